This design comes from an exercise in tuning for small area on the open sky130 flow, not from production work. RTL that was checked went through simulation tests only; none was proved equivalent to the original. Runs are listed by start time; runs that overlapped did not see each other's results, and the first one shown may already differ from the original design. Not every run is shown, and edits may drop behaviour that the tests do not exercise. Function not checked in runs 2 and 3: the RTL went through the layout flow alone.

==> flow/design.v <==
module rdsp_acc_unit (
    input  wire        clk,
    input  wire        rst,
    input  wire        in_valid,
    input  wire [3:0]  in_op,
    input  wire [1:0]  in_ad,
    input  wire [1:0]  in_as,
    input  wire [31:0] in_s,
    input  wire [31:0] in_t,
    input  wire [31:0] in_x,
    input  wire [4:0]  in_sh,
    input  wire [1:0]  in_w,
    input  wire [4:0]  in_b,
    input  wire        in_sat,
    input  wire        clr_sticky,
    output reg         out_xv,
    output reg  [31:0] out_x,
    output reg         out_fv,
    output reg         out_z,
    output reg         out_n,
    output reg         out_av,
    output reg         out_lv
);
    localparam OP_MPY2 = 4'd0;
    localparam OP_MAC2 = 4'd1;
    localparam OP_MSU2 = 4'd2;
    localparam OP_MACD = 4'd3;
    localparam OP_MACX = 4'd4;
    localparam OP_MACL = 4'd5;
    localparam OP_MACH = 4'd6;
    localparam OP_NOPM = 4'd7;
    localparam OP_CLR  = 4'd8;
    localparam OP_MVXA = 4'd9;
    localparam OP_STAX = 4'd10;
    localparam OP_ADDA = 4'd11;
    localparam OP_SUBA = 4'd12;
    localparam OP_SRA  = 4'd13;
    localparam OP_ABSA = 4'd14;
    localparam OP_BITA = 4'd15;
    reg [39:0] acc [0:3];
    reg        s1_valid;
    reg [3:0]  s1_op;
    reg [1:0]  s1_ad;
    reg [1:0]  s1_as;
    reg [31:0] s1_s;
    reg [31:0] s1_t;
    reg [31:0] s1_x;
    reg [4:0]  s1_sh;
    reg [1:0]  s1_w;
    reg [4:0]  s1_b;
    reg        s1_sat;
    always @(posedge clk) begin
        if (rst) begin
            s1_valid <= 1'b0;
        end else begin
            s1_valid <= in_valid;
        end
        s1_op  <= in_op;
        s1_ad  <= in_ad;
        s1_as  <= in_as;
        s1_s   <= in_s;
        s1_t   <= in_t;
        s1_x   <= in_x;
        s1_sh  <= in_sh;
        s1_w   <= in_w;
        s1_b   <= in_b;
        s1_sat <= in_sat;
    end
    wire signed [15:0] s_l = s1_s[15:0];
    wire signed [15:0] s_h = s1_s[31:16];
    wire signed [15:0] t_l = s1_t[15:0];
    wire signed [15:0] t_h = s1_t[31:16];
    wire signed [31:0] p_ll = s_l * t_l;
    wire signed [31:0] p_hh = s_h * t_h;
    wire signed [31:0] p_lh = s_l * t_h;
    wire signed [31:0] p_hl = s_h * t_l;
    reg signed [33:0] mac_term;
    always @(*) begin
        case (s1_op)
            OP_MPY2: mac_term = p_ll + p_hh;
            OP_MAC2: mac_term = p_ll + p_hh;
            OP_MSU2: mac_term = -(p_ll + p_hh);
            OP_MACD: mac_term = p_ll - p_hh;
            OP_MACX: mac_term = p_lh + p_hl;
            OP_MACL: mac_term = p_ll;
            OP_MACH: mac_term = p_hh;
            default: mac_term = 34'sd0;
        endcase
    end
    wire s1_is_mac = (s1_op <= OP_MACH);
    wire signed [39:0] a_d = acc[s1_ad];
    wire signed [39:0] a_s = acc[s1_as];
    wire signed [40:0] add_full = {a_d[39], a_d} + {a_s[39], a_s};
    wire signed [40:0] sub_full = {a_d[39], a_d} - {a_s[39], a_s};
    wire signed [40:0] abs_full = a_d[39] ? -{a_d[39], a_d} : {a_d[39], a_d};
    wire signed [39:0] sra_val = a_d >>> s1_sh;
    wire signed [39:0] stax_floor = a_d >>> s1_sh;
    wire [39:0]        stax_mask  = (40'd1 << s1_sh) - 40'd1;
    wire [39:0]        stax_frac  = a_d & stax_mask;
    wire [39:0]        stax_half  = (s1_sh == 5'd0) ? 40'd0 : (40'd1 << (s1_sh - 5'd1));
    wire               stax_up    = (s1_sh != 5'd0) &&
                                    ((stax_frac > stax_half) ||
                                     ((stax_frac == stax_half) && stax_floor[0]));
    wire signed [40:0] stax_r     = {stax_floor[39], stax_floor} + {40'd0, stax_up};
    wire stax_half_dst = (s1_w == 2'b01) || (s1_w == 2'b10);
    wire stax_ovf32 = (stax_r > 41'sd2147483647) || (stax_r < -41'sd2147483648);
    wire stax_ovf16 = (stax_r > 41'sd32767) || (stax_r < -41'sd32768);
    wire stax_ovf   = stax_half_dst ? stax_ovf16 : stax_ovf32;
    reg [31:0] stax_v32;
    reg [15:0] stax_v16;
    always @(*) begin
        if (stax_ovf32 && s1_sat)
            stax_v32 = stax_r[40] ? 32'h8000_0000 : 32'h7FFF_FFFF;
        else
            stax_v32 = stax_r[31:0];
        if (stax_ovf16 && s1_sat)
            stax_v16 = stax_r[40] ? 16'h8000 : 16'h7FFF;
        else
            stax_v16 = stax_r[15:0];
    end
    reg [31:0] stax_x;
    always @(*) begin
        case (s1_w)
            2'b01:   stax_x = {s1_x[31:16], stax_v16};
            2'b10:   stax_x = {stax_v16, s1_x[15:0]};
            default: stax_x = stax_v32;
        endcase
    end
    reg [31:0] bita_x;
    always @(*) begin
        bita_x = s1_x;
        bita_x[s1_b] = ~a_d[39];
    end
    reg [39:0] s1_acc_val;
    reg        s1_acc_we;
    reg        s1_wrap;
    reg [31:0] s1_xval;
    reg        s1_x_we;
    reg        s1_lv;
    always @(*) begin
        s1_acc_val = 40'd0;
        s1_acc_we  = 1'b0;
        s1_wrap    = 1'b0;
        s1_xval    = 32'd0;
        s1_x_we    = 1'b0;
        s1_lv      = 1'b0;
        case (s1_op)
            OP_CLR: begin
                s1_acc_val = 40'd0;
                s1_acc_we  = 1'b1;
            end
            OP_MVXA: begin
                s1_acc_val = {{8{s1_x[31]}}, s1_x};
                s1_acc_we  = 1'b1;
            end
            OP_STAX: begin
                s1_xval = stax_x;
                s1_x_we = 1'b1;
                s1_lv   = stax_ovf;
            end
            OP_ADDA: begin
                s1_acc_val = add_full[39:0];
                s1_acc_we  = 1'b1;
                s1_wrap    = add_full[40] != add_full[39];
            end
            OP_SUBA: begin
                s1_acc_val = sub_full[39:0];
                s1_acc_we  = 1'b1;
                s1_wrap    = sub_full[40] != sub_full[39];
            end
            OP_SRA: begin
                s1_acc_val = sra_val;
                s1_acc_we  = 1'b1;
            end
            OP_ABSA: begin
                s1_acc_val = abs_full[39:0];
                s1_acc_we  = 1'b1;
                s1_wrap    = abs_full[40] != abs_full[39];
            end
            OP_BITA: begin
                s1_xval = bita_x;
                s1_x_we = 1'b1;
            end
            default: ;
        endcase
    end
    reg        s2_valid;
    reg [3:0]  s2_op;
    reg [1:0]  s2_ad;
    reg        s2_is_mac;
    reg signed [33:0] s2_term;
    reg [39:0] s2_acc_val;
    reg        s2_acc_we;
    reg        s2_wrap;
    reg [31:0] s2_xval;
    reg        s2_x_we;
    reg        s2_lv;
    always @(posedge clk) begin
        if (rst) begin
            s2_valid <= 1'b0;
        end else begin
            s2_valid <= s1_valid && (s1_op != OP_NOPM);
        end
        s2_op      <= s1_op;
        s2_ad      <= s1_ad;
        s2_is_mac  <= s1_is_mac;
        s2_term    <= mac_term;
        s2_acc_val <= s1_acc_val;
        s2_acc_we  <= s1_acc_we;
        s2_wrap    <= s1_wrap;
        s2_xval    <= s1_xval;
        s2_x_we    <= s1_x_we;
        s2_lv      <= s1_lv;
    end
    wire signed [39:0] mac_base = (s2_op == OP_MPY2) ? 40'sd0 : acc[s2_ad];
    wire signed [41:0] mac_full = {{2{mac_base[39]}}, mac_base} + {{8{s2_term[33]}}, s2_term};
    wire               mac_wrap = (mac_full[41:39] != 3'b000) && (mac_full[41:39] != 3'b111);
    wire [39:0] wb_val  = s2_is_mac ? mac_full[39:0] : s2_acc_val;
    wire        wb_we   = s2_valid && (s2_is_mac || s2_acc_we);
    wire        wb_wrap = s2_valid && (s2_is_mac ? mac_wrap : s2_wrap);
    wire        wb_xv   = s2_valid && s2_x_we;
    wire        wb_lv   = s2_valid && s2_lv;
    integer i;
    always @(posedge clk) begin
        if (rst) begin
            for (i = 0; i < 4; i = i + 1)
                acc[i] <= 40'd0;
        end else if (wb_we) begin
            acc[s2_ad] <= wb_val;
        end
    end
    always @(posedge clk) begin
        if (rst) begin
            out_xv <= 1'b0;
            out_fv <= 1'b0;
            out_av <= 1'b0;
            out_lv <= 1'b0;
            out_x  <= 32'd0;
            out_z  <= 1'b0;
            out_n  <= 1'b0;
        end else begin
            out_xv <= wb_xv;
            out_fv <= wb_we || wb_xv && (s2_op == OP_BITA);
            out_av <= (out_av && !clr_sticky) || wb_wrap;
            out_lv <= (out_lv && !clr_sticky) || wb_lv;
            if (wb_xv)
                out_x <= s2_xval;
            if (wb_we) begin
                out_z <= (wb_val == 40'd0);
                out_n <= wb_val[39];
            end else if (wb_xv && (s2_op == OP_BITA)) begin
                out_z <= (s2_xval == 32'd0);
                out_n <= s2_xval[31];
            end
        end
    end
endmodule
==> flow/run.sh <==
#!/bin/bash
# synth_recipe.tcl (not shown) runs the flow's synth.tcl, then flattens the netlist and writes it again
# the make line also repeats each setting of config.mk as NAME=value (left out here)
make -C /OpenROAD-flow-scripts/flow DESIGN_CONFIG=/design/flow/config.mk WORK_HOME=/design/flow/orfs CLKGATE_MAP_FILE= SYNTH_SCRIPT=/design/flow/synth_recipe.tcl finish
==> flow/config.mk <==
export PLATFORM = sky130hd
export DESIGN_NAME = rdsp_acc_unit
export DESIGN_NICKNAME = rdsp_acc_unit
export VERILOG_FILES = /design/flow/design.v
export SDC_FILE = /design/flow/constraint.sdc
export NUM_CORES = 4
export LEC_CHECK = 0
export CAP_MARGIN = 20
export CORE_MARGIN = 2
export CORE_UTILIZATION = 40
export PLACE_DENSITY = 0.6
export SLEW_MARGIN = 20
==> flow/constraint.sdc <==
create_clock -name core_clock -period 12.0 [get_ports {clk}]
set_input_delay 2.4000 -clock core_clock [delete_from_list [all_inputs] [get_ports {clk}]]
set_output_delay 2.4000 -clock core_clock [all_outputs]
set_load 0.01 [all_outputs]
==> key figures, run 1 <==
Detailed routing
  • Detailed router's first-iteration violation count: 5,908
  • Vias after detailed routing: 65,400
  • Drt pass-1 iters: 12
  • Post-DR vias/cell: 5.81
  • Post-DRT Antenna Nets: 0
  • DRC: 0
  • WL/cell: ~26 um
  • Routed wire length: 295,000 um

Synthesis
  • Sequential-to-total area share from yosys stat: around an eighth
  • Cell count after synthesis: 8,741
  • Area leader, netlist: fa_1
  • Top FF cell, synth: dfxtp_1
  • Post-synth top cells: inv_1, fa_1, nand2_1
  • Post-synth EDFFs: 160
  • Yosys top cell area share: 28.8%
  • Yosys warnings: 1
  • Synthesized flop and latch total: ~430
  • Mapped cell area: 77,300 sq um
  • Synth Net Count: 10,500
  • Top cells by area, synth: fa_1, ha_1, dfxtp_1
  • Syn_area_per_cell: 8.84 sq um
  • Netlist cell types: 128
  • Most common cell in the synthesized netlist: inv_1
  • Async set or reset register ratio after synthesis: 0%

Final layout
  • Share of cells above drive strength 1: 6.87%
  • FF+latch area: 10,300 sq um
  • Layout area overhead: 8.08%
  • # fillers: 18,900
  • NumNets Final: 10,400
  • Multi-input logic area: roughly 60,000 sq um

Timing
  • Endpoints failing hold: 0
  • Final number of setup-violating endpoints: 0
  • Slew margin rel.: 18.4%
  • RSZ-0062 raised after global routing: false
  • Peak Freq: 93.2 MHz
  • Fin crit share: 89.4%
  • Max Clock Skew: 0.0603 ns
  • Total Neg Setup Slack: 0 ns
  • Min cycle time layout: 10.73 ns
  • Worst-margin pin slew: 1.22 ns
  • Max-slew violation count: 0

Critical path
  • Most used cell, CP: inv_1
  • Top delay family on crit path: adder cells
  • WP buf/inv: 7
  • Worst EP required: 12.58 ns
  • Slowest cell on the critical path: dfxtp_1
  • Critical Path End Type: register
  • Worst path max stage delay: 0.92 ns
  • Critical path type: reg2reg
  • CP arrival: 11.30 ns
  • Max Fanout on Critical Path: 19
  • Worst Setup Start Kind: register

Outcome
  • Status: finished clean

GRT
  • Total Routing Usage GR: 29.7%
  • First-pass GRT wire length: 441,000 um
  • Initial antenna violation count: 16
  • GRT Residual Overflow: 0
  • Number of global-route vias before repair: 68,200
  • Pin count of the biggest net entering global routing: 65

Job
  • Max-cap violation count: 0

Hold path
  • Hold WC Path Type: reg2reg

Die
  • CORE AREA: 192,000 sq um
  • I/O pins: 159
  • Starting Density: 40.2%
  • Die ar.: 197,000 sq um
  • Row cnt: 161
  • Die Wd: between 400 and 500 um
  • Die Ht: 443 um

Clock tree
  • Htree depth: 2
  • Setup bufs post-CTS: 0
  • Root buf cell: clkbuf_16
  • CTS tree: done
  • Post-cts sizing count: 0
  • Clock sinks: 434
  • Clk pin slew, worst setup/hold paths: 0.06 ns
  • Cts hold-fix bufs: 0
  • Maximum root-to-sink buffer count: 3
  • Total CTS buffers: 55
  • Clk latency of the worst-skew pair: 0.73 ns

Place
  • Dpl hpwl: 239,000 um
  • Routability congestion estimate from global placement: between 0.9 and 1
  • IO Port Bufs: 158
-- cells in the final DEF (no fill, tap or decap), types with 31 or more instances in the layout --
master,count
inv_1,1385
fa_1,1113
nand2_1,1021
ha_1,539
nor2_1,536
and2_1,397
a21oi_1,339
o21ai_0,284
dfxtp_1,256
xnor2_1,213
buf_4,181
edfxtp_1,160
clkdlybuf4s50_1,158
mux4_2,140
mux2i_1,127
nand2b_1,121
nor2b_1,119
nor3_1,119
nand3_1,101
o22ai_1,78
xor2_1,76
a21o_1,68
a221oi_1,64
and3_1,56
a31oi_1,55
clkbuf_16,55
o21bai_1,49
mux2_2,47
nand4_1,43
or3_1,41
a22oi_1,41
a211oi_1,40
nor4_1,38
o211ai_1,34
o221ai_1,31
-- logic make-up after synthesis --
kind of cell,count (synthesis),synth area share (%)
DFF,434,13.3
adders and majority gates,1652,37.6
and+or+nand+nor,2742,17.2
buffers and inverters,1859,9.38
AOI/OAI and AO/OA,1426,12.5
other,2,0.00972
xor gates and xnor gates,289,3.28
muxes,337,6.78
-- metrics by stage --
stage | hold WS [ns] | instance area [sq um] | std cells | setup slack, ns | util (%)
after detailed placement | 0.450 | 81500 | 11100 | 1.35 | 42.4
final | 0.458 | 83500 | 11200 | 1.27 | 43.4
after floorplan | 0.329 | 77300 | 8741 | 2.69 | -
after global routing | 0.467 | 83500 | 11200 | 0.706 | 43.4
after CTS | 0.456 | 83500 | 11200 | 1.37 | 43.4
after global placement | 0.448 | 81500 | 11100 | 1.40 | 42.4
-- worst reg2reg max path: cells and delay by family (launching register included) --
kind	cells	cell delay (ns)
compound gates	12	3.69
simple gates	6	1.42
flops	1	0.92
mux	1	0.25
buf+inv	7	0.39
fa+ha+maj	8	3.79
xor+xnor	1	0.17
-- flip-flops by register name, indices dropped and copies added (netlist names), 2 cells and up, named ones only --
| signal | flops |
|---|---|
| s1_op | 4 |
| s2_xval | 32 |
| s1_w | 2 |
| s1_x | 32 |
| s2_term | 34 |
| s1_b | 5 |
| out_x | 32 |
| s1_sh | 5 |
| s2_acc_val | 40 |
| s2_ad | 2 |
| s1_ad | 2 |
| s2_op | 4 |
| acc | 160 |
| s1_s | 32 |
| s1_t | 32 |
-- cell type report --
class / instances / area share (%)
diodes: 3 / 0.00899
repair buffers: 343 / 3.61
well taps: 2526 / 3.79
clock inverters: 35 / 0.578
clock buffers: 69 / 1.78
flip-flops and latches: 434 / 12.4
inverters: 1391 / 6.25
multi-input cells: 6448 / 71.6
-- layer usage --
| metal | part of all wire, % | vias up | track usage, % |
|---|---|---|---|
| met5 | 0.020 | - | 0 |
| met4 | 6.4 | 10 | 16.1 |
| met3 | 6.5 | 680 | 3.97 |
| met2 | 47 | 2735 | 49.0 |
| met1 | 40 | 33300 | 37.8 |
| li1 | - | 28700 | - |
-- path summary, 6_finish.rpt --
path	startpoint	endpoint	slack, ns	cells past startpoint
hold / removal	out_x[31]	out_x[31]	0.46	2
hold reg to reg	out_x[31]	out_x[31]	0.46	2
setup / recovery	s1_s[8]	s2_term[32]	1.27	35
setup reg to reg	s1_s[8]	s2_term[32]	1.27	35
Power of run 1 is not shown: default switching activity piles up to over one toggle a cycle in this logic, so the estimate is an artifact.
==> run 2: too many edits to list; what changed since run 1 <==
flow/design.v: 257 -> 1254 lines; modules unchanged: 0
  rdsp_acc_unit: edited, 257 -> 1254 lines, shown in part
==> module rdsp_acc_unit, changes in run 2, first 60 of 1413 lines <==
@@ -37,221 +37,1218 @@
     localparam OP_SRA  = 4'd13;
     localparam OP_ABSA = 4'd14;
     localparam OP_BITA = 4'd15;
-    reg [39:0] acc [0:3];
-    reg        s1_valid;
-    reg [3:0]  s1_op;
-    reg [1:0]  s1_ad;
-    reg [1:0]  s1_as;
-    reg [31:0] s1_s;
-    reg [31:0] s1_t;
-    reg [31:0] s1_x;
-    reg [4:0]  s1_sh;
-    reg [1:0]  s1_w;
-    reg [4:0]  s1_b;
-    reg        s1_sat;
-    always @(posedge clk) begin
-        if (rst) begin
-            s1_valid <= 1'b0;
-        end else begin
-            s1_valid <= in_valid;
-        end
-        s1_op  <= in_op;
-        s1_ad  <= in_ad;
-        s1_as  <= in_as;
-        s1_s   <= in_s;
-        s1_t   <= in_t;
-        s1_x   <= in_x;
-        s1_sh  <= in_sh;
-        s1_w   <= in_w;
-        s1_b   <= in_b;
-        s1_sat <= in_sat;
-    end
-    wire signed [15:0] s_l = s1_s[15:0];
-    wire signed [15:0] s_h = s1_s[31:16];
-    wire signed [15:0] t_l = s1_t[15:0];
-    wire signed [15:0] t_h = s1_t[31:16];
-    wire signed [31:0] p_ll = s_l * t_l;
-    wire signed [31:0] p_hh = s_h * t_h;
-    wire signed [31:0] p_lh = s_l * t_h;
-    wire signed [31:0] p_hl = s_h * t_l;
-    reg signed [33:0] mac_term;
-    always @(*) begin
-        case (s1_op)
-            OP_MPY2: mac_term = p_ll + p_hh;
-            OP_MAC2: mac_term = p_ll + p_hh;
-            OP_MSU2: mac_term = -(p_ll + p_hh);
-            OP_MACD: mac_term = p_ll - p_hh;
-            OP_MACX: mac_term = p_lh + p_hl;
-            OP_MACL: mac_term = p_ll;
-            OP_MACH: mac_term = p_hh;
-            default: mac_term = 34'sd0;
+    reg [39:0] acc0, acc1, acc2, acc3;
+    reg [3:0]  zm;
+    reg [39:0] r_val;
+    reg        r_we;
+    reg [1:0]  r_ad;
+    reg        r_xv;
+    reg        r_fv;
+    reg        r_av;
==> run 2 against run 1 <==
Still clean on timing, DRC and antenna. Die area down 53%. First-iteration DRC count down 28%. Via count down 48%. Register-to-register slack better by 2.0 ns. Wire length down 50%. Critical path depth up 4. Maximum frequency down 8.8%. Setup slack worse by 1.0 ns. Synthesized area down 54%. Utilization up 6.0 points. Sequential share of layout area up 4.5 points. Critical path type is now in2reg.
==> key figures, run 2 <==
Synthesis
  • Yosys top cell area share: 16.2% (-13 points)
  • Syn_area_per_cell: 8.72 sq um (-1.3%)
  • Yosys warnings: 1 (unchanged)
  • Post-synth top cells: inv_1, nand2_1, fa_1
  • Mapped cell area: 35,700 sq um (-54%)
  • Top cells by area, synth: fa_1, edfxtp_1, dfxtp_1
  • Netlist cell types: 99 (-23%)
  • Sequential-to-total area share from yosys stat: 20.6% (+7.3 points)
  • Post-synth EDFFs: 160 (unchanged)
  • Synthesized flop and latch total: 287 (-34%)
  • Top FF cell, synth: edfxtp_1
  • Area leader, netlist: fa_1
  • Synth Net Count: 4,640 (-56%)
  • Most common cell in the synthesized netlist: inv_1
  • Async set or reset register ratio after synthesis: 0% (unchanged)
  • Cell count after synthesis: 4,088 (-53%)

Final layout
  • Layout area overhead: 22.5%
  • Finished layout cell area: 43,700 sq um (-48%)
  • Most common cell after layout, fill and taps aside: buf_4
  • Most frequent cells in the layout: buf_4, inv_1, nand2_1
  • NumNets Final: 5,048 (-52%)
  • Multi-input logic area: 26,500 sq um (-56%)
  • Share of cells above drive strength 1: 18.8% (+12 points)
  • Final Core Density: 49.4% (+6.0 points)
  • FF+latch area: 7350 sq um (-29%)
  • # fillers: 8,538 (-55%)
  • Post-Layout Cell Count: 5,694 (-49%)

Critical path
  • Worst EP required: 12.51 ns (-0.07 ns)
  • Critical Path End Type: register
  • Worst Setup Start Kind: input port
  • Max Fanout on Critical Path: 14 (-5)
  • CP arrival: 12.26 ns (+0.96 ns)
  • Slowest cell on the critical path: fa_1
  • Critical path type: in2reg
  • Most used cell, CP: fa_1
  • Worst path max stage delay: 0.58 ns (-0.34 ns)

Outcome
  • Status: finished clean

Place
  • Routability congestion estimate from global placement: 1.03 (+4.4%)
  • IO Port Bufs: 158 (unchanged)
  • Placed Instances: 5,608 (-50%)
  • Post-DP Area: 41,800 sq um (-49%)
  • Dpl hpwl: 117,000 um (-51%)

Detailed routing
  • Vias after detailed routing: 34,100 (-48%)
  • Routed met2 length: 61,700 um (-55%)
  • Drt pass-1 iters: 7 (-5)
  • DR WL met3: 15,800 um (-17%)
  • DRC: 0 (unchanged)
  • Routed wire length: 147,000 um (-50%)
  • Uppermost layer routed: met5
  • WL/cell: 25.8 um (-1.5%)
  • Post-DRT Antenna Nets: 0 (unchanged)
  • Detailed router's first-iteration violation count: 4,261 (-28%)
  • Post-DR vias/cell: 5.99 (+3.0%)
  • Wl on met1: 60,900 um (-49%)

GRT
  • GRT Residual Overflow: 0 (unchanged)
  • Initial antenna violation count: 7 (-9)
  • Number of global-route vias before repair: 32,400 (-52%)
  • Total Routing Usage GR: 31.3% (+1.6 points)
  • First-pass GRT wire length: 214,000 um (-51%)
  • Pin count of the biggest net entering global routing: 102 (+57%)

Timing
  • Fin crit share: 98.0% (+8.6 points)
  • Max-slew violation count: 0 (unchanged)
  • Worst-margin pin slew: 1.11 ns (-0.108 ns)
  • Peak Freq: 85.1 MHz (-8.8%)
  • Slew margin rel.: 25.1% (+6.7 points)
  • Final number of setup-violating endpoints: 0 (unchanged)
  • Max Clock Skew: 0.0206 ns (-0.0397 ns)
  • Endpoints failing hold: 0 (unchanged)
  • Min cycle time layout: 11.76 ns (+1.03 ns)

Clock tree
  • Clock sinks: 287 (-34%)
  • Root buf cell: clkbuf_16
  • Total CTS buffers: 31 (-44%)
  • Clk latency of the worst-skew pair: 0.60 ns (-0.13 ns)
  • Maximum root-to-sink buffer count: 3 (unchanged)
  • Htree depth: 1 (-1)
  • CTS tree: done
  • Clk pin slew, worst setup/hold paths: 0.07 ns (about the same)

Die
  • Die Wd: 303 um (-32%)
  • Row cnt: 109 (-32%)
  • Starting Density: 40.3% (+0.15 points)
  • Die ar.: 91,500 sq um (-53%)
  • CORE AREA: 88,400 sq um (-54%)
  • Die Ht: 303 um (-32%)
  • I/O pins: 159 (unchanged)

Job
  • Max-cap violation count: 0 (unchanged)

Hold path
  • Hold WC Path Type: reg2reg
[run 2: per-stage QoR]
stage / hold slack (ns) / setup WS (ns) / setup TNS (ns)
3_3_place_gp: 0.310 / -0.956 / -30.18
4_1_cts: 0.324 / 0.0238 / 0
6_report: 0.324 / 0.243 / 0
2_1_floorplan: 0.310 / 0.00497 / 0
3_5_place_dp: 0.312 / -1.10 / -33.85
5_1_grt: 0.330 / -0.0172 / -0.0569
[run 2: kinds of logic (layout without fill, tap and decap cells)]
kind of cell,after synthesis,count (layout),share of synthesized area [%]
compound gates,1146,1146,21.3
simple gates,957,957,13.0
buf+inv,686,1119,7.38
fa+ha+maj,431,431,21.2
xor+xnor,403,403,9.90
flops,287,287,20.6
mux,176,176,6.59
other cells,2,10,0.0211
[run 2: final cells by class]
class	instances	share of cell area, %
well taps	1165	3.34
multi-input cells	3115	60.5
repair buffers	699	13.6
clock inverters	20	0.510
clock buffers	38	2.00
flip-flops and latches	287	16.8
inverters	362	3.11
diodes	8	0.0458
[run 2: worst max-delay path: cells and delay by family]
kind            cells  cell delay, ns
fa+ha+maj          10            4.66
compound gates      9            1.93
buf+inv            11            1.56
simple gates        7            1.34
xor+xnor            2            0.35
[run 2: routing by layer]
| layer | track usage (%) | up-vias |
|---|---|---|
| li1 | - | 15200 |
| met1 | 44.0 | 16600 |
| met2 | 45.4 | 1870 |
| met3 | 7.01 | 380 |
| met4 | 15.4 | 8 |
| met5 | 0 | - |
[run 2: path summary, 6_finish.rpt]
path / end / from / depth (start not counted) / slack, ns
worst max register to register: r_val[11] / zm[3] / 32 / 3.30
worst max-delay path: r_val[11] / in_op[1] / 39 / 0.24
worst min register to register: out_x[8] / q_x[8] / 0 / 0.32
worst min-delay path: out_x[8] / q_x[8] / 0 / 0.32
[run 2: timing repair]
| item | in CTS | in global routing |
|---|---|---|
| hold buffers | 0 | 0 |
| resized for setup | 15 | 119 |
| gates cloned | 0 | 2 |
| endpoints found under the setup margin | 33 | 33 |
| endpoints found under the hold margin | 0 | 0 |
| pin swaps | 2 | 51 |
| setup buffers | 2 | 16 |
Power of run 2 is left out for the same reason.
==> run 3, diff against run 2 <==
==> flow/design.v (replaced) <==
module rdsp_acc_unit (
    input  wire        clk,
    input  wire        rst,
    input  wire        in_valid,
    input  wire [3:0]  in_op,
    input  wire [1:0]  in_ad,
    input  wire [1:0]  in_as,
    input  wire [31:0] in_s,
    input  wire [31:0] in_t,
    input  wire [31:0] in_x,
    input  wire [4:0]  in_sh,
    input  wire [1:0]  in_w,
    input  wire [4:0]  in_b,
    input  wire        in_sat,
    input  wire        clr_sticky,
    output reg         out_xv,
    output reg  [31:0] out_x,
    output reg         out_fv,
    output reg         out_z,
    output reg         out_n,
    output reg         out_av,
    output reg         out_lv
);
    localparam OP_MPY2 = 4'd0;
    localparam OP_MAC2 = 4'd1;
    localparam OP_MSU2 = 4'd2;
    localparam OP_MACD = 4'd3;
    localparam OP_MACX = 4'd4;
    localparam OP_MACL = 4'd5;
    localparam OP_MACH = 4'd6;
    localparam OP_NOPM = 4'd7;
    localparam OP_CLR  = 4'd8;
    localparam OP_MVXA = 4'd9;
    localparam OP_STAX = 4'd10;
    localparam OP_ADDA = 4'd11;
    localparam OP_SUBA = 4'd12;
    localparam OP_SRA  = 4'd13;
    localparam OP_ABSA = 4'd14;
    localparam OP_BITA = 4'd15;
    reg [39:0] acc0, acc1, acc2, acc3;
    reg [3:0]  zm;
    reg [39:0] r_val;
    reg        r_we;
    reg [1:0]  r_ad;
    reg        r_xv;
    reg        r_fv;
    reg        r_av;
    reg        r_lv;
    wire is_mac = (in_op <= OP_MACH);
    wire op_mpy = (in_op == OP_MPY2);
    wire op_msu = (in_op == OP_MSU2);
    wire op_macd = (in_op == OP_MACD);
    wire op_macx = (in_op == OP_MACX);
    wire op_macl = (in_op == OP_MACL);
    wire op_mach = (in_op == OP_MACH);
    wire op_clr  = (in_op == OP_CLR);
    wire op_mvxa = (in_op == OP_MVXA);
    wire op_stax = (in_op == OP_STAX);
    wire op_adda = (in_op == OP_ADDA);
    wire op_suba = (in_op == OP_SUBA);
    wire op_sra  = (in_op == OP_SRA);
    wire op_absa = (in_op == OP_ABSA);
    wire op_bita = (in_op == OP_BITA);
    wire hit = r_we && (r_ad == in_ad);
    reg [39:0] a_d;
    always @(*) begin
        case (in_ad)
            2'd0: a_d = zm[0] ? 40'd0 : acc0;
            2'd1: a_d = zm[1] ? 40'd0 : acc1;
            2'd2: a_d = zm[2] ? 40'd0 : acc2;
            default: a_d = zm[3] ? 40'd0 : acc3;
        endcase
    end
    wire [1:0] s_sel = op_absa ? in_ad : in_as;
    reg [39:0] a_s;
    always @(*) begin
        case (s_sel)
            2'd0: a_s = zm[0] ? 40'd0 : acc0;
            2'd1: a_s = zm[1] ? 40'd0 : acc1;
            2'd2: a_s = zm[2] ? 40'd0 : acc2;
            default: a_s = zm[3] ? 40'd0 : acc3;
        endcase
    end
    wire [39:0] mac_base = op_mpy ? 40'd0 : (hit ? r_val : a_d);
    wire [15:0] s_l = in_s[15:0];
    wire [15:0] s_h = in_s[31:16];
    wire use1 = is_mac && !op_mach;
    wire use2 = is_mac && !op_macl;
    wire [15:0] t1 = op_macx ? in_t[31:16] : (use1 ? in_t[15:0] : 16'd0);
    wire [15:0] t2 = op_macx ? in_t[15:0]  : (use2 ? in_t[31:16] : 16'd0);
    wire neg1 = op_msu;
    wire neg2 = op_msu | op_macd;
    wire [40:0] shx = $signed({a_d, 1'b0}) >>> in_sh;
    wire [39:0] shr = shx[40:1];
    wire        guard = shx[0];
    reg  [29:0] smask;
    integer k;
    always @(*) begin
        for (k = 0; k < 30; k = k + 1)
            smask[k] = (in_sh > k + 1);
    end
    wire sticky = |(a_d[29:0] & smask);
    wire up = guard & (sticky | shr[0]);
    wire c32 = up & (&shr[30:0]);
    wire c16 = up & (&shr[14:0]);
    wire fit32 = c32 ? (&shr[39:32]) : ((~|shr[39:31]) | (&shr[39:31]));
    wire fit16 = c16 ? (&shr[39:16]) : ((~|shr[39:15]) | (&shr[39:15]));
    reg [39:0] opa;
    reg [39:0] opb;
    reg        cin;
    always @(*) begin
        opa = 40'd0;
        opb = 40'd0;
        cin = 1'b0;
        if (is_mac) opa = mac_base;
        if (op_adda | op_suba) opa = a_d;
        if (op_adda) opb = a_s;
        if (op_suba) begin opb = ~a_s; cin = 1'b1; end
        if (op_absa) begin
            opb = a_s ^ {40{a_s[39]}};
            cin = a_s[39];
        end
        if (op_sra | op_stax) opa = shr;
        if (op_stax) cin = up;
        if (op_mvxa) opa = {{8{in_x[31]}}, in_x};
    end
    wire pa_one0 = t1[0] ^ 1'b0;
    wire pa_two0 = (t1[1] & ~t1[0] & ~1'b0) | (~t1[1] & t1[0] & 1'b0);
    wire pa_neg0 = t1[1] ^ neg1;
    wire pa_pp0_0 = (pa_one0 & s_l[0]) ^ pa_neg0;
    wire pa_pp0_1 = ((pa_one0 & s_l[1]) | (pa_two0 & s_l[0])) ^ pa_neg0;
    wire pa_pp0_2 = ((pa_one0 & s_l[2]) | (pa_two0 & s_l[1])) ^ pa_neg0;
    wire pa_pp0_3 = ((pa_one0 & s_l[3]) | (pa_two0 & s_l[2])) ^ pa_neg0;
    wire pa_pp0_4 = ((pa_one0 & s_l[4]) | (pa_two0 & s_l[3])) ^ pa_neg0;
    wire pa_pp0_5 = ((pa_one0 & s_l[5]) | (pa_two0 & s_l[4])) ^ pa_neg0;
    wire pa_pp0_6 = ((pa_one0 & s_l[6]) | (pa_two0 & s_l[5])) ^ pa_neg0;
    wire pa_pp0_7 = ((pa_one0 & s_l[7]) | (pa_two0 & s_l[6])) ^ pa_neg0;
    wire pa_pp0_8 = ((pa_one0 & s_l[8]) | (pa_two0 & s_l[7])) ^ pa_neg0;
    wire pa_pp0_9 = ((pa_one0 & s_l[9]) | (pa_two0 & s_l[8])) ^ pa_neg0;
    wire pa_pp0_10 = ((pa_one0 & s_l[10]) | (pa_two0 & s_l[9])) ^ pa_neg0;
    wire pa_pp0_11 = ((pa_one0 & s_l[11]) | (pa_two0 & s_l[10])) ^ pa_neg0;
    wire pa_pp0_12 = ((pa_one0 & s_l[12]) | (pa_two0 & s_l[11])) ^ pa_neg0;
    wire pa_pp0_13 = ((pa_one0 & s_l[13]) | (pa_two0 & s_l[12])) ^ pa_neg0;
    wire pa_pp0_14 = ((pa_one0 & s_l[14]) | (pa_two0 & s_l[13])) ^ pa_neg0;
    wire pa_pp0_15 = ((pa_one0 & s_l[15]) | (pa_two0 & s_l[14])) ^ pa_neg0;
    wire pa_pp0_16 = ~(((pa_one0 & s_l[15]) | (pa_two0 & s_l[15])) ^ pa_neg0);
    wire pa_one1 = t1[2] ^ t1[1];
    wire pa_two1 = (t1[3] & ~t1[2] & ~t1[1]) | (~t1[3] & t1[2] & t1[1]);
    wire pa_neg1 = t1[3] ^ neg1;
    wire pa_pp1_0 = (pa_one1 & s_l[0]) ^ pa_neg1;
    wire pa_pp1_1 = ((pa_one1 & s_l[1]) | (pa_two1 & s_l[0])) ^ pa_neg1;
    wire pa_pp1_2 = ((pa_one1 & s_l[2]) | (pa_two1 & s_l[1])) ^ pa_neg1;
    wire pa_pp1_3 = ((pa_one1 & s_l[3]) | (pa_two1 & s_l[2])) ^ pa_neg1;
    wire pa_pp1_4 = ((pa_one1 & s_l[4]) | (pa_two1 & s_l[3])) ^ pa_neg1;
    wire pa_pp1_5 = ((pa_one1 & s_l[5]) | (pa_two1 & s_l[4])) ^ pa_neg1;
    wire pa_pp1_6 = ((pa_one1 & s_l[6]) | (pa_two1 & s_l[5])) ^ pa_neg1;
    wire pa_pp1_7 = ((pa_one1 & s_l[7]) | (pa_two1 & s_l[6])) ^ pa_neg1;
    wire pa_pp1_8 = ((pa_one1 & s_l[8]) | (pa_two1 & s_l[7])) ^ pa_neg1;
    wire pa_pp1_9 = ((pa_one1 & s_l[9]) | (pa_two1 & s_l[8])) ^ pa_neg1;
    wire pa_pp1_10 = ((pa_one1 & s_l[10]) | (pa_two1 & s_l[9])) ^ pa_neg1;
    wire pa_pp1_11 = ((pa_one1 & s_l[11]) | (pa_two1 & s_l[10])) ^ pa_neg1;
    wire pa_pp1_12 = ((pa_one1 & s_l[12]) | (pa_two1 & s_l[11])) ^ pa_neg1;
    wire pa_pp1_13 = ((pa_one1 & s_l[13]) | (pa_two1 & s_l[12])) ^ pa_neg1;
    wire pa_pp1_14 = ((pa_one1 & s_l[14]) | (pa_two1 & s_l[13])) ^ pa_neg1;
    wire pa_pp1_15 = ((pa_one1 & s_l[15]) | (pa_two1 & s_l[14])) ^ pa_neg1;
    wire pa_pp1_16 = ~(((pa_one1 & s_l[15]) | (pa_two1 & s_l[15])) ^ pa_neg1);
    wire pa_one2 = t1[4] ^ t1[3];
    wire pa_two2 = (t1[5] & ~t1[4] & ~t1[3]) | (~t1[5] & t1[4] & t1[3]);
    wire pa_neg2 = t1[5] ^ neg1;
    wire pa_pp2_0 = (pa_one2 & s_l[0]) ^ pa_neg2;
    wire pa_pp2_1 = ((pa_one2 & s_l[1]) | (pa_two2 & s_l[0])) ^ pa_neg2;
    wire pa_pp2_2 = ((pa_one2 & s_l[2]) | (pa_two2 & s_l[1])) ^ pa_neg2;
    wire pa_pp2_3 = ((pa_one2 & s_l[3]) | (pa_two2 & s_l[2])) ^ pa_neg2;
    wire pa_pp2_4 = ((pa_one2 & s_l[4]) | (pa_two2 & s_l[3])) ^ pa_neg2;
    wire pa_pp2_5 = ((pa_one2 & s_l[5]) | (pa_two2 & s_l[4])) ^ pa_neg2;
    wire pa_pp2_6 = ((pa_one2 & s_l[6]) | (pa_two2 & s_l[5])) ^ pa_neg2;
    wire pa_pp2_7 = ((pa_one2 & s_l[7]) | (pa_two2 & s_l[6])) ^ pa_neg2;
    wire pa_pp2_8 = ((pa_one2 & s_l[8]) | (pa_two2 & s_l[7])) ^ pa_neg2;
    wire pa_pp2_9 = ((pa_one2 & s_l[9]) | (pa_two2 & s_l[8])) ^ pa_neg2;
    wire pa_pp2_10 = ((pa_one2 & s_l[10]) | (pa_two2 & s_l[9])) ^ pa_neg2;
    wire pa_pp2_11 = ((pa_one2 & s_l[11]) | (pa_two2 & s_l[10])) ^ pa_neg2;
    wire pa_pp2_12 = ((pa_one2 & s_l[12]) | (pa_two2 & s_l[11])) ^ pa_neg2;
    wire pa_pp2_13 = ((pa_one2 & s_l[13]) | (pa_two2 & s_l[12])) ^ pa_neg2;
    wire pa_pp2_14 = ((pa_one2 & s_l[14]) | (pa_two2 & s_l[13])) ^ pa_neg2;
    wire pa_pp2_15 = ((pa_one2 & s_l[15]) | (pa_two2 & s_l[14])) ^ pa_neg2;
    wire pa_pp2_16 = ~(((pa_one2 & s_l[15]) | (pa_two2 & s_l[15])) ^ pa_neg2);
    wire pa_one3 = t1[6] ^ t1[5];
    wire pa_two3 = (t1[7] & ~t1[6] & ~t1[5]) | (~t1[7] & t1[6] & t1[5]);
    wire pa_neg3 = t1[7] ^ neg1;
    wire pa_pp3_0 = (pa_one3 & s_l[0]) ^ pa_neg3;
    wire pa_pp3_1 = ((pa_one3 & s_l[1]) | (pa_two3 & s_l[0])) ^ pa_neg3;
    wire pa_pp3_2 = ((pa_one3 & s_l[2]) | (pa_two3 & s_l[1])) ^ pa_neg3;
    wire pa_pp3_3 = ((pa_one3 & s_l[3]) | (pa_two3 & s_l[2])) ^ pa_neg3;
    wire pa_pp3_4 = ((pa_one3 & s_l[4]) | (pa_two3 & s_l[3])) ^ pa_neg3;
    wire pa_pp3_5 = ((pa_one3 & s_l[5]) | (pa_two3 & s_l[4])) ^ pa_neg3;
    wire pa_pp3_6 = ((pa_one3 & s_l[6]) | (pa_two3 & s_l[5])) ^ pa_neg3;
    wire pa_pp3_7 = ((pa_one3 & s_l[7]) | (pa_two3 & s_l[6])) ^ pa_neg3;
    wire pa_pp3_8 = ((pa_one3 & s_l[8]) | (pa_two3 & s_l[7])) ^ pa_neg3;
    wire pa_pp3_9 = ((pa_one3 & s_l[9]) | (pa_two3 & s_l[8])) ^ pa_neg3;
    wire pa_pp3_10 = ((pa_one3 & s_l[10]) | (pa_two3 & s_l[9])) ^ pa_neg3;
    wire pa_pp3_11 = ((pa_one3 & s_l[11]) | (pa_two3 & s_l[10])) ^ pa_neg3;
    wire pa_pp3_12 = ((pa_one3 & s_l[12]) | (pa_two3 & s_l[11])) ^ pa_neg3;
    wire pa_pp3_13 = ((pa_one3 & s_l[13]) | (pa_two3 & s_l[12])) ^ pa_neg3;
    wire pa_pp3_14 = ((pa_one3 & s_l[14]) | (pa_two3 & s_l[13])) ^ pa_neg3;
    wire pa_pp3_15 = ((pa_one3 & s_l[15]) | (pa_two3 & s_l[14])) ^ pa_neg3;
    wire pa_pp3_16 = ~(((pa_one3 & s_l[15]) | (pa_two3 & s_l[15])) ^ pa_neg3);
    wire pa_one4 = t1[8] ^ t1[7];
    wire pa_two4 = (t1[9] & ~t1[8] & ~t1[7]) | (~t1[9] & t1[8] & t1[7]);
    wire pa_neg4 = t1[9] ^ neg1;
    wire pa_pp4_0 = (pa_one4 & s_l[0]) ^ pa_neg4;
    wire pa_pp4_1 = ((pa_one4 & s_l[1]) | (pa_two4 & s_l[0])) ^ pa_neg4;
    wire pa_pp4_2 = ((pa_one4 & s_l[2]) | (pa_two4 & s_l[1])) ^ pa_neg4;
    wire pa_pp4_3 = ((pa_one4 & s_l[3]) | (pa_two4 & s_l[2])) ^ pa_neg4;
    wire pa_pp4_4 = ((pa_one4 & s_l[4]) | (pa_two4 & s_l[3])) ^ pa_neg4;
    wire pa_pp4_5 = ((pa_one4 & s_l[5]) | (pa_two4 & s_l[4])) ^ pa_neg4;
    wire pa_pp4_6 = ((pa_one4 & s_l[6]) | (pa_two4 & s_l[5])) ^ pa_neg4;
    wire pa_pp4_7 = ((pa_one4 & s_l[7]) | (pa_two4 & s_l[6])) ^ pa_neg4;
    wire pa_pp4_8 = ((pa_one4 & s_l[8]) | (pa_two4 & s_l[7])) ^ pa_neg4;
    wire pa_pp4_9 = ((pa_one4 & s_l[9]) | (pa_two4 & s_l[8])) ^ pa_neg4;
    wire pa_pp4_10 = ((pa_one4 & s_l[10]) | (pa_two4 & s_l[9])) ^ pa_neg4;
    wire pa_pp4_11 = ((pa_one4 & s_l[11]) | (pa_two4 & s_l[10])) ^ pa_neg4;
    wire pa_pp4_12 = ((pa_one4 & s_l[12]) | (pa_two4 & s_l[11])) ^ pa_neg4;
    wire pa_pp4_13 = ((pa_one4 & s_l[13]) | (pa_two4 & s_l[12])) ^ pa_neg4;
    wire pa_pp4_14 = ((pa_one4 & s_l[14]) | (pa_two4 & s_l[13])) ^ pa_neg4;
    wire pa_pp4_15 = ((pa_one4 & s_l[15]) | (pa_two4 & s_l[14])) ^ pa_neg4;
    wire pa_pp4_16 = ~(((pa_one4 & s_l[15]) | (pa_two4 & s_l[15])) ^ pa_neg4);
    wire pa_one5 = t1[10] ^ t1[9];
    wire pa_two5 = (t1[11] & ~t1[10] & ~t1[9]) | (~t1[11] & t1[10] & t1[9]);
    wire pa_neg5 = t1[11] ^ neg1;
    wire pa_pp5_0 = (pa_one5 & s_l[0]) ^ pa_neg5;
    wire pa_pp5_1 = ((pa_one5 & s_l[1]) | (pa_two5 & s_l[0])) ^ pa_neg5;
    wire pa_pp5_2 = ((pa_one5 & s_l[2]) | (pa_two5 & s_l[1])) ^ pa_neg5;
    wire pa_pp5_3 = ((pa_one5 & s_l[3]) | (pa_two5 & s_l[2])) ^ pa_neg5;
    wire pa_pp5_4 = ((pa_one5 & s_l[4]) | (pa_two5 & s_l[3])) ^ pa_neg5;
    wire pa_pp5_5 = ((pa_one5 & s_l[5]) | (pa_two5 & s_l[4])) ^ pa_neg5;
    wire pa_pp5_6 = ((pa_one5 & s_l[6]) | (pa_two5 & s_l[5])) ^ pa_neg5;
    wire pa_pp5_7 = ((pa_one5 & s_l[7]) | (pa_two5 & s_l[6])) ^ pa_neg5;
    wire pa_pp5_8 = ((pa_one5 & s_l[8]) | (pa_two5 & s_l[7])) ^ pa_neg5;
    wire pa_pp5_9 = ((pa_one5 & s_l[9]) | (pa_two5 & s_l[8])) ^ pa_neg5;
    wire pa_pp5_10 = ((pa_one5 & s_l[10]) | (pa_two5 & s_l[9])) ^ pa_neg5;
    wire pa_pp5_11 = ((pa_one5 & s_l[11]) | (pa_two5 & s_l[10])) ^ pa_neg5;
    wire pa_pp5_12 = ((pa_one5 & s_l[12]) | (pa_two5 & s_l[11])) ^ pa_neg5;
    wire pa_pp5_13 = ((pa_one5 & s_l[13]) | (pa_two5 & s_l[12])) ^ pa_neg5;
    wire pa_pp5_14 = ((pa_one5 & s_l[14]) | (pa_two5 & s_l[13])) ^ pa_neg5;
    wire pa_pp5_15 = ((pa_one5 & s_l[15]) | (pa_two5 & s_l[14])) ^ pa_neg5;
    wire pa_pp5_16 = ~(((pa_one5 & s_l[15]) | (pa_two5 & s_l[15])) ^ pa_neg5);
    wire pa_one6 = t1[12] ^ t1[11];
    wire pa_two6 = (t1[13] & ~t1[12] & ~t1[11]) | (~t1[13] & t1[12] & t1[11]);
    wire pa_neg6 = t1[13] ^ neg1;
    wire pa_pp6_0 = (pa_one6 & s_l[0]) ^ pa_neg6;
    wire pa_pp6_1 = ((pa_one6 & s_l[1]) | (pa_two6 & s_l[0])) ^ pa_neg6;
    wire pa_pp6_2 = ((pa_one6 & s_l[2]) | (pa_two6 & s_l[1])) ^ pa_neg6;
    wire pa_pp6_3 = ((pa_one6 & s_l[3]) | (pa_two6 & s_l[2])) ^ pa_neg6;
    wire pa_pp6_4 = ((pa_one6 & s_l[4]) | (pa_two6 & s_l[3])) ^ pa_neg6;
    wire pa_pp6_5 = ((pa_one6 & s_l[5]) | (pa_two6 & s_l[4])) ^ pa_neg6;
    wire pa_pp6_6 = ((pa_one6 & s_l[6]) | (pa_two6 & s_l[5])) ^ pa_neg6;
    wire pa_pp6_7 = ((pa_one6 & s_l[7]) | (pa_two6 & s_l[6])) ^ pa_neg6;
    wire pa_pp6_8 = ((pa_one6 & s_l[8]) | (pa_two6 & s_l[7])) ^ pa_neg6;
    wire pa_pp6_9 = ((pa_one6 & s_l[9]) | (pa_two6 & s_l[8])) ^ pa_neg6;
    wire pa_pp6_10 = ((pa_one6 & s_l[10]) | (pa_two6 & s_l[9])) ^ pa_neg6;
    wire pa_pp6_11 = ((pa_one6 & s_l[11]) | (pa_two6 & s_l[10])) ^ pa_neg6;
    wire pa_pp6_12 = ((pa_one6 & s_l[12]) | (pa_two6 & s_l[11])) ^ pa_neg6;
    wire pa_pp6_13 = ((pa_one6 & s_l[13]) | (pa_two6 & s_l[12])) ^ pa_neg6;
    wire pa_pp6_14 = ((pa_one6 & s_l[14]) | (pa_two6 & s_l[13])) ^ pa_neg6;
    wire pa_pp6_15 = ((pa_one6 & s_l[15]) | (pa_two6 & s_l[14])) ^ pa_neg6;
    wire pa_pp6_16 = ~(((pa_one6 & s_l[15]) | (pa_two6 & s_l[15])) ^ pa_neg6);
    wire pa_one7 = t1[14] ^ t1[13];
    wire pa_two7 = (t1[15] & ~t1[14] & ~t1[13]) | (~t1[15] & t1[14] & t1[13]);
    wire pa_neg7 = t1[15] ^ neg1;
    wire pa_pp7_0 = (pa_one7 & s_l[0]) ^ pa_neg7;
    wire pa_pp7_1 = ((pa_one7 & s_l[1]) | (pa_two7 & s_l[0])) ^ pa_neg7;
    wire pa_pp7_2 = ((pa_one7 & s_l[2]) | (pa_two7 & s_l[1])) ^ pa_neg7;
    wire pa_pp7_3 = ((pa_one7 & s_l[3]) | (pa_two7 & s_l[2])) ^ pa_neg7;
    wire pa_pp7_4 = ((pa_one7 & s_l[4]) | (pa_two7 & s_l[3])) ^ pa_neg7;
    wire pa_pp7_5 = ((pa_one7 & s_l[5]) | (pa_two7 & s_l[4])) ^ pa_neg7;
    wire pa_pp7_6 = ((pa_one7 & s_l[6]) | (pa_two7 & s_l[5])) ^ pa_neg7;
    wire pa_pp7_7 = ((pa_one7 & s_l[7]) | (pa_two7 & s_l[6])) ^ pa_neg7;
    wire pa_pp7_8 = ((pa_one7 & s_l[8]) | (pa_two7 & s_l[7])) ^ pa_neg7;
    wire pa_pp7_9 = ((pa_one7 & s_l[9]) | (pa_two7 & s_l[8])) ^ pa_neg7;
    wire pa_pp7_10 = ((pa_one7 & s_l[10]) | (pa_two7 & s_l[9])) ^ pa_neg7;
    wire pa_pp7_11 = ((pa_one7 & s_l[11]) | (pa_two7 & s_l[10])) ^ pa_neg7;
    wire pa_pp7_12 = ((pa_one7 & s_l[12]) | (pa_two7 & s_l[11])) ^ pa_neg7;
    wire pa_pp7_13 = ((pa_one7 & s_l[13]) | (pa_two7 & s_l[12])) ^ pa_neg7;
    wire pa_pp7_14 = ((pa_one7 & s_l[14]) | (pa_two7 & s_l[13])) ^ pa_neg7;
    wire pa_pp7_15 = ((pa_one7 & s_l[15]) | (pa_two7 & s_l[14])) ^ pa_neg7;
    wire pa_pp7_16 = ~(((pa_one7 & s_l[15]) | (pa_two7 & s_l[15])) ^ pa_neg7);
    wire pb_one0 = t2[0] ^ 1'b0;
    wire pb_two0 = (t2[1] & ~t2[0] & ~1'b0) | (~t2[1] & t2[0] & 1'b0);
    wire pb_neg0 = t2[1] ^ neg2;
    wire pb_pp0_0 = (pb_one0 & s_h[0]) ^ pb_neg0;
    wire pb_pp0_1 = ((pb_one0 & s_h[1]) | (pb_two0 & s_h[0])) ^ pb_neg0;
    wire pb_pp0_2 = ((pb_one0 & s_h[2]) | (pb_two0 & s_h[1])) ^ pb_neg0;
    wire pb_pp0_3 = ((pb_one0 & s_h[3]) | (pb_two0 & s_h[2])) ^ pb_neg0;
    wire pb_pp0_4 = ((pb_one0 & s_h[4]) | (pb_two0 & s_h[3])) ^ pb_neg0;
    wire pb_pp0_5 = ((pb_one0 & s_h[5]) | (pb_two0 & s_h[4])) ^ pb_neg0;
    wire pb_pp0_6 = ((pb_one0 & s_h[6]) | (pb_two0 & s_h[5])) ^ pb_neg0;
    wire pb_pp0_7 = ((pb_one0 & s_h[7]) | (pb_two0 & s_h[6])) ^ pb_neg0;
    wire pb_pp0_8 = ((pb_one0 & s_h[8]) | (pb_two0 & s_h[7])) ^ pb_neg0;
    wire pb_pp0_9 = ((pb_one0 & s_h[9]) | (pb_two0 & s_h[8])) ^ pb_neg0;
    wire pb_pp0_10 = ((pb_one0 & s_h[10]) | (pb_two0 & s_h[9])) ^ pb_neg0;
    wire pb_pp0_11 = ((pb_one0 & s_h[11]) | (pb_two0 & s_h[10])) ^ pb_neg0;
    wire pb_pp0_12 = ((pb_one0 & s_h[12]) | (pb_two0 & s_h[11])) ^ pb_neg0;
    wire pb_pp0_13 = ((pb_one0 & s_h[13]) | (pb_two0 & s_h[12])) ^ pb_neg0;
    wire pb_pp0_14 = ((pb_one0 & s_h[14]) | (pb_two0 & s_h[13])) ^ pb_neg0;
    wire pb_pp0_15 = ((pb_one0 & s_h[15]) | (pb_two0 & s_h[14])) ^ pb_neg0;
    wire pb_pp0_16 = ~(((pb_one0 & s_h[15]) | (pb_two0 & s_h[15])) ^ pb_neg0);
    wire pb_one1 = t2[2] ^ t2[1];
    wire pb_two1 = (t2[3] & ~t2[2] & ~t2[1]) | (~t2[3] & t2[2] & t2[1]);
    wire pb_neg1 = t2[3] ^ neg2;
    wire pb_pp1_0 = (pb_one1 & s_h[0]) ^ pb_neg1;
    wire pb_pp1_1 = ((pb_one1 & s_h[1]) | (pb_two1 & s_h[0])) ^ pb_neg1;
    wire pb_pp1_2 = ((pb_one1 & s_h[2]) | (pb_two1 & s_h[1])) ^ pb_neg1;
    wire pb_pp1_3 = ((pb_one1 & s_h[3]) | (pb_two1 & s_h[2])) ^ pb_neg1;
    wire pb_pp1_4 = ((pb_one1 & s_h[4]) | (pb_two1 & s_h[3])) ^ pb_neg1;
    wire pb_pp1_5 = ((pb_one1 & s_h[5]) | (pb_two1 & s_h[4])) ^ pb_neg1;
    wire pb_pp1_6 = ((pb_one1 & s_h[6]) | (pb_two1 & s_h[5])) ^ pb_neg1;
    wire pb_pp1_7 = ((pb_one1 & s_h[7]) | (pb_two1 & s_h[6])) ^ pb_neg1;
    wire pb_pp1_8 = ((pb_one1 & s_h[8]) | (pb_two1 & s_h[7])) ^ pb_neg1;
    wire pb_pp1_9 = ((pb_one1 & s_h[9]) | (pb_two1 & s_h[8])) ^ pb_neg1;
    wire pb_pp1_10 = ((pb_one1 & s_h[10]) | (pb_two1 & s_h[9])) ^ pb_neg1;
    wire pb_pp1_11 = ((pb_one1 & s_h[11]) | (pb_two1 & s_h[10])) ^ pb_neg1;
    wire pb_pp1_12 = ((pb_one1 & s_h[12]) | (pb_two1 & s_h[11])) ^ pb_neg1;
    wire pb_pp1_13 = ((pb_one1 & s_h[13]) | (pb_two1 & s_h[12])) ^ pb_neg1;
    wire pb_pp1_14 = ((pb_one1 & s_h[14]) | (pb_two1 & s_h[13])) ^ pb_neg1;
    wire pb_pp1_15 = ((pb_one1 & s_h[15]) | (pb_two1 & s_h[14])) ^ pb_neg1;
    wire pb_pp1_16 = ~(((pb_one1 & s_h[15]) | (pb_two1 & s_h[15])) ^ pb_neg1);
    wire pb_one2 = t2[4] ^ t2[3];
    wire pb_two2 = (t2[5] & ~t2[4] & ~t2[3]) | (~t2[5] & t2[4] & t2[3]);
    wire pb_neg2 = t2[5] ^ neg2;
    wire pb_pp2_0 = (pb_one2 & s_h[0]) ^ pb_neg2;
    wire pb_pp2_1 = ((pb_one2 & s_h[1]) | (pb_two2 & s_h[0])) ^ pb_neg2;
    wire pb_pp2_2 = ((pb_one2 & s_h[2]) | (pb_two2 & s_h[1])) ^ pb_neg2;
    wire pb_pp2_3 = ((pb_one2 & s_h[3]) | (pb_two2 & s_h[2])) ^ pb_neg2;
    wire pb_pp2_4 = ((pb_one2 & s_h[4]) | (pb_two2 & s_h[3])) ^ pb_neg2;
    wire pb_pp2_5 = ((pb_one2 & s_h[5]) | (pb_two2 & s_h[4])) ^ pb_neg2;
    wire pb_pp2_6 = ((pb_one2 & s_h[6]) | (pb_two2 & s_h[5])) ^ pb_neg2;
    wire pb_pp2_7 = ((pb_one2 & s_h[7]) | (pb_two2 & s_h[6])) ^ pb_neg2;
    wire pb_pp2_8 = ((pb_one2 & s_h[8]) | (pb_two2 & s_h[7])) ^ pb_neg2;
    wire pb_pp2_9 = ((pb_one2 & s_h[9]) | (pb_two2 & s_h[8])) ^ pb_neg2;
    wire pb_pp2_10 = ((pb_one2 & s_h[10]) | (pb_two2 & s_h[9])) ^ pb_neg2;
    wire pb_pp2_11 = ((pb_one2 & s_h[11]) | (pb_two2 & s_h[10])) ^ pb_neg2;
    wire pb_pp2_12 = ((pb_one2 & s_h[12]) | (pb_two2 & s_h[11])) ^ pb_neg2;
    wire pb_pp2_13 = ((pb_one2 & s_h[13]) | (pb_two2 & s_h[12])) ^ pb_neg2;
    wire pb_pp2_14 = ((pb_one2 & s_h[14]) | (pb_two2 & s_h[13])) ^ pb_neg2;
    wire pb_pp2_15 = ((pb_one2 & s_h[15]) | (pb_two2 & s_h[14])) ^ pb_neg2;
    wire pb_pp2_16 = ~(((pb_one2 & s_h[15]) | (pb_two2 & s_h[15])) ^ pb_neg2);
    wire pb_one3 = t2[6] ^ t2[5];
    wire pb_two3 = (t2[7] & ~t2[6] & ~t2[5]) | (~t2[7] & t2[6] & t2[5]);
    wire pb_neg3 = t2[7] ^ neg2;
    wire pb_pp3_0 = (pb_one3 & s_h[0]) ^ pb_neg3;
    wire pb_pp3_1 = ((pb_one3 & s_h[1]) | (pb_two3 & s_h[0])) ^ pb_neg3;
    wire pb_pp3_2 = ((pb_one3 & s_h[2]) | (pb_two3 & s_h[1])) ^ pb_neg3;
    wire pb_pp3_3 = ((pb_one3 & s_h[3]) | (pb_two3 & s_h[2])) ^ pb_neg3;
    wire pb_pp3_4 = ((pb_one3 & s_h[4]) | (pb_two3 & s_h[3])) ^ pb_neg3;
    wire pb_pp3_5 = ((pb_one3 & s_h[5]) | (pb_two3 & s_h[4])) ^ pb_neg3;
    wire pb_pp3_6 = ((pb_one3 & s_h[6]) | (pb_two3 & s_h[5])) ^ pb_neg3;
    wire pb_pp3_7 = ((pb_one3 & s_h[7]) | (pb_two3 & s_h[6])) ^ pb_neg3;
    wire pb_pp3_8 = ((pb_one3 & s_h[8]) | (pb_two3 & s_h[7])) ^ pb_neg3;
    wire pb_pp3_9 = ((pb_one3 & s_h[9]) | (pb_two3 & s_h[8])) ^ pb_neg3;
    wire pb_pp3_10 = ((pb_one3 & s_h[10]) | (pb_two3 & s_h[9])) ^ pb_neg3;
    wire pb_pp3_11 = ((pb_one3 & s_h[11]) | (pb_two3 & s_h[10])) ^ pb_neg3;
    wire pb_pp3_12 = ((pb_one3 & s_h[12]) | (pb_two3 & s_h[11])) ^ pb_neg3;
    wire pb_pp3_13 = ((pb_one3 & s_h[13]) | (pb_two3 & s_h[12])) ^ pb_neg3;
    wire pb_pp3_14 = ((pb_one3 & s_h[14]) | (pb_two3 & s_h[13])) ^ pb_neg3;
    wire pb_pp3_15 = ((pb_one3 & s_h[15]) | (pb_two3 & s_h[14])) ^ pb_neg3;
    wire pb_pp3_16 = ~(((pb_one3 & s_h[15]) | (pb_two3 & s_h[15])) ^ pb_neg3);
    wire pb_one4 = t2[8] ^ t2[7];
    wire pb_two4 = (t2[9] & ~t2[8] & ~t2[7]) | (~t2[9] & t2[8] & t2[7]);
    wire pb_neg4 = t2[9] ^ neg2;
    wire pb_pp4_0 = (pb_one4 & s_h[0]) ^ pb_neg4;
    wire pb_pp4_1 = ((pb_one4 & s_h[1]) | (pb_two4 & s_h[0])) ^ pb_neg4;
    wire pb_pp4_2 = ((pb_one4 & s_h[2]) | (pb_two4 & s_h[1])) ^ pb_neg4;
    wire pb_pp4_3 = ((pb_one4 & s_h[3]) | (pb_two4 & s_h[2])) ^ pb_neg4;
    wire pb_pp4_4 = ((pb_one4 & s_h[4]) | (pb_two4 & s_h[3])) ^ pb_neg4;
    wire pb_pp4_5 = ((pb_one4 & s_h[5]) | (pb_two4 & s_h[4])) ^ pb_neg4;
    wire pb_pp4_6 = ((pb_one4 & s_h[6]) | (pb_two4 & s_h[5])) ^ pb_neg4;
    wire pb_pp4_7 = ((pb_one4 & s_h[7]) | (pb_two4 & s_h[6])) ^ pb_neg4;
    wire pb_pp4_8 = ((pb_one4 & s_h[8]) | (pb_two4 & s_h[7])) ^ pb_neg4;
    wire pb_pp4_9 = ((pb_one4 & s_h[9]) | (pb_two4 & s_h[8])) ^ pb_neg4;
    wire pb_pp4_10 = ((pb_one4 & s_h[10]) | (pb_two4 & s_h[9])) ^ pb_neg4;
    wire pb_pp4_11 = ((pb_one4 & s_h[11]) | (pb_two4 & s_h[10])) ^ pb_neg4;
    wire pb_pp4_12 = ((pb_one4 & s_h[12]) | (pb_two4 & s_h[11])) ^ pb_neg4;
    wire pb_pp4_13 = ((pb_one4 & s_h[13]) | (pb_two4 & s_h[12])) ^ pb_neg4;
    wire pb_pp4_14 = ((pb_one4 & s_h[14]) | (pb_two4 & s_h[13])) ^ pb_neg4;
    wire pb_pp4_15 = ((pb_one4 & s_h[15]) | (pb_two4 & s_h[14])) ^ pb_neg4;
    wire pb_pp4_16 = ~(((pb_one4 & s_h[15]) | (pb_two4 & s_h[15])) ^ pb_neg4);
    wire pb_one5 = t2[10] ^ t2[9];
    wire pb_two5 = (t2[11] & ~t2[10] & ~t2[9]) | (~t2[11] & t2[10] & t2[9]);
    wire pb_neg5 = t2[11] ^ neg2;
    wire pb_pp5_0 = (pb_one5 & s_h[0]) ^ pb_neg5;
    wire pb_pp5_1 = ((pb_one5 & s_h[1]) | (pb_two5 & s_h[0])) ^ pb_neg5;
    wire pb_pp5_2 = ((pb_one5 & s_h[2]) | (pb_two5 & s_h[1])) ^ pb_neg5;
    wire pb_pp5_3 = ((pb_one5 & s_h[3]) | (pb_two5 & s_h[2])) ^ pb_neg5;
    wire pb_pp5_4 = ((pb_one5 & s_h[4]) | (pb_two5 & s_h[3])) ^ pb_neg5;
    wire pb_pp5_5 = ((pb_one5 & s_h[5]) | (pb_two5 & s_h[4])) ^ pb_neg5;
    wire pb_pp5_6 = ((pb_one5 & s_h[6]) | (pb_two5 & s_h[5])) ^ pb_neg5;
    wire pb_pp5_7 = ((pb_one5 & s_h[7]) | (pb_two5 & s_h[6])) ^ pb_neg5;
    wire pb_pp5_8 = ((pb_one5 & s_h[8]) | (pb_two5 & s_h[7])) ^ pb_neg5;
    wire pb_pp5_9 = ((pb_one5 & s_h[9]) | (pb_two5 & s_h[8])) ^ pb_neg5;
    wire pb_pp5_10 = ((pb_one5 & s_h[10]) | (pb_two5 & s_h[9])) ^ pb_neg5;
    wire pb_pp5_11 = ((pb_one5 & s_h[11]) | (pb_two5 & s_h[10])) ^ pb_neg5;
    wire pb_pp5_12 = ((pb_one5 & s_h[12]) | (pb_two5 & s_h[11])) ^ pb_neg5;
    wire pb_pp5_13 = ((pb_one5 & s_h[13]) | (pb_two5 & s_h[12])) ^ pb_neg5;
    wire pb_pp5_14 = ((pb_one5 & s_h[14]) | (pb_two5 & s_h[13])) ^ pb_neg5;
    wire pb_pp5_15 = ((pb_one5 & s_h[15]) | (pb_two5 & s_h[14])) ^ pb_neg5;
    wire pb_pp5_16 = ~(((pb_one5 & s_h[15]) | (pb_two5 & s_h[15])) ^ pb_neg5);
    wire pb_one6 = t2[12] ^ t2[11];
    wire pb_two6 = (t2[13] & ~t2[12] & ~t2[11]) | (~t2[13] & t2[12] & t2[11]);
    wire pb_neg6 = t2[13] ^ neg2;
    wire pb_pp6_0 = (pb_one6 & s_h[0]) ^ pb_neg6;
    wire pb_pp6_1 = ((pb_one6 & s_h[1]) | (pb_two6 & s_h[0])) ^ pb_neg6;
    wire pb_pp6_2 = ((pb_one6 & s_h[2]) | (pb_two6 & s_h[1])) ^ pb_neg6;
    wire pb_pp6_3 = ((pb_one6 & s_h[3]) | (pb_two6 & s_h[2])) ^ pb_neg6;
    wire pb_pp6_4 = ((pb_one6 & s_h[4]) | (pb_two6 & s_h[3])) ^ pb_neg6;
    wire pb_pp6_5 = ((pb_one6 & s_h[5]) | (pb_two6 & s_h[4])) ^ pb_neg6;
    wire pb_pp6_6 = ((pb_one6 & s_h[6]) | (pb_two6 & s_h[5])) ^ pb_neg6;
    wire pb_pp6_7 = ((pb_one6 & s_h[7]) | (pb_two6 & s_h[6])) ^ pb_neg6;
    wire pb_pp6_8 = ((pb_one6 & s_h[8]) | (pb_two6 & s_h[7])) ^ pb_neg6;
    wire pb_pp6_9 = ((pb_one6 & s_h[9]) | (pb_two6 & s_h[8])) ^ pb_neg6;
    wire pb_pp6_10 = ((pb_one6 & s_h[10]) | (pb_two6 & s_h[9])) ^ pb_neg6;
    wire pb_pp6_11 = ((pb_one6 & s_h[11]) | (pb_two6 & s_h[10])) ^ pb_neg6;
    wire pb_pp6_12 = ((pb_one6 & s_h[12]) | (pb_two6 & s_h[11])) ^ pb_neg6;
    wire pb_pp6_13 = ((pb_one6 & s_h[13]) | (pb_two6 & s_h[12])) ^ pb_neg6;
    wire pb_pp6_14 = ((pb_one6 & s_h[14]) | (pb_two6 & s_h[13])) ^ pb_neg6;
    wire pb_pp6_15 = ((pb_one6 & s_h[15]) | (pb_two6 & s_h[14])) ^ pb_neg6;
    wire pb_pp6_16 = ~(((pb_one6 & s_h[15]) | (pb_two6 & s_h[15])) ^ pb_neg6);
    wire pb_one7 = t2[14] ^ t2[13];
    wire pb_two7 = (t2[15] & ~t2[14] & ~t2[13]) | (~t2[15] & t2[14] & t2[13]);
    wire pb_neg7 = t2[15] ^ neg2;
    wire pb_pp7_0 = (pb_one7 & s_h[0]) ^ pb_neg7;
    wire pb_pp7_1 = ((pb_one7 & s_h[1]) | (pb_two7 & s_h[0])) ^ pb_neg7;
    wire pb_pp7_2 = ((pb_one7 & s_h[2]) | (pb_two7 & s_h[1])) ^ pb_neg7;
    wire pb_pp7_3 = ((pb_one7 & s_h[3]) | (pb_two7 & s_h[2])) ^ pb_neg7;
    wire pb_pp7_4 = ((pb_one7 & s_h[4]) | (pb_two7 & s_h[3])) ^ pb_neg7;
    wire pb_pp7_5 = ((pb_one7 & s_h[5]) | (pb_two7 & s_h[4])) ^ pb_neg7;
    wire pb_pp7_6 = ((pb_one7 & s_h[6]) | (pb_two7 & s_h[5])) ^ pb_neg7;
    wire pb_pp7_7 = ((pb_one7 & s_h[7]) | (pb_two7 & s_h[6])) ^ pb_neg7;
    wire pb_pp7_8 = ((pb_one7 & s_h[8]) | (pb_two7 & s_h[7])) ^ pb_neg7;
    wire pb_pp7_9 = ((pb_one7 & s_h[9]) | (pb_two7 & s_h[8])) ^ pb_neg7;
    wire pb_pp7_10 = ((pb_one7 & s_h[10]) | (pb_two7 & s_h[9])) ^ pb_neg7;
    wire pb_pp7_11 = ((pb_one7 & s_h[11]) | (pb_two7 & s_h[10])) ^ pb_neg7;
    wire pb_pp7_12 = ((pb_one7 & s_h[12]) | (pb_two7 & s_h[11])) ^ pb_neg7;
    wire pb_pp7_13 = ((pb_one7 & s_h[13]) | (pb_two7 & s_h[12])) ^ pb_neg7;
    wire pb_pp7_14 = ((pb_one7 & s_h[14]) | (pb_two7 & s_h[13])) ^ pb_neg7;
    wire pb_pp7_15 = ((pb_one7 & s_h[15]) | (pb_two7 & s_h[14])) ^ pb_neg7;
    wire pb_pp7_16 = ~(((pb_one7 & s_h[15]) | (pb_two7 & s_h[15])) ^ pb_neg7);
    wire hs1 = opb[14] ^ pa_neg7;
    wire hc2 = opb[14] & pa_neg7;
    wire hs3 = opb[8] ^ pa_neg4;
    wire hc4 = opb[8] & pa_neg4;
    wire fs5 = opb[10] ^ pa_neg5 ^ pb_neg5;
    wire fc6 = (opb[10] & pa_neg5) | (opb[10] & pb_neg5) | (pa_neg5 & pb_neg5);
    wire hs7 = pa_pp0_10 ^ pa_pp1_8;
    wire hc8 = pa_pp0_10 & pa_pp1_8;
    wire fs9 = opb[11] ^ pa_pp0_11 ^ pa_pp1_9;
    wire fc10 = (opb[11] & pa_pp0_11) | (opb[11] & pa_pp1_9) | (pa_pp0_11 & pa_pp1_9);
    wire hs11 = pa_pp2_7 ^ pa_pp3_5;
    wire hc12 = pa_pp2_7 & pa_pp3_5;
    wire fs13 = opb[12] ^ pa_neg6 ^ pb_neg6;
    wire fc14 = (opb[12] & pa_neg6) | (opb[12] & pb_neg6) | (pa_neg6 & pb_neg6);
    wire fs15 = pa_pp0_12 ^ pa_pp1_10 ^ pa_pp2_8;
    wire fc16 = (pa_pp0_12 & pa_pp1_10) | (pa_pp0_12 & pa_pp2_8) | (pa_pp1_10 & pa_pp2_8);
    wire fs17 = pa_pp3_6 ^ pa_pp4_4 ^ pa_pp5_2;
    wire fc18 = (pa_pp3_6 & pa_pp4_4) | (pa_pp3_6 & pa_pp5_2) | (pa_pp4_4 & pa_pp5_2);
    wire hs19 = pa_pp6_0 ^ pb_pp0_12;
    wire hc20 = pa_pp6_0 & pb_pp0_12;
    wire fs21 = opb[13] ^ pa_pp0_13 ^ pa_pp1_11;
    wire fc22 = (opb[13] & pa_pp0_13) | (opb[13] & pa_pp1_11) | (pa_pp0_13 & pa_pp1_11);
    wire fs23 = pa_pp2_9 ^ pa_pp3_7 ^ pa_pp4_5;
    wire fc24 = (pa_pp2_9 & pa_pp3_7) | (pa_pp2_9 & pa_pp4_5) | (pa_pp3_7 & pa_pp4_5);
    wire fs25 = pa_pp5_3 ^ pa_pp6_1 ^ pb_pp0_13;
    wire fc26 = (pa_pp5_3 & pa_pp6_1) | (pa_pp5_3 & pb_pp0_13) | (pa_pp6_1 & pb_pp0_13);
    wire hs27 = pb_pp1_11 ^ pb_pp2_9;
    wire hc28 = pb_pp1_11 & pb_pp2_9;
    wire fs29 = pb_neg7 ^ hs1 ^ pa_pp0_14;
    wire fc30 = (pb_neg7 & hs1) | (pb_neg7 & pa_pp0_14) | (hs1 & pa_pp0_14);
    wire fs31 = pa_pp1_12 ^ pa_pp2_10 ^ pa_pp3_8;
    wire fc32 = (pa_pp1_12 & pa_pp2_10) | (pa_pp1_12 & pa_pp3_8) | (pa_pp2_10 & pa_pp3_8);
    wire fs33 = pa_pp4_6 ^ pa_pp5_4 ^ pa_pp6_2;
    wire fc34 = (pa_pp4_6 & pa_pp5_4) | (pa_pp4_6 & pa_pp6_2) | (pa_pp5_4 & pa_pp6_2);
    wire fs35 = pa_pp7_0 ^ pb_pp0_14 ^ pb_pp1_12;
    wire fc36 = (pa_pp7_0 & pb_pp0_14) | (pa_pp7_0 & pb_pp1_12) | (pb_pp0_14 & pb_pp1_12);
    wire fs37 = pb_pp2_10 ^ pb_pp3_8 ^ pb_pp4_6;
    wire fc38 = (pb_pp2_10 & pb_pp3_8) | (pb_pp2_10 & pb_pp4_6) | (pb_pp3_8 & pb_pp4_6);
    wire fs39 = opb[15] ^ hc2 ^ pa_pp0_15;
    wire fc40 = (opb[15] & hc2) | (opb[15] & pa_pp0_15) | (hc2 & pa_pp0_15);
    wire fs41 = pa_pp1_13 ^ pa_pp2_11 ^ pa_pp3_9;
    wire fc42 = (pa_pp1_13 & pa_pp2_11) | (pa_pp1_13 & pa_pp3_9) | (pa_pp2_11 & pa_pp3_9);
    wire fs43 = pa_pp4_7 ^ pa_pp5_5 ^ pa_pp6_3;
    wire fc44 = (pa_pp4_7 & pa_pp5_5) | (pa_pp4_7 & pa_pp6_3) | (pa_pp5_5 & pa_pp6_3);
    wire fs45 = pa_pp7_1 ^ pb_pp0_15 ^ pb_pp1_13;
    wire fc46 = (pa_pp7_1 & pb_pp0_15) | (pa_pp7_1 & pb_pp1_13) | (pb_pp0_15 & pb_pp1_13);
    wire fs47 = pb_pp2_11 ^ pb_pp3_9 ^ pb_pp4_7;
    wire fc48 = (pb_pp2_11 & pb_pp3_9) | (pb_pp2_11 & pb_pp4_7) | (pb_pp3_9 & pb_pp4_7);
    wire hs49 = pb_pp5_5 ^ pb_pp6_3;
    wire hc50 = pb_pp5_5 & pb_pp6_3;
    wire fs51 = opb[16] ^ pa_pp0_16 ^ pa_pp1_14;
    wire fc52 = (opb[16] & pa_pp0_16) | (opb[16] & pa_pp1_14) | (pa_pp0_16 & pa_pp1_14);
    wire fs53 = pa_pp2_12 ^ pa_pp3_10 ^ pa_pp4_8;
    wire fc54 = (pa_pp2_12 & pa_pp3_10) | (pa_pp2_12 & pa_pp4_8) | (pa_pp3_10 & pa_pp4_8);
    wire fs55 = pa_pp5_6 ^ pa_pp6_4 ^ pa_pp7_2;
    wire fc56 = (pa_pp5_6 & pa_pp6_4) | (pa_pp5_6 & pa_pp7_2) | (pa_pp6_4 & pa_pp7_2);
    wire fs57 = pb_pp0_16 ^ pb_pp1_14 ^ pb_pp2_12;
    wire fc58 = (pb_pp0_16 & pb_pp1_14) | (pb_pp0_16 & pb_pp2_12) | (pb_pp1_14 & pb_pp2_12);
    wire fs59 = pb_pp3_10 ^ pb_pp4_8 ^ pb_pp5_6;
    wire fc60 = (pb_pp3_10 & pb_pp4_8) | (pb_pp3_10 & pb_pp5_6) | (pb_pp4_8 & pb_pp5_6);
    wire hs61 = pb_pp6_4 ^ pb_pp7_2;
    wire hc62 = pb_pp6_4 & pb_pp7_2;
    wire fs63 = ~(opb[17] ^ pa_pp1_15);
    wire fc64 = opb[17] | pa_pp1_15;
    wire fs65 = pa_pp2_13 ^ pa_pp3_11 ^ pa_pp4_9;
    wire fc66 = (pa_pp2_13 & pa_pp3_11) | (pa_pp2_13 & pa_pp4_9) | (pa_pp3_11 & pa_pp4_9);
    wire fs67 = pa_pp5_7 ^ pa_pp6_5 ^ pa_pp7_3;
    wire fc68 = (pa_pp5_7 & pa_pp6_5) | (pa_pp5_7 & pa_pp7_3) | (pa_pp6_5 & pa_pp7_3);
    wire fs69 = pb_pp1_15 ^ pb_pp2_13 ^ pb_pp3_11;
    wire fc70 = (pb_pp1_15 & pb_pp2_13) | (pb_pp1_15 & pb_pp3_11) | (pb_pp2_13 & pb_pp3_11);
    wire fs71 = pb_pp4_9 ^ pb_pp5_7 ^ pb_pp6_5;
    wire fc72 = (pb_pp4_9 & pb_pp5_7) | (pb_pp4_9 & pb_pp6_5) | (pb_pp5_7 & pb_pp6_5);
    wire fs73 = ~(opb[18] ^ pa_pp1_16);
    wire fc74 = opb[18] | pa_pp1_16;
    wire fs75 = pa_pp2_14 ^ pa_pp3_12 ^ pa_pp4_10;
    wire fc76 = (pa_pp2_14 & pa_pp3_12) | (pa_pp2_14 & pa_pp4_10) | (pa_pp3_12 & pa_pp4_10);
    wire fs77 = pa_pp5_8 ^ pa_pp6_6 ^ pa_pp7_4;
    wire fc78 = (pa_pp5_8 & pa_pp6_6) | (pa_pp5_8 & pa_pp7_4) | (pa_pp6_6 & pa_pp7_4);
    wire fs79 = pb_pp1_16 ^ pb_pp2_14 ^ pb_pp3_12;
    wire fc80 = (pb_pp1_16 & pb_pp2_14) | (pb_pp1_16 & pb_pp3_12) | (pb_pp2_14 & pb_pp3_12);
    wire hs81 = pb_pp4_10 ^ pb_pp5_8;
    wire hc82 = pb_pp4_10 & pb_pp5_8;
    wire fs83 = opb[19] ^ pa_pp2_15 ^ pa_pp3_13;
    wire fc84 = (opb[19] & pa_pp2_15) | (opb[19] & pa_pp3_13) | (pa_pp2_15 & pa_pp3_13);
    wire fs85 = pa_pp4_11 ^ pa_pp5_9 ^ pa_pp6_7;
    wire fc86 = (pa_pp4_11 & pa_pp5_9) | (pa_pp4_11 & pa_pp6_7) | (pa_pp5_9 & pa_pp6_7);
    wire fs87 = pa_pp7_5 ^ pb_pp2_15 ^ pb_pp3_13;
    wire fc88 = (pa_pp7_5 & pb_pp2_15) | (pa_pp7_5 & pb_pp3_13) | (pb_pp2_15 & pb_pp3_13);
    wire fs89 = ~(opb[20] ^ pa_pp2_16);
    wire fc90 = opb[20] | pa_pp2_16;
    wire fs91 = pa_pp3_14 ^ pa_pp4_12 ^ pa_pp5_10;
    wire fc92 = (pa_pp3_14 & pa_pp4_12) | (pa_pp3_14 & pa_pp5_10) | (pa_pp4_12 & pa_pp5_10);
    wire hs93 = pa_pp6_8 ^ pa_pp7_6;
    wire hc94 = pa_pp6_8 & pa_pp7_6;
    wire fs95 = opb[21] ^ pa_pp3_15 ^ pa_pp4_13;
    wire fc96 = (opb[21] & pa_pp3_15) | (opb[21] & pa_pp4_13) | (pa_pp3_15 & pa_pp4_13);
    wire hs97 = ~(opb[22]);
    wire hc98 = opb[22];
    wire hs99 = opb[4] ^ pa_neg2;
    wire hc100 = opb[4] & pa_neg2;
    wire fs101 = opb[6] ^ pa_neg3 ^ pb_neg3;
    wire fc102 = (opb[6] & pa_neg3) | (opb[6] & pb_neg3) | (pa_neg3 & pb_neg3);
    wire hs103 = pa_pp0_6 ^ pa_pp1_4;
    wire hc104 = pa_pp0_6 & pa_pp1_4;
    wire fs105 = opb[7] ^ pa_pp0_7 ^ pa_pp1_5;
    wire fc106 = (opb[7] & pa_pp0_7) | (opb[7] & pa_pp1_5) | (pa_pp0_7 & pa_pp1_5);
    wire hs107 = pa_pp2_3 ^ pa_pp3_1;
    wire hc108 = pa_pp2_3 & pa_pp3_1;
    wire fs109 = pb_neg4 ^ hs3 ^ pa_pp0_8;
    wire fc110 = (pb_neg4 & hs3) | (pb_neg4 & pa_pp0_8) | (hs3 & pa_pp0_8);
    wire fs111 = pa_pp1_6 ^ pa_pp2_4 ^ pa_pp3_2;
    wire fc112 = (pa_pp1_6 & pa_pp2_4) | (pa_pp1_6 & pa_pp3_2) | (pa_pp2_4 & pa_pp3_2);
    wire fs113 = pa_pp4_0 ^ pb_pp0_8 ^ pb_pp1_6;
    wire fc114 = (pa_pp4_0 & pb_pp0_8) | (pa_pp4_0 & pb_pp1_6) | (pb_pp0_8 & pb_pp1_6);
    wire fs115 = opb[9] ^ hc4 ^ pa_pp0_9;
    wire fc116 = (opb[9] & hc4) | (opb[9] & pa_pp0_9) | (hc4 & pa_pp0_9);
    wire fs117 = pa_pp1_7 ^ pa_pp2_5 ^ pa_pp3_3;
    wire fc118 = (pa_pp1_7 & pa_pp2_5) | (pa_pp1_7 & pa_pp3_3) | (pa_pp2_5 & pa_pp3_3);
    wire fs119 = pa_pp4_1 ^ pb_pp0_9 ^ pb_pp1_7;
    wire fc120 = (pa_pp4_1 & pb_pp0_9) | (pa_pp4_1 & pb_pp1_7) | (pb_pp0_9 & pb_pp1_7);
    wire hs121 = pb_pp2_5 ^ pb_pp3_3;
    wire hc122 = pb_pp2_5 & pb_pp3_3;
    wire fs123 = fs5 ^ pa_pp2_6 ^ pa_pp3_4;
    wire fc124 = (fs5 & pa_pp2_6) | (fs5 & pa_pp3_4) | (pa_pp2_6 & pa_pp3_4);
    wire fs125 = pa_pp4_2 ^ pa_pp5_0 ^ pb_pp0_10;
    wire fc126 = (pa_pp4_2 & pa_pp5_0) | (pa_pp4_2 & pb_pp0_10) | (pa_pp5_0 & pb_pp0_10);
    wire fs127 = pb_pp1_8 ^ pb_pp2_6 ^ pb_pp3_4;
    wire fc128 = (pb_pp1_8 & pb_pp2_6) | (pb_pp1_8 & pb_pp3_4) | (pb_pp2_6 & pb_pp3_4);
    wire fs129 = pb_pp4_2 ^ pb_pp5_0 ^ hs7;
    wire fc130 = (pb_pp4_2 & pb_pp5_0) | (pb_pp4_2 & hs7) | (pb_pp5_0 & hs7);
    wire fs131 = fc6 ^ pa_pp4_3 ^ pa_pp5_1;
    wire fc132 = (fc6 & pa_pp4_3) | (fc6 & pa_pp5_1) | (pa_pp4_3 & pa_pp5_1);
    wire fs133 = pb_pp0_11 ^ pb_pp1_9 ^ pb_pp2_7;
    wire fc134 = (pb_pp0_11 & pb_pp1_9) | (pb_pp0_11 & pb_pp2_7) | (pb_pp1_9 & pb_pp2_7);
    wire fs135 = pb_pp3_5 ^ pb_pp4_3 ^ pb_pp5_1;
    wire fc136 = (pb_pp3_5 & pb_pp4_3) | (pb_pp3_5 & pb_pp5_1) | (pb_pp4_3 & pb_pp5_1);
    wire fs137 = hc8 ^ hs11 ^ fs9;
    wire fc138 = (hc8 & hs11) | (hc8 & fs9) | (hs11 & fs9);
    wire fs139 = fs13 ^ pb_pp1_10 ^ pb_pp2_8;
    wire fc140 = (fs13 & pb_pp1_10) | (fs13 & pb_pp2_8) | (pb_pp1_10 & pb_pp2_8);
    wire fs141 = pb_pp3_6 ^ pb_pp4_4 ^ pb_pp5_2;
    wire fc142 = (pb_pp3_6 & pb_pp4_4) | (pb_pp3_6 & pb_pp5_2) | (pb_pp4_4 & pb_pp5_2);
    wire fs143 = pb_pp6_0 ^ hc12 ^ hs19;
    wire fc144 = (pb_pp6_0 & hc12) | (pb_pp6_0 & hs19) | (hc12 & hs19);
    wire fs145 = fc10 ^ fs15 ^ fs17;
    wire fc146 = (fc10 & fs15) | (fc10 & fs17) | (fs15 & fs17);
    wire fs147 = fc14 ^ pb_pp3_7 ^ pb_pp4_5;
    wire fc148 = (fc14 & pb_pp3_7) | (fc14 & pb_pp4_5) | (pb_pp3_7 & pb_pp4_5);
    wire fs149 = pb_pp5_3 ^ pb_pp6_1 ^ hc20;
    wire fc150 = (pb_pp5_3 & pb_pp6_1) | (pb_pp5_3 & hc20) | (pb_pp6_1 & hc20);
    wire fs151 = hs27 ^ fc16 ^ fc18;
    wire fc152 = (hs27 & fc16) | (hs27 & fc18) | (fc16 & fc18);
    wire fs153 = fs21 ^ fs23 ^ fs25;
    wire fc154 = (fs21 & fs23) | (fs21 & fs25) | (fs23 & fs25);
    wire fs155 = pb_pp5_4 ^ pb_pp6_2 ^ pb_pp7_0;
    wire fc156 = (pb_pp5_4 & pb_pp6_2) | (pb_pp5_4 & pb_pp7_0) | (pb_pp6_2 & pb_pp7_0);
    wire fs157 = hc28 ^ fc22 ^ fc24;
    wire fc158 = (hc28 & fc22) | (hc28 & fc24) | (fc22 & fc24);
    wire fs159 = fc26 ^ fs29 ^ fs31;
    wire fc160 = (fc26 & fs29) | (fc26 & fs31) | (fs29 & fs31);
    wire fs161 = fs33 ^ fs35 ^ fs37;
    wire fc162 = (fs33 & fs35) | (fs33 & fs37) | (fs35 & fs37);
    wire fs163 = pb_pp7_1 ^ hs49 ^ fc30;
    wire fc164 = (pb_pp7_1 & hs49) | (pb_pp7_1 & fc30) | (hs49 & fc30);
    wire fs165 = fc32 ^ fc34 ^ fc36;
    wire fc166 = (fc32 & fc34) | (fc32 & fc36) | (fc34 & fc36);
    wire fs167 = fc38 ^ fs39 ^ fs41;
    wire fc168 = (fc38 & fs39) | (fc38 & fs41) | (fs39 & fs41);
    wire fs169 = fs43 ^ fs45 ^ fs47;
    wire fc170 = (fs43 & fs45) | (fs43 & fs47) | (fs45 & fs47);
    wire fs171 = hc50 ^ hs61 ^ fc40;
    wire fc172 = (hc50 & hs61) | (hc50 & fc40) | (hs61 & fc40);
    wire fs173 = fc42 ^ fc44 ^ fc46;
    wire fc174 = (fc42 & fc44) | (fc42 & fc46) | (fc44 & fc46);
    wire fs175 = fc48 ^ fs51 ^ fs53;
    wire fc176 = (fc48 & fs51) | (fc48 & fs53) | (fs51 & fs53);
    wire fs177 = fs55 ^ fs57 ^ fs59;
    wire fc178 = (fs55 & fs57) | (fs55 & fs59) | (fs57 & fs59);
    wire fs179 = pb_pp7_3 ^ hc62 ^ fc52;
    wire fc180 = (pb_pp7_3 & hc62) | (pb_pp7_3 & fc52) | (hc62 & fc52);
    wire fs181 = fc54 ^ fc56 ^ fc58;
    wire fc182 = (fc54 & fc56) | (fc54 & fc58) | (fc56 & fc58);
    wire fs183 = fc60 ^ fs63 ^ fs65;
    wire fc184 = (fc60 & fs63) | (fc60 & fs65) | (fs63 & fs65);
    wire fs185 = fs67 ^ fs69 ^ fs71;
    wire fc186 = (fs67 & fs69) | (fs67 & fs71) | (fs69 & fs71);
    wire fs187 = pb_pp6_6 ^ pb_pp7_4 ^ hs81;
    wire fc188 = (pb_pp6_6 & pb_pp7_4) | (pb_pp6_6 & hs81) | (pb_pp7_4 & hs81);
    wire fs189 = fc64 ^ fc66 ^ fc68;
    wire fc190 = (fc64 & fc66) | (fc64 & fc68) | (fc66 & fc68);
    wire fs191 = fc70 ^ fc72 ^ fs73;
    wire fc192 = (fc70 & fc72) | (fc70 & fs73) | (fc72 & fs73);
    wire fs193 = fs75 ^ fs77 ^ fs79;
    wire fc194 = (fs75 & fs77) | (fs75 & fs79) | (fs77 & fs79);
    wire fs195 = pb_pp4_11 ^ pb_pp5_9 ^ pb_pp6_7;
    wire fc196 = (pb_pp4_11 & pb_pp5_9) | (pb_pp4_11 & pb_pp6_7) | (pb_pp5_9 & pb_pp6_7);
    wire fs197 = pb_pp7_5 ^ hc82 ^ fc74;
    wire fc198 = (pb_pp7_5 & hc82) | (pb_pp7_5 & fc74) | (hc82 & fc74);
    wire fs199 = fc76 ^ fc78 ^ fc80;
    wire fc200 = (fc76 & fc78) | (fc76 & fc80) | (fc78 & fc80);
    wire fs201 = fs83 ^ fs85 ^ fs87;
    wire fc202 = (fs83 & fs85) | (fs83 & fs87) | (fs85 & fs87);
    wire fs203 = pb_pp2_16 ^ pb_pp3_14 ^ pb_pp4_12;
    wire fc204 = (pb_pp2_16 & pb_pp3_14) | (pb_pp2_16 & pb_pp4_12) | (pb_pp3_14 & pb_pp4_12);
    wire fs205 = pb_pp5_10 ^ pb_pp6_8 ^ pb_pp7_6;
    wire fc206 = (pb_pp5_10 & pb_pp6_8) | (pb_pp5_10 & pb_pp7_6) | (pb_pp6_8 & pb_pp7_6);
    wire fs207 = hs93 ^ fc84 ^ fc86;
    wire fc208 = (hs93 & fc84) | (hs93 & fc86) | (fc84 & fc86);
    wire fs209 = fc88 ^ fs89 ^ fs91;
    wire fc210 = (fc88 & fs89) | (fc88 & fs91) | (fs89 & fs91);
    wire fs211 = pa_pp5_11 ^ pa_pp6_9 ^ pa_pp7_7;
    wire fc212 = (pa_pp5_11 & pa_pp6_9) | (pa_pp5_11 & pa_pp7_7) | (pa_pp6_9 & pa_pp7_7);
    wire fs213 = pb_pp3_15 ^ pb_pp4_13 ^ pb_pp5_11;
    wire fc214 = (pb_pp3_15 & pb_pp4_13) | (pb_pp3_15 & pb_pp5_11) | (pb_pp4_13 & pb_pp5_11);
    wire fs215 = pb_pp6_9 ^ pb_pp7_7 ^ hc94;
    wire fc216 = (pb_pp6_9 & pb_pp7_7) | (pb_pp6_9 & hc94) | (pb_pp7_7 & hc94);
    wire fs217 = fc90 ^ fc92 ^ fs95;
    wire fc218 = (fc90 & fc92) | (fc90 & fs95) | (fc92 & fs95);
    wire fs219 = hs97 ^ pa_pp3_16 ^ pa_pp4_14;
    wire fc220 = (hs97 & pa_pp3_16) | (hs97 & pa_pp4_14) | (pa_pp3_16 & pa_pp4_14);
    wire fs221 = pa_pp5_12 ^ pa_pp6_10 ^ pa_pp7_8;
    wire fc222 = (pa_pp5_12 & pa_pp6_10) | (pa_pp5_12 & pa_pp7_8) | (pa_pp6_10 & pa_pp7_8);
    wire fs223 = pb_pp3_16 ^ pb_pp4_14 ^ pb_pp5_12;
    wire fc224 = (pb_pp3_16 & pb_pp4_14) | (pb_pp3_16 & pb_pp5_12) | (pb_pp4_14 & pb_pp5_12);
    wire fs225 = pb_pp6_10 ^ pb_pp7_8 ^ fc96;
    wire fc226 = (pb_pp6_10 & pb_pp7_8) | (pb_pp6_10 & fc96) | (pb_pp7_8 & fc96);
    wire fs227 = opb[23] ^ hc98 ^ pa_pp4_15;
    wire fc228 = (opb[23] & hc98) | (opb[23] & pa_pp4_15) | (hc98 & pa_pp4_15);
    wire fs229 = pa_pp5_13 ^ pa_pp6_11 ^ pa_pp7_9;
    wire fc230 = (pa_pp5_13 & pa_pp6_11) | (pa_pp5_13 & pa_pp7_9) | (pa_pp6_11 & pa_pp7_9);
    wire fs231 = pb_pp4_15 ^ pb_pp5_13 ^ pb_pp6_11;
    wire fc232 = (pb_pp4_15 & pb_pp5_13) | (pb_pp4_15 & pb_pp6_11) | (pb_pp5_13 & pb_pp6_11);
    wire fs233 = ~(opb[24] ^ pa_pp4_16);
    wire fc234 = opb[24] | pa_pp4_16;
    wire fs235 = pa_pp5_14 ^ pa_pp6_12 ^ pa_pp7_10;
    wire fc236 = (pa_pp5_14 & pa_pp6_12) | (pa_pp5_14 & pa_pp7_10) | (pa_pp6_12 & pa_pp7_10);
    wire hs237 = pb_pp4_16 ^ pb_pp5_14;
    wire hc238 = pb_pp4_16 & pb_pp5_14;
    wire fs239 = opb[25] ^ pa_pp5_15 ^ pa_pp6_13;
    wire fc240 = (opb[25] & pa_pp5_15) | (opb[25] & pa_pp6_13) | (pa_pp5_15 & pa_pp6_13);
    wire hs241 = ~(opb[26]);
    wire hc242 = opb[26];
    wire hs243 = opb[0] ^ pa_neg0;
    wire hc244 = opb[0] & pa_neg0;
    wire fs245 = opb[2] ^ pa_neg1 ^ pb_neg1;
    wire fc246 = (opb[2] & pa_neg1) | (opb[2] & pb_neg1) | (pa_neg1 & pb_neg1);
    wire hs247 = opb[3] ^ pa_pp0_3;
    wire hc248 = opb[3] & pa_pp0_3;
    wire fs249 = pb_neg2 ^ hs99 ^ pa_pp0_4;
    wire fc250 = (pb_neg2 & hs99) | (pb_neg2 & pa_pp0_4) | (hs99 & pa_pp0_4);
    wire fs251 = pa_pp1_2 ^ pa_pp2_0 ^ pb_pp0_4;
    wire fc252 = (pa_pp1_2 & pa_pp2_0) | (pa_pp1_2 & pb_pp0_4) | (pa_pp2_0 & pb_pp0_4);
    wire fs253 = opb[5] ^ hc100 ^ pa_pp0_5;
    wire fc254 = (opb[5] & hc100) | (opb[5] & pa_pp0_5) | (hc100 & pa_pp0_5);
    wire fs255 = pa_pp1_3 ^ pa_pp2_1 ^ pb_pp0_5;
    wire fc256 = (pa_pp1_3 & pa_pp2_1) | (pa_pp1_3 & pb_pp0_5) | (pa_pp2_1 & pb_pp0_5);
    wire hs257 = pb_pp1_3 ^ pb_pp2_1;
    wire hc258 = pb_pp1_3 & pb_pp2_1;
    wire fs259 = fs101 ^ pa_pp2_2 ^ pa_pp3_0;
    wire fc260 = (fs101 & pa_pp2_2) | (fs101 & pa_pp3_0) | (pa_pp2_2 & pa_pp3_0);
    wire fs261 = pb_pp0_6 ^ pb_pp1_4 ^ pb_pp2_2;
    wire fc262 = (pb_pp0_6 & pb_pp1_4) | (pb_pp0_6 & pb_pp2_2) | (pb_pp1_4 & pb_pp2_2);
    wire fs263 = pb_pp3_0 ^ hs103 ^ opa[6];
    wire fc264 = (pb_pp3_0 & hs103) | (pb_pp3_0 & opa[6]) | (hs103 & opa[6]);
    wire fs265 = fc102 ^ pb_pp0_7 ^ pb_pp1_5;
    wire fc266 = (fc102 & pb_pp0_7) | (fc102 & pb_pp1_5) | (pb_pp0_7 & pb_pp1_5);
    wire fs267 = pb_pp2_3 ^ pb_pp3_1 ^ hc104;
    wire fc268 = (pb_pp2_3 & pb_pp3_1) | (pb_pp2_3 & hc104) | (pb_pp3_1 & hc104);
    wire fs269 = hs107 ^ fs105 ^ opa[7];
    wire fc270 = (hs107 & fs105) | (hs107 & opa[7]) | (fs105 & opa[7]);
    wire fs271 = pb_pp2_4 ^ pb_pp3_2 ^ pb_pp4_0;
    wire fc272 = (pb_pp2_4 & pb_pp3_2) | (pb_pp2_4 & pb_pp4_0) | (pb_pp3_2 & pb_pp4_0);
    wire fs273 = hc108 ^ fc106 ^ fs109;
    wire fc274 = (hc108 & fc106) | (hc108 & fs109) | (fc106 & fs109);
    wire fs275 = fs111 ^ fs113 ^ opa[8];
    wire fc276 = (fs111 & fs113) | (fs111 & opa[8]) | (fs113 & opa[8]);
    wire fs277 = pb_pp4_1 ^ hs121 ^ fc110;
    wire fc278 = (pb_pp4_1 & hs121) | (pb_pp4_1 & fc110) | (hs121 & fc110);
    wire fs279 = fc112 ^ fc114 ^ fs115;
    wire fc280 = (fc112 & fc114) | (fc112 & fs115) | (fc114 & fs115);
    wire fs281 = fs117 ^ fs119 ^ opa[9];
    wire fc282 = (fs117 & fs119) | (fs117 & opa[9]) | (fs119 & opa[9]);
    wire fs283 = hc122 ^ fc116 ^ fc118;
    wire fc284 = (hc122 & fc116) | (hc122 & fc118) | (fc116 & fc118);
    wire fs285 = fc120 ^ fs123 ^ fs125;
    wire fc286 = (fc120 & fs123) | (fc120 & fs125) | (fs123 & fs125);
    wire fs287 = fs127 ^ opa[10] ^ fs129;
    wire fc288 = (fs127 & opa[10]) | (fs127 & fs129) | (opa[10] & fs129);
    wire fs289 = fc124 ^ fc126 ^ fc128;
    wire fc290 = (fc124 & fc126) | (fc124 & fc128) | (fc126 & fc128);
    wire fs291 = fs131 ^ fs133 ^ fs135;
    wire fc292 = (fs131 & fs133) | (fs131 & fs135) | (fs133 & fs135);
    wire fs293 = opa[11] ^ fc130 ^ fs137;
    wire fc294 = (opa[11] & fc130) | (opa[11] & fs137) | (fc130 & fs137);
    wire fs295 = fc132 ^ fc134 ^ fc136;
    wire fc296 = (fc132 & fc134) | (fc132 & fc136) | (fc134 & fc136);
    wire fs297 = fs139 ^ fs141 ^ opa[12];
    wire fc298 = (fs139 & fs141) | (fs139 & opa[12]) | (fs141 & opa[12]);
    wire fs299 = fs143 ^ fc138 ^ fs145;
    wire fc300 = (fs143 & fc138) | (fs143 & fs145) | (fc138 & fs145);
    wire fs301 = fc140 ^ fc142 ^ fs147;
    wire fc302 = (fc140 & fc142) | (fc140 & fs147) | (fc142 & fs147);
    wire fs303 = opa[13] ^ fc144 ^ fs149;
    wire fc304 = (opa[13] & fc144) | (opa[13] & fs149) | (fc144 & fs149);
    wire fs305 = fc146 ^ fs151 ^ fs153;
    wire fc306 = (fc146 & fs151) | (fc146 & fs153) | (fs151 & fs153);
    wire fs307 = fc148 ^ fs155 ^ opa[14];
    wire fc308 = (fc148 & fs155) | (fc148 & opa[14]) | (fs155 & opa[14]);
    wire fs309 = fc150 ^ fc152 ^ fc154;
    wire fc310 = (fc150 & fc152) | (fc150 & fc154) | (fc152 & fc154);
    wire fs311 = fs157 ^ fs159 ^ fs161;
    wire fc312 = (fs157 & fs159) | (fs157 & fs161) | (fs159 & fs161);
    wire fs313 = fc156 ^ opa[15] ^ fc158;
    wire fc314 = (fc156 & opa[15]) | (fc156 & fc158) | (opa[15] & fc158);
    wire fs315 = fc160 ^ fc162 ^ fs163;
    wire fc316 = (fc160 & fc162) | (fc160 & fs163) | (fc162 & fs163);
    wire fs317 = fs165 ^ fs167 ^ fs169;
    wire fc318 = (fs165 & fs167) | (fs165 & fs169) | (fs167 & fs169);
    wire fs319 = opa[16] ^ fc164 ^ fc166;
    wire fc320 = (opa[16] & fc164) | (opa[16] & fc166) | (fc164 & fc166);
    wire fs321 = fc168 ^ fc170 ^ fs171;
    wire fc322 = (fc168 & fc170) | (fc168 & fs171) | (fc170 & fs171);
    wire fs323 = fs173 ^ fs175 ^ fs177;
    wire fc324 = (fs173 & fs175) | (fs173 & fs177) | (fs175 & fs177);
    wire fs325 = opa[17] ^ fc172 ^ fc174;
    wire fc326 = (opa[17] & fc172) | (opa[17] & fc174) | (fc172 & fc174);
    wire fs327 = fc176 ^ fc178 ^ fs179;
    wire fc328 = (fc176 & fc178) | (fc176 & fs179) | (fc178 & fs179);
    wire fs329 = fs181 ^ fs183 ^ fs185;
    wire fc330 = (fs181 & fs183) | (fs181 & fs185) | (fs183 & fs185);
    wire fs331 = opa[18] ^ fc180 ^ fc182;
    wire fc332 = (opa[18] & fc180) | (opa[18] & fc182) | (fc180 & fc182);
    wire fs333 = fs187 ^ fc184 ^ fc186;
    wire fc334 = (fs187 & fc184) | (fs187 & fc186) | (fc184 & fc186);
    wire fs335 = fs189 ^ fs191 ^ fs193;
    wire fc336 = (fs189 & fs191) | (fs189 & fs193) | (fs191 & fs193);
    wire fs337 = fs195 ^ opa[19] ^ fc188;
    wire fc338 = (fs195 & opa[19]) | (fs195 & fc188) | (opa[19] & fc188);
    wire fs339 = fc190 ^ fc192 ^ fc194;
    wire fc340 = (fc190 & fc192) | (fc190 & fc194) | (fc192 & fc194);
    wire fs341 = fs197 ^ fs199 ^ fs201;
    wire fc342 = (fs197 & fs199) | (fs197 & fs201) | (fs199 & fs201);
    wire fs343 = fc196 ^ fs203 ^ fs205;
    wire fc344 = (fc196 & fs203) | (fc196 & fs205) | (fs203 & fs205);
    wire fs345 = opa[20] ^ fc198 ^ fc200;
    wire fc346 = (opa[20] & fc198) | (opa[20] & fc200) | (fc198 & fc200);
    wire fs347 = fc202 ^ fs207 ^ fs209;
    wire fc348 = (fc202 & fs207) | (fc202 & fs209) | (fs207 & fs209);
    wire fs349 = fc204 ^ fc206 ^ fs211;
    wire fc350 = (fc204 & fc206) | (fc204 & fs211) | (fc206 & fs211);
    wire fs351 = fs213 ^ opa[21] ^ fs215;
    wire fc352 = (fs213 & opa[21]) | (fs213 & fs215) | (opa[21] & fs215);
    wire fs353 = fc208 ^ fc210 ^ fs217;
    wire fc354 = (fc208 & fc210) | (fc208 & fs217) | (fc210 & fs217);
    wire fs355 = fc212 ^ fc214 ^ fs219;
    wire fc356 = (fc212 & fc214) | (fc212 & fs219) | (fc214 & fs219);
    wire fs357 = fs221 ^ fs223 ^ opa[22];
    wire fc358 = (fs221 & fs223) | (fs221 & opa[22]) | (fs223 & opa[22]);
    wire fs359 = fc216 ^ fc218 ^ fs225;
    wire fc360 = (fc216 & fc218) | (fc216 & fs225) | (fc218 & fs225);
    wire fs361 = pb_pp7_9 ^ fc220 ^ fc222;
    wire fc362 = (pb_pp7_9 & fc220) | (pb_pp7_9 & fc222) | (fc220 & fc222);
    wire fs363 = fc224 ^ fs227 ^ fs229;
    wire fc364 = (fc224 & fs227) | (fc224 & fs229) | (fs227 & fs229);
    wire fs365 = fs231 ^ opa[23] ^ fc226;
    wire fc366 = (fs231 & opa[23]) | (fs231 & fc226) | (opa[23] & fc226);
    wire fs367 = pb_pp6_12 ^ pb_pp7_10 ^ hs237;
    wire fc368 = (pb_pp6_12 & pb_pp7_10) | (pb_pp6_12 & hs237) | (pb_pp7_10 & hs237);
    wire fs369 = fc228 ^ fc230 ^ fc232;
    wire fc370 = (fc228 & fc230) | (fc228 & fc232) | (fc230 & fc232);
    wire fs371 = fs233 ^ fs235 ^ opa[24];
    wire fc372 = (fs233 & fs235) | (fs233 & opa[24]) | (fs235 & opa[24]);
    wire fs373 = pa_pp7_11 ^ pb_pp5_15 ^ pb_pp6_13;
    wire fc374 = (pa_pp7_11 & pb_pp5_15) | (pa_pp7_11 & pb_pp6_13) | (pb_pp5_15 & pb_pp6_13);
    wire fs375 = pb_pp7_11 ^ hc238 ^ fc234;
    wire fc376 = (pb_pp7_11 & hc238) | (pb_pp7_11 & fc234) | (hc238 & fc234);
    wire fs377 = fc236 ^ fs239 ^ opa[25];
    wire fc378 = (fc236 & fs239) | (fc236 & opa[25]) | (fs239 & opa[25]);
    wire fs379 = hs241 ^ pa_pp5_16 ^ pa_pp6_14;
    wire fc380 = (hs241 & pa_pp5_16) | (hs241 & pa_pp6_14) | (pa_pp5_16 & pa_pp6_14);
    wire fs381 = pa_pp7_12 ^ pb_pp5_16 ^ pb_pp6_14;
    wire fc382 = (pa_pp7_12 & pb_pp5_16) | (pa_pp7_12 & pb_pp6_14) | (pb_pp5_16 & pb_pp6_14);
    wire fs383 = pb_pp7_12 ^ fc240 ^ opa[26];
    wire fc384 = (pb_pp7_12 & fc240) | (pb_pp7_12 & opa[26]) | (fc240 & opa[26]);
    wire fs385 = opb[27] ^ hc242 ^ pa_pp6_15;
    wire fc386 = (opb[27] & hc242) | (opb[27] & pa_pp6_15) | (hc242 & pa_pp6_15);
    wire fs387 = pa_pp7_13 ^ pb_pp6_15 ^ pb_pp7_13;
    wire fc388 = (pa_pp7_13 & pb_pp6_15) | (pa_pp7_13 & pb_pp7_13) | (pb_pp6_15 & pb_pp7_13);
    wire fs389 = ~(opb[28] ^ pa_pp6_16);
    wire fc390 = opb[28] | pa_pp6_16;
    wire hs391 = pa_pp7_14 ^ pb_pp6_16;
    wire hc392 = pa_pp7_14 & pb_pp6_16;
    wire fs393 = pb_neg0 ^ hs243 ^ pa_pp0_0;
    wire fc394 = (pb_neg0 & hs243) | (pb_neg0 & pa_pp0_0) | (hs243 & pa_pp0_0);
    wire fs395 = opb[1] ^ hc244 ^ pa_pp0_1;
    wire fc396 = (opb[1] & hc244) | (opb[1] & pa_pp0_1) | (hc244 & pa_pp0_1);
    wire fs397 = fs245 ^ pa_pp0_2 ^ pa_pp1_0;
    wire fc398 = (fs245 & pa_pp0_2) | (fs245 & pa_pp1_0) | (pa_pp0_2 & pa_pp1_0);
    wire hs399 = pb_pp0_2 ^ pb_pp1_0;
    wire hc400 = pb_pp0_2 & pb_pp1_0;
    wire fs401 = fc246 ^ pa_pp1_1 ^ pb_pp0_3;
    wire fc402 = (fc246 & pa_pp1_1) | (fc246 & pb_pp0_3) | (pa_pp1_1 & pb_pp0_3);
    wire fs403 = pb_pp1_1 ^ hs247 ^ opa[3];
    wire fc404 = (pb_pp1_1 & hs247) | (pb_pp1_1 & opa[3]) | (hs247 & opa[3]);
    wire fs405 = pb_pp1_2 ^ pb_pp2_0 ^ hc248;
    wire fc406 = (pb_pp1_2 & pb_pp2_0) | (pb_pp1_2 & hc248) | (pb_pp2_0 & hc248);
    wire fs407 = fs249 ^ fs251 ^ opa[4];
    wire fc408 = (fs249 & fs251) | (fs249 & opa[4]) | (fs251 & opa[4]);
    wire fs409 = hs257 ^ fc250 ^ fc252;
    wire fc410 = (hs257 & fc250) | (hs257 & fc252) | (fc250 & fc252);
    wire fs411 = fs253 ^ fs255 ^ opa[5];
    wire fc412 = (fs253 & fs255) | (fs253 & opa[5]) | (fs255 & opa[5]);
    wire fs413 = hc258 ^ fc254 ^ fc256;
    wire fc414 = (hc258 & fc254) | (hc258 & fc256) | (fc254 & fc256);
    wire fs415 = fs259 ^ fs261 ^ fs263;
    wire fc416 = (fs259 & fs261) | (fs259 & fs263) | (fs261 & fs263);
    wire fs417 = fc260 ^ fc262 ^ fs265;
    wire fc418 = (fc260 & fc262) | (fc260 & fs265) | (fc262 & fs265);
    wire fs419 = fs267 ^ fc264 ^ fs269;
    wire fc420 = (fs267 & fc264) | (fs267 & fs269) | (fc264 & fs269);
    wire fs421 = fc266 ^ fs271 ^ fc268;
    wire fc422 = (fc266 & fs271) | (fc266 & fc268) | (fs271 & fc268);
    wire fs423 = fs273 ^ fc270 ^ fs275;
    wire fc424 = (fs273 & fc270) | (fs273 & fs275) | (fc270 & fs275);
    wire fs425 = fc272 ^ fc274 ^ fs277;
    wire fc426 = (fc272 & fc274) | (fc272 & fs277) | (fc274 & fs277);
    wire fs427 = fs279 ^ fc276 ^ fs281;
    wire fc428 = (fs279 & fc276) | (fs279 & fs281) | (fc276 & fs281);
    wire fs429 = fc278 ^ fc280 ^ fs283;
    wire fc430 = (fc278 & fc280) | (fc278 & fs283) | (fc280 & fs283);
    wire fs431 = fs285 ^ fc282 ^ fs287;
    wire fc432 = (fs285 & fc282) | (fs285 & fs287) | (fc282 & fs287);
    wire fs433 = fc284 ^ fc286 ^ fs289;
    wire fc434 = (fc284 & fc286) | (fc284 & fs289) | (fc286 & fs289);
    wire fs435 = fs291 ^ fc288 ^ fs293;
    wire fc436 = (fs291 & fc288) | (fs291 & fs293) | (fc288 & fs293);
    wire fs437 = fc290 ^ fc292 ^ fs295;
    wire fc438 = (fc290 & fc292) | (fc290 & fs295) | (fc292 & fs295);
    wire fs439 = fs297 ^ fc294 ^ fs299;
    wire fc440 = (fs297 & fc294) | (fs297 & fs299) | (fc294 & fs299);
    wire fs441 = fc296 ^ fs301 ^ fc298;
    wire fc442 = (fc296 & fs301) | (fc296 & fc298) | (fs301 & fc298);
    wire fs443 = fs303 ^ fc300 ^ fs305;
    wire fc444 = (fs303 & fc300) | (fs303 & fs305) | (fc300 & fs305);
    wire fs445 = fc302 ^ fs307 ^ fc304;
    wire fc446 = (fc302 & fs307) | (fc302 & fc304) | (fs307 & fc304);
    wire fs447 = fc306 ^ fs309 ^ fs311;
    wire fc448 = (fc306 & fs309) | (fc306 & fs311) | (fs309 & fs311);
    wire fs449 = fc308 ^ fc310 ^ fs313;
    wire fc450 = (fc308 & fc310) | (fc308 & fs313) | (fc310 & fs313);
    wire fs451 = fc312 ^ fs315 ^ fs317;
    wire fc452 = (fc312 & fs315) | (fc312 & fs317) | (fs315 & fs317);
    wire fs453 = fc314 ^ fc316 ^ fs319;
    wire fc454 = (fc314 & fc316) | (fc314 & fs319) | (fc316 & fs319);
    wire fs455 = fc318 ^ fs321 ^ fs323;
    wire fc456 = (fc318 & fs321) | (fc318 & fs323) | (fs321 & fs323);
    wire fs457 = fc320 ^ fc322 ^ fs325;
    wire fc458 = (fc320 & fc322) | (fc320 & fs325) | (fc322 & fs325);
    wire fs459 = fc324 ^ fs327 ^ fs329;
    wire fc460 = (fc324 & fs327) | (fc324 & fs329) | (fs327 & fs329);
    wire fs461 = fc326 ^ fc328 ^ fs331;
    wire fc462 = (fc326 & fc328) | (fc326 & fs331) | (fc328 & fs331);
    wire fs463 = fc330 ^ fs333 ^ fs335;
    wire fc464 = (fc330 & fs333) | (fc330 & fs335) | (fs333 & fs335);
    wire fs465 = fs337 ^ fc332 ^ fc334;
    wire fc466 = (fs337 & fc332) | (fs337 & fc334) | (fc332 & fc334);
    wire fs467 = fc336 ^ fs339 ^ fs341;
    wire fc468 = (fc336 & fs339) | (fc336 & fs341) | (fs339 & fs341);
    wire fs469 = fs343 ^ fc338 ^ fc340;
    wire fc470 = (fs343 & fc338) | (fs343 & fc340) | (fc338 & fc340);
    wire fs471 = fs345 ^ fc342 ^ fs347;
    wire fc472 = (fs345 & fc342) | (fs345 & fs347) | (fc342 & fs347);
    wire fs473 = fc344 ^ fs349 ^ fc346;
    wire fc474 = (fc344 & fs349) | (fc344 & fc346) | (fs349 & fc346);
    wire fs475 = fs351 ^ fc348 ^ fs353;
    wire fc476 = (fs351 & fc348) | (fs351 & fs353) | (fc348 & fs353);
    wire fs477 = fc350 ^ fs355 ^ fs357;
    wire fc478 = (fc350 & fs355) | (fc350 & fs357) | (fs355 & fs357);
    wire fs479 = fc352 ^ fc354 ^ fs359;
    wire fc480 = (fc352 & fc354) | (fc352 & fs359) | (fc354 & fs359);
    wire fs481 = fc356 ^ fs361 ^ fs363;
    wire fc482 = (fc356 & fs361) | (fc356 & fs363) | (fs361 & fs363);
    wire fs483 = fc358 ^ fc360 ^ fs365;
    wire fc484 = (fc358 & fc360) | (fc358 & fs365) | (fc360 & fs365);
    wire fs485 = fc362 ^ fs367 ^ fc364;
    wire fc486 = (fc362 & fs367) | (fc362 & fc364) | (fs367 & fc364);
    wire fs487 = fs369 ^ fs371 ^ fc366;
    wire fc488 = (fs369 & fs371) | (fs369 & fc366) | (fs371 & fc366);
    wire fs489 = fs373 ^ fc368 ^ fc370;
    wire fc490 = (fs373 & fc368) | (fs373 & fc370) | (fc368 & fc370);
    wire fs491 = fs375 ^ fc372 ^ fs377;
    wire fc492 = (fs375 & fc372) | (fs375 & fs377) | (fc372 & fs377);
    wire fs493 = fc374 ^ fs379 ^ fs381;
    wire fc494 = (fc374 & fs379) | (fc374 & fs381) | (fs379 & fs381);
    wire fs495 = fc376 ^ fc378 ^ fs383;
    wire fc496 = (fc376 & fc378) | (fc376 & fs383) | (fc378 & fs383);
    wire fs497 = fc380 ^ fc382 ^ fs385;
    wire fc498 = (fc380 & fc382) | (fc380 & fs385) | (fc382 & fs385);
    wire fs499 = fs387 ^ opa[27] ^ fc384;
    wire fc500 = (fs387 & opa[27]) | (fs387 & fc384) | (opa[27] & fc384);
    wire fs501 = pb_pp7_14 ^ hs391 ^ fc386;
    wire fc502 = (pb_pp7_14 & hs391) | (pb_pp7_14 & fc386) | (hs391 & fc386);
    wire fs503 = fc388 ^ fs389 ^ opa[28];
    wire fc504 = (fc388 & fs389) | (fc388 & opa[28]) | (fs389 & opa[28]);
    wire fs505 = opb[29] ^ pa_pp7_15 ^ pb_pp7_15;
    wire fc506 = (opb[29] & pa_pp7_15) | (opb[29] & pb_pp7_15) | (pa_pp7_15 & pb_pp7_15);
    wire fs507 = hc392 ^ fc390 ^ opa[29];
    wire fc508 = (hc392 & fc390) | (hc392 & opa[29]) | (fc390 & opa[29]);
    wire fs509 = ~(opb[30] ^ pa_pp7_16);
    wire fc510 = opb[30] | pa_pp7_16;
    wire hs511 = pb_pp7_16 ^ opa[30];
    wire hc512 = pb_pp7_16 & opa[30];
    wire hs513 = pb_pp0_0 ^ fs393;
    wire hc514 = pb_pp0_0 & fs393;
    wire fs515 = pb_pp0_1 ^ fc394 ^ fs395;
    wire fc516 = (pb_pp0_1 & fc394) | (pb_pp0_1 & fs395) | (fc394 & fs395);
    wire fs517 = hs399 ^ fc396 ^ fs397;
    wire fc518 = (hs399 & fc396) | (hs399 & fs397) | (fc396 & fs397);
    wire fs519 = hc400 ^ fc398 ^ fs401;
    wire fc520 = (hc400 & fc398) | (hc400 & fs401) | (fc398 & fs401);
    wire fs521 = fc402 ^ fs405 ^ fc404;
    wire fc522 = (fc402 & fs405) | (fc402 & fc404) | (fs405 & fc404);
    wire fs523 = fc406 ^ fs409 ^ fc408;
    wire fc524 = (fc406 & fs409) | (fc406 & fc408) | (fs409 & fc408);
    wire fs525 = fc410 ^ fs413 ^ fc412;
    wire fc526 = (fc410 & fs413) | (fc410 & fc412) | (fs413 & fc412);
    wire fs527 = fc414 ^ fs417 ^ fc416;
    wire fc528 = (fc414 & fs417) | (fc414 & fc416) | (fs417 & fc416);
    wire fs529 = fc418 ^ fs421 ^ fc420;
    wire fc530 = (fc418 & fs421) | (fc418 & fc420) | (fs421 & fc420);
    wire fs531 = fc422 ^ fs425 ^ fc424;
    wire fc532 = (fc422 & fs425) | (fc422 & fc424) | (fs425 & fc424);
    wire fs533 = fc426 ^ fs429 ^ fc428;
    wire fc534 = (fc426 & fs429) | (fc426 & fc428) | (fs429 & fc428);
    wire fs535 = fc430 ^ fs433 ^ fc432;
    wire fc536 = (fc430 & fs433) | (fc430 & fc432) | (fs433 & fc432);
    wire fs537 = fc434 ^ fs437 ^ fc436;
    wire fc538 = (fc434 & fs437) | (fc434 & fc436) | (fs437 & fc436);
    wire fs539 = fc438 ^ fs441 ^ fc440;
    wire fc540 = (fc438 & fs441) | (fc438 & fc440) | (fs441 & fc440);
    wire fs541 = fc442 ^ fs445 ^ fc444;
    wire fc542 = (fc442 & fs445) | (fc442 & fc444) | (fs445 & fc444);
    wire fs543 = fc446 ^ fs449 ^ fc448;
    wire fc544 = (fc446 & fs449) | (fc446 & fc448) | (fs449 & fc448);
    wire fs545 = fc450 ^ fs453 ^ fc452;
    wire fc546 = (fc450 & fs453) | (fc450 & fc452) | (fs453 & fc452);
    wire fs547 = fc454 ^ fs457 ^ fc456;
    wire fc548 = (fc454 & fs457) | (fc454 & fc456) | (fs457 & fc456);
    wire fs549 = fc458 ^ fs461 ^ fc460;
    wire fc550 = (fc458 & fs461) | (fc458 & fc460) | (fs461 & fc460);
    wire fs551 = fc462 ^ fs465 ^ fc464;
    wire fc552 = (fc462 & fs465) | (fc462 & fc464) | (fs465 & fc464);
    wire fs553 = fc466 ^ fs469 ^ fc468;
    wire fc554 = (fc466 & fs469) | (fc466 & fc468) | (fs469 & fc468);
    wire fs555 = fc470 ^ fs473 ^ fc472;
    wire fc556 = (fc470 & fs473) | (fc470 & fc472) | (fs473 & fc472);
    wire fs557 = fs477 ^ fc474 ^ fc476;
    wire fc558 = (fs477 & fc474) | (fs477 & fc476) | (fc474 & fc476);
    wire fs559 = fs481 ^ fc478 ^ fc480;
    wire fc560 = (fs481 & fc478) | (fs481 & fc480) | (fc478 & fc480);
    wire fs561 = fc482 ^ fs485 ^ fc484;
    wire fc562 = (fc482 & fs485) | (fc482 & fc484) | (fs485 & fc484);
    wire fs563 = fc486 ^ fs489 ^ fs491;
    wire fc564 = (fc486 & fs489) | (fc486 & fs491) | (fs489 & fs491);
    wire fs565 = fs493 ^ fc490 ^ fc492;
    wire fc566 = (fs493 & fc490) | (fs493 & fc492) | (fc490 & fc492);
    wire fs567 = fc494 ^ fs497 ^ fc496;
    wire fc568 = (fc494 & fs497) | (fc494 & fc496) | (fs497 & fc496);
    wire fs569 = fc498 ^ fs501 ^ fs503;
    wire fc570 = (fc498 & fs501) | (fc498 & fs503) | (fs501 & fs503);
    wire fs571 = fs505 ^ fc502 ^ fc504;
    wire fc572 = (fs505 & fc502) | (fs505 & fc504) | (fc502 & fc504);
    wire fs573 = fc506 ^ fs509 ^ hs511;
    wire fc574 = (fc506 & fs509) | (fc506 & hs511) | (fs509 & hs511);
    wire fs575 = opb[31] ^ fc510 ^ opa[31];
    wire fc576 = (opb[31] & fc510) | (opb[31] & opa[31]) | (fc510 & opa[31]);
    wire hs577 = ~(opb[32]);
    wire hc578 = opb[32];
    wire hs579 = ~(opb[33]);
    wire hc580 = opb[33];
    wire hs581 = ~(opb[34]);
    wire hc582 = opb[34];
    wire hs583 = ~(opb[35]);
    wire hc584 = opb[35];
    wire hs585 = ~(opb[36]);
    wire hc586 = opb[36];
    wire hs587 = ~(opb[37]);
    wire hc588 = opb[37];
    wire hs589 = ~(opb[38]);
    wire hc590 = opb[38];
    wire hs591 = ~(~opb[39]);
    wire hc592 = ~opb[39];
    wire hs593 = opa[0] ^ hs513;
    wire hc594 = opa[0] & hs513;
    wire fs595 = opa[1] ^ hc514 ^ fs515;
    wire fc596 = (opa[1] & hc514) | (opa[1] & fs515) | (hc514 & fs515);
    wire fs597 = opa[2] ^ fc516 ^ fs517;
    wire fc598 = (opa[2] & fc516) | (opa[2] & fs517) | (fc516 & fs517);
    wire fs599 = fc518 ^ fs519 ^ fs403;
    wire fc600 = (fc518 & fs519) | (fc518 & fs403) | (fs519 & fs403);
    wire fs601 = fc520 ^ fs407 ^ fs521;
    wire fc602 = (fc520 & fs407) | (fc520 & fs521) | (fs407 & fs521);
    wire fs603 = fs411 ^ fc522 ^ fs523;
    wire fc604 = (fs411 & fc522) | (fs411 & fs523) | (fc522 & fs523);
    wire fs605 = fc524 ^ fs525 ^ fs415;
    wire fc606 = (fc524 & fs525) | (fc524 & fs415) | (fs525 & fs415);
    wire fs607 = fc526 ^ fs419 ^ fs527;
    wire fc608 = (fc526 & fs419) | (fc526 & fs527) | (fs419 & fs527);
    wire fs609 = fs423 ^ fc528 ^ fs529;
    wire fc610 = (fs423 & fc528) | (fs423 & fs529) | (fc528 & fs529);
    wire fs611 = fs427 ^ fc530 ^ fs531;
    wire fc612 = (fs427 & fc530) | (fs427 & fs531) | (fc530 & fs531);
    wire fs613 = fs431 ^ fc532 ^ fs533;
    wire fc614 = (fs431 & fc532) | (fs431 & fs533) | (fc532 & fs533);
    wire fs615 = fc534 ^ fs435 ^ fs535;
    wire fc616 = (fc534 & fs435) | (fc534 & fs535) | (fs435 & fs535);
    wire fs617 = fs439 ^ fc536 ^ fs537;
    wire fc618 = (fs439 & fc536) | (fs439 & fs537) | (fc536 & fs537);
    wire fs619 = fs443 ^ fc538 ^ fs539;
    wire fc620 = (fs443 & fc538) | (fs443 & fs539) | (fc538 & fs539);
    wire fs621 = fs447 ^ fc540 ^ fs541;
    wire fc622 = (fs447 & fc540) | (fs447 & fs541) | (fc540 & fs541);
    wire fs623 = fs451 ^ fc542 ^ fs543;
    wire fc624 = (fs451 & fc542) | (fs451 & fs543) | (fc542 & fs543);
    wire fs625 = fs455 ^ fc544 ^ fs545;
    wire fc626 = (fs455 & fc544) | (fs455 & fs545) | (fc544 & fs545);
    wire fs627 = fs459 ^ fc546 ^ fs547;
    wire fc628 = (fs459 & fc546) | (fs459 & fs547) | (fc546 & fs547);
    wire fs629 = fs463 ^ fc548 ^ fs549;
    wire fc630 = (fs463 & fc548) | (fs463 & fs549) | (fc548 & fs549);
    wire fs631 = fs467 ^ fc550 ^ fs551;
    wire fc632 = (fs467 & fc550) | (fs467 & fs551) | (fc550 & fs551);
    wire fs633 = fs471 ^ fc552 ^ fs553;
    wire fc634 = (fs471 & fc552) | (fs471 & fs553) | (fc552 & fs553);
    wire fs635 = fs475 ^ fc554 ^ fs555;
    wire fc636 = (fs475 & fc554) | (fs475 & fs555) | (fc554 & fs555);
    wire fs637 = fs479 ^ fc556 ^ fs557;
    wire fc638 = (fs479 & fc556) | (fs479 & fs557) | (fc556 & fs557);
    wire fs639 = fs483 ^ fc558 ^ fs559;
    wire fc640 = (fs483 & fc558) | (fs483 & fs559) | (fc558 & fs559);
    wire fs641 = fs487 ^ fc560 ^ fs561;
    wire fc642 = (fs487 & fc560) | (fs487 & fs561) | (fc560 & fs561);
    wire fs643 = fc488 ^ fs563 ^ fc562;
    wire fc644 = (fc488 & fs563) | (fc488 & fc562) | (fs563 & fc562);
    wire fs645 = fs495 ^ fc564 ^ fs565;
    wire fc646 = (fs495 & fc564) | (fs495 & fs565) | (fc564 & fs565);
    wire fs647 = fs499 ^ fc566 ^ fs567;
    wire fc648 = (fs499 & fc566) | (fs499 & fs567) | (fc566 & fs567);
    wire fs649 = fc500 ^ fs569 ^ fc568;
    wire fc650 = (fc500 & fs569) | (fc500 & fc568) | (fs569 & fc568);
    wire fs651 = fs507 ^ fc570 ^ fs571;
    wire fc652 = (fs507 & fc570) | (fs507 & fs571) | (fc570 & fs571);
    wire fs653 = fc508 ^ fs573 ^ fc572;
    wire fc654 = (fc508 & fs573) | (fc508 & fc572) | (fs573 & fc572);
    wire fs655 = hc512 ^ fs575 ^ fc574;
    wire fc656 = (hc512 & fs575) | (hc512 & fc574) | (fs575 & fc574);
    wire fs657 = hs577 ^ opa[32] ^ fc576;
    wire fc658 = (hs577 & opa[32]) | (hs577 & fc576) | (opa[32] & fc576);
    wire fs659 = hc578 ^ hs579 ^ opa[33];
    wire fc660 = (hc578 & hs579) | (hc578 & opa[33]) | (hs579 & opa[33]);
    wire fs661 = hc580 ^ hs581 ^ opa[34];
    wire fc662 = (hc580 & hs581) | (hc580 & opa[34]) | (hs581 & opa[34]);
    wire fs663 = hc582 ^ hs583 ^ opa[35];
    wire fc664 = (hc582 & hs583) | (hc582 & opa[35]) | (hs583 & opa[35]);
    wire fs665 = hc584 ^ hs585 ^ opa[36];
    wire fc666 = (hc584 & hs585) | (hc584 & opa[36]) | (hs585 & opa[36]);
    wire fs667 = hc586 ^ hs587 ^ opa[37];
    wire fc668 = (hc586 & hs587) | (hc586 & opa[37]) | (hs587 & opa[37]);
    wire fs669 = hc588 ^ hs589 ^ opa[38];
    wire fc670 = (hc588 & hs589) | (hc588 & opa[38]) | (hs589 & opa[38]);
    wire fs671 = hc590 ^ hs591 ^ ~opa[39];
    wire fc672 = (hc590 & hs591) | (hc590 & ~opa[39]) | (hs591 & ~opa[39]);
    wire [41:0] red_x = {1'b1, fc672, fc670, fc668, fc666, fc664, fc662, fc660, fc658, fc656, fc654, fc652, fc650, fc648, fc646, fc644, fc642, fc640, fc638, fc636, fc634, fc632, fc630, fc628, fc626, fc624, fc622, fc620, fc618, fc616, fc614, fc612, fc610, fc608, fc606, fc604, fc602, fc600, fc598, fc596, hc594, hs593};
    wire [41:0] red_y = {1'b0, hc592, fs671, fs669, fs667, fs665, fs663, fs661, fs659, fs657, fs655, fs653, fs651, fs649, fs647, fs645, fs643, fs641, fs639, fs637, fs635, fs633, fs631, fs629, fs627, fs625, fs623, fs621, fs619, fs617, fs615, fs613, fs611, fs609, fs607, fs605, fs603, fs601, fs599, fs597, fs595, cin};
    wire [41:0] sum = red_x + red_y;
    wire        wrap = (sum[41:39] != 3'b000) && (sum[41:39] != 3'b111);
    wire w_full = (in_w[0] == in_w[1]);
    wire w_lo   = in_w[0] & ~in_w[1];
    wire w_hi   = in_w[1] & ~in_w[0];
    wire sat32  = ~fit32 & in_sat;
    wire sat16  = ~fit16 & in_sat;
    wire stax_lv = w_full ? !fit32 : !fit16;
    wire neg_r  = shr[39];
    reg [31:0] bita_x;
    always @(*) begin
        bita_x = in_x;
        bita_x[in_b] = ~a_d[39];
    end
    wire go = in_valid && !rst;
    wire acc_op = is_mac | op_clr | op_mvxa | op_adda | op_suba | op_sra | op_absa;
    wire e_all  = !op_stax && !op_bita;                  
    wire e_lo   = op_stax && ((w_full && !sat32) || (w_lo && !sat16));  
    wire e_hi   = op_stax && w_full && !sat32;           
    wire e_hilo = op_stax && w_hi && !sat16;             
    wire [15:0] lim16 = neg_r ? 16'h8000 : 16'h7FFF;
    wire [31:0] lim32 = neg_r ? 32'h8000_0000 : 32'h7FFF_FFFF;
    reg  [39:0] other;
    always @(*) begin
        other = 40'd0;
        if (op_bita) other = {{8{bita_x[31]}}, bita_x};
        if (op_stax) begin
            if (w_full) begin
                if (sat32) other[31:0] = lim32;
            end else if (w_lo) begin
                if (sat16) other[15:0] = lim16;
                other[31:16] = in_x[31:16];
            end else begin
                if (sat16) other[31:16] = lim16;
                other[15:0] = in_x[15:0];
            end
        end
    end
    wire [39:0] res = ({40{e_all}} & sum[39:0])
                    | {24'd0, {16{e_lo}} & sum[15:0]}
                    | {8'd0, {16{e_hi}} & sum[31:16], 16'd0}
                    | {8'd0, {16{e_hilo}} & sum[15:0], 16'd0}
                    | other;
    always @(posedge clk) begin
        r_val <= res;
        r_ad  <= in_ad;
        r_we  <= go && acc_op;
        r_xv  <= go && (op_stax | op_bita);
        r_fv  <= go && (acc_op | op_bita);
        r_av  <= go && wrap && (is_mac | op_adda | op_suba | op_absa);
        r_lv  <= go && op_stax && stax_lv;
    end
    always @(posedge clk) begin
        if (r_we && r_ad == 2'd0) acc0 <= r_val;
        if (r_we && r_ad == 2'd1) acc1 <= r_val;
        if (r_we && r_ad == 2'd2) acc2 <= r_val;
        if (r_we && r_ad == 2'd3) acc3 <= r_val;
        if (rst)
            zm <= 4'b1111;
        else if (r_we)
            zm[r_ad] <= 1'b0;
    end
    reg [31:0] q_x;
    reg        q_xv, q_fv, q_z, q_n, q_av, q_lv;
    always @(posedge clk) begin
        q_x  <= r_val[31:0];
        q_z  <= (r_val == 40'd0);
        q_n  <= r_val[39];
        q_xv <= !rst && r_xv;
        q_fv <= !rst && r_fv;
        q_av <= !rst && r_av;
        q_lv <= !rst && r_lv;
    end
    always @(posedge clk) begin
        out_x <= q_x;
        out_z <= q_z;
        out_n <= q_n;
        if (rst) begin
            out_xv <= 1'b0;
            out_fv <= 1'b0;
            out_av <= 1'b0;
            out_lv <= 1'b0;
        end else begin
            out_xv <= q_xv;
            out_fv <= q_fv;
            out_av <= (out_av && !clr_sticky) || q_av;
            out_lv <= (out_lv && !clr_sticky) || q_lv;
        end
    end
endmodule
==> run 3 against run 2 <==
Critical path depth shrank 7. Die area shrank 1.8%. Synthesized area shrank 1.8%. Utilization shrank 3.6 points. Maximum frequency grew 0.70%. Worst hold slack lost 0.0027 ns. Register-to-register slack lost 0.75 ns. Cell area shrank 9.0%. Via count shrank 4.9%. Synthesized cell count shrank 6.3%. Largest cell class unchanged. Highest routed layer is now met4.
==> key figures, run 3 <==
Outcome
  • Status: finished clean

Synthesis
  • Syn_area_per_cell: 9.14 sq um (+4.8%)
  • Yosys warnings: 1 (unchanged)
  • Synth Net Count: 4,323 (-6.8%)
  • Sequential-to-total area share from yosys stat: 21.0% (+0.38 points)
  • Post-synth EDFFs: 160 (unchanged)
  • Netlist cell types: 98 (-1.0%)
  • Async set or reset register ratio after synthesis: 0% (unchanged)
  • Top FF cell, synth: edfxtp_1
  • Yosys top cell area share: 17.0% (+0.87 points)
  • Post-synth top cells: inv_1, xnor2_1, fa_1
  • Synthesized flop and latch total: 287 (unchanged)
  • Mapped cell area: 35,000 sq um (-1.8%)
  • Area leader, netlist: fa_1
  • Top cells by area, synth: fa_1, edfxtp_1, xnor2_1
  • Cell count after synthesis: 3,829 (-6.3%)

Die
  • Die Ht: 300 um (-0.90%)
  • Die Wd: 300 um (-0.90%)
  • Die ar.: 89,900 sq um (-1.8%)
  • CORE AREA: 86,800 sq um (-1.8%)
  • Starting Density: 40.4% (about the same)
  • Row cnt: 108 (-0.92%)
  • I/O pins: 159 (unchanged)

Critical path
  • Critical Path End Type: register
  • Max Fanout on Critical Path: 32 (+18)
  • Worst path max stage delay: 0.65 ns (+0.07 ns)
  • Worst EP required: 12.45 ns (-0.06 ns)
  • CP Launch Point: in_op[2]
  • Worst flop-to-flop path endpoint: r_av
  • Reg2reg path depth: 29 (-9.4%)
  • Top delay family on crit path: adder cells
  • Critical Path Sink: r_av
  • CP arrival: 12.12 ns (-0.14 ns)
  • R2r setup slk: 2.55 ns (-0.75 ns)
  • Worst Setup Start Kind: input port
  • WP buf/inv: 5 (-6)
  • Slowest cell on the critical path: mux2_2
  • Crit. path cell count: 32 (-18%)
  • Critical path type: in2reg
  • Most used cell, CP: fa_1
  • RR Startpoint: zm[3]

Detailed routing
  • WL/cell: 29.9 um (+16%)
  • Detailed router's first-iteration violation count: 4,177 (-2.0%)
  • Routed wire length: 153,000 um (+4.1%)
  • Post-DR vias/cell: 6.35 (+6.0%)
  • Drt pass-1 iters: 9 (+2)
  • Post-DRT Antenna Nets: 0 (unchanged)
  • Vias after detailed routing: 32,400 (-4.9%)
  • DRC: 0 (unchanged)

Final layout
  • Share of cells above drive strength 1: 11.4% (-7.3 points)
  • Most common cell after layout, fill and taps aside: inv_1
  • Most frequent cells in the layout: inv_1, xnor2_1, fa_1
  • Layout area overhead: 13.6%
  • NumNets Final: 4,419 (-12%)
  • Post-Layout Cell Count: 5,109 (-10%)

Timing
  • Peak Freq: 85.7 MHz (+0.70%)
  • Final number of setup-violating endpoints: 0 (unchanged)
  • Max Clock Skew: 0.0588 ns (+0.0382 ns)
  • Slew margin rel.: 18.4% (-6.8 points)
  • Max-slew violation count: 0 (unchanged)
  • Fin crit share: 97.3% (-0.68 points)
  • Worst-margin pin slew: 1.21 ns (+0.0987 ns)
  • Endpoints failing hold: 0 (unchanged)
  • RSZ-0062 raised after global routing: false
  • Min cycle time layout: 11.67 ns (-0.0821 ns)
  • Setup WS post-layout: 0.326 ns (+0.0821 ns)
  • Hold slack: 0.321 ns (-0.00273 ns)

GRT
  • Pin count of the biggest net entering global routing: 79 (-23%)
  • Initial antenna violation count: 3 (-4)
  • GRT Residual Overflow: 0 (unchanged)
  • Number of global-route vias before repair: 31,300 (-3.3%)
  • Total Routing Usage GR: 33.4% (+2.0 points)
  • First-pass GRT wire length: 221,000 um (+3.3%)

Clock tree
  • Clk latency of the worst-skew pair: 0.61 ns (about the same)
  • Total CTS buffers: 34 (+9.7%)
  • Clk pin slew, worst setup/hold paths: 0.06 ns (about the same)
  • CTS tree: done
  • Cts hold-fix bufs: 0 (unchanged)
  • Clock sinks: 287 (unchanged)
  • Root buf cell: clkbuf_16
  • Setup bufs post-CTS: 0 (-2)
  • Htree depth: 2 (+1)
  • Maximum root-to-sink buffer count: 3 (unchanged)
  • Post-cts sizing count: 0 (-15)

Hold path
  • Hold wc startpoint: q_x[26]
  • Hold WC Path Type: reg2reg

Job
  • Max-cap violation count: 0 (unchanged)

Place
  • IO Port Bufs: 158 (unchanged)
  • Dpl hpwl: 122,000 um (+4.3%)
  • Routability congestion estimate from global placement: 1.03 (+0.28%)
  • Place WS: -0.0383 ns (+1.06 ns)
  • Placed Instances: 5,044 (-10%)
-- run 3: changes by cell type after synthesis, moves of 29 or more --
cell      delta
ha_1        -68
a21oi_1    -130
nand2b_1    +65
nor3b_1     -35
xnor2_1    +110
nand3_1     +29
nand2_1     -80
xor2_1      -96
nor2_1      -46
-- run 3: worst min path at each step --
stage	to	slack, ns	depth (start not counted)
after floorplan	out_n	0.31	0
after global placement	out_x[20]	0.31	0
after detailed placement	out_x[14]	0.31	0
after CTS	out_x[23]	0.31	0
after global routing	out_x[23]	0.33	0
final	out_x[26]	0.32	0
-- run 3: cell families (layout without fill, tap and decap cells) --
family          after synthesis  count (layout)  share of synthesized area, %
compound gates             1091            1091                          22.2
other cells                   0               3                             0
mux                         175             175                          7.63
fa+ha+maj                   373             373                          19.7
buf+inv                     654             776                          7.37
flops                       287             287                          21.0
xor+xnor                    417             417                          10.4
simple gates                832             832                          11.7
-- run 3: worst reg2reg max path, delay by kind of cell, from the launching register on --
kind,cells,cell delay (ns)
compound gates,16,4.20
fa+ha+maj,5,2.34
buf+inv,4,1.14
flops,1,0.34
simple gates,4,1.34
-- run 3: stage by stage --
step | util, % | setup TNS (ns) | cell area, sq um
after global routing | 45.8 | 0 | 39800
after floorplan | - | 0 | 35000
final | 45.8 | 0 | 39800
after CTS | 45.8 | 0 | 39700
after detailed placement | 44.4 | -0.0383 | 38500
after global placement | 44.4 | 0 | 38500
-- run 3: final cells by class --
type                       count  area [sq um]
sequential                   287          7350
inverter                     343          1290
timing repair buffer         371          3240
multi-input combinational   2888         25200
tap                         1155          1450
fill                        8471         47000
antenna                        3          7.51
clock buffer                  45           996
clock inverter                17           204
-- run 3: routing by layer --
metal / wire (um) / vias to the layer above / share of wire [%] / global-route usage (%)
met1: 60100 / 16100 / 39 / 43.6
met2: 68200 / 2002 / 45 / 52.0
met3: 14400 / 432 / 9.4 / 6.19
li1: - / 13900 / - / -
met5: 0 / - / 0 / 0
met4: 10200 / 0 / 6.7 / 19.2
Power of run 3 is left out for the same reason.
==> run 4, diff against run 3 <==
--- a/flow/design.v
+++ b/flow/design.v
@@ -90,7 +90,8 @@
     wire [15:0] t2 = op_macx ? in_t[15:0]  : (use2 ? in_t[31:16] : 16'd0);
     wire neg1 = op_msu;
     wire neg2 = op_msu | op_macd;
-    wire [40:0] shx = $signed({a_d, 1'b0}) >>> in_sh;
+    wire signed [40:0] shin = {a_d, 1'b0};
+    wire signed [40:0] shx = shin >>> in_sh;
     wire [39:0] shr = shx[40:1];
     wire        guard = shx[0];
     reg  [29:0] smask;
==> run 4 against run 3 <==
Worst hold slack unchanged. Highest routed layer unchanged. Global-route usage unchanged. Synthesized area unchanged. Utilization unchanged.
==> key figures, run 4 <==
Detailed routing
  • Routed wire length: 153,000 um (unchanged)
  • Drt pass-1 iters: 9 (unchanged)
  • Uppermost layer routed: met4
  • DR WL met3: 14,400 um (unchanged)
  • Routed met2 length: 68,200 um (unchanged)
  • Post-DR vias/cell: 6.35 (unchanged)
  • DRC: 0 (unchanged)
  • Vias after detailed routing: 32,400 (unchanged)
  • Post-DRT Antenna Nets: 0 (unchanged)
  • Detailed router's first-iteration violation count: 4,177 (unchanged)
  • WL/cell: 29.9 um (unchanged)
  • Wl on met1: 60,100 um (unchanged)

Final layout
  • # fillers: 8,471 (unchanged)
  • FF+latch area: 7350 sq um (unchanged)
  • Most common cell after layout, fill and taps aside: inv_1
  • Post-Layout Cell Count: 5,109 (unchanged)
  • Layout area overhead: 13.6% (unchanged)
  • Multi-input logic area: 25,200 sq um (unchanged)
  • Most frequent cells in the layout: inv_1, xnor2_1, fa_1
  • Final Core Density: 45.8% (unchanged)
  • NumNets Final: 4,419 (unchanged)
  • Share of cells above drive strength 1: 11.4% (unchanged)

GRT
  • Initial antenna violation count: 3 (unchanged)
  • Pin count of the biggest net entering global routing: 79 (unchanged)
  • Number of global-route vias before repair: 31,300 (unchanged)
  • GRT Residual Overflow: 0 (unchanged)
  • Total Routing Usage GR: 33.4% (unchanged)
  • First-pass GRT wire length: 221,000 um (unchanged)

Synthesis
  • Async set or reset register ratio after synthesis: 0% (unchanged)
  • Post-synth top cells: inv_1, xnor2_1, fa_1
  • Synth Net Count: 4,323 (unchanged)
  • Yosys warnings: 1 (unchanged)
  • Top FF cell, synth: edfxtp_1
  • Synthesized flop and latch total: 287 (unchanged)
  • Top cells by area, synth: fa_1, edfxtp_1, xnor2_1
  • Mapped cell area: 35,000 sq um (unchanged)
  • Syn_area_per_cell: 9.14 sq um (unchanged)
  • Yosys top cell area share: 17.0% (unchanged)
  • Netlist cell types: 98 (unchanged)
  • Cell count after synthesis: 3,829 (unchanged)
  • Area leader, netlist: fa_1
  • Sequential-to-total area share from yosys stat: 21.0% (unchanged)
  • Post-synth EDFFs: 160 (unchanged)

Die
  • CORE AREA: 86,800 sq um (unchanged)
  • Die ar.: 89,900 sq um (unchanged)
  • Die Wd: 300 um (unchanged)
  • I/O pins: 159 (unchanged)
  • Row cnt: 108 (unchanged)
  • Die Ht: 300 um (unchanged)
  • Starting Density: 40.4% (unchanged)

Timing
  • Max-slew violation count: 0 (unchanged)
  • Total Neg Setup Slack: 0 ns (unchanged)
  • Worst-margin pin slew: 1.21 ns (unchanged)
  • Min cycle time layout: 11.67 ns (unchanged)
  • RSZ-0062 raised after global routing: false
  • Slew margin rel.: 18.4% (unchanged)
  • Hold slack: 0.321 ns (unchanged)
  • Final number of setup-violating endpoints: 0 (unchanged)
  • Peak Freq: 85.7 MHz (unchanged)
  • Endpoints failing hold: 0 (unchanged)
  • Fin crit share: 97.3% (unchanged)
  • Max Clock Skew: 0.0588 ns (unchanged)

Critical path
  • Critical Path Sink: r_av
  • Slowest cell on the critical path: mux2_2
  • Max Fanout on Critical Path: 32 (unchanged)
  • RR Startpoint: zm[3]
  • CP arrival: 12.12 ns (about the same)
  • Most used cell, CP: fa_1
  • CP Launch Point: in_op[2]
  • Critical path type: in2reg
  • Worst EP required: 12.45 ns (about the same)
  • Worst Setup Start Kind: input port
  • Worst flop-to-flop path endpoint: r_av
  • R2r setup slk: 2.55 ns (about the same)
  • Reg2reg path depth: 29 (unchanged)
  • Critical Path End Type: register
  • Worst path max stage delay: 0.65 ns (about the same)

Clock tree
  • Post-cts sizing count: 0 (unchanged)
  • Root buf cell: clkbuf_16
  • Maximum root-to-sink buffer count: 3 (unchanged)
  • Total CTS buffers: 34 (unchanged)
  • Htree depth: 2 (unchanged)
  • Cts hold-fix bufs: 0 (unchanged)
  • Clk pin slew, worst setup/hold paths: 0.06 ns (about the same)
  • CTS tree: done
  • Clock sinks: 287 (unchanged)
  • Clk latency of the worst-skew pair: 0.61 ns (about the same)
  • Setup bufs post-CTS: 0 (unchanged)

Place
  • Routability congestion estimate from global placement: 1.03 (unchanged)
  • Dpl hpwl: 122,000 um (unchanged)
  • Placed Instances: 5,044 (unchanged)
  • IO Port Bufs: 158 (unchanged)

Hold path
  • Hold WC Path Type: reg2reg
  • Worst Hold Depth: 0 (unchanged)

Outcome
  • Status: finished clean

Job
  • Max-cap violation count: 0 (unchanged)
run 4: cell counts in the layout (fill, tap and decap cells not counted):
Identical to the previous run, type by type.
run 4: cell type report:
type,instances,share of cell area (%)
multi-input combinational,2888,63.5
sequential,287,18.5
timing repair buffer,371,8.14
tap,1155,3.63
inverter,343,3.24
clock buffer,45,2.51
clock inverter,17,0.513
antenna,3,0.0189
run 4: worst min path at each step:
| stage | startpoint | end | slack [ns] |
|---|---|---|---|
| 2_1_floorplan | q_n | out_n | 0.31 |
| 6_report | q_x[26] | out_x[26] | 0.32 |
| 5_1_grt | q_x[23] | out_x[23] | 0.33 |
| 3_5_place_dp | q_x[14] | out_x[14] | 0.31 |
| 3_3_place_gp | q_x[20] | out_x[20] | 0.31 |
| 4_1_cts | q_x[23] | out_x[23] | 0.31 |
run 4: logic make-up after synthesis:
logic type               synth area share (%)
flip-flops                               21.0
multiplexers                             7.63
AND/OR/NAND/NOR                          11.7
adder cells (fa/ha/maj)                  19.7
buffers and inverters                    7.37
XOR/XNOR                                 10.4
AO/OA/AOI/OAI                            22.2
run 4: metal layers:
layer | vias up | GRT usage (%)
li1 | 13900 | -
met5 | - | 0
met2 | 2002 | 52.0
met1 | 16100 | 43.6
met3 | 432 | 6.19
met4 | 0 | 19.2
run 4: per-stage QoR:
| step | instance area, sq um | setup WS (ns) |
|---|---|---|
| finish | 39800 | 0.326 |
| global route | 39800 | 0.0166 |
| CTS | 39700 | 0.516 |
| detailed placement | 38500 | -0.0383 |
| global placement | 38500 | 0.0246 |
| floorplan | 35000 | 0.194 |
run 4: worst max-delay path, delay by kind of cell:
kind | cells | cell delay [ns]
AND/OR/NAND/NOR | 6 | 1.88
adder cells (fa/ha/maj) | 7 | 3.19
buffers and inverters | 5 | 1.26
multiplexers | 2 | 0.75
XOR/XNOR | 2 | 0.25
AO/OA/AOI/OAI | 10 | 2.35
Power of run 4 is left out for the same reason.
==> run 5, diff against run 4 <==
==> flow/design.v (replaced) <==
module rdsp_acc_unit (
    input  wire        clk,
    input  wire        rst,
    input  wire        in_valid,
    input  wire [3:0]  in_op,
    input  wire [1:0]  in_ad,
    input  wire [1:0]  in_as,
    input  wire [31:0] in_s,
    input  wire [31:0] in_t,
    input  wire [31:0] in_x,
    input  wire [4:0]  in_sh,
    input  wire [1:0]  in_w,
    input  wire [4:0]  in_b,
    input  wire        in_sat,
    input  wire        clr_sticky,
    output reg         out_xv,
    output reg  [31:0] out_x,
    output reg         out_fv,
    output reg         out_z,
    output reg         out_n,
    output reg         out_av,
    output reg         out_lv
);
    localparam OP_MPY2 = 4'd0;
    localparam OP_MAC2 = 4'd1;
    localparam OP_MSU2 = 4'd2;
    localparam OP_MACD = 4'd3;
    localparam OP_MACX = 4'd4;
    localparam OP_MACL = 4'd5;
    localparam OP_MACH = 4'd6;
    localparam OP_NOPM = 4'd7;
    localparam OP_CLR  = 4'd8;
    localparam OP_MVXA = 4'd9;
    localparam OP_STAX = 4'd10;
    localparam OP_ADDA = 4'd11;
    localparam OP_SUBA = 4'd12;
    localparam OP_SRA  = 4'd13;
    localparam OP_ABSA = 4'd14;
    localparam OP_BITA = 4'd15;
    reg [39:0] acc0, acc1, acc2, acc3;
    reg [3:0]  zm;
    reg [39:0] r_val;
    reg        r_we;
    reg [1:0]  r_ad;
    reg        r_xv;
    reg        r_fv;
    reg        r_av;
    reg        r_lv;
    wire is_mac = (in_op <= OP_MACH);
    wire op_mpy = (in_op == OP_MPY2);
    wire op_msu = (in_op == OP_MSU2);
    wire op_macd = (in_op == OP_MACD);
    wire op_macx = (in_op == OP_MACX);
    wire op_macl = (in_op == OP_MACL);
    wire op_mach = (in_op == OP_MACH);
    wire op_clr  = (in_op == OP_CLR);
    wire op_mvxa = (in_op == OP_MVXA);
    wire op_stax = (in_op == OP_STAX);
    wire op_adda = (in_op == OP_ADDA);
    wire op_suba = (in_op == OP_SUBA);
    wire op_sra  = (in_op == OP_SRA);
    wire op_absa = (in_op == OP_ABSA);
    wire op_bita = (in_op == OP_BITA);
    wire hit   = r_we && (r_ad == in_ad);
    wire d_byp = is_mac && hit;
    wire [3:0] d_sel;
    assign d_sel[0] = (in_ad == 2'd0) && !zm[0] && !op_mpy && !d_byp;
    assign d_sel[1] = (in_ad == 2'd1) && !zm[1] && !op_mpy && !d_byp;
    assign d_sel[2] = (in_ad == 2'd2) && !zm[2] && !op_mpy && !d_byp;
    assign d_sel[3] = (in_ad == 2'd3) && !zm[3] && !op_mpy && !d_byp;
    wire d_selr = d_byp && !op_mpy;
    wire [39:0] a_d = ({40{d_sel[0]}} & acc0) | ({40{d_sel[1]}} & acc1)
                    | ({40{d_sel[2]}} & acc2) | ({40{d_sel[3]}} & acc3)
                    | ({40{d_selr}} & r_val);
    wire [1:0] s_idx = op_absa ? in_ad : in_as;
    wire s_en = op_adda | op_suba | op_absa;
    wire [3:0] s_sel;
    assign s_sel[0] = (s_idx == 2'd0) && !zm[0] && s_en;
    assign s_sel[1] = (s_idx == 2'd1) && !zm[1] && s_en;
    assign s_sel[2] = (s_idx == 2'd2) && !zm[2] && s_en;
    assign s_sel[3] = (s_idx == 2'd3) && !zm[3] && s_en;
    wire [39:0] a_s = ({40{s_sel[0]}} & acc0) | ({40{s_sel[1]}} & acc1)
                    | ({40{s_sel[2]}} & acc2) | ({40{s_sel[3]}} & acc3)
                    | ({40{op_mvxa}} & {{8{in_x[31]}}, in_x});
    wire [15:0] s_l = in_s[15:0];
    wire [15:0] s_h = in_s[31:16];
    wire use1 = is_mac && !op_mach;
    wire use2 = is_mac && !op_macl;
    wire [15:0] t1 = op_macx ? in_t[31:16] : in_t[15:0];
    wire [15:0] t2 = op_macx ? in_t[15:0]  : in_t[31:16];
    wire neg1 = op_msu;
    wire neg2 = op_msu | op_macd;
    wire [4:0]  sh  = (op_sra | op_stax) ? in_sh : 5'd0;
    wire        sgn = a_d[39];
    wire [40:0] sx0 = {a_d, 1'b0};
    wire [40:0] sx1 = sh[4] ? {{16{sgn}}, sx0[40:16]} : sx0;
    wire [40:0] sx2 = sh[3] ? {{8{sgn}}, sx1[40:8]} : sx1;
    wire [40:0] sx3 = sh[2] ? {{4{sgn}}, sx2[40:4]} : sx2;
    wire [40:0] sx4 = sh[1] ? {{2{sgn}}, sx3[40:2]} : sx3;
    wire [40:0] shx = sh[0] ? {sgn, sx4[40:1]} : sx4;
    wire [39:0] shr = shx[40:1];
    wire        guard = shx[0];
    wire sticky = (sh[4] & (|sx0[15:0])) | (sh[3] & (|sx1[7:0])) | (sh[2] & (|sx2[3:0]))
                | (sh[1] & (|sx3[1:0])) | (sh[0] & sx4[0]);
    wire up = guard & (sticky | shr[0]);
    wire c32 = up & (&shr[30:0]);
    wire c16 = up & (&shr[14:0]);
    wire fit32 = c32 ? (&shr[39:32]) : ((~|shr[39:31]) | (&shr[39:31]));
    wire fit16 = c16 ? (&shr[39:16]) : ((~|shr[39:15]) | (&shr[39:15]));
    wire opa_en = is_mac | op_adda | op_suba | op_sra | op_stax;
    wire [39:0] opa = {40{opa_en}} & shr;
    wire s_inv = op_suba | (op_absa & a_s[39]);
    wire [39:0] opb = a_s ^ {40{s_inv}};
    wire cin = s_inv | (op_stax & up);
    wire pa_one0 = use1 & (s_l[0] ^ 1'b0);
    wire pa_two0 = use1 & ((s_l[1] & ~s_l[0] & ~1'b0) | (~s_l[1] & s_l[0] & 1'b0));
    wire pa_neg0 = use1 & (s_l[1] ^ neg1);
    wire pa_pp0_0 = (pa_one0 & t1[0]) ^ pa_neg0;
    wire pa_pp0_1 = ((pa_one0 & t1[1]) | (pa_two0 & t1[0])) ^ pa_neg0;
    wire pa_pp0_2 = ((pa_one0 & t1[2]) | (pa_two0 & t1[1])) ^ pa_neg0;
    wire pa_pp0_3 = ((pa_one0 & t1[3]) | (pa_two0 & t1[2])) ^ pa_neg0;
    wire pa_pp0_4 = ((pa_one0 & t1[4]) | (pa_two0 & t1[3])) ^ pa_neg0;
    wire pa_pp0_5 = ((pa_one0 & t1[5]) | (pa_two0 & t1[4])) ^ pa_neg0;
    wire pa_pp0_6 = ((pa_one0 & t1[6]) | (pa_two0 & t1[5])) ^ pa_neg0;
    wire pa_pp0_7 = ((pa_one0 & t1[7]) | (pa_two0 & t1[6])) ^ pa_neg0;
    wire pa_pp0_8 = ((pa_one0 & t1[8]) | (pa_two0 & t1[7])) ^ pa_neg0;
    wire pa_pp0_9 = ((pa_one0 & t1[9]) | (pa_two0 & t1[8])) ^ pa_neg0;
    wire pa_pp0_10 = ((pa_one0 & t1[10]) | (pa_two0 & t1[9])) ^ pa_neg0;
    wire pa_pp0_11 = ((pa_one0 & t1[11]) | (pa_two0 & t1[10])) ^ pa_neg0;
    wire pa_pp0_12 = ((pa_one0 & t1[12]) | (pa_two0 & t1[11])) ^ pa_neg0;
    wire pa_pp0_13 = ((pa_one0 & t1[13]) | (pa_two0 & t1[12])) ^ pa_neg0;
    wire pa_pp0_14 = ((pa_one0 & t1[14]) | (pa_two0 & t1[13])) ^ pa_neg0;
    wire pa_pp0_15 = ((pa_one0 & t1[15]) | (pa_two0 & t1[14])) ^ pa_neg0;
    wire pa_pp0_16 = ~(((pa_one0 & t1[15]) | (pa_two0 & t1[15])) ^ pa_neg0);
    wire pa_one1 = use1 & (s_l[2] ^ s_l[1]);
    wire pa_two1 = use1 & ((s_l[3] & ~s_l[2] & ~s_l[1]) | (~s_l[3] & s_l[2] & s_l[1]));
    wire pa_neg1 = use1 & (s_l[3] ^ neg1);
    wire pa_pp1_0 = (pa_one1 & t1[0]) ^ pa_neg1;
    wire pa_pp1_1 = ((pa_one1 & t1[1]) | (pa_two1 & t1[0])) ^ pa_neg1;
    wire pa_pp1_2 = ((pa_one1 & t1[2]) | (pa_two1 & t1[1])) ^ pa_neg1;
    wire pa_pp1_3 = ((pa_one1 & t1[3]) | (pa_two1 & t1[2])) ^ pa_neg1;
    wire pa_pp1_4 = ((pa_one1 & t1[4]) | (pa_two1 & t1[3])) ^ pa_neg1;
    wire pa_pp1_5 = ((pa_one1 & t1[5]) | (pa_two1 & t1[4])) ^ pa_neg1;
    wire pa_pp1_6 = ((pa_one1 & t1[6]) | (pa_two1 & t1[5])) ^ pa_neg1;
    wire pa_pp1_7 = ((pa_one1 & t1[7]) | (pa_two1 & t1[6])) ^ pa_neg1;
    wire pa_pp1_8 = ((pa_one1 & t1[8]) | (pa_two1 & t1[7])) ^ pa_neg1;
    wire pa_pp1_9 = ((pa_one1 & t1[9]) | (pa_two1 & t1[8])) ^ pa_neg1;
    wire pa_pp1_10 = ((pa_one1 & t1[10]) | (pa_two1 & t1[9])) ^ pa_neg1;
    wire pa_pp1_11 = ((pa_one1 & t1[11]) | (pa_two1 & t1[10])) ^ pa_neg1;
    wire pa_pp1_12 = ((pa_one1 & t1[12]) | (pa_two1 & t1[11])) ^ pa_neg1;
    wire pa_pp1_13 = ((pa_one1 & t1[13]) | (pa_two1 & t1[12])) ^ pa_neg1;
    wire pa_pp1_14 = ((pa_one1 & t1[14]) | (pa_two1 & t1[13])) ^ pa_neg1;
    wire pa_pp1_15 = ((pa_one1 & t1[15]) | (pa_two1 & t1[14])) ^ pa_neg1;
    wire pa_pp1_16 = ~(((pa_one1 & t1[15]) | (pa_two1 & t1[15])) ^ pa_neg1);
    wire pa_one2 = use1 & (s_l[4] ^ s_l[3]);
    wire pa_two2 = use1 & ((s_l[5] & ~s_l[4] & ~s_l[3]) | (~s_l[5] & s_l[4] & s_l[3]));
    wire pa_neg2 = use1 & (s_l[5] ^ neg1);
    wire pa_pp2_0 = (pa_one2 & t1[0]) ^ pa_neg2;
    wire pa_pp2_1 = ((pa_one2 & t1[1]) | (pa_two2 & t1[0])) ^ pa_neg2;
    wire pa_pp2_2 = ((pa_one2 & t1[2]) | (pa_two2 & t1[1])) ^ pa_neg2;
    wire pa_pp2_3 = ((pa_one2 & t1[3]) | (pa_two2 & t1[2])) ^ pa_neg2;
    wire pa_pp2_4 = ((pa_one2 & t1[4]) | (pa_two2 & t1[3])) ^ pa_neg2;
    wire pa_pp2_5 = ((pa_one2 & t1[5]) | (pa_two2 & t1[4])) ^ pa_neg2;
    wire pa_pp2_6 = ((pa_one2 & t1[6]) | (pa_two2 & t1[5])) ^ pa_neg2;
    wire pa_pp2_7 = ((pa_one2 & t1[7]) | (pa_two2 & t1[6])) ^ pa_neg2;
    wire pa_pp2_8 = ((pa_one2 & t1[8]) | (pa_two2 & t1[7])) ^ pa_neg2;
    wire pa_pp2_9 = ((pa_one2 & t1[9]) | (pa_two2 & t1[8])) ^ pa_neg2;
    wire pa_pp2_10 = ((pa_one2 & t1[10]) | (pa_two2 & t1[9])) ^ pa_neg2;
    wire pa_pp2_11 = ((pa_one2 & t1[11]) | (pa_two2 & t1[10])) ^ pa_neg2;
    wire pa_pp2_12 = ((pa_one2 & t1[12]) | (pa_two2 & t1[11])) ^ pa_neg2;
    wire pa_pp2_13 = ((pa_one2 & t1[13]) | (pa_two2 & t1[12])) ^ pa_neg2;
    wire pa_pp2_14 = ((pa_one2 & t1[14]) | (pa_two2 & t1[13])) ^ pa_neg2;
    wire pa_pp2_15 = ((pa_one2 & t1[15]) | (pa_two2 & t1[14])) ^ pa_neg2;
    wire pa_pp2_16 = ~(((pa_one2 & t1[15]) | (pa_two2 & t1[15])) ^ pa_neg2);
    wire pa_one3 = use1 & (s_l[6] ^ s_l[5]);
    wire pa_two3 = use1 & ((s_l[7] & ~s_l[6] & ~s_l[5]) | (~s_l[7] & s_l[6] & s_l[5]));
    wire pa_neg3 = use1 & (s_l[7] ^ neg1);
    wire pa_pp3_0 = (pa_one3 & t1[0]) ^ pa_neg3;
    wire pa_pp3_1 = ((pa_one3 & t1[1]) | (pa_two3 & t1[0])) ^ pa_neg3;
    wire pa_pp3_2 = ((pa_one3 & t1[2]) | (pa_two3 & t1[1])) ^ pa_neg3;
    wire pa_pp3_3 = ((pa_one3 & t1[3]) | (pa_two3 & t1[2])) ^ pa_neg3;
    wire pa_pp3_4 = ((pa_one3 & t1[4]) | (pa_two3 & t1[3])) ^ pa_neg3;
    wire pa_pp3_5 = ((pa_one3 & t1[5]) | (pa_two3 & t1[4])) ^ pa_neg3;
    wire pa_pp3_6 = ((pa_one3 & t1[6]) | (pa_two3 & t1[5])) ^ pa_neg3;
    wire pa_pp3_7 = ((pa_one3 & t1[7]) | (pa_two3 & t1[6])) ^ pa_neg3;
    wire pa_pp3_8 = ((pa_one3 & t1[8]) | (pa_two3 & t1[7])) ^ pa_neg3;
    wire pa_pp3_9 = ((pa_one3 & t1[9]) | (pa_two3 & t1[8])) ^ pa_neg3;
    wire pa_pp3_10 = ((pa_one3 & t1[10]) | (pa_two3 & t1[9])) ^ pa_neg3;
    wire pa_pp3_11 = ((pa_one3 & t1[11]) | (pa_two3 & t1[10])) ^ pa_neg3;
    wire pa_pp3_12 = ((pa_one3 & t1[12]) | (pa_two3 & t1[11])) ^ pa_neg3;
    wire pa_pp3_13 = ((pa_one3 & t1[13]) | (pa_two3 & t1[12])) ^ pa_neg3;
    wire pa_pp3_14 = ((pa_one3 & t1[14]) | (pa_two3 & t1[13])) ^ pa_neg3;
    wire pa_pp3_15 = ((pa_one3 & t1[15]) | (pa_two3 & t1[14])) ^ pa_neg3;
    wire pa_pp3_16 = ~(((pa_one3 & t1[15]) | (pa_two3 & t1[15])) ^ pa_neg3);
    wire pa_one4 = use1 & (s_l[8] ^ s_l[7]);
    wire pa_two4 = use1 & ((s_l[9] & ~s_l[8] & ~s_l[7]) | (~s_l[9] & s_l[8] & s_l[7]));
    wire pa_neg4 = use1 & (s_l[9] ^ neg1);
    wire pa_pp4_0 = (pa_one4 & t1[0]) ^ pa_neg4;
    wire pa_pp4_1 = ((pa_one4 & t1[1]) | (pa_two4 & t1[0])) ^ pa_neg4;
    wire pa_pp4_2 = ((pa_one4 & t1[2]) | (pa_two4 & t1[1])) ^ pa_neg4;
    wire pa_pp4_3 = ((pa_one4 & t1[3]) | (pa_two4 & t1[2])) ^ pa_neg4;
    wire pa_pp4_4 = ((pa_one4 & t1[4]) | (pa_two4 & t1[3])) ^ pa_neg4;
    wire pa_pp4_5 = ((pa_one4 & t1[5]) | (pa_two4 & t1[4])) ^ pa_neg4;
    wire pa_pp4_6 = ((pa_one4 & t1[6]) | (pa_two4 & t1[5])) ^ pa_neg4;
    wire pa_pp4_7 = ((pa_one4 & t1[7]) | (pa_two4 & t1[6])) ^ pa_neg4;
    wire pa_pp4_8 = ((pa_one4 & t1[8]) | (pa_two4 & t1[7])) ^ pa_neg4;
    wire pa_pp4_9 = ((pa_one4 & t1[9]) | (pa_two4 & t1[8])) ^ pa_neg4;
    wire pa_pp4_10 = ((pa_one4 & t1[10]) | (pa_two4 & t1[9])) ^ pa_neg4;
    wire pa_pp4_11 = ((pa_one4 & t1[11]) | (pa_two4 & t1[10])) ^ pa_neg4;
    wire pa_pp4_12 = ((pa_one4 & t1[12]) | (pa_two4 & t1[11])) ^ pa_neg4;
    wire pa_pp4_13 = ((pa_one4 & t1[13]) | (pa_two4 & t1[12])) ^ pa_neg4;
    wire pa_pp4_14 = ((pa_one4 & t1[14]) | (pa_two4 & t1[13])) ^ pa_neg4;
    wire pa_pp4_15 = ((pa_one4 & t1[15]) | (pa_two4 & t1[14])) ^ pa_neg4;
    wire pa_pp4_16 = ~(((pa_one4 & t1[15]) | (pa_two4 & t1[15])) ^ pa_neg4);
    wire pa_one5 = use1 & (s_l[10] ^ s_l[9]);
    wire pa_two5 = use1 & ((s_l[11] & ~s_l[10] & ~s_l[9]) | (~s_l[11] & s_l[10] & s_l[9]));
    wire pa_neg5 = use1 & (s_l[11] ^ neg1);
    wire pa_pp5_0 = (pa_one5 & t1[0]) ^ pa_neg5;
    wire pa_pp5_1 = ((pa_one5 & t1[1]) | (pa_two5 & t1[0])) ^ pa_neg5;
    wire pa_pp5_2 = ((pa_one5 & t1[2]) | (pa_two5 & t1[1])) ^ pa_neg5;
    wire pa_pp5_3 = ((pa_one5 & t1[3]) | (pa_two5 & t1[2])) ^ pa_neg5;
    wire pa_pp5_4 = ((pa_one5 & t1[4]) | (pa_two5 & t1[3])) ^ pa_neg5;
    wire pa_pp5_5 = ((pa_one5 & t1[5]) | (pa_two5 & t1[4])) ^ pa_neg5;
    wire pa_pp5_6 = ((pa_one5 & t1[6]) | (pa_two5 & t1[5])) ^ pa_neg5;
    wire pa_pp5_7 = ((pa_one5 & t1[7]) | (pa_two5 & t1[6])) ^ pa_neg5;
    wire pa_pp5_8 = ((pa_one5 & t1[8]) | (pa_two5 & t1[7])) ^ pa_neg5;
    wire pa_pp5_9 = ((pa_one5 & t1[9]) | (pa_two5 & t1[8])) ^ pa_neg5;
    wire pa_pp5_10 = ((pa_one5 & t1[10]) | (pa_two5 & t1[9])) ^ pa_neg5;
    wire pa_pp5_11 = ((pa_one5 & t1[11]) | (pa_two5 & t1[10])) ^ pa_neg5;
    wire pa_pp5_12 = ((pa_one5 & t1[12]) | (pa_two5 & t1[11])) ^ pa_neg5;
    wire pa_pp5_13 = ((pa_one5 & t1[13]) | (pa_two5 & t1[12])) ^ pa_neg5;
    wire pa_pp5_14 = ((pa_one5 & t1[14]) | (pa_two5 & t1[13])) ^ pa_neg5;
    wire pa_pp5_15 = ((pa_one5 & t1[15]) | (pa_two5 & t1[14])) ^ pa_neg5;
    wire pa_pp5_16 = ~(((pa_one5 & t1[15]) | (pa_two5 & t1[15])) ^ pa_neg5);
    wire pa_one6 = use1 & (s_l[12] ^ s_l[11]);
    wire pa_two6 = use1 & ((s_l[13] & ~s_l[12] & ~s_l[11]) | (~s_l[13] & s_l[12] & s_l[11]));
    wire pa_neg6 = use1 & (s_l[13] ^ neg1);
    wire pa_pp6_0 = (pa_one6 & t1[0]) ^ pa_neg6;
    wire pa_pp6_1 = ((pa_one6 & t1[1]) | (pa_two6 & t1[0])) ^ pa_neg6;
    wire pa_pp6_2 = ((pa_one6 & t1[2]) | (pa_two6 & t1[1])) ^ pa_neg6;
    wire pa_pp6_3 = ((pa_one6 & t1[3]) | (pa_two6 & t1[2])) ^ pa_neg6;
    wire pa_pp6_4 = ((pa_one6 & t1[4]) | (pa_two6 & t1[3])) ^ pa_neg6;
    wire pa_pp6_5 = ((pa_one6 & t1[5]) | (pa_two6 & t1[4])) ^ pa_neg6;
    wire pa_pp6_6 = ((pa_one6 & t1[6]) | (pa_two6 & t1[5])) ^ pa_neg6;
    wire pa_pp6_7 = ((pa_one6 & t1[7]) | (pa_two6 & t1[6])) ^ pa_neg6;
    wire pa_pp6_8 = ((pa_one6 & t1[8]) | (pa_two6 & t1[7])) ^ pa_neg6;
    wire pa_pp6_9 = ((pa_one6 & t1[9]) | (pa_two6 & t1[8])) ^ pa_neg6;
    wire pa_pp6_10 = ((pa_one6 & t1[10]) | (pa_two6 & t1[9])) ^ pa_neg6;
    wire pa_pp6_11 = ((pa_one6 & t1[11]) | (pa_two6 & t1[10])) ^ pa_neg6;
    wire pa_pp6_12 = ((pa_one6 & t1[12]) | (pa_two6 & t1[11])) ^ pa_neg6;
    wire pa_pp6_13 = ((pa_one6 & t1[13]) | (pa_two6 & t1[12])) ^ pa_neg6;
    wire pa_pp6_14 = ((pa_one6 & t1[14]) | (pa_two6 & t1[13])) ^ pa_neg6;
    wire pa_pp6_15 = ((pa_one6 & t1[15]) | (pa_two6 & t1[14])) ^ pa_neg6;
    wire pa_pp6_16 = ~(((pa_one6 & t1[15]) | (pa_two6 & t1[15])) ^ pa_neg6);
    wire pa_one7 = use1 & (s_l[14] ^ s_l[13]);
    wire pa_two7 = use1 & ((s_l[15] & ~s_l[14] & ~s_l[13]) | (~s_l[15] & s_l[14] & s_l[13]));
    wire pa_neg7 = use1 & (s_l[15] ^ neg1);
    wire pa_pp7_0 = (pa_one7 & t1[0]) ^ pa_neg7;
    wire pa_pp7_1 = ((pa_one7 & t1[1]) | (pa_two7 & t1[0])) ^ pa_neg7;
    wire pa_pp7_2 = ((pa_one7 & t1[2]) | (pa_two7 & t1[1])) ^ pa_neg7;
    wire pa_pp7_3 = ((pa_one7 & t1[3]) | (pa_two7 & t1[2])) ^ pa_neg7;
    wire pa_pp7_4 = ((pa_one7 & t1[4]) | (pa_two7 & t1[3])) ^ pa_neg7;
    wire pa_pp7_5 = ((pa_one7 & t1[5]) | (pa_two7 & t1[4])) ^ pa_neg7;
    wire pa_pp7_6 = ((pa_one7 & t1[6]) | (pa_two7 & t1[5])) ^ pa_neg7;
    wire pa_pp7_7 = ((pa_one7 & t1[7]) | (pa_two7 & t1[6])) ^ pa_neg7;
    wire pa_pp7_8 = ((pa_one7 & t1[8]) | (pa_two7 & t1[7])) ^ pa_neg7;
    wire pa_pp7_9 = ((pa_one7 & t1[9]) | (pa_two7 & t1[8])) ^ pa_neg7;
    wire pa_pp7_10 = ((pa_one7 & t1[10]) | (pa_two7 & t1[9])) ^ pa_neg7;
    wire pa_pp7_11 = ((pa_one7 & t1[11]) | (pa_two7 & t1[10])) ^ pa_neg7;
    wire pa_pp7_12 = ((pa_one7 & t1[12]) | (pa_two7 & t1[11])) ^ pa_neg7;
    wire pa_pp7_13 = ((pa_one7 & t1[13]) | (pa_two7 & t1[12])) ^ pa_neg7;
    wire pa_pp7_14 = ((pa_one7 & t1[14]) | (pa_two7 & t1[13])) ^ pa_neg7;
    wire pa_pp7_15 = ((pa_one7 & t1[15]) | (pa_two7 & t1[14])) ^ pa_neg7;
    wire pa_pp7_16 = ~(((pa_one7 & t1[15]) | (pa_two7 & t1[15])) ^ pa_neg7);
    wire pb_one0 = use2 & (s_h[0] ^ 1'b0);
    wire pb_two0 = use2 & ((s_h[1] & ~s_h[0] & ~1'b0) | (~s_h[1] & s_h[0] & 1'b0));
    wire pb_neg0 = use2 & (s_h[1] ^ neg2);
    wire pb_pp0_0 = (pb_one0 & t2[0]) ^ pb_neg0;
    wire pb_pp0_1 = ((pb_one0 & t2[1]) | (pb_two0 & t2[0])) ^ pb_neg0;
    wire pb_pp0_2 = ((pb_one0 & t2[2]) | (pb_two0 & t2[1])) ^ pb_neg0;
    wire pb_pp0_3 = ((pb_one0 & t2[3]) | (pb_two0 & t2[2])) ^ pb_neg0;
    wire pb_pp0_4 = ((pb_one0 & t2[4]) | (pb_two0 & t2[3])) ^ pb_neg0;
    wire pb_pp0_5 = ((pb_one0 & t2[5]) | (pb_two0 & t2[4])) ^ pb_neg0;
    wire pb_pp0_6 = ((pb_one0 & t2[6]) | (pb_two0 & t2[5])) ^ pb_neg0;
    wire pb_pp0_7 = ((pb_one0 & t2[7]) | (pb_two0 & t2[6])) ^ pb_neg0;
    wire pb_pp0_8 = ((pb_one0 & t2[8]) | (pb_two0 & t2[7])) ^ pb_neg0;
    wire pb_pp0_9 = ((pb_one0 & t2[9]) | (pb_two0 & t2[8])) ^ pb_neg0;
    wire pb_pp0_10 = ((pb_one0 & t2[10]) | (pb_two0 & t2[9])) ^ pb_neg0;
    wire pb_pp0_11 = ((pb_one0 & t2[11]) | (pb_two0 & t2[10])) ^ pb_neg0;
    wire pb_pp0_12 = ((pb_one0 & t2[12]) | (pb_two0 & t2[11])) ^ pb_neg0;
    wire pb_pp0_13 = ((pb_one0 & t2[13]) | (pb_two0 & t2[12])) ^ pb_neg0;
    wire pb_pp0_14 = ((pb_one0 & t2[14]) | (pb_two0 & t2[13])) ^ pb_neg0;
    wire pb_pp0_15 = ((pb_one0 & t2[15]) | (pb_two0 & t2[14])) ^ pb_neg0;
    wire pb_pp0_16 = ~(((pb_one0 & t2[15]) | (pb_two0 & t2[15])) ^ pb_neg0);
    wire pb_one1 = use2 & (s_h[2] ^ s_h[1]);
    wire pb_two1 = use2 & ((s_h[3] & ~s_h[2] & ~s_h[1]) | (~s_h[3] & s_h[2] & s_h[1]));
    wire pb_neg1 = use2 & (s_h[3] ^ neg2);
    wire pb_pp1_0 = (pb_one1 & t2[0]) ^ pb_neg1;
    wire pb_pp1_1 = ((pb_one1 & t2[1]) | (pb_two1 & t2[0])) ^ pb_neg1;
    wire pb_pp1_2 = ((pb_one1 & t2[2]) | (pb_two1 & t2[1])) ^ pb_neg1;
    wire pb_pp1_3 = ((pb_one1 & t2[3]) | (pb_two1 & t2[2])) ^ pb_neg1;
    wire pb_pp1_4 = ((pb_one1 & t2[4]) | (pb_two1 & t2[3])) ^ pb_neg1;
    wire pb_pp1_5 = ((pb_one1 & t2[5]) | (pb_two1 & t2[4])) ^ pb_neg1;
    wire pb_pp1_6 = ((pb_one1 & t2[6]) | (pb_two1 & t2[5])) ^ pb_neg1;
    wire pb_pp1_7 = ((pb_one1 & t2[7]) | (pb_two1 & t2[6])) ^ pb_neg1;
    wire pb_pp1_8 = ((pb_one1 & t2[8]) | (pb_two1 & t2[7])) ^ pb_neg1;
    wire pb_pp1_9 = ((pb_one1 & t2[9]) | (pb_two1 & t2[8])) ^ pb_neg1;
    wire pb_pp1_10 = ((pb_one1 & t2[10]) | (pb_two1 & t2[9])) ^ pb_neg1;
    wire pb_pp1_11 = ((pb_one1 & t2[11]) | (pb_two1 & t2[10])) ^ pb_neg1;
    wire pb_pp1_12 = ((pb_one1 & t2[12]) | (pb_two1 & t2[11])) ^ pb_neg1;
    wire pb_pp1_13 = ((pb_one1 & t2[13]) | (pb_two1 & t2[12])) ^ pb_neg1;
    wire pb_pp1_14 = ((pb_one1 & t2[14]) | (pb_two1 & t2[13])) ^ pb_neg1;
    wire pb_pp1_15 = ((pb_one1 & t2[15]) | (pb_two1 & t2[14])) ^ pb_neg1;
    wire pb_pp1_16 = ~(((pb_one1 & t2[15]) | (pb_two1 & t2[15])) ^ pb_neg1);
    wire pb_one2 = use2 & (s_h[4] ^ s_h[3]);
    wire pb_two2 = use2 & ((s_h[5] & ~s_h[4] & ~s_h[3]) | (~s_h[5] & s_h[4] & s_h[3]));
    wire pb_neg2 = use2 & (s_h[5] ^ neg2);
    wire pb_pp2_0 = (pb_one2 & t2[0]) ^ pb_neg2;
    wire pb_pp2_1 = ((pb_one2 & t2[1]) | (pb_two2 & t2[0])) ^ pb_neg2;
    wire pb_pp2_2 = ((pb_one2 & t2[2]) | (pb_two2 & t2[1])) ^ pb_neg2;
    wire pb_pp2_3 = ((pb_one2 & t2[3]) | (pb_two2 & t2[2])) ^ pb_neg2;
    wire pb_pp2_4 = ((pb_one2 & t2[4]) | (pb_two2 & t2[3])) ^ pb_neg2;
    wire pb_pp2_5 = ((pb_one2 & t2[5]) | (pb_two2 & t2[4])) ^ pb_neg2;
    wire pb_pp2_6 = ((pb_one2 & t2[6]) | (pb_two2 & t2[5])) ^ pb_neg2;
    wire pb_pp2_7 = ((pb_one2 & t2[7]) | (pb_two2 & t2[6])) ^ pb_neg2;
    wire pb_pp2_8 = ((pb_one2 & t2[8]) | (pb_two2 & t2[7])) ^ pb_neg2;
    wire pb_pp2_9 = ((pb_one2 & t2[9]) | (pb_two2 & t2[8])) ^ pb_neg2;
    wire pb_pp2_10 = ((pb_one2 & t2[10]) | (pb_two2 & t2[9])) ^ pb_neg2;
    wire pb_pp2_11 = ((pb_one2 & t2[11]) | (pb_two2 & t2[10])) ^ pb_neg2;
    wire pb_pp2_12 = ((pb_one2 & t2[12]) | (pb_two2 & t2[11])) ^ pb_neg2;
    wire pb_pp2_13 = ((pb_one2 & t2[13]) | (pb_two2 & t2[12])) ^ pb_neg2;
    wire pb_pp2_14 = ((pb_one2 & t2[14]) | (pb_two2 & t2[13])) ^ pb_neg2;
    wire pb_pp2_15 = ((pb_one2 & t2[15]) | (pb_two2 & t2[14])) ^ pb_neg2;
    wire pb_pp2_16 = ~(((pb_one2 & t2[15]) | (pb_two2 & t2[15])) ^ pb_neg2);
    wire pb_one3 = use2 & (s_h[6] ^ s_h[5]);
    wire pb_two3 = use2 & ((s_h[7] & ~s_h[6] & ~s_h[5]) | (~s_h[7] & s_h[6] & s_h[5]));
    wire pb_neg3 = use2 & (s_h[7] ^ neg2);
    wire pb_pp3_0 = (pb_one3 & t2[0]) ^ pb_neg3;
    wire pb_pp3_1 = ((pb_one3 & t2[1]) | (pb_two3 & t2[0])) ^ pb_neg3;
    wire pb_pp3_2 = ((pb_one3 & t2[2]) | (pb_two3 & t2[1])) ^ pb_neg3;
    wire pb_pp3_3 = ((pb_one3 & t2[3]) | (pb_two3 & t2[2])) ^ pb_neg3;
    wire pb_pp3_4 = ((pb_one3 & t2[4]) | (pb_two3 & t2[3])) ^ pb_neg3;
    wire pb_pp3_5 = ((pb_one3 & t2[5]) | (pb_two3 & t2[4])) ^ pb_neg3;
    wire pb_pp3_6 = ((pb_one3 & t2[6]) | (pb_two3 & t2[5])) ^ pb_neg3;
    wire pb_pp3_7 = ((pb_one3 & t2[7]) | (pb_two3 & t2[6])) ^ pb_neg3;
    wire pb_pp3_8 = ((pb_one3 & t2[8]) | (pb_two3 & t2[7])) ^ pb_neg3;
    wire pb_pp3_9 = ((pb_one3 & t2[9]) | (pb_two3 & t2[8])) ^ pb_neg3;
    wire pb_pp3_10 = ((pb_one3 & t2[10]) | (pb_two3 & t2[9])) ^ pb_neg3;
    wire pb_pp3_11 = ((pb_one3 & t2[11]) | (pb_two3 & t2[10])) ^ pb_neg3;
    wire pb_pp3_12 = ((pb_one3 & t2[12]) | (pb_two3 & t2[11])) ^ pb_neg3;
    wire pb_pp3_13 = ((pb_one3 & t2[13]) | (pb_two3 & t2[12])) ^ pb_neg3;
    wire pb_pp3_14 = ((pb_one3 & t2[14]) | (pb_two3 & t2[13])) ^ pb_neg3;
    wire pb_pp3_15 = ((pb_one3 & t2[15]) | (pb_two3 & t2[14])) ^ pb_neg3;
    wire pb_pp3_16 = ~(((pb_one3 & t2[15]) | (pb_two3 & t2[15])) ^ pb_neg3);
    wire pb_one4 = use2 & (s_h[8] ^ s_h[7]);
    wire pb_two4 = use2 & ((s_h[9] & ~s_h[8] & ~s_h[7]) | (~s_h[9] & s_h[8] & s_h[7]));
    wire pb_neg4 = use2 & (s_h[9] ^ neg2);
    wire pb_pp4_0 = (pb_one4 & t2[0]) ^ pb_neg4;
    wire pb_pp4_1 = ((pb_one4 & t2[1]) | (pb_two4 & t2[0])) ^ pb_neg4;
    wire pb_pp4_2 = ((pb_one4 & t2[2]) | (pb_two4 & t2[1])) ^ pb_neg4;
    wire pb_pp4_3 = ((pb_one4 & t2[3]) | (pb_two4 & t2[2])) ^ pb_neg4;
    wire pb_pp4_4 = ((pb_one4 & t2[4]) | (pb_two4 & t2[3])) ^ pb_neg4;
    wire pb_pp4_5 = ((pb_one4 & t2[5]) | (pb_two4 & t2[4])) ^ pb_neg4;
    wire pb_pp4_6 = ((pb_one4 & t2[6]) | (pb_two4 & t2[5])) ^ pb_neg4;
    wire pb_pp4_7 = ((pb_one4 & t2[7]) | (pb_two4 & t2[6])) ^ pb_neg4;
    wire pb_pp4_8 = ((pb_one4 & t2[8]) | (pb_two4 & t2[7])) ^ pb_neg4;
    wire pb_pp4_9 = ((pb_one4 & t2[9]) | (pb_two4 & t2[8])) ^ pb_neg4;
    wire pb_pp4_10 = ((pb_one4 & t2[10]) | (pb_two4 & t2[9])) ^ pb_neg4;
    wire pb_pp4_11 = ((pb_one4 & t2[11]) | (pb_two4 & t2[10])) ^ pb_neg4;
    wire pb_pp4_12 = ((pb_one4 & t2[12]) | (pb_two4 & t2[11])) ^ pb_neg4;
    wire pb_pp4_13 = ((pb_one4 & t2[13]) | (pb_two4 & t2[12])) ^ pb_neg4;
    wire pb_pp4_14 = ((pb_one4 & t2[14]) | (pb_two4 & t2[13])) ^ pb_neg4;
    wire pb_pp4_15 = ((pb_one4 & t2[15]) | (pb_two4 & t2[14])) ^ pb_neg4;
    wire pb_pp4_16 = ~(((pb_one4 & t2[15]) | (pb_two4 & t2[15])) ^ pb_neg4);
    wire pb_one5 = use2 & (s_h[10] ^ s_h[9]);
    wire pb_two5 = use2 & ((s_h[11] & ~s_h[10] & ~s_h[9]) | (~s_h[11] & s_h[10] & s_h[9]));
    wire pb_neg5 = use2 & (s_h[11] ^ neg2);
    wire pb_pp5_0 = (pb_one5 & t2[0]) ^ pb_neg5;
    wire pb_pp5_1 = ((pb_one5 & t2[1]) | (pb_two5 & t2[0])) ^ pb_neg5;
    wire pb_pp5_2 = ((pb_one5 & t2[2]) | (pb_two5 & t2[1])) ^ pb_neg5;
    wire pb_pp5_3 = ((pb_one5 & t2[3]) | (pb_two5 & t2[2])) ^ pb_neg5;
    wire pb_pp5_4 = ((pb_one5 & t2[4]) | (pb_two5 & t2[3])) ^ pb_neg5;
    wire pb_pp5_5 = ((pb_one5 & t2[5]) | (pb_two5 & t2[4])) ^ pb_neg5;
    wire pb_pp5_6 = ((pb_one5 & t2[6]) | (pb_two5 & t2[5])) ^ pb_neg5;
    wire pb_pp5_7 = ((pb_one5 & t2[7]) | (pb_two5 & t2[6])) ^ pb_neg5;
    wire pb_pp5_8 = ((pb_one5 & t2[8]) | (pb_two5 & t2[7])) ^ pb_neg5;
    wire pb_pp5_9 = ((pb_one5 & t2[9]) | (pb_two5 & t2[8])) ^ pb_neg5;
    wire pb_pp5_10 = ((pb_one5 & t2[10]) | (pb_two5 & t2[9])) ^ pb_neg5;
    wire pb_pp5_11 = ((pb_one5 & t2[11]) | (pb_two5 & t2[10])) ^ pb_neg5;
    wire pb_pp5_12 = ((pb_one5 & t2[12]) | (pb_two5 & t2[11])) ^ pb_neg5;
    wire pb_pp5_13 = ((pb_one5 & t2[13]) | (pb_two5 & t2[12])) ^ pb_neg5;
    wire pb_pp5_14 = ((pb_one5 & t2[14]) | (pb_two5 & t2[13])) ^ pb_neg5;
    wire pb_pp5_15 = ((pb_one5 & t2[15]) | (pb_two5 & t2[14])) ^ pb_neg5;
    wire pb_pp5_16 = ~(((pb_one5 & t2[15]) | (pb_two5 & t2[15])) ^ pb_neg5);
    wire pb_one6 = use2 & (s_h[12] ^ s_h[11]);
    wire pb_two6 = use2 & ((s_h[13] & ~s_h[12] & ~s_h[11]) | (~s_h[13] & s_h[12] & s_h[11]));
    wire pb_neg6 = use2 & (s_h[13] ^ neg2);
    wire pb_pp6_0 = (pb_one6 & t2[0]) ^ pb_neg6;
    wire pb_pp6_1 = ((pb_one6 & t2[1]) | (pb_two6 & t2[0])) ^ pb_neg6;
    wire pb_pp6_2 = ((pb_one6 & t2[2]) | (pb_two6 & t2[1])) ^ pb_neg6;
    wire pb_pp6_3 = ((pb_one6 & t2[3]) | (pb_two6 & t2[2])) ^ pb_neg6;
    wire pb_pp6_4 = ((pb_one6 & t2[4]) | (pb_two6 & t2[3])) ^ pb_neg6;
    wire pb_pp6_5 = ((pb_one6 & t2[5]) | (pb_two6 & t2[4])) ^ pb_neg6;
    wire pb_pp6_6 = ((pb_one6 & t2[6]) | (pb_two6 & t2[5])) ^ pb_neg6;
    wire pb_pp6_7 = ((pb_one6 & t2[7]) | (pb_two6 & t2[6])) ^ pb_neg6;
    wire pb_pp6_8 = ((pb_one6 & t2[8]) | (pb_two6 & t2[7])) ^ pb_neg6;
    wire pb_pp6_9 = ((pb_one6 & t2[9]) | (pb_two6 & t2[8])) ^ pb_neg6;
    wire pb_pp6_10 = ((pb_one6 & t2[10]) | (pb_two6 & t2[9])) ^ pb_neg6;
    wire pb_pp6_11 = ((pb_one6 & t2[11]) | (pb_two6 & t2[10])) ^ pb_neg6;
    wire pb_pp6_12 = ((pb_one6 & t2[12]) | (pb_two6 & t2[11])) ^ pb_neg6;
    wire pb_pp6_13 = ((pb_one6 & t2[13]) | (pb_two6 & t2[12])) ^ pb_neg6;
    wire pb_pp6_14 = ((pb_one6 & t2[14]) | (pb_two6 & t2[13])) ^ pb_neg6;
    wire pb_pp6_15 = ((pb_one6 & t2[15]) | (pb_two6 & t2[14])) ^ pb_neg6;
    wire pb_pp6_16 = ~(((pb_one6 & t2[15]) | (pb_two6 & t2[15])) ^ pb_neg6);
    wire pb_one7 = use2 & (s_h[14] ^ s_h[13]);
    wire pb_two7 = use2 & ((s_h[15] & ~s_h[14] & ~s_h[13]) | (~s_h[15] & s_h[14] & s_h[13]));
    wire pb_neg7 = use2 & (s_h[15] ^ neg2);
    wire pb_pp7_0 = (pb_one7 & t2[0]) ^ pb_neg7;
    wire pb_pp7_1 = ((pb_one7 & t2[1]) | (pb_two7 & t2[0])) ^ pb_neg7;
    wire pb_pp7_2 = ((pb_one7 & t2[2]) | (pb_two7 & t2[1])) ^ pb_neg7;
    wire pb_pp7_3 = ((pb_one7 & t2[3]) | (pb_two7 & t2[2])) ^ pb_neg7;
    wire pb_pp7_4 = ((pb_one7 & t2[4]) | (pb_two7 & t2[3])) ^ pb_neg7;
    wire pb_pp7_5 = ((pb_one7 & t2[5]) | (pb_two7 & t2[4])) ^ pb_neg7;
    wire pb_pp7_6 = ((pb_one7 & t2[6]) | (pb_two7 & t2[5])) ^ pb_neg7;
    wire pb_pp7_7 = ((pb_one7 & t2[7]) | (pb_two7 & t2[6])) ^ pb_neg7;
    wire pb_pp7_8 = ((pb_one7 & t2[8]) | (pb_two7 & t2[7])) ^ pb_neg7;
    wire pb_pp7_9 = ((pb_one7 & t2[9]) | (pb_two7 & t2[8])) ^ pb_neg7;
    wire pb_pp7_10 = ((pb_one7 & t2[10]) | (pb_two7 & t2[9])) ^ pb_neg7;
    wire pb_pp7_11 = ((pb_one7 & t2[11]) | (pb_two7 & t2[10])) ^ pb_neg7;
    wire pb_pp7_12 = ((pb_one7 & t2[12]) | (pb_two7 & t2[11])) ^ pb_neg7;
    wire pb_pp7_13 = ((pb_one7 & t2[13]) | (pb_two7 & t2[12])) ^ pb_neg7;
    wire pb_pp7_14 = ((pb_one7 & t2[14]) | (pb_two7 & t2[13])) ^ pb_neg7;
    wire pb_pp7_15 = ((pb_one7 & t2[15]) | (pb_two7 & t2[14])) ^ pb_neg7;
    wire pb_pp7_16 = ~(((pb_one7 & t2[15]) | (pb_two7 & t2[15])) ^ pb_neg7);
    wire hs1 = opb[14] ^ pa_neg7;
    wire hc2 = opb[14] & pa_neg7;
    wire hs3 = opb[8] ^ pa_neg4;
    wire hc4 = opb[8] & pa_neg4;
    wire fs5, fc6;
    rdsp_fa u_fs5 (.a(opb[10]), .b(pa_neg5), .c(pb_neg5), .s(fs5), .co(fc6));
    wire hs7 = pa_pp0_10 ^ pa_pp1_8;
    wire hc8 = pa_pp0_10 & pa_pp1_8;
    wire fs9, fc10;
    rdsp_fa u_fs9 (.a(opb[11]), .b(pa_pp0_11), .c(pa_pp1_9), .s(fs9), .co(fc10));
    wire hs11 = pa_pp2_7 ^ pa_pp3_5;
    wire hc12 = pa_pp2_7 & pa_pp3_5;
    wire fs13, fc14;
    rdsp_fa u_fs13 (.a(opb[12]), .b(pa_neg6), .c(pb_neg6), .s(fs13), .co(fc14));
    wire fs15, fc16;
    rdsp_fa u_fs15 (.a(pa_pp0_12), .b(pa_pp1_10), .c(pa_pp2_8), .s(fs15), .co(fc16));
    wire fs17, fc18;
    rdsp_fa u_fs17 (.a(pa_pp3_6), .b(pa_pp4_4), .c(pa_pp5_2), .s(fs17), .co(fc18));
    wire hs19 = pa_pp6_0 ^ pb_pp0_12;
    wire hc20 = pa_pp6_0 & pb_pp0_12;
    wire fs21, fc22;
    rdsp_fa u_fs21 (.a(opb[13]), .b(pa_pp0_13), .c(pa_pp1_11), .s(fs21), .co(fc22));
    wire fs23, fc24;
    rdsp_fa u_fs23 (.a(pa_pp2_9), .b(pa_pp3_7), .c(pa_pp4_5), .s(fs23), .co(fc24));
    wire fs25, fc26;
    rdsp_fa u_fs25 (.a(pa_pp5_3), .b(pa_pp6_1), .c(pb_pp0_13), .s(fs25), .co(fc26));
    wire hs27 = pb_pp1_11 ^ pb_pp2_9;
    wire hc28 = pb_pp1_11 & pb_pp2_9;
    wire fs29, fc30;
    rdsp_fa u_fs29 (.a(pb_neg7), .b(hs1), .c(pa_pp0_14), .s(fs29), .co(fc30));
    wire fs31, fc32;
    rdsp_fa u_fs31 (.a(pa_pp1_12), .b(pa_pp2_10), .c(pa_pp3_8), .s(fs31), .co(fc32));
    wire fs33, fc34;
    rdsp_fa u_fs33 (.a(pa_pp4_6), .b(pa_pp5_4), .c(pa_pp6_2), .s(fs33), .co(fc34));
    wire fs35, fc36;
    rdsp_fa u_fs35 (.a(pa_pp7_0), .b(pb_pp0_14), .c(pb_pp1_12), .s(fs35), .co(fc36));
    wire fs37, fc38;
    rdsp_fa u_fs37 (.a(pb_pp2_10), .b(pb_pp3_8), .c(pb_pp4_6), .s(fs37), .co(fc38));
    wire fs39, fc40;
    rdsp_fa u_fs39 (.a(opb[15]), .b(hc2), .c(pa_pp0_15), .s(fs39), .co(fc40));
    wire fs41, fc42;
    rdsp_fa u_fs41 (.a(pa_pp1_13), .b(pa_pp2_11), .c(pa_pp3_9), .s(fs41), .co(fc42));
    wire fs43, fc44;
    rdsp_fa u_fs43 (.a(pa_pp4_7), .b(pa_pp5_5), .c(pa_pp6_3), .s(fs43), .co(fc44));
    wire fs45, fc46;
    rdsp_fa u_fs45 (.a(pa_pp7_1), .b(pb_pp0_15), .c(pb_pp1_13), .s(fs45), .co(fc46));
    wire fs47, fc48;
    rdsp_fa u_fs47 (.a(pb_pp2_11), .b(pb_pp3_9), .c(pb_pp4_7), .s(fs47), .co(fc48));
    wire hs49 = pb_pp5_5 ^ pb_pp6_3;
    wire hc50 = pb_pp5_5 & pb_pp6_3;
    wire fs51, fc52;
    rdsp_fa u_fs51 (.a(opb[16]), .b(pa_pp0_16), .c(pa_pp1_14), .s(fs51), .co(fc52));
    wire fs53, fc54;
    rdsp_fa u_fs53 (.a(pa_pp2_12), .b(pa_pp3_10), .c(pa_pp4_8), .s(fs53), .co(fc54));
    wire fs55, fc56;
    rdsp_fa u_fs55 (.a(pa_pp5_6), .b(pa_pp6_4), .c(pa_pp7_2), .s(fs55), .co(fc56));
    wire fs57, fc58;
    rdsp_fa u_fs57 (.a(pb_pp0_16), .b(pb_pp1_14), .c(pb_pp2_12), .s(fs57), .co(fc58));
    wire fs59, fc60;
    rdsp_fa u_fs59 (.a(pb_pp3_10), .b(pb_pp4_8), .c(pb_pp5_6), .s(fs59), .co(fc60));
    wire hs61 = pb_pp6_4 ^ pb_pp7_2;
    wire hc62 = pb_pp6_4 & pb_pp7_2;
    wire fs63 = ~(opb[17] ^ pa_pp1_15);
    wire fc64 = opb[17] | pa_pp1_15;
    wire fs65, fc66;
    rdsp_fa u_fs65 (.a(pa_pp2_13), .b(pa_pp3_11), .c(pa_pp4_9), .s(fs65), .co(fc66));
    wire fs67, fc68;
    rdsp_fa u_fs67 (.a(pa_pp5_7), .b(pa_pp6_5), .c(pa_pp7_3), .s(fs67), .co(fc68));
    wire fs69, fc70;
    rdsp_fa u_fs69 (.a(pb_pp1_15), .b(pb_pp2_13), .c(pb_pp3_11), .s(fs69), .co(fc70));
    wire fs71, fc72;
    rdsp_fa u_fs71 (.a(pb_pp4_9), .b(pb_pp5_7), .c(pb_pp6_5), .s(fs71), .co(fc72));
    wire fs73 = ~(opb[18] ^ pa_pp1_16);
    wire fc74 = opb[18] | pa_pp1_16;
    wire fs75, fc76;
    rdsp_fa u_fs75 (.a(pa_pp2_14), .b(pa_pp3_12), .c(pa_pp4_10), .s(fs75), .co(fc76));
    wire fs77, fc78;
    rdsp_fa u_fs77 (.a(pa_pp5_8), .b(pa_pp6_6), .c(pa_pp7_4), .s(fs77), .co(fc78));
    wire fs79, fc80;
    rdsp_fa u_fs79 (.a(pb_pp1_16), .b(pb_pp2_14), .c(pb_pp3_12), .s(fs79), .co(fc80));
    wire hs81 = pb_pp4_10 ^ pb_pp5_8;
    wire hc82 = pb_pp4_10 & pb_pp5_8;
    wire fs83, fc84;
    rdsp_fa u_fs83 (.a(opb[19]), .b(pa_pp2_15), .c(pa_pp3_13), .s(fs83), .co(fc84));
    wire fs85, fc86;
    rdsp_fa u_fs85 (.a(pa_pp4_11), .b(pa_pp5_9), .c(pa_pp6_7), .s(fs85), .co(fc86));
    wire fs87, fc88;
    rdsp_fa u_fs87 (.a(pa_pp7_5), .b(pb_pp2_15), .c(pb_pp3_13), .s(fs87), .co(fc88));
    wire fs89 = ~(opb[20] ^ pa_pp2_16);
    wire fc90 = opb[20] | pa_pp2_16;
    wire fs91, fc92;
    rdsp_fa u_fs91 (.a(pa_pp3_14), .b(pa_pp4_12), .c(pa_pp5_10), .s(fs91), .co(fc92));
    wire hs93 = pa_pp6_8 ^ pa_pp7_6;
    wire hc94 = pa_pp6_8 & pa_pp7_6;
    wire fs95, fc96;
    rdsp_fa u_fs95 (.a(opb[21]), .b(pa_pp3_15), .c(pa_pp4_13), .s(fs95), .co(fc96));
    wire hs97 = ~(opb[22]);
    wire hc98 = opb[22];
    wire hs99 = opb[4] ^ pa_neg2;
    wire hc100 = opb[4] & pa_neg2;
    wire fs101, fc102;
    rdsp_fa u_fs101 (.a(opb[6]), .b(pa_neg3), .c(pb_neg3), .s(fs101), .co(fc102));
    wire hs103 = pa_pp0_6 ^ pa_pp1_4;
    wire hc104 = pa_pp0_6 & pa_pp1_4;
    wire fs105, fc106;
    rdsp_fa u_fs105 (.a(opb[7]), .b(pa_pp0_7), .c(pa_pp1_5), .s(fs105), .co(fc106));
    wire hs107 = pa_pp2_3 ^ pa_pp3_1;
    wire hc108 = pa_pp2_3 & pa_pp3_1;
    wire fs109, fc110;
    rdsp_fa u_fs109 (.a(pb_neg4), .b(hs3), .c(pa_pp0_8), .s(fs109), .co(fc110));
    wire fs111, fc112;
    rdsp_fa u_fs111 (.a(pa_pp1_6), .b(pa_pp2_4), .c(pa_pp3_2), .s(fs111), .co(fc112));
    wire fs113, fc114;
    rdsp_fa u_fs113 (.a(pa_pp4_0), .b(pb_pp0_8), .c(pb_pp1_6), .s(fs113), .co(fc114));
    wire fs115, fc116;
    rdsp_fa u_fs115 (.a(opb[9]), .b(hc4), .c(pa_pp0_9), .s(fs115), .co(fc116));
    wire fs117, fc118;
    rdsp_fa u_fs117 (.a(pa_pp1_7), .b(pa_pp2_5), .c(pa_pp3_3), .s(fs117), .co(fc118));
    wire fs119, fc120;
    rdsp_fa u_fs119 (.a(pa_pp4_1), .b(pb_pp0_9), .c(pb_pp1_7), .s(fs119), .co(fc120));
    wire hs121 = pb_pp2_5 ^ pb_pp3_3;
    wire hc122 = pb_pp2_5 & pb_pp3_3;
    wire fs123, fc124;
    rdsp_fa u_fs123 (.a(fs5), .b(pa_pp2_6), .c(pa_pp3_4), .s(fs123), .co(fc124));
    wire fs125, fc126;
    rdsp_fa u_fs125 (.a(pa_pp4_2), .b(pa_pp5_0), .c(pb_pp0_10), .s(fs125), .co(fc126));
    wire fs127, fc128;
    rdsp_fa u_fs127 (.a(pb_pp1_8), .b(pb_pp2_6), .c(pb_pp3_4), .s(fs127), .co(fc128));
    wire fs129, fc130;
    rdsp_fa u_fs129 (.a(pb_pp4_2), .b(pb_pp5_0), .c(hs7), .s(fs129), .co(fc130));
    wire fs131, fc132;
    rdsp_fa u_fs131 (.a(fc6), .b(pa_pp4_3), .c(pa_pp5_1), .s(fs131), .co(fc132));
    wire fs133, fc134;
    rdsp_fa u_fs133 (.a(pb_pp0_11), .b(pb_pp1_9), .c(pb_pp2_7), .s(fs133), .co(fc134));
    wire fs135, fc136;
    rdsp_fa u_fs135 (.a(pb_pp3_5), .b(pb_pp4_3), .c(pb_pp5_1), .s(fs135), .co(fc136));
    wire fs137, fc138;
    rdsp_fa u_fs137 (.a(hc8), .b(hs11), .c(fs9), .s(fs137), .co(fc138));
    wire fs139, fc140;
    rdsp_fa u_fs139 (.a(fs13), .b(pb_pp1_10), .c(pb_pp2_8), .s(fs139), .co(fc140));
    wire fs141, fc142;
    rdsp_fa u_fs141 (.a(pb_pp3_6), .b(pb_pp4_4), .c(pb_pp5_2), .s(fs141), .co(fc142));
    wire fs143, fc144;
    rdsp_fa u_fs143 (.a(pb_pp6_0), .b(hc12), .c(hs19), .s(fs143), .co(fc144));
    wire fs145, fc146;
    rdsp_fa u_fs145 (.a(fc10), .b(fs15), .c(fs17), .s(fs145), .co(fc146));
    wire fs147, fc148;
    rdsp_fa u_fs147 (.a(fc14), .b(pb_pp3_7), .c(pb_pp4_5), .s(fs147), .co(fc148));
    wire fs149, fc150;
    rdsp_fa u_fs149 (.a(pb_pp5_3), .b(pb_pp6_1), .c(hc20), .s(fs149), .co(fc150));
    wire fs151, fc152;
    rdsp_fa u_fs151 (.a(hs27), .b(fc16), .c(fc18), .s(fs151), .co(fc152));
    wire fs153, fc154;
    rdsp_fa u_fs153 (.a(fs21), .b(fs23), .c(fs25), .s(fs153), .co(fc154));
    wire fs155, fc156;
    rdsp_fa u_fs155 (.a(pb_pp5_4), .b(pb_pp6_2), .c(pb_pp7_0), .s(fs155), .co(fc156));
    wire fs157, fc158;
    rdsp_fa u_fs157 (.a(hc28), .b(fc22), .c(fc24), .s(fs157), .co(fc158));
    wire fs159, fc160;
    rdsp_fa u_fs159 (.a(fc26), .b(fs29), .c(fs31), .s(fs159), .co(fc160));
    wire fs161, fc162;
    rdsp_fa u_fs161 (.a(fs33), .b(fs35), .c(fs37), .s(fs161), .co(fc162));
    wire fs163, fc164;
    rdsp_fa u_fs163 (.a(pb_pp7_1), .b(hs49), .c(fc30), .s(fs163), .co(fc164));
    wire fs165, fc166;
    rdsp_fa u_fs165 (.a(fc32), .b(fc34), .c(fc36), .s(fs165), .co(fc166));
    wire fs167, fc168;
    rdsp_fa u_fs167 (.a(fc38), .b(fs39), .c(fs41), .s(fs167), .co(fc168));
    wire fs169, fc170;
    rdsp_fa u_fs169 (.a(fs43), .b(fs45), .c(fs47), .s(fs169), .co(fc170));
    wire fs171, fc172;
    rdsp_fa u_fs171 (.a(hc50), .b(hs61), .c(fc40), .s(fs171), .co(fc172));
    wire fs173, fc174;
    rdsp_fa u_fs173 (.a(fc42), .b(fc44), .c(fc46), .s(fs173), .co(fc174));
    wire fs175, fc176;
    rdsp_fa u_fs175 (.a(fc48), .b(fs51), .c(fs53), .s(fs175), .co(fc176));
    wire fs177, fc178;
    rdsp_fa u_fs177 (.a(fs55), .b(fs57), .c(fs59), .s(fs177), .co(fc178));
    wire fs179, fc180;
    rdsp_fa u_fs179 (.a(pb_pp7_3), .b(hc62), .c(fc52), .s(fs179), .co(fc180));
    wire fs181, fc182;
    rdsp_fa u_fs181 (.a(fc54), .b(fc56), .c(fc58), .s(fs181), .co(fc182));
    wire fs183, fc184;
    rdsp_fa u_fs183 (.a(fc60), .b(fs63), .c(fs65), .s(fs183), .co(fc184));
    wire fs185, fc186;
    rdsp_fa u_fs185 (.a(fs67), .b(fs69), .c(fs71), .s(fs185), .co(fc186));
    wire fs187, fc188;
    rdsp_fa u_fs187 (.a(pb_pp6_6), .b(pb_pp7_4), .c(hs81), .s(fs187), .co(fc188));
    wire fs189, fc190;
    rdsp_fa u_fs189 (.a(fc64), .b(fc66), .c(fc68), .s(fs189), .co(fc190));
    wire fs191, fc192;
    rdsp_fa u_fs191 (.a(fc70), .b(fc72), .c(fs73), .s(fs191), .co(fc192));
    wire fs193, fc194;
    rdsp_fa u_fs193 (.a(fs75), .b(fs77), .c(fs79), .s(fs193), .co(fc194));
    wire fs195, fc196;
    rdsp_fa u_fs195 (.a(pb_pp4_11), .b(pb_pp5_9), .c(pb_pp6_7), .s(fs195), .co(fc196));
    wire fs197, fc198;
    rdsp_fa u_fs197 (.a(pb_pp7_5), .b(hc82), .c(fc74), .s(fs197), .co(fc198));
    wire fs199, fc200;
    rdsp_fa u_fs199 (.a(fc76), .b(fc78), .c(fc80), .s(fs199), .co(fc200));
    wire fs201, fc202;
    rdsp_fa u_fs201 (.a(fs83), .b(fs85), .c(fs87), .s(fs201), .co(fc202));
    wire fs203, fc204;
    rdsp_fa u_fs203 (.a(pb_pp2_16), .b(pb_pp3_14), .c(pb_pp4_12), .s(fs203), .co(fc204));
    wire fs205, fc206;
    rdsp_fa u_fs205 (.a(pb_pp5_10), .b(pb_pp6_8), .c(pb_pp7_6), .s(fs205), .co(fc206));
    wire fs207, fc208;
    rdsp_fa u_fs207 (.a(hs93), .b(fc84), .c(fc86), .s(fs207), .co(fc208));
    wire fs209, fc210;
    rdsp_fa u_fs209 (.a(fc88), .b(fs89), .c(fs91), .s(fs209), .co(fc210));
    wire fs211, fc212;
    rdsp_fa u_fs211 (.a(pa_pp5_11), .b(pa_pp6_9), .c(pa_pp7_7), .s(fs211), .co(fc212));
    wire fs213, fc214;
    rdsp_fa u_fs213 (.a(pb_pp3_15), .b(pb_pp4_13), .c(pb_pp5_11), .s(fs213), .co(fc214));
    wire fs215, fc216;
    rdsp_fa u_fs215 (.a(pb_pp6_9), .b(pb_pp7_7), .c(hc94), .s(fs215), .co(fc216));
    wire fs217, fc218;
    rdsp_fa u_fs217 (.a(fc90), .b(fc92), .c(fs95), .s(fs217), .co(fc218));
    wire fs219, fc220;
    rdsp_fa u_fs219 (.a(hs97), .b(pa_pp3_16), .c(pa_pp4_14), .s(fs219), .co(fc220));
    wire fs221, fc222;
    rdsp_fa u_fs221 (.a(pa_pp5_12), .b(pa_pp6_10), .c(pa_pp7_8), .s(fs221), .co(fc222));
    wire fs223, fc224;
    rdsp_fa u_fs223 (.a(pb_pp3_16), .b(pb_pp4_14), .c(pb_pp5_12), .s(fs223), .co(fc224));
    wire fs225, fc226;
    rdsp_fa u_fs225 (.a(pb_pp6_10), .b(pb_pp7_8), .c(fc96), .s(fs225), .co(fc226));
    wire fs227, fc228;
    rdsp_fa u_fs227 (.a(opb[23]), .b(hc98), .c(pa_pp4_15), .s(fs227), .co(fc228));
    wire fs229, fc230;
    rdsp_fa u_fs229 (.a(pa_pp5_13), .b(pa_pp6_11), .c(pa_pp7_9), .s(fs229), .co(fc230));
    wire fs231, fc232;
    rdsp_fa u_fs231 (.a(pb_pp4_15), .b(pb_pp5_13), .c(pb_pp6_11), .s(fs231), .co(fc232));
    wire fs233 = ~(opb[24] ^ pa_pp4_16);
    wire fc234 = opb[24] | pa_pp4_16;
    wire fs235, fc236;
    rdsp_fa u_fs235 (.a(pa_pp5_14), .b(pa_pp6_12), .c(pa_pp7_10), .s(fs235), .co(fc236));
    wire hs237 = pb_pp4_16 ^ pb_pp5_14;
    wire hc238 = pb_pp4_16 & pb_pp5_14;
    wire fs239, fc240;
    rdsp_fa u_fs239 (.a(opb[25]), .b(pa_pp5_15), .c(pa_pp6_13), .s(fs239), .co(fc240));
    wire hs241 = ~(opb[26]);
    wire hc242 = opb[26];
    wire hs243 = opb[0] ^ pa_neg0;
    wire hc244 = opb[0] & pa_neg0;
    wire fs245, fc246;
    rdsp_fa u_fs245 (.a(opb[2]), .b(pa_neg1), .c(pb_neg1), .s(fs245), .co(fc246));
    wire hs247 = opb[3] ^ pa_pp0_3;
    wire hc248 = opb[3] & pa_pp0_3;
    wire fs249, fc250;
    rdsp_fa u_fs249 (.a(pb_neg2), .b(hs99), .c(pa_pp0_4), .s(fs249), .co(fc250));
    wire fs251, fc252;
    rdsp_fa u_fs251 (.a(pa_pp1_2), .b(pa_pp2_0), .c(pb_pp0_4), .s(fs251), .co(fc252));
    wire fs253, fc254;
    rdsp_fa u_fs253 (.a(opb[5]), .b(hc100), .c(pa_pp0_5), .s(fs253), .co(fc254));
    wire fs255, fc256;
    rdsp_fa u_fs255 (.a(pa_pp1_3), .b(pa_pp2_1), .c(pb_pp0_5), .s(fs255), .co(fc256));
    wire hs257 = pb_pp1_3 ^ pb_pp2_1;
    wire hc258 = pb_pp1_3 & pb_pp2_1;
    wire fs259, fc260;
    rdsp_fa u_fs259 (.a(fs101), .b(pa_pp2_2), .c(pa_pp3_0), .s(fs259), .co(fc260));
    wire fs261, fc262;
    rdsp_fa u_fs261 (.a(pb_pp0_6), .b(pb_pp1_4), .c(pb_pp2_2), .s(fs261), .co(fc262));
    wire fs263, fc264;
    rdsp_fa u_fs263 (.a(pb_pp3_0), .b(hs103), .c(opa[6]), .s(fs263), .co(fc264));
    wire fs265, fc266;
    rdsp_fa u_fs265 (.a(fc102), .b(pb_pp0_7), .c(pb_pp1_5), .s(fs265), .co(fc266));
    wire fs267, fc268;
    rdsp_fa u_fs267 (.a(pb_pp2_3), .b(pb_pp3_1), .c(hc104), .s(fs267), .co(fc268));
    wire fs269, fc270;
    rdsp_fa u_fs269 (.a(hs107), .b(fs105), .c(opa[7]), .s(fs269), .co(fc270));
    wire fs271, fc272;
    rdsp_fa u_fs271 (.a(pb_pp2_4), .b(pb_pp3_2), .c(pb_pp4_0), .s(fs271), .co(fc272));
    wire fs273, fc274;
    rdsp_fa u_fs273 (.a(hc108), .b(fc106), .c(fs109), .s(fs273), .co(fc274));
    wire fs275, fc276;
    rdsp_fa u_fs275 (.a(fs111), .b(fs113), .c(opa[8]), .s(fs275), .co(fc276));
    wire fs277, fc278;
    rdsp_fa u_fs277 (.a(pb_pp4_1), .b(hs121), .c(fc110), .s(fs277), .co(fc278));
    wire fs279, fc280;
    rdsp_fa u_fs279 (.a(fc112), .b(fc114), .c(fs115), .s(fs279), .co(fc280));
    wire fs281, fc282;
    rdsp_fa u_fs281 (.a(fs117), .b(fs119), .c(opa[9]), .s(fs281), .co(fc282));
    wire fs283, fc284;
    rdsp_fa u_fs283 (.a(hc122), .b(fc116), .c(fc118), .s(fs283), .co(fc284));
    wire fs285, fc286;
    rdsp_fa u_fs285 (.a(fc120), .b(fs123), .c(fs125), .s(fs285), .co(fc286));
    wire fs287, fc288;
    rdsp_fa u_fs287 (.a(fs127), .b(opa[10]), .c(fs129), .s(fs287), .co(fc288));
    wire fs289, fc290;
    rdsp_fa u_fs289 (.a(fc124), .b(fc126), .c(fc128), .s(fs289), .co(fc290));
    wire fs291, fc292;
    rdsp_fa u_fs291 (.a(fs131), .b(fs133), .c(fs135), .s(fs291), .co(fc292));
    wire fs293, fc294;
    rdsp_fa u_fs293 (.a(opa[11]), .b(fc130), .c(fs137), .s(fs293), .co(fc294));
    wire fs295, fc296;
    rdsp_fa u_fs295 (.a(fc132), .b(fc134), .c(fc136), .s(fs295), .co(fc296));
    wire fs297, fc298;
    rdsp_fa u_fs297 (.a(fs139), .b(fs141), .c(opa[12]), .s(fs297), .co(fc298));
    wire fs299, fc300;
    rdsp_fa u_fs299 (.a(fs143), .b(fc138), .c(fs145), .s(fs299), .co(fc300));
    wire fs301, fc302;
    rdsp_fa u_fs301 (.a(fc140), .b(fc142), .c(fs147), .s(fs301), .co(fc302));
    wire fs303, fc304;
    rdsp_fa u_fs303 (.a(opa[13]), .b(fc144), .c(fs149), .s(fs303), .co(fc304));
    wire fs305, fc306;
    rdsp_fa u_fs305 (.a(fc146), .b(fs151), .c(fs153), .s(fs305), .co(fc306));
    wire fs307, fc308;
    rdsp_fa u_fs307 (.a(fc148), .b(fs155), .c(opa[14]), .s(fs307), .co(fc308));
    wire fs309, fc310;
    rdsp_fa u_fs309 (.a(fc150), .b(fc152), .c(fc154), .s(fs309), .co(fc310));
    wire fs311, fc312;
    rdsp_fa u_fs311 (.a(fs157), .b(fs159), .c(fs161), .s(fs311), .co(fc312));
    wire fs313, fc314;
    rdsp_fa u_fs313 (.a(fc156), .b(opa[15]), .c(fc158), .s(fs313), .co(fc314));
    wire fs315, fc316;
    rdsp_fa u_fs315 (.a(fc160), .b(fc162), .c(fs163), .s(fs315), .co(fc316));
    wire fs317, fc318;
    rdsp_fa u_fs317 (.a(fs165), .b(fs167), .c(fs169), .s(fs317), .co(fc318));
    wire fs319, fc320;
    rdsp_fa u_fs319 (.a(opa[16]), .b(fc164), .c(fc166), .s(fs319), .co(fc320));
    wire fs321, fc322;
    rdsp_fa u_fs321 (.a(fc168), .b(fc170), .c(fs171), .s(fs321), .co(fc322));
    wire fs323, fc324;
    rdsp_fa u_fs323 (.a(fs173), .b(fs175), .c(fs177), .s(fs323), .co(fc324));
    wire fs325, fc326;
    rdsp_fa u_fs325 (.a(opa[17]), .b(fc172), .c(fc174), .s(fs325), .co(fc326));
    wire fs327, fc328;
    rdsp_fa u_fs327 (.a(fc176), .b(fc178), .c(fs179), .s(fs327), .co(fc328));
    wire fs329, fc330;
    rdsp_fa u_fs329 (.a(fs181), .b(fs183), .c(fs185), .s(fs329), .co(fc330));
    wire fs331, fc332;
    rdsp_fa u_fs331 (.a(opa[18]), .b(fc180), .c(fc182), .s(fs331), .co(fc332));
    wire fs333, fc334;
    rdsp_fa u_fs333 (.a(fs187), .b(fc184), .c(fc186), .s(fs333), .co(fc334));
    wire fs335, fc336;
    rdsp_fa u_fs335 (.a(fs189), .b(fs191), .c(fs193), .s(fs335), .co(fc336));
    wire fs337, fc338;
    rdsp_fa u_fs337 (.a(fs195), .b(opa[19]), .c(fc188), .s(fs337), .co(fc338));
    wire fs339, fc340;
    rdsp_fa u_fs339 (.a(fc190), .b(fc192), .c(fc194), .s(fs339), .co(fc340));
    wire fs341, fc342;
    rdsp_fa u_fs341 (.a(fs197), .b(fs199), .c(fs201), .s(fs341), .co(fc342));
    wire fs343, fc344;
    rdsp_fa u_fs343 (.a(fc196), .b(fs203), .c(fs205), .s(fs343), .co(fc344));
    wire fs345, fc346;
    rdsp_fa u_fs345 (.a(opa[20]), .b(fc198), .c(fc200), .s(fs345), .co(fc346));
    wire fs347, fc348;
    rdsp_fa u_fs347 (.a(fc202), .b(fs207), .c(fs209), .s(fs347), .co(fc348));
    wire fs349, fc350;
    rdsp_fa u_fs349 (.a(fc204), .b(fc206), .c(fs211), .s(fs349), .co(fc350));
    wire fs351, fc352;
    rdsp_fa u_fs351 (.a(fs213), .b(opa[21]), .c(fs215), .s(fs351), .co(fc352));
    wire fs353, fc354;
    rdsp_fa u_fs353 (.a(fc208), .b(fc210), .c(fs217), .s(fs353), .co(fc354));
    wire fs355, fc356;
    rdsp_fa u_fs355 (.a(fc212), .b(fc214), .c(fs219), .s(fs355), .co(fc356));
    wire fs357, fc358;
    rdsp_fa u_fs357 (.a(fs221), .b(fs223), .c(opa[22]), .s(fs357), .co(fc358));
    wire fs359, fc360;
    rdsp_fa u_fs359 (.a(fc216), .b(fc218), .c(fs225), .s(fs359), .co(fc360));
    wire fs361, fc362;
    rdsp_fa u_fs361 (.a(pb_pp7_9), .b(fc220), .c(fc222), .s(fs361), .co(fc362));
    wire fs363, fc364;
    rdsp_fa u_fs363 (.a(fc224), .b(fs227), .c(fs229), .s(fs363), .co(fc364));
    wire fs365, fc366;
    rdsp_fa u_fs365 (.a(fs231), .b(opa[23]), .c(fc226), .s(fs365), .co(fc366));
    wire fs367, fc368;
    rdsp_fa u_fs367 (.a(pb_pp6_12), .b(pb_pp7_10), .c(hs237), .s(fs367), .co(fc368));
    wire fs369, fc370;
    rdsp_fa u_fs369 (.a(fc228), .b(fc230), .c(fc232), .s(fs369), .co(fc370));
    wire fs371, fc372;
    rdsp_fa u_fs371 (.a(fs233), .b(fs235), .c(opa[24]), .s(fs371), .co(fc372));
    wire fs373, fc374;
    rdsp_fa u_fs373 (.a(pa_pp7_11), .b(pb_pp5_15), .c(pb_pp6_13), .s(fs373), .co(fc374));
    wire fs375, fc376;
    rdsp_fa u_fs375 (.a(pb_pp7_11), .b(hc238), .c(fc234), .s(fs375), .co(fc376));
    wire fs377, fc378;
    rdsp_fa u_fs377 (.a(fc236), .b(fs239), .c(opa[25]), .s(fs377), .co(fc378));
    wire fs379, fc380;
    rdsp_fa u_fs379 (.a(hs241), .b(pa_pp5_16), .c(pa_pp6_14), .s(fs379), .co(fc380));
    wire fs381, fc382;
    rdsp_fa u_fs381 (.a(pa_pp7_12), .b(pb_pp5_16), .c(pb_pp6_14), .s(fs381), .co(fc382));
    wire fs383, fc384;
    rdsp_fa u_fs383 (.a(pb_pp7_12), .b(fc240), .c(opa[26]), .s(fs383), .co(fc384));
    wire fs385, fc386;
    rdsp_fa u_fs385 (.a(opb[27]), .b(hc242), .c(pa_pp6_15), .s(fs385), .co(fc386));
    wire fs387, fc388;
    rdsp_fa u_fs387 (.a(pa_pp7_13), .b(pb_pp6_15), .c(pb_pp7_13), .s(fs387), .co(fc388));
    wire fs389 = ~(opb[28] ^ pa_pp6_16);
    wire fc390 = opb[28] | pa_pp6_16;
    wire hs391 = pa_pp7_14 ^ pb_pp6_16;
    wire hc392 = pa_pp7_14 & pb_pp6_16;
    wire fs393, fc394;
    rdsp_fa u_fs393 (.a(pb_neg0), .b(hs243), .c(pa_pp0_0), .s(fs393), .co(fc394));
    wire fs395, fc396;
    rdsp_fa u_fs395 (.a(opb[1]), .b(hc244), .c(pa_pp0_1), .s(fs395), .co(fc396));
    wire fs397, fc398;
    rdsp_fa u_fs397 (.a(fs245), .b(pa_pp0_2), .c(pa_pp1_0), .s(fs397), .co(fc398));
    wire hs399 = pb_pp0_2 ^ pb_pp1_0;
    wire hc400 = pb_pp0_2 & pb_pp1_0;
    wire fs401, fc402;
    rdsp_fa u_fs401 (.a(fc246), .b(pa_pp1_1), .c(pb_pp0_3), .s(fs401), .co(fc402));
    wire fs403, fc404;
    rdsp_fa u_fs403 (.a(pb_pp1_1), .b(hs247), .c(opa[3]), .s(fs403), .co(fc404));
    wire fs405, fc406;
    rdsp_fa u_fs405 (.a(pb_pp1_2), .b(pb_pp2_0), .c(hc248), .s(fs405), .co(fc406));
    wire fs407, fc408;
    rdsp_fa u_fs407 (.a(fs249), .b(fs251), .c(opa[4]), .s(fs407), .co(fc408));
    wire fs409, fc410;
    rdsp_fa u_fs409 (.a(hs257), .b(fc250), .c(fc252), .s(fs409), .co(fc410));
    wire fs411, fc412;
    rdsp_fa u_fs411 (.a(fs253), .b(fs255), .c(opa[5]), .s(fs411), .co(fc412));
    wire fs413, fc414;
    rdsp_fa u_fs413 (.a(hc258), .b(fc254), .c(fc256), .s(fs413), .co(fc414));
    wire fs415, fc416;
    rdsp_fa u_fs415 (.a(fs259), .b(fs261), .c(fs263), .s(fs415), .co(fc416));
    wire fs417, fc418;
    rdsp_fa u_fs417 (.a(fc260), .b(fc262), .c(fs265), .s(fs417), .co(fc418));
    wire fs419, fc420;
    rdsp_fa u_fs419 (.a(fs267), .b(fc264), .c(fs269), .s(fs419), .co(fc420));
    wire fs421, fc422;
    rdsp_fa u_fs421 (.a(fc266), .b(fs271), .c(fc268), .s(fs421), .co(fc422));
    wire fs423, fc424;
    rdsp_fa u_fs423 (.a(fs273), .b(fc270), .c(fs275), .s(fs423), .co(fc424));
    wire fs425, fc426;
    rdsp_fa u_fs425 (.a(fc272), .b(fc274), .c(fs277), .s(fs425), .co(fc426));
    wire fs427, fc428;
    rdsp_fa u_fs427 (.a(fs279), .b(fc276), .c(fs281), .s(fs427), .co(fc428));
    wire fs429, fc430;
    rdsp_fa u_fs429 (.a(fc278), .b(fc280), .c(fs283), .s(fs429), .co(fc430));
    wire fs431, fc432;
    rdsp_fa u_fs431 (.a(fs285), .b(fc282), .c(fs287), .s(fs431), .co(fc432));
    wire fs433, fc434;
    rdsp_fa u_fs433 (.a(fc284), .b(fc286), .c(fs289), .s(fs433), .co(fc434));
    wire fs435, fc436;
    rdsp_fa u_fs435 (.a(fs291), .b(fc288), .c(fs293), .s(fs435), .co(fc436));
    wire fs437, fc438;
    rdsp_fa u_fs437 (.a(fc290), .b(fc292), .c(fs295), .s(fs437), .co(fc438));
    wire fs439, fc440;
    rdsp_fa u_fs439 (.a(fs297), .b(fc294), .c(fs299), .s(fs439), .co(fc440));
    wire fs441, fc442;
    rdsp_fa u_fs441 (.a(fc296), .b(fs301), .c(fc298), .s(fs441), .co(fc442));
    wire fs443, fc444;
    rdsp_fa u_fs443 (.a(fs303), .b(fc300), .c(fs305), .s(fs443), .co(fc444));
    wire fs445, fc446;
    rdsp_fa u_fs445 (.a(fc302), .b(fs307), .c(fc304), .s(fs445), .co(fc446));
    wire fs447, fc448;
    rdsp_fa u_fs447 (.a(fc306), .b(fs309), .c(fs311), .s(fs447), .co(fc448));
    wire fs449, fc450;
    rdsp_fa u_fs449 (.a(fc308), .b(fc310), .c(fs313), .s(fs449), .co(fc450));
    wire fs451, fc452;
    rdsp_fa u_fs451 (.a(fc312), .b(fs315), .c(fs317), .s(fs451), .co(fc452));
    wire fs453, fc454;
    rdsp_fa u_fs453 (.a(fc314), .b(fc316), .c(fs319), .s(fs453), .co(fc454));
    wire fs455, fc456;
    rdsp_fa u_fs455 (.a(fc318), .b(fs321), .c(fs323), .s(fs455), .co(fc456));
    wire fs457, fc458;
    rdsp_fa u_fs457 (.a(fc320), .b(fc322), .c(fs325), .s(fs457), .co(fc458));
    wire fs459, fc460;
    rdsp_fa u_fs459 (.a(fc324), .b(fs327), .c(fs329), .s(fs459), .co(fc460));
    wire fs461, fc462;
    rdsp_fa u_fs461 (.a(fc326), .b(fc328), .c(fs331), .s(fs461), .co(fc462));
    wire fs463, fc464;
    rdsp_fa u_fs463 (.a(fc330), .b(fs333), .c(fs335), .s(fs463), .co(fc464));
    wire fs465, fc466;
    rdsp_fa u_fs465 (.a(fs337), .b(fc332), .c(fc334), .s(fs465), .co(fc466));
    wire fs467, fc468;
    rdsp_fa u_fs467 (.a(fc336), .b(fs339), .c(fs341), .s(fs467), .co(fc468));
    wire fs469, fc470;
    rdsp_fa u_fs469 (.a(fs343), .b(fc338), .c(fc340), .s(fs469), .co(fc470));
    wire fs471, fc472;
    rdsp_fa u_fs471 (.a(fs345), .b(fc342), .c(fs347), .s(fs471), .co(fc472));
    wire fs473, fc474;
    rdsp_fa u_fs473 (.a(fc344), .b(fs349), .c(fc346), .s(fs473), .co(fc474));
    wire fs475, fc476;
    rdsp_fa u_fs475 (.a(fs351), .b(fc348), .c(fs353), .s(fs475), .co(fc476));
    wire fs477, fc478;
    rdsp_fa u_fs477 (.a(fc350), .b(fs355), .c(fs357), .s(fs477), .co(fc478));
    wire fs479, fc480;
    rdsp_fa u_fs479 (.a(fc352), .b(fc354), .c(fs359), .s(fs479), .co(fc480));
    wire fs481, fc482;
    rdsp_fa u_fs481 (.a(fc356), .b(fs361), .c(fs363), .s(fs481), .co(fc482));
    wire fs483, fc484;
    rdsp_fa u_fs483 (.a(fc358), .b(fc360), .c(fs365), .s(fs483), .co(fc484));
    wire fs485, fc486;
    rdsp_fa u_fs485 (.a(fc362), .b(fs367), .c(fc364), .s(fs485), .co(fc486));
    wire fs487, fc488;
    rdsp_fa u_fs487 (.a(fs369), .b(fs371), .c(fc366), .s(fs487), .co(fc488));
    wire fs489, fc490;
    rdsp_fa u_fs489 (.a(fs373), .b(fc368), .c(fc370), .s(fs489), .co(fc490));
    wire fs491, fc492;
    rdsp_fa u_fs491 (.a(fs375), .b(fc372), .c(fs377), .s(fs491), .co(fc492));
    wire fs493, fc494;
    rdsp_fa u_fs493 (.a(fc374), .b(fs379), .c(fs381), .s(fs493), .co(fc494));
    wire fs495, fc496;
    rdsp_fa u_fs495 (.a(fc376), .b(fc378), .c(fs383), .s(fs495), .co(fc496));
    wire fs497, fc498;
    rdsp_fa u_fs497 (.a(fc380), .b(fc382), .c(fs385), .s(fs497), .co(fc498));
    wire fs499, fc500;
    rdsp_fa u_fs499 (.a(fs387), .b(opa[27]), .c(fc384), .s(fs499), .co(fc500));
    wire fs501, fc502;
    rdsp_fa u_fs501 (.a(pb_pp7_14), .b(hs391), .c(fc386), .s(fs501), .co(fc502));
    wire fs503, fc504;
    rdsp_fa u_fs503 (.a(fc388), .b(fs389), .c(opa[28]), .s(fs503), .co(fc504));
    wire fs505, fc506;
    rdsp_fa u_fs505 (.a(opb[29]), .b(pa_pp7_15), .c(pb_pp7_15), .s(fs505), .co(fc506));
    wire fs507, fc508;
    rdsp_fa u_fs507 (.a(hc392), .b(fc390), .c(opa[29]), .s(fs507), .co(fc508));
    wire fs509 = ~(opb[30] ^ pa_pp7_16);
    wire fc510 = opb[30] | pa_pp7_16;
    wire hs511 = pb_pp7_16 ^ opa[30];
    wire hc512 = pb_pp7_16 & opa[30];
    wire hs513 = pb_pp0_0 ^ fs393;
    wire hc514 = pb_pp0_0 & fs393;
    wire fs515, fc516;
    rdsp_fa u_fs515 (.a(pb_pp0_1), .b(fc394), .c(fs395), .s(fs515), .co(fc516));
    wire fs517, fc518;
    rdsp_fa u_fs517 (.a(hs399), .b(fc396), .c(fs397), .s(fs517), .co(fc518));
    wire fs519, fc520;
    rdsp_fa u_fs519 (.a(hc400), .b(fc398), .c(fs401), .s(fs519), .co(fc520));
    wire fs521, fc522;
    rdsp_fa u_fs521 (.a(fc402), .b(fs405), .c(fc404), .s(fs521), .co(fc522));
    wire fs523, fc524;
    rdsp_fa u_fs523 (.a(fc406), .b(fs409), .c(fc408), .s(fs523), .co(fc524));
    wire fs525, fc526;
    rdsp_fa u_fs525 (.a(fc410), .b(fs413), .c(fc412), .s(fs525), .co(fc526));
    wire fs527, fc528;
    rdsp_fa u_fs527 (.a(fc414), .b(fs417), .c(fc416), .s(fs527), .co(fc528));
    wire fs529, fc530;
    rdsp_fa u_fs529 (.a(fc418), .b(fs421), .c(fc420), .s(fs529), .co(fc530));
    wire fs531, fc532;
    rdsp_fa u_fs531 (.a(fc422), .b(fs425), .c(fc424), .s(fs531), .co(fc532));
    wire fs533, fc534;
    rdsp_fa u_fs533 (.a(fc426), .b(fs429), .c(fc428), .s(fs533), .co(fc534));
    wire fs535, fc536;
    rdsp_fa u_fs535 (.a(fc430), .b(fs433), .c(fc432), .s(fs535), .co(fc536));
    wire fs537, fc538;
    rdsp_fa u_fs537 (.a(fc434), .b(fs437), .c(fc436), .s(fs537), .co(fc538));
    wire fs539, fc540;
    rdsp_fa u_fs539 (.a(fc438), .b(fs441), .c(fc440), .s(fs539), .co(fc540));
    wire fs541, fc542;
    rdsp_fa u_fs541 (.a(fc442), .b(fs445), .c(fc444), .s(fs541), .co(fc542));
    wire fs543, fc544;
    rdsp_fa u_fs543 (.a(fc446), .b(fs449), .c(fc448), .s(fs543), .co(fc544));
    wire fs545, fc546;
    rdsp_fa u_fs545 (.a(fc450), .b(fs453), .c(fc452), .s(fs545), .co(fc546));
    wire fs547, fc548;
    rdsp_fa u_fs547 (.a(fc454), .b(fs457), .c(fc456), .s(fs547), .co(fc548));
    wire fs549, fc550;
    rdsp_fa u_fs549 (.a(fc458), .b(fs461), .c(fc460), .s(fs549), .co(fc550));
    wire fs551, fc552;
    rdsp_fa u_fs551 (.a(fc462), .b(fs465), .c(fc464), .s(fs551), .co(fc552));
    wire fs553, fc554;
    rdsp_fa u_fs553 (.a(fc466), .b(fs469), .c(fc468), .s(fs553), .co(fc554));
    wire fs555, fc556;
    rdsp_fa u_fs555 (.a(fc470), .b(fs473), .c(fc472), .s(fs555), .co(fc556));
    wire fs557, fc558;
    rdsp_fa u_fs557 (.a(fs477), .b(fc474), .c(fc476), .s(fs557), .co(fc558));
    wire fs559, fc560;
    rdsp_fa u_fs559 (.a(fs481), .b(fc478), .c(fc480), .s(fs559), .co(fc560));
    wire fs561, fc562;
    rdsp_fa u_fs561 (.a(fc482), .b(fs485), .c(fc484), .s(fs561), .co(fc562));
    wire fs563, fc564;
    rdsp_fa u_fs563 (.a(fc486), .b(fs489), .c(fs491), .s(fs563), .co(fc564));
    wire fs565, fc566;
    rdsp_fa u_fs565 (.a(fs493), .b(fc490), .c(fc492), .s(fs565), .co(fc566));
    wire fs567, fc568;
    rdsp_fa u_fs567 (.a(fc494), .b(fs497), .c(fc496), .s(fs567), .co(fc568));
    wire fs569, fc570;
    rdsp_fa u_fs569 (.a(fc498), .b(fs501), .c(fs503), .s(fs569), .co(fc570));
    wire fs571, fc572;
    rdsp_fa u_fs571 (.a(fs505), .b(fc502), .c(fc504), .s(fs571), .co(fc572));
    wire fs573, fc574;
    rdsp_fa u_fs573 (.a(fc506), .b(fs509), .c(hs511), .s(fs573), .co(fc574));
    wire fs575, fc576;
    rdsp_fa u_fs575 (.a(opb[31]), .b(fc510), .c(opa[31]), .s(fs575), .co(fc576));
    wire hs577 = ~(opb[32]);
    wire hc578 = opb[32];
    wire hs579 = ~(opb[33]);
    wire hc580 = opb[33];
    wire hs581 = ~(opb[34]);
    wire hc582 = opb[34];
    wire hs583 = ~(opb[35]);
    wire hc584 = opb[35];
    wire hs585 = ~(opb[36]);
    wire hc586 = opb[36];
    wire hs587 = ~(opb[37]);
    wire hc588 = opb[37];
    wire hs589 = ~(opb[38]);
    wire hc590 = opb[38];
    wire hs591 = ~(~opb[39]);
    wire hc592 = ~opb[39];
    wire hs593 = opa[0] ^ hs513;
    wire hc594 = opa[0] & hs513;
    wire fs595, fc596;
    rdsp_fa u_fs595 (.a(opa[1]), .b(hc514), .c(fs515), .s(fs595), .co(fc596));
    wire fs597, fc598;
    rdsp_fa u_fs597 (.a(opa[2]), .b(fc516), .c(fs517), .s(fs597), .co(fc598));
    wire fs599, fc600;
    rdsp_fa u_fs599 (.a(fc518), .b(fs519), .c(fs403), .s(fs599), .co(fc600));
    wire fs601, fc602;
    rdsp_fa u_fs601 (.a(fc520), .b(fs407), .c(fs521), .s(fs601), .co(fc602));
    wire fs603, fc604;
    rdsp_fa u_fs603 (.a(fs411), .b(fc522), .c(fs523), .s(fs603), .co(fc604));
    wire fs605, fc606;
    rdsp_fa u_fs605 (.a(fc524), .b(fs525), .c(fs415), .s(fs605), .co(fc606));
    wire fs607, fc608;
    rdsp_fa u_fs607 (.a(fc526), .b(fs419), .c(fs527), .s(fs607), .co(fc608));
    wire fs609, fc610;
    rdsp_fa u_fs609 (.a(fs423), .b(fc528), .c(fs529), .s(fs609), .co(fc610));
    wire fs611, fc612;
    rdsp_fa u_fs611 (.a(fs427), .b(fc530), .c(fs531), .s(fs611), .co(fc612));
    wire fs613, fc614;
    rdsp_fa u_fs613 (.a(fs431), .b(fc532), .c(fs533), .s(fs613), .co(fc614));
    wire fs615, fc616;
    rdsp_fa u_fs615 (.a(fc534), .b(fs435), .c(fs535), .s(fs615), .co(fc616));
    wire fs617, fc618;
    rdsp_fa u_fs617 (.a(fs439), .b(fc536), .c(fs537), .s(fs617), .co(fc618));
    wire fs619, fc620;
    rdsp_fa u_fs619 (.a(fs443), .b(fc538), .c(fs539), .s(fs619), .co(fc620));
    wire fs621, fc622;
    rdsp_fa u_fs621 (.a(fs447), .b(fc540), .c(fs541), .s(fs621), .co(fc622));
    wire fs623, fc624;
    rdsp_fa u_fs623 (.a(fs451), .b(fc542), .c(fs543), .s(fs623), .co(fc624));
    wire fs625, fc626;
    rdsp_fa u_fs625 (.a(fs455), .b(fc544), .c(fs545), .s(fs625), .co(fc626));
    wire fs627, fc628;
    rdsp_fa u_fs627 (.a(fs459), .b(fc546), .c(fs547), .s(fs627), .co(fc628));
    wire fs629, fc630;
    rdsp_fa u_fs629 (.a(fs463), .b(fc548), .c(fs549), .s(fs629), .co(fc630));
    wire fs631, fc632;
    rdsp_fa u_fs631 (.a(fs467), .b(fc550), .c(fs551), .s(fs631), .co(fc632));
    wire fs633, fc634;
    rdsp_fa u_fs633 (.a(fs471), .b(fc552), .c(fs553), .s(fs633), .co(fc634));
    wire fs635, fc636;
    rdsp_fa u_fs635 (.a(fs475), .b(fc554), .c(fs555), .s(fs635), .co(fc636));
    wire fs637, fc638;
    rdsp_fa u_fs637 (.a(fs479), .b(fc556), .c(fs557), .s(fs637), .co(fc638));
    wire fs639, fc640;
    rdsp_fa u_fs639 (.a(fs483), .b(fc558), .c(fs559), .s(fs639), .co(fc640));
    wire fs641, fc642;
    rdsp_fa u_fs641 (.a(fs487), .b(fc560), .c(fs561), .s(fs641), .co(fc642));
    wire fs643, fc644;
    rdsp_fa u_fs643 (.a(fc488), .b(fs563), .c(fc562), .s(fs643), .co(fc644));
    wire fs645, fc646;
    rdsp_fa u_fs645 (.a(fs495), .b(fc564), .c(fs565), .s(fs645), .co(fc646));
    wire fs647, fc648;
    rdsp_fa u_fs647 (.a(fs499), .b(fc566), .c(fs567), .s(fs647), .co(fc648));
    wire fs649, fc650;
    rdsp_fa u_fs649 (.a(fc500), .b(fs569), .c(fc568), .s(fs649), .co(fc650));
    wire fs651, fc652;
    rdsp_fa u_fs651 (.a(fs507), .b(fc570), .c(fs571), .s(fs651), .co(fc652));
    wire fs653, fc654;
    rdsp_fa u_fs653 (.a(fc508), .b(fs573), .c(fc572), .s(fs653), .co(fc654));
    wire fs655, fc656;
    rdsp_fa u_fs655 (.a(hc512), .b(fs575), .c(fc574), .s(fs655), .co(fc656));
    wire fs657, fc658;
    rdsp_fa u_fs657 (.a(hs577), .b(opa[32]), .c(fc576), .s(fs657), .co(fc658));
    wire fs659, fc660;
    rdsp_fa u_fs659 (.a(hc578), .b(hs579), .c(opa[33]), .s(fs659), .co(fc660));
    wire fs661, fc662;
    rdsp_fa u_fs661 (.a(hc580), .b(hs581), .c(opa[34]), .s(fs661), .co(fc662));
    wire fs663, fc664;
    rdsp_fa u_fs663 (.a(hc582), .b(hs583), .c(opa[35]), .s(fs663), .co(fc664));
    wire fs665, fc666;
    rdsp_fa u_fs665 (.a(hc584), .b(hs585), .c(opa[36]), .s(fs665), .co(fc666));
    wire fs667, fc668;
    rdsp_fa u_fs667 (.a(hc586), .b(hs587), .c(opa[37]), .s(fs667), .co(fc668));
    wire fs669, fc670;
    rdsp_fa u_fs669 (.a(hc588), .b(hs589), .c(opa[38]), .s(fs669), .co(fc670));
    wire fs671, fc672;
    rdsp_fa u_fs671 (.a(hc590), .b(hs591), .c(~opa[39]), .s(fs671), .co(fc672));
    wire [41:0] red_x = {1'b1, fc672, fc670, fc668, fc666, fc664, fc662, fc660, fc658, fc656, fc654, fc652, fc650, fc648, fc646, fc644, fc642, fc640, fc638, fc636, fc634, fc632, fc630, fc628, fc626, fc624, fc622, fc620, fc618, fc616, fc614, fc612, fc610, fc608, fc606, fc604, fc602, fc600, fc598, fc596, hc594, hs593};
    wire [41:0] red_y = {1'b0, hc592, fs671, fs669, fs667, fs665, fs663, fs661, fs659, fs657, fs655, fs653, fs651, fs649, fs647, fs645, fs643, fs641, fs639, fs637, fs635, fs633, fs631, fs629, fs627, fs625, fs623, fs621, fs619, fs617, fs615, fs613, fs611, fs609, fs607, fs605, fs603, fs601, fs599, fs597, fs595, cin};
    wire [41:0] sum = red_x + red_y;
    wire        wrap = (sum[41:39] != 3'b000) && (sum[41:39] != 3'b111);
    wire w_full = (in_w[0] == in_w[1]);
    wire w_lo   = in_w[0] & ~in_w[1];
    wire w_hi   = in_w[1] & ~in_w[0];
    wire sat32  = ~fit32 & in_sat;
    wire sat16  = ~fit16 & in_sat;
    wire stax_lv = w_full ? !fit32 : !fit16;
    wire neg_r  = shr[39];
    wire go = in_valid && !rst;
    wire acc_op = is_mac | op_clr | op_mvxa | op_adda | op_suba | op_sra | op_absa;
    wire e_all  = !op_stax && !op_bita;                  
    wire e_lo   = op_stax && ((w_full && !sat32) || (w_lo && !sat16));  
    wire e_hi   = op_stax && w_full && !sat32;           
    wire e_hilo = op_stax && w_hi && !sat16;             
    wire [31:0] bdec = 32'd1 << in_b;
    wire        bval = ~a_d[39];
    wire lo_x   = (op_stax & w_hi) | op_bita;
    wire hi_x   = (op_stax & w_lo) | op_bita;
    wire lo_lim = op_stax & ((w_full & sat32) | (w_lo & sat16));
    wire hi_lim = op_stax & ((w_full & sat32) | (w_hi & sat16));
    wire [31:0] xsel = {{16{hi_x}}, {16{lo_x}}} & ~({32{op_bita}} & bdec);
    wire [31:0] bsel = {32{op_bita & bval}} & bdec;
    wire [31:0] limv = {neg_r, {15{~neg_r}}, w_full ? ~neg_r : neg_r, {15{~neg_r}}};
    wire [31:0] lsel = {{16{hi_lim}}, {16{lo_lim}}} & limv;
    wire [31:0] oth  = (xsel & in_x) | bsel | lsel;
    wire        bx31 = bdec[31] ? bval : in_x[31];
    wire [39:0] res;
    assign res[15:0]  = ({16{e_all | e_lo}} & sum[15:0]) | oth[15:0];
    assign res[31:16] = ({16{e_all | e_hi}} & sum[31:16]) | ({16{e_hilo}} & sum[15:0]) | oth[31:16];
    assign res[39:32] = ({8{e_all}} & sum[39:32]) | {8{op_bita & bx31}};
    always @(posedge clk) begin
        r_val <= res;
        r_ad  <= in_ad;
        r_we  <= go && acc_op;
        r_xv  <= go && (op_stax | op_bita);
        r_fv  <= go && (acc_op | op_bita);
        r_av  <= go && wrap && (is_mac | op_adda | op_suba | op_absa);
        r_lv  <= go && op_stax && stax_lv;
    end
    always @(posedge clk) begin
        if (r_we && r_ad == 2'd0) acc0 <= r_val;
        if (r_we && r_ad == 2'd1) acc1 <= r_val;
        if (r_we && r_ad == 2'd2) acc2 <= r_val;
        if (r_we && r_ad == 2'd3) acc3 <= r_val;
        if (rst)
            zm <= 4'b1111;
        else if (r_we)
            zm[r_ad] <= 1'b0;
    end
    reg [31:0] q_x;
    reg        q_xv, q_fv, q_z, q_n, q_av, q_lv;
    always @(posedge clk) begin
        q_x  <= r_val[31:0];
        q_z  <= (r_val == 40'd0);
        q_n  <= r_val[39];
        q_xv <= !rst && r_xv;
        q_fv <= !rst && r_fv;
        q_av <= !rst && r_av;
        q_lv <= !rst && r_lv;
    end
    always @(posedge clk) begin
        out_x <= q_x;
        out_z <= q_z;
        out_n <= q_n;
        if (rst) begin
            out_xv <= 1'b0;
            out_fv <= 1'b0;
            out_av <= 1'b0;
            out_lv <= 1'b0;
        end else begin
            out_xv <= q_xv;
            out_fv <= q_fv;
            out_av <= (out_av && !clr_sticky) || q_av;
            out_lv <= (out_lv && !clr_sticky) || q_lv;
        end
    end
endmodule
module rdsp_fa (
    input  wire a,
    input  wire b,
    input  wire c,
    output wire s,
    output wire co
);
    assign s  = a ^ b ^ c;
    assign co = (a & b) | (a & c) | (b & c);
endmodule
--- a/flow/config.mk
+++ b/flow/config.mk
@@ -10,3 +10,4 @@
 export CORE_UTILIZATION = 40
 export PLACE_DENSITY = 0.6
 export SLEW_MARGIN = 20
+export SYNTH_HIERARCHICAL = 1
==> run 5 against run 4 <==
Still clean. Critical path depth increased by 2. First-iteration DRC count grew 15%. Sequential share of layout area grew 2.7 points. Clock skew decreased by 0.029 ns. Setup slack better by 0.069 ns. Utilization grew 0.70 points. Synthesized cell count fell by 18%. Flip-flop and latch count stayed put. Cell count down 15%. Register-to-register slack hardly changed. Worst hold slack worse by 0.00067 ns. Wire length down 8.2%. Critical path type unchanged. Critical endpoint is now r_val[38]. Highest routed layer unchanged.
==> key figures, run 5 <==
Job
  • Max-cap violation count: 0 (unchanged)

Timing
  • RSZ-0062 raised after global routing: false
  • Final number of setup-violating endpoints: 0 (unchanged)
  • Fin crit share: 96.7% (-0.58 points)
  • Max-slew violation count: 0 (unchanged)
  • Total Neg Setup Slack: 0 ns (unchanged)
  • Slew margin rel.: 22.8% (+4.4 points)
  • Min cycle time layout: 11.61 ns (-0.0693 ns)
  • Max Clock Skew: 0.0295 ns (-0.0292 ns)
  • Worst-margin pin slew: 1.15 ns (-0.0637 ns)
  • Endpoints failing hold: 0 (unchanged)
  • Peak Freq: 86.2 MHz (+0.60%)
  • Setup WS post-layout: 0.395 ns (+0.0693 ns)

GRT
  • Number of global-route vias before repair: 27,400 (-12%)
  • GRT Residual Overflow: 0 (unchanged)
  • First-pass GRT wire length: 200,000 um (-9.6%)
  • Pin count of the biggest net entering global routing: 48 (-39%)
  • Total Routing Usage GR: 35.4% (+2.0 points)
  • Initial antenna violation count: 3 (unchanged)

Synthesis
  • Syn_area_per_cell: 9.53 sq um (+4.3%)
  • Adder-Cell Fraction of Synth Area: 22.8% (+3.1 points)
  • Async set or reset register ratio after synthesis: 0% (unchanged)
  • Xor/xnor share of the synthesized area: 11.1% (+0.63 points)
  • Area leader, netlist: fa_1
  • Synthesized flop and latch total: 287 (unchanged)
  • Mapped cell area: 30,100 sq um (-14%)
  • Netlist cell types: 96 (-2.0%)
  • Largest family of logic cells by synthesized area: adder cells
  • Yosys top cell area share: 19.8% (+2.8 points)
  • Synth Net Count: 3,646 (-16%)
  • Sequential-to-total area share from yosys stat: 24.4% (+3.4 points)
  • Yosys warnings: 7 (+6)
  • Top FF cell, synth: edfxtp_1
  • Top cells by area, synth: fa_1, edfxtp_1, xor2_1
  • Post-synthesis simple-gate area fraction: 14.5% (+2.8 points)
  • Post-synth top cells: xor2_1, fa_1, o22ai_1
  • Most common cell in the synthesized netlist: xor2_1
  • Cell count after synthesis: 3,155 (-18%)
  • Proportion of synthesized area in mux cells: 3.45% (-4.2 points)
  • Post-synth EDFFs: 160 (unchanged)
  • Compound-Gate Fraction of Synth Area: 20.0% (-2.2 points)

Place
  • Placed Instances: 4,268 (-15%)
  • Dpl hpwl: 111,000 um (-8.7%)
  • Place WS: 0.127 ns (+0.165 ns)
  • IO Port Bufs: 158 (unchanged)
  • Routability congestion estimate from global placement: 1.10 (+6.8%)

Detailed routing
  • Detailed router's first-iteration violation count: 4,794 (+15%)
  • Drt pass-1 iters: 10 (+1)
  • DRC: 0 (unchanged)
  • Routed wire length: 141,000 um (-8.2%)
  • Post-DRT Antenna Nets: 0 (unchanged)
  • WL/cell: 32.5 um (+8.6%)
  • Vias after detailed routing: 29,100 (-10%)
  • Post-DR vias/cell: 6.74 (+6.2%)

Critical path
  • Critical Path End Type: register
  • Critical path type: in2reg
  • Max Fanout on Critical Path: 38 (+19%)
  • Worst Setup Start Kind: input port
  • CP arrival: 12.08 ns (-0.04 ns)
  • Worst path max stage delay: 0.69 ns (+0.04 ns)
  • Slowest cell on the critical path: clkdlybuf4s50_1
  • Worst EP required: 12.47 ns (+0.02 ns)

Final layout
  • Ant diodes: 0 (-3)
  • NumNets Final: 3,820 (-14%)
  • Post-Layout Cell Count: 4,320 (-15%)
  • FF+latch area: 7350 sq um (unchanged)
  • Multi-input logic area: 21,700 sq um (-14%)
  • Most frequent cells in the layout: xor2_1, fa_1, o22ai_1
  • # fillers: 7,076 (-16%)
  • Layout area overhead: 15.2%
  • Final Core Density: 46.5% (+0.70 points)
  • Most common cell after layout, fill and taps aside: xor2_1
  • Share of cells above drive strength 1: 10.7% (-0.79 points)

Die
  • Die Ht: 278 um (-7.2%)
  • CORE AREA: 74,400 sq um (-14%)
  • I/O pins: 159 (unchanged)
  • Die Wd: 278 um (-7.2%)
  • Die ar.: 77,400 sq um (-14%)
  • Row cnt: 100 (-7.4%)
  • Starting Density: 40.4% (+0.049 points)

Clock tree
  • Setup bufs post-CTS: 0 (unchanged)
  • Clk latency of the worst-skew pair: 0.60 ns (about the same)
  • Htree depth: 1 (-1)
  • Post-cts sizing count: 0 (unchanged)
  • Total CTS buffers: 28 (-18%)
  • Root buf cell: clkbuf_16
  • Clk pin slew, worst setup/hold paths: 0.07 ns (about the same)
  • Clock sinks: 287 (unchanged)
  • Cts hold-fix bufs: 0 (unchanged)
  • Maximum root-to-sink buffer count: 3 (unchanged)
  • CTS tree: done

Hold path
  • Hold WC Path Type: reg2reg

Outcome
  • Status: finished clean
-- run 5: cell count changes after synthesis, sizes merged, moves of 36 or more --
cell	previous run	this run
o21ai	198	110
xor2	83	318
clkbuf	241	159
mux4	70	5
inv	339	46
nor2b	63	20
nor3	25	61
nand3	79	147
a22oi	246	38
xnor2	334	62
nand2b	85	23
o22ai	42	264
-- run 5: cells by family (layout without fill, tap and decap cells) --
logic type,Yosys count,count (layout)
compound gates,863,863
xor+xnor,380,380
fa+ha+maj,370,370
buf+inv,276,472
flops,287,287
mux,94,94
simple gates,885,885
-- run 5: layout make-up --
cell class,instances,area share [%]
multi-input combinational,2592,62.7
inverter,47,0.509
sequential,287,21.2
timing repair buffer,373,9.41
tap,969,3.50
clock buffer,38,2.29
clock inverter,14,0.350
-- run 5: critical path: cells and delay by family --
| kind | cells | cell delay (ns) |
|---|---|---|
| buffers and inverters | 6 | 1.76 |
| AND/OR/NAND/NOR | 5 | 1.00 |
| multiplexers | 3 | 1.26 |
| AO/OA/AOI/OAI | 14 | 3.29 |
| XOR/XNOR | 1 | 0.15 |
| adder cells (fa/ha/maj) | 5 | 2.17 |
-- run 5: final timing paths --
path	start	to	slack [ns]	cells past startpoint
min reg2reg	q_x[31]	out_x[31]	0.32	0
max reg2reg	r_ad[0]	r_val[38]	2.54	32
min	q_x[31]	out_x[31]	0.32	0
max	in_op[1]	r_val[38]	0.39	34
-- run 5: per-layer routing --
layer / vias to the layer above / GRT usage [%] / part of all wire (%)
met4: 0 / 15.5 / 5.7
met1: 14300 / 51.0 / 41
met2: 2317 / 49.2 / 40
li1: 12100 / - / -
met3: 378 / 9.91 / 13
met5: - / 0 / 0
-- run 5: per-stage QoR --
stage	instance area [sq um]	hold slack [ns]
floorplan	30100	0.310
global placement	33700	0.310
detailed placement	33700	0.312
CTS	34600	0.317
global route	34600	0.332
finish	34600	0.321
-- run 5: per-module statistics from Yosys, one instance, submodules excluded --
module	cells	cell area (sq um)
rdsp_fa	1	20.0
rdsp_acc_unit	2858	24100
Power of run 5 is not shown: the default activity estimate is doubtful for this run.
==> run 6, diff against run 5 <==
==> flow/flow/run.sh (new file) <==
#!/bin/bash
# The standard layout (standard.sh: standard synthesis, floorplan,
# placement, CTS, routing), with one change: the buffers that placement puts
# on every input and output port are the smallest buffer cell instead of the
# delay cell buffer_ports picks by itself. Timing repair still resizes them
# where timing needs it. make's full output goes to standard.log here; ORFS
# keeps each step's log under orfs/logs/.
set -euo pipefail
export BUFFER_PORTS_ARGS="-buffer_cell sky130_fd_sc_hd__buf_1"
bash standard.sh > standard.log 2>&1
==> flow/standard.sh (new file) <==
#!/bin/bash
# synth_recipe.tcl (not shown) runs the flow's synth.tcl, then flattens the netlist and writes it again
# the make line also repeats each setting of config.mk as NAME=value (left out here)
make -C /OpenROAD-flow-scripts/flow DESIGN_CONFIG=/design/flow/config.mk WORK_HOME=/design/flow/orfs CLKGATE_MAP_FILE= SYNTH_SCRIPT=/design/flow/synth_recipe.tcl "${@:-finish}"
removed: flow/run.sh
==> run 6 against run 5 <==
Critical path type unchanged. Worst hold slack better by 0.0031 ns. Cell count down 0.58%. Via count hardly changed. Global-route usage fell by 0.36 points. Sequential share of layout area grew 0.78 points. Wire length is 1.4% lower. Highest routed layer is now met5. Non-clock buffer count fell by 25. Maximum frequency grew 2.4%. Synthesized area is the same. Setup slack improved by 0.27 ns. Clock skew grew 0.0076 ns.
==> key figures, run 6 <==
Die
  • Die Ht: 278 um (unchanged)
  • CORE AREA: 74,400 sq um (unchanged)
  • Row cnt: 100 (unchanged)
  • Starting Density: 40.4% (unchanged)
  • Die ar.: 77,400 sq um (unchanged)
  • Die Wd: 278 um (unchanged)
  • I/O pins: 159 (unchanged)

Synthesis
  • Area leader, netlist: fa_1
  • Syn_area_per_cell: 9.53 sq um (unchanged)
  • Netlist cell types: 96 (unchanged)
  • Top FF cell, synth: edfxtp_1
  • Sequential-to-total area share from yosys stat: 24.4% (unchanged)
  • Post-synth EDFFs: 160 (unchanged)
  • Mapped cell area: 30,100 sq um (unchanged)
  • Synthesized flop and latch total: 287 (unchanged)
  • Yosys top cell area share: 19.8% (unchanged)
  • Yosys warnings: 7 (unchanged)
  • Cell count after synthesis: 3,155 (unchanged)
  • Post-synth top cells: xor2_1, fa_1, o22ai_1
  • Most common cell in the synthesized netlist: xor2_1
  • Top cells by area, synth: fa_1, edfxtp_1, xor2_1
  • Synth Net Count: 3,646 (unchanged)
  • Async set or reset register ratio after synthesis: 0% (unchanged)

GRT
  • First-pass GRT wire length: 199,000 um (-0.62%)
  • Pin count of the biggest net entering global routing: 58 (+21%)
  • GRT Residual Overflow: 0 (unchanged)
  • Number of global-route vias before repair: 27,400 (-0.077%)
  • Initial antenna violation count: 5 (+2)
  • Total Routing Usage GR: 35.1% (-0.36 points)

Final layout
  • FF+latch area: 7350 sq um (unchanged)
  • # fillers: 7,201 (+1.8%)
  • Share of cells above drive strength 1: 9.86% (-0.79 points)
  • Layout area overhead: 11.1%
  • Most frequent cells in the layout: xor2_1, fa_1, o22ai_1
  • Multi-input logic area: 21,700 sq um (about the same)
  • Ant diodes: 0 (unchanged)
  • Most common cell after layout, fill and taps aside: xor2_1
  • NumNets Final: 3,795 (-0.65%)

Outcome
  • Status: finished clean

Critical path
  • Worst path max stage delay: 0.64 ns (-0.05 ns)
  • Slowest cell on the critical path: a2111oi_0
  • R2r setup slk: 2.38 ns (-0.16 ns)
  • Most used cell, CP: fa_1
  • Worst EP required: 12.48 ns (about the same)
  • Worst flop-to-flop path endpoint: r_av
  • Critical Path End Type: register
  • Reg2reg path depth: 32 (unchanged)
  • RR Startpoint: r_we
  • Worst Setup Start Kind: input port
  • CP arrival: 11.82 ns (-0.26 ns)
  • Critical path type: in2reg
  • Max Fanout on Critical Path: 11 (-71%)

Detailed routing
  • Vias after detailed routing: 29,100 (-0.014%)
  • DRC: 0 (unchanged)
  • Detailed router's first-iteration violation count: 5,287 (+10%)
  • Drt pass-1 iters: 8 (-2)
  • Post-DR vias/cell: 6.78 (+0.57%)
  • Routed wire length: 139,000 um (-1.4%)
  • WL/cell: 32.2 um (-0.85%)
  • Post-DRT Antenna Nets: 0 (unchanged)

Timing
  • Max Clock Skew: 0.0371 ns (+0.00755 ns)
  • Final number of setup-violating endpoints: 0 (unchanged)
  • Worst-margin pin slew: 1.14 ns (-0.00815 ns)
  • Max-slew violation count: 0 (unchanged)
  • Min cycle time layout: 11.34 ns (-0.270 ns)
  • Hold slack: 0.324 ns (+0.00309 ns)
  • Fin crit share: 94.5% (-2.3 points)
  • Peak Freq: 88.2 MHz (+2.4%)
  • Endpoints failing hold: 0 (unchanged)
  • Total Neg Setup Slack: 0 ns (unchanged)
  • RSZ-0062 raised after global routing: false
  • Slew margin rel.: 23.7% (+0.91 points)

Hold path
  • Hold WC Path Type: reg2reg
  • Hold wc startpoint: q_x[12]
  • Hold EP: out_x[12]
  • Worst Hold Depth: 0 (unchanged)

Clock tree
  • Total CTS buffers: 28 (unchanged)
  • Post-cts sizing count: 0 (unchanged)
  • Clock sinks: 287 (unchanged)
  • Setup bufs post-CTS: 0 (unchanged)
  • Root buf cell: clkbuf_16
  • Cts hold-fix bufs: 0 (unchanged)
  • Maximum root-to-sink buffer count: 3 (unchanged)
  • Htree depth: 1 (unchanged)
  • Clk latency of the worst-skew pair: 0.62 ns (+0.02 ns)
  • CTS tree: done
  • Clk pin slew, worst setup/hold paths: 0.07 ns (about the same)

Place
  • Dpl hpwl: 109,000 um (-1.8%)
  • Routability congestion estimate from global placement: 1.08 (-2.4%)
  • IO Port Bufs: 158 (unchanged)

Job
  • Max-cap violation count: 0 (unchanged)
## run 6: cell count changes in the layout (fill, tap and decap cells not counted), sizes merged
cell,previous run,this run
clkinv,9,7
clkinvlp,3,4
buf,215,348
inv,49,52
clkbuf,38,36
clkdlybuf4s50,158,0
## run 6: worst max-delay path: cells and delay by family
family | cells | cell delay [ns]
AND/OR/NAND/NOR | 9 | 2.09
buffers and inverters | 2 | 0.54
adder cells (fa/ha/maj) | 5 | 2.07
AO/OA/AOI/OAI | 15 | 4.68
## run 6: stage by stage
stage | cell area [sq um] | std cells | setup WS [ns] | util (%)
after floorplan | 30100 | 3155 | 1.39 | -
after global routing | 33400 | 4295 | 0.298 | 44.9
after CTS | 33400 | 4295 | 0.977 | 44.9
final | 33400 | 4295 | 0.665 | 44.9
after detailed placement | 32500 | 4243 | 0.403 | 43.7
after global placement | 32500 | 4243 | 0.534 | 43.7
## run 6: how the worst max path moves through the flow
| stage | slack (ns) | from | end | cells past startpoint |
|---|---|---|---|---|
| global route | 0.30 | in_op[2] | r_av | 32 |
| finish | 0.66 | in_op[3] | r_av | 31 |
| floorplan | 1.39 | in_op[3] | r_val[38] | 36 |
| global placement | 0.53 | in_op[3] | r_av | 31 |
| detailed placement | 0.40 | in_op[2] | r_av | 31 |
| CTS | 0.98 | in_ad[0] | r_av | 33 |
## run 6: cell families (layout without fill, tap and decap cells)
group	after synthesis	after routing	share of synthesized area (%)
muxes	94	94	3.45
xor gates and xnor gates	380	380	11.1
and+or+nand+nor	885	885	14.5
AOI/OAI and AO/OA	863	863	20.0
DFF	287	287	24.4
adders and majority gates	370	370	22.8
buffers and inverters	276	447	3.77
## run 6: routing by layer
layer	vias to the layer above	global-route usage, %	share of wire [%]
met4	8	15.3	5.6
li1	12000	-	-
met5	-	0	0.038
met3	424	9.34	14
met2	2351	49.7	41
met1	14300	49.9	40
## run 6: final cells by class
| type | count | area share, % |
|---|---|---|
| repair buffers | 348 | 6.12 |
| flip-flops and latches | 287 | 22.0 |
| inverters | 47 | 0.528 |
| clock inverters | 16 | 0.449 |
| well taps | 969 | 3.63 |
| clock buffers | 36 | 2.25 |
| multi-input cells | 2592 | 65.0 |
## run 6: modules after synthesis (local to each module, per instance)
module         times used  flops+latches
rdsp_acc_unit           1            287
rdsp_fa               297              0
Power of run 6 is not shown: the default activity estimate is doubtful for this run.
==> run 7, diff against run 6 <==
==> flow/flow/run.sh (replaced) <==
#!/bin/bash
# The standard layout (standard.sh: standard synthesis, floorplan,
# placement, CTS, routing), with two changes:
#  - the buffers that placement puts on every input and output port are the
#    smallest buffer cell instead of the delay-cell buffer buffer_ports picks
#    by itself (timing repair still resizes them where timing needs it);
#  - CTS clusters up to 20 sinks within 80 um per leaf buffer and adds no
#    dummy loads to the clock tree's leaves.
# make's full output goes to standard.log here; ORFS keeps each step's log
# under orfs/logs/.
set -euo pipefail
export BUFFER_PORTS_ARGS="-buffer_cell sky130_fd_sc_hd__buf_1"
export CTS_ARGS="-sink_clustering_enable -repair_clock_nets -dont_use_dummy_load -sink_clustering_size 20 -sink_clustering_max_diameter 80"
bash standard.sh > standard.log 2>&1
==> run 7 against run 6 <==
Global-route usage down 0.080 points. Synthesized cell count unchanged. Die area stayed put. Largest cell class unchanged. Cell count fell by 0.70%. Register-to-register slack improved by 0.07 ns. Wire length shrank 0.21%. Via count fell by 0.11%. Maximum frequency rose by 0.25%. Utilization down 0.53 points. Critical path depth unchanged.
==> key figures, run 7 <==
Detailed routing
  • DRC: 0 (unchanged)
  • Routed wire length: 138,000 um (-0.21%)
  • Vias after detailed routing: 29,100 (-0.11%)
  • Detailed router's first-iteration violation count: 5,201 (-1.6%)
  • DR WL met3: 18,500 um (-2.1%)
  • Routed met2 length: 56,600 um (+0.46%)
  • Post-DR vias/cell: 6.82 (+0.59%)
  • Post-DRT Antenna Nets: 0 (unchanged)
  • WL/cell: 32.4 um (+0.49%)
  • Uppermost layer routed: met5
  • Drt pass-1 iters: 9 (+1)
  • Wl on met1: 55,600 um (+0.41%)

Critical path
  • CP arrival: 11.75 ns (-0.07 ns)
  • Worst EP required: 12.44 ns (-0.04 ns)
  • Max Fanout on Critical Path: 9 (-2)
  • Worst flop-to-flop path endpoint: r_av
  • Critical Path End Type: register
  • Reg2reg path depth: 32 (unchanged)
  • Critical path type: in2reg
  • WP buf/inv: 2 (unchanged)
  • Worst Setup Start Kind: input port
  • R2r setup slk: 2.45 ns (+0.07 ns)
  • Top delay family on crit path: compound AO/OA/AOI/OAI gates
  • Most used cell, CP: fa_1
  • Worst path max stage delay: 0.77 ns (+0.13 ns)
  • RR Startpoint: r_we
  • Slowest cell on the critical path: a2111oi_0

Synthesis
  • Syn_area_per_cell: 9.53 sq um (unchanged)
  • Post-synth top cells: xor2_1, fa_1, o22ai_1
  • Post-synth EDFFs: 160 (unchanged)
  • Synthesized flop and latch total: 287 (unchanged)
  • Top cells by area, synth: fa_1, edfxtp_1, xor2_1
  • Cell count after synthesis: 3,155 (unchanged)
  • Yosys top cell area share: 19.8% (unchanged)
  • Netlist cell types: 96 (unchanged)
  • Mapped cell area: 30,100 sq um (unchanged)
  • Yosys warnings: 7 (unchanged)
  • Sequential-to-total area share from yosys stat: 24.4% (unchanged)
  • Async set or reset register ratio after synthesis: 0% (unchanged)
  • Top FF cell, synth: edfxtp_1
  • Area leader, netlist: fa_1
  • Most common cell in the synthesized netlist: xor2_1
  • Synth Net Count: 3,646 (unchanged)

Clock tree
  • Root buf cell: clkbuf_16
  • Htree depth: 1 (unchanged)
  • Maximum root-to-sink buffer count: 3 (unchanged)
  • Clock sinks: 287 (unchanged)
  • Cts hold-fix bufs: 0 (unchanged)
  • Clk latency of the worst-skew pair: 0.57 ns (-0.05 ns)
  • CTS tree: done
  • Clk pin slew, worst setup/hold paths: 0.08 ns (about the same)
  • Post-cts sizing count: 0 (unchanged)
  • Total CTS buffers: 20 (-29%)
  • Setup bufs post-CTS: 0 (unchanged)

GRT
  • Initial antenna violation count: 3 (-2)
  • First-pass GRT wire length: 198,000 um (-0.20%)
  • Number of global-route vias before repair: 27,300 (-0.57%)
  • Total Routing Usage GR: 35.0% (-0.080 points)
  • Pin count of the biggest net entering global routing: 58 (unchanged)
  • GRT Residual Overflow: 0 (unchanged)

Die
  • Die Wd: 278 um (unchanged)
  • Die Ht: 278 um (unchanged)
  • Starting Density: 40.4% (unchanged)
  • I/O pins: 159 (unchanged)
  • Die ar.: 77,400 sq um (unchanged)
  • CORE AREA: 74,400 sq um (unchanged)
  • Row cnt: 100 (unchanged)

Timing
  • Slew margin rel.: 23.9% (+0.15 points)
  • Endpoints failing hold: 0 (unchanged)
  • Min cycle time layout: 11.31 ns (-0.0283 ns)
  • Fin crit share: 94.2% (-0.24 points)
  • Total Neg Setup Slack: 0 ns (unchanged)
  • Peak Freq: 88.4 MHz (+0.25%)
  • Setup WS post-layout: 0.693 ns (+0.0283 ns)
  • Max Clock Skew: 0.0642 ns (+0.0271 ns)
  • Final number of setup-violating endpoints: 0 (unchanged)
  • Max-slew violation count: 0 (unchanged)
  • Worst-margin pin slew: 1.14 ns (-0.00224 ns)
  • Hold slack: 0.323 ns (-0.000817 ns)
  • RSZ-0062 raised after global routing: false

Final layout
  • Layout area overhead: 9.76%
  • Most frequent cells in the layout: xor2_1, fa_1, o22ai_1
  • Final Core Density: 44.3% (-0.53 points)
  • # fillers: 7,206 (+0.069%)
  • Most common cell after layout, fill and taps aside: xor2_1
  • NumNets Final: 3,787 (-0.21%)
  • Share of cells above drive strength 1: 9.20% (-0.66 points)

Hold path
  • Worst Hold Depth: 0 (unchanged)
  • Hold WC Path Type: reg2reg
  • Hold wc startpoint: q_x[31]
  • Hold EP: out_x[31]

Place
  • Routability congestion estimate from global placement: 1.08 (unchanged)
  • IO Port Bufs: 158 (unchanged)
  • Dpl hpwl: 109,000 um (unchanged)
  • Place WS: 0.403 ns (unchanged)

Outcome
  • Status: finished clean

Job
  • Max-cap violation count: 0 (unchanged)
-- run 7: worst max-delay path by stage --
stage	end	cells past startpoint	startpoint	slack (ns)
2_1_floorplan	r_val[38]	36	in_op[3]	1.39
3_3_place_gp	r_av	31	in_op[3]	0.53
3_5_place_dp	r_av	31	in_op[2]	0.40
4_1_cts	r_av	33	in_ad[0]	0.92
5_1_grt	r_av	33	in_ad[0]	0.30
6_report	r_av	31	in_op[3]	0.69
-- run 7: area by class of cell --
cell class / count / area (sq um) / area share [%]
inverters: 47 / 176 / 0.534
diodes: 2 / 5.00 / 0.0152
repair buffers: 348 / 2040 / 6.19
multi-input cells: 2592 / 21700 / 65.8
clock buffers: 20 / 500 / 1.52
well taps: 969 / 1210 / 3.67
flip-flops and latches: 287 / 7350 / 22.3
-- run 7: per-stage QoR --
stage	instances	cell area, sq um
after floorplan	3155	30100
after global placement	4243	32500
after detailed placement	4243	32500
after CTS	4263	33000
after global routing	4263	33000
final	4265	33000
-- run 7: cells by family after synthesis --
logic type	share of synthesized area (%)
fa+ha+maj	22.8
mux	3.45
buf+inv	3.77
flops	24.4
compound gates	20.0
xor+xnor	11.1
simple gates	14.5
-- run 7: modules after synthesis (local to each module, per instance) --
module / cells inside / flops+latches / cell area (sq um)
rdsp_fa: 1 / 0 / 20.0
rdsp_acc_unit: 2858 / 287 / 24100
-- run 7: per-layer routing --
metal / global-route usage [%] / vias up
met5: 0 / -
met4: 14.6 / 4
met3: 8.83 / 408
met2: 49.9 / 2316
met1: 50.1 / 14300
li1: - / 12000
Power of run 7 is not shown: the default activity estimate is doubtful for this run.
==> run 8, diff against run 7 <==
--- a/flow/config.mk
+++ b/flow/config.mk
@@ -7,7 +7,7 @@
 export LEC_CHECK = 0
 export CAP_MARGIN = 20
 export CORE_MARGIN = 2
-export CORE_UTILIZATION = 40
-export PLACE_DENSITY = 0.6
+export CORE_UTILIZATION = 50
+export PLACE_DENSITY = 0.7
 export SLEW_MARGIN = 20
 export SYNTH_HIERARCHICAL = 1
==> run 8 against run 7 <==
Global-route usage increased by 11 points. Setup slack got worse by 0.16 ns. Wire length increased by 5.1%. Synthesized area unchanged. Clock-buffer cell count decreased by 2. Maximum frequency decreased by 1.4%. Utilization increased by 11 points. Non-clock buffer count increased by 12. First-iteration DRC count decreased by 2.2%. Clock skew increased by 0.00082 ns. Still clean on timing, DRC and antenna. Critical endpoint is now r_val[38]. Synthesized cell count unchanged. Highest routed layer is now met4.
==> key figures, run 8 <==
Clock tree
  • Clk latency of the worst-skew pair: 0.56 ns (about the same)
  • Total CTS buffers: 18 (-10%)
  • Root buf cell: clkbuf_16
  • CTS tree: done
  • Clock sinks: 287 (unchanged)
  • Maximum root-to-sink buffer count: 3 (unchanged)
  • Clk pin slew, worst setup/hold paths: 0.08 ns (about the same)
  • Htree depth: 1 (unchanged)
  • Setup bufs post-CTS: 0 (unchanged)

Detailed routing
  • Detailed router's first-iteration violation count: 5,085 (-2.2%)
  • Drt pass-1 iters: 9 (unchanged)
  • DRC: 0 (unchanged)
  • Post-DR vias/cell: 7.35 (+7.8%)
  • WL/cell: 35.6 um (+9.8%)
  • Vias after detailed routing: 30,000 (+3.2%)
  • Routed wire length: 145,000 um (+5.1%)
  • Post-DRT Antenna Nets: 0 (unchanged)

Place
  • Routability congestion estimate from global placement: 1.08 (+0.80%)
  • IO Port Bufs: 158 (unchanged)
  • Placed Instances: 4,059 (-4.3%)
  • Dpl hpwl: 114,000 um (+4.3%)

Synthesis
  • Top cells by area, synth: fa_1, edfxtp_1, xor2_1
  • Sequential-to-total area share from yosys stat: 24.4% (unchanged)
  • Post-synth EDFFs: 160 (unchanged)
  • Most common cell in the synthesized netlist: xor2_1
  • Post-synth top cells: xor2_1, fa_1, o22ai_1
  • Synthesized flop and latch total: 287 (unchanged)
  • Synth Net Count: 3,646 (unchanged)
  • Yosys warnings: 7 (unchanged)
  • Top FF cell, synth: edfxtp_1
  • Yosys top cell area share: 19.8% (unchanged)
  • Async set or reset register ratio after synthesis: 0% (unchanged)
  • Cell count after synthesis: 3,155 (unchanged)
  • Area leader, netlist: fa_1
  • Syn_area_per_cell: 9.53 sq um (unchanged)
  • Mapped cell area: 30,100 sq um (unchanged)
  • Netlist cell types: 96 (unchanged)

Timing
  • Peak Freq: 87.2 MHz (-1.4%)
  • Final number of setup-violating endpoints: 0 (unchanged)
  • Total Neg Setup Slack: 0 ns (unchanged)
  • Max-slew violation count: 0 (unchanged)
  • Slew margin rel.: 22.0% (-1.9 points)
  • Worst-margin pin slew: 1.16 ns (+0.0237 ns)
  • Fin crit share: 95.6% (+1.3 points)
  • Min cycle time layout: 11.47 ns (+0.160 ns)
  • Endpoints failing hold: 0 (unchanged)
  • Max Clock Skew: 0.0650 ns (+0.000818 ns)
  • RSZ-0062 raised after global routing: false

Final layout
  • Most common cell after layout, fill and taps aside: xor2_1
  • Final Core Density: 55.4% (+11 points)
  • Share of cells above drive strength 1: 9.53% (+0.34 points)
  • Post-Layout Cell Count: 4,081 (-4.3%)
  • NumNets Final: 3,797 (+0.26%)
  • # fillers: 5,366 (-26%)
  • Most frequent cells in the layout: xor2_1, fa_1, o22ai_1
  • Layout area overhead: 9.18%

Die
  • Die Wd: 249 um (-10%)
  • Die Ht: 249 um (-10%)
  • Row cnt: 89 (-11%)
  • Starting Density: 50.8% (+10 points)
  • CORE AREA: 59,200 sq um (-20%)
  • I/O pins: 159 (unchanged)
  • Die ar.: 62,100 sq um (-20%)

Critical path
  • WP buf/inv: 2 (unchanged)
  • Worst path max stage delay: 0.95 ns (+0.18 ns)
  • Critical path type: in2reg
  • Top delay family on crit path: compound AO/OA/AOI/OAI gates
  • CP arrival: 11.84 ns (+0.09 ns)
  • Worst Setup Start Kind: input port
  • Worst EP required: 12.38 ns (-0.06 ns)
  • Slowest cell on the critical path: a211oi_1
  • Critical Path End Type: register
  • Max Fanout on Critical Path: 18 (+9)

GRT
  • First-pass GRT wire length: 206,000 um (+3.8%)
  • Pin count of the biggest net entering global routing: 48 (-17%)
  • Initial antenna violation count: 5 (+2)
  • Total Routing Usage GR: 45.6% (+11 points)
  • Number of global-route vias before repair: 28,800 (+5.6%)
  • GRT Residual Overflow: 0 (unchanged)

Job
  • Max-cap violation count: 0 (unchanged)

Hold path
  • Hold WC Path Type: reg2reg

Outcome
  • Status: finished clean
-- run 8: cell counts after synthesis --
Identical to the previous run, type by type.
-- run 8: area by class of cell --
class	count	area (sq um)	area share, %
tap	773	967	2.95
clock buffer	18	450	1.37
timing repair buffer	360	2130	6.50
sequential	287	7350	22.4
antenna	4	10.0	0.0305
inverter	47	176	0.537
multi-input combinational	2592	21800	66.2
-- run 8: path summary, 6_finish.rpt --
path	startpoint	to	cells past startpoint	slack [ns]
worst max-delay path	in_ad[0]	r_val[38]	31	0.53
worst min-delay path	q_n	out_n	0	0.33
worst max register to register	r_ad[0]	r_val[38]	30	2.25
worst min register to register	q_n	out_n	0	0.33
-- run 8: per-module statistics from Yosys, one instance, submodules excluded --
module,times used,cells inside,flip-flops and latches,area (sq um)
rdsp_fa,297,1,0,20.0
rdsp_acc_unit,1,2858,287,24100
-- run 8: logic make-up after synthesis --
family	Yosys count	share of synthesized area, %
AOI/OAI and AO/OA	863	20.0
adders and majority gates	370	22.8
DFF	287	24.4
xor gates and xnor gates	380	11.1
and+or+nand+nor	885	14.5
muxes	94	3.45
buffers and inverters	276	3.77
-- run 8: worst register-to-register path, delay by kind of cell, from the launching register on --
kind                     cells  cell delay, ns
adder cells (fa/ha/maj)      5            2.39
XOR/XNOR                     2            0.39
AND/OR/NAND/NOR              5            1.81
multiplexers                 1            0.36
AO/OA/AOI/OAI               16            3.88
flip-flops                   1            0.51
buffers and inverters        1            0.26
-- run 8: metrics by stage --
step	hold WS (ns)	worst slack (ns)	cell area [sq um]
after floorplan	0.310	1.39	30100
after global placement	0.311	0.344	32400
after detailed placement	0.312	0.0725	32400
after CTS	0.330	0.583	32800
after global routing	0.336	0.0997	32800
final	0.330	0.533	32800
-- run 8: routing by layer --
layer	global-route usage (%)	vias up	wire length (um)
li1	-	12000	-
met1	62.9	14600	54400
met2	62.4	2866	56700
met3	17.7	547	24900
met4	21.2	0	9190
met5	0	-	0
-- run 8: what timing repair did --
item | CTS | global route
gates resized for setup | 0 | 3
hold buffers | 0 | 0
endpoints found under the setup margin | 0 | 2
Power of run 8 is not shown: the default activity estimate is doubtful for this run.
==> run 9, diff against run 8 <==
--- a/flow/design.v
+++ b/flow/design.v
@@ -72,8 +72,8 @@
     wire [39:0] a_d = ({40{d_sel[0]}} & acc0) | ({40{d_sel[1]}} & acc1)
                     | ({40{d_sel[2]}} & acc2) | ({40{d_sel[3]}} & acc3)
                     | ({40{d_selr}} & r_val);
-    wire [1:0] s_idx = op_absa ? in_ad : in_as;
-    wire s_en = op_adda | op_suba | op_absa;
+    wire [1:0] s_idx = (op_absa | op_sra | op_stax) ? in_ad : in_as;
+    wire s_en = op_adda | op_suba | op_absa | op_sra | op_stax;
     wire [3:0] s_sel;
     assign s_sel[0] = (s_idx == 2'd0) && !zm[0] && s_en;
     assign s_sel[1] = (s_idx == 2'd1) && !zm[1] && s_en;
@@ -91,8 +91,8 @@
     wire neg1 = op_msu;
     wire neg2 = op_msu | op_macd;
     wire [4:0]  sh  = (op_sra | op_stax) ? in_sh : 5'd0;
-    wire        sgn = a_d[39];
-    wire [40:0] sx0 = {a_d, 1'b0};
+    wire        sgn = a_s[39];
+    wire [40:0] sx0 = {a_s, 1'b0};
     wire [40:0] sx1 = sh[4] ? {{16{sgn}}, sx0[40:16]} : sx0;
     wire [40:0] sx2 = sh[3] ? {{8{sgn}}, sx1[40:8]} : sx1;
     wire [40:0] sx3 = sh[2] ? {{4{sgn}}, sx2[40:4]} : sx2;
@@ -107,10 +107,10 @@
     wire c16 = up & (&shr[14:0]);
     wire fit32 = c32 ? (&shr[39:32]) : ((~|shr[39:31]) | (&shr[39:31]));
     wire fit16 = c16 ? (&shr[39:16]) : ((~|shr[39:15]) | (&shr[39:15]));
-    wire opa_en = is_mac | op_adda | op_suba | op_sra | op_stax;
-    wire [39:0] opa = {40{opa_en}} & shr;
+    wire opa_en = is_mac | op_adda | op_suba;
+    wire [39:0] opa = {40{opa_en}} & a_d;
     wire s_inv = op_suba | (op_absa & a_s[39]);
-    wire [39:0] opb = a_s ^ {40{s_inv}};
+    wire [39:0] opb = shr ^ {40{s_inv}};
     wire cin = s_inv | (op_stax & up);
     wire pa_one0 = use1 & (s_l[0] ^ 1'b0);
     wire pa_two0 = use1 & ((s_l[1] & ~s_l[0] & ~1'b0) | (~s_l[1] & s_l[0] & 1'b0));
@@ -432,20 +432,20 @@
     wire pb_pp7_14 = ((pb_one7 & t2[14]) | (pb_two7 & t2[13])) ^ pb_neg7;
     wire pb_pp7_15 = ((pb_one7 & t2[15]) | (pb_two7 & t2[14])) ^ pb_neg7;
     wire pb_pp7_16 = ~(((pb_one7 & t2[15]) | (pb_two7 & t2[15])) ^ pb_neg7);
-    wire hs1 = opb[14] ^ pa_neg7;
-    wire hc2 = opb[14] & pa_neg7;
-    wire hs3 = opb[8] ^ pa_neg4;
-    wire hc4 = opb[8] & pa_neg4;
+    wire hs1 = opa[14] ^ pa_neg7;
+    wire hc2 = opa[14] & pa_neg7;
+    wire hs3 = opa[8] ^ pa_neg4;
+    wire hc4 = opa[8] & pa_neg4;
     wire fs5, fc6;
-    rdsp_fa u_fs5 (.a(opb[10]), .b(pa_neg5), .c(pb_neg5), .s(fs5), .co(fc6));
+    rdsp_fa u_fs5 (.a(opa[10]), .b(pa_neg5), .c(pb_neg5), .s(fs5), .co(fc6));
     wire hs7 = pa_pp0_10 ^ pa_pp1_8;
     wire hc8 = pa_pp0_10 & pa_pp1_8;
     wire fs9, fc10;
-    rdsp_fa u_fs9 (.a(opb[11]), .b(pa_pp0_11), .c(pa_pp1_9), .s(fs9), .co(fc10));
+    rdsp_fa u_fs9 (.a(opa[11]), .b(pa_pp0_11), .c(pa_pp1_9), .s(fs9), .co(fc10));
     wire hs11 = pa_pp2_7 ^ pa_pp3_5;
     wire hc12 = pa_pp2_7 & pa_pp3_5;
     wire fs13, fc14;
-    rdsp_fa u_fs13 (.a(opb[12]), .b(pa_neg6), .c(pb_neg6), .s(fs13), .co(fc14));
+    rdsp_fa u_fs13 (.a(opa[12]), .b(pa_neg6), .c(pb_neg6), .s(fs13), .co(fc14));
     wire fs15, fc16;
     rdsp_fa u_fs15 (.a(pa_pp0_12), .b(pa_pp1_10), .c(pa_pp2_8), .s(fs15), .co(fc16));
     wire fs17, fc18;
@@ -453,7 +453,7 @@
     wire hs19 = pa_pp6_0 ^ pb_pp0_12;
     wire hc20 = pa_pp6_0 & pb_pp0_12;
     wire fs21, fc22;
-    rdsp_fa u_fs21 (.a(opb[13]), .b(pa_pp0_13), .c(pa_pp1_11), .s(fs21), .co(fc22));
+    rdsp_fa u_fs21 (.a(opa[13]), .b(pa_pp0_13), .c(pa_pp1_11), .s(fs21), .co(fc22));
     wire fs23, fc24;
     rdsp_fa u_fs23 (.a(pa_pp2_9), .b(pa_pp3_7), .c(pa_pp4_5), .s(fs23), .co(fc24));
     wire fs25, fc26;
@@ -471,7 +471,7 @@
     wire fs37, fc38;
     rdsp_fa u_fs37 (.a(pb_pp2_10), .b(pb_pp3_8), .c(pb_pp4_6), .s(fs37), .co(fc38));
     wire fs39, fc40;
-    rdsp_fa u_fs39 (.a(opb[15]), .b(hc2), .c(pa_pp0_15), .s(fs39), .co(fc40));
+    rdsp_fa u_fs39 (.a(opa[15]), .b(hc2), .c(pa_pp0_15), .s(fs39), .co(fc40));
     wire fs41, fc42;
     rdsp_fa u_fs41 (.a(pa_pp1_13), .b(pa_pp2_11), .c(pa_pp3_9), .s(fs41), .co(fc42));
     wire fs43, fc44;
@@ -483,7 +483,7 @@
     wire hs49 = pb_pp5_5 ^ pb_pp6_3;
     wire hc50 = pb_pp5_5 & pb_pp6_3;
     wire fs51, fc52;
-    rdsp_fa u_fs51 (.a(opb[16]), .b(pa_pp0_16), .c(pa_pp1_14), .s(fs51), .co(fc52));
+    rdsp_fa u_fs51 (.a(opa[16]), .b(pa_pp0_16), .c(pa_pp1_14), .s(fs51), .co(fc52));
     wire fs53, fc54;
     rdsp_fa u_fs53 (.a(pa_pp2_12), .b(pa_pp3_10), .c(pa_pp4_8), .s(fs53), .co(fc54));
     wire fs55, fc56;
@@ -494,8 +494,8 @@
     rdsp_fa u_fs59 (.a(pb_pp3_10), .b(pb_pp4_8), .c(pb_pp5_6), .s(fs59), .co(fc60));
     wire hs61 = pb_pp6_4 ^ pb_pp7_2;
     wire hc62 = pb_pp6_4 & pb_pp7_2;
-    wire fs63 = ~(opb[17] ^ pa_pp1_15);
-    wire fc64 = opb[17] | pa_pp1_15;
+    wire fs63 = ~(opa[17] ^ pa_pp1_15);
+    wire fc64 = opa[17] | pa_pp1_15;
     wire fs65, fc66;
     rdsp_fa u_fs65 (.a(pa_pp2_13), .b(pa_pp3_11), .c(pa_pp4_9), .s(fs65), .co(fc66));
     wire fs67, fc68;
@@ -504,8 +504,8 @@
     rdsp_fa u_fs69 (.a(pb_pp1_15), .b(pb_pp2_13), .c(pb_pp3_11), .s(fs69), .co(fc70));
     wire fs71, fc72;
     rdsp_fa u_fs71 (.a(pb_pp4_9), .b(pb_pp5_7), .c(pb_pp6_5), .s(fs71), .co(fc72));
-    wire fs73 = ~(opb[18] ^ pa_pp1_16);
-    wire fc74 = opb[18] | pa_pp1_16;
+    wire fs73 = ~(opa[18] ^ pa_pp1_16);
+    wire fc74 = opa[18] | pa_pp1_16;
     wire fs75, fc76;
     rdsp_fa u_fs75 (.a(pa_pp2_14), .b(pa_pp3_12), .c(pa_pp4_10), .s(fs75), .co(fc76));
     wire fs77, fc78;
@@ -515,29 +515,29 @@
     wire hs81 = pb_pp4_10 ^ pb_pp5_8;
     wire hc82 = pb_pp4_10 & pb_pp5_8;
     wire fs83, fc84;
-    rdsp_fa u_fs83 (.a(opb[19]), .b(pa_pp2_15), .c(pa_pp3_13), .s(fs83), .co(fc84));
+    rdsp_fa u_fs83 (.a(opa[19]), .b(pa_pp2_15), .c(pa_pp3_13), .s(fs83), .co(fc84));
     wire fs85, fc86;
     rdsp_fa u_fs85 (.a(pa_pp4_11), .b(pa_pp5_9), .c(pa_pp6_7), .s(fs85), .co(fc86));
     wire fs87, fc88;
     rdsp_fa u_fs87 (.a(pa_pp7_5), .b(pb_pp2_15), .c(pb_pp3_13), .s(fs87), .co(fc88));
-    wire fs89 = ~(opb[20] ^ pa_pp2_16);
-    wire fc90 = opb[20] | pa_pp2_16;
+    wire fs89 = ~(opa[20] ^ pa_pp2_16);
+    wire fc90 = opa[20] | pa_pp2_16;
     wire fs91, fc92;
     rdsp_fa u_fs91 (.a(pa_pp3_14), .b(pa_pp4_12), .c(pa_pp5_10), .s(fs91), .co(fc92));
     wire hs93 = pa_pp6_8 ^ pa_pp7_6;
     wire hc94 = pa_pp6_8 & pa_pp7_6;
     wire fs95, fc96;
-    rdsp_fa u_fs95 (.a(opb[21]), .b(pa_pp3_15), .c(pa_pp4_13), .s(fs95), .co(fc96));
-    wire hs97 = ~(opb[22]);
-    wire hc98 = opb[22];
-    wire hs99 = opb[4] ^ pa_neg2;
-    wire hc100 = opb[4] & pa_neg2;
+    rdsp_fa u_fs95 (.a(opa[21]), .b(pa_pp3_15), .c(pa_pp4_13), .s(fs95), .co(fc96));
+    wire hs97 = ~(opa[22]);
+    wire hc98 = opa[22];
+    wire hs99 = opa[4] ^ pa_neg2;
+    wire hc100 = opa[4] & pa_neg2;
     wire fs101, fc102;
-    rdsp_fa u_fs101 (.a(opb[6]), .b(pa_neg3), .c(pb_neg3), .s(fs101), .co(fc102));
+    rdsp_fa u_fs101 (.a(opa[6]), .b(pa_neg3), .c(pb_neg3), .s(fs101), .co(fc102));
     wire hs103 = pa_pp0_6 ^ pa_pp1_4;
     wire hc104 = pa_pp0_6 & pa_pp1_4;
     wire fs105, fc106;
-    rdsp_fa u_fs105 (.a(opb[7]), .b(pa_pp0_7), .c(pa_pp1_5), .s(fs105), .co(fc106));
+    rdsp_fa u_fs105 (.a(opa[7]), .b(pa_pp0_7), .c(pa_pp1_5), .s(fs105), .co(fc106));
     wire hs107 = pa_pp2_3 ^ pa_pp3_1;
     wire hc108 = pa_pp2_3 & pa_pp3_1;
     wire fs109, fc110;
@@ -547,7 +547,7 @@
     wire fs113, fc114;
     rdsp_fa u_fs113 (.a(pa_pp4_0), .b(pb_pp0_8), .c(pb_pp1_6), .s(fs113), .co(fc114));
     wire fs115, fc116;
-    rdsp_fa u_fs115 (.a(opb[9]), .b(hc4), .c(pa_pp0_9), .s(fs115), .co(fc116));
+    rdsp_fa u_fs115 (.a(opa[9]), .b(hc4), .c(pa_pp0_9), .s(fs115), .co(fc116));
     wire fs117, fc118;
     rdsp_fa u_fs117 (.a(pa_pp1_7), .b(pa_pp2_5), .c(pa_pp3_3), .s(fs117), .co(fc118));
     wire fs119, fc120;
@@ -659,33 +659,33 @@
     wire fs225, fc226;
     rdsp_fa u_fs225 (.a(pb_pp6_10), .b(pb_pp7_8), .c(fc96), .s(fs225), .co(fc226));
     wire fs227, fc228;
-    rdsp_fa u_fs227 (.a(opb[23]), .b(hc98), .c(pa_pp4_15), .s(fs227), .co(fc228));
+    rdsp_fa u_fs227 (.a(opa[23]), .b(hc98), .c(pa_pp4_15), .s(fs227), .co(fc228));
     wire fs229, fc230;
     rdsp_fa u_fs229 (.a(pa_pp5_13), .b(pa_pp6_11), .c(pa_pp7_9), .s(fs229), .co(fc230));
     wire fs231, fc232;
     rdsp_fa u_fs231 (.a(pb_pp4_15), .b(pb_pp5_13), .c(pb_pp6_11), .s(fs231), .co(fc232));
-    wire fs233 = ~(opb[24] ^ pa_pp4_16);
-    wire fc234 = opb[24] | pa_pp4_16;
+    wire fs233 = ~(opa[24] ^ pa_pp4_16);
+    wire fc234 = opa[24] | pa_pp4_16;
     wire fs235, fc236;
     rdsp_fa u_fs235 (.a(pa_pp5_14), .b(pa_pp6_12), .c(pa_pp7_10), .s(fs235), .co(fc236));
     wire hs237 = pb_pp4_16 ^ pb_pp5_14;
     wire hc238 = pb_pp4_16 & pb_pp5_14;
     wire fs239, fc240;
-    rdsp_fa u_fs239 (.a(opb[25]), .b(pa_pp5_15), .c(pa_pp6_13), .s(fs239), .co(fc240));
-    wire hs241 = ~(opb[26]);
-    wire hc242 = opb[26];
-    wire hs243 = opb[0] ^ pa_neg0;
-    wire hc244 = opb[0] & pa_neg0;
+    rdsp_fa u_fs239 (.a(opa[25]), .b(pa_pp5_15), .c(pa_pp6_13), .s(fs239), .co(fc240));
+    wire hs241 = ~(opa[26]);
+    wire hc242 = opa[26];
+    wire hs243 = opa[0] ^ pa_neg0;
+    wire hc244 = opa[0] & pa_neg0;
     wire fs245, fc246;
-    rdsp_fa u_fs245 (.a(opb[2]), .b(pa_neg1), .c(pb_neg1), .s(fs245), .co(fc246));
-    wire hs247 = opb[3] ^ pa_pp0_3;
-    wire hc248 = opb[3] & pa_pp0_3;
+    rdsp_fa u_fs245 (.a(opa[2]), .b(pa_neg1), .c(pb_neg1), .s(fs245), .co(fc246));
+    wire hs247 = opa[3] ^ pa_pp0_3;
+    wire hc248 = opa[3] & pa_pp0_3;
     wire fs249, fc250;
     rdsp_fa u_fs249 (.a(pb_neg2), .b(hs99), .c(pa_pp0_4), .s(fs249), .co(fc250));
     wire fs251, fc252;
     rdsp_fa u_fs251 (.a(pa_pp1_2), .b(pa_pp2_0), .c(pb_pp0_4), .s(fs251), .co(fc252));
     wire fs253, fc254;
-    rdsp_fa u_fs253 (.a(opb[5]), .b(hc100), .c(pa_pp0_5), .s(fs253), .co(fc254));
+    rdsp_fa u_fs253 (.a(opa[5]), .b(hc100), .c(pa_pp0_5), .s(fs253), .co(fc254));
     wire fs255, fc256;
     rdsp_fa u_fs255 (.a(pa_pp1_3), .b(pa_pp2_1), .c(pb_pp0_5), .s(fs255), .co(fc256));
     wire hs257 = pb_pp1_3 ^ pb_pp2_1;
@@ -695,81 +695,81 @@
     wire fs261, fc262;
     rdsp_fa u_fs261 (.a(pb_pp0_6), .b(pb_pp1_4), .c(pb_pp2_2), .s(fs261), .co(fc262));
     wire fs263, fc264;
-    rdsp_fa u_fs263 (.a(pb_pp3_0), .b(hs103), .c(opa[6]), .s(fs263), .co(fc264));
+    rdsp_fa u_fs263 (.a(pb_pp3_0), .b(hs103), .c(opb[6]), .s(fs263), .co(fc264));
     wire fs265, fc266;
     rdsp_fa u_fs265 (.a(fc102), .b(pb_pp0_7), .c(pb_pp1_5), .s(fs265), .co(fc266));
     wire fs267, fc268;
     rdsp_fa u_fs267 (.a(pb_pp2_3), .b(pb_pp3_1), .c(hc104), .s(fs267), .co(fc268));
     wire fs269, fc270;
-    rdsp_fa u_fs269 (.a(hs107), .b(fs105), .c(opa[7]), .s(fs269), .co(fc270));
+    rdsp_fa u_fs269 (.a(hs107), .b(fs105), .c(opb[7]), .s(fs269), .co(fc270));
     wire fs271, fc272;
     rdsp_fa u_fs271 (.a(pb_pp2_4), .b(pb_pp3_2), .c(pb_pp4_0), .s(fs271), .co(fc272));
     wire fs273, fc274;
     rdsp_fa u_fs273 (.a(hc108), .b(fc106), .c(fs109), .s(fs273), .co(fc274));
     wire fs275, fc276;
-    rdsp_fa u_fs275 (.a(fs111), .b(fs113), .c(opa[8]), .s(fs275), .co(fc276));
+    rdsp_fa u_fs275 (.a(fs111), .b(fs113), .c(opb[8]), .s(fs275), .co(fc276));
     wire fs277, fc278;
     rdsp_fa u_fs277 (.a(pb_pp4_1), .b(hs121), .c(fc110), .s(fs277), .co(fc278));
     wire fs279, fc280;
     rdsp_fa u_fs279 (.a(fc112), .b(fc114), .c(fs115), .s(fs279), .co(fc280));
     wire fs281, fc282;
-    rdsp_fa u_fs281 (.a(fs117), .b(fs119), .c(opa[9]), .s(fs281), .co(fc282));
+    rdsp_fa u_fs281 (.a(fs117), .b(fs119), .c(opb[9]), .s(fs281), .co(fc282));
     wire fs283, fc284;
     rdsp_fa u_fs283 (.a(hc122), .b(fc116), .c(fc118), .s(fs283), .co(fc284));
     wire fs285, fc286;
     rdsp_fa u_fs285 (.a(fc120), .b(fs123), .c(fs125), .s(fs285), .co(fc286));
     wire fs287, fc288;
-    rdsp_fa u_fs287 (.a(fs127), .b(opa[10]), .c(fs129), .s(fs287), .co(fc288));
+    rdsp_fa u_fs287 (.a(fs127), .b(opb[10]), .c(fs129), .s(fs287), .co(fc288));
     wire fs289, fc290;
     rdsp_fa u_fs289 (.a(fc124), .b(fc126), .c(fc128), .s(fs289), .co(fc290));
     wire fs291, fc292;
     rdsp_fa u_fs291 (.a(fs131), .b(fs133), .c(fs135), .s(fs291), .co(fc292));
     wire fs293, fc294;
-    rdsp_fa u_fs293 (.a(opa[11]), .b(fc130), .c(fs137), .s(fs293), .co(fc294));
+    rdsp_fa u_fs293 (.a(opb[11]), .b(fc130), .c(fs137), .s(fs293), .co(fc294));
     wire fs295, fc296;
     rdsp_fa u_fs295 (.a(fc132), .b(fc134), .c(fc136), .s(fs295), .co(fc296));
     wire fs297, fc298;
-    rdsp_fa u_fs297 (.a(fs139), .b(fs141), .c(opa[12]), .s(fs297), .co(fc298));
+    rdsp_fa u_fs297 (.a(fs139), .b(fs141), .c(opb[12]), .s(fs297), .co(fc298));
     wire fs299, fc300;
     rdsp_fa u_fs299 (.a(fs143), .b(fc138), .c(fs145), .s(fs299), .co(fc300));
     wire fs301, fc302;
     rdsp_fa u_fs301 (.a(fc140), .b(fc142), .c(fs147), .s(fs301), .co(fc302));
     wire fs303, fc304;
-    rdsp_fa u_fs303 (.a(opa[13]), .b(fc144), .c(fs149), .s(fs303), .co(fc304));
+    rdsp_fa u_fs303 (.a(opb[13]), .b(fc144), .c(fs149), .s(fs303), .co(fc304));
     wire fs305, fc306;
     rdsp_fa u_fs305 (.a(fc146), .b(fs151), .c(fs153), .s(fs305), .co(fc306));
     wire fs307, fc308;
-    rdsp_fa u_fs307 (.a(fc148), .b(fs155), .c(opa[14]), .s(fs307), .co(fc308));
+    rdsp_fa u_fs307 (.a(fc148), .b(fs155), .c(opb[14]), .s(fs307), .co(fc308));
     wire fs309, fc310;
     rdsp_fa u_fs309 (.a(fc150), .b(fc152), .c(fc154), .s(fs309), .co(fc310));
     wire fs311, fc312;
     rdsp_fa u_fs311 (.a(fs157), .b(fs159), .c(fs161), .s(fs311), .co(fc312));
     wire fs313, fc314;
-    rdsp_fa u_fs313 (.a(fc156), .b(opa[15]), .c(fc158), .s(fs313), .co(fc314));
+    rdsp_fa u_fs313 (.a(fc156), .b(opb[15]), .c(fc158), .s(fs313), .co(fc314));
     wire fs315, fc316;
     rdsp_fa u_fs315 (.a(fc160), .b(fc162), .c(fs163), .s(fs315), .co(fc316));
     wire fs317, fc318;
     rdsp_fa u_fs317 (.a(fs165), .b(fs167), .c(fs169), .s(fs317), .co(fc318));
     wire fs319, fc320;
-    rdsp_fa u_fs319 (.a(opa[16]), .b(fc164), .c(fc166), .s(fs319), .co(fc320));
+    rdsp_fa u_fs319 (.a(opb[16]), .b(fc164), .c(fc166), .s(fs319), .co(fc320));
     wire fs321, fc322;
     rdsp_fa u_fs321 (.a(fc168), .b(fc170), .c(fs171), .s(fs321), .co(fc322));
     wire fs323, fc324;
     rdsp_fa u_fs323 (.a(fs173), .b(fs175), .c(fs177), .s(fs323), .co(fc324));
     wire fs325, fc326;
-    rdsp_fa u_fs325 (.a(opa[17]), .b(fc172), .c(fc174), .s(fs325), .co(fc326));
+    rdsp_fa u_fs325 (.a(opb[17]), .b(fc172), .c(fc174), .s(fs325), .co(fc326));
     wire fs327, fc328;
     rdsp_fa u_fs327 (.a(fc176), .b(fc178), .c(fs179), .s(fs327), .co(fc328));
     wire fs329, fc330;
     rdsp_fa u_fs329 (.a(fs181), .b(fs183), .c(fs185), .s(fs329), .co(fc330));
     wire fs331, fc332;
-    rdsp_fa u_fs331 (.a(opa[18]), .b(fc180), .c(fc182), .s(fs331), .co(fc332));
+    rdsp_fa u_fs331 (.a(opb[18]), .b(fc180), .c(fc182), .s(fs331), .co(fc332));
     wire fs333, fc334;
     rdsp_fa u_fs333 (.a(fs187), .b(fc184), .c(fc186), .s(fs333), .co(fc334));
     wire fs335, fc336;
     rdsp_fa u_fs335 (.a(fs189), .b(fs191), .c(fs193), .s(fs335), .co(fc336));
     wire fs337, fc338;
-    rdsp_fa u_fs337 (.a(fs195), .b(opa[19]), .c(fc188), .s(fs337), .co(fc338));
+    rdsp_fa u_fs337 (.a(fs195), .b(opb[19]), .c(fc188), .s(fs337), .co(fc338));
     wire fs339, fc340;
     rdsp_fa u_fs339 (.a(fc190), .b(fc192), .c(fc194), .s(fs339), .co(fc340));
     wire fs341, fc342;
@@ -777,19 +777,19 @@
     wire fs343, fc344;
     rdsp_fa u_fs343 (.a(fc196), .b(fs203), .c(fs205), .s(fs343), .co(fc344));
     wire fs345, fc346;
-    rdsp_fa u_fs345 (.a(opa[20]), .b(fc198), .c(fc200), .s(fs345), .co(fc346));
+    rdsp_fa u_fs345 (.a(opb[20]), .b(fc198), .c(fc200), .s(fs345), .co(fc346));
     wire fs347, fc348;
     rdsp_fa u_fs347 (.a(fc202), .b(fs207), .c(fs209), .s(fs347), .co(fc348));
     wire fs349, fc350;
     rdsp_fa u_fs349 (.a(fc204), .b(fc206), .c(fs211), .s(fs349), .co(fc350));
     wire fs351, fc352;
-    rdsp_fa u_fs351 (.a(fs213), .b(opa[21]), .c(fs215), .s(fs351), .co(fc352));
+    rdsp_fa u_fs351 (.a(fs213), .b(opb[21]), .c(fs215), .s(fs351), .co(fc352));
     wire fs353, fc354;
     rdsp_fa u_fs353 (.a(fc208), .b(fc210), .c(fs217), .s(fs353), .co(fc354));
     wire fs355, fc356;
     rdsp_fa u_fs355 (.a(fc212), .b(fc214), .c(fs219), .s(fs355), .co(fc356));
     wire fs357, fc358;
-    rdsp_fa u_fs357 (.a(fs221), .b(fs223), .c(opa[22]), .s(fs357), .co(fc358));
+    rdsp_fa u_fs357 (.a(fs221), .b(fs223), .c(opb[22]), .s(fs357), .co(fc358));
     wire fs359, fc360;
     rdsp_fa u_fs359 (.a(fc216), .b(fc218), .c(fs225), .s(fs359), .co(fc360));
     wire fs361, fc362;
@@ -797,37 +797,37 @@
     wire fs363, fc364;
     rdsp_fa u_fs363 (.a(fc224), .b(fs227), .c(fs229), .s(fs363), .co(fc364));
     wire fs365, fc366;
-    rdsp_fa u_fs365 (.a(fs231), .b(opa[23]), .c(fc226), .s(fs365), .co(fc366));
+    rdsp_fa u_fs365 (.a(fs231), .b(opb[23]), .c(fc226), .s(fs365), .co(fc366));
     wire fs367, fc368;
     rdsp_fa u_fs367 (.a(pb_pp6_12), .b(pb_pp7_10), .c(hs237), .s(fs367), .co(fc368));
     wire fs369, fc370;
     rdsp_fa u_fs369 (.a(fc228), .b(fc230), .c(fc232), .s(fs369), .co(fc370));
     wire fs371, fc372;
-    rdsp_fa u_fs371 (.a(fs233), .b(fs235), .c(opa[24]), .s(fs371), .co(fc372));
+    rdsp_fa u_fs371 (.a(fs233), .b(fs235), .c(opb[24]), .s(fs371), .co(fc372));
     wire fs373, fc374;
     rdsp_fa u_fs373 (.a(pa_pp7_11), .b(pb_pp5_15), .c(pb_pp6_13), .s(fs373), .co(fc374));
     wire fs375, fc376;
     rdsp_fa u_fs375 (.a(pb_pp7_11), .b(hc238), .c(fc234), .s(fs375), .co(fc376));
     wire fs377, fc378;
-    rdsp_fa u_fs377 (.a(fc236), .b(fs239), .c(opa[25]), .s(fs377), .co(fc378));
+    rdsp_fa u_fs377 (.a(fc236), .b(fs239), .c(opb[25]), .s(fs377), .co(fc378));
     wire fs379, fc380;
     rdsp_fa u_fs379 (.a(hs241), .b(pa_pp5_16), .c(pa_pp6_14), .s(fs379), .co(fc380));
     wire fs381, fc382;
     rdsp_fa u_fs381 (.a(pa_pp7_12), .b(pb_pp5_16), .c(pb_pp6_14), .s(fs381), .co(fc382));
     wire fs383, fc384;
-    rdsp_fa u_fs383 (.a(pb_pp7_12), .b(fc240), .c(opa[26]), .s(fs383), .co(fc384));
+    rdsp_fa u_fs383 (.a(pb_pp7_12), .b(fc240), .c(opb[26]), .s(fs383), .co(fc384));
     wire fs385, fc386;
-    rdsp_fa u_fs385 (.a(opb[27]), .b(hc242), .c(pa_pp6_15), .s(fs385), .co(fc386));
+    rdsp_fa u_fs385 (.a(opa[27]), .b(hc242), .c(pa_pp6_15), .s(fs385), .co(fc386));
     wire fs387, fc388;
     rdsp_fa u_fs387 (.a(pa_pp7_13), .b(pb_pp6_15), .c(pb_pp7_13), .s(fs387), .co(fc388));
-    wire fs389 = ~(opb[28] ^ pa_pp6_16);
-    wire fc390 = opb[28] | pa_pp6_16;
+    wire fs389 = ~(opa[28] ^ pa_pp6_16);
+    wire fc390 = opa[28] | pa_pp6_16;
     wire hs391 = pa_pp7_14 ^ pb_pp6_16;
     wire hc392 = pa_pp7_14 & pb_pp6_16;
     wire fs393, fc394;
     rdsp_fa u_fs393 (.a(pb_neg0), .b(hs243), .c(pa_pp0_0), .s(fs393), .co(fc394));
     wire fs395, fc396;
-    rdsp_fa u_fs395 (.a(opb[1]), .b(hc244), .c(pa_pp0_1), .s(fs395), .co(fc396));
+    rdsp_fa u_fs395 (.a(opa[1]), .b(hc244), .c(pa_pp0_1), .s(fs395), .co(fc396));
     wire fs397, fc398;
     rdsp_fa u_fs397 (.a(fs245), .b(pa_pp0_2), .c(pa_pp1_0), .s(fs397), .co(fc398));
     wire hs399 = pb_pp0_2 ^ pb_pp1_0;
@@ -835,15 +835,15 @@
     wire fs401, fc402;
     rdsp_fa u_fs401 (.a(fc246), .b(pa_pp1_1), .c(pb_pp0_3), .s(fs401), .co(fc402));
     wire fs403, fc404;
-    rdsp_fa u_fs403 (.a(pb_pp1_1), .b(hs247), .c(opa[3]), .s(fs403), .co(fc404));
+    rdsp_fa u_fs403 (.a(pb_pp1_1), .b(hs247), .c(opb[3]), .s(fs403), .co(fc404));
     wire fs405, fc406;
     rdsp_fa u_fs405 (.a(pb_pp1_2), .b(pb_pp2_0), .c(hc248), .s(fs405), .co(fc406));
     wire fs407, fc408;
-    rdsp_fa u_fs407 (.a(fs249), .b(fs251), .c(opa[4]), .s(fs407), .co(fc408));
+    rdsp_fa u_fs407 (.a(fs249), .b(fs251), .c(opb[4]), .s(fs407), .co(fc408));
     wire fs409, fc410;
     rdsp_fa u_fs409 (.a(hs257), .b(fc250), .c(fc252), .s(fs409), .co(fc410));
     wire fs411, fc412;
-    rdsp_fa u_fs411 (.a(fs253), .b(fs255), .c(opa[5]), .s(fs411), .co(fc412));
+    rdsp_fa u_fs411 (.a(fs253), .b(fs255), .c(opb[5]), .s(fs411), .co(fc412));
     wire fs413, fc414;
     rdsp_fa u_fs413 (.a(hc258), .b(fc254), .c(fc256), .s(fs413), .co(fc414));
     wire fs415, fc416;
@@ -931,19 +931,19 @@
     wire fs497, fc498;
     rdsp_fa u_fs497 (.a(fc380), .b(fc382), .c(fs385), .s(fs497), .co(fc498));
     wire fs499, fc500;
-    rdsp_fa u_fs499 (.a(fs387), .b(opa[27]), .c(fc384), .s(fs499), .co(fc500));
+    rdsp_fa u_fs499 (.a(fs387), .b(opb[27]), .c(fc384), .s(fs499), .co(fc500));
     wire fs501, fc502;
     rdsp_fa u_fs501 (.a(pb_pp7_14), .b(hs391), .c(fc386), .s(fs501), .co(fc502));
     wire fs503, fc504;
-    rdsp_fa u_fs503 (.a(fc388), .b(fs389), .c(opa[28]), .s(fs503), .co(fc504));
+    rdsp_fa u_fs503 (.a(fc388), .b(fs389), .c(opb[28]), .s(fs503), .co(fc504));
     wire fs505, fc506;
-    rdsp_fa u_fs505 (.a(opb[29]), .b(pa_pp7_15), .c(pb_pp7_15), .s(fs505), .co(fc506));
+    rdsp_fa u_fs505 (.a(opa[29]), .b(pa_pp7_15), .c(pb_pp7_15), .s(fs505), .co(fc506));
     wire fs507, fc508;
-    rdsp_fa u_fs507 (.a(hc392), .b(fc390), .c(opa[29]), .s(fs507), .co(fc508));
-    wire fs509 = ~(opb[30] ^ pa_pp7_16);
-    wire fc510 = opb[30] | pa_pp7_16;
-    wire hs511 = pb_pp7_16 ^ opa[30];
-    wire hc512 = pb_pp7_16 & opa[30];
+    rdsp_fa u_fs507 (.a(hc392), .b(fc390), .c(opb[29]), .s(fs507), .co(fc508));
+    wire fs509 = ~(opa[30] ^ pa_pp7_16);
+    wire fc510 = opa[30] | pa_pp7_16;
+    wire hs511 = pb_pp7_16 ^ opb[30];
+    wire hc512 = pb_pp7_16 & opb[30];
     wire hs513 = pb_pp0_0 ^ fs393;
     wire hc514 = pb_pp0_0 & fs393;
     wire fs515, fc516;
@@ -1007,29 +1007,29 @@
     wire fs573, fc574;
     rdsp_fa u_fs573 (.a(fc506), .b(fs509), .c(hs511), .s(fs573), .co(fc574));
     wire fs575, fc576;
-    rdsp_fa u_fs575 (.a(opb[31]), .b(fc510), .c(opa[31]), .s(fs575), .co(fc576));
-    wire hs577 = ~(opb[32]);
-    wire hc578 = opb[32];
-    wire hs579 = ~(opb[33]);
-    wire hc580 = opb[33];
-    wire hs581 = ~(opb[34]);
-    wire hc582 = opb[34];
-    wire hs583 = ~(opb[35]);
-    wire hc584 = opb[35];
-    wire hs585 = ~(opb[36]);
-    wire hc586 = opb[36];
-    wire hs587 = ~(opb[37]);
-    wire hc588 = opb[37];
-    wire hs589 = ~(opb[38]);
-    wire hc590 = opb[38];
-    wire hs591 = ~(~opb[39]);
-    wire hc592 = ~opb[39];
-    wire hs593 = opa[0] ^ hs513;
-    wire hc594 = opa[0] & hs513;
+    rdsp_fa u_fs575 (.a(opa[31]), .b(fc510), .c(opb[31]), .s(fs575), .co(fc576));
+    wire hs577 = ~(opa[32]);
+    wire hc578 = opa[32];
+    wire hs579 = ~(opa[33]);
+    wire hc580 = opa[33];
+    wire hs581 = ~(opa[34]);
+    wire hc582 = opa[34];
+    wire hs583 = ~(opa[35]);
+    wire hc584 = opa[35];
+    wire hs585 = ~(opa[36]);
+    wire hc586 = opa[36];
+    wire hs587 = ~(opa[37]);
+    wire hc588 = opa[37];
+    wire hs589 = ~(opa[38]);
+    wire hc590 = opa[38];
+    wire hs591 = ~(~opa[39]);
+    wire hc592 = ~opa[39];
+    wire hs593 = opb[0] ^ hs513;
+    wire hc594 = opb[0] & hs513;
     wire fs595, fc596;
-    rdsp_fa u_fs595 (.a(opa[1]), .b(hc514), .c(fs515), .s(fs595), .co(fc596));
+    rdsp_fa u_fs595 (.a(opb[1]), .b(hc514), .c(fs515), .s(fs595), .co(fc596));
     wire fs597, fc598;
-    rdsp_fa u_fs597 (.a(opa[2]), .b(fc516), .c(fs517), .s(fs597), .co(fc598));
+    rdsp_fa u_fs597 (.a(opb[2]), .b(fc516), .c(fs517), .s(fs597), .co(fc598));
     wire fs599, fc600;
     rdsp_fa u_fs599 (.a(fc518), .b(fs519), .c(fs403), .s(fs599), .co(fc600));
     wire fs601, fc602;
@@ -1089,21 +1089,21 @@
     wire fs655, fc656;
     rdsp_fa u_fs655 (.a(hc512), .b(fs575), .c(fc574), .s(fs655), .co(fc656));
     wire fs657, fc658;
-    rdsp_fa u_fs657 (.a(hs577), .b(opa[32]), .c(fc576), .s(fs657), .co(fc658));
+    rdsp_fa u_fs657 (.a(hs577), .b(opb[32]), .c(fc576), .s(fs657), .co(fc658));
     wire fs659, fc660;
-    rdsp_fa u_fs659 (.a(hc578), .b(hs579), .c(opa[33]), .s(fs659), .co(fc660));
+    rdsp_fa u_fs659 (.a(hc578), .b(hs579), .c(opb[33]), .s(fs659), .co(fc660));
     wire fs661, fc662;
-    rdsp_fa u_fs661 (.a(hc580), .b(hs581), .c(opa[34]), .s(fs661), .co(fc662));
+    rdsp_fa u_fs661 (.a(hc580), .b(hs581), .c(opb[34]), .s(fs661), .co(fc662));
     wire fs663, fc664;
-    rdsp_fa u_fs663 (.a(hc582), .b(hs583), .c(opa[35]), .s(fs663), .co(fc664));
+    rdsp_fa u_fs663 (.a(hc582), .b(hs583), .c(opb[35]), .s(fs663), .co(fc664));
     wire fs665, fc666;
-    rdsp_fa u_fs665 (.a(hc584), .b(hs585), .c(opa[36]), .s(fs665), .co(fc666));
+    rdsp_fa u_fs665 (.a(hc584), .b(hs585), .c(opb[36]), .s(fs665), .co(fc666));
     wire fs667, fc668;
-    rdsp_fa u_fs667 (.a(hc586), .b(hs587), .c(opa[37]), .s(fs667), .co(fc668));
+    rdsp_fa u_fs667 (.a(hc586), .b(hs587), .c(opb[37]), .s(fs667), .co(fc668));
     wire fs669, fc670;
-    rdsp_fa u_fs669 (.a(hc588), .b(hs589), .c(opa[38]), .s(fs669), .co(fc670));
+    rdsp_fa u_fs669 (.a(hc588), .b(hs589), .c(opb[38]), .s(fs669), .co(fc670));
     wire fs671, fc672;
-    rdsp_fa u_fs671 (.a(hc590), .b(hs591), .c(~opa[39]), .s(fs671), .co(fc672));
+    rdsp_fa u_fs671 (.a(hc590), .b(hs591), .c(~opb[39]), .s(fs671), .co(fc672));
     wire [41:0] red_x = {1'b1, fc672, fc670, fc668, fc666, fc664, fc662, fc660, fc658, fc656, fc654, fc652, fc650, fc648, fc646, fc644, fc642, fc640, fc638, fc636, fc634, fc632, fc630, fc628, fc626, fc624, fc622, fc620, fc618, fc616, fc614, fc612, fc610, fc608, fc606, fc604, fc602, fc600, fc598, fc596, hc594, hs593};
     wire [41:0] red_y = {1'b0, hc592, fs671, fs669, fs667, fs665, fs663, fs661, fs659, fs657, fs655, fs653, fs651, fs649, fs647, fs645, fs643, fs641, fs639, fs637, fs635, fs633, fs631, fs629, fs627, fs625, fs623, fs621, fs619, fs617, fs615, fs613, fs611, fs609, fs607, fs605, fs603, fs601, fs599, fs597, fs595, cin};
     wire [41:0] sum = red_x + red_y;
--- a/flow/config.mk
+++ b/flow/config.mk
@@ -7,7 +7,7 @@
 export LEC_CHECK = 0
 export CAP_MARGIN = 20
 export CORE_MARGIN = 2
-export CORE_UTILIZATION = 50
-export PLACE_DENSITY = 0.7
+export CORE_UTILIZATION = 40
+export PLACE_DENSITY = 0.6
 export SLEW_MARGIN = 20
 export SYNTH_HIERARCHICAL = 1
==> run 9 against run 8 <==
Maximum frequency increased by 1.2%. Register-to-register slack improved by 0.67 ns. Via count decreased by 5.9%.
==> key figures, run 9 <==
Die
  • I/O pins: 159 (unchanged)
  • Die Wd: 278 um (+12%)
  • Row cnt: 100 (+12%)
  • Starting Density: 40.4% (-10 points)
  • CORE AREA: 74,400 sq um (+26%)
  • Die ar.: 77,400 sq um (+25%)
  • Die Ht: 278 um (+12%)

Detailed routing
  • WL/cell: 30.3 um (-15%)
  • DRC: 0 (unchanged)
  • Post-DRT Antenna Nets: 0 (unchanged)
  • Detailed router's first-iteration violation count: 4,634 (-8.9%)
  • Vias after detailed routing: 28,200 (-5.9%)
  • Routed wire length: 127,000 um (-12%)
  • Drt pass-1 iters: 10 (+1)
  • Post-DR vias/cell: 6.73 (-8.5%)

Synthesis
  • Synth Net Count: 3,611 (-0.96%)
  • Yosys top cell area share: 19.8% (about the same)
  • Largest family of logic cells by synthesized area: adder cells
  • Cell count after synthesis: 3,120 (-1.1%)
  • Top cells by area, synth: fa_1, edfxtp_1, xor2_1
  • Mapped cell area: 30,100 sq um (about the same)
  • Area leader, netlist: fa_1
  • Sequential-to-total area share from yosys stat: 24.4% (about the same)
  • Async set or reset register ratio after synthesis: 0% (unchanged)
  • Adder-Cell Fraction of Synth Area: 22.8% (about the same)
  • Top FF cell, synth: edfxtp_1
  • Syn_area_per_cell: 9.64 sq um (+1.1%)
  • Post-synth EDFFs: 160 (unchanged)
  • Compound-Gate Fraction of Synth Area: 22.4% (+2.4 points)
  • Netlist cell types: 98 (+2.1%)
  • Yosys warnings: 7 (unchanged)
  • Most common cell in the synthesized netlist: xor2_1
  • Post-synthesis simple-gate area fraction: 12.4% (-2.1 points)
  • Proportion of synthesized area in mux cells: 3.28% (-0.17 points)
  • Post-synth top cells: xor2_1, fa_1, o22ai_1
  • Synthesized flop and latch total: 287 (unchanged)
  • Xor/xnor share of the synthesized area: 10.9% (-0.20 points)

Clock tree
  • Htree depth: 1 (unchanged)
  • CTS tree: done
  • Post-cts sizing count: 0 (unchanged)
  • Setup bufs post-CTS: 0 (unchanged)
  • Root buf cell: clkbuf_16
  • Maximum root-to-sink buffer count: 3 (unchanged)
  • Clk latency of the worst-skew pair: 0.54 ns (-0.02 ns)
  • Clk pin slew, worst setup/hold paths: 0.08 ns (about the same)
  • Clock sinks: 287 (unchanged)
  • Total CTS buffers: 18 (unchanged)
  • Cts hold-fix bufs: 0 (unchanged)

Critical path
  • Reg2reg path depth: 32 (+6.7%)
  • Worst Setup Start Kind: input port
  • Worst EP required: 12.41 ns (+0.03 ns)
  • Critical Path End Type: register
  • Worst flop-to-flop path endpoint: r_av
  • Worst path max stage delay: 0.89 ns (-0.06 ns)
  • Max Fanout on Critical Path: 29 (+11)
  • R2r setup slk: 2.92 ns (+0.67 ns)
  • Critical path type: in2reg
  • Slowest cell on the critical path: a2111oi_4
  • RR Startpoint: r_ad[0]
  • CP arrival: 11.74 ns (-0.10 ns)

Place
  • Routability congestion estimate from global placement: 1.09 (+0.58%)
  • IO Port Bufs: 158 (unchanged)
  • Dpl hpwl: 101,000 um (-11%)

Final layout
  • Layout area overhead: 8.81%
  • Most common cell after layout, fill and taps aside: xor2_1
  • Share of cells above drive strength 1: 8.72% (-0.81 points)
  • NumNets Final: 3,714 (-2.2%)
  • Most frequent cells in the layout: xor2_1, fa_1, o22ai_1

GRT
  • GRT Residual Overflow: 0 (unchanged)
  • Met2 Usage GRT: 47.7% (-15 points)
  • Pin count of the biggest net entering global routing: 49 (+2.1%)
  • Busiest layer in global routing: met2
  • First-pass GRT wire length: 186,000 um (-9.7%)
  • Grt met1 use: 44.7% (-18 points)
  • Met3 global-route usage: 5.78% (-12 points)
  • Total Routing Usage GR: 32.2% (-13 points)
  • Initial antenna violation count: 5 (unchanged)
  • Number of global-route vias before repair: 26,800 (-7.0%)

Outcome
  • Status: finished clean

Timing
  • Peak Freq: 88.3 MHz (+1.2%)
  • RSZ-0062 raised after global routing: false
  • Worst-margin pin slew: 1.25 ns (+0.0906 ns)
  • Min cycle time layout: 11.33 ns (-0.138 ns)
  • Max Clock Skew: 0.0498 ns (-0.0152 ns)
  • Total Neg Setup Slack: 0 ns (unchanged)
  • Slew margin rel.: 16.1% (-5.9 points)
  • Final number of setup-violating endpoints: 0 (unchanged)
  • Max-slew violation count: 0 (unchanged)
  • Endpoints failing hold: 0 (unchanged)
  • Fin crit share: 94.4% (-1.2 points)

Hold path
  • Hold WC Path Type: reg2reg
  • Hold wc startpoint: q_x[2]
  • Hold EP: out_x[2]
  • Worst Hold Depth: 0 (unchanged)

Job
  • Max-cap violation count: 0 (unchanged)
run 9: cell count changes after synthesis, moves of 17 or more:
cell	before	now
clkbuf_1	158	176
a22oi_1	38	66
and3_1	51	32
buf_2	41	20
a31oi_1	16	33
nand2_1	245	228
nor3_1	59	33
nor2_1	185	164
run 9: layout make-up:
type / instances / area, sq um
Antenna cell: 5 / 12.5
Clock buffer: 18 / 450
Sequential cell: 287 / 7350
Tap cell: 969 / 1210
Fill cell: 7271 / 41700
Inverter: 47 / 176
Timing Repair Buffer: 314 / 1800
Multi-Input combinational cell: 2555 / 21700
run 9: cell families (layout without fill, tap and decap cells):
| logic type | Yosys count | count (layout) |
|---|---|---|
| flops | 287 | 287 |
| mux | 91 | 91 |
| simple gates | 767 | 767 |
| fa+ha+maj | 370 | 370 |
| compound gates | 954 | 954 |
| other cells | 0 | 5 |
| xor+xnor | 373 | 373 |
| buf+inv | 278 | 379 |
run 9: how the worst max path moves through the flow:
stage	from	endpoint	cells past startpoint
2_1_floorplan	in_op[2]	r_av	29
3_3_place_gp	in_op[0]	r_av	29
3_5_place_dp	in_op[0]	r_av	33
4_1_cts	in_op[0]	r_av	33
5_1_grt	in_op[0]	r_av	33
6_report	in_op[0]	r_av	33
run 9: per-stage QoR:
step	setup slack, ns	hold WS (ns)	std cells	area [sq um]	util (%)
2_1_floorplan	1.55	0.310	3120	30100	-
3_3_place_gp	0.637	0.310	4172	32300	43.3
3_5_place_dp	0.448	0.312	4172	32300	43.3
4_1_cts	0.925	0.331	4190	32700	43.9
5_1_grt	0.0939	0.338	4190	32700	43.9
6_report	0.671	0.329	4195	32700	44.0
run 9: worst max-delay path, delay by kind of cell:
| family | cells | cell delay, ns |
|---|---|---|
| adder cells (fa/ha/maj) | 5 | 2.22 |
| XOR/XNOR | 1 | 0.21 |
| AND/OR/NAND/NOR | 10 | 1.63 |
| buffers and inverters | 3 | 1.07 |
| AO/OA/AOI/OAI | 14 | 4.17 |
run 9: metal layers:
layer,vias up,wire length [um]
met3,330,13400
met4,6,8240
met5,-,54
li1,11900,-
met1,14000,50800
met2,1991,54600
run 9: Yosys stat by module, one instance, submodules excluded:
module | flip-flops and latches | cell area, sq um | copies in the design
rdsp_acc_unit | 287 | 24100 | 1
rdsp_fa | 0 | 20.0 | 297
Power of run 9 is left out: the tool's default activity adds up to more than one toggle a clock period on the data nets, which glitch-free logic cannot reach.

[port drivers added, routing unchanged]
How much do the figures lean on ideal ports? The routed layouts below were timed once more, with nothing changed but the port constraints.
Step 1 assumes that a clkbuf_16 drives the clock port and a buf_2 every other input.
Step 2 adds t to the input delays and takes it off the output delays; t is the mean of the earliest and latest rising clock arrival at the registers after step 1. Input paths then give back, and output paths get back, about the clock's delay inside the block.
Slacks: ideal ports / drivers / drivers and shift; pairs: ideal ports / drivers.
run | t (ns) | slack for setup (ns) | clock arrival spread, ns
run 1 | 0.800 | 1.274 / 1.274 / 1.274 | 0.066 / 0.065
run 2 | 0.649 | 0.243 / 0.227 / -0.422 | 0.020 / 0.021
run 3 | 0.647 | 0.326 / 0.358 / -0.289 | 0.059 / 0.059
run 4 | 0.647 | 0.326 / 0.358 / -0.289 | 0.059 / 0.059
run 5 | 0.639 | 0.395 / 0.411 / -0.228 | 0.030 / 0.029
run 6 | 0.649 | 0.665 / 0.592 / -0.057 | 0.038 / 0.038
run 7 | 0.590 | 0.693 / 0.636 / 0.047 | 0.068 / 0.067
run 8 | 0.581 | 0.533 / 0.562 / -0.018 | 0.065 / 0.065
run 9 | 0.574 | 0.671 / 0.702 / 0.128 | 0.051 / 0.050
With both steps, setup timing fails in 6 of these runs, where it was met with ideal ports. The setup slack of run 6, which loses most, moves by -0.073 ns with the drivers and by -0.722 ns with both steps.
